Source: an optimization exercise on an open RTL-to-GDS flow (aim: small area, a short achievable clock period and few clock cycles per item). Production flows keep margins and buffers that such runs may drop.
RTL that was checked went through simulation tests only; none was proved equivalent to the original.
Runs are listed by start time; runs that overlapped did not see each other's results, and the first one shown may already differ from the original design.
The series may have gaps, and a smaller design here may also do less where the tests do not look.
Function not checked in runs 2 to 5, 9, 11 to 14, 25, 28, 29, 36 and 39: the RTL went through the layout flow alone.

==> design/flow/design.v <==
module aes_sbox (
    input  wire [7:0] in,
    output reg  [7:0] out
);
    always @(*) begin
        case (in)
            8'h00: out = 8'h63;
            8'h01: out = 8'h7c;
            8'h02: out = 8'h77;
            8'h03: out = 8'h7b;
            8'h04: out = 8'hf2;
            8'h05: out = 8'h6b;
            8'h06: out = 8'h6f;
            8'h07: out = 8'hc5;
            8'h08: out = 8'h30;
            8'h09: out = 8'h01;
            8'h0a: out = 8'h67;
            8'h0b: out = 8'h2b;
            8'h0c: out = 8'hfe;
            8'h0d: out = 8'hd7;
            8'h0e: out = 8'hab;
            8'h0f: out = 8'h76;
            8'h10: out = 8'hca;
            8'h11: out = 8'h82;
            8'h12: out = 8'hc9;
            8'h13: out = 8'h7d;
            8'h14: out = 8'hfa;
            8'h15: out = 8'h59;
            8'h16: out = 8'h47;
            8'h17: out = 8'hf0;
            8'h18: out = 8'had;
            8'h19: out = 8'hd4;
            8'h1a: out = 8'ha2;
            8'h1b: out = 8'haf;
            8'h1c: out = 8'h9c;
            8'h1d: out = 8'ha4;
            8'h1e: out = 8'h72;
            8'h1f: out = 8'hc0;
            8'h20: out = 8'hb7;
            8'h21: out = 8'hfd;
            8'h22: out = 8'h93;
            8'h23: out = 8'h26;
            8'h24: out = 8'h36;
            8'h25: out = 8'h3f;
            8'h26: out = 8'hf7;
            8'h27: out = 8'hcc;
            8'h28: out = 8'h34;
            8'h29: out = 8'ha5;
            8'h2a: out = 8'he5;
            8'h2b: out = 8'hf1;
            8'h2c: out = 8'h71;
            8'h2d: out = 8'hd8;
            8'h2e: out = 8'h31;
            8'h2f: out = 8'h15;
            8'h30: out = 8'h04;
            8'h31: out = 8'hc7;
            8'h32: out = 8'h23;
            8'h33: out = 8'hc3;
            8'h34: out = 8'h18;
            8'h35: out = 8'h96;
            8'h36: out = 8'h05;
            8'h37: out = 8'h9a;
            8'h38: out = 8'h07;
            8'h39: out = 8'h12;
            8'h3a: out = 8'h80;
            8'h3b: out = 8'he2;
            8'h3c: out = 8'heb;
            8'h3d: out = 8'h27;
            8'h3e: out = 8'hb2;
            8'h3f: out = 8'h75;
            8'h40: out = 8'h09;
            8'h41: out = 8'h83;
            8'h42: out = 8'h2c;
            8'h43: out = 8'h1a;
            8'h44: out = 8'h1b;
            8'h45: out = 8'h6e;
            8'h46: out = 8'h5a;
            8'h47: out = 8'ha0;
            8'h48: out = 8'h52;
            8'h49: out = 8'h3b;
            8'h4a: out = 8'hd6;
            8'h4b: out = 8'hb3;
            8'h4c: out = 8'h29;
            8'h4d: out = 8'he3;
            8'h4e: out = 8'h2f;
            8'h4f: out = 8'h84;
            8'h50: out = 8'h53;
            8'h51: out = 8'hd1;
            8'h52: out = 8'h00;
            8'h53: out = 8'hed;
            8'h54: out = 8'h20;
            8'h55: out = 8'hfc;
            8'h56: out = 8'hb1;
            8'h57: out = 8'h5b;
            8'h58: out = 8'h6a;
            8'h59: out = 8'hcb;
            8'h5a: out = 8'hbe;
            8'h5b: out = 8'h39;
            8'h5c: out = 8'h4a;
            8'h5d: out = 8'h4c;
            8'h5e: out = 8'h58;
            8'h5f: out = 8'hcf;
            8'h60: out = 8'hd0;
            8'h61: out = 8'hef;
            8'h62: out = 8'haa;
            8'h63: out = 8'hfb;
            8'h64: out = 8'h43;
            8'h65: out = 8'h4d;
            8'h66: out = 8'h33;
            8'h67: out = 8'h85;
            8'h68: out = 8'h45;
            8'h69: out = 8'hf9;
            8'h6a: out = 8'h02;
            8'h6b: out = 8'h7f;
            8'h6c: out = 8'h50;
            8'h6d: out = 8'h3c;
            8'h6e: out = 8'h9f;
            8'h6f: out = 8'ha8;
            8'h70: out = 8'h51;
            8'h71: out = 8'ha3;
            8'h72: out = 8'h40;
            8'h73: out = 8'h8f;
            8'h74: out = 8'h92;
            8'h75: out = 8'h9d;
            8'h76: out = 8'h38;
            8'h77: out = 8'hf5;
            8'h78: out = 8'hbc;
            8'h79: out = 8'hb6;
            8'h7a: out = 8'hda;
            8'h7b: out = 8'h21;
            8'h7c: out = 8'h10;
            8'h7d: out = 8'hff;
            8'h7e: out = 8'hf3;
            8'h7f: out = 8'hd2;
            8'h80: out = 8'hcd;
            8'h81: out = 8'h0c;
            8'h82: out = 8'h13;
            8'h83: out = 8'hec;
            8'h84: out = 8'h5f;
            8'h85: out = 8'h97;
            8'h86: out = 8'h44;
            8'h87: out = 8'h17;
            8'h88: out = 8'hc4;
            8'h89: out = 8'ha7;
            8'h8a: out = 8'h7e;
            8'h8b: out = 8'h3d;
            8'h8c: out = 8'h64;
            8'h8d: out = 8'h5d;
            8'h8e: out = 8'h19;
            8'h8f: out = 8'h73;
            8'h90: out = 8'h60;
            8'h91: out = 8'h81;
            8'h92: out = 8'h4f;
            8'h93: out = 8'hdc;
            8'h94: out = 8'h22;
            8'h95: out = 8'h2a;
            8'h96: out = 8'h90;
            8'h97: out = 8'h88;
            8'h98: out = 8'h46;
            8'h99: out = 8'hee;
            8'h9a: out = 8'hb8;
            8'h9b: out = 8'h14;
            8'h9c: out = 8'hde;
            8'h9d: out = 8'h5e;
            8'h9e: out = 8'h0b;
            8'h9f: out = 8'hdb;
            8'ha0: out = 8'he0;
            8'ha1: out = 8'h32;
            8'ha2: out = 8'h3a;
            8'ha3: out = 8'h0a;
            8'ha4: out = 8'h49;
            8'ha5: out = 8'h06;
            8'ha6: out = 8'h24;
            8'ha7: out = 8'h5c;
            8'ha8: out = 8'hc2;
            8'ha9: out = 8'hd3;
            8'haa: out = 8'hac;
            8'hab: out = 8'h62;
            8'hac: out = 8'h91;
            8'had: out = 8'h95;
            8'hae: out = 8'he4;
            8'haf: out = 8'h79;
            8'hb0: out = 8'he7;
            8'hb1: out = 8'hc8;
            8'hb2: out = 8'h37;
            8'hb3: out = 8'h6d;
            8'hb4: out = 8'h8d;
            8'hb5: out = 8'hd5;
            8'hb6: out = 8'h4e;
            8'hb7: out = 8'ha9;
            8'hb8: out = 8'h6c;
            8'hb9: out = 8'h56;
            8'hba: out = 8'hf4;
            8'hbb: out = 8'hea;
            8'hbc: out = 8'h65;
            8'hbd: out = 8'h7a;
            8'hbe: out = 8'hae;
            8'hbf: out = 8'h08;
            8'hc0: out = 8'hba;
            8'hc1: out = 8'h78;
            8'hc2: out = 8'h25;
            8'hc3: out = 8'h2e;
            8'hc4: out = 8'h1c;
            8'hc5: out = 8'ha6;
            8'hc6: out = 8'hb4;
            8'hc7: out = 8'hc6;
            8'hc8: out = 8'he8;
            8'hc9: out = 8'hdd;
            8'hca: out = 8'h74;
            8'hcb: out = 8'h1f;
            8'hcc: out = 8'h4b;
            8'hcd: out = 8'hbd;
            8'hce: out = 8'h8b;
            8'hcf: out = 8'h8a;
            8'hd0: out = 8'h70;
            8'hd1: out = 8'h3e;
            8'hd2: out = 8'hb5;
            8'hd3: out = 8'h66;
            8'hd4: out = 8'h48;
            8'hd5: out = 8'h03;
            8'hd6: out = 8'hf6;
            8'hd7: out = 8'h0e;
            8'hd8: out = 8'h61;
            8'hd9: out = 8'h35;
            8'hda: out = 8'h57;
            8'hdb: out = 8'hb9;
            8'hdc: out = 8'h86;
            8'hdd: out = 8'hc1;
            8'hde: out = 8'h1d;
            8'hdf: out = 8'h9e;
            8'he0: out = 8'he1;
            8'he1: out = 8'hf8;
            8'he2: out = 8'h98;
            8'he3: out = 8'h11;
            8'he4: out = 8'h69;
            8'he5: out = 8'hd9;
            8'he6: out = 8'h8e;
            8'he7: out = 8'h94;
            8'he8: out = 8'h9b;
            8'he9: out = 8'h1e;
            8'hea: out = 8'h87;
            8'heb: out = 8'he9;
            8'hec: out = 8'hce;
            8'hed: out = 8'h55;
            8'hee: out = 8'h28;
            8'hef: out = 8'hdf;
            8'hf0: out = 8'h8c;
            8'hf1: out = 8'ha1;
            8'hf2: out = 8'h89;
            8'hf3: out = 8'h0d;
            8'hf4: out = 8'hbf;
            8'hf5: out = 8'he6;
            8'hf6: out = 8'h42;
            8'hf7: out = 8'h68;
            8'hf8: out = 8'h41;
            8'hf9: out = 8'h99;
            8'hfa: out = 8'h2d;
            8'hfb: out = 8'h0f;
            8'hfc: out = 8'hb0;
            8'hfd: out = 8'h54;
            8'hfe: out = 8'hbb;
            8'hff: out = 8'h16;
            default: out = 8'h00;
        endcase
    end
endmodule
module aes_core (
    input  wire         clk,
    input  wire         rst,         
    input  wire         in_valid,
    output wire         in_ready,
    input  wire         in_key256,   
    input  wire [255:0] in_key,
    input  wire [127:0] in_block,
    output reg          out_valid,
    output wire [127:0] out_block
);
    reg         busy;
    reg         k256;
    reg  [3:0]  round;     
    reg  [127:0] state;
    reg  [255:0] kreg;     
    reg  [7:0]  rcon;
    assign in_ready  = !busy;
    assign out_block = state;
    wire accept = in_valid && in_ready;
    wire [127:0] sb;
    genvar i;
    generate
        for (i = 0; i < 16; i = i + 1) begin : g_sub
            aes_sbox u_sbox (.in(state[127-8*i -: 8]), .out(sb[127-8*i -: 8]));
        end
    endgenerate
    wire [127:0] sr;
    genvar r, c;
    generate
        for (c = 0; c < 4; c = c + 1) begin : g_col
            for (r = 0; r < 4; r = r + 1) begin : g_row
                assign sr[127-8*(r+4*c) -: 8] = sb[127-8*(r+4*((c+r)%4)) -: 8];
            end
        end
    endgenerate
    function [7:0] xtime(input [7:0] b);
        xtime = {b[6:0], 1'b0} ^ (b[7] ? 8'h1b : 8'h00);
    endfunction
    function [31:0] mix_column(input [31:0] col);
        reg [7:0] a0, a1, a2, a3;
        begin
            a0 = col[31:24]; a1 = col[23:16]; a2 = col[15:8]; a3 = col[7:0];
            mix_column[31:24] = xtime(a0) ^ (xtime(a1) ^ a1) ^ a2 ^ a3;
            mix_column[23:16] = a0 ^ xtime(a1) ^ (xtime(a2) ^ a2) ^ a3;
            mix_column[15:8]  = a0 ^ a1 ^ xtime(a2) ^ (xtime(a3) ^ a3);
            mix_column[7:0]   = (xtime(a0) ^ a0) ^ a1 ^ a2 ^ xtime(a3);
        end
    endfunction
    wire [127:0] mc = {mix_column(sr[127:96]), mix_column(sr[95:64]),
                       mix_column(sr[63:32]),  mix_column(sr[31:0])};
    wire [127:0] k_old = kreg[255:128];
    wire [127:0] k_new = kreg[127:0];
    wire         rot   = !k256 || !round[0];    
    wire [31:0] t_src = rot ? {k_new[23:0], k_new[31:24]} : k_new[31:0];
    wire [31:0] t_sub;
    generate
        for (i = 0; i < 4; i = i + 1) begin : g_ksub
            aes_sbox u_sbox (.in(t_src[31-8*i -: 8]), .out(t_sub[31-8*i -: 8]));
        end
    endgenerate
    wire [31:0] t = t_sub ^ (rot ? {rcon, 24'h0} : 32'h0);
    wire [31:0] n0 = k_old[127:96] ^ t;
    wire [31:0] n1 = k_old[95:64]  ^ n0;
    wire [31:0] n2 = k_old[63:32]  ^ n1;
    wire [31:0] n3 = k_old[31:0]   ^ n2;
    wire [127:0] expanded = {n0, n1, n2, n3};
    wire         first256 = k256 && (round == 4'd1);
    wire [127:0] rk       = first256 ? k_new : expanded;
    wire         last     = round == (k256 ? 4'd14 : 4'd10);
    always @(posedge clk) begin
        if (rst) begin
            busy      <= 1'b0;
            out_valid <= 1'b0;
        end else begin
            out_valid <= busy && last;
            if (accept)
                busy <= 1'b1;
            else if (busy && last)
                busy <= 1'b0;
        end
    end
    always @(posedge clk) begin
        if (accept) begin
            k256  <= in_key256;
            round <= 4'd1;
            rcon  <= 8'h01;
            state <= in_block ^ in_key[255:128];
            kreg  <= in_key256 ? in_key : {in_key[255:128], in_key[255:128]};
        end else if (busy) begin
            round <= round + 4'd1;
            state <= (last ? sr : mc) ^ rk;
            if (!k256)
                kreg <= {rk, rk};
            else if (!first256)
                kreg <= {k_new, rk};
            if (rot && !first256)
                rcon <= xtime(rcon);
        end
    end
endmodule
==> design/flow/run.sh <==
#!/bin/bash
# synth_recipe.tcl (not shown) runs the flow's synth.tcl, then flattens the netlist and writes it again
# the make line also repeats each setting of config.mk as NAME=value (left out here)
make -C /OpenROAD-flow-scripts/flow DESIGN_CONFIG=/design/flow/config.mk WORK_HOME=/design/flow/orfs CLKGATE_MAP_FILE= SYNTH_SCRIPT=/design/flow/synth_recipe.tcl finish
==> design/flow/config.mk <==
export PLATFORM = sky130hd
export DESIGN_NAME = aes_core
export DESIGN_NICKNAME = aes_core
export VERILOG_FILES = /design/flow/design.v
export SDC_FILE = /design/flow/constraint.sdc
export NUM_CORES = 8
export LEC_CHECK = 0
export ABC_AREA = 1
export CAP_MARGIN = 20
export CORE_MARGIN = 2
export CORE_UTILIZATION = 25
export SLEW_MARGIN = 20
==> design/flow/constraint.sdc <==
create_clock -name core_clock -period 10.0 [get_ports {clk}]
set_input_delay 2.0000 -clock core_clock [delete_from_list [all_inputs] [get_ports {clk}]]
set_output_delay 2.0000 -clock core_clock [all_outputs]
set_load 0.01 [all_outputs]
==> flow_summary.ini, run 1 <==
[floorplan]
rows = 224
die_h_um = 615
die_x_um = 615
num_io_pins = 518
fp.dieArea_mm2 = 0.379
start_util_pct = 25.1
coreArea_mm2 = 0.372

[final_layout]
stdcell_count = 21700
layout-drive-gt1-share_pct = 5.32
design_area_mm2 = 0.105
syn2layout_area_growth_pct = 12.4
multiInputGateArea_mm2 = 0.0698
nets = 17200
fillCellCount = 43000
seq_area_mm2 = 0.0144

[place]
post-dp-hpwl_um = 482000
gp_congestion = 1.09
placed_cells = 21500
placed_cell_area_mm2 = 0.102
io_buffers = 517

[cts]
cts_setup_buffers = 0
clockRootBuffer = clkbuf_16
cts_sinks = 527
numCtsBuffers = 76
cts.repair.resized = 0
cts_tree = done
cts_buffer_depth = 3
hold_buffers = 0
cts_htree_levels = 3
clock_latency_ns = 0.77
clk_pin_slew_worst_paths_ns = 0.06

[timing]
hold_viol_final = 0
period_minus_slack_ns = 7.94
hold_slack_ns = 0.485
rsz0062_at_grt = no
slew_headroom_pct = 12.4
maxSlewViolCount = 0
finalCritPeriodShare_pct = 79.4
setup_violations = 0
finClkSkew_ns = 0.0622
worst_slew_pin_slew_ns = 1.31
fin_tns_setup_ns = 0
clock.fmax_mhz = 126

[worst_setup_path]
worst-endpoint-arrival_ns = 8.49
crit_slowest_cell = buf_4
crit_path_frequent_cell = nand3_1
path_max_fanout = 83
max_stage_delay_ns = 0.70
r2r_cells = 29
critPathCaptureType = register
critPathLaunchType = register
cp.depth = 29
startpoint = k256
path_class = reg2reg
reg2reg_from = k256
cp.buffers_inverters = 3
cp.required_ns = 10.55
crit_family = simple AND/OR/NAND/NOR gates

[synth]
async_flop_share_pct = 0
ys_top_cells_by_area = nand3_1 (25%), nand2_1 (19%), edfxtp_1 (12%)
synth_edf_count = 385
synth_largest_area_cell = nand3_1
synth_area_mm2 = 0.0935
netlist_instances = 16800
avgSynthCellArea_um2 = 5.55
seq_area_frac_synth_pct = 15.4
yosys_most_used_dff = edfxtp_1
ys_warn_count = 2
yosysUniqueCellTypes = 61
synth-seq-cells = 527
synthesis.nets = 17500
synth_top_area_share_pct = 25.2

[detailed_routing]
route.detailed.drc = 0
drtIter0Drc = 23200
wl_per_cell_um = 29.4
via_per_inst = 5.93
drt_wl_total_um = 637000
final_antenna_net_count = 0
firstDrtPassIters = 14
num_vias = 128000

[status]
status = finished clean

[global_route]
grt_pass1_vias = 116000
grt_max_degree = 144
grt_overflow_total = 0
antenna_found_initial = 42
grt_pass1_wl_um = 891000
grt_usage_pct = 31.9

[worst_hold_path]
holdCritStartpoint = rcon[4]
hold_depth = 2
hp-class = reg2reg

[flow_run]
drv_cap = 0
==> flip-flops by register name, summed over array words and instances, names as in the netlist <==
signal / cells
rcon: 8
kreg: 256
busy: 1
round: 4
k256: 1
out_valid: 1
state: 128
g_sub.u_sbox.out: 128
==> worst paths after layout <==
path | end | slack (ns)
setup / recovery | g_sub[14].u_sbox.out[7] | 2.06
hold reg to reg | rcon[4] | 0.48
hold / removal | rcon[4] | 0.48
setup reg to reg | g_sub[14].u_sbox.out[7] | 2.06
==> Yosys cell counts (10+ instances only) <==
cell type	number
o21ai_1	121
ha_1	238
nand3_2	10
or2_1	12
a21oi_1	544
o21ai_4	15
nand3b_1	37
nand3_1	4703
o21ai_0	1036
o21ai_2	38
nand2_1	4818
clkinv_1	13
o31ai_1	19
xor2_1	301
xnor2_1	259
a31oi_1	75
or2_2	181
buf_2	518
nor2_2	25
inv_2	66
inv_1	1096
o221ai_1	21
buf_4	80
o22ai_1	111
o211ai_1	294
clkbuf_1	437
nor2_1	834
nand2_2	66
dfxtp_1	142
nand4_1	106
o311ai_0	12
o2111ai_1	14
edfxtp_1	385
buf_1	76
nor3_1	21
o21a_1	47
buf_6	21
==> metal layers <==
| layer | wire length (µm) | vias up | track usage (%) |
|---|---|---|---|
| met5 | 170 | - | 0 |
| met4 | 65800 | 26 | 26.8 |
| met3 | 67800 | 1986 | 6.68 |
| met2 | 268000 | 9425 | 48.0 |
| met1 | 235000 | 60400 | 38.9 |
| li1 | - | 56700 | - |
==> stage by stage <==
step / utilization [%] / setup WS, ns
5_1_grt: 28.2 / 1.72
4_1_cts: 28.2 / 2.49
3_5_place_dp: 27.5 / 2.50
6_report: 28.2 / 2.06
2_1_floorplan: - / 0.681
3_3_place_gp: 27.5 / 2.47
==> final cells by class <==
cell class | count | area share (%)
well taps | 4972 | 5.92
repair buffers | 807 | 7.17
flip-flops and latches | 527 | 13.7
clock buffers | 95 | 1.92
diodes | 43 | 0.102
clock inverters | 45 | 0.545
inverters | 1176 | 4.23
multi-input cells | 14000 | 66.4
==> cells by family (layout without fill, tap and decap cells) <==
logic type,after synthesis,in the layout,synth area share [%]
and+or+nand+nor,10800,10800,51.1
AOI/OAI and AO/OA,2375,2375,14.6
buffers and inverters,2308,2123,10.5
xor gates and xnor gates,560,560,5.25
DFF,527,527,15.4
adders and majority gates,238,238,3.19
muxes,2,2,0.0214
other,0,43,0
==> placed cells by master, fill, tap and decap left out, types with 24 or more instances in the layout <==
cell type	count
nand3b_1	37
buf_4	276
o21a_1	47
nand2_2	87
clkdlybuf4s50_1	516
nand3_1	4701
a21oi_1	543
xor2_1	301
a31oi_1	73
o22ai_1	111
diode_2	43
nor2_1	833
edfxtp_1	385
nor2_2	24
inv_1	1089
o211ai_1	294
clkbuf_16	77
ha_1	238
inv_2	68
nand2_1	4794
o21ai_4	39
or2_2	181
o21ai_1	119
xnor2_1	258
dfxtp_1	142
nand4_1	106
o21ai_2	37
o21ai_0	1015
==> worst min-delay path: stages (launching register included) <==
cell and delay (ns):
dfxtp_1 0.32, nand2_1 0.07, a21oi_1 0.05
Testbench counts, summed over its fixed seeds: cycles 29,328, blocks 2,400.
Power of run 1 is left out: the tool's default activity adds up to more than one toggle a clock period on the data nets, which glitch-free logic cannot reach.
==> run 2: changes to the inputs <==
==> design/flow/design.v (replaced) <==
module aes_sbox (input wire [7:0] in, output wire [7:0] out);
    wire U0=in[7],U1=in[6],U2=in[5],U3=in[4],U4=in[3],U5=in[2],U6=in[1],U7=in[0];
    wire T1=U0^U3, T2=U0^U5, T3=U0^U6, T4=U3^U5, T5=U4^U6, T6=T1^T5, T7=U1^U2;
    wire T8=U7^T6, T9=U7^T7, T10=T6^T7, T11=U1^U5, T12=U2^U5, T13=T3^T4, T14=T6^T11;
    wire T15=T5^T11, T16=T5^T12, T17=T9^T16, T18=U3^U7, T19=T7^T18, T20=T1^T19;
    wire T21=U6^U7, T22=T7^T21, T23=T2^T22, T24=T2^T10, T25=T20^T17, T26=T3^T16, T27=T1^T12;
    wire D=U7;
    wire M1=T13&T6, M2=T23&T8, M3=T14^M1, M4=T19&D, M5=M4^M1, M6=T3&T16, M7=T22&T9;
    wire M8=T26^M6, M9=T20&T17, M10=M9^M6, M11=T1&T15, M12=T4&T27, M13=M12^M11;
    wire M14=T2&T10, M15=M14^M11, M16=M3^M2, M17=M5^T24, M18=M8^M7, M19=M10^M15;
    wire M20=M16^M13, M21=M17^M15, M22=M18^M13, M23=M19^T25, M24=M22^M23;
    wire M25=M22&M20, M26=M21^M25, M27=M20^M21, M28=M23^M25, M29=M28&M27, M30=M26&M24;
    wire M31=M20&M23, M32=M27&M31, M33=M27^M25, M34=M21&M22, M35=M24&M34, M36=M24^M25;
    wire M37=M21^M29, M38=M32^M33, M39=M23^M30, M40=M35^M36, M41=M38^M40, M42=M37^M39;
    wire M43=M37^M38, M44=M39^M40, M45=M42^M41;
    wire M46=M44&T6, M47=M40&T8, M48=M39&D, M49=M43&T16, M50=M38&T9, M51=M37&T17;
    wire M52=M42&T15, M53=M45&T27, M54=M41&T10, M55=M44&T13, M56=M40&T23, M57=M39&T19;
    wire M58=M43&T3, M59=M38&T22, M60=M37&T20, M61=M42&T1, M62=M45&T4, M63=M41&T2;
    wire L0=M61^M62, L1=M50^M56, L2=M46^M48, L3=M47^M55, L4=M54^M58, L5=M49^M61;
    wire L6=M62^L5, L7=M46^L3, L8=M51^M59, L9=M52^M53, L10=M53^L4, L11=M60^L2;
    wire L12=M48^M51, L13=M50^L0, L14=M52^M61, L15=M55^L1, L16=M56^L0, L17=M57^L1;
    wire L18=M58^L8, L19=M63^L4, L20=L0^L1, L21=L1^L7, L22=L3^L12, L23=L18^L2;
    wire L24=L15^L9, L25=L6^L10, L26=L7^L9, L27=L8^L10, L28=L11^L14, L29=L11^L17;
    assign out[7]=L6^L24;
    assign out[6]=~(L16^L26);
    assign out[5]=~(L19^L28);
    assign out[4]=L6^L21;
    assign out[3]=L20^L22;
    assign out[2]=L25^L29;
    assign out[1]=~(L13^L27);
    assign out[0]=~(L6^L23);
endmodule
module aes_core (
    input  wire         clk,
    input  wire         rst,         
    input  wire         in_valid,
    output wire         in_ready,
    input  wire         in_key256,   
    input  wire [255:0] in_key,
    input  wire [127:0] in_block,
    output reg          out_valid,
    output wire [127:0] out_block
);
    reg         busy;
    reg         k256;
    reg  [3:0]  round;     
    reg  [127:0] state;
    reg  [255:0] kreg;     
    reg  [7:0]  rcon;
    assign in_ready  = !busy;
    assign out_block = state;
    wire accept = in_valid && in_ready;
    wire [127:0] sb;
    genvar i;
    generate
        for (i = 0; i < 16; i = i + 1) begin : g_sub
            aes_sbox u_sbox (.in(state[127-8*i -: 8]), .out(sb[127-8*i -: 8]));
        end
    endgenerate
    wire [127:0] sr;
    genvar r, c;
    generate
        for (c = 0; c < 4; c = c + 1) begin : g_col
            for (r = 0; r < 4; r = r + 1) begin : g_row
                assign sr[127-8*(r+4*c) -: 8] = sb[127-8*(r+4*((c+r)%4)) -: 8];
            end
        end
    endgenerate
    function [7:0] xtime(input [7:0] b);
        xtime = {b[6:0], 1'b0} ^ (b[7] ? 8'h1b : 8'h00);
    endfunction
    function [31:0] mix_column(input [31:0] col);
        reg [7:0] a0, a1, a2, a3;
        begin
            a0 = col[31:24]; a1 = col[23:16]; a2 = col[15:8]; a3 = col[7:0];
            mix_column[31:24] = xtime(a0) ^ (xtime(a1) ^ a1) ^ a2 ^ a3;
            mix_column[23:16] = a0 ^ xtime(a1) ^ (xtime(a2) ^ a2) ^ a3;
            mix_column[15:8]  = a0 ^ a1 ^ xtime(a2) ^ (xtime(a3) ^ a3);
            mix_column[7:0]   = (xtime(a0) ^ a0) ^ a1 ^ a2 ^ xtime(a3);
        end
    endfunction
    wire [127:0] mc = {mix_column(sr[127:96]), mix_column(sr[95:64]),
                       mix_column(sr[63:32]),  mix_column(sr[31:0])};
    wire [127:0] k_old = kreg[255:128];
    wire [127:0] k_new = kreg[127:0];
    wire         rot   = !k256 || !round[0];    
    wire [31:0] t_src = rot ? {k_new[23:0], k_new[31:24]} : k_new[31:0];
    wire [31:0] t_sub;
    generate
        for (i = 0; i < 4; i = i + 1) begin : g_ksub
            aes_sbox u_sbox (.in(t_src[31-8*i -: 8]), .out(t_sub[31-8*i -: 8]));
        end
    endgenerate
    wire [31:0] t = t_sub ^ (rot ? {rcon, 24'h0} : 32'h0);
    wire [31:0] n0 = k_old[127:96] ^ t;
    wire [31:0] n1 = k_old[95:64]  ^ n0;
    wire [31:0] n2 = k_old[63:32]  ^ n1;
    wire [31:0] n3 = k_old[31:0]   ^ n2;
    wire [127:0] expanded = {n0, n1, n2, n3};
    wire         first256 = k256 && (round == 4'd1);
    wire [127:0] rk       = first256 ? k_new : expanded;
    wire         last     = round == (k256 ? 4'd14 : 4'd10);
    always @(posedge clk) begin
        if (rst) begin
            busy      <= 1'b0;
            out_valid <= 1'b0;
        end else begin
            out_valid <= busy && last;
            if (accept)
                busy <= 1'b1;
            else if (busy && last)
                busy <= 1'b0;
        end
    end
    always @(posedge clk) begin
        if (accept) begin
            k256  <= in_key256;
            round <= 4'd1;
            rcon  <= 8'h01;
            state <= in_block ^ in_key[255:128];
            kreg  <= in_key256 ? in_key : {in_key[255:128], in_key[255:128]};
        end else if (busy) begin
            round <= round + 4'd1;
            state <= (last ? sr : mc) ^ rk;
            if (!k256)
                kreg <= {rk, rk};
            else if (!first256)
                kreg <= {k_new, rk};
            if (rot && !first256)
                rcon <= xtime(rcon);
        end
    end
endmodule
==> flow_summary.ini, run 2 <==
[status]
status = finished clean

[final_layout]
seq_area_mm2 = 0.0118
largest_reg_flops = 256
nets = 13100
syn2layout_area_growth_pct = 15.8
layout_commonest_cell = nand2_1
multiInputGateArea_mm2 = 0.0492
mostFrequentLayoutCells = nand2_1 (5,657), nand3_1 (1,805), inv_1 (1,208)
regMostFlops = kreg
layout-drive-gt1-share_pct = 4.13
fillCellCount = 30300

[timing]
setup_violations = 0
hold_viol_final = 0
period_minus_slack_ns = 7.06
finalCritPeriodShare_pct = 70.6
slew_headroom_pct = 12.7
rsz0062_at_grt = no
clock.fmax_mhz = 142
maxSlewViolCount = 0
worst_slack_ns = 2.94
finClkSkew_ns = 0.0558
fin_tns_setup_ns = 0
worst_slew_pin_slew_ns = 1.30

[detailed_routing]
final_antenna_net_count = 0
drtIter0Drc = 9769
drt-met1-wl_um = 143000
met3WireLength_um = 32900
highest_layer = met5
via_per_inst = 5.03
num_vias = 82100
firstDrtPassIters = 8
drt_wl_total_um = 354000
routed-wl-met2_um = 143000
wl_per_cell_um = 21.7
route.detailed.drc = 0

[synth]
ys_top_cells_by_area = nand2_1 (32%), edfxtp_1 (17%), nand3_1 (13%)
avgSynthCellArea_um2 = 5.45
synth_largest_area_cell = nand2_1
synth.most_common_cell = nand2_1
netlist_instances = 12300
yosysUniqueCellTypes = 54
seq_area_frac_synth_pct = 17.6
synth-seq-cells = 399
async_flop_share_pct = 0
ys_warn_count = 1
synthTopCellsByCount = nand2_1 (5,657), nand3_1 (1,806), inv_1 (1,212)
yosys_most_used_dff = edfxtp_1
synth_edf_count = 385
synthesis.nets = 12800
synth_top_area_share_pct = 31.6
synth_area_mm2 = 0.0672

[flow_run]
drv_cap = 0

[global_route]
grt_usage_pct = 24.8
grt_pass1_wl_um = 497000
grt_max_degree = 150
grt_pass1_vias = 72200
antenna_found_initial = 35
grt_overflow_total = 0

[worst_setup_path]
critPathLaunchType = register
crit_path_frequent_cell = nand2_1
startpoint = k256
max_stage_delay_ns = 0.81
worst-endpoint-arrival_ns = 7.51
path_class = reg2reg
cp.required_ns = 10.44
crit_slowest_cell = o21ai_0
path_max_fanout = 92
reg2reg_from = k256
critPathCaptureType = register

[cts]
cts.repair.resized = 0
cts_buffer_depth = 3
clockRootBuffer = clkbuf_16
clock_latency_ns = 0.73
clk_pin_slew_worst_paths_ns = 0.06
cts_tree = done
cts_htree_levels = 2
cts_sinks = 399
hold_buffers = 0
cts_setup_buffers = 0
numCtsBuffers = 54

[floorplan]
coreArea_mm2 = 0.268
die_h_um = 523
die_x_um = 523
start_util_pct = 25.1
num_io_pins = 518
fp.dieArea_mm2 = 0.273
rows = 190

[worst_hold_path]
hp-class = reg2reg
holdCritStartpoint = rcon[5]

[place]
post-place-ws_ns = 3.23
post-dp-hpwl_um = 294000
io_buffers = 517
gp_congestion = 1.08
==> run 2: cell count changes after synthesis, moves of 195 or more <==
cell / before / now
a21oi_1: 544 / 207
buf_2: 518 / 39
clkbuf_1: 437 / 159
ha_1: 238 / 43
nand2_1: 4818 / 5657
nand3_1: 4703 / 1806
nor2_1: 834 / 610
o211ai_1: 294 / 12
o21ai_0: 1036 / 620
==> run 2: worst paths after layout <==
kind	slack, ns	depth (start not counted)	to
max	2.94	32	state[125]
min	0.49	2	rcon[5]
max reg2reg	2.94	32	state[125]
min reg2reg	0.49	2	rcon[5]
==> run 2: cell families after synthesis <==
group / count (synthesis) / share of synthesized area (%)
buffers and inverters: 1528 / 9.18
AO/OA/AOI/OAI: 1006 / 7.79
XOR/XNOR: 776 / 10.9
adder cells (fa/ha/maj): 43 / 0.800
flip-flops: 399 / 17.6
AND/OR/NAND/NOR: 8585 / 53.7
==> run 2: final cells by class <==
type	instances	share of cell area, %
multi-input combinational	10400	63.3
sequential	399	15.2
timing repair buffer	558	7.15
inverter	1271	6.17
tap	3552	5.71
clock buffer	63	1.89
clock inverter	38	0.548
antenna	12	0.0386
==> run 2: layer usage <==
layer  vias up  global-route usage [%]
li1      40200                       -
met1     37200                    31.2
met2      3814                    36.2
met3       789                    4.87
met4        30                    21.0
met5         -                       0
==> run 2: per-stage QoR <==
step | instance area, µm² | util, % | instances | hold slack (ns)
finish | 77800 | 29.1 | 16300 | 0.490
global route | 77800 | 29.1 | 16300 | 0.513
CTS | 77800 | 29.1 | 16300 | 0.488
detailed placement | 75900 | 28.4 | 16200 | 0.479
global placement | 75900 | 28.3 | 16200 | 0.468
floorplan | 67200 | - | 12300 | 0.454
==> run 2: worst max-delay path: cells and delay by family (launching register included) <==
kind | cells | cell delay (ns)
compound gates | 1 | 0.81
fa+ha+maj | 1 | 0.29
xor+xnor | 2 | 0.40
simple gates | 24 | 3.29
flops | 1 | 0.49
buf+inv | 4 | 1.48
Power of run 2 is left out for the same reason.
==> run 3: changes to the inputs <==
==> design/flow/design.v (replaced) <==
module aes_sbox_top (input wire [7:0] in, output wire [3:0] inv);
    wire T1, T2, T3, T4, T5, T6, T7, T8, T9, T10;
    wire T11, T12, T13, T14, T15, T16, T17, T18, T19, T20;
    wire T21, T22, T23, T24, T25, T26, T27, M1, M2, M3;
    wire M4, M5, M6, M7, M8, M9, M10, M11, M12, M13;
    wire M14, M15, M16, M17, M18, M19, M20, M21, M22, M23;
    wire M24, M25, M26, M27, M28, M29, M30, M31, M32, M33;
    wire M34, M35, M36;
    aes_g_xor g0 (.a(in[7]), .b(in[4]), .y(T1));
    aes_g_xor g1 (.a(in[7]), .b(in[2]), .y(T2));
    aes_g_xor g2 (.a(in[7]), .b(in[1]), .y(T3));
    aes_g_xor g3 (.a(in[4]), .b(in[2]), .y(T4));
    aes_g_xor g4 (.a(in[3]), .b(in[1]), .y(T5));
    aes_g_xor g5 (.a(T1), .b(T5), .y(T6));
    aes_g_xor g6 (.a(in[6]), .b(in[5]), .y(T7));
    aes_g_xor g7 (.a(in[0]), .b(T6), .y(T8));
    aes_g_xor g8 (.a(in[0]), .b(T7), .y(T9));
    aes_g_xor g9 (.a(T6), .b(T7), .y(T10));
    aes_g_xor g10 (.a(in[6]), .b(in[2]), .y(T11));
    aes_g_xor g11 (.a(in[5]), .b(in[2]), .y(T12));
    aes_g_xor g12 (.a(T3), .b(T4), .y(T13));
    aes_g_xor g13 (.a(T6), .b(T11), .y(T14));
    aes_g_xor g14 (.a(T5), .b(T11), .y(T15));
    aes_g_xor g15 (.a(T5), .b(T12), .y(T16));
    aes_g_xor g16 (.a(T9), .b(T16), .y(T17));
    aes_g_xor g17 (.a(in[4]), .b(in[0]), .y(T18));
    aes_g_xor g18 (.a(T7), .b(T18), .y(T19));
    aes_g_xor g19 (.a(T1), .b(T19), .y(T20));
    aes_g_xor g20 (.a(in[1]), .b(in[0]), .y(T21));
    aes_g_xor g21 (.a(T7), .b(T21), .y(T22));
    aes_g_xor g22 (.a(T2), .b(T22), .y(T23));
    aes_g_xor g23 (.a(T2), .b(T10), .y(T24));
    aes_g_xor g24 (.a(T20), .b(T17), .y(T25));
    aes_g_xor g25 (.a(T3), .b(T16), .y(T26));
    aes_g_xor g26 (.a(T1), .b(T12), .y(T27));
    aes_g_nand g27 (.a(T13), .b(T6), .y(M1));
    aes_g_nand g28 (.a(T23), .b(T8), .y(M2));
    aes_g_xnor g29 (.a(T14), .b(M1), .y(M3));
    aes_g_nand g30 (.a(T19), .b(in[0]), .y(M4));
    aes_g_xor g31 (.a(M4), .b(M1), .y(M5));
    aes_g_nand g32 (.a(T3), .b(T16), .y(M6));
    aes_g_nand g33 (.a(T22), .b(T9), .y(M7));
    aes_g_xnor g34 (.a(T26), .b(M6), .y(M8));
    aes_g_nand g35 (.a(T20), .b(T17), .y(M9));
    aes_g_xor g36 (.a(M9), .b(M6), .y(M10));
    aes_g_nand g37 (.a(T1), .b(T15), .y(M11));
    aes_g_nand g38 (.a(T4), .b(T27), .y(M12));
    aes_g_xor g39 (.a(M12), .b(M11), .y(M13));
    aes_g_nand g40 (.a(T2), .b(T10), .y(M14));
    aes_g_xor g41 (.a(M14), .b(M11), .y(M15));
    aes_g_xnor g42 (.a(M3), .b(M2), .y(M16));
    aes_g_xor g43 (.a(M5), .b(T24), .y(M17));
    aes_g_xnor g44 (.a(M8), .b(M7), .y(M18));
    aes_g_xor g45 (.a(M10), .b(M15), .y(M19));
    aes_g_xor g46 (.a(M16), .b(M13), .y(M20));
    aes_g_xor g47 (.a(M17), .b(M15), .y(M21));
    aes_g_xor g48 (.a(M18), .b(M13), .y(M22));
    aes_g_xor g49 (.a(M19), .b(T25), .y(M23));
    aes_g_xor g50 (.a(M22), .b(M23), .y(M24));
    aes_g_nand g51 (.a(M22), .b(M20), .y(M25));
    aes_g_xnor g52 (.a(M21), .b(M25), .y(M26));
    aes_g_xor g53 (.a(M20), .b(M21), .y(M27));
    aes_g_xnor g54 (.a(M23), .b(M25), .y(M28));
    aes_g_nand g55 (.a(M28), .b(M27), .y(M29));
    aes_g_nand g56 (.a(M26), .b(M24), .y(M30));
    aes_g_nand g57 (.a(M20), .b(M23), .y(M31));
    aes_g_andn g58 (.a(M31), .b(M27), .y(M32));
    aes_g_xnor g59 (.a(M27), .b(M25), .y(M33));
    aes_g_nand g60 (.a(M21), .b(M22), .y(M34));
    aes_g_andn g61 (.a(M34), .b(M24), .y(M35));
    aes_g_xnor g62 (.a(M24), .b(M25), .y(M36));
    aes_g_xnor g63 (.a(M21), .b(M29), .y(inv[3]));
    aes_g_xor g64 (.a(M32), .b(M33), .y(inv[2]));
    aes_g_xnor g65 (.a(M23), .b(M30), .y(inv[1]));
    aes_g_xor g66 (.a(M35), .b(M36), .y(inv[0]));
endmodule
module aes_sbox_bot (input wire [11:0] mid, output wire [7:0] out);
    wire T1, T2, T3, T4, T5, T6, T7, T8, T9, T10;
    wire T11, T12, T13, T15, T16, T17, T18, T19, T20, T21;
    wire T22, T23, T27, M41, M42, M43, M44, M45, M46, M47;
    wire M48, M49, M50, M51, M52, M53, M54, M55, M56, M57;
    wire M58, M59, M60, M61, M62, M63, L0, L1, L2, L3;
    wire L4, L5, L6, L7, L8, L9, L10, L11, L12, L13;
    wire L14, L15, L16, L17, L18, L19, L20, L21, L22, L23;
    wire L24, L25, L26, L27, L28, L29;
    aes_g_xor g0 (.a(mid[7]), .b(mid[4]), .y(T1));
    aes_g_xor g1 (.a(mid[7]), .b(mid[2]), .y(T2));
    aes_g_xor g2 (.a(mid[7]), .b(mid[1]), .y(T3));
    aes_g_xor g3 (.a(mid[4]), .b(mid[2]), .y(T4));
    aes_g_xor g4 (.a(mid[3]), .b(mid[1]), .y(T5));
    aes_g_xor g5 (.a(T1), .b(T5), .y(T6));
    aes_g_xor g6 (.a(mid[6]), .b(mid[5]), .y(T7));
    aes_g_xor g7 (.a(mid[0]), .b(T6), .y(T8));
    aes_g_xor g8 (.a(mid[0]), .b(T7), .y(T9));
    aes_g_xor g9 (.a(T6), .b(T7), .y(T10));
    aes_g_xor g10 (.a(mid[6]), .b(mid[2]), .y(T11));
    aes_g_xor g11 (.a(mid[5]), .b(mid[2]), .y(T12));
    aes_g_xor g12 (.a(T3), .b(T4), .y(T13));
    aes_g_xor g13 (.a(T5), .b(T11), .y(T15));
    aes_g_xor g14 (.a(T5), .b(T12), .y(T16));
    aes_g_xor g15 (.a(T9), .b(T16), .y(T17));
    aes_g_xor g16 (.a(mid[4]), .b(mid[0]), .y(T18));
    aes_g_xor g17 (.a(T7), .b(T18), .y(T19));
    aes_g_xor g18 (.a(T1), .b(T19), .y(T20));
    aes_g_xor g19 (.a(mid[1]), .b(mid[0]), .y(T21));
    aes_g_xor g20 (.a(T7), .b(T21), .y(T22));
    aes_g_xor g21 (.a(T2), .b(T22), .y(T23));
    aes_g_xor g22 (.a(T1), .b(T12), .y(T27));
    aes_g_xor g23 (.a(mid[10]), .b(mid[8]), .y(M41));
    aes_g_xor g24 (.a(mid[11]), .b(mid[9]), .y(M42));
    aes_g_xor g25 (.a(mid[11]), .b(mid[10]), .y(M43));
    aes_g_xor g26 (.a(mid[9]), .b(mid[8]), .y(M44));
    aes_g_xor g27 (.a(M42), .b(M41), .y(M45));
    aes_g_nand g28 (.a(M44), .b(T6), .y(M46));
    aes_g_nand g29 (.a(mid[8]), .b(T8), .y(M47));
    aes_g_nand g30 (.a(mid[9]), .b(mid[0]), .y(M48));
    aes_g_nand g31 (.a(M43), .b(T16), .y(M49));
    aes_g_nand g32 (.a(mid[10]), .b(T9), .y(M50));
    aes_g_nand g33 (.a(mid[11]), .b(T17), .y(M51));
    aes_g_nand g34 (.a(M42), .b(T15), .y(M52));
    aes_g_nand g35 (.a(M45), .b(T27), .y(M53));
    aes_g_nand g36 (.a(M41), .b(T10), .y(M54));
    aes_g_nand g37 (.a(M44), .b(T13), .y(M55));
    aes_g_nand g38 (.a(mid[8]), .b(T23), .y(M56));
    aes_g_nand g39 (.a(mid[9]), .b(T19), .y(M57));
    aes_g_nand g40 (.a(M43), .b(T3), .y(M58));
    aes_g_nand g41 (.a(mid[10]), .b(T22), .y(M59));
    aes_g_nand g42 (.a(mid[11]), .b(T20), .y(M60));
    aes_g_nand g43 (.a(M42), .b(T1), .y(M61));
    aes_g_nand g44 (.a(M45), .b(T4), .y(M62));
    aes_g_nand g45 (.a(M41), .b(T2), .y(M63));
    aes_g_xor g46 (.a(M61), .b(M62), .y(L0));
    aes_g_xor g47 (.a(M50), .b(M56), .y(L1));
    aes_g_xor g48 (.a(M46), .b(M48), .y(L2));
    aes_g_xor g49 (.a(M47), .b(M55), .y(L3));
    aes_g_xor g50 (.a(M54), .b(M58), .y(L4));
    aes_g_xor g51 (.a(M49), .b(M61), .y(L5));
    aes_g_xnor g52 (.a(M62), .b(L5), .y(L6));
    aes_g_xnor g53 (.a(M46), .b(L3), .y(L7));
    aes_g_xor g54 (.a(M51), .b(M59), .y(L8));
    aes_g_xor g55 (.a(M52), .b(M53), .y(L9));
    aes_g_xnor g56 (.a(M53), .b(L4), .y(L10));
    aes_g_xnor g57 (.a(M60), .b(L2), .y(L11));
    aes_g_xor g58 (.a(M48), .b(M51), .y(L12));
    aes_g_xnor g59 (.a(M50), .b(L0), .y(L13));
    aes_g_xor g60 (.a(M52), .b(M61), .y(L14));
    aes_g_xnor g61 (.a(M55), .b(L1), .y(L15));
    aes_g_xnor g62 (.a(M56), .b(L0), .y(L16));
    aes_g_xnor g63 (.a(M57), .b(L1), .y(L17));
    aes_g_xnor g64 (.a(M58), .b(L8), .y(L18));
    aes_g_xnor g65 (.a(M63), .b(L4), .y(L19));
    aes_g_xor g66 (.a(L0), .b(L1), .y(L20));
    aes_g_xor g67 (.a(L1), .b(L7), .y(L21));
    aes_g_xor g68 (.a(L3), .b(L12), .y(L22));
    aes_g_xor g69 (.a(L18), .b(L2), .y(L23));
    aes_g_xor g70 (.a(L15), .b(L9), .y(L24));
    aes_g_xor g71 (.a(L6), .b(L10), .y(L25));
    aes_g_xor g72 (.a(L7), .b(L9), .y(L26));
    aes_g_xor g73 (.a(L8), .b(L10), .y(L27));
    aes_g_xor g74 (.a(L11), .b(L14), .y(L28));
    aes_g_xor g75 (.a(L11), .b(L17), .y(L29));
    aes_g_xnor g76 (.a(L6), .b(L23), .y(out[0]));
    aes_g_xnor g77 (.a(L13), .b(L27), .y(out[1]));
    aes_g_xor g78 (.a(L25), .b(L29), .y(out[2]));
    aes_g_xor g79 (.a(L20), .b(L22), .y(out[3]));
    aes_g_xor g80 (.a(L6), .b(L21), .y(out[4]));
    aes_g_xnor g81 (.a(L19), .b(L28), .y(out[5]));
    aes_g_xnor g82 (.a(L16), .b(L26), .y(out[6]));
    aes_g_xor g83 (.a(L6), .b(L24), .y(out[7]));
endmodule
module aes_mixcol (input wire [31:0] in, output wire [31:0] out);
    wire p0_0, p0_1, p0_2, p0_3, p0_4, p0_5, p0_6, p0_7, p1_0, p1_1;
    wire p1_2, p1_3, p1_4, p1_5, p1_6, p1_7, p2_0, p2_1, p2_2, p2_3;
    wire p2_4, p2_5, p2_6, p2_7, p3_0, p3_1, p3_2, p3_3, p3_4, p3_5;
    wire p3_6, p3_7, x0_1, x0_3, x0_4, q0_0, q0_1, q0_2, q0_3, q0_4;
    wire q0_5, q0_6, q0_7, x1_1, x1_3, x1_4, q1_0, q1_1, q1_2, q1_3;
    wire q1_4, q1_5, q1_6, q1_7, x2_1, x2_3, x2_4, q2_0, q2_1, q2_2;
    wire q2_3, q2_4, q2_5, q2_6, q2_7, x3_1, x3_3, x3_4, q3_0, q3_1;
    wire q3_2, q3_3, q3_4, q3_5, q3_6, q3_7;
    aes_g_xor g0 (.a(in[24]), .b(in[16]), .y(p0_0));
    aes_g_xor g1 (.a(in[25]), .b(in[17]), .y(p0_1));
    aes_g_xor g2 (.a(in[26]), .b(in[18]), .y(p0_2));
    aes_g_xor g3 (.a(in[27]), .b(in[19]), .y(p0_3));
    aes_g_xor g4 (.a(in[28]), .b(in[20]), .y(p0_4));
    aes_g_xor g5 (.a(in[29]), .b(in[21]), .y(p0_5));
    aes_g_xor g6 (.a(in[30]), .b(in[22]), .y(p0_6));
    aes_g_xor g7 (.a(in[31]), .b(in[23]), .y(p0_7));
    aes_g_xor g8 (.a(in[16]), .b(in[8]), .y(p1_0));
    aes_g_xor g9 (.a(in[17]), .b(in[9]), .y(p1_1));
    aes_g_xor g10 (.a(in[18]), .b(in[10]), .y(p1_2));
    aes_g_xor g11 (.a(in[19]), .b(in[11]), .y(p1_3));
    aes_g_xor g12 (.a(in[20]), .b(in[12]), .y(p1_4));
    aes_g_xor g13 (.a(in[21]), .b(in[13]), .y(p1_5));
    aes_g_xor g14 (.a(in[22]), .b(in[14]), .y(p1_6));
    aes_g_xor g15 (.a(in[23]), .b(in[15]), .y(p1_7));
    aes_g_xor g16 (.a(in[8]), .b(in[0]), .y(p2_0));
    aes_g_xor g17 (.a(in[9]), .b(in[1]), .y(p2_1));
    aes_g_xor g18 (.a(in[10]), .b(in[2]), .y(p2_2));
    aes_g_xor g19 (.a(in[11]), .b(in[3]), .y(p2_3));
    aes_g_xor g20 (.a(in[12]), .b(in[4]), .y(p2_4));
    aes_g_xor g21 (.a(in[13]), .b(in[5]), .y(p2_5));
    aes_g_xor g22 (.a(in[14]), .b(in[6]), .y(p2_6));
    aes_g_xor g23 (.a(in[15]), .b(in[7]), .y(p2_7));
    aes_g_xor g24 (.a(in[0]), .b(in[24]), .y(p3_0));
    aes_g_xor g25 (.a(in[1]), .b(in[25]), .y(p3_1));
    aes_g_xor g26 (.a(in[2]), .b(in[26]), .y(p3_2));
    aes_g_xor g27 (.a(in[3]), .b(in[27]), .y(p3_3));
    aes_g_xor g28 (.a(in[4]), .b(in[28]), .y(p3_4));
    aes_g_xor g29 (.a(in[5]), .b(in[29]), .y(p3_5));
    aes_g_xor g30 (.a(in[6]), .b(in[30]), .y(p3_6));
    aes_g_xor g31 (.a(in[7]), .b(in[31]), .y(p3_7));
    aes_g_xor g32 (.a(p0_0), .b(p0_7), .y(x0_1));
    aes_g_xor g33 (.a(p0_2), .b(p0_7), .y(x0_3));
    aes_g_xor g34 (.a(p0_3), .b(p0_7), .y(x0_4));
    aes_g_xor g35 (.a(in[16]), .b(p2_0), .y(q0_0));
    aes_g_xor g36 (.a(p0_7), .b(q0_0), .y(out[24]));
    aes_g_xor g37 (.a(in[17]), .b(p2_1), .y(q0_1));
    aes_g_xor g38 (.a(x0_1), .b(q0_1), .y(out[25]));
    aes_g_xor g39 (.a(in[18]), .b(p2_2), .y(q0_2));
    aes_g_xor g40 (.a(p0_1), .b(q0_2), .y(out[26]));
    aes_g_xor g41 (.a(in[19]), .b(p2_3), .y(q0_3));
    aes_g_xor g42 (.a(x0_3), .b(q0_3), .y(out[27]));
    aes_g_xor g43 (.a(in[20]), .b(p2_4), .y(q0_4));
    aes_g_xor g44 (.a(x0_4), .b(q0_4), .y(out[28]));
    aes_g_xor g45 (.a(in[21]), .b(p2_5), .y(q0_5));
    aes_g_xor g46 (.a(p0_4), .b(q0_5), .y(out[29]));
    aes_g_xor g47 (.a(in[22]), .b(p2_6), .y(q0_6));
    aes_g_xor g48 (.a(p0_5), .b(q0_6), .y(out[30]));
    aes_g_xor g49 (.a(in[23]), .b(p2_7), .y(q0_7));
    aes_g_xor g50 (.a(p0_6), .b(q0_7), .y(out[31]));
    aes_g_xor g51 (.a(p1_0), .b(p1_7), .y(x1_1));
    aes_g_xor g52 (.a(p1_2), .b(p1_7), .y(x1_3));
    aes_g_xor g53 (.a(p1_3), .b(p1_7), .y(x1_4));
    aes_g_xor g54 (.a(in[8]), .b(p3_0), .y(q1_0));
    aes_g_xor g55 (.a(p1_7), .b(q1_0), .y(out[16]));
    aes_g_xor g56 (.a(in[9]), .b(p3_1), .y(q1_1));
    aes_g_xor g57 (.a(x1_1), .b(q1_1), .y(out[17]));
    aes_g_xor g58 (.a(in[10]), .b(p3_2), .y(q1_2));
    aes_g_xor g59 (.a(p1_1), .b(q1_2), .y(out[18]));
    aes_g_xor g60 (.a(in[11]), .b(p3_3), .y(q1_3));
    aes_g_xor g61 (.a(x1_3), .b(q1_3), .y(out[19]));
    aes_g_xor g62 (.a(in[12]), .b(p3_4), .y(q1_4));
    aes_g_xor g63 (.a(x1_4), .b(q1_4), .y(out[20]));
    aes_g_xor g64 (.a(in[13]), .b(p3_5), .y(q1_5));
    aes_g_xor g65 (.a(p1_4), .b(q1_5), .y(out[21]));
    aes_g_xor g66 (.a(in[14]), .b(p3_6), .y(q1_6));
    aes_g_xor g67 (.a(p1_5), .b(q1_6), .y(out[22]));
    aes_g_xor g68 (.a(in[15]), .b(p3_7), .y(q1_7));
    aes_g_xor g69 (.a(p1_6), .b(q1_7), .y(out[23]));
    aes_g_xor g70 (.a(p2_0), .b(p2_7), .y(x2_1));
    aes_g_xor g71 (.a(p2_2), .b(p2_7), .y(x2_3));
    aes_g_xor g72 (.a(p2_3), .b(p2_7), .y(x2_4));
    aes_g_xor g73 (.a(in[0]), .b(p0_0), .y(q2_0));
    aes_g_xor g74 (.a(p2_7), .b(q2_0), .y(out[8]));
    aes_g_xor g75 (.a(in[1]), .b(p0_1), .y(q2_1));
    aes_g_xor g76 (.a(x2_1), .b(q2_1), .y(out[9]));
    aes_g_xor g77 (.a(in[2]), .b(p0_2), .y(q2_2));
    aes_g_xor g78 (.a(p2_1), .b(q2_2), .y(out[10]));
    aes_g_xor g79 (.a(in[3]), .b(p0_3), .y(q2_3));
    aes_g_xor g80 (.a(x2_3), .b(q2_3), .y(out[11]));
    aes_g_xor g81 (.a(in[4]), .b(p0_4), .y(q2_4));
    aes_g_xor g82 (.a(x2_4), .b(q2_4), .y(out[12]));
    aes_g_xor g83 (.a(in[5]), .b(p0_5), .y(q2_5));
    aes_g_xor g84 (.a(p2_4), .b(q2_5), .y(out[13]));
    aes_g_xor g85 (.a(in[6]), .b(p0_6), .y(q2_6));
    aes_g_xor g86 (.a(p2_5), .b(q2_6), .y(out[14]));
    aes_g_xor g87 (.a(in[7]), .b(p0_7), .y(q2_7));
    aes_g_xor g88 (.a(p2_6), .b(q2_7), .y(out[15]));
    aes_g_xor g89 (.a(p3_0), .b(p3_7), .y(x3_1));
    aes_g_xor g90 (.a(p3_2), .b(p3_7), .y(x3_3));
    aes_g_xor g91 (.a(p3_3), .b(p3_7), .y(x3_4));
    aes_g_xor g92 (.a(in[24]), .b(p1_0), .y(q3_0));
    aes_g_xor g93 (.a(p3_7), .b(q3_0), .y(out[0]));
    aes_g_xor g94 (.a(in[25]), .b(p1_1), .y(q3_1));
    aes_g_xor g95 (.a(x3_1), .b(q3_1), .y(out[1]));
    aes_g_xor g96 (.a(in[26]), .b(p1_2), .y(q3_2));
    aes_g_xor g97 (.a(p3_1), .b(q3_2), .y(out[2]));
    aes_g_xor g98 (.a(in[27]), .b(p1_3), .y(q3_3));
    aes_g_xor g99 (.a(x3_3), .b(q3_3), .y(out[3]));
    aes_g_xor g100 (.a(in[28]), .b(p1_4), .y(q3_4));
    aes_g_xor g101 (.a(x3_4), .b(q3_4), .y(out[4]));
    aes_g_xor g102 (.a(in[29]), .b(p1_5), .y(q3_5));
    aes_g_xor g103 (.a(p3_4), .b(q3_5), .y(out[5]));
    aes_g_xor g104 (.a(in[30]), .b(p1_6), .y(q3_6));
    aes_g_xor g105 (.a(p3_5), .b(q3_6), .y(out[6]));
    aes_g_xor g106 (.a(in[31]), .b(p1_7), .y(q3_7));
    aes_g_xor g107 (.a(p3_6), .b(q3_7), .y(out[7]));
endmodule
module aes_g_xor  (input wire a, input wire b, output wire y); assign y = a ^ b;    endmodule
module aes_g_xnor (input wire a, input wire b, output wire y); assign y = ~(a ^ b); endmodule
module aes_g_nand (input wire a, input wire b, output wire y); assign y = ~(a & b); endmodule
module aes_g_nor  (input wire a, input wire b, output wire y); assign y = ~(a | b); endmodule
module aes_g_andn (input wire a, input wire b, output wire y); assign y = ~a & b;   endmodule
module aes_core (
    input  wire         clk,
    input  wire         rst,         
    input  wire         in_valid,
    output wire         in_ready,
    input  wire         in_key256,   
    input  wire [255:0] in_key,
    input  wire [127:0] in_block,
    output reg          out_valid,
    output reg  [127:0] out_block
);
    reg  [127:0] r1;
    reg  [255:0] ka;       
    reg          v1, k1;
    reg  [3:0]   n1;       
    reg  [191:0] r2;
    reg  [47:0]  kt;       
    reg  [255:0] kb;
    reg          v2, k2;
    reg  [3:0]   n2;       
    reg          rdy;      
    reg          fre;      
    assign in_ready = rdy;
    genvar i;
    wire [191:0] mid;
    generate
        for (i = 0; i < 16; i = i + 1) begin : g_top
            aes_sbox_top u_top (.in(r1[127-8*i -: 8]), .inv(mid[191-12*i -: 4]));
            assign mid[187-12*i -: 8] = r1[127-8*i -: 8];
        end
    endgenerate
    wire        rot1 = !k1 || n1[0];
    wire [31:0] kw   = k1 ? ka[31:0] : ka[159:128];
    wire [31:0] ksrc = rot1 ? {kw[23:0], kw[31:24]} : kw;
    wire [47:0] kmid;
    generate
        for (i = 0; i < 4; i = i + 1) begin : g_ktop
            aes_sbox_top u_top (.in(ksrc[31-8*i -: 8]), .inv(kmid[47-12*i -: 4]));
            assign kmid[43-12*i -: 8] = ksrc[31-8*i -: 8];
        end
    endgenerate
    wire [127:0] sb;
    generate
        for (i = 0; i < 16; i = i + 1) begin : g_bot
            aes_sbox_bot u_bot (.mid(r2[191-12*i -: 12]), .out(sb[127-8*i -: 8]));
        end
    endgenerate
    wire [127:0] sr;
    genvar r, c;
    generate
        for (c = 0; c < 4; c = c + 1) begin : g_col
            for (r = 0; r < 4; r = r + 1) begin : g_row
                assign sr[127-8*(r+4*c) -: 8] = sb[127-8*(r+4*((c+r)%4)) -: 8];
            end
        end
    endgenerate
    wire [127:0] mc;
    generate
        for (i = 0; i < 4; i = i + 1) begin : g_mix
            aes_mixcol u_mix (.in(sr[127-32*i -: 32]), .out(mc[127-32*i -: 32]));
        end
    endgenerate
    function [7:0] rcon(input [3:0] j);
        case (j)
            4'd1: rcon = 8'h01; 4'd2: rcon = 8'h02; 4'd3: rcon = 8'h04;
            4'd4: rcon = 8'h08; 4'd5: rcon = 8'h10; 4'd6: rcon = 8'h20;
            4'd7: rcon = 8'h40; 4'd8: rcon = 8'h80; 4'd9: rcon = 8'h1b;
            4'd10: rcon = 8'h36; default: rcon = 8'h00;
        endcase
    endfunction
    wire         rot2 = !k2 || n2[0];
    wire [3:0]   rci  = k2 ? {1'b0, n2[3:1]} + 4'd1 : n2;
    wire [7:0]   rc   = rot2 ? rcon(rci) : 8'h00;
    wire [31:0]  t;
    generate
        for (i = 0; i < 4; i = i + 1) begin : g_kbot
            aes_sbox_bot u_bot (.mid(kt[47-12*i -: 12]), .out(t[31-8*i -: 8]));
        end
    endgenerate
    wire [127:0] kh = kb[255:128];
    wire [127:0] kl = kb[127:0];
    wire [31:0]  h0r, h01, h23;
    wire [127:0] ex;
    generate
        for (i = 0; i < 32; i = i + 1) begin : g_kx
            if (i >= 24)
                aes_g_xor u_r (.a(kh[96+i]), .b(rc[i-24]), .y(h0r[i]));
            else
                assign h0r[i] = kh[96+i];
            aes_g_xor u_01 (.a(h0r[i]),  .b(kh[64+i]), .y(h01[i]));
            aes_g_xor u_23 (.a(kh[32+i]), .b(kh[i]),   .y(h23[i]));
            aes_g_xor u_w0 (.a(h0r[i]),  .b(t[i]),     .y(ex[96+i]));
            aes_g_xor u_w1 (.a(h01[i]),  .b(t[i]),     .y(ex[64+i]));
            aes_g_xor u_w2 (.a(ex[64+i]), .b(kh[32+i]), .y(ex[32+i]));
            aes_g_xor u_w3 (.a(ex[64+i]), .b(h23[i]),  .y(ex[i]));
        end
    endgenerate
    wire [127:0] rk = k2 ? kl : ex;
    wire [127:0] nx, ct, x0;
    generate
        for (i = 0; i < 128; i = i + 1) begin : g_ark
            aes_g_xor u_nx (.a(mc[i]), .b(rk[i]), .y(nx[i]));
            aes_g_xor u_ct (.a(sr[i]), .b(rk[i]), .y(ct[i]));
            aes_g_xor u_x0 (.a(in_block[i]), .b(in_key[128+i]), .y(x0[i]));
        end
    endgenerate
    wire         last2 = n2 == (k2 ? 4'd14 : 4'd10);
    wire         last1 = n1 == (k1 ? 4'd14 : 4'd10);
    wire         accept = in_valid && rdy;
    wire         v1n = fre ? accept : v2;
    wire         k1n = fre ? in_key256 : k2;
    wire [3:0]   n1n = fre ? 4'd1 : n2 + 4'd1;
    always @(posedge clk) begin
        r2 <= mid;
        kt <= kmid;
        kb <= ka;
        k2 <= k1;
        n2 <= n1;
        r1 <= fre ? x0 : nx;
        ka <= fre ? in_key : {rk, ex};
        k1 <= k1n;
        n1 <= n1n;
        out_block <= ct;
        if (rst) begin
            v1 <= 1'b0;
            v2 <= 1'b0;
            out_valid <= 1'b0;
            fre <= 1'b1;
            rdy <= 1'b1;
        end else begin
            v1 <= v1n;
            v2 <= v1;
            out_valid <= v2 && last2;
            fre <= !v1 || last1;
            rdy <= (!v1 || last1) && (!v1n || !k1n || n1n >= 4'd5);
        end
    end
endmodule
--- a/design/flow/config.mk
+++ b/design/flow/config.mk
@@ -5,8 +5,9 @@
 export SDC_FILE = /design/flow/constraint.sdc
 export NUM_CORES = 8
 export LEC_CHECK = 0
-export ABC_AREA = 1
+export ABC_AREA = 0
 export CAP_MARGIN = 20
 export CORE_MARGIN = 2
 export CORE_UTILIZATION = 25
 export SLEW_MARGIN = 20
+export SYNTH_HIERARCHICAL = 1
==> flow_summary.ini, run 3 <==
[status]
status = finished clean

[synth]
synthesis.nets = 6197
synth-xor-area-share_pct = 48.7
synth_fa_ha_area_share_pct = 0.145
yosys_most_used_dff = dfxtp_1
synth.most_common_cell = xor2_1
synth_mux_area_share_pct = 10.7
synth_simple_gate_area_share_pct = 5.29
synth_largest_area_cell = xor2_1
avgSynthCellArea_um2 = 10.4
netlist_instances = 5802
synth_top_area_share_pct = 41.8
synth-compound-area-share_pct = 0.468
yosysUniqueCellTypes = 33
synth_comb_area_leader = XOR/XNOR gates
ys_top_cells_by_area = xor2_1 (42%), dfxtp_1 (34%), mux2_2 (7.7%)
synth_area_mm2 = 0.0604
async_flop_share_pct = 0
ys_warn_count = 7
synth_edf_count = 0
synthTopCellsByCount = xor2_1 (2,880), dfxtp_1 (1,023), nand2_1 (647)
synth-seq-cells = 1023
seq_area_frac_synth_pct = 33.9

[floorplan]
die_x_um = 496
fp.dieArea_mm2 = 0.246
die_h_um = 496
coreArea_mm2 = 0.241
rows = 180
num_io_pins = 518
start_util_pct = 25.1

[timing]
hold_viol_final = 0
finalCritPeriodShare_pct = 49.9
setup_violations = 0
period_minus_slack_ns = 4.99
clock.fmax_mhz = 200
worst_slew_pin_slew_ns = 1.27
finClkSkew_ns = 0.0489
slew_headroom_pct = 15.1
maxSlewViolCount = 0
fin_tns_setup_ns = 0
worst_slack_ns = 5.01
rsz0062_at_grt = no

[worst_setup_path]
crit_family = XOR/XNOR gates
cp.depth = 13
worst-endpoint-arrival_ns = 5.62
crit_slowest_cell = xor2_2
critPathCaptureType = register
worstPathCellList = xor2_1, xor2_1, xor2_1, nand2_1, xor2_1, xnor2_1, xor2_1, xor2_1, xor2_2, xor2_1, mux2_4, xor2_1, mux2_2
path_class = reg2reg
cp.buffers_inverters = 0
cp.required_ns = 10.63
critPathLaunchType = register
max_stage_delay_ns = 0.92
crit_path_frequent_cell = xor2_1
path_max_fanout = 4
r2r_cells = 13

[detailed_routing]
final_antenna_net_count = 0
via_per_inst = 4.16
wl_per_cell_um = 23.2
drtIter0Drc = 2607
firstDrtPassIters = 5
route.detailed.drc = 0
num_vias = 40300
drt_wl_total_um = 225000

[global_route]
antenna_found_initial = 49
grt_max_degree = 137
grt_pass1_vias = 41300
grt_overflow_total = 0
grt_pass1_wl_um = 307000
grt_usage_pct = 17.7

[final_layout]
fillCellCount = 24800
syn2layout_area_growth_pct = 21.7
nets = 6784
stdcell_count = 9687
layout-drive-gt1-share_pct = 12.3
mostFrequentLayoutCells = xor2_1 (2,865), dfxtp_1 (1,019), nand2_1 (647)
layout_commonest_cell = xor2_1

[cts]
clock_latency_ns = 0.78
clk_pin_slew_worst_paths_ns = 0.06
clockRootBuffer = clkbuf_16
cts_setup_buffers = 0
cts.repair.resized = 0
hold_buffers = 0
numCtsBuffers = 112
cts_buffer_depth = 3
cts_htree_levels = 3
cts_tree = done
cts_sinks = 1023

[place]
gp_congestion = 0.930
post-dp-hpwl_um = 189000
io_buffers = 517
placed_cells = 9460
post-place-ws_ns = 5.24

[worst_hold_path]
hp-class = reg2reg
hold_depth = 0

[flow_run]
drv_cap = 0
==> run 3: layout make-up <==
cell class	instances	area, µm²	share of cell area [%]
Antenna cell	19	47.5	0.0647
Clock inverter	68	838	1.14
Inverter	5	18.8	0.0255
Timing Repair Buffer	545	5420	7.38
Tap cell	3185	3990	5.42
Multi-Input combinational cell	4702	39600	53.9
Clock buffer	140	3100	4.22
Sequential cell	1023	20500	27.9
==> run 3: cell families after synthesis <==
group	count (synthesis)
AO/OA/AOI/OAI	49
XOR/XNOR	3361
adder cells (fa/ha/maj)	7
buffers and inverters	77
flip-flops	1023
multiplexers	547
AND/OR/NAND/NOR	738
==> run 3: per-layer routing <==
metal | global-route usage, % | wire [µm]
met3 | 2.58 | 12400
met1 | 23.9 | 102000
met4 | 8.01 | 10900
met2 | 27.8 | 99100
met5 | 0 | 71
==> run 3: worst paths after layout <==
| path | start | end | slack [ns] |
|---|---|---|---|
| setup / recovery | kt[42] | r1[63] | 5.01 |
| hold / removal | ka[76] | kb[76] | 0.31 |
| setup reg to reg | kt[42] | r1[63] | 5.01 |
| hold reg to reg | ka[76] | kb[76] | 0.31 |
==> run 3: worst reg2reg max path, stage by stage, from the launching register on <==
cell     delay, ns
dfxtp_1       0.40
xor2_1        0.46
xor2_1        0.34
xor2_1        0.20
nand2_1       0.13
xor2_1        0.46
xnor2_1       0.19
xor2_1        0.19
xor2_1        0.43
xor2_2        0.92
xor2_1        0.30
mux2_4        0.39
xor2_1        0.17
mux2_2        0.28
==> run 3: Yosys stat by module (local to each module, per instance), excerpt <==
module	cell area, µm²	copies in the design
aes_core	28100	1
aes_g_andn	13.8	40
aes_g_xnor	8.76	480
aes_g_nand	3.75	640
aes_g_xor	8.76	2876
==> run 3: stage by stage <==
step	utilization (%)	instance area, µm²	hold slack (ns)
6_report	30.6	73500	0.309
5_1_grt	30.5	73500	0.318
4_1_cts	30.5	73500	0.293
3_5_place_dp	28.9	69500	0.312
3_3_place_gp	28.9	69500	0.310
2_1_floorplan	-	60400	0.310
Power of run 3 is left out for the same reason.
==> run 4: changes to the inputs <==
==> design/flow/flow/run.sh (new file) <==
#!/bin/bash
# Standard layout, with plain buf_1 cells as the port buffers.
set -euo pipefail
bash standard.sh BUFFER_PORTS_ARGS="-buffer_cell sky130_fd_sc_hd__buf_1" finish > standard_flow.log 2>&1
==> design/flow/standard.sh (new file) <==
#!/bin/bash
# synth_recipe.tcl (not shown) runs the flow's synth.tcl, then flattens the netlist and writes it again
# the make line also repeats each setting of config.mk as NAME=value (left out here)
make -C /OpenROAD-flow-scripts/flow DESIGN_CONFIG=/design/flow/config.mk WORK_HOME=/design/flow/orfs CLKGATE_MAP_FILE= SYNTH_SCRIPT=/design/flow/synth_recipe.tcl "${@:-finish}"
removed: design/flow/run.sh
==> flow_summary.ini, run 4 <==
[synth]
netlist_instances = 5802
synth_edf_count = 0
synthTopCellsByCount = xor2_1 (2,880), dfxtp_1 (1,023), nand2_1 (647)
avgSynthCellArea_um2 = 10.4
synth_area_mm2 = 0.0604
yosysUniqueCellTypes = 33
synth-seq-cells = 1023
synth.most_common_cell = xor2_1
synth_largest_area_cell = xor2_1
synthesis.nets = 6197
ys_warn_count = 7
async_flop_share_pct = 0
yosys_most_used_dff = dfxtp_1
ys_top_cells_by_area = xor2_1 (42%), dfxtp_1 (34%), mux2_2 (7.7%)
seq_area_frac_synth_pct = 33.9
synth_top_area_share_pct = 41.8

[cts]
cts.repair.resized = 0
hold_buffers = 0
clock_latency_ns = 0.80
cts_setup_buffers = 0
clockRootBuffer = clkbuf_16
numCtsBuffers = 112
cts_tree = done
cts_sinks = 1023
cts_buffer_depth = 3
clk_pin_slew_worst_paths_ns = 0.07
cts_htree_levels = 3

[floorplan]
start_util_pct = 25.1
rows = 180
num_io_pins = 518
fp.dieArea_mm2 = 0.246
die_h_um = 496
coreArea_mm2 = 0.241
die_x_um = 496

[final_layout]
syn2layout_area_growth_pct = 16.3
fillCellCount = 25200
mostFrequentLayoutCells = xor2_1 (2,870), dfxtp_1 (1,019), nand2_1 (647)
nets = 6792
layout_commonest_cell = xor2_1
layout-drive-gt1-share_pct = 12.2

[place]
gp_congestion = 0.926
io_buffers = 517
post-dp-hpwl_um = 191000

[worst_setup_path]
critPathCaptureType = register
path_max_fanout = 4
crit_path_frequent_cell = xor2_1
reg2reg_from = kt[43]
crit_slowest_cell = xor2_2
cp.required_ns = 10.63
worst-endpoint-arrival_ns = 5.45
critPathLaunchType = register
crit_family = XOR/XNOR gates
path_class = reg2reg
max_stage_delay_ns = 0.98
cp.buffers_inverters = 0
worstPathCellList = xor2_1, xor2_1, xor2_1, nand2_1, xor2_1, xnor2_1, xor2_1, xor2_1, xor2_2, xor2_1, mux2_4, xor2_1, mux2_2
startpoint = kt[43]

[detailed_routing]
route.detailed.drc = 0
num_vias = 40500
drtIter0Drc = 2940
drt_wl_total_um = 225000
final_antenna_net_count = 0
via_per_inst = 4.18
firstDrtPassIters = 5
wl_per_cell_um = 23.2

[global_route]
grt_usage_pct = 17.8
antenna_found_initial = 42
grt_overflow_total = 0
grt_pass1_vias = 41000
grt_max_degree = 152
grt_pass1_wl_um = 308000

[worst_hold_path]
holdCritStartpoint = ka[92]
hp-class = reg2reg

[timing]
clock.fmax_mhz = 208
setup_violations = 0
finalCritPeriodShare_pct = 48.1
worst_slew_pin_slew_ns = 1.26
fin_tns_setup_ns = 0
slew_headroom_pct = 15.6
hold_viol_final = 0
maxSlewViolCount = 0
rsz0062_at_grt = no
finClkSkew_ns = 0.0697
period_minus_slack_ns = 4.81

[status]
status = finished clean

[flow_run]
drv_cap = 0
## run 4: cell counts after synthesis
No cell type changed its count.
## run 4: final timing paths
path                            slack, ns  depth (start not counted)     end
worst max-delay path                 5.19                         13  r1[58]
worst min-delay path                 0.29                          0  kb[92]
worst max register to register       5.19                         13  r1[58]
worst min register to register       0.29                          0  kb[92]
## run 4: cell families after synthesis
family / after synthesis / synth area share [%]
xor+xnor: 3361 / 48.7
compound gates: 49 / 0.468
simple gates: 738 / 5.29
mux: 547 / 10.7
buf+inv: 77 / 0.727
fa+ha+maj: 7 / 0.145
flops: 1023 / 33.9
## run 4: Yosys stat by module, one instance, submodules excluded, a selection
module,flip-flops and latches,cell area (µm²),times used
aes_g_andn,0,13.8,40
aes_g_nand,0,3.75,640
aes_g_xnor,0,8.76,480
aes_core,1023,28100,1
aes_g_xor,0,8.76,2876
## run 4: per-stage QoR
step | instances | cell area, µm² | setup slack (ns) | util, % | hold WS [ns]
finish | 9692 | 70300 | 5.19 | 29.2 | 0.289
global route | 9680 | 70200 | 5.06 | 29.2 | 0.290
global placement | 9468 | 66300 | 5.31 | 27.6 | 0.310
CTS | 9677 | 70200 | 5.28 | 29.2 | 0.295
detailed placement | 9468 | 66300 | 5.33 | 27.6 | 0.312
floorplan | 5802 | 60400 | 6.33 | - | 0.310
## run 4: worst reg2reg max path, stage by stage, from the launching register on
cell and delay, ns:
dfxtp_1 0.44, xor2_1 0.44, xor2_1 0.35, xor2_1 0.21, nand2_1 0.09, xor2_1 0.17, xnor2_1 0.33, xor2_1 0.21
xor2_1 0.33, xor2_2 0.98, xor2_1 0.31, mux2_4 0.38, xor2_1 0.17, mux2_2 0.28
## run 4: cell type report
cell class | instances | area [µm²] | share of cell area (%)
Multi-Input combinational cell | 4702 | 39600 | 56.3
Sequential cell | 1023 | 20500 | 29.2
Tap cell | 3185 | 3990 | 5.67
Clock buffer | 156 | 3200 | 4.55
Timing Repair Buffer | 553 | 2220 | 3.16
Clock inverter | 53 | 727 | 1.03
Antenna cell | 15 | 37.5 | 0.0534
Inverter | 5 | 18.8 | 0.0267
## run 4: layer usage
layer	up-vias	wire (µm)	track usage, %
li1	19400	-	-
met1	19600	104000	24.5
met2	1240	101000	28.3
met3	255	12200	2.48
met4	12	8740	6.15
met5	-	89	0
Power of run 4 is left out for the same reason.
==> run 5: changes to the inputs <==
==> design/flow/flow/run.sh (replaced) <==
#!/bin/bash
# Standard layout, with plain buf_1 cells as the port buffers and timing
# repair aimed 6 ns below the clock period.
set -euo pipefail
bash standard.sh BUFFER_PORTS_ARGS="-buffer_cell sky130_fd_sc_hd__buf_1" SETUP_SLACK_MARGIN=6 finish > standard_flow.log 2>&1
==> flow_summary.ini, run 5 <==
[detailed_routing]
num_vias = 41200
via_per_inst = 4.19
final_antenna_net_count = 0
drt_wl_total_um = 229000
route.detailed.drc = 0
wl_per_cell_um = 23.3
firstDrtPassIters = 7
drtIter0Drc = 3127

[cts]
numCtsBuffers = 112
hold_buffers = 0
clockRootBuffer = clkbuf_16
cts_htree_levels = 3
cts_tree = done
cts_buffer_depth = 3
clock_latency_ns = 0.80
clk_pin_slew_worst_paths_ns = 0.06
cts_sinks = 1023

[final_layout]
nets = 6932
syn2layout_area_growth_pct = 23.9
layout-drive-gt1-share_pct = 19.5
final_util_pct = 31.1
mostFrequentLayoutCells = xor2_1 (2,617), dfxtp_1 (1,018), nand2_1 (647)
design_area_mm2 = 0.0748
layout_commonest_cell = xor2_1

[timing]
rsz0062_at_grt = yes
hold_viol_final = 0
finalCritPeriodShare_pct = 39.7
fin_tns_setup_ns = 0
slew_headroom_pct = 25.9
clock.fmax_mhz = 252
setup_violations = 0
maxSlewViolCount = 0
hold_slack_ns = 0.288
finClkSkew_ns = 0.0693
worst_slew_pin_slew_ns = 1.11
period_minus_slack_ns = 3.97

[floorplan]
die_h_um = 496
num_io_pins = 518
coreArea_mm2 = 0.241
fp.dieArea_mm2 = 0.246
rows = 180
die_x_um = 496
start_util_pct = 25.1

[global_route]
grt_overflow_total = 0
grt_max_degree = 152
grt_pass1_vias = 41500
grt_pass1_wl_um = 311000
antenna_found_initial = 34
grt_usage_pct = 17.9

[synth]
synth.most_common_cell = xor2_1
yosysUniqueCellTypes = 33
synth_area_mm2 = 0.0604
avgSynthCellArea_um2 = 10.4
synthesis.nets = 6197
synth_top_area_share_pct = 41.8
synthTopCellsByCount = xor2_1 (2,880), dfxtp_1 (1,023), nand2_1 (647)
ys_warn_count = 7
synth_edf_count = 0
seq_area_frac_synth_pct = 33.9
async_flop_share_pct = 0
synth_largest_area_cell = xor2_1
synth-seq-cells = 1023
netlist_instances = 5802
ys_top_cells_by_area = xor2_1 (42%), dfxtp_1 (34%), mux2_2 (7.7%)
yosys_most_used_dff = dfxtp_1

[worst_setup_path]
path_class = reg2reg
cp.required_ns = 10.59
critPathCaptureType = register
critPathLaunchType = register
crit_path_frequent_cell = xor2_1
worst-endpoint-arrival_ns = 4.56
max_stage_delay_ns = 0.50
crit_slowest_cell = dfxtp_1
worstPathCellList = xor2_1, xor2_1, xor2_1, nand2_1, xor2_2, xnor2_1, xor2_1, xor2_1, xor2_1, buf_4, xor2_1, mux2_4, xor2_1
path_max_fanout = 4

[worst_hold_path]
hp-class = reg2reg

[place]
gp_congestion = 0.926
post-dp-hpwl_um = 191000
io_buffers = 517
placed_cell_area_mm2 = 0.0663

[status]
status = finished clean

[flow_run]
drv_cap = 0
[run 5: per-module statistics from Yosys (local to each module, per instance), excerpt]
module / flops+latches / times used / area [µm²]
aes_g_nand: 0 / 640 / 3.75
aes_g_xnor: 0 / 480 / 8.76
aes_g_xor: 0 / 2876 / 8.76
aes_g_andn: 0 / 40 / 13.8
aes_core: 1023 / 1 / 28100
[run 5: layer usage]
| layer | track usage, % | vias to the layer above | share of wire [%] |
|---|---|---|---|
| met5 | 0 | - | 0.027 |
| met4 | 6.44 | 8 | 3.9 |
| met3 | 2.33 | 252 | 5.7 |
| met2 | 28.6 | 1319 | 45 |
| met1 | 24.7 | 20200 | 45 |
| li1 | - | 19400 | - |
[run 5: final timing paths]
check / start / endpoint / slack, ns / depth (start not counted)
worst max-delay path: kt[37] / out_block[63] / 6.03 / 13
worst min-delay path: ka[92] / kb[92] / 0.29 / 0
worst max register to register: kt[37] / out_block[63] / 6.03 / 13
worst min register to register: ka[92] / kb[92] / 0.29 / 0
[run 5: final cells by class]
class,count,area [µm²]
fillers,24800,166000
multi-input cells,4702,42900
flip-flops and latches,1023,20500
well taps,3185,3990
repair buffers,693,3530
clock buffers,156,3200
clock inverters,53,727
diodes,13,32.5
inverters,5,18.8
[run 5: kinds of logic after synthesis]
group           after synthesis  share of synthesized area [%]
flops                      1023                           33.9
compound gates               49                          0.468
mux                         547                           10.7
xor+xnor                   3361                           48.7
simple gates                738                           5.29
buf+inv                      77                          0.727
fa+ha+maj                     7                          0.145
[run 5: what timing repair did]
item	4_1_cts	5_1_grt
pin swaps	29	69
setup buffers	51	89
resized for setup	201	225
setup endpoints to repair	263	184
[run 5: per-stage QoR]
stage,instances,setup WS [ns]
final,9830,6.03
after global routing,9820,5.91
after CTS,9728,5.90
after detailed placement,9468,5.33
after global placement,9468,5.31
after floorplan,5802,6.33
[run 5: critical path, delay by kind of cell, from the launching register on]
kind | cells | cell delay (ns)
buffers and inverters | 1 | 0.27
and+or+nand+nor | 1 | 0.15
DFF | 1 | 0.50
muxes | 1 | 0.25
xor gates and xnor gates | 10 | 2.60
Power of run 5 is left out for the same reason.
==> run 6: changes to the inputs <==
--- a/design/flow/design.v
+++ b/design/flow/design.v
@@ -1,52 +1,51 @@
-module aes_sbox_top (input wire [7:0] in, output wire [3:0] inv);
-    wire T1, T2, T3, T4, T5, T6, T7, T8, T9, T10;
-    wire T11, T12, T13, T14, T15, T16, T17, T18, T19, T20;
-    wire T21, T22, T23, T24, T25, T26, T27, M1, M2, M3;
-    wire M4, M5, M6, M7, M8, M9, M10, M11, M12, M13;
-    wire M14, M15, M16, M17, M18, M19, M20, M21, M22, M23;
-    wire M24, M25, M26, M27, M28, M29, M30, M31, M32, M33;
-    wire M34, M35, M36;
-    aes_g_xor g0 (.a(in[7]), .b(in[4]), .y(T1));
-    aes_g_xor g1 (.a(in[7]), .b(in[2]), .y(T2));
+module aes_sbox_top (input wire [7:0] in, output wire [3:0] inv, output wire [7:0] b);
+    wire T3, T4, T5, T7, T10, T11, T12, T13, T14, T15;
+    wire T17, T18, T20, T21, T22, T24, T25, T26, T27, M1;
+    wire M2, M3, M4, M5, M6, M7, M8, M9, M10, M11;
+    wire M12, M13, M14, M15, M16, M17, M18, M19, M20, M21;
+    wire M22, M23, M24, M25, M26, M27, M28, M29, M30, M31;
+    wire M32, M33, M34, M35, M36;
+    aes_g_xor g0 (.a(in[7]), .b(in[4]), .y(b[7]));
+    aes_g_xor g1 (.a(in[7]), .b(in[2]), .y(b[6]));
     aes_g_xor g2 (.a(in[7]), .b(in[1]), .y(T3));
     aes_g_xor g3 (.a(in[4]), .b(in[2]), .y(T4));
     aes_g_xor g4 (.a(in[3]), .b(in[1]), .y(T5));
-    aes_g_xor g5 (.a(T1), .b(T5), .y(T6));
+    aes_g_xor g5 (.a(b[7]), .b(T5), .y(b[5]));
     aes_g_xor g6 (.a(in[6]), .b(in[5]), .y(T7));
-    aes_g_xor g7 (.a(in[0]), .b(T6), .y(T8));
-    aes_g_xor g8 (.a(in[0]), .b(T7), .y(T9));
-    aes_g_xor g9 (.a(T6), .b(T7), .y(T10));
+    aes_g_xor g7 (.a(in[0]), .b(b[5]), .y(b[4]));
+    aes_g_xor g8 (.a(in[0]), .b(T7), .y(b[3]));
+    aes_g_xor g9 (.a(b[5]), .b(T7), .y(T10));
     aes_g_xor g10 (.a(in[6]), .b(in[2]), .y(T11));
     aes_g_xor g11 (.a(in[5]), .b(in[2]), .y(T12));
     aes_g_xor g12 (.a(T3), .b(T4), .y(T13));
-    aes_g_xor g13 (.a(T6), .b(T11), .y(T14));
+    aes_g_xor g13 (.a(b[5]), .b(T11), .y(T14));
     aes_g_xor g14 (.a(T5), .b(T11), .y(T15));
-    aes_g_xor g15 (.a(T5), .b(T12), .y(T16));
-    aes_g_xor g16 (.a(T9), .b(T16), .y(T17));
+    aes_g_xor g15 (.a(T5), .b(T12), .y(b[2]));
+    aes_g_xor g16 (.a(b[3]), .b(b[2]), .y(T17));
     aes_g_xor g17 (.a(in[4]), .b(in[0]), .y(T18));
-    aes_g_xor g18 (.a(T7), .b(T18), .y(T19));
-    aes_g_xor g19 (.a(T1), .b(T19), .y(T20));
+    aes_g_xor g18 (.a(T7), .b(T18), .y(b[1]));
+    aes_g_xor g19 (.a(b[7]), .b(b[1]), .y(T20));
     aes_g_xor g20 (.a(in[1]), .b(in[0]), .y(T21));
     aes_g_xor g21 (.a(T7), .b(T21), .y(T22));
-    aes_g_xor g22 (.a(T2), .b(T22), .y(T23));
-    aes_g_xor g23 (.a(T2), .b(T10), .y(T24));
+    aes_g_xor g22 (.a(b[6]), .b(T22), .y(b[0]));
+    aes_g_xor g23 (.a(b[6]), .b(T10), .y(T24));
     aes_g_xor g24 (.a(T20), .b(T17), .y(T25));
-    aes_g_xor g25 (.a(T3), .b(T16), .y(T26));
-    aes_g_xor g26 (.a(T1), .b(T12), .y(T27));
-    aes_g_nand g27 (.a(T13), .b(T6), .y(M1));
-    aes_g_nand g28 (.a(T23), .b(T8), .y(M2));
+    aes_g_xor g25 (.a(T3), .b(b[2]), .y(T26));
+    aes_g_xor g26 (.a(b[7]), .b(T12), .y(T27));
+    aes_g_nand g27 (.a(T13), .b(b[5]), .y(M1));
+    aes_g_nand g28 (.a(b[0]), .b(b[4]), .y(M2));
     aes_g_xnor g29 (.a(T14), .b(M1), .y(M3));
-    aes_g_nand g30 (.a(T19), .b(in[0]), .y(M4));
+    aes_g_nand g30 (.a(b[1]), .b(in[0]), .y(M4));
     aes_g_xor g31 (.a(M4), .b(M1), .y(M5));
-    aes_g_nand g32 (.a(T3), .b(T16), .y(M6));
-    aes_g_nand g33 (.a(T22), .b(T9), .y(M7));
+    aes_g_nand g32 (.a(T3), .b(b[2]), .y(M6));
+    aes_g_nand g33 (.a(T22), .b(b[3]), .y(M7));
     aes_g_xnor g34 (.a(T26), .b(M6), .y(M8));
     aes_g_nand g35 (.a(T20), .b(T17), .y(M9));
     aes_g_xor g36 (.a(M9), .b(M6), .y(M10));
-    aes_g_nand g37 (.a(T1), .b(T15), .y(M11));
+    aes_g_nand g37 (.a(b[7]), .b(T15), .y(M11));
     aes_g_nand g38 (.a(T4), .b(T27), .y(M12));
     aes_g_xor g39 (.a(M12), .b(M11), .y(M13));
-    aes_g_nand g40 (.a(T2), .b(T10), .y(M14));
+    aes_g_nand g40 (.a(b[6]), .b(T10), .y(M14));
     aes_g_xor g41 (.a(M14), .b(M11), .y(M15));
     aes_g_xnor g42 (.a(M3), .b(M2), .y(M16));
     aes_g_xor g43 (.a(M5), .b(T24), .y(M17));
@@ -74,99 +73,89 @@
     aes_g_xnor g65 (.a(M23), .b(M30), .y(inv[1]));
     aes_g_xor g66 (.a(M35), .b(M36), .y(inv[0]));
 endmodule
-module aes_sbox_bot (input wire [11:0] mid, output wire [7:0] out);
-    wire T1, T2, T3, T4, T5, T6, T7, T8, T9, T10;
-    wire T11, T12, T13, T15, T16, T17, T18, T19, T20, T21;
-    wire T22, T23, T27, M41, M42, M43, M44, M45, M46, M47;
-    wire M48, M49, M50, M51, M52, M53, M54, M55, M56, M57;
-    wire M58, M59, M60, M61, M62, M63, L0, L1, L2, L3;
-    wire L4, L5, L6, L7, L8, L9, L10, L11, L12, L13;
-    wire L14, L15, L16, L17, L18, L19, L20, L21, L22, L23;
-    wire L24, L25, L26, L27, L28, L29;
-    aes_g_xor g0 (.a(mid[7]), .b(mid[4]), .y(T1));
-    aes_g_xor g1 (.a(mid[7]), .b(mid[2]), .y(T2));
-    aes_g_xor g2 (.a(mid[7]), .b(mid[1]), .y(T3));
-    aes_g_xor g3 (.a(mid[4]), .b(mid[2]), .y(T4));
-    aes_g_xor g4 (.a(mid[3]), .b(mid[1]), .y(T5));
-    aes_g_xor g5 (.a(T1), .b(T5), .y(T6));
-    aes_g_xor g6 (.a(mid[6]), .b(mid[5]), .y(T7));
-    aes_g_xor g7 (.a(mid[0]), .b(T6), .y(T8));
-    aes_g_xor g8 (.a(mid[0]), .b(T7), .y(T9));
-    aes_g_xor g9 (.a(T6), .b(T7), .y(T10));
-    aes_g_xor g10 (.a(mid[6]), .b(mid[2]), .y(T11));
-    aes_g_xor g11 (.a(mid[5]), .b(mid[2]), .y(T12));
-    aes_g_xor g12 (.a(T3), .b(T4), .y(T13));
-    aes_g_xor g13 (.a(T5), .b(T11), .y(T15));
-    aes_g_xor g14 (.a(T5), .b(T12), .y(T16));
-    aes_g_xor g15 (.a(T9), .b(T16), .y(T17));
-    aes_g_xor g16 (.a(mid[4]), .b(mid[0]), .y(T18));
-    aes_g_xor g17 (.a(T7), .b(T18), .y(T19));
-    aes_g_xor g18 (.a(T1), .b(T19), .y(T20));
-    aes_g_xor g19 (.a(mid[1]), .b(mid[0]), .y(T21));
-    aes_g_xor g20 (.a(T7), .b(T21), .y(T22));
-    aes_g_xor g21 (.a(T2), .b(T22), .y(T23));
-    aes_g_xor g22 (.a(T1), .b(T12), .y(T27));
-    aes_g_xor g23 (.a(mid[10]), .b(mid[8]), .y(M41));
-    aes_g_xor g24 (.a(mid[11]), .b(mid[9]), .y(M42));
-    aes_g_xor g25 (.a(mid[11]), .b(mid[10]), .y(M43));
-    aes_g_xor g26 (.a(mid[9]), .b(mid[8]), .y(M44));
-    aes_g_xor g27 (.a(M42), .b(M41), .y(M45));
-    aes_g_nand g28 (.a(M44), .b(T6), .y(M46));
-    aes_g_nand g29 (.a(mid[8]), .b(T8), .y(M47));
-    aes_g_nand g30 (.a(mid[9]), .b(mid[0]), .y(M48));
-    aes_g_nand g31 (.a(M43), .b(T16), .y(M49));
-    aes_g_nand g32 (.a(mid[10]), .b(T9), .y(M50));
-    aes_g_nand g33 (.a(mid[11]), .b(T17), .y(M51));
-    aes_g_nand g34 (.a(M42), .b(T15), .y(M52));
-    aes_g_nand g35 (.a(M45), .b(T27), .y(M53));
-    aes_g_nand g36 (.a(M41), .b(T10), .y(M54));
-    aes_g_nand g37 (.a(M44), .b(T13), .y(M55));
-    aes_g_nand g38 (.a(mid[8]), .b(T23), .y(M56));
-    aes_g_nand g39 (.a(mid[9]), .b(T19), .y(M57));
-    aes_g_nand g40 (.a(M43), .b(T3), .y(M58));
-    aes_g_nand g41 (.a(mid[10]), .b(T22), .y(M59));
-    aes_g_nand g42 (.a(mid[11]), .b(T20), .y(M60));
-    aes_g_nand g43 (.a(M42), .b(T1), .y(M61));
-    aes_g_nand g44 (.a(M45), .b(T4), .y(M62));
-    aes_g_nand g45 (.a(M41), .b(T2), .y(M63));
-    aes_g_xor g46 (.a(M61), .b(M62), .y(L0));
-    aes_g_xor g47 (.a(M50), .b(M56), .y(L1));
-    aes_g_xor g48 (.a(M46), .b(M48), .y(L2));
-    aes_g_xor g49 (.a(M47), .b(M55), .y(L3));
-    aes_g_xor g50 (.a(M54), .b(M58), .y(L4));
-    aes_g_xor g51 (.a(M49), .b(M61), .y(L5));
-    aes_g_xnor g52 (.a(M62), .b(L5), .y(L6));
-    aes_g_xnor g53 (.a(M46), .b(L3), .y(L7));
-    aes_g_xor g54 (.a(M51), .b(M59), .y(L8));
-    aes_g_xor g55 (.a(M52), .b(M53), .y(L9));
-    aes_g_xnor g56 (.a(M53), .b(L4), .y(L10));
-    aes_g_xnor g57 (.a(M60), .b(L2), .y(L11));
-    aes_g_xor g58 (.a(M48), .b(M51), .y(L12));
-    aes_g_xnor g59 (.a(M50), .b(L0), .y(L13));
-    aes_g_xor g60 (.a(M52), .b(M61), .y(L14));
-    aes_g_xnor g61 (.a(M55), .b(L1), .y(L15));
-    aes_g_xnor g62 (.a(M56), .b(L0), .y(L16));
-    aes_g_xnor g63 (.a(M57), .b(L1), .y(L17));
-    aes_g_xnor g64 (.a(M58), .b(L8), .y(L18));
-    aes_g_xnor g65 (.a(M63), .b(L4), .y(L19));
-    aes_g_xor g66 (.a(L0), .b(L1), .y(L20));
-    aes_g_xor g67 (.a(L1), .b(L7), .y(L21));
-    aes_g_xor g68 (.a(L3), .b(L12), .y(L22));
-    aes_g_xor g69 (.a(L18), .b(L2), .y(L23));
-    aes_g_xor g70 (.a(L15), .b(L9), .y(L24));
-    aes_g_xor g71 (.a(L6), .b(L10), .y(L25));
-    aes_g_xor g72 (.a(L7), .b(L9), .y(L26));
-    aes_g_xor g73 (.a(L8), .b(L10), .y(L27));
-    aes_g_xor g74 (.a(L11), .b(L14), .y(L28));
-    aes_g_xor g75 (.a(L11), .b(L17), .y(L29));
-    aes_g_xnor g76 (.a(L6), .b(L23), .y(out[0]));
-    aes_g_xnor g77 (.a(L13), .b(L27), .y(out[1]));
-    aes_g_xor g78 (.a(L25), .b(L29), .y(out[2]));
-    aes_g_xor g79 (.a(L20), .b(L22), .y(out[3]));
-    aes_g_xor g80 (.a(L6), .b(L21), .y(out[4]));
-    aes_g_xnor g81 (.a(L19), .b(L28), .y(out[5]));
-    aes_g_xnor g82 (.a(L16), .b(L26), .y(out[6]));
-    aes_g_xor g83 (.a(L6), .b(L24), .y(out[7]));
+module aes_sbox_bot (input wire [3:0] inv, input wire [7:0] b, output wire [7:0] out);
+    wire n0, n1, T3, T4, T10, T13, n6, n7, T15, T17;
+    wire T20, T22, T27, U7, M41, M42, M43, M44, M45, M46;
+    wire M47, M48, M49, M50, M51, M52, M53, M54, M55, M56;
+    wire M57, M58, M59, M60, M61, M62, M63, L0, L1, L2;
+    wire L3, L4, L5, L6, L7, L8, L9, L10, L11, L12;
+    wire L13, L14, L15, L16, L17, L18, L19, L20, L21, L22;
+    wire L23, L24, L25, L26, L27, L28, L29;
+    aes_g_xor g0 (.a(b[7]), .b(b[6]), .y(n0));
+    aes_g_xor g1 (.a(b[1]), .b(b[0]), .y(n1));
+    aes_g_xor g2 (.a(n0), .b(n1), .y(T3));
+    aes_g_xor g3 (.a(b[7]), .b(b[6]), .y(T4));
+    aes_g_xor g4 (.a(b[4]), .b(b[3]), .y(T10));
+    aes_g_xor g5 (.a(b[1]), .b(b[0]), .y(T13));
+    aes_g_xor g6 (.a(b[5]), .b(b[4]), .y(n6));
+    aes_g_xor g7 (.a(b[3]), .b(b[2]), .y(n7));
+    aes_g_xor g8 (.a(n6), .b(n7), .y(T15));
+    aes_g_xor g9 (.a(b[3]), .b(b[2]), .y(T17));
+    aes_g_xor g10 (.a(b[7]), .b(b[1]), .y(T20));
+    aes_g_xor g11 (.a(b[6]), .b(b[0]), .y(T22));
+    aes_g_xor g12 (.a(b[5]), .b(b[2]), .y(T27));
+    aes_g_xor g13 (.a(b[5]), .b(b[4]), .y(U7));
+    aes_g_xor g14 (.a(inv[2]), .b(inv[0]), .y(M41));
+    aes_g_xor g15 (.a(inv[3]), .b(inv[1]), .y(M42));
+    aes_g_xor g16 (.a(inv[3]), .b(inv[2]), .y(M43));
+    aes_g_xor g17 (.a(inv[1]), .b(inv[0]), .y(M44));
+    aes_g_xor g18 (.a(M42), .b(M41), .y(M45));
+    aes_g_nand g19 (.a(M44), .b(b[5]), .y(M46));
+    aes_g_nand g20 (.a(inv[0]), .b(b[4]), .y(M47));
+    aes_g_nand g21 (.a(inv[1]), .b(U7), .y(M48));
+    aes_g_nand g22 (.a(M43), .b(b[2]), .y(M49));
+    aes_g_nand g23 (.a(inv[2]), .b(b[3]), .y(M50));
+    aes_g_nand g24 (.a(inv[3]), .b(T17), .y(M51));
+    aes_g_nand g25 (.a(M42), .b(T15), .y(M52));
+    aes_g_nand g26 (.a(M45), .b(T27), .y(M53));
+    aes_g_nand g27 (.a(M41), .b(T10), .y(M54));
+    aes_g_nand g28 (.a(M44), .b(T13), .y(M55));
+    aes_g_nand g29 (.a(inv[0]), .b(b[0]), .y(M56));
+    aes_g_nand g30 (.a(inv[1]), .b(b[1]), .y(M57));
+    aes_g_nand g31 (.a(M43), .b(T3), .y(M58));
+    aes_g_nand g32 (.a(inv[2]), .b(T22), .y(M59));
+    aes_g_nand g33 (.a(inv[3]), .b(T20), .y(M60));
+    aes_g_nand g34 (.a(M42), .b(b[7]), .y(M61));
+    aes_g_nand g35 (.a(M45), .b(T4), .y(M62));
+    aes_g_nand g36 (.a(M41), .b(b[6]), .y(M63));
+    aes_g_xor g37 (.a(M61), .b(M62), .y(L0));
+    aes_g_xor g38 (.a(M50), .b(M56), .y(L1));
+    aes_g_xor g39 (.a(M46), .b(M48), .y(L2));
+    aes_g_xor g40 (.a(M47), .b(M55), .y(L3));
+    aes_g_xor g41 (.a(M54), .b(M58), .y(L4));
+    aes_g_xor g42 (.a(M49), .b(M61), .y(L5));
+    aes_g_xnor g43 (.a(M62), .b(L5), .y(L6));
+    aes_g_xnor g44 (.a(M46), .b(L3), .y(L7));
+    aes_g_xor g45 (.a(M51), .b(M59), .y(L8));
+    aes_g_xor g46 (.a(M52), .b(M53), .y(L9));
+    aes_g_xnor g47 (.a(M53), .b(L4), .y(L10));
+    aes_g_xnor g48 (.a(M60), .b(L2), .y(L11));
+    aes_g_xor g49 (.a(M48), .b(M51), .y(L12));
+    aes_g_xnor g50 (.a(M50), .b(L0), .y(L13));
+    aes_g_xor g51 (.a(M52), .b(M61), .y(L14));
+    aes_g_xnor g52 (.a(M55), .b(L1), .y(L15));
+    aes_g_xnor g53 (.a(M56), .b(L0), .y(L16));
+    aes_g_xnor g54 (.a(M57), .b(L1), .y(L17));
+    aes_g_xnor g55 (.a(M58), .b(L8), .y(L18));
+    aes_g_xnor g56 (.a(M63), .b(L4), .y(L19));
+    aes_g_xor g57 (.a(L0), .b(L1), .y(L20));
+    aes_g_xor g58 (.a(L1), .b(L7), .y(L21));
+    aes_g_xor g59 (.a(L3), .b(L12), .y(L22));
+    aes_g_xor g60 (.a(L18), .b(L2), .y(L23));
+    aes_g_xor g61 (.a(L15), .b(L9), .y(L24));
+    aes_g_xor g62 (.a(L6), .b(L10), .y(L25));
+    aes_g_xor g63 (.a(L7), .b(L9), .y(L26));
+    aes_g_xor g64 (.a(L8), .b(L10), .y(L27));
+    aes_g_xor g65 (.a(L11), .b(L14), .y(L28));
+    aes_g_xor g66 (.a(L11), .b(L17), .y(L29));
+    aes_g_xnor g67 (.a(L6), .b(L23), .y(out[0]));
+    aes_g_xnor g68 (.a(L13), .b(L27), .y(out[1]));
+    aes_g_xor g69 (.a(L25), .b(L29), .y(out[2]));
+    aes_g_xor g70 (.a(L20), .b(L22), .y(out[3]));
+    aes_g_xor g71 (.a(L6), .b(L21), .y(out[4]));
+    aes_g_xnor g72 (.a(L19), .b(L28), .y(out[5]));
+    aes_g_xnor g73 (.a(L16), .b(L26), .y(out[6]));
+    aes_g_xor g74 (.a(L6), .b(L24), .y(out[7]));
 endmodule
 module aes_mixcol (input wire [31:0] in, output wire [31:0] out);
     wire p0_0, p0_1, p0_2, p0_3, p0_4, p0_5, p0_6, p0_7, p1_0, p1_1;
@@ -315,27 +304,32 @@
     reg          fre;      
     assign in_ready = rdy;
     genvar i;
+    wire [127:0] x;
     wire [191:0] mid;
     generate
+        for (i = 0; i < 128; i = i + 1) begin : g_ark
+            aes_g_xor u_x (.a(r1[i]), .b(ka[128+i]), .y(x[i]));
+        end
         for (i = 0; i < 16; i = i + 1) begin : g_top
-            aes_sbox_top u_top (.in(r1[127-8*i -: 8]), .inv(mid[191-12*i -: 4]));
-            assign mid[187-12*i -: 8] = r1[127-8*i -: 8];
+            aes_sbox_top u_top (.in(x[127-8*i -: 8]), .inv(mid[191-12*i -: 4]),
+                                .b(mid[187-12*i -: 8]));
         end
     endgenerate
     wire        rot1 = !k1 || n1[0];
-    wire [31:0] kw   = k1 ? ka[31:0] : ka[159:128];
+    wire [31:0] kw   = ka[31:0];
     wire [31:0] ksrc = rot1 ? {kw[23:0], kw[31:24]} : kw;
     wire [47:0] kmid;
     generate
         for (i = 0; i < 4; i = i + 1) begin : g_ktop
-            aes_sbox_top u_top (.in(ksrc[31-8*i -: 8]), .inv(kmid[47-12*i -: 4]));
-            assign kmid[43-12*i -: 8] = ksrc[31-8*i -: 8];
+            aes_sbox_top u_top (.in(ksrc[31-8*i -: 8]), .inv(kmid[47-12*i -: 4]),
+                                .b(kmid[43-12*i -: 8]));
         end
     endgenerate
     wire [127:0] sb;
     generate
         for (i = 0; i < 16; i = i + 1) begin : g_bot
-            aes_sbox_bot u_bot (.mid(r2[191-12*i -: 12]), .out(sb[127-8*i -: 8]));
+            aes_sbox_bot u_bot (.inv(r2[191-12*i -: 4]), .b(r2[187-12*i -: 8]),
+                                .out(sb[127-8*i -: 8]));
         end
     endgenerate
     wire [127:0] sr;
@@ -367,7 +361,8 @@
     wire [31:0]  t;
     generate
         for (i = 0; i < 4; i = i + 1) begin : g_kbot
-            aes_sbox_bot u_bot (.mid(kt[47-12*i -: 12]), .out(t[31-8*i -: 8]));
+            aes_sbox_bot u_bot (.inv(kt[47-12*i -: 4]), .b(kt[43-12*i -: 8]),
+                                .out(t[31-8*i -: 8]));
         end
     endgenerate
     wire [127:0] kh = kb[255:128];
@@ -389,12 +384,10 @@
         end
     endgenerate
     wire [127:0] rk = k2 ? kl : ex;
-    wire [127:0] nx, ct, x0;
+    wire [127:0] ct;
     generate
-        for (i = 0; i < 128; i = i + 1) begin : g_ark
-            aes_g_xor u_nx (.a(mc[i]), .b(rk[i]), .y(nx[i]));
+        for (i = 0; i < 128; i = i + 1) begin : g_ct
             aes_g_xor u_ct (.a(sr[i]), .b(rk[i]), .y(ct[i]));
-            aes_g_xor u_x0 (.a(in_block[i]), .b(in_key[128+i]), .y(x0[i]));
         end
     endgenerate
     wire         last2 = n2 == (k2 ? 4'd14 : 4'd10);
@@ -409,8 +402,9 @@
         kb <= ka;
         k2 <= k1;
         n2 <= n1;
-        r1 <= fre ? x0 : nx;
-        ka <= fre ? in_key : {rk, ex};
+        r1 <= fre ? in_block : mc;
+        ka <= fre ? {in_key[255:128], in_key256 ? in_key[127:0] : in_key[255:128]}
+                  : {rk, ex};
         k1 <= k1n;
         n1 <= n1n;
         out_block <= ct;
==> design/flow/flow/run.sh (replaced) <==
#!/bin/bash
# Standard layout, with plain buf_1 cells as the port buffers and timing
# repair aimed 6.8 ns below the clock period.
set -euo pipefail
bash standard.sh BUFFER_PORTS_ARGS="-buffer_cell sky130_fd_sc_hd__buf_1" SETUP_SLACK_MARGIN=6.8 finish > standard_flow.log 2>&1
==> flow_summary.ini, run 6 <==
[status]
status = finished clean

[cts]
hold_buffers = 0
clock_latency_ns = 0.78
cts_sinks = 1023
clockRootBuffer = clkbuf_16
cts_htree_levels = 3
clk_pin_slew_worst_paths_ns = 0.06
numCtsBuffers = 107
cts_buffer_depth = 3
cts_tree = done

[synth]
avgSynthCellArea_um2 = 10.1
synth.most_common_cell = xor2_1
synth_area_mm2 = 0.0586
yosys_most_used_dff = dfxtp_1
yosysUniqueCellTypes = 34
ys_top_cells_by_area = xor2_1 (38%), dfxtp_1 (35%), xnor2_1 (7.2%)
async_flop_share_pct = 0
netlist_instances = 5777
synthesis.nets = 6172
ys_warn_count = 7
seq_area_frac_synth_pct = 35.0
synth_top_area_share_pct = 38.5
synth-seq-cells = 1023
synth_largest_area_cell = xor2_1
synthTopCellsByCount = xor2_1 (2,572), dfxtp_1 (1,023), nand2_1 (743)
synth_edf_count = 0

[worst_setup_path]
rrSetupSlack_ns = 6.71
critPathLaunchType = register
r2r_cells = 16
reg2reg_from = k1
r2r-end = kt[11]
worst-endpoint-arrival_ns = 1.32
path_max_fanout = 1
cp.buffers_inverters = 1
max_stage_delay_ns = 0.43
crit_family = flip-flops
cp.required_ns = 8.00
critPathCaptureType = output port
path_class = reg2out
worstPathCellList = buf_6
crit_slowest_cell = dfxtp_4

[worst_hold_path]
hold_depth = 0
holdCritStartpoint = ka[90]
hp-class = reg2reg
hold_path_end = kb[90]

[timing]
clock.fmax_mhz = 301
finalCritPeriodShare_pct = 33.2
finClkSkew_ns = 0.0726
hold_viol_final = 0
setup_violations = 0
rsz0062_at_grt = yes
slew_headroom_pct = 17.1
worst_slew_pin_slew_ns = 1.24
maxSlewViolCount = 0
period_minus_slack_ns = 3.32
fin_tns_setup_ns = 0

[detailed_routing]
route.detailed.drc = 0
drt_wl_total_um = 228000
final_antenna_net_count = 0
wl_per_cell_um = 22.6
num_vias = 43000
drtIter0Drc = 3226
firstDrtPassIters = 5
via_per_inst = 4.26

[floorplan]
num_io_pins = 518
coreArea_mm2 = 0.233
die_h_um = 488
fp.dieArea_mm2 = 0.238
die_x_um = 488
start_util_pct = 25.2
rows = 177

[global_route]
grt_pass1_wl_um = 305000
grt_pass1_vias = 42400
antenna_found_initial = 38
grt_max_degree = 177
grt_usage_pct = 17.9
grt_overflow_total = 0

[flow_run]
drv_cap = 0

[place]
io_buffers = 517
gp_congestion = 0.922
post-dp-hpwl_um = 177000
placed_cells = 9377
placed_cell_area_mm2 = 0.0646

[final_layout]
layout-drive-gt1-share_pct = 36.0
layout_commonest_cell = xor2_1
fillCellCount = 22600
mostFrequentLayoutCells = xor2_1 (1,796), dfxtp_1 (819), nand2_1 (668)
syn2layout_area_growth_pct = 43.4
stdcell_count = 10100
design_area_mm2 = 0.0840
nets = 7262
## run 6: changes by cell type after synthesis, sizes merged
cell	change
xor2	-308
mux2	-128
a21oi	+96
mux2i	+96
nand2	+96
nor2	+96
buf	+14
clkbuf	+11
nand2b	+1
nor2b	+1
## run 6: through the flow
stage                     util [%]  hold WS [ns]  setup WS (ns)
final                         36.1         0.283           6.68
after global routing          36.1         0.274           6.48
after CTS                     32.8         0.268           6.58
after detailed placement      27.7         0.312           5.40
after global placement        27.7         0.310           5.43
after floorplan                  -         0.310           6.81
## run 6: how the worst max path moves through the flow
stage	from	end	cells past startpoint
after floorplan	k1	kt[20]	15
after global placement	k2	ka[156]	10
after detailed placement	k2	ka[188]	10
after CTS	out_block[10]	out_block[10]	1
after global routing	k1	kt[10]	16
final	out_block[10]	out_block[10]	1
## run 6: layout make-up
cell class              instances  area [µm²]  area share (%)
multi-input cells            4656       47800            56.9
flip-flops and latches       1023       20800            24.8
repair buffers               1074        7610            9.06
well taps                    3132        3920            4.66
clock buffers                 142        3040            3.62
clock inverters                58         802           0.955
inverters                       5        18.8          0.0223
diodes                          5        12.5          0.0149
## run 6: logic make-up (layout without fill, tap and decap cells)
family	count (synthesis)	after routing	synth area share [%]
xor gates and xnor gates	3053	3053	45.6
adders and majority gates	7	7	0.150
other	0	5	0
and+or+nand+nor	932	936	6.71
buffers and inverters	102	1279	0.953
DFF	1023	1023	35.0
AOI/OAI and AO/OA	145	145	1.30
muxes	515	515	10.3
## run 6: modules after synthesis (local to each module, per instance), a selection
module	flops+latches	times used	area, µm²	cells
aes_g_andn	0	40	13.8	1
aes_g_xnor	0	480	8.76	1
aes_g_nand	0	640	3.75	1
aes_core	1023	1	28900	2049
aes_g_xor	0	2568	8.76	1
## run 6: what timing repair did
action / in CTS / in global routing
setup buffers: 202 / 304
endpoints found under the setup margin: 568 / 470
cloned: 4 / 3
pin swaps: 132 / 299
gates resized for setup: 961 / 781
## run 6: per-layer routing
metal | up-vias | routed length (µm) | GRT usage (%) | part of all wire (%)
met2 | 1527 | 103000 | 28.3 | 45
li1 | 19700 | - | - | -
met5 | - | 57 | 0 | 0.025
met1 | 21500 | 100000 | 24.8 | 44
met3 | 331 | 15600 | 2.95 | 6.8
met4 | 8 | 8710 | 5.67 | 3.8
Testbench counts for the RTL of run 6, summed over its fixed seeds: cycles 27,742, blocks 2,400.
Power of run 6 is left out for the same reason.
==> run 7: changes to the inputs <==
==> design/flow/flow/run.sh (replaced) <==
#!/bin/bash
# Standard layout, with plain buf_1 cells as the port buffers and timing
# repair aimed 6 ns below the clock period.
set -euo pipefail
bash standard.sh BUFFER_PORTS_ARGS="-buffer_cell sky130_fd_sc_hd__buf_1" SETUP_SLACK_MARGIN=6 finish > standard_flow.log 2>&1
==> flow_summary.ini, run 7 <==
[global_route]
grt_pass1_vias = 40500
grt_pass1_wl_um = 291000
grt_overflow_total = 0
grt_usage_pct = 17.1
antenna_found_initial = 39
grt_max_degree = 176

[detailed_routing]
met3WireLength_um = 14100
final_antenna_net_count = 0
firstDrtPassIters = 5
highest_layer = met5
routed-wl-met2_um = 91300
route.detailed.drc = 0
drt_wl_total_um = 212000
drtIter0Drc = 2844
via_per_inst = 4.20
wl_per_cell_um = 22.1
drt-met1-wl_um = 99500
num_vias = 40200

[cts]
hold_buffers = 0
cts_htree_levels = 3
cts_buffer_depth = 3
clock_latency_ns = 0.80
clockRootBuffer = clkbuf_16
cts_sinks = 1023
clk_pin_slew_worst_paths_ns = 0.07
numCtsBuffers = 108
cts_tree = done

[floorplan]
rows = 177
fp.dieArea_mm2 = 0.238
num_io_pins = 518
coreArea_mm2 = 0.233
die_h_um = 488
die_x_um = 488
start_util_pct = 25.2

[synth]
synth-seq-cells = 1023
synth.most_common_cell = xor2_1
synth_largest_area_cell = xor2_1
synth_top_area_share_pct = 38.5
avgSynthCellArea_um2 = 10.1
ys_top_cells_by_area = xor2_1 (38%), dfxtp_1 (35%), xnor2_1 (7.2%)
synthesis.nets = 6172
synth_area_mm2 = 0.0586
async_flop_share_pct = 0
synthTopCellsByCount = xor2_1 (2,572), dfxtp_1 (1,023), nand2_1 (743)
ys_warn_count = 7
netlist_instances = 5777
yosysUniqueCellTypes = 34
yosys_most_used_dff = dfxtp_1
synth_edf_count = 0
seq_area_frac_synth_pct = 35.0

[timing]
worst_slew_pin_slew_ns = 1.23
rsz0062_at_grt = yes
slew_headroom_pct = 17.7
maxSlewViolCount = 0
period_minus_slack_ns = 3.93
fin_tns_setup_ns = 0
clock.fmax_mhz = 254
finalCritPeriodShare_pct = 39.3
hold_viol_final = 0
setup_violations = 0
finClkSkew_ns = 0.0891

[worst_setup_path]
crit_slowest_cell = xor2_1
cp.depth = 9
r2r_cells = 9
crit_path_frequent_cell = xor2_1
critPathCaptureType = register
startpoint = r2[177]
critPathLaunchType = register
crit_family = XOR/XNOR gates
rrSetupSlack_ns = 6.07
cp.buffers_inverters = 0
cp.required_ns = 10.56
crit_path_end = r1[15]
path_class = reg2reg
worst-endpoint-arrival_ns = 4.49
max_stage_delay_ns = 0.67
worstPathCellList = xor2_1, nand2_1, xor2_1, xnor2_1, xor2_1, xor2_1, xor2_1, xor2_1, mux2_2
r2r-end = r1[15]
path_max_fanout = 5
reg2reg_from = r2[177]

[final_layout]
syn2layout_area_growth_pct = 17.5
layout-drive-gt1-share_pct = 11.5
multiInputGateArea_mm2 = 0.0382
mostFrequentLayoutCells = xor2_1 (2,502), dfxtp_1 (1,019), nand2_1 (743)
fillCellCount = 24300
layout_commonest_cell = xor2_1
seq_area_mm2 = 0.0205
nets = 6750
design_area_mm2 = 0.0688

[status]
status = finished clean

[worst_hold_path]
hp-class = reg2reg

[place]
io_buffers = 517
placed_cell_area_mm2 = 0.0644
gp_congestion = 0.924
post-dp-hpwl_um = 177000

[flow_run]
drv_cap = 0
-- run 7: worst min path at each step --
| stage | depth (start not counted) | slack, ns | end | start |
|---|---|---|---|---|
| 2_1_floorplan | 0 | 0.31 | kb[100] | ka[100] |
| 3_3_place_gp | 0 | 0.31 | kb[68] | ka[68] |
| 3_5_place_dp | 0 | 0.31 | kb[34] | ka[34] |
| 4_1_cts | 0 | 0.26 | kb[62] | ka[62] |
| 5_1_grt | 0 | 0.26 | kb[62] | ka[62] |
| 6_report | 0 | 0.26 | kb[62] | ka[62] |
-- run 7: modules after synthesis, one instance, submodules excluded, excerpt --
module / flops+latches / cells / times used / area [µm²]
aes_core: 1023 / 2049 / 1 / 28900
aes_g_andn: 0 / 1 / 40 / 13.8
aes_g_nand: 0 / 1 / 640 / 3.75
aes_g_xnor: 0 / 1 / 480 / 8.76
aes_g_xor: 0 / 1 / 2568 / 8.76
-- run 7: final cells by class --
type	count	share of cell area, %
diodes	5	0.0182
clock inverters	68	1.40
well taps	3132	5.69
flip-flops and latches	1023	29.8
clock buffers	130	4.21
repair buffers	563	3.36
multi-input cells	4654	55.5
inverters	5	0.0273
-- run 7: metal layers --
metal,global-route usage [%],up-vias
met5,0,-
met4,4.91,6
met3,3.43,254
met2,26.3,1333
met1,24.0,19400
li1,-,19200
-- run 7: cells by family after synthesis --
logic type,share of synthesized area (%)
muxes,10.3
buffers and inverters,0.953
and+or+nand+nor,6.71
adders and majority gates,0.150
DFF,35.0
xor gates and xnor gates,45.6
AOI/OAI and AO/OA,1.30
-- run 7: repair_timing --
| action | CTS | global route |
|---|---|---|
| hold endpoints to repair | 0 | 0 |
| setup buffers | 0 | 1 |
| setup endpoints to repair | 18 | 83 |
| cloned | 1 | 1 |
| resized for setup | 4 | 63 |
-- run 7: stage by stage --
stage	utilization [%]	hold slack [ns]	worst slack (ns)	std cells
floorplan	-	0.310	6.45	5777
global placement	27.7	0.310	5.42	9373
detailed placement	27.7	0.312	5.37	9374
CTS	29.3	0.255	6.01	9573
global route	29.6	0.263	5.95	9575
finish	29.6	0.261	6.07	9580
Power of run 7 is left out for the same reason.
==> run 8: changes to the inputs <==
==> design/flow/flow/run.sh (replaced) <==
#!/bin/bash
# Standard layout, with plain buf_1 cells as the port buffers and timing
# repair aimed 6.3 ns below the clock period.
set -euo pipefail
bash standard.sh BUFFER_PORTS_ARGS="-buffer_cell sky130_fd_sc_hd__buf_1" SETUP_SLACK_MARGIN=6.3 finish > standard_flow.log 2>&1
--- a/design/flow/config.mk
+++ b/design/flow/config.mk
@@ -8,6 +8,6 @@
 export ABC_AREA = 0
 export CAP_MARGIN = 20
 export CORE_MARGIN = 2
-export CORE_UTILIZATION = 25
+export CORE_UTILIZATION = 50
 export SLEW_MARGIN = 20
 export SYNTH_HIERARCHICAL = 1
==> flow_summary.ini, run 8 <==
[place]
gp_congestion = 0.933
post-dp-hpwl_um = 145000
io_buffers = 517

[final_layout]
layout_commonest_cell = xor2_1
mostFrequentLayoutCells = xor2_1 (2,395), dfxtp_1 (1,019), nand2_1 (743)
layout-drive-gt1-share_pct = 13.4
nets = 6755
multiInputGateArea_mm2 = 0.0392
seq_area_mm2 = 0.0205
syn2layout_area_growth_pct = 16.0
fillCellCount = 10200

[cts]
numCtsBuffers = 112
clockRootBuffer = clkbuf_16
cts_tree = done
clock_latency_ns = 0.73
hold_buffers = 0
cts_htree_levels = 3
cts_sinks = 1023
clk_pin_slew_worst_paths_ns = 0.06
cts_buffer_depth = 3

[status]
status = finished clean

[floorplan]
coreArea_mm2 = 0.116
rows = 125
fp.dieArea_mm2 = 0.120
die_h_um = 346
start_util_pct = 50.4
num_io_pins = 518
die_x_um = 346

[worst_setup_path]
startpoint = r2[164]
crit_slowest_cell = xor2_1
reg2reg_from = r2[164]
path_max_fanout = 5
crit_family = XOR/XNOR gates
path_class = reg2reg
max_stage_delay_ns = 0.64
critPathLaunchType = register
rrSetupSlack_ns = 6.37
r2r_cells = 10
crit_path_end = r1[39]
critPathCaptureType = register
r2r-end = r1[39]
cp.depth = 10
crit_path_frequent_cell = xor2_1
cp.required_ns = 10.60
worst-endpoint-arrival_ns = 4.23
worstPathCellList = xor2_1, xor2_1, nand2_1, xor2_1, xor2_1, xor2_2, xor2_1, xor2_1, xor2_1, mux2_2
cp.buffers_inverters = 0

[synth]
synthesis.nets = 6172
synth_largest_area_cell = xor2_1
synth-compound-area-share_pct = 1.30
synth_top_area_share_pct = 38.5
seq_area_frac_synth_pct = 35.0
synth-seq-cells = 1023
synth_mux_area_share_pct = 10.3
avgSynthCellArea_um2 = 10.1
synth_area_mm2 = 0.0586
yosys_most_used_dff = dfxtp_1
yosysUniqueCellTypes = 34
synth.most_common_cell = xor2_1
synth_fa_ha_area_share_pct = 0.150
synth-xor-area-share_pct = 45.6
ys_warn_count = 7
synth_simple_gate_area_share_pct = 6.71
netlist_instances = 5777
synth_edf_count = 0
ys_top_cells_by_area = xor2_1 (38%), dfxtp_1 (35%), xnor2_1 (7.2%)
async_flop_share_pct = 0
synthTopCellsByCount = xor2_1 (2,572), dfxtp_1 (1,023), nand2_1 (743)
synth_comb_area_leader = XOR/XNOR gates

[timing]
slew_headroom_pct = 24.2
maxSlewViolCount = 0
rsz0062_at_grt = yes
worst_slew_pin_slew_ns = 1.13
setup_violations = 0
finalCritPeriodShare_pct = 36.3
finClkSkew_ns = 0.0301
period_minus_slack_ns = 3.63
hold_viol_final = 0
clock.fmax_mhz = 276
fin_tns_setup_ns = 0

[global_route]
antenna_found_initial = 3
grt_pass1_wl_um = 258000
grt_max_degree = 169
grt_pass1_vias = 39800
grt_usage_pct = 29.0
grt_overflow_total = 0

[detailed_routing]
met3WireLength_um = 7250
drtIter0Drc = 2306
route.detailed.drc = 0
wl_per_cell_um = 22.6
routed-wl-met2_um = 87200
highest_layer = met4
drt_wl_total_um = 180000
drt-met1-wl_um = 77200
final_antenna_net_count = 0
num_vias = 39200
via_per_inst = 4.91
firstDrtPassIters = 5

[flow_run]
drv_cap = 0

[worst_hold_path]
hold_depth = 0
holdCritStartpoint = ka[92]
hp-class = reg2reg
run 8: cell counts after synthesis:
Identical to the previous run, type by type.
run 8: Yosys stat by module, one instance, submodules excluded, a selection:
module / cells / times used
aes_core: 2049 / 1
aes_g_andn: 1 / 40
aes_g_xnor: 1 / 480
aes_g_xor: 1 / 2568
aes_g_nand: 1 / 640
run 8: cell type report:
type,count,area share [%]
repair buffers,564,3.55
multi-input cells,4654,57.6
well taps,1524,2.81
clock buffers,147,4.61
flip-flops and latches,1023,30.2
clock inverters,63,1.19
diodes,5,0.0184
inverters,5,0.0276
run 8: what timing repair did:
| item | 4_1_cts | 5_1_grt |
|---|---|---|
| pin swaps | 1 | 8 |
| endpoints found under the setup margin | 81 | 183 |
| resized for setup | 53 | 147 |
| setup buffers | 6 | 8 |
| cloned | 2 | 0 |
run 8: per-layer routing:
metal	global-route usage [%]	vias up
met2	49.8	1001
met5	0	-
met4	12.6	0
met3	3.34	282
met1	36.7	18800
li1	-	19200
run 8: logic make-up after synthesis:
logic type	Yosys count
buf+inv	102
fa+ha+maj	7
xor+xnor	3053
compound gates	145
flops	1023
simple gates	932
mux	515
run 8: worst min-delay path by stage:
stage,endpoint,slack [ns]
after floorplan,kb[100],0.31
after CTS,kb[92],0.31
after global routing,kb[92],0.31
after global placement,kb[36],0.31
final,kb[92],0.31
after detailed placement,kb[37],0.31
run 8: metrics by stage:
step	instance area, µm²	util [%]	cells	worst slack [ns]	hold slack, ns
3_3_place_gp	62300	53.6	7753	5.65	0.310
5_1_grt	67900	58.5	7980	6.19	0.312
4_1_cts	66700	57.4	7972	6.28	0.307
2_1_floorplan	58600	-	5777	6.45	0.310
6_report	68000	58.5	7985	6.37	0.309
3_5_place_dp	62300	53.6	7754	5.60	0.312
Power of run 8 is left out for the same reason.
## Run 9: large edit since run 8, in outline
design/flow/design.v: 425 -> 1527 lines; modules unchanged: 8
  aes_g_a22oi: new, 3 lines
  aes_g_a2bb2o: new, 3 lines
  aes_g_mux: new, 3 lines
  aes_core: edited, 143 -> 1236 lines, shown in part
==> module aes_g_a22oi as of run 9 <==
module aes_g_a22oi  (input wire a1, input wire a2, input wire b1, input wire b2, output wire y);
    assign y = ~((a1 & a2) | (b1 & b2));
endmodule
==> module aes_g_a2bb2o as of run 9 <==
module aes_g_a2bb2o (input wire a1n, input wire a2n, input wire b1, input wire b2, output wire y);
    assign y = (~a1n & ~a2n) | (b1 & b2);
endmodule
==> module aes_g_mux as of run 9 <==
module aes_g_mux    (input wire a, input wire b, input wire s, output wire y);
    assign y = s ? a : b;
endmodule
==> module aes_core, changes in run 9, first 21 of 1271 lines <==
@@ -21,50 +21,10 @@
     reg          rdy;      
     reg          fre;      
     assign in_ready = rdy;
-    genvar i;
-    wire [127:0] x;
-    wire [191:0] mid;
-    generate
-        for (i = 0; i < 128; i = i + 1) begin : g_ark
-            aes_g_xor u_x (.a(r1[i]), .b(ka[128+i]), .y(x[i]));
-        end
-        for (i = 0; i < 16; i = i + 1) begin : g_top
-            aes_sbox_top u_top (.in(x[127-8*i -: 8]), .inv(mid[191-12*i -: 4]),
-                                .b(mid[187-12*i -: 8]));
-        end
-    endgenerate
-    wire        rot1 = !k1 || n1[0];
-    wire [31:0] kw   = ka[31:0];
-    wire [31:0] ksrc = rot1 ? {kw[23:0], kw[31:24]} : kw;
-    wire [47:0] kmid;
-    generate
==> design/flow/flow/run.sh (replaced) <==
#!/bin/bash
# Standard synthesis; every combinational cell then set to its smallest drive
# strength; then the standard layout, with plain buf_1 cells as the port
# buffers and timing repair aimed 6 ns below the clock period.
set -euo pipefail
ARGS=(BUFFER_PORTS_ARGS="-buffer_cell sky130_fd_sc_hd__buf_1" SETUP_SLACK_MARGIN=6)
bash standard.sh "${ARGS[@]}" synth > flow_synth.log 2>&1
openroad -no_init -exit flow/downsize.tcl > flow_downsize.log 2>&1
bash standard.sh "${ARGS[@]}" finish > flow_finish.log 2>&1
==> design/flow/flow/downsize.tcl (new file) <==
# Set every combinational cell of the synthesized netlist to its smallest
# drive strength; the timing repair later sizes up what needs it.
set odb orfs/results/$::env(FLOW_PLATFORM)/aes_core/base/1_synth.odb
read_db $odb
set db [ord::get_db]
set block [ord::get_db_block]
set n 0
foreach inst [$block getInsts] {
  set m [$inst getMaster]
  set name [$m getName]
  if {![regexp {^(sky130_fd_sc_hd__[a-z0-9]+)_([0-9]+)$} $name -> base size]} { continue }
  if {[regexp {df|dl|sdf|edf|conb|clk|tap|fill|decap|buf_|bufinv|inv_} $base]} { continue }
  foreach s {0 1} {
    if {$s >= $size} { break }
    set small [$db findMaster ${base}_$s]
    if {$small != "NULL"} {
      $inst swapMaster $small
      incr n
      break
    }
  }
}
puts "downsized $n cells"
write_db $odb
--- a/design/flow/config.mk
+++ b/design/flow/config.mk
@@ -8,6 +8,6 @@
 export ABC_AREA = 0
 export CAP_MARGIN = 20
 export CORE_MARGIN = 2
-export CORE_UTILIZATION = 50
+export CORE_UTILIZATION = 25
 export SLEW_MARGIN = 20
 export SYNTH_HIERARCHICAL = 1
==> flow_summary.ini, run 9 <==
[final_layout]
syn2layout_area_growth_pct = 20.9
layout_commonest_cell = xor2_1
mostFrequentLayoutCells = xor2_1 (2,434), dfxtp_1 (1,021), nand2_1 (647)
fillCellCount = 23000
layout-drive-gt1-share_pct = 6.97
nets = 6524

[cts]
numCtsBuffers = 116
cts_tree = done
cts_buffer_depth = 3
cts_sinks = 1023
cts_htree_levels = 3
clockRootBuffer = clkbuf_16
hold_buffers = 0
clk_pin_slew_worst_paths_ns = 0.06
clock_latency_ns = 0.78

[worst_setup_path]
path_max_fanout = 12
cp.required_ns = 10.69
critPathLaunchType = register
worst-endpoint-arrival_ns = 4.60
rrSetupSlack_ns = 6.09
critPathCaptureType = register
reg2reg_from = n1[0]
r2r_cells = 14
path_class = reg2reg
r2r-end = kt[8]

[global_route]
antenna_found_initial = 24
grt_overflow_total = 0
grt_max_degree = 136
grt_pass1_vias = 40200
grt_usage_pct = 19.0
grt_pass1_wl_um = 303000

[detailed_routing]
highest_layer = met5
num_vias = 40100
drt-met1-wl_um = 100000
final_antenna_net_count = 0
firstDrtPassIters = 7
routed-wl-met2_um = 102000
met3WireLength_um = 12400
drt_wl_total_um = 222000
via_per_inst = 4.40
wl_per_cell_um = 24.4
drtIter0Drc = 3048
route.detailed.drc = 0

[status]
status = finished clean

[flow_run]
drv_cap = 0

[timing]
slew_headroom_pct = 20.2
hold_viol_final = 0
finClkSkew_ns = 0.0498
rsz0062_at_grt = yes
worst_slew_pin_slew_ns = 1.19
clock.fmax_mhz = 256
setup_violations = 0
finalCritPeriodShare_pct = 39.1
maxSlewViolCount = 0
fin_tns_setup_ns = 0
period_minus_slack_ns = 3.91

[floorplan]
rows = 172
die_x_um = 474
num_io_pins = 518
coreArea_mm2 = 0.220
start_util_pct = 25.1
fp.dieArea_mm2 = 0.224
die_h_um = 474

[worst_hold_path]
holdCritStartpoint = ka[87]
hold_depth = 0
hp-class = reg2reg
hold_path_end = kb[87]

[place]
post-dp-hpwl_um = 182000
gp_congestion = 0.930
io_buffers = 517

[synth]
ys_warn_count = 7
synthesis.nets = 5823
avgSynthCellArea_um2 = 10.2
synth_area_mm2 = 0.0552
netlist_instances = 5428
run 9: critical path, stage by stage (launching register included):
cell        delay [ns]
dfxtp_1           0.44
nand2b_4          0.31
clkinvlp_4        0.13
buf_4             0.20
a22oi_1           0.39
xor2_2            0.34
xor2_1            0.33
xor2_1            0.26
nand2_1           0.10
xor2_1            0.17
xor2_1            0.25
xor2_2            0.29
xor2_1            0.28
nor2b_1           0.20
xor2_1            0.14
run 9: final cells by class:
cell class,instances,area (µm²),share of cell area (%)
tap,2871,3590,5.39
antenna,5,12.5,0.0188
sequential,1023,20500,30.7
inverter,7,41.3,0.0619
multi-input combinational,4396,35800,53.7
clock inverter,70,972,1.46
timing repair inverter,1,7.51,0.0113
clock buffer,149,3280,4.92
timing repair buffer,584,2510,3.76
run 9: metal layers:
metal	vias up	global-route usage [%]
met2	1235	31.1
met5	-	0
met3	247	2.75
met1	19600	25.9
met4	8	5.70
li1	19000	-
run 9: how the worst max path moves through the flow:
stage | depth (start not counted) | to | slack [ns] | start
after floorplan | 3 | rdy | 0.53 | fre
after global placement | 9 | out_block[39] | 5.22 | kt[9]
after detailed placement | 13 | kt[44] | 5.16 | n1[0]
after CTS | 14 | kt[44] | 5.85 | n1[0]
after global routing | 14 | kt[8] | 5.83 | n1[0]
final | 14 | kt[8] | 6.09 | n1[0]
run 9: timing repair:
| item | 4_1_cts | 5_1_grt |
|---|---|---|
| endpoints found under the setup margin | 39 | 93 |
| resized for setup | 47 | 94 |
| setup buffers | 5 | 28 |
| cloned | 2 | 0 |
| pin swaps | 1 | 15 |
run 9: through the flow:
step / instances / worst slack [ns] / hold WS (ns) / util (%) / cell area (µm²)
2_1_floorplan: 5428 / 0.530 / 0.310 / - / 55200
3_3_place_gp: 8847 / 5.22 / 0.310 / 27.8 / 61100
3_5_place_dp: 8847 / 5.16 / 0.312 / 27.8 / 61100
4_1_cts: 9073 / 5.85 / 0.315 / 29.9 / 65700
5_1_grt: 9102 / 5.83 / 0.317 / 30.4 / 66700
6_report: 9106 / 6.09 / 0.301 / 30.4 / 66700
Power of run 9 is left out for the same reason.
==> run 10: changes to the inputs <==
==> design/flow/design.v: back to that of run 6 <==
==> design/flow/flow/run.sh (replaced) <==
#!/bin/bash
# Standard layout, with plain buf_1 cells as the port buffers and timing
# repair aimed 6.5 ns below the clock period.
set -euo pipefail
bash standard.sh BUFFER_PORTS_ARGS="-buffer_cell sky130_fd_sc_hd__buf_1" SETUP_SLACK_MARGIN=6.5 finish > standard_flow.log 2>&1
--- a/design/flow/config.mk
+++ b/design/flow/config.mk
@@ -8,6 +8,6 @@
 export ABC_AREA = 0
 export CAP_MARGIN = 20
 export CORE_MARGIN = 2
-export CORE_UTILIZATION = 25
+export CORE_UTILIZATION = 60
 export SLEW_MARGIN = 20
 export SYNTH_HIERARCHICAL = 1
removed: design/flow/flow/downsize.tcl
==> flow_summary.ini, run 10 <==
[status]
status = finished clean

[detailed_routing]
num_vias = 39800
met3WireLength_um = 7990
wl_per_cell_um = 22.5
final_antenna_net_count = 0
via_per_inst = 5.10
drtIter0Drc = 2450
firstDrtPassIters = 7
route.detailed.drc = 0
routed-wl-met2_um = 83100
highest_layer = met4
drt_wl_total_um = 175000
drt-met1-wl_um = 73100

[floorplan]
num_io_pins = 518
coreArea_mm2 = 0.0967
die_x_um = 316
die_h_um = 316
rows = 114
start_util_pct = 60.6
fp.dieArea_mm2 = 0.100

[timing]
fin_tns_setup_ns = 0
period_minus_slack_ns = 3.51
finalCritPeriodShare_pct = 35.1
hold_slack_ns = 0.320
maxSlewViolCount = 0
rsz0062_at_grt = yes
hold_viol_final = 0
finClkSkew_ns = 0.0200
slew_headroom_pct = 25.0
worst_slew_pin_slew_ns = 1.12
clock.fmax_mhz = 285
setup_violations = 0

[global_route]
grt_usage_pct = 33.7
grt_pass1_vias = 40100
grt_pass1_wl_um = 248000
antenna_found_initial = 1
grt_max_degree = 193
grt_overflow_total = 0

[flow_run]
drv_cap = 0

[cts]
cts_sinks = 1023
cts_htree_levels = 3
hold_buffers = 0
clockRootBuffer = clkbuf_16
cts_buffer_depth = 3
numCtsBuffers = 107
cts_tree = done
clock_latency_ns = 0.71
clk_pin_slew_worst_paths_ns = 0.06

[final_layout]
antennaDiodeCount = 0
nets = 6822
mostFrequentLayoutCells = xor2_1 (2,260), dfxtp_1 (1,017), nand2_1 (733)
syn2layout_area_growth_pct = 19.4
final_util_pct = 72.3
layout-drive-gt1-share_pct = 17.0
layout_commonest_cell = xor2_1

[synth]
netlist_instances = 5777
synthesis.nets = 6172
avgSynthCellArea_um2 = 10.1
synth.most_common_cell = xor2_1
synth_top_area_share_pct = 38.5
synth_area_mm2 = 0.0586
seq_area_frac_synth_pct = 35.0
synth-seq-cells = 1023
yosysUniqueCellTypes = 34
async_flop_share_pct = 0
synthTopCellsByCount = xor2_1 (2,572), dfxtp_1 (1,023), nand2_1 (743)
synth_largest_area_cell = xor2_1
ys_warn_count = 7
ys_top_cells_by_area = xor2_1 (38%), dfxtp_1 (35%), xnor2_1 (7.2%)
synth_edf_count = 0
yosys_most_used_dff = dfxtp_1

[worst_setup_path]
path_class = reg2reg
cp.required_ns = 10.64
worst-endpoint-arrival_ns = 4.15
critPathLaunchType = register
critPathCaptureType = register
path_max_fanout = 5

[place]
gp_congestion = 0.943
io_buffers = 517
post-dp-hpwl_um = 137000

[worst_hold_path]
hp-class = reg2reg
-- run 10: final cells by class --
cell class	count	area [µm²]
Fill cell	7289	26700
Inverter	5	18.8
Tap cell	1276	1600
Multi-Input combinational cell	4656	41100
Clock buffer	153	3130
Clock inverter	45	568
Timing Repair Buffer	634	3040
Sequential cell	1023	20500
-- run 10: worst paths after layout --
path / end / cells past startpoint / slack [ns] / from
worst min-delay path: kb[120] / 0 / 0.32 / ka[120]
worst min register to register: kb[120] / 0 / 0.32 / ka[120]
worst max-delay path: r1[15] / 10 / 6.49 / r2[177]
worst max register to register: r1[15] / 10 / 6.49 / r2[177]
-- run 10: metrics by stage --
step                cells  worst slack [ns]  instance area [µm²]
detailed placement   7507              5.66                62000
global placement     7507              5.74                62000
floorplan            5777              6.50                58600
finish               7792              6.49                70000
global route         7792              6.35                70000
CTS                  7732              6.43                67200
-- run 10: worst max-delay path: stages (launching register included) --
cell	delay [ns]
dfxtp_1	0.45
xor2_1	0.30
xor2_1	0.22
nand2_1	0.12
xor2_1	0.34
xor2_1	0.27
xor2_2	0.44
xor2_1	0.55
xor2_1	0.23
xor2_1	0.29
mux2_2	0.24
-- run 10: per-module statistics from Yosys (local to each module, per instance), excerpt --
module / flip-flops and latches / cells inside
aes_core: 1023 / 2049
aes_g_andn: 0 / 1
aes_g_nand: 0 / 1
aes_g_xor: 0 / 1
aes_g_xnor: 0 / 1
-- run 10: per-layer routing --
metal	vias to the layer above	track usage, %
li1	19200	-
met5	-	0
met2	1109	56.7
met1	19100	42.0
met4	0	17.9
met3	372	4.47
-- run 10: repair_timing --
item / CTS / global route
pin swaps: 18 / 38
gates cloned: 2 / 3
resized for setup: 152 / 282
endpoints found under the setup margin: 291 / 297
setup buffers: 25 / 57
-- run 10: logic make-up after synthesis --
group,count (synthesis),share of synthesized area [%]
buffers and inverters,102,0.953
and+or+nand+nor,932,6.71
xor gates and xnor gates,3053,45.6
adders and majority gates,7,0.150
muxes,515,10.3
AOI/OAI and AO/OA,145,1.30
DFF,1023,35.0
Testbench counts for the RTL of run 10, summed over its fixed seeds: cycles 27,742, blocks 2,400.
Power of run 10 is left out for the same reason.
==> run 11: changes to the inputs <==
==> design/flow/design.v: back to that of run 9 <==
==> design/flow/flow/run.sh (replaced) <==
#!/bin/bash
# Standard synthesis; every combinational cell then set to its smallest drive
# strength; then the standard layout, with plain buf_1 cells as the port
# buffers and timing repair aimed 6.3 ns below the clock period.
set -euo pipefail
ARGS=(BUFFER_PORTS_ARGS="-buffer_cell sky130_fd_sc_hd__buf_1" SETUP_SLACK_MARGIN=6.3)
bash standard.sh "${ARGS[@]}" synth > flow_synth.log 2>&1
openroad -no_init -exit flow/downsize.tcl > flow_downsize.log 2>&1
bash standard.sh "${ARGS[@]}" finish > flow_finish.log 2>&1
==> design/flow/flow/downsize.tcl (new file) <==
# Set every combinational cell of the synthesized netlist to its smallest
# drive strength; the timing repair later sizes up what needs it.
set odb orfs/results/$::env(FLOW_PLATFORM)/aes_core/base/1_synth.odb
read_db $odb
set db [ord::get_db]
set block [ord::get_db_block]
set n 0
foreach inst [$block getInsts] {
  set m [$inst getMaster]
  set name [$m getName]
  if {![regexp {^(sky130_fd_sc_hd__[a-z0-9]+)_([0-9]+)$} $name -> base size]} { continue }
  if {[regexp {df|dl|sdf|edf|conb|clk|tap|fill|decap|buf_|bufinv|inv_} $base]} { continue }
  foreach s {0 1} {
    if {$s >= $size} { break }
    set small [$db findMaster ${base}_$s]
    if {$small != "NULL"} {
      $inst swapMaster $small
      incr n
      break
    }
  }
}
puts "downsized $n cells"
write_db $odb
--- a/design/flow/config.mk
+++ b/design/flow/config.mk
@@ -8,6 +8,6 @@
 export ABC_AREA = 0
 export CAP_MARGIN = 20
 export CORE_MARGIN = 2
-export CORE_UTILIZATION = 60
+export CORE_UTILIZATION = 50
 export SLEW_MARGIN = 20
 export SYNTH_HIERARCHICAL = 1
==> flow_summary.ini, run 11 <==
[cts]
cts_htree_levels = 3
clockRootBuffer = clkbuf_16
cts_buffer_depth = 3
numCtsBuffers = 105
cts_sinks = 1023
cts_tree = done
clk_pin_slew_worst_paths_ns = 0.07
clock_latency_ns = 0.71

[global_route]
grt_max_degree = 214
grt_pass1_vias = 39100
grt_pass1_wl_um = 253000
grt_overflow_total = 0
antenna_found_initial = 8
grt_usage_pct = 30.5

[floorplan]
die_x_um = 336
coreArea_mm2 = 0.109
die_h_um = 336
fp.dieArea_mm2 = 0.113
start_util_pct = 50.5
rows = 121
num_io_pins = 518

[worst_setup_path]
cp.required_ns = 10.53
crit_path_frequent_cell = xor2_1
worst-endpoint-arrival_ns = 4.26
max_stage_delay_ns = 0.64
critPathLaunchType = register
crit_slowest_cell = xor2_1
path_class = reg2reg
path_max_fanout = 5
critPathCaptureType = register
worstPathCellList = xor2_1, xor2_1, nand2_1, xor2_1, xor2_1, xor2_2, xor2_1, xor2_1, xor2_1, a22oi_1
reg2reg_from = r2[141]
r2r-end = r1[87]
r2r_cells = 10
rrSetupSlack_ns = 6.27

[worst_hold_path]
hold_depth = 0
hold_path_end = kb[36]
hp-class = reg2reg
holdCritStartpoint = ka[36]

[final_layout]
mostFrequentLayoutCells = xor2_1 (2,312), dfxtp_1 (1,015), nand2_1 (646)
fillCellCount = 9549
syn2layout_area_growth_pct = 19.2
nets = 6551
seq_area_mm2 = 0.0205
multiInputGateArea_mm2 = 0.0370
layout_commonest_cell = xor2_1
stdcell_count = 7726
layout-drive-gt1-share_pct = 9.33

[detailed_routing]
final_antenna_net_count = 0
via_per_inst = 5.06
drtIter0Drc = 2865
num_vias = 39100
wl_per_cell_um = 23.1
drt_wl_total_um = 178000
route.detailed.drc = 0
firstDrtPassIters = 6

[synth]
synthesis.nets = 5823
avgSynthCellArea_um2 = 10.2
ys_warn_count = 7
netlist_instances = 5428
synth_area_mm2 = 0.0552

[place]
io_buffers = 517
post-dp-hpwl_um = 141000
placed_cells = 7459
gp_congestion = 0.933

[timing]
finClkSkew_ns = 0.0325
finalCritPeriodShare_pct = 37.3
maxSlewViolCount = 0
hold_viol_final = 0
fin_tns_setup_ns = 0
period_minus_slack_ns = 3.73
setup_violations = 0
worst_slew_pin_slew_ns = 1.32
slew_headroom_pct = 11.9
hold_slack_ns = 0.313
rsz0062_at_grt = yes
clock.fmax_mhz = 268

[flow_run]
drv_cap = 0

[status]
status = finished clean
run 11: per-layer routing:
layer  wire, µm  track usage [%]  vias up
li1           -                -    19000
met1      79500             40.6    18800
met2      82700             49.5     1062
met3       8520             4.22      274
met4       7480             12.8        0
met5          0                0        -
run 11: critical path, delay by kind of cell (launching register included):
family	cells	cell delay, ns
compound gates	1	0.12
xor+xnor	8	2.90
flops	1	0.42
simple gates	1	0.14
run 11: worst max-delay path by stage:
stage / startpoint / end / slack, ns
global placement: n1[0] / kt[20] / 5.56
finish: r2[141] / r1[87] / 6.27
CTS: r2[81] / r1[74] / 6.26
detailed placement: n1[0] / kt[8] / 5.53
floorplan: fre / rdy / 0.53
global route: r2[140] / r1[87] / 6.19
run 11: metrics by stage:
step	area [µm²]	setup WS, ns	utilization [%]
after floorplan	55500	0.530	-
after global placement	59600	5.56	54.6
after detailed placement	59600	5.53	54.6
after CTS	63900	6.26	58.5
after global routing	65800	6.19	60.3
final	65800	6.27	60.3
run 11: cell type report:
class / count / share of cell area [%]
clock buffer: 142 / 4.54
timing repair inverter: 1 / 0.0114
inverter: 7 / 0.0628
sequential: 1023 / 31.2
clock inverter: 50 / 0.940
timing repair buffer: 621 / 4.25
antenna: 9 / 0.0342
tap: 1476 / 2.81
multi-input combinational: 4397 / 56.2
run 11: timing repair:
item | in CTS | in global routing
setup endpoints to repair | 140 | 202
gates cloned | 2 | 1
hold buffers | 0 | 0
gates resized for setup | 64 | 200
pin swaps | 8 | 33
setup buffers | 17 | 46
Power of run 11 is left out for the same reason.
==> run 12: changes to the inputs <==
--- a/design/flow/config.mk
+++ b/design/flow/config.mk
@@ -9,5 +9,7 @@
 export CAP_MARGIN = 20
 export CORE_MARGIN = 2
 export CORE_UTILIZATION = 50
+export CTS_CLUSTER_DIAMETER = 80
+export CTS_CLUSTER_SIZE = 24
 export SLEW_MARGIN = 20
 export SYNTH_HIERARCHICAL = 1
==> flow_summary.ini, run 12 <==
[detailed_routing]
num_vias = 38800
drt_wl_total_um = 177000
route.detailed.drc = 0
wl_per_cell_um = 23.2
final_antenna_net_count = 0
via_per_inst = 5.10
firstDrtPassIters = 5
drtIter0Drc = 2824

[global_route]
grt_pass1_vias = 38400
grt_usage_pct = 30.2
antenna_found_initial = 5
grt_pass1_wl_um = 251000
grt_overflow_total = 0
grt_max_degree = 214

[timing]
period_minus_slack_ns = 3.74
maxSlewViolCount = 0
worst_slew_pin_slew_ns = 1.31
rsz0062_at_grt = yes
fin_tns_setup_ns = 0
clock.fmax_mhz = 268
finClkSkew_ns = 0.0303
slew_headroom_pct = 12.6
setup_violations = 0
hold_slack_ns = 0.332
hold_viol_final = 0
finalCritPeriodShare_pct = 37.4

[worst_setup_path]
max_stage_delay_ns = 0.63
crit_path_frequent_cell = xor2_1
reg2reg_from = r2[154]
cp.required_ns = 10.55
critPathLaunchType = register
path_max_fanout = 5
critPathCaptureType = register
worstPathCellList = xor2_1, xor2_1, nand2_1, xor2_1, xor2_1, xor2_1, xor2_1, xor2_1, xor2_1, a22oi_1
rrSetupSlack_ns = 6.26
crit_slowest_cell = xor2_1
path_class = reg2reg
worst-endpoint-arrival_ns = 4.28
r2r_cells = 10
r2r-end = r1[87]

[final_layout]
mostFrequentLayoutCells = xor2_1 (2,303), dfxtp_1 (1,016), nand2_1 (647)
nets = 6504
final_util_pct = 58.6
layout-drive-gt1-share_pct = 8.04
syn2layout_area_growth_pct = 16.0
seq_area_mm2 = 0.0205
multiInputGateArea_mm2 = 0.0371
design_area_mm2 = 0.0640
layout_commonest_cell = xor2_1
fillCellCount = 9729

[synth]
netlist_instances = 5428
ys_warn_count = 7
synth_area_mm2 = 0.0552
avgSynthCellArea_um2 = 10.2
synthesis.nets = 5823

[place]
placed_cell_area_mm2 = 0.0596
gp_congestion = 0.933
io_buffers = 517
post-dp-hpwl_um = 141000

[cts]
cts_sinks = 1023
cts_buffer_depth = 3
cts_htree_levels = 2
numCtsBuffers = 55
clock_latency_ns = 0.69
clockRootBuffer = clkbuf_16
hold_buffers = 0
cts_tree = done
clk_pin_slew_worst_paths_ns = 0.10

[floorplan]
start_util_pct = 50.5
die_x_um = 336
die_h_um = 336
rows = 121
coreArea_mm2 = 0.109
num_io_pins = 518
fp.dieArea_mm2 = 0.113

[flow_run]
drv_cap = 0

[status]
status = finished clean

[worst_hold_path]
hp-class = reg2reg
hold_depth = 0
holdCritStartpoint = ka[116]
hold_path_end = kb[116]
[run 12: critical path: cells and delay by family, from the launching register on]
family | cells | cell delay, ns
xor+xnor | 8 | 2.91
flops | 1 | 0.43
simple gates | 1 | 0.12
compound gates | 1 | 0.12
[run 12: stage by stage]
stage,instances,worst slack [ns]
after CTS,7553,6.25
after global routing,7614,6.18
after detailed placement,7459,5.53
after global placement,7459,5.56
after floorplan,5428,0.530
final,7616,6.26
[run 12: final cells by class]
type                    count  share of cell area (%)
repair inverters            1                  0.0117
clock buffers              62                    2.24
repair buffers            625                    4.41
diodes                      6                  0.0235
clock inverters            20                   0.413
multi-input cells        4396                    57.9
inverters                   7                  0.0645
well taps                1476                    2.89
flip-flops and latches   1023                    32.0
[run 12: how the worst max path moves through the flow]
| stage | start | to | slack [ns] | depth (start not counted) |
|---|---|---|---|---|
| after floorplan | fre | rdy | 0.53 | 3 |
| after global placement | n1[0] | kt[20] | 5.56 | 13 |
| after detailed placement | n1[0] | kt[8] | 5.53 | 13 |
| after CTS | r2[81] | r1[74] | 6.25 | 10 |
| after global routing | r2[152] | r1[95] | 6.18 | 10 |
| final | r2[154] | r1[87] | 6.26 | 10 |
[run 12: per-layer routing]
| metal | up-vias | part of all wire, % | track usage (%) | routed length [µm] |
|---|---|---|---|---|
| li1 | 18800 | - | - | - |
| met1 | 18800 | 44 | 40.8 | 78500 |
| met2 | 1044 | 46 | 49.7 | 82100 |
| met3 | 229 | 4.9 | 3.00 | 8690 |
| met4 | 0 | 4.3 | 11.7 | 7610 |
| met5 | - | 0 | 0 | 0 |
[run 12: repair_timing]
| item | in CTS | in global routing |
|---|---|---|
| resized for setup | 64 | 211 |
| gates cloned | 2 | 0 |
| setup buffers | 10 | 57 |
| pin swaps | 6 | 35 |
| setup endpoints to repair | 143 | 199 |
Power of run 12 is left out for the same reason.
==> run 13: changes to the inputs <==
==> design/flow/flow/run.sh (replaced) <==
#!/bin/bash
# Standard synthesis; every combinational cell then set to its smallest drive
# strength; then the standard layout, with plain buf_1 cells as the port
# buffers and timing repair aimed 6.6 ns below the clock period.
set -euo pipefail
ARGS=(BUFFER_PORTS_ARGS="-buffer_cell sky130_fd_sc_hd__buf_1" SETUP_SLACK_MARGIN=6.6)
bash standard.sh "${ARGS[@]}" synth > flow_synth.log 2>&1
openroad -no_init -exit flow/downsize.tcl > flow_downsize.log 2>&1
bash standard.sh "${ARGS[@]}" finish > flow_finish.log 2>&1
--- a/design/flow/config.mk
+++ b/design/flow/config.mk
@@ -8,8 +8,6 @@
 export ABC_AREA = 0
 export CAP_MARGIN = 20
 export CORE_MARGIN = 2
-export CORE_UTILIZATION = 50
-export CTS_CLUSTER_DIAMETER = 80
-export CTS_CLUSTER_SIZE = 24
+export CORE_UTILIZATION = 60
 export SLEW_MARGIN = 20
 export SYNTH_HIERARCHICAL = 1
==> flow_summary.ini, run 13 <==
[status]
status = finished clean

[final_layout]
mostFrequentLayoutCells = xor2_1 (2,096), dfxtp_1 (996), nand2_1 (636)
nets = 6710
layout-drive-gt1-share_pct = 16.4
layout_commonest_cell = xor2_1
syn2layout_area_growth_pct = 27.5
stdcell_count = 7587

[detailed_routing]
firstDrtPassIters = 6
drtIter0Drc = 3461
wl_per_cell_um = 23.8
via_per_inst = 5.42
num_vias = 41100
drt_wl_total_um = 180000
final_antenna_net_count = 0
route.detailed.drc = 0

[global_route]
antenna_found_initial = 4
grt_usage_pct = 35.9
grt_overflow_total = 0
grt_pass1_wl_um = 251000
grt_max_degree = 148
grt_pass1_vias = 40100

[timing]
finClkSkew_ns = 0.0235
slew_headroom_pct = 23.3
clock.fmax_mhz = 276
worst_slew_pin_slew_ns = 1.15
fin_tns_setup_ns = 0
period_minus_slack_ns = 3.62
worst_slack_ns = 6.38
finalCritPeriodShare_pct = 36.2
maxSlewViolCount = 0
hold_viol_final = 0
hold_slack_ns = 0.321
setup_violations = 0
rsz0062_at_grt = yes

[synth]
ys_warn_count = 7
avgSynthCellArea_um2 = 10.2
netlist_instances = 5428
synth_area_mm2 = 0.0552
synthesis.nets = 5823

[cts]
cts_htree_levels = 3
clockRootBuffer = clkbuf_16
clock_latency_ns = 0.68
cts_tree = done
cts_sinks = 1023
cts_buffer_depth = 3
numCtsBuffers = 104
clk_pin_slew_worst_paths_ns = 0.07

[worst_hold_path]
hp-class = reg2reg
hold_depth = 0

[flow_run]
drv_cap = 0

[place]
io_buffers = 517
post-place-ws_ns = 5.55
post-dp-hpwl_um = 136000
gp_congestion = 0.991
placed_cells = 7154

[worst_setup_path]
path_class = reg2reg
worst-endpoint-arrival_ns = 4.18
critPathLaunchType = register
critPathCaptureType = register
r2r_cells = 16
path_max_fanout = 5
cp.required_ns = 10.56

[floorplan]
fp.dieArea_mm2 = 0.0944
coreArea_mm2 = 0.0914
start_util_pct = 60.4
rows = 111
die_h_um = 307
die_x_um = 307
num_io_pins = 518
-- run 13: cell types whose count changed in the layout (fill, tap and decap cells not counted), sizes merged --
cell      previous run  this run
buf                624       780
clkbuf              63       139
clkinv               6        25
bufinv               2        13
inv                 15         5
clkinvlp             5        14
-- run 13: metrics by stage --
stage	utilization, %	cell area [µm²]
after global placement	64.7	59100
after global routing	76.9	70300
after detailed placement	64.7	59200
after CTS	71.4	65300
final	77.0	70300
after floorplan	-	55500
-- run 13: repair_timing --
item,4_1_cts,5_1_grt
resized for setup,289,432
pin swaps,32,178
setup buffers,52,186
gates cloned,2,1
setup endpoints to repair,272,295
hold buffers,0,0
-- run 13: area by class of cell --
type                    instances  area (µm²)
clock buffers                 137        2880
repair buffers                782        4260
flip-flops and latches       1023       20500
multi-input cells            4396       40500
diodes                          6        15.0
well taps                    1186        1480
fillers                      6315       21100
repair inverters                1        7.51
inverters                       7        46.3
clock inverters                49         624
-- run 13: layer usage --
| metal | vias up | global-route usage, % | routed length (µm) |
|---|---|---|---|
| met1 | 20000 | 47.6 | 74600 |
| met4 | 0 | 18.1 | 11000 |
| met3 | 399 | 5.09 | 12200 |
| met5 | - | 0 | 0 |
| li1 | 19100 | - | - |
| met2 | 1593 | 57.3 | 82400 |
-- run 13: worst max-delay path, cell delays in order (launching register included) --
cell        delay [ns]
dfxtp_4           0.37
nand2b_4          0.20
clkinvlp_4        0.15
buf_8             0.15
buf_4             0.13
a22oi_2           0.28
buf_4             0.21
xor2_1            0.31
xor2_1            0.24
nand2_1           0.13
xor2_1            0.21
xor2_1            0.29
xor2_2            0.31
buf_4             0.18
xnor2_1           0.11
nand2_1           0.09
xnor2_1           0.13
-- run 13: worst paths after layout --
path	startpoint	endpoint	slack, ns
worst max-delay path	n1[0]	kt[45]	6.38
worst min-delay path	ka[97]	kb[97]	0.32
worst max register to register	n1[0]	kt[45]	6.38
worst min register to register	ka[97]	kb[97]	0.32
Power of run 13 is left out for the same reason.
## Run 14: large edit since run 13, in outline
design/flow/design.v: 1527 -> 1525 lines; modules unchanged: 8
  aes_sbox_top: edited, 75 -> 75 lines, not shown
  aes_sbox_bot: edited, 84 -> 78 lines, not shown
  aes_mixcol: edited, 118 -> 122 lines, not shown
  aes_core: edited, 1236 -> 1236 lines, shown in part
==> module aes_core, changes in run 14, first 34 of 127 lines <==
@@ -13,8 +13,8 @@
     reg  [255:0] ka;       
     reg          v1, k1;
     reg  [3:0]   n1;       
-    reg  [191:0] r2;
-    reg  [47:0]  kt;       
+    reg  [223:0] r2;
+    reg  [55:0]  kt;       
     reg  [255:0] kb;
     reg          v2, k2;
     reg  [3:0]   n2;       
@@ -37,7 +37,7 @@
     wire [3:0]   rci  = k2 ? {1'b0, n2[3:1]} + 4'd1 : n2;
     wire [7:0]   rc   = rot2 ? rcon(rci) : 8'h00;
     wire [127:0] x;
-    wire [191:0] mid;
+    wire [223:0] mid;
     aes_g_xor g0 (.a(r1[0]), .b(ka[128]), .y(x[0]));
     aes_g_xor g1 (.a(r1[1]), .b(ka[129]), .y(x[1]));
     aes_g_xor g2 (.a(r1[2]), .b(ka[130]), .y(x[2]));
@@ -166,24 +166,24 @@
     aes_g_xor g125 (.a(r1[125]), .b(ka[253]), .y(x[125]));
     aes_g_xor g126 (.a(r1[126]), .b(ka[254]), .y(x[126]));
     aes_g_xor g127 (.a(r1[127]), .b(ka[255]), .y(x[127]));
-    aes_sbox_top u_top0 (.in(x[127:120]), .inv(mid[191:188]), .b(mid[187:180]));
-    aes_sbox_top u_top1 (.in(x[119:112]), .inv(mid[179:176]), .b(mid[175:168]));
-    aes_sbox_top u_top2 (.in(x[111:104]), .inv(mid[167:164]), .b(mid[163:156]));
-    aes_sbox_top u_top3 (.in(x[103:96]), .inv(mid[155:152]), .b(mid[151:144]));
-    aes_sbox_top u_top4 (.in(x[95:88]), .inv(mid[143:140]), .b(mid[139:132]));
-    aes_sbox_top u_top5 (.in(x[87:80]), .inv(mid[131:128]), .b(mid[127:120]));
-    aes_sbox_top u_top6 (.in(x[79:72]), .inv(mid[119:116]), .b(mid[115:108]));
-    aes_sbox_top u_top7 (.in(x[71:64]), .inv(mid[107:104]), .b(mid[103:96]));
-    aes_sbox_top u_top8 (.in(x[63:56]), .inv(mid[95:92]), .b(mid[91:84]));
-    aes_sbox_top u_top9 (.in(x[55:48]), .inv(mid[83:80]), .b(mid[79:72]));
==> design/flow/flow/run.sh (replaced) <==
#!/bin/bash
# Standard synthesis; every combinational cell then set to its smallest drive
# strength; then the standard layout, with plain buf_1 cells as the port
# buffers and timing repair aimed 6.3 ns below the clock period.
set -euo pipefail
ARGS=(BUFFER_PORTS_ARGS="-buffer_cell sky130_fd_sc_hd__buf_1" SETUP_SLACK_MARGIN=6.3)
bash standard.sh "${ARGS[@]}" synth > flow_synth.log 2>&1
openroad -no_init -exit flow/downsize.tcl > flow_downsize.log 2>&1
bash standard.sh "${ARGS[@]}" finish > flow_finish.log 2>&1
--- a/design/flow/config.mk
+++ b/design/flow/config.mk
@@ -8,6 +8,8 @@
 export ABC_AREA = 0
 export CAP_MARGIN = 20
 export CORE_MARGIN = 2
-export CORE_UTILIZATION = 60
+export CORE_UTILIZATION = 50
+export CTS_CLUSTER_DIAMETER = 80
+export CTS_CLUSTER_SIZE = 24
 export SLEW_MARGIN = 20
 export SYNTH_HIERARCHICAL = 1
==> flow_summary.ini, run 14 <==
[final_layout]
stdcell_count = 7492
final_util_pct = 58.3
nets = 6438
layout-drive-gt1-share_pct = 7.75
fillCellCount = 9756
layout_commonest_cell = xor2_1
syn2layout_area_growth_pct = 15.5
mostFrequentLayoutCells = xor2_1 (2,228), dfxtp_1 (1,055), nand2_1 (646)

[cts]
clock_latency_ns = 0.71
clockRootBuffer = clkbuf_16
cts_htree_levels = 2
numCtsBuffers = 58
hold_buffers = 0
cts_sinks = 1063
cts_tree = done
cts_buffer_depth = 3
clk_pin_slew_worst_paths_ns = 0.10

[timing]
worst_slew_pin_slew_ns = 1.18
fin_tns_setup_ns = 0
finClkSkew_ns = 0.0310
rsz0062_at_grt = yes
slew_headroom_pct = 20.9
clock.fmax_mhz = 272
finalCritPeriodShare_pct = 36.7
period_minus_slack_ns = 3.67
hold_viol_final = 0
setup_violations = 0
hold_slack_ns = 0.313
maxSlewViolCount = 0

[detailed_routing]
wl_per_cell_um = 23.8
drtIter0Drc = 2881
via_per_inst = 5.16
final_antenna_net_count = 0
num_vias = 38600
route.detailed.drc = 0
drt_wl_total_um = 178000
firstDrtPassIters = 5

[place]
gp_congestion = 0.956
placed_cells = 7336
post-dp-hpwl_um = 143000
io_buffers = 517

[worst_setup_path]
path_class = reg2reg
critPathLaunchType = register
critPathCaptureType = register
crit_path_frequent_cell = xor2_1
cp.required_ns = 10.52
reg2reg_from = r2[193]
crit_slowest_cell = a22oi_1
startpoint = r2[193]
worstPathCellList = xor2_1, nand2_1, xor2_1, xnor2_1, xor2_2, buf_4, xor2_1, xor2_1, xor2_1, a22oi_1
worst-endpoint-arrival_ns = 4.19
path_max_fanout = 6
max_stage_delay_ns = 0.64

[floorplan]
rows = 121
num_io_pins = 518
start_util_pct = 50.5
die_h_um = 336
fp.dieArea_mm2 = 0.113
die_x_um = 336
coreArea_mm2 = 0.109

[global_route]
antenna_found_initial = 7
grt_pass1_wl_um = 253000
grt_overflow_total = 0
grt_usage_pct = 30.6
grt_pass1_vias = 38200
grt_max_degree = 184

[synth]
avgSynthCellArea_um2 = 10.3
ys_warn_count = 7
netlist_instances = 5364
synthesis.nets = 5759
synth_area_mm2 = 0.0551

[flow_run]
drv_cap = 0

[worst_hold_path]
hp-class = reg2reg
holdCritStartpoint = ka[39]

[status]
status = finished clean
==> run 14: timing repair <==
item | 4_1_cts | 5_1_grt
gates resized for setup | 47 | 188
pin swaps | 5 | 29
gates cloned | 3 | 0
setup buffers | 11 | 46
setup endpoints to repair | 64 | 171
==> run 14: area by class of cell <==
class	instances	area [µm²]	area share, %
multi-input cells	4292	35800	56.3
flip-flops and latches	1063	21300	33.5
repair buffers	619	2770	4.36
well taps	1414	1770	2.78
clock buffers	68	1600	2.52
clock inverters	24	289	0.455
inverters	7	41.3	0.0649
repair inverters	2	12.5	0.0197
diodes	3	7.51	0.0118
==> run 14: worst paths after layout <==
check / endpoint / slack [ns] / cells past startpoint
setup / recovery: r1[44] / 6.33 / 10
hold / removal: kb[39] / 0.31 / 0
setup reg to reg: r1[44] / 6.33 / 10
hold reg to reg: kb[39] / 0.31 / 0
==> run 14: routing by layer <==
metal / vias to the layer above / share of wire [%] / routed length (µm) / track usage (%)
met3: 258 / 5.3 / 9500 / 3.63
met2: 1191 / 47 / 83100 / 50.1
met1: 18600 / 44 / 79300 / 41.5
met4: 8 / 3.7 / 6580 / 10.8
met5: - / 0.022 / 40 / 0
li1: 18600 / - / - / -
==> run 14: critical path: cells and delay by family, from the launching register on <==
kind / cells / cell delay [ns]
xor gates and xnor gates: 7 / 1.94
AOI/OAI and AO/OA: 1 / 0.64
DFF: 1 / 0.43
buffers and inverters: 1 / 0.27
and+or+nand+nor: 1 / 0.17
==> run 14: per-stage QoR <==
step | cell area (µm²) | setup WS, ns
5_1_grt | 63600 | 6.21
3_3_place_gp | 59400 | 5.42
6_report | 63600 | 6.33
4_1_cts | 61800 | 6.30
2_1_floorplan | 55400 | 0.530
3_5_place_dp | 59400 | 5.40
Power of run 14 is left out for the same reason.
==> run 15: changes to the inputs <==
--- a/design/flow/design.v
+++ b/design/flow/design.v
@@ -310,10 +310,9 @@
     reg          rdy;      
     reg          fre;      
     assign in_ready = rdy;
-    wire         rot1   = !k1 || n1[0];
-    wire         rot1_n = !rot1;
-    wire         fre_n  = !fre;
-    wire         k2_n   = !k2;
+    reg          rot1, rot1_n;
+    reg          fre_n;    
+    reg          k2_n;     
     function [7:0] rcon(input [3:0] j);
         case (j)
             4'd1: rcon = 8'h01; 4'd2: rcon = 8'h02; 4'd3: rcon = 8'h04;
@@ -1502,23 +1501,28 @@
         kt <= kmid;
         kb <= ka;
         k2 <= k1;
+        k2_n <= !k1;
         n2 <= n1;
         r1 <= r1_d;
         ka <= ka_d;
         k1 <= k1n;
         n1 <= n1n;
+        rot1   <= !k1n || n1n[0];
+        rot1_n <= k1n && !n1n[0];
         out_block <= ct;
         if (rst) begin
             v1 <= 1'b0;
             v2 <= 1'b0;
             out_valid <= 1'b0;
             fre <= 1'b1;
+            fre_n <= 1'b0;
             rdy <= 1'b1;
         end else begin
             v1 <= v1n;
             v2 <= v1;
             out_valid <= v2 && last2;
             fre <= !v1 || last1;
+            fre_n <= v1 && !last1;
             rdy <= (!v1 || last1) && (!v1n || !k1n || n1n >= 4'd5);
         end
     end
==> flow_summary.ini, run 15 <==
[status]
status = finished clean

[floorplan]
coreArea_mm2 = 0.109
die_x_um = 336
num_io_pins = 518
die_h_um = 336
rows = 121
start_util_pct = 50.5
fp.dieArea_mm2 = 0.113

[synth]
ys_warn_count = 7
netlist_instances = 5373
avgSynthCellArea_um2 = 10.3
synth_area_mm2 = 0.0552
synthesis.nets = 5768

[global_route]
antenna_found_initial = 7
grt_overflow_total = 0
grt_pass1_wl_um = 250000
grt_usage_pct = 30.2
grt_pass1_vias = 38100
grt_max_degree = 182

[timing]
slew_headroom_pct = 14.2
finalCritPeriodShare_pct = 36.4
hold_slack_ns = 0.317
setup_violations = 0
fin_tns_setup_ns = 0
hold_viol_final = 0
maxSlewViolCount = 0
finClkSkew_ns = 0.0453
rsz0062_at_grt = yes
period_minus_slack_ns = 3.64
worst_slew_pin_slew_ns = 1.28
clock.fmax_mhz = 275

[place]
gp_congestion = 0.982
placed_cells = 7408
post-dp-hpwl_um = 141000
io_buffers = 517

[worst_setup_path]
crit_slowest_cell = a22oi_1
max_stage_delay_ns = 0.58
worst-endpoint-arrival_ns = 4.18
rrSetupSlack_ns = 6.36
cp.required_ns = 10.53
crit_path_frequent_cell = xor2_1
path_class = reg2reg
r2r_cells = 10
path_max_fanout = 4
worstPathCellList = xor2_1, xor2_1, nand2_1, xor2_1, xor2_1, xor2_2, xor2_1, xor2_1, xor2_1, a22oi_1
crit_family = XOR/XNOR gates
critPathLaunchType = register
r2r-end = r1[76]
critPathCaptureType = register
reg2reg_from = r2[180]
cp.buffers_inverters = 0

[flow_run]
drv_cap = 0

[final_layout]
layout_commonest_cell = xor2_1
stdcell_count = 7508
nets = 6394
layout-drive-gt1-share_pct = 5.54
syn2layout_area_growth_pct = 13.8
mostFrequentLayoutCells = xor2_1 (2,280), dfxtp_1 (1,060), nand2_1 (648)

[detailed_routing]
drtIter0Drc = 2619
route.detailed.drc = 0
final_antenna_net_count = 0
firstDrtPassIters = 6
via_per_inst = 5.08
drt_wl_total_um = 175000
wl_per_cell_um = 23.4
num_vias = 38200

[cts]
cts_sinks = 1067
cts_tree = done
clk_pin_slew_worst_paths_ns = 0.09
hold_buffers = 0
cts_buffer_depth = 3
numCtsBuffers = 58
clock_latency_ns = 0.72
clockRootBuffer = clkbuf_16
cts_htree_levels = 2

[worst_hold_path]
hold_depth = 0
holdCritStartpoint = ka[99]
hp-class = reg2reg
hold_path_end = kb[99]
-- run 15: what timing repair did --
item                                    in CTS  in global routing
resized for setup                           30                165
endpoints found under the setup margin     102                169
cloned                                       0                  0
setup buffers                                2                  5
pin swaps                                    0                  1
-- run 15: worst max-delay path by stage --
stage,from,end,slack (ns),depth (start not counted)
2_1_floorplan,k2,out_block[60],6.32,10
3_3_place_gp,k2,out_block[61],5.65,12
3_5_place_dp,k2,out_block[61],5.65,12
4_1_cts,ka[145],r2[38],6.30,11
5_1_grt,ka[194],r2[122],6.22,11
6_report,r2[180],r1[76],6.36,10
-- run 15: per-stage QoR --
stage / setup WS (ns) / cell area, µm² / utilization [%]
5_1_grt: 6.22 / 62700 / 57.5
2_1_floorplan: 6.32 / 55200 / -
3_5_place_dp: 5.65 / 59400 / 54.4
3_3_place_gp: 5.65 / 59400 / 54.4
6_report: 6.36 / 62800 / 57.5
4_1_cts: 6.30 / 61500 / 56.3
-- run 15: metal layers --
layer	up-vias	global-route usage, %	routed length (µm)
met3	245	2.85	8080
met5	-	0	23
met1	18200	40.7	78300
met2	1050	49.0	80200
li1	18600	-	-
met4	4	13.5	8950
-- run 15: final cells by class --
cell class	instances	area (µm²)
fill	9785	46400
clock inverter	22	358
timing repair buffer	570	2410
clock buffer	63	1520
inverter	7	26.3
multi-input combinational	4295	35200
antenna	8	20.0
sequential	1067	21400
tap	1476	1850
-- run 15: worst reg2reg max path, stage by stage (launching register included) --
cell and delay [ns]:
dfxtp_1 0.44, xor2_1 0.32, xor2_1 0.24, nand2_1 0.12, xor2_1 0.35, xor2_1 0.27, xor2_2 0.50, xor2_1 0.31
xor2_1 0.20, xor2_1 0.16, a22oi_1 0.58
Testbench counts for the RTL of run 15, summed over its fixed seeds: cycles 27,742, blocks 2,400.
Power of run 15 is left out for the same reason.
==> run 16: changes to the inputs <==
==> design/flow/flow/run.sh (replaced) <==
#!/bin/bash
# Standard synthesis; every combinational cell then set to its smallest drive
# strength; then the standard layout, with plain buf_1 cells as the port
# buffers and timing repair aimed 6.7 ns below the clock period.
set -euo pipefail
ARGS=(BUFFER_PORTS_ARGS="-buffer_cell sky130_fd_sc_hd__buf_1" SETUP_SLACK_MARGIN=6.7)
bash standard.sh "${ARGS[@]}" synth > flow_synth.log 2>&1
openroad -no_init -exit flow/downsize.tcl > flow_downsize.log 2>&1
bash standard.sh "${ARGS[@]}" finish > flow_finish.log 2>&1
==> flow_summary.ini, run 16 <==
[status]
status = finished clean

[final_layout]
syn2layout_area_growth_pct = 29.3
mostFrequentLayoutCells = xor2_1 (1,885), dfxtp_1 (1,012), nand2_1 (640)
layout_commonest_cell = xor2_1
nets = 6725
fillCellCount = 8709
layout-drive-gt1-share_pct = 19.5

[global_route]
grt_overflow_total = 0
met1_usage_pct = 41.9
grt_max_degree = 189
grt_usage_pct = 31.1
met2_usage_pct = 51.7
grt_pass1_vias = 38600
antenna_found_initial = 13
grtUsageMet3_pct = 3.55
gr-max-usage-layer = met2
grt_pass1_wl_um = 255000

[cts]
cts_tree = done
cts_htree_levels = 2
cts_buffer_depth = 3
clk_pin_slew_worst_paths_ns = 0.10
cts_sinks = 1067
clockRootBuffer = clkbuf_16
numCtsBuffers = 56
clock_latency_ns = 0.70

[floorplan]
coreArea_mm2 = 0.109
die_x_um = 336
rows = 121
die_h_um = 336
fp.dieArea_mm2 = 0.113
num_io_pins = 518
start_util_pct = 50.5

[timing]
fin_tns_setup_ns = 0
setup_violations = 0
rsz0062_at_grt = yes
maxSlewViolCount = 0
finalCritPeriodShare_pct = 33.6
clock.fmax_mhz = 298
worst_slack_ns = 6.64
slew_headroom_pct = 33.0
worst_slew_pin_slew_ns = 1.00
finClkSkew_ns = 0.0318
period_minus_slack_ns = 3.36
hold_viol_final = 0

[worst_setup_path]
max_stage_delay_ns = 0.47
reg2reg_from = rot1
rrSetupSlack_ns = 6.64
worstPathCellList = buf_12, a22oi_2, buf_4, xor2_2, xor2_2, xor2_1, nand2_1, xor2_2, xor2_1, xor2_2, xor2_2, buf_4, nand2_1, xnor2_1
cp.required_ns = 10.60
path_max_fanout = 16
path_class = reg2reg
crit_slowest_cell = dfxtp_4
critPathLaunchType = register
critPathCaptureType = register
worst-endpoint-arrival_ns = 3.96
crit_path_frequent_cell = xor2_2
r2r-end = kt[11]
r2r_cells = 14

[place]
post-place-ws_ns = 5.69
gp_congestion = 0.960
io_buffers = 517
post-dp-hpwl_um = 143000

[detailed_routing]
final_antenna_net_count = 0
route.detailed.drc = 0
wl_per_cell_um = 23.8
num_vias = 40400
firstDrtPassIters = 6
drt_wl_total_um = 187000
drtIter0Drc = 3279
via_per_inst = 5.15

[synth]
ys_warn_count = 7
synth_area_mm2 = 0.0552
synthesis.nets = 5768
avgSynthCellArea_um2 = 10.3
netlist_instances = 5373

[worst_hold_path]
hold_depth = 0
hp-class = reg2reg
holdCritStartpoint = ka[87]
hold_path_end = kb[87]

[flow_run]
drv_cap = 0
[run 16: changes by cell type in the layout (fill, tap and decap cells not counted), moves of 48 or more]
| cell | before | now |
|---|---|---|
| xor2_1 | 2280 | 1885 |
| buf_4 | 47 | 358 |
| xor2_2 | 149 | 390 |
| xor2_4 | 6 | 160 |
| xnor2_1 | 527 | 450 |
| xnor2_2 | 18 | 69 |
| dfxtp_1 | 1060 | 1012 |
[run 16: worst max-delay path by stage]
stage          startpoint       endpoint  cells after the start
4_1_cts              rot1         kt[24]                     11
6_report             rot1         kt[11]                     14
5_1_grt              rot1         kt[10]                     13
2_1_floorplan          k2        ka[185]                     11
3_5_place_dp           k2  out_block[26]                     10
3_3_place_gp           k2  out_block[26]                     10
[run 16: through the flow]
| step | hold slack, ns | area [µm²] | instances | util (%) |
|---|---|---|---|---|
| final | 0.326 | 71300 | 7840 | 65.4 |
| after global routing | 0.338 | 71300 | 7838 | 65.3 |
| after CTS | 0.322 | 64800 | 7540 | 59.4 |
| after floorplan | 0.310 | 55300 | 5373 | - |
| after global placement | 0.310 | 59400 | 7400 | 54.4 |
| after detailed placement | 0.312 | 59400 | 7400 | 54.4 |
[run 16: worst max-delay path, delay by kind of cell (launching register included)]
family	cells	cell delay, ns
xor+xnor	8	1.98
flops	1	0.47
buf+inv	3	0.51
simple gates	2	0.19
compound gates	1	0.09
[run 16: layer usage]
metal,part of all wire [%],routed length [µm]
met5,0.033,62
met4,4.6,8530
met3,6.0,11300
met1,42,78700
met2,47,88300
[run 16: area by class of cell]
type	instances	area [µm²]	area share (%)
antenna	9	22.5	0.0316
clock inverter	22	323	0.453
tap	1476	1850	2.59
inverter	7	28.8	0.0403
clock buffer	61	1450	2.03
multi-input combinational	4295	41000	57.5
timing repair buffer	903	5210	7.31
sequential	1067	21500	30.1
[run 16: timing repair]
action,4_1_cts,5_1_grt
cloned,0,0
pin swaps,35,186
setup endpoints to repair,345,289
resized for setup,430,513
hold buffers,0,0
setup buffers,57,291
Power of run 16 is left out for the same reason.
==> run 17: changes to the inputs <==
==> design/flow/flow/run.sh (replaced) <==
#!/bin/bash
# Standard synthesis; every combinational cell then set to its smallest drive
# strength; then the standard layout, with plain buf_1 cells as the port
# buffers and timing repair aimed 6.5 ns below the clock period.
set -euo pipefail
ARGS=(BUFFER_PORTS_ARGS="-buffer_cell sky130_fd_sc_hd__buf_1" SETUP_SLACK_MARGIN=6.5)
bash standard.sh "${ARGS[@]}" synth > flow_synth.log 2>&1
openroad -no_init -exit flow/downsize.tcl > flow_downsize.log 2>&1
bash standard.sh "${ARGS[@]}" finish > flow_finish.log 2>&1
==> flow_summary.ini, run 17 <==
[status]
status = finished clean

[worst_hold_path]
hold_depth = 0
hp-class = reg2reg

[final_layout]
seq_area_mm2 = 0.0214
multiInputGateArea_mm2 = 0.0372
nets = 6471
mostFrequentLayoutCells = xor2_1 (2,140), dfxtp_1 (1,052), nand2_1 (647)
fillCellCount = 9574
layout_commonest_cell = xor2_1
layout-drive-gt1-share_pct = 9.94
syn2layout_area_growth_pct = 18.2

[cts]
cts_htree_levels = 2
clk_pin_slew_worst_paths_ns = 0.09
cts_sinks = 1067
clock_latency_ns = 0.70
cts_buffer_depth = 3
cts_tree = done
numCtsBuffers = 54
clockRootBuffer = clkbuf_16

[floorplan]
die_x_um = 336
die_h_um = 336
rows = 121
coreArea_mm2 = 0.109
start_util_pct = 50.5
num_io_pins = 518
fp.dieArea_mm2 = 0.113

[worst_setup_path]
r2r_cells = 9
critPathCaptureType = register
reg2reg_from = r2[41]
worst-endpoint-arrival_ns = 3.99
critPathLaunchType = register
r2r-end = r1[40]
rrSetupSlack_ns = 6.53
cp.required_ns = 10.52
startpoint = r2[41]
path_class = reg2reg
path_max_fanout = 4
crit_path_end = r1[40]

[detailed_routing]
firstDrtPassIters = 5
route.detailed.drc = 0
wl_per_cell_um = 23.4
via_per_inst = 5.09
num_vias = 38600
drtIter0Drc = 2972
drt_wl_total_um = 177000
final_antenna_net_count = 0

[flow_run]
drv_cap = 0

[global_route]
grt_usage_pct = 30.1
grt_overflow_total = 0
grt_pass1_wl_um = 251000
grt_pass1_vias = 38300
antenna_found_initial = 8
gr-max-usage-layer = met2
grtUsageMet3_pct = 3.08
met2_usage_pct = 50.2
grt_max_degree = 191
met1_usage_pct = 40.9

[timing]
finalCritPeriodShare_pct = 34.7
fin_tns_setup_ns = 0
maxSlewViolCount = 0
finClkSkew_ns = 0.0244
hold_viol_final = 0
worst_slew_pin_slew_ns = 1.13
rsz0062_at_grt = yes
hold_slack_ns = 0.325
setup_violations = 0
clock.fmax_mhz = 289
period_minus_slack_ns = 3.47
slew_headroom_pct = 24.0

[synth]
avgSynthCellArea_um2 = 10.3
synthesis.nets = 5768
synth_area_mm2 = 0.0552
netlist_instances = 5373
ys_warn_count = 7

[place]
io_buffers = 517
gp_congestion = 0.939
post-dp-hpwl_um = 142000
[run 17: routing by layer]
layer,share of wire (%),vias up
li1,-,18600
met4,3.7,0
met2,47,1094
met5,0,-
met1,44,18600
met3,5.3,216
[run 17: how the worst min path moves through the flow]
stage	start	end	slack, ns
finish	ka[100]	kb[100]	0.33
detailed placement	ka[38]	kb[38]	0.31
floorplan	ka[100]	kb[100]	0.31
CTS	ka[100]	kb[100]	0.33
global placement	ka[80]	kb[80]	0.31
global route	ka[119]	kb[119]	0.34
[run 17: through the flow]
| stage | utilization [%] | worst slack (ns) | area (µm²) | instances |
|---|---|---|---|---|
| global route | 59.7 | 6.36 | 65200 | 7576 |
| detailed placement | 54.5 | 5.79 | 59500 | 7424 |
| global placement | 54.5 | 5.72 | 59500 | 7424 |
| finish | 59.7 | 6.53 | 65200 | 7576 |
| CTS | 57.0 | 6.31 | 62200 | 7503 |
| floorplan | - | 6.51 | 55200 | 5373 |
[run 17: final cells by class]
type                            instances  share of cell area (%)
Antenna cell                            3                  0.0115
Clock buffer                           64                    2.27
Clock inverter                         13                   0.305
Inverter                                7                  0.0403
Multi-Input combinational cell       4295                    57.0
Sequential cell                      1067                    32.8
Tap cell                             1476                    2.83
Timing Repair Buffer                  651                    4.70
[run 17: worst max-delay path, cell delays in order, from the launching register on]
cell and delay [ns]:
dfxtp_1 0.41, xor2_1 0.28, nand2_1 0.17, xor2_1 0.20
xnor2_1 0.56, xnor2_1 0.34, xor2_1 0.36, xor2_1 0.29
xor2_2 0.52, a22oi_1 0.16
[run 17: repair_timing]
action | CTS | global route
pin swaps | 0 | 46
endpoints found under the setup margin | 203 | 260
hold endpoints to repair | 0 | 0
resized for setup | 141 | 310
hold buffers | 0 | 0
setup buffers | 2 | 69
cloned | 0 | 1
Power of run 17 is left out for the same reason.
==> run 18: changes to the inputs <==
--- a/design/flow/config.mk
+++ b/design/flow/config.mk
@@ -11,5 +11,6 @@
 export CORE_UTILIZATION = 50
 export CTS_CLUSTER_DIAMETER = 80
 export CTS_CLUSTER_SIZE = 24
+export PLACE_DENSITY = 0.75
 export SLEW_MARGIN = 20
 export SYNTH_HIERARCHICAL = 1
==> flow_summary.ini, run 18 <==
[floorplan]
start_util_pct = 50.5
die_x_um = 336
fp.dieArea_mm2 = 0.113
die_h_um = 336
rows = 121
coreArea_mm2 = 0.109
num_io_pins = 518

[timing]
hold_viol_final = 0
slew_headroom_pct = 29.4
worst_slew_pin_slew_ns = 1.05
period_minus_slack_ns = 3.53
hold_slack_ns = 0.314
rsz0062_at_grt = yes
finClkSkew_ns = 0.0440
fin_tns_setup_ns = 0
finalCritPeriodShare_pct = 35.3
setup_violations = 0
maxSlewViolCount = 0
clock.fmax_mhz = 283

[global_route]
grt_max_degree = 207
grt_usage_pct = 30.1
grt_overflow_total = 0
antenna_found_initial = 12
grt_pass1_vias = 39500
grt_pass1_wl_um = 252000

[synth]
ys_warn_count = 7
avgSynthCellArea_um2 = 10.3
netlist_instances = 5373
synthesis.nets = 5768
synth_area_mm2 = 0.0552

[detailed_routing]
via_per_inst = 5.28
drt_wl_total_um = 178000
wl_per_cell_um = 23.4
final_antenna_net_count = 0
firstDrtPassIters = 6
route.detailed.drc = 0
num_vias = 40200
drtIter0Drc = 3465

[worst_setup_path]
crit_slowest_cell = xnor2_4
reg2reg_from = r2[181]
worst-endpoint-arrival_ns = 4.08
max_stage_delay_ns = 0.43
path_max_fanout = 4
r2r_cells = 10
crit_path_end = r1[67]
path_class = reg2reg
cp.required_ns = 10.55
cp.buffers_inverters = 0
crit_family = XOR/XNOR gates
crit_path_frequent_cell = xor2_1
critPathCaptureType = register
r2r-end = r1[67]
rrSetupSlack_ns = 6.47
cp.depth = 10
startpoint = r2[181]
worstPathCellList = xor2_1, xor2_1, nand2_1, xnor2_4, xor2_1, xor2_2, xor2_1, xor2_1, xor2_2, a22oi_1
critPathLaunchType = register

[cts]
cts_buffer_depth = 3
clk_pin_slew_worst_paths_ns = 0.09
clockRootBuffer = clkbuf_16
cts_sinks = 1067
numCtsBuffers = 57
cts_htree_levels = 2
cts_tree = done
clock_latency_ns = 0.71
hold_buffers = 0

[place]
gp_congestion = 0.986
post-dp-hpwl_um = 139000
io_buffers = 517
placed_cells = 7402

[status]
status = finished clean

[final_layout]
layout-drive-gt1-share_pct = 10.8
layout_commonest_cell = xor2_1
syn2layout_area_growth_pct = 19.3
final_util_pct = 60.3
mostFrequentLayoutCells = xor2_1 (2,126), dfxtp_1 (1,053), nand2_1 (648)
nets = 6502
stdcell_count = 7611

[flow_run]
drv_cap = 0

[worst_hold_path]
hp-class = reg2reg
-- run 18: metrics by stage --
stage               cell area, µm²  worst slack [ns]
global placement             59300              4.99
finish                       65800              6.47
CTS                          62500              6.45
global route                 65800              6.34
detailed placement           59300              5.06
floorplan                    55200              6.51
-- run 18: metal layers --
metal	vias to the layer above	share of wire, %	track usage [%]
met5	-	0.018	0
met4	6	6.0	15.6
met3	389	7.7	4.75
met2	1663	45	48.2
met1	19400	41	39.3
li1	18700	-	-
-- run 18: worst min path at each step --
stage               cells after the start  slack (ns)  endpoint     from
global route                            0        0.32   kb[123]  ka[123]
detailed placement                      0        0.31   kb[109]  ka[109]
finish                                  0        0.31   kb[123]  ka[123]
CTS                                     0        0.33    kb[98]   ka[98]
floorplan                               0        0.31   kb[100]  ka[100]
global placement                        0        0.31    kb[78]   ka[78]
-- run 18: worst register-to-register path: cells and delay by family (launching register included) --
kind	cells	cell delay, ns
AOI/OAI and AO/OA	1	0.11
xor gates and xnor gates	8	2.67
DFF	1	0.42
and+or+nand+nor	1	0.19
-- run 18: layout make-up --
cell class	instances	area (µm²)
timing repair buffer	679	3390
tap	1476	1850
clock buffer	61	1470
inverter	7	26.3
fill	9084	43400
clock inverter	19	284
antenna	7	17.5
multi-input combinational	4295	37400
sequential	1067	21400
-- run 18: repair_timing --
item / CTS / global route
hold endpoints to repair: 0 / 0
setup endpoints to repair: 246 / 255
gates cloned: 1 / 0
pin swaps: 4 / 69
setup buffers: 6 / 115
gates resized for setup: 176 / 295
Power of run 18 is left out for the same reason.
==> run 19: changes to the inputs <==
--- a/design/flow/config.mk
+++ b/design/flow/config.mk
@@ -8,9 +8,8 @@
 export ABC_AREA = 0
 export CAP_MARGIN = 20
 export CORE_MARGIN = 2
-export CORE_UTILIZATION = 50
+export CORE_UTILIZATION = 45
 export CTS_CLUSTER_DIAMETER = 80
 export CTS_CLUSTER_SIZE = 24
-export PLACE_DENSITY = 0.75
 export SLEW_MARGIN = 20
 export SYNTH_HIERARCHICAL = 1
==> flow_summary.ini, run 19 <==
[status]
status = finished clean

[cts]
clockRootBuffer = clkbuf_16
cts_buffer_depth = 3
cts_htree_levels = 2
cts_sinks = 1067
clock_latency_ns = 0.74
clk_pin_slew_worst_paths_ns = 0.10
cts_tree = done
numCtsBuffers = 60

[floorplan]
coreArea_mm2 = 0.122
die_h_um = 354
rows = 128
die_x_um = 354
num_io_pins = 518
fp.dieArea_mm2 = 0.125
start_util_pct = 45.3

[worst_setup_path]
crit_slowest_cell = dfxtp_1
cp.required_ns = 10.56
worst-endpoint-arrival_ns = 4.05
critPathCaptureType = register
path_class = reg2reg
max_stage_delay_ns = 0.42
crit_family = XOR/XNOR gates
worstPathCellList = xor2_1, xor2_1, nand2_1, xnor2_4, xor2_1, xor2_4, xor2_1, xor2_1, xor2_2, a22oi_1
critPathLaunchType = register
crit_path_frequent_cell = xor2_1
rrSetupSlack_ns = 6.51
path_max_fanout = 4
cp.buffers_inverters = 0

[timing]
finalCritPeriodShare_pct = 34.9
hold_viol_final = 0
rsz0062_at_grt = yes
fin_tns_setup_ns = 0
slew_headroom_pct = 23.6
finClkSkew_ns = 0.0493
worst_slew_pin_slew_ns = 1.15
clock.fmax_mhz = 287
maxSlewViolCount = 0
period_minus_slack_ns = 3.49
setup_violations = 0
hold_slack_ns = 0.317

[synth]
netlist_instances = 5373
synth_area_mm2 = 0.0552
avgSynthCellArea_um2 = 10.3
ys_warn_count = 7
synthesis.nets = 5768

[global_route]
grt_overflow_total = 0
grt_max_degree = 199
antenna_found_initial = 5
grt_pass1_wl_um = 254000
grt_usage_pct = 27.4
grt_pass1_vias = 38400

[detailed_routing]
route.detailed.drc = 0
wl_per_cell_um = 23.4
num_vias = 38900
final_antenna_net_count = 0
drtIter0Drc = 2757
via_per_inst = 5.03
drt_wl_total_um = 181000
firstDrtPassIters = 8

[place]
gp_congestion = 0.957
io_buffers = 517
placed_cell_area_mm2 = 0.0596
post-dp-hpwl_um = 144000

[final_layout]
multiInputGateArea_mm2 = 0.0375
syn2layout_area_growth_pct = 19.5
layout_commonest_cell = xor2_1
mostFrequentLayoutCells = xor2_1 (2,119), dfxtp_1 (1,051), nand2_1 (648)
layout-drive-gt1-share_pct = 10.5
final_util_pct = 54.2
nets = 6474
fillCellCount = 11000
seq_area_mm2 = 0.0214
design_area_mm2 = 0.0659

[flow_run]
drv_cap = 0

[worst_hold_path]
hp-class = reg2reg
run 19: cell count changes in the layout (fill, tap and decap cells not counted), sizes merged:
cell,change
diode,-6
bufbuf,-1
bufinv,+1
clkinv,+4
buf,-31
clkbuf,+5
inv,+6
run 19: per-layer routing:
layer  wire length, µm  track usage [%]
met5                 0                0
met4              8610             11.4
met3              8430             2.63
met2             85200             45.9
met1             78500             36.3
run 19: repair_timing:
action | CTS | global route
setup buffers | 2 | 79
pin swaps | 1 | 50
gates resized for setup | 158 | 317
endpoints found under the setup margin | 167 | 228
hold buffers | 0 | 0
run 19: metrics by stage:
stage / cells / setup slack, ns
3_5_place_dp: 7561 / 6.01
2_1_floorplan: 5373 / 6.51
6_report: 7738 / 6.51
5_1_grt: 7738 / 6.34
3_3_place_gp: 7561 / 5.97
4_1_cts: 7658 / 6.44
run 19: worst paths after layout:
check                              from      to  depth (start not counted)
worst max-delay path            r2[124]  r1[43]                         10
worst max register to register  r2[124]  r1[43]                         10
worst min register to register   ka[83]  kb[83]                          0
worst min-delay path             ka[83]  kb[83]                          0
run 19: area by class of cell:
type | count | share of cell area [%]
Tap cell | 1625 | 3.08
Multi-Input combinational cell | 4295 | 56.8
Antenna cell | 1 | 0.00380
Inverter | 7 | 0.0399
Clock buffer | 65 | 2.35
Clock inverter | 30 | 0.643
Sequential cell | 1067 | 32.5
Timing Repair Buffer | 648 | 4.61
Power of run 19 is left out for the same reason.
==> run 20: changes to the inputs <==
--- a/design/flow/config.mk
+++ b/design/flow/config.mk
@@ -8,7 +8,7 @@
 export ABC_AREA = 0
 export CAP_MARGIN = 20
 export CORE_MARGIN = 2
-export CORE_UTILIZATION = 45
+export CORE_UTILIZATION = 55
 export CTS_CLUSTER_DIAMETER = 80
 export CTS_CLUSTER_SIZE = 24
 export SLEW_MARGIN = 20
==> flow_summary.ini, run 20 <==
[detailed_routing]
drtIter0Drc = 2897
firstDrtPassIters = 6
via_per_inst = 5.25
route.detailed.drc = 0
wl_per_cell_um = 23.3
num_vias = 39000
drt_wl_total_um = 173000
final_antenna_net_count = 0

[worst_setup_path]
cp.required_ns = 10.53
rrSetupSlack_ns = 6.52
cp.buffers_inverters = 0
crit_slowest_cell = xor2_2
critPathCaptureType = register
reg2reg_from = r2[180]
crit_path_frequent_cell = xor2_1
worstPathCellList = xor2_1, xor2_1, nand2_1, xor2_1, xor2_1, xor2_2, xor2_1, xor2_1, xor2_1, a22oi_1
critPathLaunchType = register
crit_family = XOR/XNOR gates
max_stage_delay_ns = 0.44
path_max_fanout = 4
worst-endpoint-arrival_ns = 4.01
path_class = reg2reg
r2r-end = r1[76]
r2r_cells = 10

[floorplan]
coreArea_mm2 = 0.0997
fp.dieArea_mm2 = 0.103
num_io_pins = 518
start_util_pct = 55.3
rows = 116
die_x_um = 321
die_h_um = 321

[cts]
clk_pin_slew_worst_paths_ns = 0.09
numCtsBuffers = 56
clock_latency_ns = 0.72
cts_tree = done
cts_sinks = 1067
clockRootBuffer = clkbuf_16
cts_htree_levels = 2
cts_buffer_depth = 3
hold_buffers = 0

[worst_hold_path]
hp-class = reg2reg
hold_path_end = kb[44]
hold_depth = 0
holdCritStartpoint = ka[44]

[global_route]
met1_usage_pct = 42.7
met2_usage_pct = 54.0
antenna_found_initial = 10
grt_max_degree = 176
grt_pass1_vias = 38600
grtUsageMet3_pct = 4.04
gr-max-usage-layer = met2
grt_overflow_total = 0
grt_pass1_wl_um = 246000
grt_usage_pct = 32.3

[final_layout]
final_util_pct = 65.4
nets = 6495
mostFrequentLayoutCells = xor2_1 (2,129), dfxtp_1 (1,054), nand2_1 (648)
layout-drive-gt1-share_pct = 10.4
syn2layout_area_growth_pct = 18.2
layout_commonest_cell = xor2_1
stdcell_count = 7427

[timing]
clock.fmax_mhz = 287
rsz0062_at_grt = yes
worst_slew_pin_slew_ns = 0.975
finalCritPeriodShare_pct = 34.8
hold_viol_final = 0
fin_tns_setup_ns = 0
setup_violations = 0
slew_headroom_pct = 35.0
finClkSkew_ns = 0.0493
period_minus_slack_ns = 3.48
maxSlewViolCount = 0

[synth]
avgSynthCellArea_um2 = 10.3
ys_warn_count = 7
synth_area_mm2 = 0.0552
synthesis.nets = 5768
netlist_instances = 5373

[place]
io_buffers = 517
post-dp-hpwl_um = 138000
gp_congestion = 0.948
placed_cells = 7238

[status]
status = finished clean

[flow_run]
drv_cap = 0
==> run 20: changes by cell type in the layout (fill, tap and decap cells not counted), moves of 5 or more <==
cell	change
inv_16	-5
xor2_2	+14
buf_4	+21
xor2_1	+10
xor2_4	-24
==> run 20: cell type report <==
cell class | instances | area (µm²)
multi-input cells | 4295 | 37100
fillers | 8288 | 34500
flip-flops and latches | 1067 | 21400
repair buffers | 673 | 3270
well taps | 1298 | 1620
clock buffers | 65 | 1500
clock inverters | 18 | 250
inverters | 7 | 26.3
diodes | 4 | 10.0
==> run 20: metrics by stage <==
stage | instance area [µm²] | hold WS [ns] | setup slack (ns)
finish | 65200 | 0.321 | 6.52
global route | 65200 | 0.327 | 6.36
CTS | 61900 | 0.325 | 6.34
detailed placement | 59100 | 0.312 | 5.86
global placement | 59100 | 0.310 | 5.93
floorplan | 55200 | 0.310 | 6.51
==> run 20: routing by layer <==
| layer | share of wire (%) | vias to the layer above |
|---|---|---|
| li1 | - | 18700 |
| met1 | 43 | 18900 |
| met3 | 5.1 | 225 |
| met4 | 4.0 | 0 |
| met5 | 0 | - |
| met2 | 47 | 1110 |
==> run 20: repair_timing <==
action / CTS / global route
pin swaps: 0 / 55
setup buffers: 0 / 102
resized for setup: 136 / 314
endpoints found under the setup margin: 219 / 254
==> run 20: worst max path at each step <==
stage | from | to | cells past startpoint
2_1_floorplan | k2 | ka[188] | 10
3_3_place_gp | k2 | out_block[61] | 11
3_5_place_dp | k2 | out_block[30] | 10
4_1_cts | rot1 | kt[52] | 11
5_1_grt | rot1 | kt[52] | 12
6_report | r2[180] | r1[76] | 10
==> run 20: worst register-to-register path: stages, from the launching register on <==
cell	delay [ns]
dfxtp_1	0.43
xor2_1	0.32
xor2_1	0.22
nand2_1	0.15
xor2_1	0.39
xor2_1	0.29
xor2_2	0.44
xor2_1	0.29
xor2_1	0.20
xor2_1	0.37
a22oi_1	0.22
Power of run 20 is left out for the same reason.
==> run 21: changes to the inputs <==
--- a/design/flow/config.mk
+++ b/design/flow/config.mk
@@ -8,8 +8,8 @@
 export ABC_AREA = 0
 export CAP_MARGIN = 20
 export CORE_MARGIN = 2
-export CORE_UTILIZATION = 55
-export CTS_CLUSTER_DIAMETER = 80
-export CTS_CLUSTER_SIZE = 24
+export CORE_UTILIZATION = 50
+export CTS_CLUSTER_DIAMETER = 90
+export CTS_CLUSTER_SIZE = 28
 export SLEW_MARGIN = 20
 export SYNTH_HIERARCHICAL = 1
==> flow_summary.ini, run 21 <==
[detailed_routing]
route.detailed.drc = 0
num_vias = 38900
drtIter0Drc = 2749
wl_per_cell_um = 23.4
via_per_inst = 5.13
final_antenna_net_count = 0
drt_wl_total_um = 178000
firstDrtPassIters = 7

[synth]
synth_area_mm2 = 0.0552
netlist_instances = 5373
avgSynthCellArea_um2 = 10.3
synthesis.nets = 5768
ys_warn_count = 7

[cts]
cts_buffer_depth = 3
cts_sinks = 1067
cts_htree_levels = 2
hold_buffers = 0
cts_tree = done
clk_pin_slew_worst_paths_ns = 0.11
clockRootBuffer = clkbuf_16
numCtsBuffers = 50
clock_latency_ns = 0.70

[floorplan]
start_util_pct = 50.5
die_x_um = 336
coreArea_mm2 = 0.109
num_io_pins = 518
rows = 121
fp.dieArea_mm2 = 0.113
die_h_um = 336

[place]
io_buffers = 517
gp_congestion = 0.939
post-dp-hpwl_um = 142000
placed_cells = 7424

[global_route]
grt_max_degree = 191
grtUsageMet3_pct = 2.79
grt_overflow_total = 0
met2_usage_pct = 50.5
grt_pass1_vias = 38300
grt_usage_pct = 30.2
grt_pass1_wl_um = 251000
antenna_found_initial = 9
met1_usage_pct = 40.9
gr-max-usage-layer = met2

[final_layout]
nets = 6483
stdcell_count = 7593
layout-drive-gt1-share_pct = 10.2
layout_commonest_cell = xor2_1
syn2layout_area_growth_pct = 18.3
mostFrequentLayoutCells = xor2_1 (2,139), dfxtp_1 (1,052), nand2_1 (648)

[worst_setup_path]
critPathLaunchType = register
reg2reg_from = r2[150]
critPathCaptureType = register
crit_slowest_cell = xnor2_2
path_class = reg2reg
max_stage_delay_ns = 0.48
crit_path_frequent_cell = xor2_1
rrSetupSlack_ns = 6.56
path_max_fanout = 4
worst-endpoint-arrival_ns = 3.98
r2r_cells = 10
r2r-end = r1[110]
cp.required_ns = 10.54
worstPathCellList = xor2_1, xor2_1, nand2_1, xor2_1, xnor2_1, xnor2_2, xor2_1, xor2_1, xor2_2, a22oi_1

[timing]
finClkSkew_ns = 0.0361
finalCritPeriodShare_pct = 34.4
worst_slew_pin_slew_ns = 1.10
clock.fmax_mhz = 291
hold_slack_ns = 0.309
rsz0062_at_grt = yes
maxSlewViolCount = 0
hold_viol_final = 0
slew_headroom_pct = 26.9
setup_violations = 0
period_minus_slack_ns = 3.44
fin_tns_setup_ns = 0

[worst_hold_path]
hp-class = reg2reg
hold_depth = 0
holdCritStartpoint = ka[38]
hold_path_end = kb[38]

[status]
status = finished clean

[flow_run]
drv_cap = 0
run 21: repair_timing:
action / in CTS / in global routing
setup endpoints to repair: 204 / 255
gates cloned: 0 / 1
setup buffers: 2 / 85
gates resized for setup: 150 / 301
pin swaps: 0 / 45
endpoints found under the hold margin: 0 / 0
run 21: critical path: cells and delay by family, from the launching register on:
family	cells	cell delay [ns]
simple gates	1	0.15
xor+xnor	8	2.57
compound gates	1	0.11
flops	1	0.45
run 21: cell type report:
type	count	area (µm²)
multi-input cells	4295	37200
clock inverters	21	273
well taps	1476	1850
diodes	5	12.5
repair buffers	667	3170
clock buffers	55	1330
fillers	9546	43900
inverters	7	26.3
flip-flops and latches	1067	21400
run 21: stage by stage:
| stage | util [%] | worst slack, ns | cell area, µm² |
|---|---|---|---|
| floorplan | - | 6.51 | 55200 |
| global placement | 54.5 | 5.72 | 59500 |
| detailed placement | 54.5 | 5.79 | 59500 |
| CTS | 57.0 | 6.31 | 62200 |
| global route | 59.8 | 6.39 | 65300 |
| finish | 59.8 | 6.56 | 65300 |
run 21: worst max-delay path by stage:
stage	slack, ns	startpoint	to
after detailed placement	5.79	kt[39]	out_block[50]
after CTS	6.31	r2[95]	r1[76]
after floorplan	6.51	k2	ka[188]
final	6.56	r2[150]	r1[110]
after global routing	6.39	rot1	kt[24]
after global placement	5.72	kt[39]	out_block[50]
run 21: per-layer routing:
layer,share of wire [%],vias up
met5,0.0067,-
met4,3.7,2
met3,5.3,221
met2,47,1143
met1,44,18900
li1,-,18700
Power of run 21 is left out for the same reason.
==> run 22: changes to the inputs <==
--- a/design/flow/config.mk
+++ b/design/flow/config.mk
@@ -9,7 +9,7 @@
 export CAP_MARGIN = 20
 export CORE_MARGIN = 2
 export CORE_UTILIZATION = 50
-export CTS_CLUSTER_DIAMETER = 90
-export CTS_CLUSTER_SIZE = 28
+export CTS_CLUSTER_DIAMETER = 70
+export CTS_CLUSTER_SIZE = 20
 export SLEW_MARGIN = 20
 export SYNTH_HIERARCHICAL = 1
==> flow_summary.ini, run 22 <==
[worst_hold_path]
hp-class = reg2reg
holdCritStartpoint = ka[38]

[global_route]
grt_pass1_wl_um = 252000
antenna_found_initial = 7
grt_max_degree = 191
grt_usage_pct = 30.3
grt_overflow_total = 0
grt_pass1_vias = 38600

[worst_setup_path]
reg2reg_from = kt[53]
critPathLaunchType = register
startpoint = kt[53]
critPathCaptureType = register
path_class = reg2reg
worst-endpoint-arrival_ns = 4.00
cp.required_ns = 10.54
path_max_fanout = 4

[final_layout]
layout_commonest_cell = xor2_1
final_util_pct = 60.5
mostFrequentLayoutCells = xor2_1 (2,149), dfxtp_1 (1,056), nand2_1 (648)
syn2layout_area_growth_pct = 19.7
nets = 6499
design_area_mm2 = 0.0660
fillCellCount = 9502
layout-drive-gt1-share_pct = 10.4

[detailed_routing]
drt_wl_total_um = 178000
route.detailed.drc = 0
num_vias = 39100
wl_per_cell_um = 23.4
drtIter0Drc = 2851
via_per_inst = 5.12
final_antenna_net_count = 0
firstDrtPassIters = 6

[place]
io_buffers = 517
placed_cell_area_mm2 = 0.0595
post-dp-hpwl_um = 142000
gp_congestion = 0.939

[timing]
clock.fmax_mhz = 289
finalCritPeriodShare_pct = 34.6
period_minus_slack_ns = 3.46
worst_slew_pin_slew_ns = 1.08
rsz0062_at_grt = yes
hold_viol_final = 0
slew_headroom_pct = 27.5
maxSlewViolCount = 0
fin_tns_setup_ns = 0
setup_violations = 0
finClkSkew_ns = 0.0268

[status]
status = finished clean

[cts]
cts_sinks = 1067
clk_pin_slew_worst_paths_ns = 0.08
clockRootBuffer = clkbuf_16
cts_buffer_depth = 3
hold_buffers = 0
cts_htree_levels = 3
numCtsBuffers = 78
cts_tree = done
clock_latency_ns = 0.67

[floorplan]
fp.dieArea_mm2 = 0.113
die_h_um = 336
start_util_pct = 50.5
coreArea_mm2 = 0.109
num_io_pins = 518
rows = 121
die_x_um = 336

[synth]
netlist_instances = 5373
avgSynthCellArea_um2 = 10.3
synth_area_mm2 = 0.0552
ys_warn_count = 7
synthesis.nets = 5768

[flow_run]
drv_cap = 0
-- run 22: area by class of cell --
cell class                 count  area [µm²]  area share, %
clock buffer                  91        2080           3.16
antenna                        2        5.00        0.00758
multi-input combinational   4295       37100           56.2
timing repair buffer         655        3090           4.69
inverter                       7        26.3         0.0398
tap                         1476        1850           2.80
sequential                  1067       21400           32.4
clock inverter                36         458          0.694
-- run 22: worst paths after layout --
path,cells after the start,to,slack (ns)
max,9,out_block[122],6.54
min,0,kb[38],0.31
max reg2reg,9,out_block[122],6.54
min reg2reg,0,kb[38],0.31
-- run 22: metrics by stage --
stage,hold WS [ns],setup WS [ns],cells
2_1_floorplan,0.310,6.51,5373
3_3_place_gp,0.310,5.72,7424
3_5_place_dp,0.312,5.79,7424
4_1_cts,0.312,6.31,7553
5_1_grt,0.317,6.37,7629
6_report,0.313,6.54,7629
-- run 22: metal layers --
layer / global-route usage [%] / part of all wire (%) / up-vias
met5: 0 / 0.0073 / -
met4: 10.2 / 3.9 / 2
met2: 50.6 / 47 / 1062
li1: - / - / 18700
met3: 3.29 / 4.7 / 244
met1: 40.8 / 44 / 19000
-- run 22: what timing repair did --
item                                    CTS  global route
cloned                                    0             1
setup buffers                             2            73
endpoints found under the setup margin  202           248
resized for setup                       146           291
pin swaps                                 0            44
-- run 22: worst max-delay path, stage by stage, from the launching register on --
cell     delay (ns)
dfxtp_1        0.43
xor2_1         0.27
nand2_1        0.18
xor2_1         0.21
xnor2_1        0.48
xor2_1         0.23
xor2_1         0.47
xor2_1         0.60
a22oi_1        0.27
xor2_1         0.22
Power of run 22 is left out for the same reason.
==> run 23: changes to the inputs <==
--- a/design/flow/design.v
+++ b/design/flow/design.v
@@ -3,8 +3,8 @@
     wire T20, T21, T22, T24, T25, T26, T27, M1, M2, M3;
     wire M4, M5, M6, M7, M8, M9, M10, M11, M12, M13;
     wire M14, M15, M16, M17, M18, M19, M20, M21, M22, M23;
-    wire M24, M25, M26, M27, M28, M29, M30, M31, M32, M33;
-    wire M34, M35, M36;
+    wire M20_n, M21_n, M22_n, M23_n, n54, n55, n56, n57, n59, n60;
+    wire n61, n62, n64, n65, n66, n67, n69, n70, n71, n72;
     aes_g_xor g0 (.a(in[7]), .b(in[4]), .y(b[9]));
     aes_g_xor g1 (.a(in[7]), .b(in[2]), .y(b[8]));
     aes_g_xor g2 (.a(in[7]), .b(in[1]), .y(b[1]));
@@ -55,23 +55,30 @@
     aes_g_xor g47 (.a(M17), .b(M15), .y(M21));
     aes_g_xor g48 (.a(M18), .b(M13), .y(M22));
     aes_g_xor g49 (.a(M19), .b(T25), .y(M23));
-    aes_g_xor g50 (.a(M22), .b(M23), .y(M24));
-    aes_g_nand g51 (.a(M22), .b(M20), .y(M25));
-    aes_g_xnor g52 (.a(M21), .b(M25), .y(M26));
-    aes_g_xor g53 (.a(M20), .b(M21), .y(M27));
-    aes_g_xnor g54 (.a(M23), .b(M25), .y(M28));
-    aes_g_nand g55 (.a(M28), .b(M27), .y(M29));
-    aes_g_nand g56 (.a(M26), .b(M24), .y(M30));
-    aes_g_nand g57 (.a(M20), .b(M23), .y(M31));
-    aes_g_andn g58 (.a(M31), .b(M27), .y(M32));
-    aes_g_xnor g59 (.a(M27), .b(M25), .y(M33));
-    aes_g_nand g60 (.a(M21), .b(M22), .y(M34));
-    aes_g_andn g61 (.a(M34), .b(M24), .y(M35));
-    aes_g_xnor g62 (.a(M24), .b(M25), .y(M36));
-    aes_g_xnor g63 (.a(M21), .b(M29), .y(inv[3]));
-    aes_g_xor g64 (.a(M32), .b(M33), .y(inv[2]));
-    aes_g_xnor g65 (.a(M23), .b(M30), .y(inv[1]));
-    aes_g_xor g66 (.a(M35), .b(M36), .y(inv[0]));
+    aes_g_inv g50 (.a(M20), .y(M20_n));
+    aes_g_inv g51 (.a(M21), .y(M21_n));
+    aes_g_inv g52 (.a(M22), .y(M22_n));
+    aes_g_inv g53 (.a(M23), .y(M23_n));
+    aes_g_nand2 g54 (.a(M20), .b(M21), .y(n54));
+    aes_g_nand3 g55 (.a(M20), .b(M22_n), .c(M23), .y(n55));
+    aes_g_nand3 g56 (.a(M20), .b(M22), .c(M23_n), .y(n56));
+    aes_g_nand2 g57 (.a(M21), .b(M23_n), .y(n57));
+    aes_g_nand4 g58 (.a(n54), .b(n55), .c(n56), .d(n57), .y(inv[3]));
+    aes_g_nand2 g59 (.a(M20_n), .b(M21), .y(n59));
+    aes_g_nand4 g60 (.a(M20), .b(M21_n), .c(M22_n), .d(M23_n), .y(n60));
+    aes_g_nand3 g61 (.a(M20), .b(M22), .c(M23), .y(n61));
+    aes_g_nand2 g62 (.a(M21), .b(M22), .y(n62));
+    aes_g_nand4 g63 (.a(n59), .b(n60), .c(n61), .d(n62), .y(inv[2]));
+    aes_g_nand3 g64 (.a(M20_n), .b(M21), .c(M22), .y(n64));
+    aes_g_nand3 g65 (.a(M20), .b(M21_n), .c(M22), .y(n65));
+    aes_g_nand2 g66 (.a(M21_n), .b(M23), .y(n66));
+    aes_g_nand2 g67 (.a(M22), .b(M23), .y(n67));
+    aes_g_nand4 g68 (.a(n64), .b(n65), .c(n66), .d(n67), .y(inv[1]));
+    aes_g_nand4 g69 (.a(M20_n), .b(M21_n), .c(M22), .d(M23_n), .y(n69));
+    aes_g_nand3 g70 (.a(M20), .b(M21), .c(M22), .y(n70));
+    aes_g_nand2 g71 (.a(M20), .b(M23), .y(n71));
+    aes_g_nand2 g72 (.a(M22_n), .b(M23), .y(n72));
+    aes_g_nand4 g73 (.a(n69), .b(n70), .c(n71), .d(n72), .y(inv[0]));
 endmodule
 module aes_sbox_bot (input wire [3:0] inv, input wire [9:0] b, output wire [7:0] out);
     wire T4, T10, T13, T17, T20, T22, T27, U7, M41, M42;
@@ -278,6 +285,10 @@
 module aes_g_nand (input wire a, input wire b, output wire y); assign y = ~(a & b); endmodule
 module aes_g_nor  (input wire a, input wire b, output wire y); assign y = ~(a | b); endmodule
 module aes_g_andn (input wire a, input wire b, output wire y); assign y = ~a & b;   endmodule
+module aes_g_inv  (input wire a, output wire y); assign y = ~a; endmodule
+module aes_g_nand2 (input wire a, input wire b, output wire y); assign y = ~(a & b); endmodule
+module aes_g_nand3 (input wire a, input wire b, input wire c, output wire y); assign y = ~(a & b & c); endmodule
+module aes_g_nand4 (input wire a, input wire b, input wire c, input wire d, output wire y); assign y = ~(a & b & c & d); endmodule
 module aes_g_a22oi  (input wire a1, input wire a2, input wire b1, input wire b2, output wire y);
     assign y = ~((a1 & a2) | (b1 & b2));
 endmodule
==> design/flow/flow/run.sh (replaced) <==
#!/bin/bash
# Standard synthesis; every combinational cell then set to its smallest drive
# strength; then the standard layout, with plain buf_1 cells as the port
# buffers and timing repair aimed 6.7 ns below the clock period.
set -euo pipefail
ARGS=(BUFFER_PORTS_ARGS="-buffer_cell sky130_fd_sc_hd__buf_1" SETUP_SLACK_MARGIN=6.7)
bash standard.sh "${ARGS[@]}" synth > flow_synth.log 2>&1
openroad -no_init -exit flow/downsize.tcl > flow_downsize.log 2>&1
bash standard.sh "${ARGS[@]}" finish > flow_finish.log 2>&1
--- a/design/flow/config.mk
+++ b/design/flow/config.mk
@@ -9,7 +9,7 @@
 export CAP_MARGIN = 20
 export CORE_MARGIN = 2
 export CORE_UTILIZATION = 50
-export CTS_CLUSTER_DIAMETER = 70
-export CTS_CLUSTER_SIZE = 20
+export CTS_CLUSTER_DIAMETER = 80
+export CTS_CLUSTER_SIZE = 24
 export SLEW_MARGIN = 20
 export SYNTH_HIERARCHICAL = 1
==> flow_summary.ini, run 23 <==
[status]
status = finished clean

[floorplan]
start_util_pct = 50.5
rows = 121
coreArea_mm2 = 0.109
num_io_pins = 518
die_h_um = 336
fp.dieArea_mm2 = 0.113
die_x_um = 336

[cts]
cts_sinks = 1067
cts_tree = done
numCtsBuffers = 58
clockRootBuffer = clkbuf_16
cts_htree_levels = 2
clk_pin_slew_worst_paths_ns = 0.10
cts_buffer_depth = 3
clock_latency_ns = 0.71
hold_buffers = 0

[synth]
netlist_instances = 5513
synthesis.nets = 5908
avgSynthCellArea_um2 = 9.98
ys_warn_count = 7
synth_area_mm2 = 0.0550

[worst_setup_path]
crit_path_frequent_cell = xor2_1
startpoint = r2[11]
r2r-end = r1[124]
worstPathCellList = xor2_1, nand2_1, xor2_1, xnor2_2, xor2_2, xor2_1, xor2_1, xor2_1, a22oi_1
r2r_cells = 9
crit_path_end = r1[124]
worst-endpoint-arrival_ns = 3.87
critPathCaptureType = register
critPathLaunchType = register
path_max_fanout = 4
reg2reg_from = r2[11]
path_class = reg2reg
crit_slowest_cell = xnor2_2
max_stage_delay_ns = 0.54
cp.required_ns = 10.56
rrSetupSlack_ns = 6.68

[place]
io_buffers = 517
post-place-ws_ns = 5.69
gp_congestion = 0.956
post-dp-hpwl_um = 143000

[timing]
period_minus_slack_ns = 3.32
finalCritPeriodShare_pct = 33.2
rsz0062_at_grt = yes
hold_viol_final = 0
worst_slack_ns = 6.68
finClkSkew_ns = 0.0314
setup_violations = 0
maxSlewViolCount = 0
worst_slew_pin_slew_ns = 0.962
hold_slack_ns = 0.308
slew_headroom_pct = 35.9
clock.fmax_mhz = 302
fin_tns_setup_ns = 0

[detailed_routing]
wl_per_cell_um = 23.7
route.detailed.drc = 0
num_vias = 41200
drtIter0Drc = 3388
via_per_inst = 5.30
final_antenna_net_count = 0
drt_wl_total_um = 184000
firstDrtPassIters = 6

[final_layout]
mostFrequentLayoutCells = xor2_1 (1,952), dfxtp_1 (1,026), nand2_1 (708)
layout-drive-gt1-share_pct = 14.4
nets = 6721
syn2layout_area_growth_pct = 23.0
layout_commonest_cell = xor2_1

[flow_run]
drv_cap = 0

[global_route]
grt_overflow_total = 0
antenna_found_initial = 11
grt_usage_pct = 31.0
grt_pass1_vias = 39500
grt_pass1_wl_um = 257000
grt_max_degree = 155

[worst_hold_path]
holdCritStartpoint = ka[95]
hp-class = reg2reg
## run 23: critical path, delay by kind of cell (launching register included)
| kind | cells | cell delay, ns |
|---|---|---|
| AOI/OAI and AO/OA | 1 | 0.11 |
| and+or+nand+nor | 1 | 0.18 |
| xor gates and xnor gates | 7 | 2.43 |
| DFF | 1 | 0.43 |
## run 23: stage by stage
stage / instances / util, % / instance area (µm²)
2_1_floorplan: 5513 / - / 55100
3_3_place_gp: 7475 / 54.3 / 59100
3_5_place_dp: 7476 / 54.3 / 59200
4_1_cts: 7601 / 58.2 / 63500
5_1_grt: 7769 / 62.1 / 67700
6_report: 7770 / 62.1 / 67700
## run 23: timing repair
item	4_1_cts	5_1_grt
gates resized for setup	308	362
cloned	0	1
setup buffers	40	163
setup endpoints to repair	370	302
pin swaps	23	94
## run 23: how the worst min path moves through the flow
stage               endpoint  slack [ns]  cells past startpoint
finish                kb[95]        0.31                      0
global route          kb[95]        0.30                      0
CTS                   kb[95]        0.31                      0
detailed placement    kb[45]        0.31                      0
global placement     kb[105]        0.31                      0
floorplan            kb[100]        0.31                      0
## run 23: metal layers
metal	GRT usage, %	vias up	routed length [µm]
met5	0	-	0
met4	13.1	0	9090
met3	3.04	272	10300
met2	49.7	1371	84300
met1	42.6	20000	80600
li1	-	19500	-
## run 23: final cells by class
| class | count | area [µm²] |
|---|---|---|
| timing repair buffer | 757 | 4050 |
| inverter | 87 | 327 |
| clock inverter | 18 | 270 |
| fill | 9212 | 41300 |
| tap | 1414 | 1770 |
| multi-input combinational | 4355 | 38200 |
| antenna | 5 | 12.5 |
| clock buffer | 67 | 1570 |
| sequential | 1067 | 21400 |
Testbench counts for the RTL of run 23, summed over its fixed seeds: cycles 27,742, blocks 2,400.
Power of run 23 is left out for the same reason.
==> run 24: changes to the inputs <==
==> design/flow/flow/run.sh (replaced) <==
#!/bin/bash
# Standard synthesis; every combinational cell then set to its smallest drive
# strength; then the standard layout, with plain buf_1 cells as the port
# buffers and timing repair aimed 6.5 ns below the clock period.
set -euo pipefail
ARGS=(BUFFER_PORTS_ARGS="-buffer_cell sky130_fd_sc_hd__buf_1" SETUP_SLACK_MARGIN=6.5)
bash standard.sh "${ARGS[@]}" synth > flow_synth.log 2>&1
openroad -no_init -exit flow/downsize.tcl > flow_downsize.log 2>&1
bash standard.sh "${ARGS[@]}" finish > flow_finish.log 2>&1
==> flow_summary.ini, run 24 <==
[floorplan]
num_io_pins = 518
coreArea_mm2 = 0.109
die_x_um = 336
die_h_um = 336
rows = 121
fp.dieArea_mm2 = 0.113
start_util_pct = 50.5

[worst_hold_path]
hp-class = reg2reg
hold_depth = 0

[worst_setup_path]
path_class = reg2out
cp.buffers_inverters = 1
critPathLaunchType = register
crit_slowest_cell = dfxtp_1
max_stage_delay_ns = 0.53
cp.depth = 1
critPathCaptureType = output port
crit_family = flip-flops
path_max_fanout = 1
r2r_cells = 9
cp.required_ns = 8.00
worst-endpoint-arrival_ns = 1.47
worstPathCellList = buf_1

[timing]
finClkSkew_ns = 0.0492
finalCritPeriodShare_pct = 34.7
rsz0062_at_grt = yes
fin_tns_setup_ns = 0
slew_headroom_pct = 21.9
period_minus_slack_ns = 3.47
hold_slack_ns = 0.323
worst_slack_ns = 6.53
maxSlewViolCount = 0
hold_viol_final = 0
worst_slew_pin_slew_ns = 1.16
clock.fmax_mhz = 288
setup_violations = 0

[synth]
ys_warn_count = 7
synthesis.nets = 5908
avgSynthCellArea_um2 = 9.98
synth_area_mm2 = 0.0550
netlist_instances = 5513

[final_layout]
layout-drive-gt1-share_pct = 7.15
nets = 6532
mostFrequentLayoutCells = xor2_1 (2,127), dfxtp_1 (1,059), nand2_1 (708)
syn2layout_area_growth_pct = 15.1
layout_commonest_cell = xor2_1
final_util_pct = 58.1

[detailed_routing]
drt_wl_total_um = 184000
final_antenna_net_count = 0
drtIter0Drc = 3276
num_vias = 40400
wl_per_cell_um = 24.3
firstDrtPassIters = 7
via_per_inst = 5.33
route.detailed.drc = 0

[global_route]
grt_max_degree = 207
antenna_found_initial = 5
grt_overflow_total = 0
grt_pass1_wl_um = 261000
grt_usage_pct = 31.6
grt_pass1_vias = 39700

[place]
gp_congestion = 0.978
post-dp-hpwl_um = 148000
io_buffers = 517
post-place-ws_ns = 6.03

[cts]
cts_sinks = 1067
numCtsBuffers = 57
clk_pin_slew_worst_paths_ns = 0.10
clockRootBuffer = clkbuf_16
cts_buffer_depth = 3
cts_tree = done
clock_latency_ns = 0.73
cts_htree_levels = 2

[flow_run]
drv_cap = 0

[status]
status = finished clean
run 24: layout make-up:
class	count	area (µm²)
repair buffers	569	2390
clock inverters	23	277
well taps	1414	1770
inverters	87	327
diodes	3	7.51
multi-input cells	4355	35700
fillers	9701	45700
clock buffers	63	1500
flip-flops and latches	1067	21400
run 24: timing repair:
item,4_1_cts,5_1_grt
setup buffers,1,10
gates resized for setup,71,244
endpoints found under the setup margin,128,263
pin swaps,0,13
hold buffers,0,0
hold endpoints to repair,0,0
gates cloned,0,0
run 24: per-stage QoR:
step           cells  area (µm²)
6_report        7581       63300
5_1_grt         7579       63300
4_1_cts         7568       61400
3_5_place_dp    7481       59100
3_3_place_gp    7481       59100
2_1_floorplan   5513       55000
run 24: worst register-to-register path, stage by stage (launching register included):
cell	delay [ns]
dfxtp_1	0.46
xor2_1	0.31
xor2_1	0.21
nand2_1	0.13
xor2_1	0.29
xor2_1	0.21
xor2_1	0.46
xor2_1	0.75
a22oi_1	0.26
a22oi_1	0.28
run 24: final timing paths:
path / from / endpoint / slack, ns
worst max-delay path: out_block[51] / out_block[51] / 6.53
worst min-delay path: ka[113] / kb[113] / 0.32
worst min register to register: ka[113] / kb[113] / 0.32
worst max register to register: kt[52] / ka[255] / 6.55
run 24: routing by layer:
metal  global-route usage, %  routed length (µm)  vias up
met5                       0                  13        -
met4                    13.4                9320        2
met3                    4.00                9690      292
met2                    53.6               88200     1258
met1                    40.4               77200    19600
li1                        -                   -    19200
Power of run 24 is left out for the same reason.
==> run 25: changes to the inputs <==
--- a/design/flow/design.v
+++ b/design/flow/design.v
@@ -1,10 +1,11 @@
-module aes_sbox_top (input wire [7:0] in, output wire [3:0] inv, output wire [9:0] b);
+module aes_sbox_top (input wire [7:0] in, output wire [4:0] inv, output wire [9:0] b);
     wire T4, T5, T7, T10, T11, T12, T13, T14, T17, T18;
     wire T20, T21, T22, T24, T25, T26, T27, M1, M2, M3;
     wire M4, M5, M6, M7, M8, M9, M10, M11, M12, M13;
     wire M14, M15, M16, M17, M18, M19, M20, M21, M22, M23;
     wire M20_n, M21_n, M22_n, M23_n, n54, n55, n56, n57, n59, n60;
     wire n61, n62, n64, n65, n66, n67, n69, n70, n71, n72;
+    wire n74, n75, n76, n77;
     aes_g_xor g0 (.a(in[7]), .b(in[4]), .y(b[9]));
     aes_g_xor g1 (.a(in[7]), .b(in[2]), .y(b[8]));
     aes_g_xor g2 (.a(in[7]), .b(in[1]), .y(b[1]));
@@ -63,31 +64,35 @@
     aes_g_nand3 g55 (.a(M20), .b(M22_n), .c(M23), .y(n55));
     aes_g_nand3 g56 (.a(M20), .b(M22), .c(M23_n), .y(n56));
     aes_g_nand2 g57 (.a(M21), .b(M23_n), .y(n57));
-    aes_g_nand4 g58 (.a(n54), .b(n55), .c(n56), .d(n57), .y(inv[3]));
+    aes_g_nand4 g58 (.a(n54), .b(n55), .c(n56), .d(n57), .y(inv[4]));
     aes_g_nand2 g59 (.a(M20_n), .b(M21), .y(n59));
     aes_g_nand4 g60 (.a(M20), .b(M21_n), .c(M22_n), .d(M23_n), .y(n60));
     aes_g_nand3 g61 (.a(M20), .b(M22), .c(M23), .y(n61));
     aes_g_nand2 g62 (.a(M21), .b(M22), .y(n62));
-    aes_g_nand4 g63 (.a(n59), .b(n60), .c(n61), .d(n62), .y(inv[2]));
+    aes_g_nand4 g63 (.a(n59), .b(n60), .c(n61), .d(n62), .y(inv[3]));
     aes_g_nand3 g64 (.a(M20_n), .b(M21), .c(M22), .y(n64));
     aes_g_nand3 g65 (.a(M20), .b(M21_n), .c(M22), .y(n65));
     aes_g_nand2 g66 (.a(M21_n), .b(M23), .y(n66));
     aes_g_nand2 g67 (.a(M22), .b(M23), .y(n67));
-    aes_g_nand4 g68 (.a(n64), .b(n65), .c(n66), .d(n67), .y(inv[1]));
+    aes_g_nand4 g68 (.a(n64), .b(n65), .c(n66), .d(n67), .y(inv[2]));
     aes_g_nand4 g69 (.a(M20_n), .b(M21_n), .c(M22), .d(M23_n), .y(n69));
     aes_g_nand3 g70 (.a(M20), .b(M21), .c(M22), .y(n70));
     aes_g_nand2 g71 (.a(M20), .b(M23), .y(n71));
     aes_g_nand2 g72 (.a(M22_n), .b(M23), .y(n72));
-    aes_g_nand4 g73 (.a(n69), .b(n70), .c(n71), .d(n72), .y(inv[0]));
+    aes_g_nand4 g73 (.a(n69), .b(n70), .c(n71), .d(n72), .y(inv[1]));
+    aes_g_nand3 g74 (.a(M20_n), .b(M21_n), .c(M22), .y(n74));
+    aes_g_nand3 g75 (.a(M20), .b(M21_n), .c(M23), .y(n75));
+    aes_g_nand3 g76 (.a(M20), .b(M22_n), .c(M23_n), .y(n76));
+    aes_g_nand3 g77 (.a(M21), .b(M22), .c(M23_n), .y(n77));
+    aes_g_nand4 g78 (.a(n74), .b(n75), .c(n76), .d(n77), .y(inv[0]));
 endmodule
-module aes_sbox_bot (input wire [3:0] inv, input wire [9:0] b, output wire [7:0] out);
+module aes_sbox_bot (input wire [4:0] inv, input wire [9:0] b, output wire [7:0] out);
     wire T4, T10, T13, T17, T20, T22, T27, U7, M41, M42;
-    wire M43, M44, M45, M46, M47, M48, M49, M50, M51, M52;
-    wire M53, M54, M55, M56, M57, M58, M59, M60, M61, M62;
-    wire M63, L0, L1, L2, L3, L4, L5, L6, L7, L8;
-    wire L9, L10, L11, L12, L13, L14, L15, L16, L17, L18;
-    wire L19, L20, L21, L22, L23, L24, L25, L26, L27, L28;
-    wire L29;
+    wire M43, M44, M46, M47, M48, M49, M50, M51, M52, M53;
+    wire M54, M55, M56, M57, M58, M59, M60, M61, M62, M63;
+    wire L0, L1, L2, L3, L4, L5, L6, L7, L8, L9;
+    wire L10, L11, L12, L13, L14, L15, L16, L17, L18, L19;
+    wire L20, L21, L22, L23, L24, L25, L26, L27, L28, L29;
     aes_g_xor g0 (.a(b[9]), .b(b[8]), .y(T4));
     aes_g_xor g1 (.a(b[6]), .b(b[5]), .y(T10));
     aes_g_xor g2 (.a(b[3]), .b(b[2]), .y(T13));
@@ -96,67 +101,66 @@
     aes_g_xor g5 (.a(b[8]), .b(b[2]), .y(T22));
     aes_g_xor g6 (.a(b[7]), .b(b[4]), .y(T27));
     aes_g_xor g7 (.a(b[7]), .b(b[6]), .y(U7));
-    aes_g_xor g8 (.a(inv[2]), .b(inv[0]), .y(M41));
-    aes_g_xor g9 (.a(inv[3]), .b(inv[1]), .y(M42));
-    aes_g_xor g10 (.a(inv[3]), .b(inv[2]), .y(M43));
-    aes_g_xor g11 (.a(inv[1]), .b(inv[0]), .y(M44));
-    aes_g_xor g12 (.a(M42), .b(M41), .y(M45));
-    aes_g_nand g13 (.a(M44), .b(b[7]), .y(M46));
-    aes_g_nand g14 (.a(inv[0]), .b(b[6]), .y(M47));
-    aes_g_nand g15 (.a(inv[1]), .b(U7), .y(M48));
-    aes_g_nand g16 (.a(M43), .b(b[4]), .y(M49));
-    aes_g_nand g17 (.a(inv[2]), .b(b[5]), .y(M50));
-    aes_g_nand g18 (.a(inv[3]), .b(T17), .y(M51));
-    aes_g_nand g19 (.a(M42), .b(b[0]), .y(M52));
-    aes_g_nand g20 (.a(M45), .b(T27), .y(M53));
-    aes_g_nand g21 (.a(M41), .b(T10), .y(M54));
-    aes_g_nand g22 (.a(M44), .b(T13), .y(M55));
-    aes_g_nand g23 (.a(inv[0]), .b(b[2]), .y(M56));
-    aes_g_nand g24 (.a(inv[1]), .b(b[3]), .y(M57));
-    aes_g_nand g25 (.a(M43), .b(b[1]), .y(M58));
-    aes_g_nand g26 (.a(inv[2]), .b(T22), .y(M59));
-    aes_g_nand g27 (.a(inv[3]), .b(T20), .y(M60));
-    aes_g_nand g28 (.a(M42), .b(b[9]), .y(M61));
-    aes_g_nand g29 (.a(M45), .b(T4), .y(M62));
-    aes_g_nand g30 (.a(M41), .b(b[8]), .y(M63));
-    aes_g_xor g31 (.a(M61), .b(M62), .y(L0));
-    aes_g_xor g32 (.a(M50), .b(M56), .y(L1));
-    aes_g_xor g33 (.a(M46), .b(M48), .y(L2));
-    aes_g_xor g34 (.a(M47), .b(M55), .y(L3));
-    aes_g_xor g35 (.a(M54), .b(M58), .y(L4));
-    aes_g_xor g36 (.a(M49), .b(M61), .y(L5));
-    aes_g_xnor g37 (.a(M62), .b(L5), .y(L6));
-    aes_g_xnor g38 (.a(M46), .b(L3), .y(L7));
-    aes_g_xor g39 (.a(M51), .b(M59), .y(L8));
-    aes_g_xor g40 (.a(M52), .b(M53), .y(L9));
-    aes_g_xnor g41 (.a(M53), .b(L4), .y(L10));
-    aes_g_xnor g42 (.a(M60), .b(L2), .y(L11));
-    aes_g_xor g43 (.a(M48), .b(M51), .y(L12));
-    aes_g_xnor g44 (.a(M50), .b(L0), .y(L13));
-    aes_g_xor g45 (.a(M52), .b(M61), .y(L14));
-    aes_g_xnor g46 (.a(M55), .b(L1), .y(L15));
-    aes_g_xnor g47 (.a(M56), .b(L0), .y(L16));
-    aes_g_xnor g48 (.a(M57), .b(L1), .y(L17));
-    aes_g_xnor g49 (.a(M58), .b(L8), .y(L18));
-    aes_g_xnor g50 (.a(M63), .b(L4), .y(L19));
-    aes_g_xor g51 (.a(L0), .b(L1), .y(L20));
-    aes_g_xor g52 (.a(L1), .b(L7), .y(L21));
-    aes_g_xor g53 (.a(L3), .b(L12), .y(L22));
-    aes_g_xor g54 (.a(L18), .b(L2), .y(L23));
-    aes_g_xor g55 (.a(L15), .b(L9), .y(L24));
-    aes_g_xor g56 (.a(L6), .b(L10), .y(L25));
-    aes_g_xor g57 (.a(L7), .b(L9), .y(L26));
-    aes_g_xor g58 (.a(L8), .b(L10), .y(L27));
-    aes_g_xor g59 (.a(L11), .b(L14), .y(L28));
-    aes_g_xor g60 (.a(L11), .b(L17), .y(L29));
-    aes_g_xnor g61 (.a(L6), .b(L23), .y(out[0]));
-    aes_g_xnor g62 (.a(L13), .b(L27), .y(out[1]));
-    aes_g_xor g63 (.a(L25), .b(L29), .y(out[2]));
-    aes_g_xor g64 (.a(L20), .b(L22), .y(out[3]));
-    aes_g_xor g65 (.a(L6), .b(L21), .y(out[4]));
-    aes_g_xnor g66 (.a(L19), .b(L28), .y(out[5]));
-    aes_g_xnor g67 (.a(L16), .b(L26), .y(out[6]));
-    aes_g_xor g68 (.a(L6), .b(L24), .y(out[7]));
+    aes_g_xor g8 (.a(inv[3]), .b(inv[1]), .y(M41));
+    aes_g_xor g9 (.a(inv[4]), .b(inv[2]), .y(M42));
+    aes_g_xor g10 (.a(inv[4]), .b(inv[3]), .y(M43));
+    aes_g_xor g11 (.a(inv[2]), .b(inv[1]), .y(M44));
+    aes_g_nand g12 (.a(M44), .b(b[7]), .y(M46));
+    aes_g_nand g13 (.a(inv[1]), .b(b[6]), .y(M47));
+    aes_g_nand g14 (.a(inv[2]), .b(U7), .y(M48));
+    aes_g_nand g15 (.a(M43), .b(b[4]), .y(M49));
+    aes_g_nand g16 (.a(inv[3]), .b(b[5]), .y(M50));
+    aes_g_nand g17 (.a(inv[4]), .b(T17), .y(M51));
+    aes_g_nand g18 (.a(M42), .b(b[0]), .y(M52));
+    aes_g_nand g19 (.a(inv[0]), .b(T27), .y(M53));
+    aes_g_nand g20 (.a(M41), .b(T10), .y(M54));
+    aes_g_nand g21 (.a(M44), .b(T13), .y(M55));
+    aes_g_nand g22 (.a(inv[1]), .b(b[2]), .y(M56));
+    aes_g_nand g23 (.a(inv[2]), .b(b[3]), .y(M57));
+    aes_g_nand g24 (.a(M43), .b(b[1]), .y(M58));
+    aes_g_nand g25 (.a(inv[3]), .b(T22), .y(M59));
+    aes_g_nand g26 (.a(inv[4]), .b(T20), .y(M60));
+    aes_g_nand g27 (.a(M42), .b(b[9]), .y(M61));
+    aes_g_nand g28 (.a(inv[0]), .b(T4), .y(M62));
+    aes_g_nand g29 (.a(M41), .b(b[8]), .y(M63));
+    aes_g_xor g30 (.a(M61), .b(M62), .y(L0));
+    aes_g_xor g31 (.a(M50), .b(M56), .y(L1));
+    aes_g_xor g32 (.a(M46), .b(M48), .y(L2));
+    aes_g_xor g33 (.a(M47), .b(M55), .y(L3));
+    aes_g_xor g34 (.a(M54), .b(M58), .y(L4));
+    aes_g_xor g35 (.a(M49), .b(M61), .y(L5));
+    aes_g_xnor g36 (.a(M62), .b(L5), .y(L6));
+    aes_g_xnor g37 (.a(M46), .b(L3), .y(L7));
+    aes_g_xor g38 (.a(M51), .b(M59), .y(L8));
+    aes_g_xor g39 (.a(M52), .b(M53), .y(L9));
+    aes_g_xnor g40 (.a(M53), .b(L4), .y(L10));
+    aes_g_xnor g41 (.a(M60), .b(L2), .y(L11));
+    aes_g_xor g42 (.a(M48), .b(M51), .y(L12));
+    aes_g_xnor g43 (.a(M50), .b(L0), .y(L13));
+    aes_g_xor g44 (.a(M52), .b(M61), .y(L14));
+    aes_g_xnor g45 (.a(M55), .b(L1), .y(L15));
+    aes_g_xnor g46 (.a(M56), .b(L0), .y(L16));
+    aes_g_xnor g47 (.a(M57), .b(L1), .y(L17));
+    aes_g_xnor g48 (.a(M58), .b(L8), .y(L18));
+    aes_g_xnor g49 (.a(M63), .b(L4), .y(L19));
+    aes_g_xor g50 (.a(L0), .b(L1), .y(L20));
+    aes_g_xor g51 (.a(L1), .b(L7), .y(L21));
+    aes_g_xor g52 (.a(L3), .b(L12), .y(L22));
+    aes_g_xor g53 (.a(L18), .b(L2), .y(L23));
+    aes_g_xor g54 (.a(L15), .b(L9), .y(L24));
+    aes_g_xor g55 (.a(L6), .b(L10), .y(L25));
+    aes_g_xor g56 (.a(L7), .b(L9), .y(L26));
+    aes_g_xor g57 (.a(L8), .b(L10), .y(L27));
+    aes_g_xor g58 (.a(L11), .b(L14), .y(L28));
+    aes_g_xor g59 (.a(L11), .b(L17), .y(L29));
+    aes_g_xnor g60 (.a(L6), .b(L23), .y(out[0]));
+    aes_g_xnor g61 (.a(L13), .b(L27), .y(out[1]));
+    aes_g_xor g62 (.a(L25), .b(L29), .y(out[2]));
+    aes_g_xor g63 (.a(L20), .b(L22), .y(out[3]));
+    aes_g_xor g64 (.a(L6), .b(L21), .y(out[4]));
+    aes_g_xnor g65 (.a(L19), .b(L28), .y(out[5]));
+    aes_g_xnor g66 (.a(L16), .b(L26), .y(out[6]));
+    aes_g_xor g67 (.a(L6), .b(L24), .y(out[7]));
 endmodule
 module aes_mixcol (input wire [31:0] in, output wire [31:0] out);
     wire p0_0, p0_1, p0_2, p0_3, p0_4, p0_5, p0_6, p0_7, p1_0, p1_1;
@@ -313,8 +317,8 @@
     reg  [255:0] ka;       
     reg          v1, k1;
     reg  [3:0]   n1;       
-    reg  [223:0] r2;
-    reg  [55:0]  kt;       
+    reg  [239:0] r2;
+    reg  [59:0]  kt;       
     reg  [255:0] kb;
     reg          v2, k2;
     reg  [3:0]   n2;       
@@ -336,7 +340,7 @@
     wire [3:0]   rci  = k2 ? {1'b0, n2[3:1]} + 4'd1 : n2;
     wire [7:0]   rc   = rot2 ? rcon(rci) : 8'h00;
     wire [127:0] x;
-    wire [223:0] mid;
+    wire [239:0] mid;
     aes_g_xor g0 (.a(r1[0]), .b(ka[128]), .y(x[0]));
     aes_g_xor g1 (.a(r1[1]), .b(ka[129]), .y(x[1]));
     aes_g_xor g2 (.a(r1[2]), .b(ka[130]), .y(x[2]));
@@ -465,24 +469,24 @@
     aes_g_xor g125 (.a(r1[125]), .b(ka[253]), .y(x[125]));
     aes_g_xor g126 (.a(r1[126]), .b(ka[254]), .y(x[126]));
     aes_g_xor g127 (.a(r1[127]), .b(ka[255]), .y(x[127]));
-    aes_sbox_top u_top0 (.in(x[127:120]), .inv(mid[223:220]), .b(mid[219:210]));
-    aes_sbox_top u_top1 (.in(x[119:112]), .inv(mid[209:206]), .b(mid[205:196]));
-    aes_sbox_top u_top2 (.in(x[111:104]), .inv(mid[195:192]), .b(mid[191:182]));
-    aes_sbox_top u_top3 (.in(x[103:96]), .inv(mid[181:178]), .b(mid[177:168]));
-    aes_sbox_top u_top4 (.in(x[95:88]), .inv(mid[167:164]), .b(mid[163:154]));
-    aes_sbox_top u_top5 (.in(x[87:80]), .inv(mid[153:150]), .b(mid[149:140]));
-    aes_sbox_top u_top6 (.in(x[79:72]), .inv(mid[139:136]), .b(mid[135:126]));
-    aes_sbox_top u_top7 (.in(x[71:64]), .inv(mid[125:122]), .b(mid[121:112]));
-    aes_sbox_top u_top8 (.in(x[63:56]), .inv(mid[111:108]), .b(mid[107:98]));
-    aes_sbox_top u_top9 (.in(x[55:48]), .inv(mid[97:94]), .b(mid[93:84]));
-    aes_sbox_top u_top10 (.in(x[47:40]), .inv(mid[83:80]), .b(mid[79:70]));
-    aes_sbox_top u_top11 (.in(x[39:32]), .inv(mid[69:66]), .b(mid[65:56]));
-    aes_sbox_top u_top12 (.in(x[31:24]), .inv(mid[55:52]), .b(mid[51:42]));
-    aes_sbox_top u_top13 (.in(x[23:16]), .inv(mid[41:38]), .b(mid[37:28]));
-    aes_sbox_top u_top14 (.in(x[15:8]), .inv(mid[27:24]), .b(mid[23:14]));
-    aes_sbox_top u_top15 (.in(x[7:0]), .inv(mid[13:10]), .b(mid[9:0]));
+    aes_sbox_top u_top0 (.in(x[127:120]), .inv(mid[239:235]), .b(mid[234:225]));
+    aes_sbox_top u_top1 (.in(x[119:112]), .inv(mid[224:220]), .b(mid[219:210]));
+    aes_sbox_top u_top2 (.in(x[111:104]), .inv(mid[209:205]), .b(mid[204:195]));
+    aes_sbox_top u_top3 (.in(x[103:96]), .inv(mid[194:190]), .b(mid[189:180]));
+    aes_sbox_top u_top4 (.in(x[95:88]), .inv(mid[179:175]), .b(mid[174:165]));
+    aes_sbox_top u_top5 (.in(x[87:80]), .inv(mid[164:160]), .b(mid[159:150]));
+    aes_sbox_top u_top6 (.in(x[79:72]), .inv(mid[149:145]), .b(mid[144:135]));
+    aes_sbox_top u_top7 (.in(x[71:64]), .inv(mid[134:130]), .b(mid[129:120]));
+    aes_sbox_top u_top8 (.in(x[63:56]), .inv(mid[119:115]), .b(mid[114:105]));
+    aes_sbox_top u_top9 (.in(x[55:48]), .inv(mid[104:100]), .b(mid[99:90]));
+    aes_sbox_top u_top10 (.in(x[47:40]), .inv(mid[89:85]), .b(mid[84:75]));
+    aes_sbox_top u_top11 (.in(x[39:32]), .inv(mid[74:70]), .b(mid[69:60]));
+    aes_sbox_top u_top12 (.in(x[31:24]), .inv(mid[59:55]), .b(mid[54:45]));
+    aes_sbox_top u_top13 (.in(x[23:16]), .inv(mid[44:40]), .b(mid[39:30]));
+    aes_sbox_top u_top14 (.in(x[15:8]), .inv(mid[29:25]), .b(mid[24:15]));
+    aes_sbox_top u_top15 (.in(x[7:0]), .inv(mid[14:10]), .b(mid[9:0]));
     wire [31:0] ksrc;
-    wire [55:0] kmid;
+    wire [59:0] kmid;
     aes_g_a22oi g128 (.a1(rot1), .a2(ka[24]), .b1(rot1_n), .b2(ka[0]), .y(ksrc[0]));
     aes_g_a22oi g129 (.a1(rot1), .a2(ka[25]), .b1(rot1_n), .b2(ka[1]), .y(ksrc[1]));
     aes_g_a22oi g130 (.a1(rot1), .a2(ka[26]), .b1(rot1_n), .b2(ka[2]), .y(ksrc[2]));
@@ -515,29 +519,29 @@
     aes_g_a22oi g157 (.a1(rot1), .a2(ka[21]), .b1(rot1_n), .b2(ka[29]), .y(ksrc[29]));
     aes_g_a22oi g158 (.a1(rot1), .a2(ka[22]), .b1(rot1_n), .b2(ka[30]), .y(ksrc[30]));
     aes_g_a22oi g159 (.a1(rot1), .a2(ka[23]), .b1(rot1_n), .b2(ka[31]), .y(ksrc[31]));
-    aes_sbox_top u_ktop0 (.in(ksrc[31:24]), .inv(kmid[55:52]), .b(kmid[51:42]));
-    aes_sbox_top u_ktop1 (.in(ksrc[23:16]), .inv(kmid[41:38]), .b(kmid[37:28]));
-    aes_sbox_top u_ktop2 (.in(ksrc[15:8]), .inv(kmid[27:24]), .b(kmid[23:14]));
-    aes_sbox_top u_ktop3 (.in(ksrc[7:0]), .inv(kmid[13:10]), .b(kmid[9:0]));
+    aes_sbox_top u_ktop0 (.in(ksrc[31:24]), .inv(kmid[59:55]), .b(kmid[54:45]));
+    aes_sbox_top u_ktop1 (.in(ksrc[23:16]), .inv(kmid[44:40]), .b(kmid[39:30]));
+    aes_sbox_top u_ktop2 (.in(ksrc[15:8]), .inv(kmid[29:25]), .b(kmid[24:15]));
+    aes_sbox_top u_ktop3 (.in(ksrc[7:0]), .inv(kmid[14:10]), .b(kmid[9:0]));
     wire [127:0] sb;
     wire [127:0] sr;
     wire [127:0] mc;
-    aes_sbox_bot u_bot0 (.inv(r2[223:220]), .b(r2[219:210]), .out(sb[127:120]));
-    aes_sbox_bot u_bot1 (.inv(r2[209:206]), .b(r2[205:196]), .out(sb[119:112]));
-    aes_sbox_bot u_bot2 (.inv(r2[195:192]), .b(r2[191:182]), .out(sb[111:104]));
-    aes_sbox_bot u_bot3 (.inv(r2[181:178]), .b(r2[177:168]), .out(sb[103:96]));
-    aes_sbox_bot u_bot4 (.inv(r2[167:164]), .b(r2[163:154]), .out(sb[95:88]));
-    aes_sbox_bot u_bot5 (.inv(r2[153:150]), .b(r2[149:140]), .out(sb[87:80]));
-    aes_sbox_bot u_bot6 (.inv(r2[139:136]), .b(r2[135:126]), .out(sb[79:72]));
-    aes_sbox_bot u_bot7 (.inv(r2[125:122]), .b(r2[121:112]), .out(sb[71:64]));
-    aes_sbox_bot u_bot8 (.inv(r2[111:108]), .b(r2[107:98]), .out(sb[63:56]));
-    aes_sbox_bot u_bot9 (.inv(r2[97:94]), .b(r2[93:84]), .out(sb[55:48]));
-    aes_sbox_bot u_bot10 (.inv(r2[83:80]), .b(r2[79:70]), .out(sb[47:40]));
-    aes_sbox_bot u_bot11 (.inv(r2[69:66]), .b(r2[65:56]), .out(sb[39:32]));
-    aes_sbox_bot u_bot12 (.inv(r2[55:52]), .b(r2[51:42]), .out(sb[31:24]));
-    aes_sbox_bot u_bot13 (.inv(r2[41:38]), .b(r2[37:28]), .out(sb[23:16]));
-    aes_sbox_bot u_bot14 (.inv(r2[27:24]), .b(r2[23:14]), .out(sb[15:8]));
-    aes_sbox_bot u_bot15 (.inv(r2[13:10]), .b(r2[9:0]), .out(sb[7:0]));
+    aes_sbox_bot u_bot0 (.inv(r2[239:235]), .b(r2[234:225]), .out(sb[127:120]));
+    aes_sbox_bot u_bot1 (.inv(r2[224:220]), .b(r2[219:210]), .out(sb[119:112]));
+    aes_sbox_bot u_bot2 (.inv(r2[209:205]), .b(r2[204:195]), .out(sb[111:104]));
+    aes_sbox_bot u_bot3 (.inv(r2[194:190]), .b(r2[189:180]), .out(sb[103:96]));
+    aes_sbox_bot u_bot4 (.inv(r2[179:175]), .b(r2[174:165]), .out(sb[95:88]));
+    aes_sbox_bot u_bot5 (.inv(r2[164:160]), .b(r2[159:150]), .out(sb[87:80]));
+    aes_sbox_bot u_bot6 (.inv(r2[149:145]), .b(r2[144:135]), .out(sb[79:72]));
+    aes_sbox_bot u_bot7 (.inv(r2[134:130]), .b(r2[129:120]), .out(sb[71:64]));
+    aes_sbox_bot u_bot8 (.inv(r2[119:115]), .b(r2[114:105]), .out(sb[63:56]));
+    aes_sbox_bot u_bot9 (.inv(r2[104:100]), .b(r2[99:90]), .out(sb[55:48]));
+    aes_sbox_bot u_bot10 (.inv(r2[89:85]), .b(r2[84:75]), .out(sb[47:40]));
+    aes_sbox_bot u_bot11 (.inv(r2[74:70]), .b(r2[69:60]), .out(sb[39:32]));
+    aes_sbox_bot u_bot12 (.inv(r2[59:55]), .b(r2[54:45]), .out(sb[31:24]));
+    aes_sbox_bot u_bot13 (.inv(r2[44:40]), .b(r2[39:30]), .out(sb[23:16]));
+    aes_sbox_bot u_bot14 (.inv(r2[29:25]), .b(r2[24:15]), .out(sb[15:8]));
+    aes_sbox_bot u_bot15 (.inv(r2[14:10]), .b(r2[9:0]), .out(sb[7:0]));
     assign sr[127:120] = sb[127:120];
     assign sr[119:112] = sb[87:80];
     assign sr[111:104] = sb[47:40];
@@ -688,10 +692,10 @@
     aes_g_a22oi g286 (.a1(fre), .a2(in_block[126]), .b1(fre_n), .b2(mc[126]), .y(r1_d[126]));
     aes_g_a22oi g287 (.a1(fre), .a2(in_block[127]), .b1(fre_n), .b2(mc[127]), .y(r1_d[127]));
     wire [31:0] t;
-    aes_sbox_bot u_kbot0 (.inv(kt[55:52]), .b(kt[51:42]), .out(t[31:24]));
-    aes_sbox_bot u_kbot1 (.inv(kt[41:38]), .b(kt[37:28]), .out(t[23:16]));
-    aes_sbox_bot u_kbot2 (.inv(kt[27:24]), .b(kt[23:14]), .out(t[15:8]));
-    aes_sbox_bot u_kbot3 (.inv(kt[13:10]), .b(kt[9:0]), .out(t[7:0]));
+    aes_sbox_bot u_kbot0 (.inv(kt[59:55]), .b(kt[54:45]), .out(t[31:24]));
+    aes_sbox_bot u_kbot1 (.inv(kt[44:40]), .b(kt[39:30]), .out(t[23:16]));
+    aes_sbox_bot u_kbot2 (.inv(kt[29:25]), .b(kt[24:15]), .out(t[15:8]));
+    aes_sbox_bot u_kbot3 (.inv(kt[14:10]), .b(kt[9:0]), .out(t[7:0]));
     wire [31:0] h0rn;
     wire [31:0] h01;
     wire [31:0] h23;
==> flow_summary.ini, run 25 <==
[global_route]
antenna_found_initial = 5
grt_usage_pct = 31.0
grt_pass1_wl_um = 259000
grt_pass1_vias = 40400
grt_overflow_total = 0
grt_max_degree = 162

[final_layout]
design_area_mm2 = 0.0644
mostFrequentLayoutCells = xor2_1 (2,066), dfxtp_1 (1,076), nand2_1 (708)
syn2layout_area_growth_pct = 15.4
layout_commonest_cell = xor2_1
layout-drive-gt1-share_pct = 7.51
final_util_pct = 58.2
nets = 6637

[synth]
ys_warn_count = 7
synth_area_mm2 = 0.0558
synthesis.nets = 6008
netlist_instances = 5613
avgSynthCellArea_um2 = 9.94

[floorplan]
rows = 122
start_util_pct = 50.4
num_io_pins = 518
fp.dieArea_mm2 = 0.114
die_h_um = 338
die_x_um = 338
coreArea_mm2 = 0.111

[timing]
setup_violations = 0
rsz0062_at_grt = yes
maxSlewViolCount = 0
slew_headroom_pct = 24.4
finClkSkew_ns = 0.0303
period_minus_slack_ns = 3.50
hold_viol_final = 0
fin_tns_setup_ns = 0
clock.fmax_mhz = 286
hold_slack_ns = 0.328
finalCritPeriodShare_pct = 35.0
worst_slew_pin_slew_ns = 1.13

[worst_hold_path]
hp-class = reg2reg

[detailed_routing]
firstDrtPassIters = 6
final_antenna_net_count = 0
num_vias = 41200
drtIter0Drc = 3181
via_per_inst = 5.31
wl_per_cell_um = 23.6
drt_wl_total_um = 183000
route.detailed.drc = 0

[status]
status = finished clean

[cts]
cts_buffer_depth = 3
cts_tree = done
hold_buffers = 0
clockRootBuffer = clkbuf_16
cts_htree_levels = 2
numCtsBuffers = 58
clock_latency_ns = 0.72
clk_pin_slew_worst_paths_ns = 0.10
cts_sinks = 1087

[worst_setup_path]
path_class = reg2reg
critPathLaunchType = register
path_max_fanout = 4
cp.required_ns = 10.57
worst-endpoint-arrival_ns = 4.06
critPathCaptureType = register

[place]
post-dp-hpwl_um = 147000
gp_congestion = 0.975
placed_cell_area_mm2 = 0.0599
io_buffers = 517

[flow_run]
drv_cap = 0
run 25: worst max-delay path, cell delays in order, from the launching register on:
cell     delay (ns)
dfxtp_1        0.44
xor2_1         0.23
nand2_1        0.15
xor2_1         0.19
xnor2_1        0.54
xor2_1         0.71
xor2_1         0.24
xor2_1         0.23
xor2_1         0.21
a22oi_1        0.42
run 25: final timing paths:
kind / start / end / slack, ns / depth (start not counted)
max reg2reg: r2[132] / r1[52] / 6.50 / 9
min reg2reg: ka[65] / kb[65] / 0.33 / 0
min: ka[65] / kb[65] / 0.33 / 0
max: r2[132] / r1[52] / 6.50 / 9
run 25: cell type report:
class / instances / area (µm²)
multi-input combinational: 4435 / 36200
clock buffer: 65 / 1520
fill: 9948 / 46300
sequential: 1087 / 21800
clock inverter: 24 / 264
timing repair buffer: 573 / 2390
antenna: 5 / 12.5
tap: 1488 / 1860
inverter: 87 / 327
run 25: per-stage QoR:
| step | setup slack [ns] | instances |
|---|---|---|
| after CTS | 6.48 | 7746 |
| after global routing | 6.37 | 7763 |
| after detailed placement | 5.90 | 7657 |
| after floorplan | 6.51 | 5613 |
| final | 6.50 | 7764 |
| after global placement | 6.06 | 7657 |
run 25: routing by layer:
metal	track usage (%)	up-vias	share of wire, %
met4	17.5	2	6.4
met3	2.89	356	4.9
li1	-	19600	-
met5	0	-	0.0071
met2	51.1	1373	47
met1	39.7	19900	42
run 25: what timing repair did:
action                                  4_1_cts  5_1_grt
endpoints found under the setup margin      149      209
setup buffers                                 0       13
resized for setup                           100      241
pin swaps                                     1        6
Power of run 25 is left out for the same reason.
==> run 26: changes to the inputs <==
==> design/flow/design.v: back to that of run 23 <==
--- a/design/flow/config.mk
+++ b/design/flow/config.mk
@@ -11,5 +11,6 @@
 export CORE_UTILIZATION = 50
 export CTS_CLUSTER_DIAMETER = 80
 export CTS_CLUSTER_SIZE = 24
+export GPL_ROUTABILITY_DRIVEN = 0
 export SLEW_MARGIN = 20
 export SYNTH_HIERARCHICAL = 1
==> flow_summary.ini, run 26 <==
[status]
status = finished clean

[detailed_routing]
num_vias = 40400
route.detailed.drc = 0
wl_per_cell_um = 24.0
via_per_inst = 5.32
final_antenna_net_count = 0
firstDrtPassIters = 8
drtIter0Drc = 3187
drt_wl_total_um = 182000

[timing]
setup_violations = 0
rsz0062_at_grt = yes
hold_viol_final = 0
slew_headroom_pct = 26.4
finClkSkew_ns = 0.0392
period_minus_slack_ns = 3.51
maxSlewViolCount = 0
worst_slew_pin_slew_ns = 1.10
clock.fmax_mhz = 285
fin_tns_setup_ns = 0
finalCritPeriodShare_pct = 35.1

[floorplan]
fp.dieArea_mm2 = 0.113
die_h_um = 336
coreArea_mm2 = 0.109
num_io_pins = 518
die_x_um = 336
start_util_pct = 50.5
rows = 121

[worst_setup_path]
worst-endpoint-arrival_ns = 4.07
critPathCaptureType = register
path_class = reg2reg
path_max_fanout = 4
critPathLaunchType = register
startpoint = kt[10]
cp.required_ns = 10.56
r2r_cells = 10
reg2reg_from = kt[10]

[final_layout]
fillCellCount = 9691
multiInputGateArea_mm2 = 0.0355
mostFrequentLayoutCells = xor2_1 (2,140), dfxtp_1 (1,057), nand2_1 (708)
nets = 6548
syn2layout_area_growth_pct = 15.2
layout_commonest_cell = xor2_1
layout-drive-gt1-share_pct = 7.23
seq_area_mm2 = 0.0214

[worst_hold_path]
holdCritStartpoint = ka[83]
hp-class = reg2reg
hold_depth = 0

[cts]
clock_latency_ns = 0.73
clk_pin_slew_worst_paths_ns = 0.10
numCtsBuffers = 57
cts_buffer_depth = 3
cts_tree = done
cts_htree_levels = 2
cts_sinks = 1067
clockRootBuffer = clkbuf_16

[global_route]
grt_usage_pct = 31.1
antenna_found_initial = 8
grt_pass1_wl_um = 256000
grt_overflow_total = 0
grt_pass1_vias = 39300
grt_max_degree = 200

[place]
post-dp-hpwl_um = 146000
io_buffers = 517

[synth]
netlist_instances = 5513
synthesis.nets = 5908
synth_area_mm2 = 0.0550
avgSynthCellArea_um2 = 9.98
ys_warn_count = 7

[flow_run]
drv_cap = 0
==> run 26: stage by stage <==
step / area, µm² / util, % / hold slack (ns) / setup slack [ns] / cells
after floorplan: 55000 / - / 0.310 / 6.51 / 5513
after global placement: 59100 / 54.2 / 0.310 / 6.15 / 7482
after detailed placement: 59100 / 54.2 / 0.312 / 6.08 / 7482
after CTS: 61400 / 56.3 / 0.326 / 6.42 / 7570
after global routing: 63400 / 58.1 / 0.337 / 6.29 / 7599
final: 63400 / 58.1 / 0.324 / 6.49 / 7602
==> run 26: path summary, 6_finish.rpt <==
path	endpoint	slack (ns)
max	out_block[39]	6.49
min	kb[83]	0.32
max reg2reg	out_block[39]	6.49
min reg2reg	kb[83]	0.32
==> run 26: worst max-delay path, cell delays in order (launching register included) <==
cell and delay [ns]:
dfxtp_1 0.43, xor2_1 0.30, xor2_1 0.21, nand2_1 0.13, xor2_1 0.32, xor2_1 0.21
xor2_1 0.53, xor2_2 0.38, xor2_1 0.39, a22oi_1 0.23, xor2_1 0.23
==> run 26: cell type report <==
cell class                      count  share of cell area (%)
Antenna cell                        7                  0.0276
Clock buffer                       64                    2.39
Clock inverter                     23                   0.480
Inverter                           87                   0.515
Multi-Input combinational cell   4355                    56.1
Sequential cell                  1067                    33.8
Tap cell                         1414                    2.79
Timing Repair Buffer              585                    3.95
==> run 26: routing by layer <==
layer	vias up	GRT usage [%]	routed length, µm
li1	19300	-	-
met3	307	4.28	10500
met2	1260	52.0	86300
met1	19600	39.4	75700
met5	-	0	13
met4	2	15.1	9920
==> run 26: what timing repair did <==
item                       in CTS  in global routing
hold buffers                    0                  0
pin swaps                       0                 15
gates resized for setup        67                234
setup buffers                   1                 25
setup endpoints to repair     136                254
Testbench counts for the RTL of run 26, summed over its fixed seeds: cycles 27,742, blocks 2,400.
Power of run 26 is left out for the same reason.
==> run 27: changes to the inputs <==
==> design/flow/flow/run.sh (replaced) <==
#!/bin/bash
# Standard synthesis; every combinational cell then set to its smallest drive
# strength; then the standard layout, with plain buf_1 cells as the port
# buffers and timing repair aimed 6.4 ns below the clock period.
set -euo pipefail
ARGS=(BUFFER_PORTS_ARGS="-buffer_cell sky130_fd_sc_hd__buf_1" SETUP_SLACK_MARGIN=6.4)
bash standard.sh "${ARGS[@]}" synth > flow_synth.log 2>&1
openroad -no_init -exit flow/downsize.tcl > flow_downsize.log 2>&1
bash standard.sh "${ARGS[@]}" finish > flow_finish.log 2>&1
--- a/design/flow/config.mk
+++ b/design/flow/config.mk
@@ -11,6 +11,5 @@
 export CORE_UTILIZATION = 50
 export CTS_CLUSTER_DIAMETER = 80
 export CTS_CLUSTER_SIZE = 24
-export GPL_ROUTABILITY_DRIVEN = 0
 export SLEW_MARGIN = 20
 export SYNTH_HIERARCHICAL = 1
==> flow_summary.ini, run 27 <==
[final_layout]
final_util_pct = 57.4
design_area_mm2 = 0.0626
layout-drive-gt1-share_pct = 5.62
nets = 6529
mostFrequentLayoutCells = xor2_1 (2,190), dfxtp_1 (1,058), nand2_1 (708)
syn2layout_area_growth_pct = 13.7
layout_commonest_cell = xor2_1

[detailed_routing]
route.detailed.drc = 0
drt_wl_total_um = 182000
drtIter0Drc = 3055
wl_per_cell_um = 24.0
num_vias = 40100
via_per_inst = 5.30
firstDrtPassIters = 6
final_antenna_net_count = 0

[worst_setup_path]
max_stage_delay_ns = 0.59
worstPathCellList = xor2_1, xor2_1, nand2_1, xor2_1, xnor2_1, xnor2_1, xor2_1, a22oi_1, xor2_1
critPathLaunchType = register
r2r_cells = 9
crit_path_frequent_cell = xor2_1
path_class = reg2reg
cp.required_ns = 10.57
worst-endpoint-arrival_ns = 4.22
crit_slowest_cell = xor2_1
critPathCaptureType = register
path_max_fanout = 4

[floorplan]
die_x_um = 336
rows = 121
num_io_pins = 518
start_util_pct = 50.5
fp.dieArea_mm2 = 0.113
coreArea_mm2 = 0.109
die_h_um = 336

[synth]
synth_area_mm2 = 0.0550
avgSynthCellArea_um2 = 9.98
ys_warn_count = 7
netlist_instances = 5513
synthesis.nets = 5908

[timing]
hold_slack_ns = 0.322
rsz0062_at_grt = yes
finalCritPeriodShare_pct = 36.5
period_minus_slack_ns = 3.65
setup_violations = 0
fin_tns_setup_ns = 0
slew_headroom_pct = 24.8
worst_slew_pin_slew_ns = 1.12
maxSlewViolCount = 0
clock.fmax_mhz = 274
hold_viol_final = 0
finClkSkew_ns = 0.0333

[cts]
cts_sinks = 1067
hold_buffers = 0
clock_latency_ns = 0.71
cts_buffer_depth = 3
numCtsBuffers = 56
clockRootBuffer = clkbuf_16
clk_pin_slew_worst_paths_ns = 0.09
cts_htree_levels = 2
cts_tree = done

[global_route]
antenna_found_initial = 9
grt_usage_pct = 31.3
grt_pass1_vias = 39500
grt_max_degree = 203
grt_pass1_wl_um = 259000
grt_overflow_total = 0

[worst_hold_path]
hold_depth = 0
hp-class = reg2reg

[place]
gp_congestion = 0.986
io_buffers = 517
post-dp-hpwl_um = 145000
placed_cell_area_mm2 = 0.0591

[flow_run]
drv_cap = 0

[status]
status = finished clean
[run 27: through the flow]
step           instances  setup WS, ns
3_5_place_dp        7480          5.92
5_1_grt             7574          6.24
3_3_place_gp        7480          6.01
4_1_cts             7563          6.39
6_report            7574          6.35
2_1_floorplan       5513          6.41
[run 27: critical path: cells and delay by family, from the launching register on]
kind | cells | cell delay (ns)
xor gates and xnor gates | 7 | 2.43
and+or+nand+nor | 1 | 0.14
AOI/OAI and AO/OA | 1 | 0.50
DFF | 1 | 0.42
[run 27: metal layers]
layer  vias up  GRT usage, %  share of wire (%)
met3       291          3.75                5.3
li1      19300             -                  -
met5         -             0                  0
met4         0          14.3                5.4
met1     19300          41.6                 43
met2      1256          51.0                 46
[run 27: cell type report]
type | count | area [µm²]
clock buffer | 63 | 1460
timing repair buffer | 567 | 2380
fill | 9776 | 46400
inverter | 87 | 327
clock inverter | 19 | 313
antenna | 2 | 5.00
sequential | 1067 | 21400
tap | 1414 | 1770
multi-input combinational | 4355 | 34900
[run 27: repair_timing]
action | in CTS | in global routing
resized for setup | 50 | 171
setup endpoints to repair | 99 | 207
hold endpoints to repair | 0 | 0
setup buffers | 1 | 8
pin swaps | 0 | 4
[run 27: final timing paths]
| kind | startpoint | to | slack, ns |
|---|---|---|---|
| min | ka[43] | kb[43] | 0.32 |
| max reg2reg | kt[24] | out_block[105] | 6.35 |
| max | kt[24] | out_block[105] | 6.35 |
| min reg2reg | ka[43] | kb[43] | 0.32 |
Power of run 27 is left out for the same reason.
==> run 28: changes to the inputs <==
--- a/design/flow/design.v
+++ b/design/flow/design.v
@@ -1,10 +1,11 @@
 module aes_sbox_top (input wire [7:0] in, output wire [3:0] inv, output wire [9:0] b);
     wire T4, T5, T7, T10, T11, T12, T13, T14, T17, T18;
     wire T20, T21, T22, T24, T25, T26, T27, M1, M2, M3;
-    wire M4, M5, M6, M7, M8, M9, M10, M11, M12, M13;
-    wire M14, M15, M16, M17, M18, M19, M20, M21, M22, M23;
-    wire M20_n, M21_n, M22_n, M23_n, n54, n55, n56, n57, n59, n60;
-    wire n61, n62, n64, n65, n66, n67, n69, n70, n71, n72;
+    wire M4, M5, M6, M7, M8, M9, M11, M12, M13, M14;
+    wire M15, M16, M17, M18, M20, M21, M22, N1, N2, N3;
+    wire M23, M20_n, M21_n, M22_n, M23_n, n55, n56, n57, n58, n60;
+    wire n61, n62, n63, n65, n66, n67, n68, n70, n71, n72;
+    wire n73;
     aes_g_xor g0 (.a(in[7]), .b(in[4]), .y(b[9]));
     aes_g_xor g1 (.a(in[7]), .b(in[2]), .y(b[8]));
     aes_g_xor g2 (.a(in[7]), .b(in[1]), .y(b[1]));
@@ -41,44 +42,45 @@
     aes_g_nand g33 (.a(T22), .b(b[5]), .y(M7));
     aes_g_xnor g34 (.a(T26), .b(M6), .y(M8));
     aes_g_nand g35 (.a(T20), .b(T17), .y(M9));
-    aes_g_xor g36 (.a(M9), .b(M6), .y(M10));
-    aes_g_nand g37 (.a(b[9]), .b(b[0]), .y(M11));
-    aes_g_nand g38 (.a(T4), .b(T27), .y(M12));
-    aes_g_xor g39 (.a(M12), .b(M11), .y(M13));
-    aes_g_nand g40 (.a(b[8]), .b(T10), .y(M14));
-    aes_g_xor g41 (.a(M14), .b(M11), .y(M15));
-    aes_g_xnor g42 (.a(M3), .b(M2), .y(M16));
-    aes_g_xor g43 (.a(M5), .b(T24), .y(M17));
-    aes_g_xnor g44 (.a(M8), .b(M7), .y(M18));
-    aes_g_xor g45 (.a(M10), .b(M15), .y(M19));
-    aes_g_xor g46 (.a(M16), .b(M13), .y(M20));
-    aes_g_xor g47 (.a(M17), .b(M15), .y(M21));
-    aes_g_xor g48 (.a(M18), .b(M13), .y(M22));
-    aes_g_xor g49 (.a(M19), .b(T25), .y(M23));
-    aes_g_inv g50 (.a(M20), .y(M20_n));
-    aes_g_inv g51 (.a(M21), .y(M21_n));
-    aes_g_inv g52 (.a(M22), .y(M22_n));
-    aes_g_inv g53 (.a(M23), .y(M23_n));
-    aes_g_nand2 g54 (.a(M20), .b(M21), .y(n54));
-    aes_g_nand3 g55 (.a(M20), .b(M22_n), .c(M23), .y(n55));
-    aes_g_nand3 g56 (.a(M20), .b(M22), .c(M23_n), .y(n56));
-    aes_g_nand2 g57 (.a(M21), .b(M23_n), .y(n57));
-    aes_g_nand4 g58 (.a(n54), .b(n55), .c(n56), .d(n57), .y(inv[3]));
-    aes_g_nand2 g59 (.a(M20_n), .b(M21), .y(n59));
-    aes_g_nand4 g60 (.a(M20), .b(M21_n), .c(M22_n), .d(M23_n), .y(n60));
-    aes_g_nand3 g61 (.a(M20), .b(M22), .c(M23), .y(n61));
-    aes_g_nand2 g62 (.a(M21), .b(M22), .y(n62));
-    aes_g_nand4 g63 (.a(n59), .b(n60), .c(n61), .d(n62), .y(inv[2]));
-    aes_g_nand3 g64 (.a(M20_n), .b(M21), .c(M22), .y(n64));
-    aes_g_nand3 g65 (.a(M20), .b(M21_n), .c(M22), .y(n65));
-    aes_g_nand2 g66 (.a(M21_n), .b(M23), .y(n66));
-    aes_g_nand2 g67 (.a(M22), .b(M23), .y(n67));
-    aes_g_nand4 g68 (.a(n64), .b(n65), .c(n66), .d(n67), .y(inv[1]));
-    aes_g_nand4 g69 (.a(M20_n), .b(M21_n), .c(M22), .d(M23_n), .y(n69));
-    aes_g_nand3 g70 (.a(M20), .b(M21), .c(M22), .y(n70));
-    aes_g_nand2 g71 (.a(M20), .b(M23), .y(n71));
-    aes_g_nand2 g72 (.a(M22_n), .b(M23), .y(n72));
-    aes_g_nand4 g73 (.a(n69), .b(n70), .c(n71), .d(n72), .y(inv[0]));
+    aes_g_nand g36 (.a(b[9]), .b(b[0]), .y(M11));
+    aes_g_nand g37 (.a(T4), .b(T27), .y(M12));
+    aes_g_xor g38 (.a(M12), .b(M11), .y(M13));
+    aes_g_nand g39 (.a(b[8]), .b(T10), .y(M14));
+    aes_g_xor g40 (.a(M14), .b(M11), .y(M15));
+    aes_g_xnor g41 (.a(M3), .b(M2), .y(M16));
+    aes_g_xor g42 (.a(M5), .b(T24), .y(M17));
+    aes_g_xnor g43 (.a(M8), .b(M7), .y(M18));
+    aes_g_xor g44 (.a(M16), .b(M13), .y(M20));
+    aes_g_xor g45 (.a(M17), .b(M15), .y(M21));
+    aes_g_xor g46 (.a(M18), .b(M13), .y(M22));
+    aes_g_xor g47 (.a(M6), .b(M11), .y(N1));
+    aes_g_xor g48 (.a(M9), .b(M14), .y(N2));
+    aes_g_xor g49 (.a(N1), .b(T25), .y(N3));
+    aes_g_xor g50 (.a(N2), .b(N3), .y(M23));
+    aes_g_xnor g51 (.a(M16), .b(M13), .y(M20_n));
+    aes_g_xnor g52 (.a(M17), .b(M15), .y(M21_n));
+    aes_g_xnor g53 (.a(M18), .b(M13), .y(M22_n));
+    aes_g_xnor g54 (.a(N2), .b(N3), .y(M23_n));
+    aes_g_nand2 g55 (.a(M20), .b(M21), .y(n55));
+    aes_g_nand3 g56 (.a(M20), .b(M22_n), .c(M23), .y(n56));
+    aes_g_nand3 g57 (.a(M20), .b(M22), .c(M23_n), .y(n57));
+    aes_g_nand2 g58 (.a(M21), .b(M23_n), .y(n58));
+    aes_g_nand4 g59 (.a(n55), .b(n56), .c(n57), .d(n58), .y(inv[3]));
+    aes_g_nand2 g60 (.a(M20_n), .b(M21), .y(n60));
+    aes_g_nand4 g61 (.a(M20), .b(M21_n), .c(M22_n), .d(M23_n), .y(n61));
+    aes_g_nand3 g62 (.a(M20), .b(M22), .c(M23), .y(n62));
+    aes_g_nand2 g63 (.a(M21), .b(M22), .y(n63));
+    aes_g_nand4 g64 (.a(n60), .b(n61), .c(n62), .d(n63), .y(inv[2]));
+    aes_g_nand3 g65 (.a(M20_n), .b(M21), .c(M22), .y(n65));
+    aes_g_nand3 g66 (.a(M20), .b(M21_n), .c(M22), .y(n66));
+    aes_g_nand2 g67 (.a(M21_n), .b(M23), .y(n67));
+    aes_g_nand2 g68 (.a(M22), .b(M23), .y(n68));
+    aes_g_nand4 g69 (.a(n65), .b(n66), .c(n67), .d(n68), .y(inv[1]));
+    aes_g_nand4 g70 (.a(M20_n), .b(M21_n), .c(M22), .d(M23_n), .y(n70));
+    aes_g_nand3 g71 (.a(M20), .b(M21), .c(M22), .y(n71));
+    aes_g_nand2 g72 (.a(M20), .b(M23), .y(n72));
+    aes_g_nand2 g73 (.a(M22_n), .b(M23), .y(n73));
+    aes_g_nand4 g74 (.a(n70), .b(n71), .c(n72), .d(n73), .y(inv[0]));
 endmodule
 module aes_sbox_bot (input wire [3:0] inv, input wire [9:0] b, output wire [7:0] out);
     wire T4, T10, T13, T17, T20, T22, T27, U7, M41, M42;
==> design/flow/flow/run.sh (replaced) <==
#!/bin/bash
# Standard synthesis; every combinational cell then set to its smallest drive
# strength; then the standard layout, with plain buf_1 cells as the port
# buffers and timing repair aimed 6.5 ns below the clock period.
set -euo pipefail
ARGS=(BUFFER_PORTS_ARGS="-buffer_cell sky130_fd_sc_hd__buf_1" SETUP_SLACK_MARGIN=6.5)
bash standard.sh "${ARGS[@]}" synth > flow_synth.log 2>&1
openroad -no_init -exit flow/downsize.tcl > flow_downsize.log 2>&1
bash standard.sh "${ARGS[@]}" finish > flow_finish.log 2>&1
==> flow_summary.ini, run 28 <==
[timing]
worst_slew_pin_slew_ns = 1.05
finalCritPeriodShare_pct = 36.1
rsz0062_at_grt = yes
hold_viol_final = 0
setup_violations = 0
maxSlewViolCount = 0
fin_tns_setup_ns = 0
slew_headroom_pct = 29.5
clock.fmax_mhz = 277
period_minus_slack_ns = 3.61
finClkSkew_ns = 0.0437

[global_route]
antenna_found_initial = 11
grt_overflow_total = 0
grt_pass1_vias = 39800
grt_usage_pct = 30.8
grt_pass1_wl_um = 258000
grt_max_degree = 182

[worst_setup_path]
startpoint = r2[125]
worst-endpoint-arrival_ns = 4.13
reg2reg_from = r2[125]
critPathLaunchType = register
path_class = reg2reg
path_max_fanout = 4
cp.required_ns = 10.52
r2r_cells = 8
critPathCaptureType = register

[worst_hold_path]
hp-class = reg2reg
holdCritStartpoint = ka[115]
hold_depth = 0

[detailed_routing]
route.detailed.drc = 0
wl_per_cell_um = 23.5
final_antenna_net_count = 0
drt_wl_total_um = 181000
firstDrtPassIters = 6
drtIter0Drc = 3120
via_per_inst = 5.27
num_vias = 40500

[floorplan]
die_x_um = 337
num_io_pins = 518
die_h_um = 337
rows = 122
start_util_pct = 50.3
fp.dieArea_mm2 = 0.114
coreArea_mm2 = 0.111

[final_layout]
layout-drive-gt1-share_pct = 5.74
layout_commonest_cell = xor2_1
nets = 6572
syn2layout_area_growth_pct = 14.2
fillCellCount = 9990
mostFrequentLayoutCells = xor2_1 (2,242), dfxtp_1 (1,061), nand2_1 (708)

[status]
status = finished clean

[cts]
cts_tree = done
cts_buffer_depth = 3
clock_latency_ns = 0.72
clockRootBuffer = clkbuf_16
cts_sinks = 1067
numCtsBuffers = 57
clk_pin_slew_worst_paths_ns = 0.10
cts_htree_levels = 2

[synth]
netlist_instances = 5533
avgSynthCellArea_um2 = 10.0
ys_warn_count = 7
synthesis.nets = 5928
synth_area_mm2 = 0.0556

[place]
post-dp-hpwl_um = 145000
gp_congestion = 0.979
io_buffers = 517

[flow_run]
drv_cap = 0
==> run 28: what timing repair did <==
item                                    CTS  global route
setup buffers                             2            24
endpoints found under the setup margin  106           233
hold buffers                              0             0
pin swaps                                 0            14
resized for setup                        40           169
==> run 28: layout make-up <==
class | instances | area (µm²) | share of cell area [%]
clock inverter | 22 | 328 | 0.516
tap | 1488 | 1860 | 2.93
antenna | 8 | 20.0 | 0.0315
inverter | 7 | 26.3 | 0.0414
clock buffer | 62 | 1500 | 2.36
multi-input combinational | 4455 | 35800 | 56.4
sequential | 1067 | 21400 | 33.7
timing repair buffer | 589 | 2570 | 4.05
==> run 28: through the flow <==
stage | instances | instance area, µm² | utilization (%) | hold slack [ns] | setup slack, ns
floorplan | 5533 | 55600 | - | 0.310 | 6.51
global placement | 7580 | 59800 | 54.1 | 0.309 | 5.74
detailed placement | 7580 | 59800 | 54.1 | 0.312 | 5.94
CTS | 7666 | 62000 | 56.1 | 0.332 | 6.37
global route | 7692 | 63500 | 57.4 | 0.336 | 6.35
finish | 7698 | 63500 | 57.4 | 0.331 | 6.39
==> run 28: path summary, 6_finish.rpt <==
check / to / slack [ns]
max: r1[45] / 6.39
min reg2reg: kb[115] / 0.33
min: kb[115] / 0.33
max reg2reg: r1[45] / 6.39
==> run 28: critical path, cell delays in order (launching register included) <==
cell,delay [ns]
dfxtp_1,0.41
xor2_1,0.33
nand2_1,0.20
xor2_1,0.22
xnor2_2,0.36
xor2_1,0.83
xor2_1,0.27
xor2_1,0.21
a22oi_1,0.60
==> run 28: routing by layer <==
layer	GRT usage [%]	share of wire [%]
met5	0	0.020
met4	13.7	5.0
met3	3.72	5.6
met2	49.8	46
met1	41.3	43
Power of run 28 is left out for the same reason.
==> run 29: changes to the inputs <==
==> design/flow/flow/run.sh (replaced) <==
#!/bin/bash
# Standard synthesis; every combinational cell then set to its smallest drive
# strength; then the standard layout, with plain buf_1 cells as the port
# buffers and timing repair aimed 6.6 ns below the clock period.
set -euo pipefail
ARGS=(BUFFER_PORTS_ARGS="-buffer_cell sky130_fd_sc_hd__buf_1" SETUP_SLACK_MARGIN=6.6)
bash standard.sh "${ARGS[@]}" synth > flow_synth.log 2>&1
openroad -no_init -exit flow/downsize.tcl > flow_downsize.log 2>&1
bash standard.sh "${ARGS[@]}" finish > flow_finish.log 2>&1
==> flow_summary.ini, run 29 <==
[detailed_routing]
via_per_inst = 5.28
route.detailed.drc = 0
firstDrtPassIters = 7
drt_wl_total_um = 183000
num_vias = 41000
wl_per_cell_um = 23.5
drtIter0Drc = 3014
final_antenna_net_count = 0

[worst_setup_path]
critPathLaunchType = register
max_stage_delay_ns = 0.69
cp.required_ns = 10.55
crit_slowest_cell = xnor2_1
critPathCaptureType = register
worst-endpoint-arrival_ns = 3.98
path_class = reg2reg
path_max_fanout = 4
worstPathCellList = xor2_1, nand2_1, xor2_1, xnor2_4, xnor2_1, xor2_1, xor2_1, xor2_2, a22oi_1
crit_path_frequent_cell = xor2_1

[timing]
clock.fmax_mhz = 291
slew_headroom_pct = 20.8
finalCritPeriodShare_pct = 34.3
hold_slack_ns = 0.322
finClkSkew_ns = 0.0331
rsz0062_at_grt = yes
fin_tns_setup_ns = 0
maxSlewViolCount = 0
period_minus_slack_ns = 3.43
setup_violations = 0
worst_slew_pin_slew_ns = 1.19
hold_viol_final = 0

[synth]
avgSynthCellArea_um2 = 10.0
synth_area_mm2 = 0.0556
synthesis.nets = 5928
ys_warn_count = 7
netlist_instances = 5533

[floorplan]
num_io_pins = 518
rows = 122
fp.dieArea_mm2 = 0.114
die_x_um = 337
die_h_um = 337
start_util_pct = 50.3
coreArea_mm2 = 0.111

[global_route]
gr-max-usage-layer = met2
met1_usage_pct = 41.1
grt_pass1_wl_um = 257000
grt_pass1_vias = 39400
grt_overflow_total = 0
grtUsageMet3_pct = 3.49
grt_max_degree = 196
met2_usage_pct = 50.9
antenna_found_initial = 10
grt_usage_pct = 30.6

[cts]
cts_sinks = 1067
clk_pin_slew_worst_paths_ns = 0.10
cts_htree_levels = 2
numCtsBuffers = 56
hold_buffers = 0
clock_latency_ns = 0.71
clockRootBuffer = clkbuf_16
cts_tree = done
cts_buffer_depth = 3

[final_layout]
syn2layout_area_growth_pct = 16.7
layout-drive-gt1-share_pct = 8.35
final_util_pct = 58.7
design_area_mm2 = 0.0649
layout_commonest_cell = xor2_1
nets = 6642
mostFrequentLayoutCells = xor2_1 (2,167), dfxtp_1 (1,058), nand2_1 (708)

[place]
post-dp-hpwl_um = 145000
io_buffers = 517
placed_cell_area_mm2 = 0.0599
gp_congestion = 0.967

[flow_run]
drv_cap = 0

[worst_hold_path]
hp-class = reg2reg

[status]
status = finished clean
==> run 29: worst max-delay path, delay by kind of cell (launching register included) <==
kind,cells,cell delay [ns]
xor gates and xnor gates,7,2.51
DFF,1,0.44
and+or+nand+nor,1,0.20
AOI/OAI and AO/OA,1,0.11
==> run 29: layer usage <==
layer	up-vias	routed length (µm)
met5	-	52
met4	8	7070
met3	239	9500
met2	1240	85900
met1	19900	80200
li1	19600	-
==> run 29: final cells by class <==
type	instances	area (µm²)
clock buffer	62	1490
clock inverter	21	255
inverter	7	26.3
multi-input combinational	4455	36700
fill	9848	45600
sequential	1067	21400
antenna	1	2.50
tap	1488	1860
timing repair buffer	660	3170
==> run 29: worst paths after layout <==
| path | end | slack, ns | start | depth (start not counted) |
|---|---|---|---|---|
| worst max-delay path | r1[41] | 6.57 | r2[123] | 9 |
| worst max register to register | r1[41] | 6.57 | r2[123] | 9 |
| worst min register to register | kb[115] | 0.32 | ka[115] | 0 |
| worst min-delay path | kb[115] | 0.32 | ka[115] | 0 |
==> run 29: metrics by stage <==
step | instances | setup WS (ns)
finish | 7761 | 6.57
global route | 7760 | 6.48
CTS | 7673 | 6.41
detailed placement | 7585 | 6.16
global placement | 7585 | 6.14
floorplan | 5533 | 6.58
==> run 29: timing repair <==
action                     CTS  global route
gates resized for setup     99           225
pin swaps                    4            42
setup endpoints to repair  177           275
setup buffers                5            87
Power of run 29 is left out for the same reason.
==> run 30: too many edits to list; what changed since run 29 <==
design/flow/design.v: 1542 -> 1545 lines; modules unchanged: 13
  aes_sbox_top: edited, 84 -> 89 lines, not shown
  aes_sbox_bot: edited, 78 -> 76 lines, not shown
  aes_core: edited, 1240 -> 1240 lines, shown in part
==> module aes_core, changes in run 30, first 36 of 127 lines <==
@@ -13,8 +13,8 @@
     reg  [255:0] ka;       
     reg          v1, k1;
     reg  [3:0]   n1;       
-    reg  [223:0] r2;
-    reg  [55:0]  kt;       
+    reg  [239:0] r2;
+    reg  [59:0]  kt;       
     reg  [255:0] kb;
     reg          v2, k2;
     reg  [3:0]   n2;       
@@ -36,7 +36,7 @@
     wire [3:0]   rci  = k2 ? {1'b0, n2[3:1]} + 4'd1 : n2;
     wire [7:0]   rc   = rot2 ? rcon(rci) : 8'h00;
     wire [127:0] x;
-    wire [223:0] mid;
+    wire [239:0] mid;
     aes_g_xor g0 (.a(r1[0]), .b(ka[128]), .y(x[0]));
     aes_g_xor g1 (.a(r1[1]), .b(ka[129]), .y(x[1]));
     aes_g_xor g2 (.a(r1[2]), .b(ka[130]), .y(x[2]));
@@ -165,24 +165,24 @@
     aes_g_xor g125 (.a(r1[125]), .b(ka[253]), .y(x[125]));
     aes_g_xor g126 (.a(r1[126]), .b(ka[254]), .y(x[126]));
     aes_g_xor g127 (.a(r1[127]), .b(ka[255]), .y(x[127]));
-    aes_sbox_top u_top0 (.in(x[127:120]), .inv(mid[223:220]), .b(mid[219:210]));
-    aes_sbox_top u_top1 (.in(x[119:112]), .inv(mid[209:206]), .b(mid[205:196]));
-    aes_sbox_top u_top2 (.in(x[111:104]), .inv(mid[195:192]), .b(mid[191:182]));
-    aes_sbox_top u_top3 (.in(x[103:96]), .inv(mid[181:178]), .b(mid[177:168]));
-    aes_sbox_top u_top4 (.in(x[95:88]), .inv(mid[167:164]), .b(mid[163:154]));
-    aes_sbox_top u_top5 (.in(x[87:80]), .inv(mid[153:150]), .b(mid[149:140]));
-    aes_sbox_top u_top6 (.in(x[79:72]), .inv(mid[139:136]), .b(mid[135:126]));
-    aes_sbox_top u_top7 (.in(x[71:64]), .inv(mid[125:122]), .b(mid[121:112]));
-    aes_sbox_top u_top8 (.in(x[63:56]), .inv(mid[111:108]), .b(mid[107:98]));
-    aes_sbox_top u_top9 (.in(x[55:48]), .inv(mid[97:94]), .b(mid[93:84]));
-    aes_sbox_top u_top10 (.in(x[47:40]), .inv(mid[83:80]), .b(mid[79:70]));
-    aes_sbox_top u_top11 (.in(x[39:32]), .inv(mid[69:66]), .b(mid[65:56]));
==> design/flow/flow/run.sh (replaced) <==
#!/bin/bash
# Standard synthesis; every combinational cell then set to its smallest drive
# strength; then the standard layout, with plain buf_1 cells as the port
# buffers and timing repair aimed 6.5 ns below the clock period.
set -euo pipefail
ARGS=(BUFFER_PORTS_ARGS="-buffer_cell sky130_fd_sc_hd__buf_1" SETUP_SLACK_MARGIN=6.5)
bash standard.sh "${ARGS[@]}" synth > flow_synth.log 2>&1
openroad -no_init -exit flow/downsize.tcl > flow_downsize.log 2>&1
bash standard.sh "${ARGS[@]}" finish > flow_finish.log 2>&1
==> flow_summary.ini, run 30 <==
[status]
status = finished clean

[global_route]
grt_usage_pct = 30.7
grt_max_degree = 185
grt_overflow_total = 0
grt_pass1_vias = 40400
antenna_found_initial = 6
grt_pass1_wl_um = 265000

[worst_hold_path]
holdCritStartpoint = ka[38]
hold_path_end = kb[38]
hp-class = reg2reg
hold_depth = 0

[final_layout]
mostFrequentLayoutCells = xor2_1 (2,226), dfxtp_1 (1,078), nand2_1 (708)
nets = 6657
layout_commonest_cell = xor2_1
layout-drive-gt1-share_pct = 5.02
syn2layout_area_growth_pct = 13.2

[place]
io_buffers = 517
gp_congestion = 0.947
post-dp-hpwl_um = 148000

[worst_setup_path]
path_class = reg2reg
r2r_cells = 10
crit_path_frequent_cell = xor2_1
rrSetupSlack_ns = 6.50
critPathLaunchType = register
cp.required_ns = 10.55
crit_slowest_cell = xor2_1
reg2reg_from = r2[116]
worst-endpoint-arrival_ns = 4.05
path_max_fanout = 4
max_stage_delay_ns = 0.59
r2r-end = r1[44]
worstPathCellList = xor2_1, nand2_1, xor2_1, xnor2_1, xor2_1, xor2_2, xor2_1, xor2_1, xor2_1, a22oi_1
critPathCaptureType = register

[timing]
finalCritPeriodShare_pct = 35.0
hold_viol_final = 0
rsz0062_at_grt = yes
worst_slew_pin_slew_ns = 1.13
setup_violations = 0
maxSlewViolCount = 0
slew_headroom_pct = 24.0
clock.fmax_mhz = 286
period_minus_slack_ns = 3.50
fin_tns_setup_ns = 0
finClkSkew_ns = 0.0291

[detailed_routing]
drt_wl_total_um = 184000
drtIter0Drc = 3280
wl_per_cell_um = 23.7
final_antenna_net_count = 0
num_vias = 41400
route.detailed.drc = 0
via_per_inst = 5.31
firstDrtPassIters = 6

[synth]
synth_area_mm2 = 0.0564
ys_warn_count = 7
synthesis.nets = 6028
netlist_instances = 5633
avgSynthCellArea_um2 = 10.0

[cts]
cts_buffer_depth = 3
numCtsBuffers = 59
clockRootBuffer = clkbuf_16
cts_tree = done
clock_latency_ns = 0.71
clk_pin_slew_worst_paths_ns = 0.09
cts_sinks = 1087
cts_htree_levels = 2

[floorplan]
die_x_um = 340
num_io_pins = 518
rows = 123
coreArea_mm2 = 0.112
fp.dieArea_mm2 = 0.115
start_util_pct = 50.2
die_h_um = 340

[flow_run]
drv_cap = 0
-- run 30: how the worst max path moves through the flow --
| stage | startpoint | to | slack [ns] | cells after the start |
|---|---|---|---|---|
| after floorplan | k2 | ka[188] | 6.51 | 10 |
| after global placement | kt[44] | out_block[55] | 6.07 | 9 |
| after detailed placement | kt[44] | out_block[55] | 6.09 | 9 |
| after CTS | kt[44] | out_block[55] | 6.43 | 9 |
| after global routing | kt[56] | out_block[124] | 6.36 | 9 |
| final | r2[116] | r1[44] | 6.50 | 10 |
-- run 30: repair_timing --
action,in CTS,in global routing
setup buffers,1,5
gates resized for setup,36,132
hold buffers,0,0
pin swaps,0,2
setup endpoints to repair,95,194
-- run 30: final cells by class --
| type | count | area [µm²] |
|---|---|---|
| Timing Repair Buffer | 572 | 2420 |
| Clock buffer | 64 | 1550 |
| Sequential cell | 1087 | 21800 |
| Tap cell | 1500 | 1880 |
| Multi-Input combinational cell | 4535 | 35800 |
| Fill cell | 10100 | 48400 |
| Clock inverter | 27 | 347 |
| Inverter | 7 | 26.3 |
| Antenna cell | 3 | 7.51 |
-- run 30: critical path, delay by kind of cell (launching register included) --
| kind | cells | cell delay (ns) |
|---|---|---|
| compound gates | 1 | 0.14 |
| xor+xnor | 8 | 2.64 |
| flops | 1 | 0.42 |
| simple gates | 1 | 0.13 |
-- run 30: metrics by stage --
step                      cell area, µm²  hold WS (ns)  utilization [%]  setup slack [ns]  std cells
final                              63800         0.325             56.9              6.50       7795
after detailed placement           60600         0.312             54.0              6.09       7695
after global routing               63800         0.327             56.9              6.36       7793
after CTS                          62800         0.325             56.0              6.43       7787
after floorplan                    56400         0.310                -              6.51       5633
after global placement             60600         0.310             54.0              6.07       7695
-- run 30: per-layer routing --
layer	track usage, %	vias up	part of all wire, %
li1	-	19900	-
met1	41.5	20000	44
met2	50.5	1244	46
met3	3.88	221	5.2
met4	10.8	2	3.9
met5	0	-	0.0098
Testbench counts for the RTL of run 30, summed over its fixed seeds: cycles 27,742, blocks 2,400.
Power of run 30 is left out for the same reason.
==> run 31: changes to the inputs <==
==> design/flow/flow/run.sh (replaced) <==
#!/bin/bash
# Standard synthesis; every combinational cell then set to its smallest drive
# strength; then the standard layout, with plain buf_1 cells as the port
# buffers and timing repair aimed 6.7 ns below the clock period.
set -euo pipefail
ARGS=(BUFFER_PORTS_ARGS="-buffer_cell sky130_fd_sc_hd__buf_1" SETUP_SLACK_MARGIN=6.7)
bash standard.sh "${ARGS[@]}" synth > flow_synth.log 2>&1
openroad -no_init -exit flow/downsize.tcl > flow_downsize.log 2>&1
bash standard.sh "${ARGS[@]}" finish > flow_finish.log 2>&1
==> flow_summary.ini, run 31 <==
[floorplan]
rows = 123
die_x_um = 340
num_io_pins = 518
die_h_um = 340
start_util_pct = 50.2
coreArea_mm2 = 0.112
fp.dieArea_mm2 = 0.115

[timing]
period_minus_slack_ns = 3.39
hold_viol_final = 0
finalCritPeriodShare_pct = 33.9
rsz0062_at_grt = yes
clock.fmax_mhz = 295
worst_slew_pin_slew_ns = 1.17
setup_violations = 0
maxSlewViolCount = 0
slew_headroom_pct = 22.3
finClkSkew_ns = 0.0367
fin_tns_setup_ns = 0

[cts]
cts_tree = done
cts_htree_levels = 2
numCtsBuffers = 60
clk_pin_slew_worst_paths_ns = 0.10
clock_latency_ns = 0.72
clockRootBuffer = clkbuf_16
cts_buffer_depth = 3
cts_sinks = 1087
hold_buffers = 0

[detailed_routing]
met3WireLength_um = 11200
route.detailed.drc = 0
highest_layer = met5
drtIter0Drc = 3714
wl_per_cell_um = 24.3
firstDrtPassIters = 8
via_per_inst = 5.38
num_vias = 42100
drt-met1-wl_um = 81500
final_antenna_net_count = 0
drt_wl_total_um = 190000
routed-wl-met2_um = 87600

[worst_setup_path]
reg2reg_from = kt[11]
path_max_fanout = 4
cp.buffers_inverters = 0
crit_slowest_cell = dfxtp_1
crit_path_frequent_cell = xor2_1
startpoint = kt[11]
max_stage_delay_ns = 0.43
critPathCaptureType = register
rrSetupSlack_ns = 6.61
critPathLaunchType = register
worst-endpoint-arrival_ns = 3.95
worstPathCellList = xor2_1, nand2_1, xor2_1, xnor2_1, xor2_1, xor2_2, xor2_4, xnor2_1, a22oi_1, xor2_1
path_class = reg2reg
cp.required_ns = 10.56
crit_family = XOR/XNOR gates

[flow_run]
drv_cap = 0

[place]
io_buffers = 517
post-dp-hpwl_um = 151000
gp_congestion = 0.954

[final_layout]
fillCellCount = 9927
layout-drive-gt1-share_pct = 9.39
mostFrequentLayoutCells = xor2_1 (2,083), dfxtp_1 (1,051), nand2_1 (708)
syn2layout_area_growth_pct = 16.9
layout_commonest_cell = xor2_1
nets = 6687

[synth]
ys_warn_count = 7
netlist_instances = 5633
synthesis.nets = 6028
avgSynthCellArea_um2 = 10.0
synth_area_mm2 = 0.0564

[global_route]
grt_max_degree = 197
grt_usage_pct = 31.6
antenna_found_initial = 9
grt_pass1_vias = 40500
grt_overflow_total = 0
grt_pass1_wl_um = 269000

[worst_hold_path]
holdCritStartpoint = ka[78]
hp-class = reg2reg

[status]
status = finished clean
[run 31: path summary, 6_finish.rpt]
kind                   to  depth (start not counted)
max          out_block[4]                         10
min                kb[78]                          0
max reg2reg  out_block[4]                         10
min reg2reg        kb[78]                          0
[run 31: final cells by class]
| type | instances | area, µm² | share of cell area (%) |
|---|---|---|---|
| sequential | 1087 | 21800 | 33.2 |
| timing repair buffer | 601 | 2770 | 4.20 |
| inverter | 7 | 26.3 | 0.0399 |
| clock buffer | 67 | 1570 | 2.38 |
| clock inverter | 26 | 367 | 0.557 |
| multi-input combinational | 4535 | 37400 | 56.8 |
| tap | 1500 | 1880 | 2.85 |
| antenna | 5 | 12.5 | 0.0190 |
[run 31: routing by layer]
metal	vias to the layer above	global-route usage, %
li1	19800	-
met1	20500	42.5
met2	1477	51.1
met3	323	3.49
met4	6	14.3
met5	-	0
[run 31: timing repair]
| action | CTS | global route |
|---|---|---|
| setup endpoints to repair | 312 | 267 |
| gates cloned | 1 | 0 |
| resized for setup | 195 | 244 |
| setup buffers | 4 | 30 |
| pin swaps | 1 | 16 |
[run 31: per-stage QoR]
stage / std cells / utilization (%) / setup slack (ns) / hold WS, ns / cell area [µm²]
after floorplan: 5633 / - / 6.58 / 0.310 / 56400
after global placement: 7695 / 54.1 / 6.01 / 0.310 / 60700
after detailed placement: 7695 / 54.1 / 5.98 / 0.312 / 60700
after CTS: 7793 / 56.8 / 6.58 / 0.321 / 63800
after global routing: 7825 / 58.7 / 6.55 / 0.333 / 65800
final: 7828 / 58.7 / 6.61 / 0.314 / 65900
Power of run 31 is left out for the same reason.
==> run 32: changes to the inputs <==
--- a/design/flow/config.mk
+++ b/design/flow/config.mk
@@ -9,6 +9,7 @@
 export CAP_MARGIN = 20
 export CORE_MARGIN = 2
 export CORE_UTILIZATION = 50
+export CTS_BUF_LIST = sky130_fd_sc_hd__clkbuf_8 sky130_fd_sc_hd__clkbuf_16
 export CTS_CLUSTER_DIAMETER = 80
 export CTS_CLUSTER_SIZE = 24
 export SLEW_MARGIN = 20
==> flow_summary.ini, run 32 <==
[global_route]
antenna_found_initial = 9
grt_overflow_total = 0
grt_pass1_wl_um = 269000
grt_max_degree = 197
grt_pass1_vias = 40500
grt_usage_pct = 31.6

[worst_setup_path]
critPathLaunchType = register
startpoint = kt[11]
path_class = reg2reg
worst-endpoint-arrival_ns = 3.95
cp.required_ns = 10.56
path_max_fanout = 4
reg2reg_from = kt[11]
critPathCaptureType = register

[timing]
rsz0062_at_grt = yes
period_minus_slack_ns = 3.38
maxSlewViolCount = 0
setup_violations = 0
finClkSkew_ns = 0.0380
finalCritPeriodShare_pct = 33.8
worst_slew_pin_slew_ns = 1.18
slew_headroom_pct = 21.1
clock.fmax_mhz = 296
fin_tns_setup_ns = 0
hold_viol_final = 0

[detailed_routing]
route.detailed.drc = 0
final_antenna_net_count = 0
wl_per_cell_um = 24.3
drt_wl_total_um = 190000
via_per_inst = 5.39
firstDrtPassIters = 8
num_vias = 42200
drtIter0Drc = 3723

[synth]
avgSynthCellArea_um2 = 10.0
netlist_instances = 5633
ys_warn_count = 7
synth_area_mm2 = 0.0564
synthesis.nets = 6028

[floorplan]
coreArea_mm2 = 0.112
num_io_pins = 518
die_x_um = 340
die_h_um = 340
fp.dieArea_mm2 = 0.115
start_util_pct = 50.2
rows = 123

[status]
status = finished clean

[cts]
clk_pin_slew_worst_paths_ns = 0.10
cts_sinks = 1087
hold_buffers = 0
cts_tree = done
clock_latency_ns = 0.72
clockRootBuffer = clkbuf_16
cts_htree_levels = 2
numCtsBuffers = 60
cts_buffer_depth = 3

[final_layout]
syn2layout_area_growth_pct = 16.9
layout-drive-gt1-share_pct = 9.39
layout_commonest_cell = xor2_1
mostFrequentLayoutCells = xor2_1 (2,083), dfxtp_1 (1,051), nand2_1 (708)
nets = 6687
fillCellCount = 9927
design_area_mm2 = 0.0659

[place]
io_buffers = 517
placed_cell_area_mm2 = 0.0607
post-dp-hpwl_um = 151000
gp_congestion = 0.954

[flow_run]
drv_cap = 0

[worst_hold_path]
holdCritStartpoint = ka[78]
hp-class = reg2reg
run 32: metal layers:
metal	track usage (%)	up-vias	share of wire, %
met5	0	-	0.018
met4	14.3	6	5.1
met3	3.49	319	5.9
met2	51.1	1492	46
met1	42.5	20500	43
li1	-	19800	-
run 32: what timing repair did:
action	CTS	global route
gates resized for setup	195	244
setup endpoints to repair	312	267
gates cloned	1	0
pin swaps	1	16
setup buffers	4	30
run 32: cell type report:
class	count	area [µm²]	share of cell area, %
antenna	5	12.5	0.0190
inverter	7	26.3	0.0399
multi-input combinational	4535	37400	56.8
clock inverter	30	382	0.579
clock buffer	63	1550	2.36
sequential	1087	21800	33.2
tap	1500	1880	2.85
timing repair buffer	601	2770	4.20
run 32: metrics by stage:
step	hold slack, ns	cells	util [%]	setup WS [ns]
finish	0.314	7828	58.7	6.62
global route	0.333	7825	58.7	6.55
CTS	0.321	7793	56.8	6.58
detailed placement	0.312	7695	54.1	5.98
global placement	0.310	7695	54.1	6.01
floorplan	0.310	5633	-	6.58
run 32: worst max-delay path, cell delays in order (launching register included):
cell and delay, ns:
dfxtp_1 0.43, xor2_1 0.20, nand2_1 0.12, xor2_1 0.20
xnor2_1 0.33, xor2_1 0.28, xor2_2 0.37, xor2_4 0.30
xnor2_1 0.16, a22oi_1 0.40, xor2_1 0.43
run 32: path summary, 6_finish.rpt:
| kind | end | slack [ns] | depth (start not counted) |
|---|---|---|---|
| setup / recovery | out_block[4] | 6.62 | 10 |
| hold / removal | kb[78] | 0.31 | 0 |
| setup reg to reg | out_block[4] | 6.62 | 10 |
| hold reg to reg | kb[78] | 0.31 | 0 |
Power of run 32 is left out for the same reason.
==> run 33: changes to the inputs <==
==> design/flow/flow/run.sh (replaced) <==
#!/bin/bash
# Standard synthesis; every combinational cell then set to its smallest drive
# strength; then the standard layout, with plain buf_1 cells as the port
# buffers and timing repair aimed 6.8 ns below the clock period.
set -euo pipefail
ARGS=(BUFFER_PORTS_ARGS="-buffer_cell sky130_fd_sc_hd__buf_1" SETUP_SLACK_MARGIN=6.8)
bash standard.sh "${ARGS[@]}" synth > flow_synth.log 2>&1
openroad -no_init -exit flow/downsize.tcl > flow_downsize.log 2>&1
bash standard.sh "${ARGS[@]}" finish > flow_finish.log 2>&1
--- a/design/flow/config.mk
+++ b/design/flow/config.mk
@@ -9,7 +9,6 @@
 export CAP_MARGIN = 20
 export CORE_MARGIN = 2
 export CORE_UTILIZATION = 50
-export CTS_BUF_LIST = sky130_fd_sc_hd__clkbuf_8 sky130_fd_sc_hd__clkbuf_16
 export CTS_CLUSTER_DIAMETER = 80
 export CTS_CLUSTER_SIZE = 24
 export SLEW_MARGIN = 20
==> flow_summary.ini, run 33 <==
[flow_run]
drv_cap = 0

[timing]
rsz0062_at_grt = yes
finalCritPeriodShare_pct = 32.4
fin_tns_setup_ns = 0
clock.fmax_mhz = 308
worst_slew_pin_slew_ns = 1.19
maxSlewViolCount = 0
slew_headroom_pct = 21.0
finClkSkew_ns = 0.0265
hold_viol_final = 0
period_minus_slack_ns = 3.24
setup_violations = 0

[final_layout]
syn2layout_area_growth_pct = 22.1
fillCellCount = 9562
layout_commonest_cell = xor2_1
layout-drive-gt1-share_pct = 15.7
seq_area_mm2 = 0.0219
mostFrequentLayoutCells = xor2_1 (1,971), dfxtp_1 (988), nand2_1 (708)
multiInputGateArea_mm2 = 0.0389
nets = 6772

[synth]
ys_warn_count = 7
synth_area_mm2 = 0.0564
synthesis.nets = 6028
avgSynthCellArea_um2 = 10.0
netlist_instances = 5633

[worst_setup_path]
path_class = reg2out
cp.depth = 1
r2r_cells = 11
crit_slowest_cell = dfxtp_4
max_stage_delay_ns = 0.41
worstPathCellList = buf_6
cp.required_ns = 8.00
critPathCaptureType = output port
crit_family = flip-flops
critPathLaunchType = register
cp.buffers_inverters = 1
path_max_fanout = 1
worst-endpoint-arrival_ns = 1.24

[detailed_routing]
firstDrtPassIters = 6
drt_wl_total_um = 189000
final_antenna_net_count = 0
wl_per_cell_um = 23.8
num_vias = 42000
via_per_inst = 5.31
drtIter0Drc = 3511
route.detailed.drc = 0

[worst_hold_path]
hold_depth = 0
hp-class = reg2reg

[place]
gp_congestion = 0.945
io_buffers = 517
post-dp-hpwl_um = 148000

[floorplan]
coreArea_mm2 = 0.112
rows = 123
start_util_pct = 50.2
num_io_pins = 518
fp.dieArea_mm2 = 0.115
die_h_um = 340
die_x_um = 340

[cts]
cts_tree = done
clockRootBuffer = clkbuf_16
clock_latency_ns = 0.72
cts_sinks = 1087
numCtsBuffers = 58
cts_htree_levels = 2
clk_pin_slew_worst_paths_ns = 0.10
hold_buffers = 0
cts_buffer_depth = 3

[global_route]
grt_pass1_vias = 40800
antenna_found_initial = 6
grt_pass1_wl_um = 268000
grt_max_degree = 206
grt_usage_pct = 31.2
grt_overflow_total = 0

[status]
status = finished clean
## run 33: path summary, 6_finish.rpt
check,startpoint,to,slack [ns]
hold reg to reg,ka[46],kb[46],0.32
setup / recovery,out_block[28],out_block[28],6.76
setup reg to reg,r2[239],r1[100],6.76
hold / removal,ka[46],kb[46],0.32
## run 33: final cells by class
| cell class | count | area share, % |
|---|---|---|
| clock buffer | 67 | 2.31 |
| clock inverter | 24 | 0.477 |
| tap | 1500 | 2.73 |
| multi-input combinational | 4535 | 56.6 |
| antenna | 4 | 0.0146 |
| sequential | 1087 | 31.9 |
| timing repair buffer | 688 | 5.94 |
| inverter | 7 | 0.0382 |
## run 33: repair_timing
item / CTS / global route
gates cloned: 1 / 0
setup buffers: 18 / 113
endpoints found under the setup margin: 441 / 400
pin swaps: 13 / 64
gates resized for setup: 453 / 421
## run 33: layer usage
layer / routed length, µm / up-vias / track usage [%]
li1: - / 19900 / -
met4: 10600 / 0 / 14.5
met2: 86000 / 1555 / 49.9
met1: 79300 / 20200 / 41.4
met3: 12600 / 307 / 4.94
met5: 0 / - / 0
## run 33: through the flow
| step | hold slack [ns] | setup WS (ns) | util (%) | area, µm² | instances |
|---|---|---|---|---|---|
| finish | 0.325 | 6.76 | 61.3 | 68800 | 7912 |
| global route | 0.329 | 6.68 | 61.3 | 68800 | 7911 |
| CTS | 0.327 | 6.70 | 57.9 | 65000 | 7795 |
| detailed placement | 0.312 | 5.95 | 54.1 | 60700 | 7685 |
| global placement | 0.310 | 5.99 | 54.1 | 60700 | 7685 |
| floorplan | 0.310 | 6.62 | - | 56400 | 5633 |
Power of run 33 is left out for the same reason.
==> run 34: changes to the inputs <==
==> design/flow/flow/run.sh (replaced) <==
#!/bin/bash
# Standard synthesis; every combinational cell then set to its smallest drive
# strength; then the standard layout, with plain buf_1 cells as the port
# buffers and timing repair aimed 6.7 ns below the clock period.
set -euo pipefail
ARGS=(BUFFER_PORTS_ARGS="-buffer_cell sky130_fd_sc_hd__buf_1" SETUP_SLACK_MARGIN=6.7)
bash standard.sh "${ARGS[@]}" synth > flow_synth.log 2>&1
openroad -no_init -exit flow/downsize.tcl > flow_downsize.log 2>&1
bash standard.sh "${ARGS[@]}" finish > flow_finish.log 2>&1
--- a/design/flow/config.mk
+++ b/design/flow/config.mk
@@ -8,7 +8,7 @@
 export ABC_AREA = 0
 export CAP_MARGIN = 20
 export CORE_MARGIN = 2
-export CORE_UTILIZATION = 50
+export CORE_UTILIZATION = 55
 export CTS_CLUSTER_DIAMETER = 80
 export CTS_CLUSTER_SIZE = 24
 export SLEW_MARGIN = 20
==> flow_summary.ini, run 34 <==
[timing]
worst_slack_ns = 6.69
clock.fmax_mhz = 302
slew_headroom_pct = 27.0
worst_slew_pin_slew_ns = 1.09
fin_tns_setup_ns = 0
rsz0062_at_grt = yes
hold_viol_final = 0
period_minus_slack_ns = 3.31
maxSlewViolCount = 0
setup_violations = 0
finalCritPeriodShare_pct = 33.1
finClkSkew_ns = 0.0291

[flow_run]
drv_cap = 0

[worst_setup_path]
crit_slowest_cell = xor2_2
rrSetupSlack_ns = 6.69
worstPathCellList = xor2_1, nand2_1, xor2_1, xnor2_2, xor2_1, xor2_2, xor2_1, xor2_1, xor2_1, a22oi_1
path_max_fanout = 4
worst-endpoint-arrival_ns = 3.84
r2r_cells = 10
critPathLaunchType = register
path_class = reg2reg
cp.required_ns = 10.53
max_stage_delay_ns = 0.43
cp.buffers_inverters = 0
critPathCaptureType = register
crit_path_frequent_cell = xor2_1
crit_family = XOR/XNOR gates
cp.depth = 10

[place]
post-place-ws_ns = 5.78
post-dp-hpwl_um = 147000
gp_congestion = 0.977
io_buffers = 517

[cts]
clockRootBuffer = clkbuf_16
cts_buffer_depth = 3
clk_pin_slew_worst_paths_ns = 0.10
cts_tree = done
cts_sinks = 1087
numCtsBuffers = 57
cts_htree_levels = 2
clock_latency_ns = 0.69

[floorplan]
num_io_pins = 518
fp.dieArea_mm2 = 0.105
rows = 117
start_util_pct = 55.4
coreArea_mm2 = 0.102
die_x_um = 324
die_h_um = 324

[detailed_routing]
route.detailed.drc = 0
via_per_inst = 5.42
num_vias = 41500
firstDrtPassIters = 5
final_antenna_net_count = 0
drt_wl_total_um = 185000
drtIter0Drc = 3528
wl_per_cell_um = 24.2

[final_layout]
mostFrequentLayoutCells = xor2_1 (2,075), dfxtp_1 (1,051), nand2_1 (708)
syn2layout_area_growth_pct = 16.4
final_util_pct = 64.5
nets = 6665
layout-drive-gt1-share_pct = 9.24
fillCellCount = 8651
layout_commonest_cell = xor2_1

[global_route]
grt_pass1_wl_um = 261000
grt_usage_pct = 33.9
grt_pass1_vias = 40200
grt_overflow_total = 0
grt_max_degree = 205
antenna_found_initial = 12

[synth]
ys_warn_count = 7
synth_area_mm2 = 0.0564
netlist_instances = 5633
avgSynthCellArea_um2 = 10.0
synthesis.nets = 6028

[worst_hold_path]
hold_depth = 0
hp-class = reg2reg

[status]
status = finished clean
## run 34: worst register-to-register path: stages (launching register included)
cell	delay (ns)
dfxtp_1	0.41
xor2_1	0.21
nand2_1	0.15
xor2_1	0.22
xnor2_2	0.42
xor2_1	0.28
xor2_2	0.43
xor2_1	0.38
xor2_1	0.21
xor2_1	0.34
a22oi_1	0.11
## run 34: repair_timing
| item | in CTS | in global routing |
|---|---|---|
| endpoints found under the setup margin | 264 | 265 |
| setup buffers | 6 | 27 |
| pin swaps | 3 | 26 |
| resized for setup | 170 | 290 |
| hold buffers | 0 | 0 |
## run 34: layout make-up
class / instances / area [µm²] / share of cell area, %
sequential: 1087 / 21800 / 33.3
timing repair buffer: 582 / 2570 / 3.91
multi-input combinational: 4535 / 37800 / 57.5
tap: 1368 / 1710 / 2.61
inverter: 7 / 26.3 / 0.0400
antenna: 8 / 20.0 / 0.0305
clock inverter: 17 / 223 / 0.339
clock buffer: 62 / 1480 / 2.25
## run 34: metal layers
metal	track usage, %	vias up	routed length [µm]
met5	0	-	21
met4	15.4	4	8990
met3	5.06	275	12000
met2	55.3	1442	85700
met1	44.4	20100	78500
li1	-	19800	-
## run 34: final timing paths
check	from	endpoint
setup / recovery	r2[14]	r1[122]
setup reg to reg	r2[14]	r1[122]
hold reg to reg	ka[77]	kb[77]
hold / removal	ka[77]	kb[77]
## run 34: per-stage QoR
| step | hold WS, ns | area (µm²) | cells |
|---|---|---|---|
| 6_report | 0.328 | 65600 | 7666 |
| 5_1_grt | 0.332 | 65600 | 7665 |
| 4_1_cts | 0.328 | 63100 | 7631 |
| 3_5_place_dp | 0.312 | 60400 | 7546 |
| 3_3_place_gp | 0.310 | 60400 | 7546 |
| 2_1_floorplan | 0.310 | 56400 | 5633 |
Power of run 34 is left out for the same reason.
==> run 35: too many edits to list; what changed since run 34 <==
design/flow/design.v: 1545 -> 1578 lines; modules unchanged: 15
  aes_core: edited, 1240 -> 1273 lines, shown in part
==> module aes_core, changes in run 35, first 36 of 1619 lines <==
@@ -395,812 +395,845 @@
     wire [31:0] h0rn;
     wire [31:0] h01;
     wire [31:0] h23;
-    wire [31:0] w1;
     wire [127:0] exn;
+    wire [31:0] h012n;
+    wire [31:0] h0123;
     assign h0rn[0] = kb[224];
     aes_g_xor g288 (.a(h0rn[0]), .b(kb[192]), .y(h01[0]));
     aes_g_xor g289 (.a(kb[160]), .b(kb[128]), .y(h23[0]));
     aes_g_xor g290 (.a(h0rn[0]), .b(t[0]), .y(exn[96]));
-    aes_g_xor g291 (.a(h01[0]), .b(t[0]), .y(w1[0]));
-    aes_g_xnor g292 (.a(h01[0]), .b(t[0]), .y(exn[64]));
-    aes_g_xor g293 (.a(w1[0]), .b(kb[160]), .y(exn[32]));
-    aes_g_xnor g294 (.a(w1[0]), .b(h23[0]), .y(exn[0]));
+    aes_g_xnor g291 (.a(h01[0]), .b(t[0]), .y(exn[64]));
+    aes_g_xor g292 (.a(h01[0]), .b(kb[160]), .y(h012n[0]));
+    aes_g_xor g293 (.a(h01[0]), .b(h23[0]), .y(h0123[0]));
+    aes_g_xor g294 (.a(h012n[0]), .b(t[0]), .y(exn[32]));
+    aes_g_xnor g295 (.a(h0123[0]), .b(t[0]), .y(exn[0]));
     assign h0rn[1] = kb[225];
-    aes_g_xor g295 (.a(h0rn[1]), .b(kb[193]), .y(h01[1]));
-    aes_g_xor g296 (.a(kb[161]), .b(kb[129]), .y(h23[1]));
-    aes_g_xor g297 (.a(h0rn[1]), .b(t[1]), .y(exn[97]));
-    aes_g_xor g298 (.a(h01[1]), .b(t[1]), .y(w1[1]));
+    aes_g_xor g296 (.a(h0rn[1]), .b(kb[193]), .y(h01[1]));
+    aes_g_xor g297 (.a(kb[161]), .b(kb[129]), .y(h23[1]));
+    aes_g_xor g298 (.a(h0rn[1]), .b(t[1]), .y(exn[97]));
     aes_g_xnor g299 (.a(h01[1]), .b(t[1]), .y(exn[65]));
-    aes_g_xor g300 (.a(w1[1]), .b(kb[161]), .y(exn[33]));
-    aes_g_xnor g301 (.a(w1[1]), .b(h23[1]), .y(exn[1]));
+    aes_g_xor g300 (.a(h01[1]), .b(kb[161]), .y(h012n[1]));
+    aes_g_xor g301 (.a(h01[1]), .b(h23[1]), .y(h0123[1]));
+    aes_g_xor g302 (.a(h012n[1]), .b(t[1]), .y(exn[33]));
+    aes_g_xnor g303 (.a(h0123[1]), .b(t[1]), .y(exn[1]));
--- a/design/flow/config.mk
+++ b/design/flow/config.mk
@@ -8,7 +8,7 @@
 export ABC_AREA = 0
 export CAP_MARGIN = 20
 export CORE_MARGIN = 2
-export CORE_UTILIZATION = 55
+export CORE_UTILIZATION = 50
 export CTS_CLUSTER_DIAMETER = 80
 export CTS_CLUSTER_SIZE = 24
 export SLEW_MARGIN = 20
==> flow_summary.ini, run 35 <==
[status]
status = finished clean

[worst_setup_path]
path_max_fanout = 4
rrSetupSlack_ns = 6.73
r2r_cells = 10
cp.required_ns = 10.57
crit_slowest_cell = dfxtp_1
reg2reg_from = r2[27]
crit_path_frequent_cell = xor2_1
worstPathCellList = xor2_1, nand2_1, xor2_1, xnor2_1, xor2_1, xor2_4, xor2_1, xor2_1, xor2_1, a22oi_1
startpoint = r2[27]
critPathCaptureType = register
worst-endpoint-arrival_ns = 3.85
path_class = reg2reg
r2r-end = r1[92]
crit_path_end = r1[92]
critPathLaunchType = register
max_stage_delay_ns = 0.42

[global_route]
grt_max_degree = 207
antenna_found_initial = 10
grt_pass1_vias = 41100
grt_pass1_wl_um = 273000
grt_overflow_total = 0
grt_usage_pct = 31.9

[cts]
cts_buffer_depth = 3
cts_htree_levels = 2
cts_sinks = 1087
cts_tree = done
clockRootBuffer = clkbuf_16
clock_latency_ns = 0.72
hold_buffers = 0
numCtsBuffers = 60
clk_pin_slew_worst_paths_ns = 0.09

[timing]
period_minus_slack_ns = 3.27
hold_viol_final = 0
finClkSkew_ns = 0.0311
setup_violations = 0
slew_headroom_pct = 27.8
rsz0062_at_grt = yes
maxSlewViolCount = 0
finalCritPeriodShare_pct = 32.7
fin_tns_setup_ns = 0
worst_slew_pin_slew_ns = 1.08
clock.fmax_mhz = 305

[floorplan]
num_io_pins = 518
fp.dieArea_mm2 = 0.116
die_h_um = 341
die_x_um = 341
rows = 123
coreArea_mm2 = 0.112
start_util_pct = 50.4

[detailed_routing]
drt_wl_total_um = 192000
drtIter0Drc = 3873
firstDrtPassIters = 6
num_vias = 42100
via_per_inst = 5.34
wl_per_cell_um = 24.4
route.detailed.drc = 0
final_antenna_net_count = 0

[synth]
avgSynthCellArea_um2 = 10.0
netlist_instances = 5665
ys_warn_count = 7
synth_area_mm2 = 0.0566
synthesis.nets = 6060

[final_layout]
mostFrequentLayoutCells = xor2_1 (2,127), dfxtp_1 (1,067), nand2_1 (708)
layout_commonest_cell = xor2_1
syn2layout_area_growth_pct = 17.1
nets = 6745
layout-drive-gt1-share_pct = 9.36
final_util_pct = 59.0

[place]
post-dp-hpwl_um = 153000
gp_congestion = 0.956
io_buffers = 517

[flow_run]
drv_cap = 0

[worst_hold_path]
hp-class = reg2reg
-- run 35: how the worst min path moves through the flow --
stage | from | cells past startpoint | slack (ns) | endpoint
3_3_place_gp | ka[109] | 0 | 0.31 | kb[109]
2_1_floorplan | ka[100] | 0 | 0.31 | kb[100]
4_1_cts | ka[85] | 0 | 0.32 | kb[85]
6_report | ka[85] | 0 | 0.32 | kb[85]
5_1_grt | ka[85] | 0 | 0.33 | kb[85]
3_5_place_dp | ka[40] | 0 | 0.31 | kb[40]
-- run 35: layout make-up --
type,instances,area (µm²)
repair buffers,627,2890
multi-input cells,4567,37800
inverters,7,26.3
flip-flops and latches,1087,21800
well taps,1500,1880
diodes,7,17.5
clock inverters,28,350
fillers,9940,46000
clock buffers,65,1560
-- run 35: critical path, delay by kind of cell (launching register included) --
kind	cells	cell delay (ns)
xor+xnor	8	2.48
flops	1	0.42
simple gates	1	0.12
compound gates	1	0.11
-- run 35: through the flow --
| stage | cells | hold WS [ns] | instance area (µm²) | worst slack [ns] |
|---|---|---|---|---|
| detailed placement | 7749 | 0.312 | 61100 | 5.95 |
| global placement | 7748 | 0.310 | 61100 | 5.92 |
| finish | 7888 | 0.317 | 66300 | 6.73 |
| floorplan | 5665 | 0.310 | 56700 | 6.58 |
| CTS | 7851 | 0.321 | 64100 | 6.54 |
| global route | 7886 | 0.325 | 66300 | 6.60 |
-- run 35: timing repair --
action                                  4_1_cts  5_1_grt
pin swaps                                     6       25
setup buffers                                 9       30
gates resized for setup                     165      257
endpoints found under the setup margin      245      227
-- run 35: layer usage --
metal	part of all wire [%]	up-vias	GRT usage (%)
met4	4.5	0	13.1
met5	0	-	0
li1	-	20000	-
met3	6.4	255	3.92
met2	45	1501	49.5
met1	44	20300	44.9
Testbench counts for the RTL of run 35, summed over its fixed seeds: cycles 27,742, blocks 2,400.
Power of run 35 is left out for the same reason.
## Run 36: large edit since run 35, in outline
design/flow/design.v: 1578 -> 1551 lines; modules unchanged: 15
  aes_g_a222oi: new, 4 lines
  aes_core: edited, 1273 -> 1242 lines, shown in part
==> module aes_g_a222oi as of run 36 <==
module aes_g_a222oi (input wire a1, input wire a2, input wire b1, input wire b2,
                     input wire c1, input wire c2, output wire y);
    assign y = ~((a1 & a2) | (b1 & b2) | (c1 & c2));
endmodule
==> module aes_core, changes in run 36, first 29 of 387 lines <==
@@ -21,7 +21,7 @@
     reg          rdy;      
     reg          fre;      
     assign in_ready = rdy;
-    reg          rot1, rot1_n;
+    reg          ks_h, ks_lr, ks_ln;
     reg          fre_n;    
     reg          k2_n;     
     function [7:0] rcon(input [3:0] j);
@@ -183,38 +183,38 @@
     aes_sbox_top u_top15 (.in(x[7:0]), .inv(mid[14:10]), .b(mid[9:0]));
     wire [31:0] ksrc;
     wire [59:0] kmid;
-    aes_g_a22oi g128 (.a1(rot1), .a2(ka[24]), .b1(rot1_n), .b2(ka[0]), .y(ksrc[0]));
-    aes_g_a22oi g129 (.a1(rot1), .a2(ka[25]), .b1(rot1_n), .b2(ka[1]), .y(ksrc[1]));
-    aes_g_a22oi g130 (.a1(rot1), .a2(ka[26]), .b1(rot1_n), .b2(ka[2]), .y(ksrc[2]));
-    aes_g_a22oi g131 (.a1(rot1), .a2(ka[27]), .b1(rot1_n), .b2(ka[3]), .y(ksrc[3]));
-    aes_g_a22oi g132 (.a1(rot1), .a2(ka[28]), .b1(rot1_n), .b2(ka[4]), .y(ksrc[4]));
-    aes_g_a22oi g133 (.a1(rot1), .a2(ka[29]), .b1(rot1_n), .b2(ka[5]), .y(ksrc[5]));
-    aes_g_a22oi g134 (.a1(rot1), .a2(ka[30]), .b1(rot1_n), .b2(ka[6]), .y(ksrc[6]));
-    aes_g_a22oi g135 (.a1(rot1), .a2(ka[31]), .b1(rot1_n), .b2(ka[7]), .y(ksrc[7]));
-    aes_g_a22oi g136 (.a1(rot1), .a2(ka[0]), .b1(rot1_n), .b2(ka[8]), .y(ksrc[8]));
-    aes_g_a22oi g137 (.a1(rot1), .a2(ka[1]), .b1(rot1_n), .b2(ka[9]), .y(ksrc[9]));
-    aes_g_a22oi g138 (.a1(rot1), .a2(ka[2]), .b1(rot1_n), .b2(ka[10]), .y(ksrc[10]));
-    aes_g_a22oi g139 (.a1(rot1), .a2(ka[3]), .b1(rot1_n), .b2(ka[11]), .y(ksrc[11]));
-    aes_g_a22oi g140 (.a1(rot1), .a2(ka[4]), .b1(rot1_n), .b2(ka[12]), .y(ksrc[12]));
-    aes_g_a22oi g141 (.a1(rot1), .a2(ka[5]), .b1(rot1_n), .b2(ka[13]), .y(ksrc[13]));
-    aes_g_a22oi g142 (.a1(rot1), .a2(ka[6]), .b1(rot1_n), .b2(ka[14]), .y(ksrc[14]));
-    aes_g_a22oi g143 (.a1(rot1), .a2(ka[7]), .b1(rot1_n), .b2(ka[15]), .y(ksrc[15]));
==> flow_summary.ini, run 36 <==
[timing]
slew_headroom_pct = 25.2
rsz0062_at_grt = yes
worst_slew_pin_slew_ns = 1.12
clock.fmax_mhz = 301
finClkSkew_ns = 0.0265
worst_slack_ns = 6.68
fin_tns_setup_ns = 0
setup_violations = 0
finalCritPeriodShare_pct = 33.2
maxSlewViolCount = 0
hold_viol_final = 0
period_minus_slack_ns = 3.32

[worst_setup_path]
worst-endpoint-arrival_ns = 3.94
path_class = reg2reg
critPathLaunchType = register
critPathCaptureType = register
cp.required_ns = 10.62
path_max_fanout = 4

[place]
placed_cell_area_mm2 = 0.0607
placed_cells = 7707
post-place-ws_ns = 6.22
post-dp-hpwl_um = 152000
io_buffers = 517
gp_congestion = 0.977

[synth]
ys_warn_count = 7
synthesis.nets = 6030
avgSynthCellArea_um2 = 10.0
netlist_instances = 5635
synth_area_mm2 = 0.0564

[cts]
clockRootBuffer = clkbuf_16
cts_sinks = 1088
numCtsBuffers = 60
hold_buffers = 0
cts_buffer_depth = 3
cts_tree = done
cts_htree_levels = 2
clock_latency_ns = 0.72
clk_pin_slew_worst_paths_ns = 0.10

[floorplan]
fp.dieArea_mm2 = 0.115
rows = 123
num_io_pins = 518
die_h_um = 340
start_util_pct = 50.2
die_x_um = 340
coreArea_mm2 = 0.112

[global_route]
grt_max_degree = 103
grt_pass1_wl_um = 271000
antenna_found_initial = 5
grt_pass1_vias = 41100
grt_overflow_total = 0
grt_usage_pct = 31.7

[detailed_routing]
wl_per_cell_um = 24.2
drt_wl_total_um = 192000
firstDrtPassIters = 12
final_antenna_net_count = 0
num_vias = 42200
drtIter0Drc = 4113
route.detailed.drc = 0
via_per_inst = 5.33

[final_layout]
stdcell_count = 7921
syn2layout_area_growth_pct = 18.2
layout-drive-gt1-share_pct = 10.7
nets = 6780
design_area_mm2 = 0.0666
layout_commonest_cell = xor2_1
mostFrequentLayoutCells = xor2_1 (2,107), dfxtp_1 (1,055), nand2_1 (706)

[worst_hold_path]
hp-class = reg2reg

[flow_run]
drv_cap = 0

[status]
status = finished clean
run 36: cell count changes in the layout (fill, tap and decap cells not counted), sizes merged, moves of 2 or more:
cell | previous run | this run
a21oi | 4 | 6
mux2 | 33 | 1
inv | 22 | 19
diode | 7 | 4
a22oi | 416 | 384
clkinvlp | 1 | 3
clkbuf | 68 | 70
buf | 624 | 689
a222oi | 0 | 32
run 36: worst max-delay path, cell delays in order (launching register included):
cell and delay (ns):
dfxtp_1 0.46, xor2_1 0.20, nand2_1 0.14, xor2_1 0.21
xnor2_2 0.40, xor2_1 0.21, xor2_1 0.17, buf_4 0.26
xor2_1 0.67, a22oi_1 0.23, a22oi_1 0.25
run 36: area by class of cell:
cell class	instances	area (µm²)
Antenna cell	4	10.0
Clock buffer	68	1580
Clock inverter	26	377
Fill cell	9843	45600
Inverter	9	33.8
Multi-Input combinational cell	4535	37600
Sequential cell	1088	21800
Tap cell	1500	1880
Timing Repair Buffer	691	3290
run 36: routing by layer:
metal	routed length [µm]	global-route usage [%]	vias up	share of wire, %
met5	0	0	-	0
met4	8730	12.8	0	4.6
met3	11800	4.46	290	6.2
met2	88300	51.0	1506	46
met1	82700	43.0	20400	43
li1	-	-	20100	-
run 36: worst paths after layout:
kind              cells past startpoint  slack (ns)  startpoint  endpoint
setup / recovery                     10        6.68      kt[14]   ka[226]
hold / removal                        0        0.33       n1[0]     n2[0]
hold reg to reg                       0        0.33       n1[0]     n2[0]
setup reg to reg                     10        6.68      kt[14]   ka[226]
run 36: through the flow:
stage               utilization (%)  hold WS (ns)
finish                         59.4         0.327
global route                   59.4         0.337
CTS                            57.1         0.328
detailed placement             54.1         0.312
global placement               54.1         0.310
floorplan                         -         0.310
run 36: what timing repair did:
| item | CTS | global route |
|---|---|---|
| gates cloned | 0 | 1 |
| resized for setup | 148 | 290 |
| endpoints found under the setup margin | 186 | 268 |
| pin swaps | 30 | 51 |
| setup buffers | 50 | 65 |
Power of run 36 is left out for the same reason.
==> run 37: changes to the inputs <==
==> design/flow/design.v: back to that of run 35 <==
--- a/design/flow/config.mk
+++ b/design/flow/config.mk
@@ -13,3 +13,4 @@
 export CTS_CLUSTER_SIZE = 24
 export SLEW_MARGIN = 20
 export SYNTH_HIERARCHICAL = 1
+export TNS_END_PERCENT = 0
==> flow_summary.ini, run 37 <==
[final_layout]
mostFrequentLayoutCells = xor2_1 (2,299), dfxtp_1 (1,080), nand2_1 (708)
layout-drive-gt1-share_pct = 4.38
fillCellCount = 10200
syn2layout_area_growth_pct = 12.4
layout_commonest_cell = xor2_1
nets = 6706
design_area_mm2 = 0.0637

[timing]
finalCritPeriodShare_pct = 35.0
hold_viol_final = 0
worst_slew_pin_slew_ns = 1.19
finClkSkew_ns = 0.0325
fin_tns_setup_ns = 0
setup_violations = 0
clock.fmax_mhz = 286
maxSlewViolCount = 0
period_minus_slack_ns = 3.50
rsz0062_at_grt = yes
hold_slack_ns = 0.329
slew_headroom_pct = 20.0

[cts]
cts_tree = done
cts_buffer_depth = 3
cts_htree_levels = 2
clock_latency_ns = 0.72
clockRootBuffer = clkbuf_16
cts_sinks = 1087
clk_pin_slew_worst_paths_ns = 0.10
numCtsBuffers = 58

[detailed_routing]
num_vias = 42300
drt_wl_total_um = 195000
via_per_inst = 5.38
wl_per_cell_um = 24.8
route.detailed.drc = 0
drtIter0Drc = 3730
final_antenna_net_count = 0
firstDrtPassIters = 6

[place]
post-dp-hpwl_um = 157000
gp_congestion = 0.963
placed_cell_area_mm2 = 0.0610
io_buffers = 517

[synth]
synth_area_mm2 = 0.0566
ys_warn_count = 7
synthesis.nets = 6060
avgSynthCellArea_um2 = 10.0
netlist_instances = 5665

[floorplan]
fp.dieArea_mm2 = 0.116
start_util_pct = 50.4
rows = 123
num_io_pins = 518
die_x_um = 341
die_h_um = 341
coreArea_mm2 = 0.112

[global_route]
grt_usage_pct = 32.2
grt_overflow_total = 0
grt_pass1_wl_um = 275000
grt_pass1_vias = 40800
grt_max_degree = 194
antenna_found_initial = 15

[worst_setup_path]
r2r-end = r1[45]
rrSetupSlack_ns = 6.50
r2r_cells = 9
worst-endpoint-arrival_ns = 4.04
critPathLaunchType = register
path_max_fanout = 4
critPathCaptureType = register
path_class = reg2reg
reg2reg_from = r2[132]
cp.required_ns = 10.54

[worst_hold_path]
hold_depth = 0
hold_path_end = kb[103]
holdCritStartpoint = ka[103]
hp-class = reg2reg

[status]
status = finished clean

[flow_run]
drv_cap = 0
-- run 37: layout make-up --
| class | count | area [µm²] | share of cell area (%) |
|---|---|---|---|
| antenna | 9 | 22.5 | 0.0354 |
| clock buffer | 66 | 1570 | 2.46 |
| clock inverter | 24 | 251 | 0.395 |
| inverter | 7 | 26.3 | 0.0413 |
| multi-input combinational | 4567 | 35600 | 56.0 |
| sequential | 1087 | 21800 | 34.2 |
| tap | 1500 | 1880 | 2.95 |
| timing repair buffer | 590 | 2520 | 3.96 |
-- run 37: stage by stage --
| stage | cells | setup slack, ns | utilization (%) |
|---|---|---|---|
| finish | 7850 | 6.50 | 56.7 |
| global route | 7842 | 6.42 | 56.7 |
| CTS | 7836 | 6.49 | 56.1 |
| detailed placement | 7744 | 6.00 | 54.3 |
| global placement | 7744 | 6.01 | 54.3 |
| floorplan | 5665 | 4.85 | - |
-- run 37: per-layer routing --
| layer | global-route usage [%] | vias to the layer above | share of wire [%] |
|---|---|---|---|
| met4 | 12.2 | 6 | 4.5 |
| met1 | 44.8 | 20500 | 45 |
| met2 | 50.1 | 1457 | 44 |
| li1 | - | 20100 | - |
| met3 | 5.36 | 260 | 6.7 |
| met5 | 0 | - | 0.019 |
-- run 37: worst max path at each step --
stage             from            end  slack, ns  depth (start not counted)
4_1_cts        ka[199]        r2[131]       6.49                          9
3_3_place_gp     n2[2]  out_block[26]       6.01                         11
2_1_floorplan       k2  out_block[60]       4.85                         10
6_report       r2[132]         r1[45]       6.50                          9
3_5_place_dp     n2[2]  out_block[26]       6.00                         11
5_1_grt        r2[147]         r1[11]       6.42                          9
-- run 37: critical path, stage by stage, from the launching register on --
cell and delay (ns):
dfxtp_1 0.42, xor2_1 0.25, nand2_1 0.14, xor2_1 0.27, xnor2_1 0.22, xor2_1 0.12
xnor2_1 0.95, xor2_1 0.18, xor2_1 0.22, a22oi_1 0.56
-- run 37: what timing repair did --
action / CTS / global route
gates cloned: 0 / 0
endpoints found under the setup margin: 193 / 343
gates resized for setup: 25 / 86
endpoints found under the hold margin: 0 / 0
pin swaps: 1 / 3
setup buffers: 2 / 5
hold buffers: 0 / 0
Testbench counts for the RTL of run 37, summed over its fixed seeds: cycles 27,742, blocks 2,400.
Power of run 37 is left out for the same reason.
==> run 38: changes to the inputs <==
--- a/design/flow/config.mk
+++ b/design/flow/config.mk
@@ -13,4 +13,4 @@
 export CTS_CLUSTER_SIZE = 24
 export SLEW_MARGIN = 20
 export SYNTH_HIERARCHICAL = 1
-export TNS_END_PERCENT = 0
+export TNS_END_PERCENT = 50
==> flow_summary.ini, run 38 <==
[worst_setup_path]
cp.buffers_inverters = 0
crit_family = XOR/XNOR gates
path_max_fanout = 4
crit_slowest_cell = xnor2_1
path_class = reg2reg
worstPathCellList = xor2_1, nand2_1, xor2_1, xnor2_1, xor2_1, xnor2_1, a22oi_1, a22oi_1
worst-endpoint-arrival_ns = 4.01
critPathCaptureType = register
cp.required_ns = 10.56
rrSetupSlack_ns = 6.55
max_stage_delay_ns = 0.76
critPathLaunchType = register
crit_path_frequent_cell = xor2_1

[global_route]
grt_max_degree = 225
grt_pass1_wl_um = 272000
met2_usage_pct = 50.9
grtUsageMet3_pct = 3.54
grt_usage_pct = 31.8
gr-max-usage-layer = met2
grt_overflow_total = 0
antenna_found_initial = 10
grt_pass1_vias = 41100
met1_usage_pct = 43.8

[detailed_routing]
drtIter0Drc = 3528
wl_per_cell_um = 24.4
num_vias = 42100
final_antenna_net_count = 0
firstDrtPassIters = 8
via_per_inst = 5.36
route.detailed.drc = 0
drt_wl_total_um = 191000

[final_layout]
mostFrequentLayoutCells = xor2_1 (2,143), dfxtp_1 (1,072), nand2_1 (708)
layout_commonest_cell = xor2_1
layout-drive-gt1-share_pct = 7.97
syn2layout_area_growth_pct = 16.1
fillCellCount = 9990
seq_area_mm2 = 0.0218
nets = 6719
multiInputGateArea_mm2 = 0.0375

[floorplan]
die_x_um = 341
fp.dieArea_mm2 = 0.116
coreArea_mm2 = 0.112
start_util_pct = 50.4
die_h_um = 341
rows = 123
num_io_pins = 518

[timing]
period_minus_slack_ns = 3.45
fin_tns_setup_ns = 0
hold_slack_ns = 0.322
rsz0062_at_grt = yes
hold_viol_final = 0
worst_slew_pin_slew_ns = 1.14
setup_violations = 0
clock.fmax_mhz = 290
finClkSkew_ns = 0.0281
slew_headroom_pct = 23.2
maxSlewViolCount = 0
finalCritPeriodShare_pct = 34.5

[synth]
ys_warn_count = 7
netlist_instances = 5665
avgSynthCellArea_um2 = 10.0
synth_area_mm2 = 0.0566
synthesis.nets = 6060

[cts]
clockRootBuffer = clkbuf_16
cts_tree = done
clock_latency_ns = 0.72
numCtsBuffers = 60
cts_sinks = 1087
clk_pin_slew_worst_paths_ns = 0.10
cts_buffer_depth = 3
cts_htree_levels = 2

[flow_run]
drv_cap = 0

[place]
gp_congestion = 0.980
io_buffers = 517
post-dp-hpwl_um = 154000

[worst_hold_path]
hp-class = reg2reg

[status]
status = finished clean
==> run 38: worst paths after layout <==
kind	to	from	cells past startpoint
min reg2reg	kb[58]	ka[58]	0
max	ka[151]	kt[44]	8
max reg2reg	ka[151]	kt[44]	8
min	kb[58]	ka[58]	0
==> run 38: area by class of cell <==
type	instances	share of cell area, %
diodes	1	0.00381
clock buffers	67	2.39
clock inverters	29	0.525
inverters	7	0.0400
multi-input cells	4567	57.0
flip-flops and latches	1087	33.2
well taps	1500	2.85
repair buffers	601	3.99
==> run 38: metal layers <==
layer	routed length [µm]	share of wire, %	vias to the layer above
met5	22	0.011	-
met4	8340	4.4	4
met3	12000	6.3	246
met2	87300	46	1494
met1	83700	44	20400
li1	-	-	20000
==> run 38: stage by stage <==
| step | utilization, % | setup slack (ns) | cells | area, µm² |
|---|---|---|---|---|
| 2_1_floorplan | - | 6.58 | 5665 | 56700 |
| 3_3_place_gp | 54.3 | 6.15 | 7734 | 61000 |
| 3_5_place_dp | 54.3 | 6.12 | 7734 | 61000 |
| 4_1_cts | 56.6 | 6.57 | 7832 | 63600 |
| 5_1_grt | 58.5 | 6.45 | 7858 | 65800 |
| 6_report | 58.5 | 6.55 | 7859 | 65800 |
==> run 38: timing repair <==
item,CTS,global route
hold buffers,0,0
pin swaps,2,20
setup buffers,2,26
gates resized for setup,101,253
setup endpoints to repair,278,321
Power of run 38 is left out for the same reason.
## Run 39: large edit since run 38, in outline
design/flow/design.v: 1578 -> 1579 lines; modules unchanged: 13
  aes_sbox_top: edited, 89 -> 84 lines, not shown
  aes_sbox_bot: edited, 76 -> 78 lines, not shown
  aes_g_a222oi: new, 4 lines
  aes_core: edited, 1273 -> 1273 lines, shown in part
==> module aes_g_a222oi as of run 39 <==
module aes_g_a222oi (input wire a1, input wire a2, input wire b1, input wire b2,
                     input wire c1, input wire c2, output wire y);
    assign y = ~((a1 & a2) | (b1 & b2) | (c1 & c2));
endmodule
==> module aes_core, changes in run 39, first 36 of 127 lines <==
@@ -13,8 +13,8 @@
     reg  [255:0] ka;       
     reg          v1, k1;
     reg  [3:0]   n1;       
-    reg  [239:0] r2;
-    reg  [59:0]  kt;       
+    reg  [223:0] r2;
+    reg  [55:0]  kt;       
     reg  [255:0] kb;
     reg          v2, k2;
     reg  [3:0]   n2;       
@@ -36,7 +36,7 @@
     wire [3:0]   rci  = k2 ? {1'b0, n2[3:1]} + 4'd1 : n2;
     wire [7:0]   rc   = rot2 ? rcon(rci) : 8'h00;
     wire [127:0] x;
-    wire [239:0] mid;
+    wire [223:0] mid;
     aes_g_xor g0 (.a(r1[0]), .b(ka[128]), .y(x[0]));
     aes_g_xor g1 (.a(r1[1]), .b(ka[129]), .y(x[1]));
     aes_g_xor g2 (.a(r1[2]), .b(ka[130]), .y(x[2]));
@@ -165,24 +165,24 @@
     aes_g_xor g125 (.a(r1[125]), .b(ka[253]), .y(x[125]));
     aes_g_xor g126 (.a(r1[126]), .b(ka[254]), .y(x[126]));
     aes_g_xor g127 (.a(r1[127]), .b(ka[255]), .y(x[127]));
-    aes_sbox_top u_top0 (.in(x[127:120]), .inv(mid[239:235]), .b(mid[234:225]));
-    aes_sbox_top u_top1 (.in(x[119:112]), .inv(mid[224:220]), .b(mid[219:210]));
-    aes_sbox_top u_top2 (.in(x[111:104]), .inv(mid[209:205]), .b(mid[204:195]));
-    aes_sbox_top u_top3 (.in(x[103:96]), .inv(mid[194:190]), .b(mid[189:180]));
-    aes_sbox_top u_top4 (.in(x[95:88]), .inv(mid[179:175]), .b(mid[174:165]));
-    aes_sbox_top u_top5 (.in(x[87:80]), .inv(mid[164:160]), .b(mid[159:150]));
-    aes_sbox_top u_top6 (.in(x[79:72]), .inv(mid[149:145]), .b(mid[144:135]));
-    aes_sbox_top u_top7 (.in(x[71:64]), .inv(mid[134:130]), .b(mid[129:120]));
-    aes_sbox_top u_top8 (.in(x[63:56]), .inv(mid[119:115]), .b(mid[114:105]));
-    aes_sbox_top u_top9 (.in(x[55:48]), .inv(mid[104:100]), .b(mid[99:90]));
-    aes_sbox_top u_top10 (.in(x[47:40]), .inv(mid[89:85]), .b(mid[84:75]));
-    aes_sbox_top u_top11 (.in(x[39:32]), .inv(mid[74:70]), .b(mid[69:60]));
--- a/design/flow/config.mk
+++ b/design/flow/config.mk
@@ -13,4 +13,3 @@
 export CTS_CLUSTER_SIZE = 24
 export SLEW_MARGIN = 20
 export SYNTH_HIERARCHICAL = 1
-export TNS_END_PERCENT = 50
==> flow_summary.ini, run 39 <==
[status]
status = finished clean

[worst_setup_path]
crit_slowest_cell = a22oi_1
cp.depth = 10
path_max_fanout = 4
crit_family = XOR/XNOR gates
worst-endpoint-arrival_ns = 3.85
critPathCaptureType = register
crit_path_frequent_cell = xor2_1
critPathLaunchType = register
cp.buffers_inverters = 1
cp.required_ns = 10.54
max_stage_delay_ns = 0.50
r2r_cells = 10
path_class = reg2reg
worstPathCellList = xor2_1, xor2_1, nand2_1, xnor2_2, buf_4, xnor2_2, xor2_1, xor2_1, xor2_1, a22oi_1

[timing]
finalCritPeriodShare_pct = 33.1
worst_slew_pin_slew_ns = 1.20
finClkSkew_ns = 0.0282
fin_tns_setup_ns = 0
clock.fmax_mhz = 302
period_minus_slack_ns = 3.31
slew_headroom_pct = 20.0
maxSlewViolCount = 0
hold_slack_ns = 0.315
setup_violations = 0
rsz0062_at_grt = yes
hold_viol_final = 0

[place]
gp_congestion = 0.942
io_buffers = 517
post-dp-hpwl_um = 150000

[final_layout]
fillCellCount = 9718
mostFrequentLayoutCells = xor2_1 (2,129), dfxtp_1 (1,046), nand2_1 (708)
syn2layout_area_growth_pct = 18.8
layout_commonest_cell = xor2_1
layout-drive-gt1-share_pct = 11.0
seq_area_mm2 = 0.0214
multiInputGateArea_mm2 = 0.0377
nets = 6723

[cts]
cts_buffer_depth = 3
cts_sinks = 1067
cts_tree = done
clk_pin_slew_worst_paths_ns = 0.09
cts_htree_levels = 2
numCtsBuffers = 57
clock_latency_ns = 0.71
clockRootBuffer = clkbuf_16

[global_route]
grt_pass1_wl_um = 265000
grt_max_degree = 169
grt_overflow_total = 0
grt_usage_pct = 31.3
antenna_found_initial = 10
grt_pass1_vias = 39800

[detailed_routing]
drt_wl_total_um = 189000
num_vias = 41500
firstDrtPassIters = 6
route.detailed.drc = 0
drtIter0Drc = 3458
wl_per_cell_um = 24.0
via_per_inst = 5.29
final_antenna_net_count = 0

[floorplan]
coreArea_mm2 = 0.111
num_io_pins = 518
rows = 122
die_h_um = 338
start_util_pct = 50.4
fp.dieArea_mm2 = 0.114
die_x_um = 338

[flow_run]
drv_cap = 0

[synth]
netlist_instances = 5565
ys_warn_count = 7
synthesis.nets = 5960
avgSynthCellArea_um2 = 10.0
synth_area_mm2 = 0.0559

[worst_hold_path]
hold_depth = 0
hp-class = reg2reg
[run 39: final cells by class]
cell class | instances | area share [%]
Multi-Input combinational cell | 4487 | 56.8
Sequential cell | 1067 | 32.2
Timing Repair Buffer | 708 | 5.33
Tap cell | 1488 | 2.80
Clock buffer | 68 | 2.31
Clock inverter | 23 | 0.428
Inverter | 7 | 0.0396
Antenna cell | 4 | 0.0151
[run 39: repair_timing]
action	in CTS	in global routing
hold buffers	0	0
pin swaps	9	48
setup buffers	12	119
setup endpoints to repair	272	287
gates resized for setup	159	295
[run 39: layer usage]
layer	global-route usage (%)	routed length, µm
met5	0	13
met4	14.0	9850
met3	4.19	12200
met2	48.9	84100
met1	43.1	82700
[run 39: worst reg2reg max path, cell delays in order, from the launching register on]
cell	delay, ns
dfxtp_1	0.41
xor2_1	0.31
xor2_1	0.22
nand2_1	0.16
xnor2_2	0.41
buf_4	0.20
xnor2_2	0.20
xor2_1	0.38
xor2_1	0.24
xor2_1	0.14
a22oi_1	0.50
[run 39: path summary, 6_finish.rpt]
path | start | end | slack, ns
max reg2reg | r2[164] | r1[80] | 6.69
min reg2reg | ka[37] | kb[37] | 0.31
min | ka[37] | kb[37] | 0.31
max | r2[164] | r1[80] | 6.69
[run 39: metrics by stage]
step	setup WS [ns]	instance area, µm²	std cells	util (%)
6_report	6.69	66400	7852	59.9
5_1_grt	6.49	66400	7850	59.9
4_1_cts	6.51	63200	7729	57.0
3_5_place_dp	6.03	60300	7626	54.4
3_3_place_gp	6.07	60200	7626	54.4
2_1_floorplan	6.58	56000	5565	-
Power of run 39 is left out for the same reason.
==> run 40: changes to the inputs <==
==> design/flow/design.v: back to that of run 35 <==
--- a/design/flow/config.mk
+++ b/design/flow/config.mk
@@ -8,7 +8,7 @@
 export ABC_AREA = 0
 export CAP_MARGIN = 20
 export CORE_MARGIN = 2
-export CORE_UTILIZATION = 50
+export CORE_UTILIZATION = 55
 export CTS_CLUSTER_DIAMETER = 80
 export CTS_CLUSTER_SIZE = 24
 export SLEW_MARGIN = 20
==> flow_summary.ini, run 40 <==
[status]
status = finished clean

[worst_setup_path]
max_stage_delay_ns = 0.41
path_max_fanout = 1
worst-endpoint-arrival_ns = 1.28
path_class = reg2out
worstPathCellList = buf_2
critPathLaunchType = register
crit_family = flip-flops
crit_slowest_cell = dfxtp_2
cp.buffers_inverters = 1
cp.required_ns = 8.00
critPathCaptureType = output port

[global_route]
grt_pass1_vias = 40700
grt_max_degree = 196
grt_usage_pct = 34.1
grt_pass1_wl_um = 267000
grt_overflow_total = 0
antenna_found_initial = 17

[timing]
period_minus_slack_ns = 3.28
rsz0062_at_grt = yes
setup_violations = 0
fin_tns_setup_ns = 0
finClkSkew_ns = 0.0369
worst_slew_pin_slew_ns = 1.16
slew_headroom_pct = 22.6
finalCritPeriodShare_pct = 32.8
clock.fmax_mhz = 305
hold_viol_final = 0
maxSlewViolCount = 0
hold_slack_ns = 0.323

[floorplan]
coreArea_mm2 = 0.102
die_h_um = 325
num_io_pins = 518
start_util_pct = 55.6
fp.dieArea_mm2 = 0.106
die_x_um = 325
rows = 117

[cts]
cts_htree_levels = 2
hold_buffers = 0
cts_buffer_depth = 3
cts_sinks = 1087
clock_latency_ns = 0.71
clk_pin_slew_worst_paths_ns = 0.10
cts_tree = done
clockRootBuffer = clkbuf_16
numCtsBuffers = 56

[detailed_routing]
via_per_inst = 5.47
num_vias = 42300
final_antenna_net_count = 0
drt_wl_total_um = 188000
drtIter0Drc = 3973
route.detailed.drc = 0
wl_per_cell_um = 24.3
firstDrtPassIters = 6

[synth]
synth_area_mm2 = 0.0566
ys_warn_count = 7
avgSynthCellArea_um2 = 10.0
synthesis.nets = 6060
netlist_instances = 5665

[final_layout]
mostFrequentLayoutCells = xor2_1 (2,127), dfxtp_1 (1,076), nand2_1 (708)
design_area_mm2 = 0.0656
nets = 6720
layout-drive-gt1-share_pct = 8.46
layout_commonest_cell = xor2_1
syn2layout_area_growth_pct = 15.8
final_util_pct = 64.4
fillCellCount = 8671
seq_area_mm2 = 0.0218
multiInputGateArea_mm2 = 0.0377

[place]
post-dp-hpwl_um = 149000
placed_cell_area_mm2 = 0.0609
gp_congestion = 0.977
io_buffers = 517

[flow_run]
drv_cap = 0

[worst_hold_path]
hp-class = reg2reg
==> run 40: stage by stage <==
step / setup slack (ns) / std cells
floorplan: 6.58 / 5665
global placement: 6.28 / 7603
detailed placement: 6.18 / 7603
CTS: 6.68 / 7688
global route: 6.57 / 7725
finish: 6.72 / 7728
==> run 40: final cells by class <==
| cell class | instances | area share, % |
|---|---|---|
| multi-input combinational | 4567 | 57.4 |
| sequential | 1087 | 33.2 |
| timing repair buffer | 606 | 4.10 |
| tap | 1368 | 2.61 |
| clock buffer | 59 | 2.15 |
| clock inverter | 21 | 0.412 |
| antenna | 13 | 0.0496 |
| inverter | 7 | 0.0401 |
==> run 40: worst paths after layout <==
kind	start	end	slack [ns]	depth (start not counted)
min reg2reg	ka[62]	kb[62]	0.32	0
min	ka[62]	kb[62]	0.32	0
max reg2reg	ka[195]	r2[130]	6.73	8
max	out_block[30]	out_block[30]	6.72	1
==> run 40: repair_timing <==
action                     CTS  global route
pin swaps                    2            15
setup endpoints to repair  205           247
setup buffers                5            26
gates resized for setup    129           244
==> run 40: per-layer routing <==
layer	up-vias	part of all wire (%)	global-route usage, %
met5	-	0.0069	0
met4	2	4.1	13.4
met1	20500	44	47.3
met2	1579	45	54.1
li1	20000	-	-
met3	256	6.6	4.10
Testbench counts for the RTL of run 40, summed over its fixed seeds: cycles 27,742, blocks 2,400.
Power of run 40 is left out for the same reason.
==> run 41: changes to the inputs <==
==> design/flow/flow/run.sh (replaced) <==
#!/bin/bash
# Standard synthesis; every combinational cell then set to its smallest drive
# strength; then the standard layout, with plain buf_1 cells as the port
# buffers and timing repair aimed 6.6 ns below the clock period.
set -euo pipefail
ARGS=(BUFFER_PORTS_ARGS="-buffer_cell sky130_fd_sc_hd__buf_1" SETUP_SLACK_MARGIN=6.6)
bash standard.sh "${ARGS[@]}" synth > flow_synth.log 2>&1
openroad -no_init -exit flow/downsize.tcl > flow_downsize.log 2>&1
bash standard.sh "${ARGS[@]}" finish > flow_finish.log 2>&1
--- a/design/flow/config.mk
+++ b/design/flow/config.mk
@@ -8,7 +8,7 @@
 export ABC_AREA = 0
 export CAP_MARGIN = 20
 export CORE_MARGIN = 2
-export CORE_UTILIZATION = 55
+export CORE_UTILIZATION = 50
 export CTS_CLUSTER_DIAMETER = 80
 export CTS_CLUSTER_SIZE = 24
 export SLEW_MARGIN = 20
==> flow_summary.ini, run 41 <==
[place]
post-place-ws_ns = 5.59
io_buffers = 517
gp_congestion = 0.963
post-dp-hpwl_um = 155000

[synth]
synthesis.nets = 6060
synth_area_mm2 = 0.0566
avgSynthCellArea_um2 = 10.0
ys_warn_count = 7
netlist_instances = 5665

[worst_setup_path]
max_stage_delay_ns = 0.49
path_class = reg2out
critPathLaunchType = register
critPathCaptureType = output port
crit_family = flip-flops
cp.required_ns = 8.00
path_max_fanout = 1
crit_slowest_cell = dfxtp_1
worst-endpoint-arrival_ns = 1.38
cp.buffers_inverters = 1
worstPathCellList = buf_1

[detailed_routing]
firstDrtPassIters = 8
final_antenna_net_count = 0
highest_layer = met5
wl_per_cell_um = 24.7
via_per_inst = 5.34
drt_wl_total_um = 194000
met3WireLength_um = 13500
routed-wl-met2_um = 85300
num_vias = 41900
drtIter0Drc = 3656
route.detailed.drc = 0
drt-met1-wl_um = 85800

[floorplan]
num_io_pins = 518
start_util_pct = 50.4
fp.dieArea_mm2 = 0.116
coreArea_mm2 = 0.112
die_x_um = 341
die_h_um = 341
rows = 123

[timing]
worst_slew_pin_slew_ns = 1.20
finalCritPeriodShare_pct = 33.8
slew_headroom_pct = 19.6
fin_tns_setup_ns = 0
setup_violations = 0
period_minus_slack_ns = 3.38
clock.fmax_mhz = 296
maxSlewViolCount = 0
rsz0062_at_grt = yes
hold_viol_final = 0
finClkSkew_ns = 0.0392
worst_slack_ns = 6.62

[global_route]
grt_usage_pct = 32.2
grt_max_degree = 170
grt_pass1_wl_um = 272000
grt_pass1_vias = 40200
antenna_found_initial = 22
grt_overflow_total = 0

[cts]
numCtsBuffers = 59
clockRootBuffer = clkbuf_16
clock_latency_ns = 0.73
cts_sinks = 1087
clk_pin_slew_worst_paths_ns = 0.09
hold_buffers = 0
cts_tree = done
cts_htree_levels = 2
cts_buffer_depth = 3

[final_layout]
syn2layout_area_growth_pct = 14.6
layout_commonest_cell = xor2_1
layout-drive-gt1-share_pct = 6.70
nets = 6706
mostFrequentLayoutCells = xor2_1 (2,192), dfxtp_1 (1,070), nand2_1 (708)

[worst_hold_path]
hp-class = reg2reg

[status]
status = finished clean

[flow_run]
drv_cap = 0
==> run 41: area by class of cell <==
type	count	area [µm²]
Timing Repair Buffer	589	2560
Fill cell	10100	47400
Inverter	7	26.3
Tap cell	1500	1880
Sequential cell	1087	21800
Antenna cell	5	12.5
Multi-Input combinational cell	4567	36800
Clock inverter	26	319
Clock buffer	64	1530
==> run 41: what timing repair did <==
item,in CTS,in global routing
setup endpoints to repair,229,263
pin swaps,1,13
setup buffers,5,18
resized for setup,97,172
==> run 41: worst paths after layout <==
| path | startpoint | to | slack (ns) | cells past startpoint |
|---|---|---|---|---|
| setup / recovery | out_block[94] | out_block[94] | 6.62 | 1 |
| setup reg to reg | kt[57] | ka[255] | 6.65 | 8 |
| hold / removal | ka[46] | kb[46] | 0.32 | 0 |
| hold reg to reg | ka[46] | kb[46] | 0.32 | 0 |
==> run 41: per-layer routing <==
layer,vias to the layer above,track usage [%]
li1,20000,-
met4,16,12.8
met3,279,5.51
met5,-,0
met1,20100,44.6
met2,1509,49.8
==> run 41: through the flow <==
step                std cells  area [µm²]  util (%)  hold WS, ns
finish                   7845       64900      57.8        0.322
global placement         7727       60900      54.2        0.310
detailed placement       7727       60900      54.2        0.312
CTS                      7822       63500      56.5        0.327
global route             7842       64900      57.8        0.331
floorplan                5665       56700         -        0.310
Power of run 41 is left out for the same reason.
==> run 42: changes to the inputs <==
==> design/flow/flow/run.sh (replaced) <==
#!/bin/bash
# Standard synthesis; every combinational cell then set to its smallest drive
# strength; then the standard layout, with plain buf_1 cells as the port
# buffers and timing repair aimed 6.75 ns below the clock period.
set -euo pipefail
ARGS=(BUFFER_PORTS_ARGS="-buffer_cell sky130_fd_sc_hd__buf_1" SETUP_SLACK_MARGIN=6.75)
bash standard.sh "${ARGS[@]}" synth > flow_synth.log 2>&1
openroad -no_init -exit flow/downsize.tcl > flow_downsize.log 2>&1
bash standard.sh "${ARGS[@]}" finish > flow_finish.log 2>&1
==> flow_summary.ini, run 42 <==
[status]
status = finished clean

[synth]
synth_area_mm2 = 0.0566
ys_warn_count = 7
avgSynthCellArea_um2 = 10.0
synthesis.nets = 6060
netlist_instances = 5665

[worst_setup_path]
path_max_fanout = 2
critPathCaptureType = output port
max_stage_delay_ns = 0.40
crit_slowest_cell = dfxtp_4
worst-endpoint-arrival_ns = 1.24
path_class = reg2out
cp.required_ns = 8.00
critPathLaunchType = register
crit_family = flip-flops
cp.buffers_inverters = 1
worstPathCellList = buf_6

[detailed_routing]
firstDrtPassIters = 6
drtIter0Drc = 3809
via_per_inst = 5.37
route.detailed.drc = 0
num_vias = 42300
drt_wl_total_um = 194000
final_antenna_net_count = 0
wl_per_cell_um = 24.6

[timing]
rsz0062_at_grt = yes
fin_tns_setup_ns = 0
clock.fmax_mhz = 308
worst_slew_pin_slew_ns = 1.12
hold_viol_final = 0
setup_violations = 0
maxSlewViolCount = 0
finClkSkew_ns = 0.0374
worst_slack_ns = 6.76
slew_headroom_pct = 25.3
finalCritPeriodShare_pct = 32.4
period_minus_slack_ns = 3.24

[worst_hold_path]
hp-class = reg2reg

[cts]
cts_tree = done
clockRootBuffer = clkbuf_16
numCtsBuffers = 60
clk_pin_slew_worst_paths_ns = 0.10
cts_sinks = 1087
cts_buffer_depth = 3
clock_latency_ns = 0.73
cts_htree_levels = 2

[flow_run]
drv_cap = 0

[global_route]
grt_pass1_wl_um = 273000
grt_pass1_vias = 41000
grt_usage_pct = 32.0
grt_overflow_total = 0
antenna_found_initial = 7
grt_max_degree = 190

[final_layout]
fillCellCount = 9806
nets = 6747
design_area_mm2 = 0.0674
syn2layout_area_growth_pct = 19.0
layout_commonest_cell = xor2_1
layout-drive-gt1-share_pct = 11.6
mostFrequentLayoutCells = xor2_1 (2,064), dfxtp_1 (1,049), nand2_1 (708)

[floorplan]
num_io_pins = 518
rows = 123
start_util_pct = 50.4
die_h_um = 341
fp.dieArea_mm2 = 0.116
die_x_um = 341
coreArea_mm2 = 0.112

[place]
post-place-ws_ns = 5.79
gp_congestion = 0.959
io_buffers = 517
placed_cell_area_mm2 = 0.0610
post-dp-hpwl_um = 152000
[run 42: cell count changes in the layout (fill, tap and decap cells not counted), sizes merged]
| cell | delta |
|---|---|
| clkinv | -3 |
| clkbuf | +13 |
| inv | +5 |
| diode | -1 |
| clkinvlp | -1 |
| buf | +29 |
| bufbuf | +2 |
| bufinv | -1 |
[run 42: routing by layer]
layer  share of wire (%)  track usage [%]
met1                  44             44.8
met2                  45             50.8
met3                 6.6             4.05
met4                 3.8             11.6
met5                   0                0
[run 42: cell type report]
class / instances / area [µm²] / share of cell area [%]
Sequential cell: 1087 / 21800 / 32.4
Timing Repair Buffer: 629 / 3060 / 4.54
Inverter: 7 / 26.3 / 0.0390
Multi-Input combinational cell: 4567 / 38700 / 57.4
Clock buffer: 68 / 1630 / 2.41
Antenna cell: 4 / 10.0 / 0.0149
Clock inverter: 26 / 289 / 0.429
Tap cell: 1500 / 1880 / 2.79
[run 42: worst paths after layout]
kind / startpoint / end / slack (ns) / depth (start not counted)
max: rdy / in_ready / 6.76 / 1
min: ka[65] / kb[65] / 0.33 / 0
max reg2reg: kt[29] / out_block[42] / 6.78 / 9
min reg2reg: ka[65] / kb[65] / 0.33 / 0
[run 42: metrics by stage]
step / hold WS (ns) / cells / util, %
2_1_floorplan: 0.310 / 5665 / -
3_3_place_gp: 0.310 / 7725 / 54.3
3_5_place_dp: 0.312 / 7725 / 54.3
4_1_cts: 0.328 / 7828 / 57.4
5_1_grt: 0.327 / 7887 / 60.0
6_report: 0.325 / 7888 / 60.0
[run 42: timing repair]
action	in CTS	in global routing
setup buffers	7	55
endpoints found under the setup margin	361	289
cloned	2	1
pin swaps	6	39
hold buffers	0	0
gates resized for setup	256	322
Power of run 42 is left out for the same reason.

## static timing again, ports no longer ideal
In the flow no input, the clock included, has a driving cell. The finished layouts below were timed again as built, in two steps. Step 1 sets driving cells, clkbuf_16 on the clock port and buf_2 on the other inputs (assumed; they add their load-dependent delay and slew). Step 2 also shifts input and output timing later by t, the mid clock arrival at the registers, as if the neighbouring blocks saw the same clock. Three values: ideal, step 1, step 2; two values: the first two.
run	shift t [ns]	setup WS [ns]	worst setup path after step 2	pins driven straight from the clock port
run 1	0.853	2.061 / 2.061 / 1.892	input to register	1
run 2	0.795	2.938 / 2.938 / 2.938	register to register	1
run 3	0.844	5.012 / 5.012 / 5.012	register to register	1
run 4	0.861	5.186 / 5.186 / 5.186	register to register	1
run 5	0.859	6.027 / 6.027 / 6.027	register to register	1
run 6	0.833	6.681 / 6.596 / 5.935	input to register	1
run 7	0.824	6.070 / 6.070 / 5.354	input to register	1
run 8	0.796	6.372 / 6.372 / 5.819	input to register	1
run 9	0.837	6.093 / 6.093 / 6.093	register to register	1
run 10	0.776	6.493 / 6.493 / 5.860	input to register	1
run 11	0.766	6.265 / 6.265 / 6.265	register to register	1
run 12	0.754	6.265 / 6.265 / 6.265	register to register	1
run 13	0.745	6.381 / 6.381 / 6.381	register to register	1
run 14	0.774	6.330 / 6.330 / 6.330	register to register	1
run 15	0.768	6.358 / 6.358 / 6.358	register to register	1
run 16	0.760	6.643 / 6.643 / 6.626	input to register	1
run 17	0.766	6.534 / 6.534 / 6.534	register to register	1
run 18	0.769	6.470 / 6.425 / 6.470	register to register	1
run 19	0.786	6.514 / 6.512 / 6.514	register to register	1
run 20	0.760	6.521 / 6.521 / 6.521	register to register	1
run 21	0.766	6.560 / 6.499 / 6.560	register to register	1
run 22	0.730	6.537 / 6.537 / 6.537	register to register	1
run 23	0.772	6.684 / 6.644 / 6.650	input to register	1
run 24	0.786	6.532 / 6.453 / 6.542	input to register	1
run 25	0.780	6.504 / 6.504 / 6.504	register to register	1
run 26	0.780	6.489 / 6.475 / 6.489	register to register	1
run 27	0.767	6.352 / 6.352 / 6.352	register to register	1
run 28	0.775	6.389 / 6.389 / 6.389	register to register	1
run 29	0.771	6.566 / 6.538 / 6.566	register to register	1
run 30	0.776	6.499 / 6.499 / 6.499	register to register	1
run 31	0.780	6.613 / 6.613 / 6.560	input to register	1
run 32	0.780	6.617 / 6.617 / 6.563	input to register	1
run 33	0.784	6.755 / 6.680 / 6.522	input to register	1
run 34	0.760	6.693 / 6.656 / 6.633	input to register	1
run 35	0.782	6.726 / 6.654 / 6.585	input to register	1
run 36	0.782	6.680 / 6.663 / 6.680	register to register	1
run 37	0.776	6.503 / 6.470 / 6.503	register to register	1
run 38	0.775	6.551 / 6.551 / 6.551	register to register	1
run 39	0.770	6.692 / 6.671 / 6.649	input to register	1
run 40	0.770	6.717 / 6.643 / 6.571	input to register	1
run 41	0.784	6.617 / 6.541 / 6.618	input to register	1
run 42	0.786	6.755 / 6.682 / 6.558	input to register	1
After both steps every run listed still meets setup and hold. For run 6, which loses most, drivers alone change the setup slack by -0.085 ns; drivers and shift together by -0.746 ns.
